Context: an optimization exercise on an open-source flow, tuned for small area, a short achievable clock period and few clock cycles. The choices shown serve that exercise and are no tape-out recipe. Only simulation tests tie the RTL to the original design; equivalence was not proved. Order is by start time. A run may have started before the one above it ended, and the first run may already hold edits. The series may have gaps, and a smaller design here may also do less where the tests do not look. Power is estimated from default activity; no workload was simulated.

$ cat flow/run.sh
#!/bin/bash
# synth_recipe.tcl (not shown) runs the flow's synth.tcl, then flattens the netlist and writes it again
# the make line also repeats each setting of config.mk as NAME=value (left out here)
make -C /OpenROAD-flow-scripts/flow DESIGN_CONFIG=/design/flow/config.mk WORK_HOME=/design/flow/orfs CLKGATE_MAP_FILE= SYNTH_SCRIPT=/design/flow/synth_recipe.tcl finish
$ cat flow/design.v
module bale_decoder (
    input  wire        clk,
    input  wire        rst,
    input  wire        in_valid,
    output wire        in_ready,
    input  wire [7:0]  in_data,
    input  wire        in_last,
    output wire        out_valid,
    input  wire        out_ready,
    output wire [7:0]  out_data,
    output reg         done,
    output reg         bad,
    output reg         crc_fail,
    output wire [31:0] label
);
    localparam [3:0] S_HDR     = 4'd0,
                     S_STORED  = 4'd1,
                     S_TAG     = 4'd2,
                     S_EXT0    = 4'd3,
                     S_EXT1    = 4'd4,
                     S_LITCHK  = 4'd5,
                     S_LIT     = 4'd6,
                     S_DCHK    = 4'd7,
                     S_DFLD    = 4'd8,
                     S_DEMIT   = 4'd9,
                     S_PAD     = 4'd10,
                     S_TRL     = 4'd11,
                     S_DISCARD = 4'd12,
                     S_DONE    = 4'd13,
                     S_BEND    = 4'd14;
    reg [3:0]  state;
    reg [3:0]  hdr_cnt;
    reg [15:0] magic;
    reg [7:0]  version;
    reg [7:0]  form;
    reg [31:0] clen32;
    reg [31:0] blen32;
    reg [31:0] label_r;
    reg [16:0] content_len;    
    reg [16:0] produced;       
    reg [3:0]  grain_pos;      
    reg [16:0] body_rem;       
    reg [1:0]  pad_rem;
    reg [1:0]  trl_cnt;
    reg [23:0] trailer;        
    reg        fmt_err;
    reg        crc_err;
    reg        tok_delta;      
    reg [4:0]  dw;             
    reg [15:0] ext;            
    reg        ext_is_long;    
    reg [16:0] lit_short_len;
    reg [16:0] lit_rem;
    reg [16:0] grains_rem;
    reg [31:0] bitbuf;
    reg [5:0]  bitcnt;
    reg [1:0]  fidx;
    reg [17:0] g0, g1, g2, g3;
    reg [3:0]  emit_idx;
    reg [35:0] hist;           
    reg [31:0] crc;
    reg        obuf_valid;
    reg [7:0]  obuf_data;
    assign out_valid = obuf_valid;
    assign out_data  = obuf_data;
    assign label     = label_r;
    wire obuf_free = !obuf_valid || out_ready;
    function [31:0] crc32c_byte;
        input [31:0] c;
        input [7:0]  b;
        integer k;
        reg [31:0] x;
        begin
            x = c ^ {24'd0, b};
            for (k = 0; k < 8; k = k + 1)
                x = x[0] ? ((x >> 1) ^ 32'h82F63B78) : (x >> 1);
            crc32c_byte = x;
        end
    endfunction
    reg accept;
    always @(*) begin
        case (state)
            S_HDR, S_TAG, S_PAD, S_TRL, S_DISCARD: accept = 1'b1;
            S_EXT0, S_EXT1:                        accept = (body_rem != 0);
            S_STORED, S_LIT:                       accept = obuf_free;
            S_DFLD:                                accept = (bitcnt < {1'b0, dw});
            default:                               accept = 1'b0;
        endcase
    end
    assign in_ready = accept;
    wire fire = in_valid && accept;
    wire [33:0] bale_size = ({2'b00, blen32} + 34'd23) & ~34'd3;
    wire        hdr_ok = (magic == 16'h5A42) &&
                         (version == 8'h01) &&
                         (form[7:1] == 7'd0) &&
                         (clen32 <= 32'd65536) &&
                         (form[0] || (blen32 == clen32)) &&
                         (bale_size <= ({2'b00, clen32} + 34'd24));
    wire [16:0] lit_len   = tok_delta ? 17'd0 :
                            (ext_is_long ? ({1'b0, ext} + 17'd64) : lit_short_len);
    wire [16:0] grains    = {1'b0, ext} + 17'd1;
    wire [22:0] delta_bits2 = grains * dw;              
    wire [22:0] delta_bytes = (delta_bits2 + 23'd1) >> 1;  
    wire [20:0] delta_out   = grains * 4'd9;
    wire lit_ok   = (lit_len <= body_rem) &&
                    ({1'b0, produced} + {1'b0, lit_len} <= {1'b0, content_len});
    wire delta_ok = (grain_pos == 4'd0) &&
                    (delta_bytes <= {6'd0, body_rem}) &&
                    ({4'd0, produced} + delta_out <= {4'd0, content_len});
    wire [31:0] dmask  = (32'd1 << dw) - 32'd1;
    wire [31:0] draw   = bitbuf & dmask;
    wire        dsign  = draw[dw - 5'd1];
    wire [17:0] dsext  = dsign ? (draw[17:0] | ~dmask[17:0]) : draw[17:0];
    reg  [17:0] pred;
    always @(*) begin
        case (fidx)
            2'd0: pred = hist[17:0];
            2'd1: pred = hist[35:18];
            2'd2: pred = g0;
            default: pred = g1;
        endcase
    end
    wire [17:0] field = pred + dsext;
    wire [71:0] grain = {g3, g2, g1, g0};
    wire [7:0]  grain_byte = grain[emit_idx*8 +: 8];
    wire [1:0] pad_need = 2'd0 - blen32[1:0];
    task automatic end_of_body;
        begin
            state <= S_BEND;
        end
    endtask
    task automatic check_body_end;
        begin
            if (produced != content_len) begin
                fmt_err <= 1'b1;
                state   <= S_DISCARD;
            end else if (pad_need != 2'd0) begin
                pad_rem <= pad_need;
                state   <= S_PAD;
            end else begin
                state   <= S_TRL;
            end
        end
    endtask
    task automatic fault_on_byte;
        begin
            fmt_err <= 1'b1;
            state   <= in_last ? S_DONE : S_DISCARD;
        end
    endtask
    task automatic produce;
        input [7:0] b;
        begin
            obuf_valid <= 1'b1;
            obuf_data  <= b;
            produced   <= produced + 17'd1;
            grain_pos  <= (grain_pos == 4'd8) ? 4'd0 : grain_pos + 4'd1;
            hist       <= {b, hist[35:8]};
            crc        <= crc32c_byte(crc, b);
        end
    endtask
    always @(posedge clk) begin
        if (rst) begin
            state       <= S_HDR;
            hdr_cnt     <= 4'd0;
            obuf_valid  <= 1'b0;
            done        <= 1'b0;
            bad         <= 1'b0;
            crc_fail    <= 1'b0;
            fmt_err     <= 1'b0;
            crc_err     <= 1'b0;
            produced    <= 17'd0;
            grain_pos   <= 4'd0;
            hist        <= 36'd0;
            crc         <= 32'hFFFFFFFF;
        end else begin
            done <= 1'b0;
            if (obuf_valid && out_ready)
                obuf_valid <= 1'b0;
            case (state)
                S_HDR: if (fire) begin
                    case (hdr_cnt)
                        4'd0:  magic[7:0]    <= in_data;
                        4'd1:  magic[15:8]   <= in_data;
                        4'd2:  version       <= in_data;
                        4'd3:  form          <= in_data;
                        4'd4:  clen32[7:0]   <= in_data;
                        4'd5:  clen32[15:8]  <= in_data;
                        4'd6:  clen32[23:16] <= in_data;
                        4'd7:  clen32[31:24] <= in_data;
                        4'd8:  blen32[7:0]   <= in_data;
                        4'd9:  blen32[15:8]  <= in_data;
                        4'd10: blen32[23:16] <= in_data;
                        4'd11: blen32[31:24] <= in_data;
                        4'd12: label_r[7:0]  <= in_data;
                        4'd13: label_r[15:8] <= in_data;
                        4'd14: label_r[23:16]<= in_data;
                        default: label_r[31:24] <= in_data;
                    endcase
                    hdr_cnt <= hdr_cnt + 4'd1;
                    if (in_last) begin
                        fmt_err <= 1'b1;
                        state   <= S_DONE;
                    end else if (hdr_cnt == 4'd15) begin
                        content_len <= clen32[16:0];
                        body_rem    <= blen32[16:0];
                        trl_cnt     <= 2'd0;
                        if (!hdr_ok) begin
                            fmt_err <= 1'b1;
                            state   <= S_DISCARD;
                        end else if (blen32 == 32'd0) begin
                            if (clen32 != 32'd0) begin
                                fmt_err <= 1'b1;
                                state   <= S_DISCARD;
                            end else begin
                                state <= S_TRL;
                            end
                        end else if (form[0]) begin
                            state <= S_TAG;
                        end else begin
                            state <= S_STORED;
                        end
                    end
                end
                S_STORED: if (fire) begin
                    produce(in_data);
                    body_rem <= body_rem - 17'd1;
                    if (in_last)
                        fault_on_byte();
                    else if (body_rem == 17'd1)
                        end_of_body();
                end
                S_TAG: if (fire) begin
                    body_rem <= body_rem - 17'd1;
                    if (in_last) begin
                        fault_on_byte();
                    end else begin
                        case (in_data[7:6])
                            2'b00: begin
                                tok_delta     <= 1'b0;
                                ext_is_long   <= (in_data[5:0] == 6'd63);
                                lit_short_len <= {11'd0, in_data[5:0]} + 17'd1;
                                ext           <= 16'd0;
                                state         <= (in_data[5:0] == 6'd63) ? S_EXT0 : S_LITCHK;
                            end
                            2'b10: begin
                                tok_delta <= 1'b1;
                                dw        <= in_data[4:0] + 5'd1;
                                if (in_data[5] || (in_data[4:0] > 5'd17)) begin
                                    fmt_err <= 1'b1;
                                    state   <= S_DISCARD;
                                end else begin
                                    state <= S_EXT0;
                                end
                            end
                            default: begin
                                fmt_err <= 1'b1;
                                state   <= S_DISCARD;
                            end
                        endcase
                    end
                end
                S_EXT0: begin
                    if (body_rem == 17'd0) begin
                        fmt_err <= 1'b1;
                        state   <= S_DISCARD;
                    end else if (fire) begin
                        body_rem  <= body_rem - 17'd1;
                        ext[7:0]  <= in_data;
                        if (in_last) fault_on_byte();
                        else         state <= S_EXT1;
                    end
                end
                S_EXT1: begin
                    if (body_rem == 17'd0) begin
                        fmt_err <= 1'b1;
                        state   <= S_DISCARD;
                    end else if (fire) begin
                        body_rem  <= body_rem - 17'd1;
                        ext[15:8] <= in_data;
                        if (in_last)        fault_on_byte();
                        else if (tok_delta) state <= S_DCHK;
                        else                state <= S_LITCHK;
                    end
                end
                S_LITCHK: begin
                    if (lit_ok) begin
                        lit_rem <= lit_len;
                        state   <= S_LIT;
                    end else begin
                        fmt_err <= 1'b1;
                        state   <= S_DISCARD;
                    end
                end
                S_LIT: if (fire) begin
                    produce(in_data);
                    body_rem <= body_rem - 17'd1;
                    lit_rem  <= lit_rem - 17'd1;
                    if (in_last)
                        fault_on_byte();
                    else if (lit_rem == 17'd1) begin
                        if (body_rem == 17'd1) end_of_body();
                        else                   state <= S_TAG;
                    end
                end
                S_DCHK: begin
                    if (delta_ok) begin
                        grains_rem <= grains;
                        bitbuf     <= 32'd0;
                        bitcnt     <= 6'd0;
                        fidx       <= 2'd0;
                        state      <= S_DFLD;
                    end else begin
                        fmt_err <= 1'b1;
                        state   <= S_DISCARD;
                    end
                end
                S_DFLD: begin
                    if (bitcnt < {1'b0, dw}) begin
                        if (fire) begin
                            bitbuf   <= bitbuf | ({24'd0, in_data} << bitcnt);
                            bitcnt   <= bitcnt + 6'd8;
                            body_rem <= body_rem - 17'd1;
                            if (in_last) fault_on_byte();
                        end
                    end else begin
                        case (fidx)
                            2'd0: g0 <= field;
                            2'd1: g1 <= field;
                            2'd2: g2 <= field;
                            default: g3 <= field;
                        endcase
                        bitbuf <= bitbuf >> dw;
                        bitcnt <= bitcnt - {1'b0, dw};
                        fidx   <= fidx + 2'd1;
                        if (fidx == 2'd3) begin
                            emit_idx <= 4'd0;
                            state    <= S_DEMIT;
                        end
                    end
                end
                S_DEMIT: if (obuf_free) begin
                    produce(grain_byte);
                    emit_idx <= emit_idx + 4'd1;
                    if (emit_idx == 4'd8) begin
                        grains_rem <= grains_rem - 17'd1;
                        if (grains_rem == 17'd1) begin
                            if (bitbuf != 32'd0) begin
                                fmt_err <= 1'b1;
                                state   <= S_DISCARD;
                            end else if (body_rem == 17'd0) begin
                                end_of_body();
                            end else begin
                                state <= S_TAG;
                            end
                        end else begin
                            state <= S_DFLD;
                        end
                    end
                end
                S_PAD: if (fire) begin
                    pad_rem <= pad_rem - 2'd1;
                    if (in_data != 8'd0)
                        fault_on_byte();
                    else if (in_last)
                        fault_on_byte();
                    else if (pad_rem == 2'd1)
                        state <= S_TRL;
                end
                S_TRL: if (fire) begin
                    trailer <= {in_data, trailer[23:8]};
                    trl_cnt <= trl_cnt + 2'd1;
                    if (trl_cnt == 2'd3) begin
                        if (!in_last) begin
                            fmt_err <= 1'b1;
                            state   <= S_DISCARD;
                        end else begin
                            crc_err <= ({in_data, trailer} != ~crc);
                            state   <= S_DONE;
                        end
                    end else if (in_last) begin
                        fault_on_byte();
                    end
                end
                S_BEND: check_body_end();
                S_DISCARD: if (fire && in_last) begin
                    state <= S_DONE;
                end
                S_DONE: begin
                    if (!obuf_valid) begin
                        done        <= 1'b1;
                        bad         <= fmt_err || crc_err;
                        crc_fail    <= !fmt_err && crc_err;
                        state       <= S_HDR;
                        hdr_cnt     <= 4'd0;
                        fmt_err     <= 1'b0;
                        crc_err     <= 1'b0;
                        produced    <= 17'd0;
                        grain_pos   <= 4'd0;
                        hist        <= 36'd0;
                        crc         <= 32'hFFFFFFFF;
                    end
                end
                default: state <= S_HDR;
            endcase
        end
    end
endmodule
$ cat flow/constraint.sdc
create_clock -name core_clock -period 9.0 [get_ports {clk}]
set_input_delay 1.8000 -clock core_clock [delete_from_list [all_inputs] [get_ports {clk}]]
set_output_delay 1.8000 -clock core_clock [all_outputs]
set_load 0.01 [all_outputs]
$ cat flow/config.mk
export PLATFORM = sky130hd
export DESIGN_NAME = bale_decoder
export DESIGN_NICKNAME = bale_decoder
export VERILOG_FILES = /design/flow/design.v
export SDC_FILE = /design/flow/constraint.sdc
export NUM_CORES = 4
export LEC_CHECK = 0
export CAP_MARGIN = 20
export CORE_MARGIN = 2
export CORE_UTILIZATION = 40
export SLEW_MARGIN = 20
==> reports/qor.csv, run 1 <==
stage,metric,value,unit
floorplan,start_util,40.3,%
yosys,syn_area_per_cell,9.44,um2
worst_setup_path,arrival,8.47,ns
yosys,synth_compound_area_share,14.3,%
global_routing,grt_pass1_wl,173,mm
placement,place_area,0.0386,mm2
drt,drc_errors,0,
floorplan,die_w,307,um
yosys,synth-simple-area-share,16.7,%
yosys,seq_area_frac_synth,36.5,%
worst_hold_path,hp-class,flip-flop to flip-flop,
yosys,synth_comb_area_leader,simple AND/OR/NAND/NOR gates,
drt,wire_per_inst,22.1,um
timing,relSlewSlack,31.9,%
timing,worst_slew_pin_slew,1.01,ns
floorplan,fp-row-count,111,
placement,port_buffers,57,
global_routing,grt.overflow.total,0,
worst_hold_path,min_delay_worst_endpoint,hist[1],
floorplan,core_area,0.0914,mm2
clock_tree,insertion_delay,0.62,ns
worst_setup_path,worstPathRequired,9.28,ns
global_routing,grt_pass1_vias,28300,
drt,drt_pass1_iterations,9,
timing,hold_viol,0,
timing,period_minus_slack,8.19,ns
global_routing,grt_max_degree,81,
clock_tree,cts_tree,built,
yosys,synthArstFlopShare,0,%
worst_setup_path,startpoint_type,flip-flop,
yosys,synth_top_cell_area_share,30.8,%
timing,final-max-slew-violation-count,0,
drt,wl,113,mm
cells_and_area,drive_gt1_share,6.96,%
worst_setup_path,crit_type,flip-flop to flip-flop,
clock_tree,ctsHoldBuffers,0,
yosys,syn-num-nets,4218,
yosys,syn_area,0.0368,mm2
clock_tree,post_cts_buffers,0,
worst_hold_path,whs_path_depth,2,
pwr,finalPower,9.10,mW
clock_tree,cts.sinks,481,
clock_tree,post_cts_resized,0,
clock_tree,cts_max_level,2,
timing,rsz0062_at_grt,no,
clock_tree,ctsRootBufferMaster,clkbuf_16,
clock_tree,clkTransAtPathRegs,0.06,ns
clock_tree,clockBufferDepth,3,
worst_setup_path,r2r_cells,25,
placement,routabilityCongestion,0.943,
cells_and_area,area_growth,9.26,%
worst_hold_path,min_from,hist[9],
worst_setup_path,r2r-start,ext[0],
yosys,yosys.area.top_type,edfxtp_1,
drt,viasPerCell,5.81,
cells_and_area,nets,4199,
worst_setup_path,r2r-end,grains_rem[15],
pwr,power_density,226,mW/mm2
yosys,synthCells,3900,
timing,fin_setup_tns,0,ns
status,status,no timing/DRC/antenna violations,
timing,setup_ws,0.807,ns
global_routing,antenna_found_initial,3,
yosys,synthTopCellsByArea,"edfxtp_1 (31%), ha_1 (8.3%), xnor2_1 (6.9%)",
drt,ant_nets,0,
pwr,p_leak,15.4,nW
yosys,ys_seq_elements,481,
yosys,synth_ff_type,edfxtp_1,
job,drv_cap,0,
pwr,max-vdd-ir-drop,0.266,mV
placement,dp_hpwl,84.0,mm
yosys,yosys_warnings,1,
yosys,synthAdderAreaFrac,11.6,%
floorplan,die_area,0.0944,mm2
timing,setup_viol,0,
timing,timing.fmax,0.122,GHz
clock_tree,cts-buffers-inserted,51,
yosys,ys_types,98,
drt,drtIter0Drc,3039,
yosys,ys_top_cells_by_count,"nand2_1 (385), edfxtp_1 (378), nor2_1 (355)",
yosys,synth_xor_area_share,11.6,%
floorplan,die_height,307,um
yosys,synth_most_common_cell,nand2_1,
drt,num_vias,29700,
placement,pre_cts_slack,0.824,ns
timing,min_period_over_period,91.0,%
timing,fin_skew,0.0325,ns
worst_setup_path,path_max_fanout,17,
global_routing,grt_use_total,23.5,%
cells_and_area,fin_area,0.0402,mm2
worst_setup_path,end_kind,flip-flop,
yosys,synth_edf_count,378,
worst_setup_path,reg2reg_slack,0.81,ns
yosys,synth_mux_area_share,4.56,%
floorplan,pin_count,58,
routing by layer:
layer  GRT usage (%)  vias to the layer above  wire length (um)  part of all wire [%]
met5               0                        -                42                 0.037
met4            6.85                        6              3000                   2.7
met3            2.95                      172              7400                   6.5
met1            33.6                    14300             51000                    45
met2            37.3                     1150             51700                    46
li1                -                    14000                 -                     -
cell type report:
| type | count | area, um2 |
|---|---|---|
| fillers | 8882 | 51200 |
| multi-input cells | 2966 | 21700 |
| flip-flops and latches | 481 | 13400 |
| well taps | 1186 | 1480 |
| clock buffers | 67 | 1380 |
| repair buffers | 118 | 996 |
| inverters | 263 | 987 |
| clock inverters | 28 | 241 |
| diodes | 1 | 2.50 |
sequential cells by signal, summed over array words and instances, names as in the netlist, 8 cells and up:
| name | count |
|---|---|
| hist | 36 |
| bitbuf | 32 |
| blen32 | 32 |
| clen32 | 32 |
| crc | 32 |
| label_r | 32 |
| trailer | 24 |
| g0 | 18 |
| g1 | 18 |
| g2 | 18 |
| g3 | 18 |
| body_rem | 17 |
| content_len | 17 |
| grains_rem | 17 |
| lit_rem | 17 |
| produced | 17 |
| ext | 16 |
| magic | 16 |
| form | 8 |
| obuf_data | 8 |
| version | 8 |
cells by family after synthesis:
| group | count (synthesis) |
|---|---|
| adders and majority gates | 305 |
| DFF | 481 |
| muxes | 133 |
| buffers and inverters | 453 |
| and+or+nand+nor | 1288 |
| xor gates and xnor gates | 450 |
| AOI/OAI and AO/OA | 790 |
worst max-delay path: stages (launching register included):
cell and delay [ns]:
edfxtp_1 0.53, ha_1 0.24, and3_1 0.21, and3_1 0.26, nand2_1 0.09, xnor2_1 0.76, and2_1 0.26, fa_1 0.46
fa_1 0.54, inv_1 0.06, fa_1 0.53, inv_1 0.04, ha_1 0.38, nand2_1 0.19, o41ai_1 0.59, xor2_1 0.15
ha_1 0.32, nand2_1 0.06, nor2_1 0.13, nand2_1 0.10, o32a_1 0.36, a2111oi_0 0.50, buf_4 0.24, a21oi_1 0.22
nor4_2 0.32, buf_4 0.31
how the worst max path moves through the flow:
stage | startpoint | end | slack [ns] | depth (start not counted)
floorplan | dw[3] | grains_rem[0] | 0.25 | 29
global placement | ext[0] | grains_rem[15] | 1.09 | 30
detailed placement | ext[0] | grains_rem[16] | 0.82 | 25
CTS | ext[0] | grains_rem[13] | 0.79 | 25
global route | ext[0] | grains_rem[7] | 0.26 | 30
finish | ext[0] | grains_rem[15] | 0.81 | 25
power breakdown:
group          internal [mW]  leakage, nW  switching [mW]
clock                   1.15        0.792           0.914
combinational           1.69         10.4            2.45
sequential              2.65         4.27           0.251
layout by cell type, fill, tap and decap left out, types with 80 or more instances in the layout:
cell / count
ha_1: 243
inv_1: 259
nor2_1: 353
edfxtp_1: 378
mux2i_1: 80
nand2_1: 384
nor3_1: 101
a21oi_1: 195
o21ai_0: 176
xnor2_1: 291
xor2_1: 130
dfxtp_1: 103
through the flow:
step           hold slack (ns)  utilization (%)  cells
5_1_grt                  0.471             44.0   5109
3_5_place_dp             0.448             42.2   5014
6_report                 0.456             44.0   5110
4_1_cts                  0.453             44.0   5109
2_1_floorplan            0.424                -   3900
3_3_place_gp             0.442             42.2   5014
Testbench counts, summed over its fixed seeds: cycles 182,319.
## Run 2: large edit since run 1, in outline
flow/design.v: 408 -> 324 lines; modules unchanged: 0
  bale_decoder: edited, 408 -> 324 lines, shown in part
==> module bale_decoder, changes in run 2, first 29 of 667 lines <==
@@ -10,60 +10,40 @@
     output wire [7:0]  out_data,
     output reg         done,
-    output reg         bad,
-    output reg         crc_fail,
+    output wire        bad,
+    output wire        crc_fail,
     output wire [31:0] label
 );
-    localparam [3:0] S_HDR     = 4'd0,
-                     S_STORED  = 4'd1,
-                     S_TAG     = 4'd2,
-                     S_EXT0    = 4'd3,
-                     S_EXT1    = 4'd4,
-                     S_LITCHK  = 4'd5,
-                     S_LIT     = 4'd6,
-                     S_DCHK    = 4'd7,
-                     S_DFLD    = 4'd8,
-                     S_DEMIT   = 4'd9,
-                     S_PAD     = 4'd10,
-                     S_TRL     = 4'd11,
-                     S_DISCARD = 4'd12,
-                     S_DONE    = 4'd13,
-                     S_BEND    = 4'd14;
+    localparam [3:0] S_HDR   = 4'd0,
+                     S_TAG   = 4'd1,
+                     S_EXT0  = 4'd2,
+                     S_EXT1  = 4'd3,
+                     S_DATA  = 4'd4,    
==> reports/qor.csv, run 2 <==
stage,metric,value,unit
yosys,synthTopCellsByArea,"edfxtp_1 (20%), dfxtp_1 (13%), xnor2_1 (5.7%)",
clock_tree,post_cts_buffers,0,
cells_and_area,n_antenna_cell,0,
pwr,p_switching,2.77,mW
worst_setup_path,reg2reg_slack,1.95,ns
timing,fin_skew,0.0186,ns
worst_hold_path,hp-class,flip-flop to flip-flop,
yosys,synth_edf_count,109,
worst_setup_path,arrival,7.54,ns
global_routing,grt_max_degree,70,
worst_setup_path,startpoint,dw[0],
floorplan,die_height,204,um
drt,wl_met2,22.9,mm
drt,drt_pass1_iterations,6,
cells_and_area,largest_register_ffs,36,
worst_setup_path,r2r_cells,22,
yosys,syn_area_per_cell,8.51,um2
drt,highest_layer,met4,
yosys,ys_seq_elements,209,
yosys,synth_top_cell_area_share,20.4,%
drt,drtIter0Drc,1413,
cells_and_area,area_growth,11.3,%
clock_tree,insertion_delay,0.56,ns
yosys,synth_most_common_cell,nand2_1,
yosys,ys_types,98,
worst_setup_path,worstPathRequired,9.49,ns
worst_setup_path,crit_end,ib[5],
yosys,synthArstFlopShare,0,%
global_routing,grt_pass1_wl,80.0,mm
timing,worst_slew_pin_slew,1.02,ns
drt,wl,50.9,mm
placement,place_area,0.0169,mm2
timing,min_period_over_period,78.3,%
cells_and_area,top_regs,"hist: 36 flops, crc: 32 flops, label_r: 32 flops",
pwr,p_int,3.49,mW
yosys,synthCells,1882,
worst_setup_path,end_kind,flip-flop,
timing,hold_slack,0.465,ns
worst_setup_path,r2r-start,dw[0],
floorplan,die_area,0.0416,mm2
clock_tree,cts-buffers-inserted,26,
pwr,max-vdd-ir-drop,0.426,mV
drt,num_vias,14500,
cells_and_area,fin_area,0.0178,mm2
clock_tree,cts_max_level,1,
timing,hold_viol,0,
drt,drc_errors,0,
clock_tree,clockBufferDepth,3,
floorplan,core_area,0.0396,mm2
global_routing,grt.overflow.total,0,
global_routing,grt_use_total,24.3,%
yosys,yosys_warnings,1,
timing,setup_ws,1.95,ns
placement,routabilityCongestion,0.952,
timing,relSlewSlack,31.7,%
worst_setup_path,crit_type,flip-flop to flip-flop,
yosys,syn_area,0.0160,mm2
floorplan,die_w,204,um
cells_and_area,top_register,hist,
clock_tree,cts_tree,built,
cells_and_area,final_cell_mix,"nand2_1 (235), a21oi_1 (162), nor2_1 (141), edfxtp_1 (109), xnor2_1 (104)",
drt,wl_met1,22.8,mm
timing,final-max-slew-violation-count,0,
pwr,p_seq_share,23.7,%
worst_setup_path,startpoint_type,flip-flop,
global_routing,antenna_found_initial,0,
clock_tree,ctsHoldBuffers,0,
cells_and_area,nets,1951,
yosys,synth_ff_type,edfxtp_1,
status,status,no timing/DRC/antenna violations,
pwr,swShare,44.3,%
pwr,power_density,351,mW/mm2
timing,rsz0062_at_grt,no,
floorplan,start_util,40.4,%
global_routing,grt_pass1_vias,13800,
yosys,syn-num-nets,1967,
floorplan,fp-row-count,73,
cells_and_area,final_core_util,45.0,%
timing,timing.fmax,0.142,GHz
placement,pre_cts_slack,1.49,ns
timing,fin_setup_tns,0,ns
drt,wire_per_inst,21.1,um
cells_and_area,drive_gt1_share,8.27,%
yosys,yosys.area.top_type,edfxtp_1,
drt,ant_nets,0,
placement,port_buffers,57,
placement,dp_hpwl,36.6,mm
worst_setup_path,r2r-end,ib[5],
pwr,clockPowerShare,18.2,%
clock_tree,ctsRootBufferMaster,clkbuf_16,
cells_and_area,final_common_cell,nand2_1,
clock_tree,cts.sinks,209,
floorplan,pin_count,58,
timing,period_minus_slack,7.05,ns
worst_setup_path,path_max_fanout,57,
pwr,p_leak,6.45,nW
drt,viasPerCell,6.02,
yosys,ys_top_cells_by_count,"nand2_1 (237), a21oi_1 (162), nor2_1 (141)",
timing,setup_viol,0,
pwr,p_comb_share,58.1,%
drt,dr_wl_met3,3.56,mm
yosys,seq_area_frac_synth,33.0,%
clock_tree,post_cts_resized,0,
job,drv_cap,0,
clock_tree,clkTransAtPathRegs,0.06,ns
-- run 2: cell types whose count changed after synthesis, sizes merged, moves of 60 or more --
cell	change
edfxtp	-269
nor2	-214
inv	-207
xnor2	-205
ha	-173
nand2	-147
o21ai	-80
xor2	-71
clkbuf	-62
fa	-60
-- run 2: layer usage --
| layer | vias to the layer above | global-route usage, % |
|---|---|---|
| met5 | - | 0 |
| met4 | 0 | 8.05 |
| met3 | 109 | 2.68 |
| met2 | 554 | 38.5 |
| met1 | 6993 | 34.5 |
| li1 | 6862 | - |
-- run 2: metrics by stage --
stage                     total power, mW  cells
after floorplan                      4.28   1882
after global placement               5.07   2363
after detailed placement             5.08   2363
after CTS                            6.25   2411
after global routing                 6.66   2411
final                                6.26   2411
-- run 2: worst min-delay path by stage --
stage | end | slack (ns) | depth (start not counted) | startpoint
after floorplan | trem[0] | 0.42 | 1 | trem[0]
after global routing | trem[9] | 0.49 | 2 | trem[9]
final | trem[9] | 0.46 | 2 | trem[9]
after global placement | trem[0] | 0.44 | 1 | trem[0]
after detailed placement | trem[0] | 0.44 | 1 | trem[0]
after CTS | trem[9] | 0.46 | 2 | trem[9]
-- run 2: worst max-delay path, cell delays in order (launching register included) --
cell      delay, ns
edfxtp_1       0.32
buf_4          0.46
inv_1          0.08
buf_4          0.22
ha_1           0.67
inv_2          0.24
ha_1           0.35
a21o_1         0.11
a21oi_1        0.07
o21ai_0        0.35
nand3_2        0.16
buf_4          0.35
nor2_1         0.17
buf_4          0.24
clkinv_1       0.68
ha_1           0.65
a21o_1         0.18
a21oi_1        0.17
xnor2_1        0.12
xnor2_1        0.67
nand2_1        0.19
or3_1          0.36
a31oi_1        0.12
-- run 2: power groups by stage --
stage / Clock, mW / Sequential, mW / Combinational [mW]
2_1_floorplan: 0 / 1.37 / 2.91
3_3_place_gp: 0 / 1.49 / 3.58
3_5_place_dp: 0 / 1.49 / 3.59
4_1_cts: 1.16 / 1.48 / 3.61
5_1_grt: 1.19 / 1.51 / 3.97
6_report: 1.14 / 1.48 / 3.64
-- run 2: kinds of logic (layout without fill, tap and decap cells) --
group | Yosys count | after routing | synth area share (%)
fa+ha+maj | 73 | 73 | 5.78
flops | 209 | 209 | 33.0
mux | 79 | 79 | 6.14
compound gates | 506 | 506 | 20.5
buf+inv | 183 | 187 | 4.92
simple gates | 658 | 658 | 19.6
xor+xnor | 174 | 174 | 10.1
-- run 2: cell type report --
class / count / area (um2)
inverters: 56 / 216
clock inverters: 15 / 228
clock buffers: 33 / 701
repair buffers: 83 / 766
fillers: 3897 / 21800
flip-flops and latches: 209 / 5280
well taps: 525 / 657
multi-input cells: 1490 / 9980
Testbench counts for the RTL of run 2, summed over its fixed seeds: cycles 123,047.
==> run 3, diff against run 2 <==
--- a/flow/design.v
+++ b/flow/design.v
@@ -76,7 +76,6 @@
     wire       deliver = out_valid && out_ready;
     wire [3:0] pend_a  = deliver ? pend - 4'd4 : pend;
-    wire [4:0]  w       = dw + 5'd1;
     wire        flast   = (trem == 16'd0) && (fidx == 2'd3);    
-    wire        have    = (ibcnt >= w);
+    wire        have    = (ibcnt > dw);
     wire        fslot   = (state == S_DELTA) && have && (pend_a <= 4'd3);
     wire        cshort  = (crem < 17'd9);
@@ -91,7 +90,6 @@
     end
     wire [17:0] field = hist[17:0] + dx;
-    wire [5:0] w2 = {w, 1'b0};
     wire dload = (ibcnt <= 5'd17) &&
-                 ((ibcnt < w) || (({1'b0, ibcnt} < w2) && !flast));
+                 ((ibcnt <= dw) || ((ibcnt[4:1] <= dw) && !flast));
     reg accept;
     always @(*) begin
@@ -143,5 +141,6 @@
                          ((in_data[7:6] == 2'b10) &&
                           (in_data[5] || (in_data[4:0] > 5'd17) || (pos9 != 4'd0)));
-    wire      ib_left  = ((ib >> w) != 25'd0);
+    wire [24:0] ib_sh = (ib >> dw) >> 1;
+    wire      ib_left  = (ib_sh != 25'd0);
     always @(*) begin
         nstate = state;
@@ -307,10 +306,8 @@
             fidx  <= 2'd0;
         end else begin : ibupd
-            reg [4:0]  sh;
             reg [4:0]  cs;
             reg [24:0] is;
-            sh = fcomp ? w : 5'd0;
-            is = ib >> sh;
-            cs = ibcnt - sh;
+            is = fcomp ? ib_sh : ib;
+            cs = fcomp ? ibcnt + ~dw : ibcnt;
             if (fire && state == S_DELTA) begin
                 ib    <= is | ({17'd0, in_data} << cs);
==> reports/qor.csv, run 3 <==
stage,metric,value,unit
cells_and_area,largest_register_ffs,36,
yosys,syn_area_per_cell,8.70,um2
drt,drt_pass1_iterations,8,
drt,viasPerCell,6.01,
drt,drtIter0Drc,1446,
yosys,synth_ff_type,edfxtp_1,
worst_setup_path,startpoint_type,flip-flop,
yosys,ys_top_cells_by_count,"nand2_1 (227), a21oi_1 (145), nor2_1 (121)",
clock_tree,post_cts_buffers,0,
yosys,synth_edf_count,109,
global_routing,grt.overflow.total,0,
yosys,synth_most_common_cell,nand2_1,
pwr,power_density,224,mW/mm2
clock_tree,cts_max_level,1,
clock_tree,clockBufferDepth,3,
cells_and_area,fill_cells,3734,
floorplan,die_area,0.0412,mm2
pwr,max-vdd-ir-drop,0.650,mV
drt,wire_per_inst,20.6,um
global_routing,grt_use_met3,3.13,%
yosys,synthCells,1818,
floorplan,core_area,0.0388,mm2
placement,port_buffers,57,
global_routing,use_met2,36.7,%
global_routing,grt_pass1_wl,76.3,mm
clock_tree,clkTransAtPathRegs,0.06,ns
timing,hold_slack,0.459,ns
floorplan,fp-row-count,72,
yosys,synthTopCellsByArea,"edfxtp_1 (21%), dfxtp_1 (13%), xnor2_1 (5.6%)",
clock_tree,ctsRootBufferMaster,clkbuf_16,
pwr,p_leak,6.39,nW
global_routing,grt_pass1_vias,13300,
cells_and_area,top_regs,"hist: 36 flops, crc: 32 flops, label_r: 32 flops",
timing,period_minus_slack,5.88,ns
placement,dp_hpwl,33.8,mm
status,status,no timing/DRC/antenna violations,
timing,relSlewSlack,33.7,%
yosys,ys_types,94,
yosys,seq_area_frac_synth,33.3,%
cells_and_area,final_common_cell,nand2_1,
timing,final-max-slew-violation-count,0,
timing,rsz0062_at_grt,no,
global_routing,grt_use_total,23.1,%
clock_tree,cts_tree,built,
cells_and_area,final_cell_mix,"nand2_1 (226), a21oi_1 (145), nor2_1 (120), edfxtp_1 (109), xnor2_1 (102)",
clock_tree,cts-buffers-inserted,24,
worst_setup_path,worstPathRequired,7.20,ns
timing,fin_setup_tns,0,ns
yosys,syn_area,0.0158,mm2
floorplan,die_height,203,um
clock_tree,ctsHoldBuffers,0,
timing,fin_skew,0.0106,ns
timing,hold_viol,0,
clock_tree,insertion_delay,0.53,ns
global_routing,antenna_found_initial,0,
timing,timing.fmax,0.170,GHz
cells_and_area,area_growth,11.0,%
floorplan,die_w,203,um
cells_and_area,nets,1889,
timing,min_period_over_period,65.3,%
worst_setup_path,arrival,4.08,ns
drt,num_vias,14100,
clock_tree,post_cts_resized,0,
placement,pre_cts_slack,3.29,ns
global_routing,busiest_layer,met2,
floorplan,pin_count,58,
cells_and_area,drive_gt1_share,8.27,%
worst_setup_path,path_max_fanout,47,
drt,wl,48.2,mm
timing,setup_viol,0,
drt,drc_errors,0,
global_routing,grt_max_degree,65,
yosys,synth_top_cell_area_share,20.7,%
global_routing,use_met1,32.8,%
job,drv_cap,0,
worst_setup_path,crit_type,flip-flop to output port,
yosys,syn-num-nets,1898,
timing,worst_slew_pin_slew,0.988,ns
yosys,yosys.area.top_type,edfxtp_1,
yosys,ys_seq_elements,209,
yosys,yosys_warnings,1,
cells_and_area,n_antenna_cell,0,
worst_setup_path,end_kind,output port,
worst_hold_path,hp-class,flip-flop to flip-flop,
yosys,synthArstFlopShare,0,%
placement,routabilityCongestion,0.931,
drt,ant_nets,0,
clock_tree,cts.sinks,209,
cells_and_area,top_register,hist,
floorplan,start_util,40.7,%
timing,setup_ws,3.12,ns
-- run 3: cell count changes in the layout (fill, tap and decap cells not counted), sizes merged, moves of 11 or more --
cell   change
nand2     -11
nor3      -12
a21oi     -15
mux2i     +17
nor2      -19
xor2      -14
o22ai     +12
-- run 3: final timing paths --
check	start	endpoint	slack, ns	depth (start not counted)
max reg2reg	dw[0]	hist[30]	3.73	18
min	trem[0]	trem[0]	0.46	1
max	dw[1]	in_ready	3.12	10
min reg2reg	trem[0]	trem[0]	0.46	1
-- run 3: final cells by class --
type	count	area, um2	area share, %
multi-input cells	1431	9840	56.0
well taps	518	648	3.69
clock buffers	37	734	4.18
flip-flops and latches	209	5280	30.0
inverters	55	206	1.18
clock inverters	6	62.6	0.356
repair buffers	88	803	4.57
-- run 3: logic make-up (layout without fill, tap and decap cells) --
logic type,count (synthesis),in the layout,synth area share [%]
buf+inv,178,186,4.63
fa+ha+maj,67,67,5.39
mux,100,100,8.23
flops,209,209,33.3
simple gates,620,620,18.8
xor+xnor,167,167,10.1
compound gates,477,477,19.4
-- run 3: power by group --
group	internal [mW]	switching [mW]	total [mW]
clock	0.589	0.404	0.993
sequential	1.10	0.101	1.20
combinational	0.835	0.914	1.75
-- run 3: per-layer routing --
| metal | wire (um) | share of wire (%) |
|---|---|---|
| met2 | 22000 | 46 |
| met3 | 3420 | 7.1 |
| met4 | 1360 | 2.8 |
| met5 | 0 | 0 |
| met1 | 21500 | 45 |
-- run 3: through the flow --
stage               std cells  utilization, %  power [mW]  area, um2
finish                   2344            45.2        3.94      17600
global route             2344            45.2        4.17      17600
CTS                      2344            45.2        3.97      17600
detailed placement       2301            43.2        2.96      16800
global placement         2301            43.2        2.94      16800
floorplan                1818               -        2.60      15800
-- run 3: critical path, cell delays in order, from the launching register on --
cell and delay, ns:
edfxtp_1 0.32, buf_4 0.46, inv_1 0.36, ha_1 0.41, nor2b_1 0.14, o21a_1 0.16, o21ai_0 0.39, a21oi_1 0.11
o21ai_0 0.42, or2_2 0.19, clkdlybuf4s50_1 0.58
Testbench counts for the RTL of run 3, summed over its fixed seeds: cycles 123,047.
==> run 4, diff against run 3 <==
--- a/flow/config.mk
+++ b/flow/config.mk
@@ -6,6 +6,8 @@
 export NUM_CORES = 4
 export LEC_CHECK = 0
+export ABC_CLOCK_PERIOD_IN_PS = 4500
 export CAP_MARGIN = 20
 export CORE_MARGIN = 2
 export CORE_UTILIZATION = 40
+export SETUP_SLACK_MARGIN = 4
 export SLEW_MARGIN = 20
==> reports/qor.csv, run 4 <==
stage,metric,value,unit
status,status,no timing/DRC/antenna violations,
drt,drt_pass1_iterations,6,
timing,min_period_over_period,54.2,%
worst_hold_path,min_from,trem[0],
timing,relSlewSlack,31.2,%
timing,hold_viol,0,
global_routing,antenna_found_initial,0,
worst_setup_path,slowest_delay,0.52,ns
worst_setup_path,arrival,3.08,ns
timing,timing.fmax,0.205,GHz
worst_setup_path,path_cells,inv_1 > ha_2 > or2_2 > o311ai_1 > o32a_1 > clkdlybuf4s50_1,
floorplan,core_area,0.0388,mm2
worst_setup_path,startpoint_type,flip-flop,
yosys,syn_area,0.0158,mm2
floorplan,fp-row-count,72,
placement,port_buffers,57,
yosys,yosys.area.top_type,edfxtp_1,
clock_tree,clkTransAtPathRegs,0.06,ns
cells_and_area,area_growth,12.8,%
worst_setup_path,r2r-end,hist[31],
yosys,ys_seq_elements,209,
drt,num_vias,14200,
global_routing,grt_use_total,23.2,%
cells_and_area,top_register,hist,
floorplan,die_height,203,um
cells_and_area,drive_gt1_share,9.63,%
cells_and_area,final_cell_mix,"nand2_1 (226), a21oi_1 (145), nor2_1 (120), edfxtp_1 (109), xnor2_1 (102)",
timing,fin_skew,0.0154,ns
placement,dpl.cell_count,2301,
cells_and_area,top_regs,"hist: 36 flops, crc: 32 flops, label_r: 32 flops",
floorplan,die_area,0.0412,mm2
yosys,synthArstFlopShare,0,%
worst_hold_path,min_delay_worst_endpoint,trem[0],
worst_setup_path,worstPathRequired,7.20,ns
worst_setup_path,cpMaxStageDelayCell,clkdlybuf4s50_1,
clock_tree,cts_tree,built,
yosys,synth_edf_count,109,
yosys,synth_top_cell_area_share,20.7,%
drt,drc_errors,0,
worst_setup_path,path_max_fanout,21,
cells_and_area,n_antenna_cell,0,
worst_hold_path,whs_path_depth,1,
worst_setup_path,r2r_cells,20,
floorplan,pin_count,58,
yosys,synthTopCellsByArea,"edfxtp_1 (21%), dfxtp_1 (13%), xnor2_1 (5.6%)",
clock_tree,cts-buffers-inserted,24,
cells_and_area,nets,1901,
yosys,synth_most_common_cell,nand2_1,
global_routing,grt_max_degree,65,
pwr,power_density,222,mW/mm2
drt,ant_nets,0,
clock_tree,insertion_delay,0.53,ns
worst_hold_path,hp-class,flip-flop to flip-flop,
drt,wl,49.2,mm
timing,setup_viol,0,
global_routing,grt.overflow.total,0,
floorplan,die_w,203,um
worst_setup_path,crit_type,flip-flop to output port,
yosys,seq_area_frac_synth,33.3,%
drt,drtIter0Drc,1420,
worst_setup_path,r2r-start,dw[0],
timing,final-max-slew-violation-count,0,
cells_and_area,largest_register_ffs,36,
cells_and_area,fin_cells,2356,
timing,period_minus_slack,4.88,ns
timing,fin_setup_tns,0,ns
drt,viasPerCell,6.04,
cells_and_area,fill_cells,3708,
pwr,max-vdd-ir-drop,0.651,mV
yosys,syn-num-nets,1898,
yosys,ys_top_cells_by_count,"nand2_1 (227), a21oi_1 (145), nor2_1 (121)",
worst_setup_path,end_kind,output port,
yosys,ys_types,94,
clock_tree,cts_max_level,1,
worst_setup_path,reg2reg_slack,4.38,ns
timing,worst_slew_pin_slew,1.02,ns
drt,wire_per_inst,20.9,um
clock_tree,clockBufferDepth,3,
cells_and_area,final_common_cell,nand2_1,
global_routing,grt_pass1_vias,13300,
yosys,synthCells,1818,
placement,routabilityCongestion,0.931,
placement,dp_hpwl,33.8,mm
pwr,p_leak,6.48,nW
floorplan,start_util,40.7,%
yosys,yosys_warnings,1,
timing,rsz0062_at_grt,yes,
clock_tree,cts.sinks,209,
global_routing,grt_pass1_wl,76.5,mm
job,drv_cap,0,
yosys,syn_area_per_cell,8.70,um2
yosys,synth_ff_type,edfxtp_1,
clock_tree,ctsRootBufferMaster,clkbuf_16,
run 4: cell counts after synthesis:
No cell type changed its count.
run 4: kinds of logic after synthesis:
kind of cell | count (synthesis) | synth area share, %
AND/OR/NAND/NOR | 620 | 18.8
AO/OA/AOI/OAI | 477 | 19.4
flip-flops | 209 | 33.3
buffers and inverters | 178 | 4.63
XOR/XNOR | 167 | 10.1
multiplexers | 100 | 8.23
adder cells (fa/ha/maj) | 67 | 5.39
run 4: area by class of cell:
class,instances,area [um2],share of cell area [%]
Multi-Input combinational cell,1431,9930,55.7
Clock buffer,37,734,4.12
Tap cell,518,648,3.63
Clock inverter,6,62.6,0.351
Sequential cell,209,5280,29.6
Inverter,55,215,1.21
Timing Repair Buffer,100,976,5.47
run 4: worst max-delay path by stage:
stage               from     endpoint  slack, ns  depth (start not counted)
6_report         pend[2]  out_data[1]       4.12                          6
5_1_grt            dw[0]     hist[33]       3.96                         20
4_1_cts            dw[1]     in_ready       3.86                         10
3_5_place_dp   out_ready      hist[2]       3.29                          8
3_3_place_gp   out_ready      hist[0]       3.39                          8
2_1_floorplan      dw[1]     hist[30]       4.22                         22
run 4: worst max-delay path, delay by kind of cell, from the launching register on:
kind	cells	cell delay [ns]
AOI/OAI and AO/OA	2	0.65
DFF	1	0.37
adders and majority gates	1	0.46
and+or+nand+nor	1	0.37
buffers and inverters	2	0.70
run 4: routing by layer:
layer	global-route usage, %	routed length, um	vias to the layer above
li1	-	-	6678
met1	32.9	21700	6833
met2	36.7	22400	604
met3	3.13	3520	113
met4	6.80	1540	0
met5	0	0	-
run 4: what timing repair did:
| item | CTS | global route |
|---|---|---|
| endpoints found under the hold margin | 0 | 0 |
| setup buffers | 1 | 9 |
| cloned | 0 | 2 |
| pin swaps | 1 | 3 |
| resized for setup | 17 | 22 |
| endpoints found under the setup margin | 51 | 66 |
| hold buffers | 0 | 0 |
run 4: power breakdown:
| part | internal [mW] | switching, mW |
|---|---|---|
| sequential | 1.10 | 0.103 |
| clock | 0.589 | 0.404 |
| combinational | 0.841 | 0.921 |
| total | 2.53 | 1.43 |
run 4: per-stage QoR:
stage          instance area, um2  util, %  hold WS [ns]  power [mW]  setup WS [ns]
4_1_cts                     17600     45.4         0.459        3.97           3.86
2_1_floorplan               15800        -         0.429        2.60           4.22
6_report                    17800     45.9         0.459        3.96           4.12
5_1_grt                     17800     45.9         0.494        4.18           3.96
3_3_place_gp                16800     43.2         0.443        2.94           3.39
3_5_place_dp                16800     43.2         0.451        2.96           3.29
==> run 5, diff against run 4 <==
--- a/flow/config.mk
+++ b/flow/config.mk
@@ -6,8 +6,7 @@
 export NUM_CORES = 4
 export LEC_CHECK = 0
-export ABC_CLOCK_PERIOD_IN_PS = 4500
 export CAP_MARGIN = 20
 export CORE_MARGIN = 2
 export CORE_UTILIZATION = 40
-export SETUP_SLACK_MARGIN = 4
+export SETUP_SLACK_MARGIN = 5
 export SLEW_MARGIN = 20
==> reports/qor.csv, run 5 <==
stage,metric,value,unit
placement,dp_hpwl,34.1,mm
worst_setup_path,arrival,2.51,ns
cells_and_area,fill_cells,3549,
timing,period_minus_slack,4.31,ns
clock_tree,ctsRootBufferMaster,clkbuf_16,
timing,fin_setup_tns,0,ns
yosys,syn-num-nets,1898,
worst_hold_path,min_from,trem[0],
yosys,synth_most_common_cell,nand2_1,
clock_tree,cts.sinks,209,
yosys,synthCells,1818,
floorplan,die_w,203,um
yosys,synth_edf_count,109,
cells_and_area,n_antenna_cell,0,
timing,hold_slack,0.466,ns
worst_setup_path,crit_type,flip-flop to output port,
job,drv_cap,0,
cells_and_area,nets,1991,
worst_setup_path,startpoint_type,flip-flop,
yosys,ys_top_cells_by_count,"nand2_1 (227), a21oi_1 (145), nor2_1 (121)",
timing,relSlewSlack,24.6,%
cells_and_area,fin_area,0.0194,mm2
worst_hold_path,min_delay_worst_endpoint,trem[0],
yosys,syn_area,0.0158,mm2
yosys,synthTopCellsByArea,"edfxtp_1 (21%), dfxtp_1 (13%), xnor2_1 (5.6%)",
global_routing,grt_pass1_wl,79.7,mm
yosys,syn_area_per_cell,8.70,um2
clock_tree,cts_tree,built,
global_routing,grt_use_total,24.3,%
worst_setup_path,path_cells,buf_12 > clkinvlp_4 > ha_4 > nor2b_4 > o21a_1 > o21ai_2 > a21oi_2 > o21ai_2 > or2_4 > buf_6,
floorplan,die_height,203,um
worst_setup_path,startpoint,dw[1],
drt,drtIter0Drc,1435,
placement,place_area,0.0168,mm2
floorplan,core_area,0.0388,mm2
yosys,seq_area_frac_synth,33.3,%
yosys,synthArstFlopShare,0,%
worst_setup_path,crit_top_cell,o21ai_2,
worst_setup_path,slowest_delay,0.39,ns
status,status,no timing/DRC/antenna violations,
drt,wire_per_inst,21.1,um
timing,timing.fmax,0.232,GHz
floorplan,pin_count,58,
drt,viasPerCell,6.01,
worst_hold_path,hp-class,flip-flop to flip-flop,
worst_setup_path,r2r-start,dw[1],
cells_and_area,largest_register_ffs,36,
clock_tree,cts-buffers-inserted,24,
clock_tree,clkTransAtPathRegs,0.06,ns
drt,wl,51.6,mm
pwr,p_leak,7.12,nW
timing,final-max-slew-violation-count,0,
timing,worst_slew_pin_slew,1.13,ns
worst_setup_path,r2r_cells,18,
clock_tree,cts_max_level,1,
yosys,yosys_warnings,1,
placement,routabilityCongestion,0.951,
global_routing,grt_pass1_vias,14000,
clock_tree,insertion_delay,0.53,ns
yosys,synth_ff_type,edfxtp_1,
cells_and_area,top_register,hist,
drt,drc_errors,0,
worst_setup_path,end_kind,output port,
global_routing,antenna_found_initial,0,
yosys,ys_seq_elements,209,
worst_setup_path,reg2reg_slack,4.90,ns
pwr,max-vdd-ir-drop,0.362,mV
worst_hold_path,whs_path_depth,1,
drt,ant_nets,0,
worst_setup_path,cpMaxStageDelayCell,edfxtp_1,
global_routing,grt.overflow.total,0,
global_routing,grt_max_degree,64,
timing,hold_viol,0,
timing,setup_viol,0,
timing,min_period_over_period,47.9,%
placement,port_buffers,57,
cells_and_area,final_cell_mix,"nand2_1 (222), a21oi_1 (132), nor2_1 (111), edfxtp_1 (109), xnor2_1 (101)",
yosys,ys_types,94,
pwr,power_density,212,mW/mm2
worst_setup_path,crit_family,compound AO/OA/AOI/OAI gates,
floorplan,start_util,40.7,%
cells_and_area,final_common_cell,nand2_1,
drt,drt_pass1_iterations,8,
timing,fin_skew,0.0182,ns
worst_setup_path,path_max_fanout,3,
worst_setup_path,cp.buffers_inverters,3,
worst_setup_path,r2r-end,hist[34],
yosys,synth_top_cell_area_share,20.7,%
cells_and_area,drive_gt1_share,19.6,%
worst_setup_path,worstPathRequired,7.20,ns
cells_and_area,final_core_util,49.9,%
drt,num_vias,14700,
cells_and_area,area_growth,22.4,%
cells_and_area,top_regs,"hist: 36 flops, crc: 32 flops, label_r: 32 flops",
floorplan,fp-row-count,72,
yosys,yosys.area.top_type,edfxtp_1,
clock_tree,clockBufferDepth,3,
floorplan,die_area,0.0412,mm2
timing,rsz0062_at_grt,yes,
[run 5: cell counts after synthesis]
Identical to the previous run, type by type.
[run 5: worst register-to-register path: cells and delay by family, from the launching register on]
family	cells	cell delay (ns)
AOI/OAI and AO/OA	8	1.47
muxes	3	0.85
and+or+nand+nor	4	0.52
DFF	1	0.43
buffers and inverters	2	0.34
adders and majority gates	1	0.23
[run 5: worst max path at each step]
stage	cells past startpoint	endpoint	slack, ns
6_report	10	in_ready	4.69
5_1_grt	10	in_ready	4.60
4_1_cts	10	in_ready	4.68
3_5_place_dp	12	ib[22]	3.46
3_3_place_gp	12	ib[22]	3.52
2_1_floorplan	12	ib[17]	4.88
[run 5: cell families (layout without fill, tap and decap cells)]
kind of cell	Yosys count	in the layout	share of synthesized area (%)
DFF	209	209	33.3
AOI/OAI and AO/OA	477	477	19.4
adders and majority gates	67	67	5.39
muxes	100	100	8.23
xor gates and xnor gates	167	167	10.1
and+or+nand+nor	620	622	18.8
buffers and inverters	178	287	4.63
[run 5: area by class of cell]
cell class | instances | area [um2] | area share [%]
Multi-Input combinational cell | 1433 | 10500 | 54.5
Inverter | 55 | 243 | 1.25
Sequential cell | 209 | 5290 | 27.3
Tap cell | 518 | 648 | 3.35
Timing Repair Buffer | 188 | 1860 | 9.59
Clock buffer | 33 | 696 | 3.59
Clock inverter | 11 | 78.8 | 0.407
[run 5: timing repair]
action,CTS,global route
endpoints found under the setup margin,233,111
gates cloned,5,3
pin swaps,33,45
setup buffers,61,35
endpoints found under the hold margin,0,0
hold buffers,0,0
resized for setup,162,89
[run 5: metal layers]
metal | vias up | routed length, um | GRT usage (%)
met5 | - | 0 | 0
met1 | 7115 | 22600 | 33.8
met4 | 0 | 1750 | 8.79
met2 | 605 | 23800 | 38.7
li1 | 6857 | - | -
met3 | 130 | 3440 | 3.15
[run 5: where the power goes]
group / internal, mW / total (mW) / switching [mW]
Sequential: 1.10 / 1.21 / 0.109
Clock: 0.567 / 0.973 / 0.406
Combinational: 0.948 / 1.92 / 0.973
[run 5: through the flow]
step                      total power, mW  instances  worst slack (ns)
final                                4.10       2447              4.69
after global routing                 4.32       2447              4.60
after CTS                            4.01       2409              4.68
after detailed placement             2.96       2299              3.46
after global placement               2.95       2299              3.52
after floorplan                      2.60       1818              4.88
## Run 6: large edit since run 5, in outline
flow/design.v: 321 -> 336 lines; modules unchanged: 0
  bale_decoder: edited, 321 -> 336 lines, shown in part
==> module bale_decoder, changes in run 6, first 34 of 330 lines <==
@@ -3,13 +3,13 @@
     input  wire        rst,
     input  wire        in_valid,
-    output wire        in_ready,
+    output reg         in_ready,
     input  wire [7:0]  in_data,
     input  wire        in_last,
-    output wire        out_valid,
+    output reg         out_valid,
     input  wire        out_ready,
-    output wire [7:0]  out_data,
+    output reg  [7:0]  out_data,
     output reg         done,
-    output wire        bad,
-    output wire        crc_fail,
+    output reg         bad,
+    output reg         crc_fail,
     output wire [31:0] label
 );
@@ -24,9 +24,10 @@
                      S_DISC  = 4'd8,    
                      S_FIN   = 4'd9;    
+    localparam [31:0] CRC_RESIDUE = 32'hB798B438;
     reg [3:0]  state;
     reg [3:0]  hcnt;           
     reg        form;           
     reg        fmt_err;
-    reg        crc_err;
+    reg        vpend;          
     reg [16:0] crem;           
     reg [16:0] brem;           
@@ -43,7 +44,5 @@
     reg [3:0]  pend;           
     reg [31:0] crc;
==> reports/qor.csv, run 6 <==
stage,metric,value,unit
status,status,no timing/DRC/antenna violations,
drt,ant_nets,0,
drt,viasPerCell,6.10,
worst_setup_path,startpoint_type,flip-flop,
yosys,synth_comb_area_leader,simple AND/OR/NAND/NOR gates,
yosys,synth-simple-area-share,19.1,%
global_routing,grt_max_degree,59,
yosys,ys_types,96,
cells_and_area,n_antenna_cell,0,
placement,place_area,0.0186,mm2
placement,routabilityCongestion,0.927,
yosys,synth_compound_area_share,18.4,%
timing,period_minus_slack,4.27,ns
timing,timing.fmax,0.234,GHz
pwr,p_seq_share,25.2,%
yosys,synth_top_cell_area_share,21.6,%
floorplan,die_w,212,um
timing,final-max-slew-violation-count,0,
global_routing,grt_pass1_vias,15700,
yosys,ys_top_cells_by_count,"nand2_1 (217), nor2_1 (157), a21oi_1 (154)",
drt,drc_errors,0,
timing,hold_viol,0,
timing,setup_viol,0,
drt,drtIter0Drc,1618,
yosys,seq_area_frac_synth,32.9,%
yosys,synthArstFlopShare,0,%
pwr,swShare,39.4,%
cells_and_area,fin_area,0.0220,mm2
timing,rsz0062_at_grt,yes,
timing,relSlewSlack,38.7,%
floorplan,fp-row-count,76,
pwr,max-vdd-ir-drop,0.730,mV
pwr,power_density,235,mW/mm2
clock_tree,insertion_delay,0.57,ns
yosys,synthTopCellsByArea,"edfxtp_1 (22%), dfxtp_1 (11%), ha_1 (7.1%)",
worst_setup_path,path_max_fanout,7,
cells_and_area,area_growth,27.5,%
yosys,synth_most_common_cell,nand2_1,
yosys,syn-num-nets,2064,
floorplan,pin_count,58,
clock_tree,ctsRootBufferMaster,clkbuf_16,
yosys,syn_area,0.0172,mm2
yosys,yosys_warnings,1,
timing,fin_setup_tns,0,ns
yosys,yosys.area.top_type,edfxtp_1,
drt,wire_per_inst,22.2,um
yosys,synth_ff_type,edfxtp_1,
placement,dpl.cell_count,2469,
job,drv_cap,0,
cells_and_area,fin_cells,2677,
pwr,p_switching,2.04,mW
worst_setup_path,cpMaxStageDelayCell,mux4_2,
worst_setup_path,path_cells,buf_12 > buf_12 > mux4_2 > a21o_1 > o21ai_2 > mux2i_4 > buf_6 > mux2_2 > ha_1 > inv_2 > a21oi_2 > o21ai_2 > a21oi_2 > a211oi_2 > nor3_2 > o31a_1 > or3_1 > a32o_1,
yosys,syn_area_per_cell,8.84,um2
cells_and_area,final_cell_mix,"nand2_1 (207), buf_4 (152), nor2_1 (149), a21oi_1 (138), edfxtp_1 (124)",
cells_and_area,drive_gt1_share,23.1,%
floorplan,start_util,40.3,%
cells_and_area,final_common_cell,nand2_1,
worst_setup_path,end_kind,flip-flop,
worst_setup_path,reg2reg_slack,4.73,ns
global_routing,grt_use_total,25.9,%
yosys,synth_xor_area_share,9.81,%
timing,min_period_over_period,47.4,%
global_routing,grt.overflow.total,0,
yosys,synth_edf_count,124,
drt,drt_pass1_iterations,6,
timing,fin_skew,0.0184,ns
drt,num_vias,16300,
pwr,finalPower,5.17,mW
placement,dp_hpwl,38.1,mm
cells_and_area,final_core_util,51.3,%
yosys,synthCells,1949,
clock_tree,clockBufferDepth,3,
floorplan,core_area,0.0428,mm2
pwr,p_leak,8.32,nW
cells_and_area,fill_cells,3863,
global_routing,grt_pass1_wl,91.0,mm
floorplan,die_area,0.0447,mm2
pwr,p_int,3.13,mW
cells_and_area,largest_register_ffs,36,
placement,port_buffers,57,
worst_setup_path,arrival,4.60,ns
clock_tree,cts_tree,built,
cells_and_area,top_register,hist,
timing,worst_slew_pin_slew,0.912,ns
worst_setup_path,worstPathRequired,9.33,ns
floorplan,die_height,212,um
clock_tree,cts-buffers-inserted,25,
yosys,synth_mux_area_share,7.56,%
yosys,synthAdderAreaFrac,7.58,%
worst_setup_path,slowest_delay,0.53,ns
clock_tree,clkTransAtPathRegs,0.07,ns
yosys,ys_seq_elements,221,
worst_hold_path,hp-class,flip-flop to flip-flop,
worst_setup_path,crit_type,flip-flop to flip-flop,
drt,wl,59.4,mm
clock_tree,cts_max_level,1,
pwr,p_comb_share,53.9,%
global_routing,antenna_found_initial,0,
clock_tree,cts.sinks,221,
cells_and_area,nets,2227,
cells_and_area,top_regs,"hist: 36 flops, crc: 32 flops, label_r: 32 flops",
pwr,clockPowerShare,20.9,%
-- run 6: cells by family (layout without fill, tap and decap cells) --
| kind of cell | count (synthesis) | after routing |
|---|---|---|
| DFF | 221 | 221 |
| buffers and inverters | 183 | 363 |
| AOI/OAI and AO/OA | 489 | 489 |
| muxes | 100 | 100 |
| adders and majority gates | 102 | 102 |
| and+or+nand+nor | 675 | 677 |
| xor gates and xnor gates | 179 | 179 |
-- run 6: layout make-up --
| type | count | area [um2] | area share (%) |
|---|---|---|---|
| clock buffer | 30 | 707 | 3.22 |
| clock inverter | 16 | 156 | 0.712 |
| inverter | 68 | 294 | 1.34 |
| multi-input combinational | 1547 | 12000 | 54.6 |
| sequential | 221 | 5670 | 25.8 |
| tap | 546 | 683 | 3.11 |
| timing repair buffer | 247 | 2460 | 11.2 |
| timing repair inverter | 2 | 11.3 | 0.0513 |
-- run 6: what timing repair did --
item	4_1_cts	5_1_grt
gates resized for setup	146	83
setup endpoints to repair	192	72
pin swaps	58	44
hold buffers	0	0
setup buffers	98	53
cloned	10	1
-- run 6: stage by stage --
step | hold slack (ns) | setup WS [ns]
global placement | 0.420 | 2.73
floorplan | 0.387 | 4.26
global route | 0.472 | 4.63
finish | 0.449 | 4.73
detailed placement | 0.420 | 2.69
CTS | 0.444 | 4.84
-- run 6: layer usage --
metal | vias up | routed length (um) | part of all wire (%) | track usage [%]
li1 | 7515 | - | - | -
met1 | 7945 | 25000 | 42 | 34.9
met2 | 700 | 27700 | 47 | 41.8
met3 | 183 | 4120 | 6.9 | 3.53
met4 | 0 | 2720 | 4.6 | 11.0
met5 | - | 0 | 0 | 0
-- run 6: worst paths after layout --
path | start | endpoint | cells past startpoint
min reg2reg | vpend | bad | 1
max | dw[0] | hist[34] | 18
min | vpend | bad | 1
max reg2reg | dw[0] | hist[34] | 18
-- run 6: worst max-delay path, delay by kind of cell, from the launching register on --
family / cells / cell delay [ns]
AO/OA/AOI/OAI: 8 / 1.42
adder cells (fa/ha/maj): 1 / 0.31
buffers and inverters: 4 / 0.49
flip-flops: 1 / 0.46
multiplexers: 3 / 0.95
AND/OR/NAND/NOR: 2 / 0.38
-- run 6: power by group through the flow --
stage | Sequential [mW] | Clock [mW] | Combinational [mW]
finish | 1.30 | 1.08 | 2.78
floorplan | 1.30 | 0 | 1.97
CTS | 1.30 | 1.09 | 2.52
global placement | 1.33 | 0 | 2.42
detailed placement | 1.32 | 0 | 2.44
global route | 1.31 | 1.13 | 3.00
Testbench counts for the RTL of run 6, summed over its fixed seeds: cycles 123,055.
==> run 7, diff against run 6 <==
--- a/flow/design.v
+++ b/flow/design.v
@@ -44,4 +44,7 @@
     reg [3:0]  pend;           
     reg [31:0] crc;
+    reg        szbad;          
+    reg        sk_v;           
+    reg [7:0]  sk_d;
     assign label = label_r;
     function [31:0] crc32c_byte;
@@ -71,5 +74,6 @@
         endcase
     end
-    wire       xfer   = (pend >= 4'd4) && (!out_valid || out_ready);
+    wire       xfer   = (pend >= 4'd4) && !sk_v;
+    wire       o_free = !out_valid || out_ready;
     wire [3:0] pend_a = xfer ? pend - 4'd4 : pend;
     wire        flast  = (trem == 16'd0) && (fidx == 2'd3);    
@@ -77,12 +81,13 @@
     wire        fbad9  = fslot && (fidx == 2'd0) && (crem < 17'd9);  
     wire        fcomp  = fslot && !fbad9;
-    wire        dsign  = ib[dw];
-    reg  [17:0] dx;
+    reg         dsign;         
     integer i;
+    reg  [17:0] dmask;
     always @(*) begin
         for (i = 0; i < 18; i = i + 1)
-            dx[i] = (i <= dw) ? ib[i] : dsign;
+            dmask[i] = (i <= dw);
     end
-    wire [17:0] field = hist[17:0] + dx;
+    wire [17:0] dlo    = ib[17:0] & dmask;
+    wire [17:0] field  = hist[17:0] + (dsign ? (dlo | ~dmask) : dlo);
     wire [24:0] ib_sh   = (ib >> dw) >> 1;
     wire        ib_left = (ib_sh != 25'd0);
@@ -91,5 +96,4 @@
     wire bz   = (brem == 17'd0);
     wire size_bad   = ({1'b0, brem} > ({1'b0, crem | 17'd3} + 18'd1));
-    wire stored_bad = !form && (brem != crem);
     reg  hbad;
     always @(*) begin
@@ -103,5 +107,5 @@
             4'd10: hbad = (in_data[7:1] != 7'd0);
             4'd11: hbad = (in_data != 8'd0);
-            4'd12: hbad = size_bad || stored_bad;
+            4'd12: hbad = szbad;
             default: hbad = 1'b0;
         endcase
@@ -162,5 +166,5 @@
             end
             S_DISC: if (last) nstate = S_FIN;
-            S_FIN:  if (pend == 4'd0 && !out_valid) nstate = S_HDR;
+            S_FIN:  if (pend == 4'd0 && !out_valid && !sk_v) nstate = S_HDR;
             default: nstate = S_HDR;
         endcase
@@ -173,4 +177,5 @@
     reg [4:0] dw_n;
     reg       ovalid_n;
+    reg       skv_n;
     always @(*) begin
         if (state == S_DISC || state == S_FIN)
@@ -187,5 +192,6 @@
             pend_n = pend_a + (fcomp ? 4'd9 : 4'd0) +
                      ((fire && state == S_DATA) ? 4'd4 : 4'd0);
-        ovalid_n = xfer || (out_valid && !out_ready);
+        ovalid_n = o_free ? (sk_v || xfer) : 1'b1;
+        skv_n    = o_free ? 1'b0 : (sk_v || xfer);
         if (state == S_EXT1)
             ibcnt_n = 5'd0;
@@ -231,8 +237,9 @@
         case (state_n)
             S_HDR, S_TAG, S_EXT0, S_EXT1, S_PAD, S_DISC: ready_n = 1'b1;
-            S_DATA:  ready_n = (pend_n <= 4'd4);
+            S_DATA:  ready_n = ((fire && state == S_DATA) ? (pend_a == 4'd0) : (pend_a <= 4'd4));
             S_DELTA: ready_n = rdelta;
-            S_TRL:   ready_n = (pend_n == 4'd0) &&
-                               (((hcnt[1:0] + (fire ? 2'd1 : 2'd0)) != 2'd3) || !ovalid_n);
+            S_TRL:   ready_n = (pend_a == 4'd0) && !fcomp && !(fire && state == S_DATA) &&
+                               (((hcnt[1:0] + (fire ? 2'd1 : 2'd0)) != 2'd3) ||
+                                (!ovalid_n && !skv_n));
             default: ready_n = 1'b0;
         endcase
@@ -244,4 +251,5 @@
             pend      <= 4'd0;
             out_valid <= 1'b0;
+            sk_v      <= 1'b0;
             in_ready  <= 1'b0;
             done      <= 1'b0;
@@ -252,4 +260,5 @@
             pend      <= pend_n;
             out_valid <= ovalid_n;
+            sk_v      <= skv_n;
             in_ready  <= ready_n;
             if (last || (state == S_FIN))
@@ -270,5 +279,9 @@
         bad      <= fmt_err || !vpend || (crc != CRC_RESIDUE);
         crc_fail <= !fmt_err && vpend && (crc != CRC_RESIDUE);
-        if (xfer) out_data <= obyte;
+        szbad    <= size_bad;
+        if (o_free)
+            out_data <= sk_v ? sk_d : obyte;
+        if (xfer)
+            sk_d <= obyte;
         if (state == S_HDR)
             crc <= 32'hFFFFFFFF;
@@ -321,15 +334,18 @@
         end else if (state == S_DATA && fire && trem == 16'd0)
             x64    <= 1'b0;
-        if (state == S_EXT1)
-            ib <= 25'd0;
-        else begin : ibupd
+        begin : ibupd
             reg [24:0] is;
             reg [4:0]  cs;
+            reg [24:0] ibn;
             is = fcomp ? ib_sh : ib;
             cs = fcomp ? ibcnt + ~dw : ibcnt;
-            if (fire && state == S_DELTA)
-                ib <= is | ({17'd0, in_data} << cs);
+            if (state == S_EXT1)
+                ibn = 25'd0;
+            else if (fire && state == S_DELTA)
+                ibn = is | ({17'd0, in_data} << cs);
             else
-                ib <= is;
+                ibn = is;
+            ib    <= ibn;
+            dsign <= ibn[dw_n];
         end
     end
==> reports/qor.csv, run 7 <==
stage,metric,value,unit
floorplan,start_util,40.4,%
clock_tree,cts.sinks,232,
pwr,p_leak,8.61,nW
timing,period_minus_slack,4.11,ns
worst_setup_path,slowest_delay,0.60,ns
cells_and_area,area_growth,28.9,%
worst_setup_path,path_cells,or3_4 > or4_4 > or4b_4 > buf_12 > nand4_1 > buf_4 > mux2i_1 > o211ai_1 > or3_4 > or3_4 > nor3_4 > xnor2_1 > a21oi_1,
drt,wl,64.8,mm
drt,ant_nets,0,
yosys,syn_area,0.0178,mm2
yosys,ys_types,96,
pwr,power_density,349,mW/mm2
global_routing,grt.overflow.total,0,
timing,hold_slack,0.470,ns
yosys,ys_top_cells_by_count,"nand2_1 (283), a21oi_1 (160), nor2_1 (150)",
worst_setup_path,crit_top_cell,or3_4,
timing,final-max-slew-violation-count,0,
timing,setup_viol,0,
clock_tree,cts-buffers-inserted,28,
yosys,synthTopCellsByArea,"edfxtp_1 (21%), dfxtp_1 (12%), ha_1 (6.9%)",
global_routing,grt_max_degree,68,
worst_setup_path,end_kind,flip-flop,
global_routing,grt_pass1_vias,16500,
yosys,ys_seq_elements,232,
clock_tree,clkTransAtPathRegs,0.06,ns
drt,drtIter0Drc,2045,
worst_setup_path,startpoint_type,flip-flop,
drt,num_vias,17500,
yosys,synth_ff_type,edfxtp_1,
floorplan,die_height,215,um
cells_and_area,drive_gt1_share,22.7,%
timing,setup_ws,4.89,ns
cells_and_area,fill_cells,3996,
yosys,syn-num-nets,2163,
placement,pre_cts_slack,3.19,ns
cells_and_area,nets,2323,
timing,min_period_over_period,45.6,%
global_routing,grt_use_total,26.2,%
clock_tree,ctsRootBufferMaster,clkbuf_16,
timing,fin_setup_tns,0,ns
cells_and_area,fin_cells,2822,
job,drv_cap,0,
clock_tree,clockBufferDepth,3,
yosys,yosys_warnings,1,
yosys,seq_area_frac_synth,33.2,%
cells_and_area,top_regs,"hist: 36 flops, crc: 32 flops, label_r: 32 flops",
global_routing,grt_pass1_wl,96.7,mm
worst_hold_path,hp-class,flip-flop to flip-flop,
clock_tree,ctsHoldBuffers,0,
clock_tree,cts_tree,built,
placement,routabilityCongestion,0.948,
timing,timing.fmax,0.244,GHz
placement,dpl.cell_count,2614,
timing,fin_skew,0.0182,ns
status,status,no timing/DRC/antenna violations,
yosys,yosys.area.top_type,edfxtp_1,
yosys,synthCells,2048,
yosys,synthArstFlopShare,0,%
placement,dp_hpwl,41.7,mm
drt,drc_errors,0,
placement,place_area,0.0191,mm2
yosys,synth_edf_count,127,
floorplan,die_w,215,um
yosys,synth_most_common_cell,nand2_1,
cells_and_area,final_common_cell,nand2_1,
cells_and_area,top_register,hist,
timing,rsz0062_at_grt,yes,
yosys,syn_area_per_cell,8.71,um2
drt,drt_pass1_iterations,6,
drt,wire_per_inst,23.0,um
worst_setup_path,cpMaxStageDelayCell,or4b_4,
timing,relSlewSlack,27.9,%
placement,port_buffers,57,
yosys,synth_top_cell_area_share,21.4,%
floorplan,pin_count,58,
floorplan,die_area,0.0463,mm2
worst_setup_path,worstPathRequired,9.28,ns
worst_setup_path,path_max_fanout,6,
timing,worst_slew_pin_slew,1.07,ns
cells_and_area,largest_register_ffs,36,
clock_tree,cts_max_level,1,
pwr,max-vdd-ir-drop,0.499,mV
floorplan,fp-row-count,77,
drt,viasPerCell,6.20,
global_routing,antenna_found_initial,0,
worst_setup_path,crit_type,flip-flop to flip-flop,
cells_and_area,n_antenna_cell,0,
floorplan,core_area,0.0441,mm2
cells_and_area,final_cell_mix,"nand2_1 (276), a21oi_1 (150), buf_4 (143), nor2_1 (142), edfxtp_1 (127)",
timing,hold_viol,0,
worst_setup_path,arrival,4.39,ns
clock_tree,insertion_delay,0.57,ns
cells_and_area,fin_area,0.0230,mm2
run 7: changes by cell type after synthesis, moves of 8 or more:
cell       delta
nand2_1      +66
nor3_1       -21
and3_1       -19
xor2_1       -18
nor4_1       +14
o211ai_1     +13
a31oi_1      -10
o21a_1       +10
and2_1        +9
a2111oi_0     +8
dfxtp_1       +8
run 7: routing by layer:
metal,vias up,wire [um],share of wire [%],track usage (%)
li1,7901,-,-,-
met1,8407,27400,42,36.6
met2,965,28800,44,41.1
met3,237,5410,8.3,3.52
met4,0,3140,4.8,10.3
met5,-,0,0,0
run 7: logic make-up after synthesis:
group | share of synthesized area (%)
simple gates | 19.2
compound gates | 19.6
flops | 33.2
buf+inv | 4.19
xor+xnor | 8.26
mux | 8.25
fa+ha+maj | 7.32
run 7: power by group:
group	switching, mW	leakage, nW	internal (mW)
Combinational	2.91	6.10	2.45
Sequential	0.162	2.03	1.31
Clock	0.490	0.479	0.718
run 7: critical path: cells and delay by family (launching register included):
family / cells / cell delay, ns
buf+inv: 2 / 0.31
flops: 1 / 0.39
simple gates: 7 / 2.61
xor+xnor: 1 / 0.13
mux: 1 / 0.17
compound gates: 2 / 0.20
run 7: final cells by class:
class	instances	area (um2)	area share, %
flip-flops and latches	232	5940	25.8
clock buffers	36	802	3.49
multi-input cells	1630	12400	53.9
well taps	592	741	3.22
clock inverters	16	184	0.800
inverters	70	330	1.44
repair buffers	246	2590	11.3
run 7: final timing paths:
check,start,end,slack [ns],depth (start not counted)
max,crem[12],crem[12],4.89,13
min,vpend,bad,0.47,1
max reg2reg,crem[12],crem[12],4.89,13
min reg2reg,vpend,bad,0.47,1
run 7: what timing repair did:
action | 4_1_cts | 5_1_grt
endpoints found under the setup margin | 185 | 39
pin swaps | 34 | 50
setup buffers | 70 | 71
cloned | 7 | 8
gates resized for setup | 169 | 118
run 7: per-stage QoR:
step,util [%],power (mW)
finish,52.1,8.03
detailed placement,43.4,6.00
global route,52.1,8.53
global placement,43.3,5.93
CTS,49.2,7.69
floorplan,-,5.09
Testbench counts for the RTL of run 7, summed over its fixed seeds: cycles 123,055.
==> run 8: too many edits to list; what changed since run 7 <==
flow/design.v: 352 -> 312 lines; modules unchanged: 0
  bale_decoder: edited, 352 -> 312 lines, shown in part
==> module bale_decoder, changes in run 8, first 33 of 339 lines <==
@@ -3,13 +3,13 @@
     input  wire        rst,
     input  wire        in_valid,
-    output reg         in_ready,
+    output wire        in_ready,
     input  wire [7:0]  in_data,
     input  wire        in_last,
-    output reg         out_valid,
+    output wire        out_valid,
     input  wire        out_ready,
-    output reg  [7:0]  out_data,
+    output wire [7:0]  out_data,
     output reg         done,
-    output reg         bad,
-    output reg         crc_fail,
+    output wire        bad,
+    output wire        crc_fail,
     output wire [31:0] label
 );
@@ -24,10 +24,8 @@
                      S_DISC  = 4'd8,    
                      S_FIN   = 4'd9;    
-    localparam [31:0] CRC_RESIDUE = 32'hB798B438;
     reg [3:0]  state;
     reg [3:0]  hcnt;           
     reg        form;           
     reg        fmt_err;
-    reg        vpend;          
     reg [16:0] crem;           
     reg [16:0] brem;           
@@ -44,8 +42,8 @@
     reg [3:0]  pend;           
     reg [31:0] crc;
==> reports/qor.csv, run 8 <==
stage,metric,value,unit
yosys,synthArstFlopShare,0,%
yosys,yosys.area.top_type,edfxtp_1,
floorplan,die_area,0.0423,mm2
floorplan,die_height,206,um
clock_tree,ctsHoldBuffers,0,
pwr,p_leak,7.97,nW
clock_tree,insertion_delay,0.57,ns
global_routing,grt_use_met3,6.53,%
clock_tree,clkTransAtPathRegs,0.06,ns
clock_tree,clockBufferDepth,3,
drt,ant_nets,0,
clock_tree,cts_max_level,1,
cells_and_area,area_growth,32.7,%
yosys,synth_ff_type,edfxtp_1,
drt,drc_errors,0,
drt,wire_per_inst,24.1,um
worst_setup_path,end_kind,flip-flop,
yosys,yosys_warnings,1,
placement,port_buffers,57,
timing,hold_slack,0.461,ns
drt,dr_wl_met3,6.20,mm
floorplan,fp-row-count,73,
clock_tree,cts-buffers-inserted,26,
job,drv_cap,0,
yosys,ys_types,105,
drt,num_vias,16300,
yosys,seq_area_frac_synth,32.6,%
worst_hold_path,hp-class,flip-flop to flip-flop,
drt,viasPerCell,6.26,
cells_and_area,top_regs,"hist: 36 flops, crc: 32 flops, label_r: 32 flops",
drt,wl_met2,27.7,mm
yosys,syn-num-nets,1956,
clock_tree,ctsRootBufferMaster,clkbuf_16,
drt,drtIter0Drc,1888,
cells_and_area,nets,2137,
pwr,p_switching,1.69,mW
timing,rsz0062_at_grt,yes,
yosys,synth_edf_count,109,
cells_and_area,fill_cells,3525,
worst_setup_path,crit_type,primary input to flip-flop,
pwr,swShare,38.2,%
yosys,synthTopCellsByArea,"edfxtp_1 (20%), dfxtp_1 (12%), nand2_1 (5.7%)",
timing,period_minus_slack,4.34,ns
cells_and_area,drive_gt1_share,26.5,%
floorplan,start_util,40.7,%
cells_and_area,largest_register_ffs,36,
placement,dp_hpwl,38.2,mm
yosys,ys_top_cells_by_count,"nand2_1 (245), nor2_1 (166), a21oi_1 (144)",
drt,drt_pass1_iterations,5,
worst_setup_path,startpoint_type,primary input,
global_routing,busiest_layer,met2,
cells_and_area,final_common_cell,nand2_1,
global_routing,grt.overflow.total,0,
worst_setup_path,arrival,4.79,ns
pwr,p_int,2.73,mW
pwr,max-vdd-ir-drop,0.255,mV
timing,hold_viol,0,
yosys,ys_seq_elements,210,
global_routing,grt_max_degree,63,
status,status,no timing/DRC/antenna violations,
placement,routabilityCongestion,0.923,
global_routing,grt_pass1_vias,15500,
worst_setup_path,reg2reg_slack,4.78,ns
yosys,synth_most_common_cell,nand2_1,
worst_setup_path,worstPathRequired,9.45,ns
pwr,p_seq_share,28.8,%
clock_tree,cts.sinks,210,
timing,worst_slew_pin_slew,0.894,ns
timing,relSlewSlack,40.4,%
yosys,syn_area_per_cell,8.67,um2
timing,fin_skew,0.0285,ns
drt,wl_met1,26.4,mm
cells_and_area,final_cell_mix,"nand2_1 (232), nor2_1 (151), buf_4 (147), a21oi_1 (131), edfxtp_1 (109)",
pwr,clockPowerShare,24.5,%
global_routing,use_met2,44.9,%
global_routing,grt_pass1_wl,93.0,mm
timing,min_period_over_period,48.2,%
drt,wl,62.7,mm
timing,fin_setup_tns,0,ns
floorplan,core_area,0.0399,mm2
worst_setup_path,path_max_fanout,7,
timing,timing.fmax,0.230,GHz
global_routing,grt_use_total,28.6,%
pwr,p_comb_share,46.7,%
yosys,syn_area,0.0163,mm2
timing,final-max-slew-violation-count,0,
timing,setup_viol,0,
cells_and_area,top_register,hist,
global_routing,use_met1,38.6,%
yosys,synth_top_cell_area_share,20.1,%
drt,highest_layer,met4,
global_routing,antenna_found_initial,1,
yosys,synthCells,1875,
floorplan,die_w,206,um
pwr,power_density,205,mW/mm2
floorplan,pin_count,58,
clock_tree,cts_tree,built,
-- run 8: cell types whose count changed in the layout (fill, tap and decap cells not counted), moves of 10 or more --
cell	delta
a21oi_1	-19
buf_6	+13
clkdlybuf4s50_1	-12
edfxtp_1	-18
ha_1	-32
mux2_2	-12
mux2i_1	-10
nand2_1	-44
nor3_1	+10
nor4_1	-10
o21ai_0	-39
-- run 8: logic make-up after synthesis --
family                     Yosys count  synth area share (%)
adders and majority gates           68                  5.33
AOI/OAI and AO/OA                  489                  20.2
DFF                                210                  32.6
xor gates and xnor gates           152                  9.38
muxes                               92                  7.94
and+or+nand+nor                    694                  20.2
buffers and inverters              170                  4.31
-- run 8: area by class of cell --
class | count | area [um2] | area share, %
clock buffers | 26 | 651 | 3.02
repair buffers | 263 | 2860 | 13.3
repair inverters | 1 | 8.76 | 0.0406
multi-input cells | 1499 | 11600 | 53.6
inverters | 55 | 287 | 1.33
diodes | 1 | 2.50 | 0.0116
flip-flops and latches | 210 | 5310 | 24.6
clock inverters | 21 | 223 | 1.03
well taps | 525 | 657 | 3.05
-- run 8: path summary, 6_finish.rpt --
| check | start | endpoint | cells past startpoint |
|---|---|---|---|
| worst max-delay path | out_ready | dsign | 13 |
| worst max register to register | crem[9] | dsign | 12 |
| worst min register to register | trem[3] | trem[3] | 2 |
| worst min-delay path | trem[3] | trem[3] | 2 |
-- run 8: critical path, stage by stage --
cell	delay, ns
buf_8	0.11
nor2b_4	0.12
o31a_1	0.41
nor2_4	0.27
buf_12	0.16
nand4_1	0.18
a211oi_1	0.51
a22oi_1	0.19
and2_1	0.27
a22oi_1	0.19
a2bb2oi_1	0.18
nand4_1	0.14
a211o_1	0.28
-- run 8: through the flow --
step | utilization [%] | setup slack, ns | instance area, um2 | instances | power, mW
final | 54.0 | 4.66 | 21600 | 2601 | 4.42
after global routing | 54.0 | 4.56 | 21600 | 2600 | 4.66
after CTS | 51.1 | 4.73 | 20400 | 2540 | 4.35
after detailed placement | 43.4 | 1.92 | 17300 | 2367 | 2.95
after global placement | 43.4 | 2.07 | 17300 | 2367 | 2.93
after floorplan | - | 4.66 | 16400 | 1875 | 2.55
-- run 8: power groups by stage --
stage                     sequential [mW]  clock [mW]  combinational (mW)
final                                1.27        1.08                2.06
after global routing                 1.28        1.14                2.23
after CTS                            1.26        1.10                1.98
after detailed placement             1.28           0                1.67
after global placement               1.27           0                1.65
after floorplan                      1.22           0                1.33
-- run 8: what timing repair did --
item	in CTS	in global routing
cloned	15	8
pin swaps	53	73
setup buffers	111	52
setup endpoints to repair	266	110
resized for setup	244	139
Testbench counts for the RTL of run 8, summed over its fixed seeds: cycles 123,047.
==> run 9, diff against run 8 <==
--- a/flow/config.mk
+++ b/flow/config.mk
@@ -9,4 +9,4 @@
 export CORE_MARGIN = 2
 export CORE_UTILIZATION = 40
-export SETUP_SLACK_MARGIN = 5
+export SETUP_SLACK_MARGIN = 4
 export SLEW_MARGIN = 20
==> reports/qor.csv, run 9 <==
stage,metric,value,unit
yosys,synth_edf_count,109,
drt,dr_wl_met3,4.66,mm
worst_setup_path,crit_type,flip-flop to output port,
timing,min_period_over_period,55.1,%
worst_setup_path,startpoint_type,flip-flop,
drt,drtIter0Drc,1562,
clock_tree,cts_max_level,1,
timing,worst_slew_pin_slew,1.22,ns
cells_and_area,largest_register_ffs,36,
cells_and_area,seq_area,0.00530,mm2
yosys,synth_top_cell_area_share,20.1,%
clock_tree,clkTransAtPathRegs,0.07,ns
floorplan,die_area,0.0423,mm2
timing,hold_viol,0,
yosys,yosys.area.top_type,edfxtp_1,
clock_tree,cts_tree,built,
drt,wire_per_inst,23.0,um
cells_and_area,top_register,hist,
worst_setup_path,crit_top_cell,buf_12,
floorplan,die_w,206,um
placement,place_area,0.0172,mm2
cells_and_area,final_cell_mix,"nand2_1 (240), nor2_1 (164), a21oi_1 (143), edfxtp_1 (109), dfxtp_1 (97)",
yosys,synth_ff_type,edfxtp_1,
placement,port_buffers,57,
timing,timing.fmax,0.201,GHz
floorplan,start_util,40.7,%
global_routing,grt_max_degree,63,
global_routing,antenna_found_initial,0,
drt,wl_met1,25.0,mm
floorplan,pin_count,58,
worst_setup_path,reg2reg_slack,4.29,ns
global_routing,grt_pass1_wl,85.0,mm
timing,rsz0062_at_grt,yes,
drt,wl,56.4,mm
cells_and_area,nets,1990,
worst_setup_path,cpMaxStageDelayCell,edfxtp_1,
yosys,synthTopCellsByArea,"edfxtp_1 (20%), dfxtp_1 (12%), nand2_1 (5.7%)",
placement,dp_hpwl,38.2,mm
yosys,synthArstFlopShare,0,%
timing,setup_viol,0,
timing,fin_setup_tns,0,ns
clock_tree,ctsRootBufferMaster,clkbuf_16,
pwr,max-vdd-ir-drop,0.386,mV
timing,fin_skew,0.0231,ns
drt,viasPerCell,6.15,
floorplan,die_height,206,um
drt,drt_pass1_iterations,6,
clock_tree,insertion_delay,0.57,ns
timing,final-max-slew-violation-count,0,
cells_and_area,fill_cells,3782,
drt,highest_layer,met4,
drt,drc_errors,0,
worst_setup_path,path_cells,buf_12 > clkinvlp_4 > buf_12 > ha_2 > and3_1 > a31oi_4 > o31a_2 > o21ai_0 > a31o_2 > dlygate4sd2_1,
yosys,syn-num-nets,1956,
placement,routabilityCongestion,0.899,
drt,ant_nets,0,
yosys,syn_area,0.0163,mm2
timing,period_minus_slack,4.96,ns
yosys,synthCells,1875,
worst_setup_path,arrival,3.16,ns
yosys,ys_top_cells_by_count,"nand2_1 (245), nor2_1 (166), a21oi_1 (144)",
job,drv_cap,0,
worst_setup_path,startpoint,dw[2],
clock_tree,cts-buffers-inserted,26,
cells_and_area,area_growth,16.7,%
timing,relSlewSlack,18.8,%
drt,wl_met2,25.2,mm
floorplan,core_area,0.0399,mm2
global_routing,grt.overflow.total,0,
worst_setup_path,r2r-start,dw[4],
pwr,power_density,212,mW/mm2
yosys,yosys_warnings,1,
worst_hold_path,hp-class,flip-flop to flip-flop,
pwr,p_leak,6.81,nW
clock_tree,cts.sinks,210,
worst_setup_path,slowest_delay,0.44,ns
cells_and_area,fin_area,0.0190,mm2
cells_and_area,top_regs,"hist: 36 flops, crc: 32 flops, label_r: 32 flops",
worst_hold_path,min_from,trem[3],
cells_and_area,multi_input_area,0.0107,mm2
status,status,no timing/DRC/antenna violations,
clock_tree,clockBufferDepth,3,
worst_setup_path,worstPathRequired,7.20,ns
yosys,ys_types,105,
yosys,syn_area_per_cell,8.67,um2
yosys,seq_area_frac_synth,32.6,%
worst_setup_path,end_kind,output port,
drt,num_vias,15100,
yosys,synth_most_common_cell,nand2_1,
cells_and_area,drive_gt1_share,14.1,%
worst_setup_path,path_max_fanout,16,
cells_and_area,final_common_cell,nand2_1,
yosys,ys_seq_elements,210,
floorplan,fp-row-count,73,
global_routing,grt_use_total,26.1,%
global_routing,grt_pass1_vias,14200,
## run 9: layout make-up
| cell class | count | share of cell area (%) |
|---|---|---|
| inverter | 55 | 1.19 |
| tap | 525 | 3.46 |
| timing repair inverter | 1 | 0.0330 |
| sequential | 210 | 28.0 |
| timing repair buffer | 120 | 6.62 |
| multi-input combinational | 1495 | 56.2 |
| antenna | 1 | 0.0132 |
| clock inverter | 10 | 0.389 |
| clock buffer | 38 | 4.17 |
## run 9: power breakdown
group          switching, mW  internal (mW)
clock                  0.449          0.612
sequential             0.134           1.13
combinational          0.948          0.745
## run 9: timing repair
action	4_1_cts	5_1_grt
cloned	5	2
hold buffers	0	0
pin swaps	4	14
setup buffers	15	19
resized for setup	54	50
setup endpoints to repair	122	11
## run 9: stage by stage
stage / setup WS [ns] / total power, mW / instances / hold WS [ns] / utilization, %
after floorplan: 4.27 / 2.53 / 1875 / 0.436 / -
after global placement: 2.63 / 2.90 / 2365 / 0.453 / 43.0
after detailed placement: 2.56 / 2.92 / 2365 / 0.458 / 43.1
after CTS: 4.00 / 4.01 / 2433 / 0.467 / 46.4
after global routing: 3.96 / 4.24 / 2454 / 0.488 / 47.5
final: 4.04 / 4.02 / 2455 / 0.465 / 47.5
## run 9: final timing paths
kind,depth (start not counted),end
setup / recovery,10,in_ready
hold / removal,2,trem[3]
setup reg to reg,18,hist[32]
hold reg to reg,2,trem[3]
## run 9: per-layer routing
metal,up-vias,global-route usage [%]
met2,708,40.9
met3,114,4.18
li1,7013,-
met5,-,0
met1,7261,37.2
met4,0,7.19
## run 9: cell families (layout without fill, tap and decap cells)
| family | count (synthesis) | after routing | synth area share, % |
|---|---|---|---|
| buffers and inverters | 170 | 224 | 4.31 |
| DFF | 210 | 210 | 32.6 |
| adders and majority gates | 68 | 68 | 5.33 |
| muxes | 92 | 92 | 7.94 |
| AOI/OAI and AO/OA | 489 | 489 | 20.2 |
| other | 0 | 1 | 0 |
| xor gates and xnor gates | 152 | 152 | 9.38 |
| and+or+nand+nor | 694 | 694 | 20.2 |
## run 9: critical path, delay by kind of cell (launching register included)
family / cells / cell delay [ns]
adder cells (fa/ha/maj): 1 / 0.33
AND/OR/NAND/NOR: 1 / 0.24
buffers and inverters: 4 / 0.69
AO/OA/AOI/OAI: 4 / 0.88
flip-flops: 1 / 0.44
==> run 10, diff against run 9 <==
--- a/flow/design.v
+++ b/flow/design.v
@@ -6,10 +6,10 @@
     input  wire [7:0]  in_data,
     input  wire        in_last,
-    output wire        out_valid,
+    output reg         out_valid,
     input  wire        out_ready,
-    output wire [7:0]  out_data,
+    output reg  [7:0]  out_data,
     output reg         done,
-    output wire        bad,
-    output wire        crc_fail,
+    output reg         bad,
+    output reg         crc_fail,
     output wire [31:0] label
 );
@@ -24,8 +24,11 @@
                      S_DISC  = 4'd8,    
                      S_FIN   = 4'd9;    
+    localparam [31:0] CRC_RESIDUE = 32'hB798B438;
     reg [3:0]  state;
     reg [3:0]  hcnt;           
     reg        form;           
     reg        fmt_err;
+    reg        vpend;          
+    reg        szbad;          
     reg [16:0] crem;           
     reg [16:0] brem;           
@@ -38,12 +41,12 @@
     reg [4:0]  dw;             
     reg [24:0] ib;             
-    reg [4:0]  ibcnt;
+    reg [4:0]  ibcnt;          
+    reg [5:0]  ib1;            
+    reg [6:0]  ib2;            
+    reg        dsign;          
     reg [35:0] hist;
     reg [3:0]  pend;           
     reg [31:0] crc;
-    assign label    = label_r;
-    wire   crc_err  = (crc != 32'hB798B438);
-    assign bad      = fmt_err | crc_err;
-    assign crc_fail = ~fmt_err & crc_err;
+    assign label = label_r;
     function [31:0] crc32c_byte;
         input [31:0] c;
@@ -72,24 +75,20 @@
         endcase
     end
-    assign out_valid = (pend >= 4'd4);
-    assign out_data  = obyte;
-    wire       deliver = out_valid && out_ready;
-    wire [3:0] pend_a  = deliver ? pend - 4'd4 : pend;
-    wire        flast   = (trem == 16'd0) && (fidx == 2'd3);    
-    wire        have    = (ibcnt > dw);
-    wire        fslot   = (state == S_DELTA) && have && (pend_a <= 4'd3);
-    wire        cshort  = (crem < 17'd9);
-    wire        fbad9   = fslot && (fidx == 2'd0) && cshort;   
-    wire        fcomp   = fslot && !fbad9;
-    reg         dsign;         
-    reg  [17:0] dx;
+    wire       xfer   = (pend >= 4'd4) && (!out_valid || out_ready);
+    wire [3:0] pend_a = xfer ? pend - 4'd4 : pend;
+    wire        flast = (trem == 16'd0) && (fidx == 2'd3);    
+    wire        fcomp = (state == S_DELTA) && !ib1[5] && (pend_a <= 4'd3);
     integer i;
+    reg  [17:0] dmask;
     always @(*) begin
         for (i = 0; i < 18; i = i + 1)
-            dx[i] = (i <= dw) ? ib[i] : dsign;
+            dmask[i] = (i <= dw);
     end
-    wire [17:0] field = hist[17:0] + dx;
-    wire dload = (ibcnt <= 5'd17) &&
-                 ((ibcnt <= dw) || ((ibcnt[4:1] <= dw) && !flast));
+    wire [17:0] dlo   = ib[17:0] & dmask;
+    wire [17:0] field = hist[17:0] + (dsign ? (dlo | ~dmask) : dlo);
+    wire [24:0] ib_sh   = (ib >> dw) >> 1;
+    wire        ib_left = (ib_sh != 25'd0);
+    wire dload = ((ibcnt[4] == 1'b0) || (ibcnt[3:1] == 3'd0)) &&    
+                 (ib1[5] || (ib2[6] && !flast));
     reg accept;
     always @(*) begin
@@ -98,5 +97,5 @@
             S_DATA:  accept = (pend <= 4'd4);
             S_DELTA: accept = dload;
-            S_TRL:   accept = (pend == 4'd0);
+            S_TRL:   accept = (pend == 4'd0) && ((hcnt[1:0] != 2'd3) || !out_valid);
             default: accept = 1'b0;
         endcase
@@ -106,6 +105,5 @@
     wire last = fire && in_last;
     wire bz   = (brem == 17'd0);
-    wire size_bad   = ({1'b0, brem} > ({1'b0, crem | 17'd3} + 18'd1));
-    reg  szbad;
+    wire size_bad = ({1'b0, brem} > ({1'b0, crem | 17'd3} + 18'd1));
     reg  hbad;
     always @(*) begin
@@ -131,6 +129,5 @@
                          ((in_data[7:6] == 2'b10) &&
                           (in_data[5] || (in_data[4:0] > 5'd17) || (pos9 != 4'd0)));
-    wire [24:0] ib_sh = (ib >> dw) >> 1;
-    wire      ib_left  = (ib_sh != 25'd0);
+    wire      cshort   = (crem < 17'd9);
     always @(*) begin
         nstate = state;
@@ -162,10 +159,11 @@
             end
             S_DELTA: begin
-                if (fire) fault = bz;
-                if (fbad9) fault = 1'b1;
-                if (fcomp && flast) begin
-                    if (ib_left) fault = 1'b1;
-                    nstate = (brem != 17'd0) ? S_TAG :
-                             ((hcnt[1:0] == 2'd0) ? S_TRL : S_PAD);
+                if (fire && bz) fault = 1'b1;
+                if (fcomp) begin
+                    if (fidx == 2'd0 && cshort) fault = 1'b1;
+                    if (flast) begin
+                        if (ib_left) fault = 1'b1;
+                        nstate = !bz ? S_TAG : ((hcnt[1:0] == 2'd0) ? S_TRL : S_PAD);
+                    end
                 end
             end
@@ -181,40 +179,25 @@
             end
             S_DISC: if (last) nstate = S_FIN;
-            S_FIN:  if (pend == 4'd0) nstate = S_HDR;
+            S_FIN:  if (pend == 4'd0 && !out_valid) nstate = S_HDR;
             default: nstate = S_HDR;
         endcase
     end
+    wire abort = (fault || (last && !fin_ok)) && state != S_DISC && state != S_FIN;
     always @(posedge clk) begin
         if (rst) begin
-            state   <= S_HDR;
-            hcnt    <= 4'd0;
-            pend    <= 4'd0;
-            done    <= 1'b0;
-            fmt_err <= 1'b0;
+            state     <= S_HDR;
+            hcnt      <= 4'd0;
+            pend      <= 4'd0;
+            out_valid <= 1'b0;
+            done      <= 1'b0;
+            vpend     <= 1'b0;
+            fmt_err   <= 1'b0;
         end else begin
-            done <= 1'b0;
-            if (fire) hcnt <= hcnt + 4'd1;
-            if (state == S_DISC || state == S_FIN) begin
-                state <= nstate;
-                if (state == S_FIN && pend == 4'd0) begin
-                    done <= 1'b1;
-                    hcnt <= 4'd0;
-                end
-                if (last) hcnt <= 4'd0;
-            end else if (fault || (last && !fin_ok)) begin
-                fmt_err <= 1'b1;
-                state   <= last ? S_FIN : S_DISC;
-                if (last) hcnt <= 4'd0;
-            end else if (fin_ok) begin
-                if (crem != 17'd0) fmt_err <= 1'b1;
-                done    <= 1'b1;
-                state   <= S_HDR;
-                hcnt    <= 4'd0;
-            end else begin
+            if (abort)
+                state <= last ? S_FIN : S_DISC;
+            else if (fin_ok)
+                state <= S_HDR;
+            else
                 state <= nstate;
-            end
-            if (state == S_HDR && fire && hcnt == 4'd0) begin
-                fmt_err <= fault || last;
-            end
             if (state == S_DISC || state == S_FIN)
                 pend <= (pend_a < 4'd4) ? 4'd0 : pend_a;
@@ -222,12 +205,29 @@
                 pend <= pend_a + (fcomp ? 4'd9 : 4'd0) +
                         ((fire && state == S_DATA) ? 4'd4 : 4'd0);
+            out_valid <= xfer || (out_valid && !out_ready);
+            if (last || (state == S_FIN))
+                hcnt <= 4'd0;
+            else if (fire)
+                hcnt <= hcnt + 4'd1;
+            vpend <= fin_ok;
+            done  <= vpend || (state == S_FIN && nstate == S_HDR);
+            if (state == S_HDR && fire && hcnt == 4'd0)
+                fmt_err <= fault || last;        
+            else if (abort)
+                fmt_err <= 1'b1;
+            else if (fin_ok && crem != 17'd0)    
+                fmt_err <= 1'b1;
         end
     end
     always @(posedge clk) begin
-        szbad <= size_bad;
+        bad      <= fmt_err || !vpend || (crc != CRC_RESIDUE);
+        crc_fail <= !fmt_err && vpend && (crc != CRC_RESIDUE);
+        szbad    <= size_bad;
+        if (xfer)
+            out_data <= obyte;
         if (state == S_HDR)
             crc <= 32'hFFFFFFFF;
-        else if (deliver || (fire && state == S_TRL))
-            crc <= crc32c_byte(crc, deliver ? obyte : in_data);
+        else if (xfer || (fire && state == S_TRL))
+            crc <= crc32c_byte(crc, xfer ? obyte : in_data);
         if (fcomp)
             hist <= {field, hist[35:18]};
@@ -270,5 +270,5 @@
             tdelta <= in_data[7];
             dw     <= in_data[4:0];
-            x64    <= 1'b1;
+            x64    <= !in_data[7] && (in_data[5:0] == 6'd63);
             trem   <= {10'd0, in_data[5:0]};
         end
@@ -282,6 +282,4 @@
                 trem <= trem - 16'd1;
         end
-        if (state == S_TAG && fire && !in_data[7] && in_data[5:0] != 6'd63)
-            x64 <= 1'b0;
         if (fcomp) begin
             fidx <= fidx + 2'd1;
@@ -289,23 +287,28 @@
         end
         if (state == S_EXT1) begin
-            ib    <= 25'd0;
-            ibcnt <= 5'd0;
             fidx  <= 2'd0;
+            ib    <= 25'd0;
             dsign <= 1'b0;
+            ibcnt <= 5'd0;
+            ib1   <= {1'b1, ~dw};             
+            ib2   <= {1'b1, ~dw, 1'b0};       
         end else begin : ibupd
-            reg [4:0]  cs;
             reg [24:0] is;
+            reg [4:0]  cs;
+            reg [5:0]  c1;
+            reg [6:0]  c2;
             reg [24:0] ibn;
-            is = fcomp ? ib_sh : ib;
-            cs = fcomp ? ibcnt + ~dw : ibcnt;
-            if (fire && state == S_DELTA) begin
-                ibn   = is | ({17'd0, in_data} << cs);
-                ibcnt <= cs + 5'd8;
-            end else begin
-                ibn   = is;
-                ibcnt <= cs;
-            end
+            reg        ld;
+            ld  = fire && (state == S_DELTA);
+            is  = fcomp ? ib_sh : ib;
+            cs  = fcomp ? ib1[4:0] : ibcnt;
+            c1  = fcomp ? ib2[5:0] : ib1;
+            c2  = fcomp ? ib2 + {2'b11, ~dw} : ib2;
+            ibn = ld ? (is | ({17'd0, in_data} << cs)) : is;
             ib    <= ibn;
             dsign <= ibn[dw];
+            ibcnt <= cs + (ld ? 5'd8 : 5'd0);
+            ib1   <= c1 + (ld ? 6'd8 : 6'd0);
+            ib2   <= c2 + (ld ? 7'd8 : 7'd0);
         end
     end
--- a/flow/config.mk
+++ b/flow/config.mk
@@ -9,4 +9,4 @@
 export CORE_MARGIN = 2
 export CORE_UTILIZATION = 40
-export SETUP_SLACK_MARGIN = 4
+export SETUP_SLACK_MARGIN = 5
 export SLEW_MARGIN = 20
==> reports/qor.csv, run 10 <==
stage,metric,value,unit
drt,num_vias,15600,
timing,worst_slew_pin_slew,0.921,ns
yosys,yosys.area.top_type,edfxtp_1,
pwr,max-vdd-ir-drop,0.245,mV
placement,routabilityCongestion,0.919,
clock_tree,cts_max_level,1,
drt,drtIter0Drc,1692,
yosys,ys_seq_elements,235,
floorplan,die_w,210,um
yosys,synth_edf_count,122,
yosys,synthCells,1926,
clock_tree,cts-buffers-inserted,27,
timing,period_minus_slack,4.16,ns
clock_tree,ctsRootBufferMaster,clkbuf_16,
clock_tree,insertion_delay,0.55,ns
status,status,no timing/DRC/antenna violations,
global_routing,grt_pass1_wl,86.0,mm
timing,min_period_over_period,46.2,%
drt,wl_met1,24.7,mm
drt,ant_nets,0,
timing,final-max-slew-violation-count,0,
global_routing,grt_use_total,24.9,%
floorplan,start_util,40.5,%
cells_and_area,fill_cells,3951,
pwr,power_density,246,mW/mm2
yosys,syn_area_per_cell,8.85,um2
yosys,ys_top_cells_by_count,"nand2_1 (254), nor2_1 (162), a21oi_1 (147)",
worst_setup_path,startpoint_type,primary input,
timing,fin_skew,0.0151,ns
drt,drt_pass1_iterations,7,
floorplan,pin_count,58,
clock_tree,clockBufferDepth,3,
worst_setup_path,crit_top_cell,mux4_2,
cells_and_area,seq_area,0.00595,mm2
timing,setup_viol,0,
worst_setup_path,cp.buffers_inverters,1,
cells_and_area,final_common_cell,nand2_1,
yosys,syn_area,0.0170,mm2
timing,rsz0062_at_grt,yes,
yosys,ys_types,104,
cells_and_area,top_regs,"hist: 36 flops, crc: 32 flops, label_r: 32 flops",
global_routing,grt_pass1_vias,14500,
floorplan,fp-row-count,75,
worst_setup_path,arrival,4.60,ns
yosys,synth_most_common_cell,nand2_1,
cells_and_area,multi_input_area,0.0109,mm2
timing,relSlewSlack,38.4,%
drt,wl_met2,25.1,mm
worst_setup_path,worstPathRequired,9.44,ns
yosys,synth_top_cell_area_share,21.5,%
cells_and_area,drive_gt1_share,17.3,%
floorplan,die_area,0.0443,mm2
yosys,synthTopCellsByArea,"edfxtp_1 (21%), dfxtp_1 (13%), nand2_1 (5.6%)",
worst_setup_path,end_kind,flip-flop,
timing,fin_setup_tns,0,ns
worst_setup_path,path_cells,buf_8 > nor2b_4 > or4_4 > a21oi_4 > a21o_4 > mux2_4 > mux4_2 > a221oi_2 > mux4_2 > a2111oi_4 > a32o_1,
drt,viasPerCell,6.08,
global_routing,grt.overflow.total,0,
yosys,yosys_warnings,1,
clock_tree,cts_tree,built,
timing,timing.fmax,0.240,GHz
clock_tree,clkTransAtPathRegs,0.06,ns
yosys,synthArstFlopShare,0,%
floorplan,core_area,0.0420,mm2
cells_and_area,top_register,hist,
yosys,seq_area_frac_synth,34.8,%
pwr,p_leak,7.63,nW
yosys,syn-num-nets,2006,
drt,drc_errors,0,
job,drv_cap,0,
global_routing,antenna_found_initial,2,
clock_tree,cts.sinks,235,
worst_setup_path,cpMaxStageDelayCell,mux4_2,
yosys,synth_ff_type,edfxtp_1,
cells_and_area,largest_register_ffs,36,
placement,port_buffers,57,
worst_setup_path,crit_type,primary input to flip-flop,
worst_hold_path,hp-class,flip-flop to flip-flop,
drt,wire_per_inst,22.2,um
cells_and_area,final_cell_mix,"nand2_1 (250), nor2_1 (157), a21oi_1 (142), edfxtp_1 (122), dfxtp_1 (104)",
global_routing,grt_max_degree,85,
cells_and_area,n_antenna_cell,0,
worst_setup_path,slowest_delay,0.53,ns
cells_and_area,area_growth,20.2,%
drt,wl,57.0,mm
worst_setup_path,crit_family,multiplexers,
floorplan,die_height,210,um
cells_and_area,nets,2081,
worst_setup_path,path_max_fanout,6,
drt,highest_layer,met5,
cells_and_area,final_core_util,48.7,%
placement,dp_hpwl,36.2,mm
timing,hold_viol,0,
drt,dr_wl_met3,5.81,mm
-- run 10: cell count changes after synthesis, moves of 9 or more --
| cell | delta |
|---|---|
| buf_2 | -14 |
| clkbuf_1 | +16 |
| dfxtp_1 | +12 |
| edfxtp_1 | +13 |
| mux2i_1 | +19 |
| nand2_1 | +9 |
| o21ai_0 | +19 |
-- run 10: layer usage --
metal	global-route usage (%)	up-vias
met5	0	-
met1	34.7	7445
met4	6.29	4
met3	6.64	108
met2	38.3	795
li1	-	7211
-- run 10: path summary, 6_finish.rpt --
check	from	endpoint	slack, ns	cells after the start
setup / recovery	out_ready	dsign	4.84	11
hold / removal	flip-flop	flip-flop	0.49	2
setup reg to reg	dw[0]	state[0]	5.07	11
hold reg to reg	flip-flop	flip-flop	0.49	2
-- run 10: logic make-up after synthesis --
kind of cell / share of synthesized area [%]
AND/OR/NAND/NOR: 19.4
flip-flops: 34.8
AO/OA/AOI/OAI: 19.2
adder cells (fa/ha/maj): 5.01
XOR/XNOR: 9.40
buffers and inverters: 4.81
multiplexers: 7.43
-- run 10: power by group --
group / total [mW] / switching, mW / internal, mW
Clock: 1.12 / 0.468 / 0.647
Sequential: 1.43 / 0.149 / 1.28
Combinational: 2.49 / 1.34 / 1.16
Total: 5.04 / 1.95 / 3.09
-- run 10: layout make-up --
type | count | area share, %
Timing Repair inverter | 2 | 0.0855
Timing Repair Buffer | 170 | 8.79
Clock buffer | 31 | 3.42
Sequential cell | 235 | 29.0
Multi-Input combinational cell | 1510 | 53.3
Tap cell | 539 | 3.29
Inverter | 55 | 1.22
Clock inverter | 18 | 0.892
-- run 10: stage by stage --
step           hold WS [ns]  power (mW)  cells  cell area, um2  setup WS (ns)
6_report              0.488        5.04   2560           20500           4.84
5_1_grt               0.504        5.32   2560           20500           4.78
4_1_cts               0.483        4.98   2538           20000           4.83
3_5_place_dp          0.463        3.65   2417           18000           2.99
3_3_place_gp          0.451        3.64   2417           18000           3.07
2_1_floorplan         0.387        3.22   1926           17200           4.67
-- run 10: repair_timing --
action,CTS,global route
gates cloned,10,1
hold buffers,0,0
pin swaps,23,28
setup buffers,62,21
setup endpoints to repair,170,28
resized for setup,125,68
-- run 10: worst register-to-register path, delay by kind of cell (launching register included) --
kind,cells,cell delay (ns)
AND/OR/NAND/NOR,3,1.41
AO/OA/AOI/OAI,6,1.02
multiplexers,1,0.71
buffers and inverters,1,0.36
flip-flops,1,0.34
Testbench counts for the RTL of run 10, summed over its fixed seeds: cycles 123,055.
==> run 11, diff against run 10 <==
--- a/flow/config.mk
+++ b/flow/config.mk
@@ -9,4 +9,5 @@
 export CORE_MARGIN = 2
 export CORE_UTILIZATION = 40
+export CTS_BUF_LIST = sky130_fd_sc_hd__clkbuf_8
 export SETUP_SLACK_MARGIN = 5
 export SLEW_MARGIN = 20
==> reports/qor.csv, run 11 <==
stage,metric,value,unit
timing,setup_viol,0,
drt,drtIter0Drc,1654,
pwr,finalPower,4.92,mW
clock_tree,cts_max_level,2,
worst_setup_path,reg2reg_slack,5.06,ns
worst_setup_path,end_kind,flip-flop,
cells_and_area,fill_cells,4004,
worst_setup_path,r2r_cells,11,
status,status,no timing/DRC/antenna violations,
clock_tree,cts_tree,built,
global_routing,grt.overflow.total,0,
drt,wire_per_inst,22.1,um
timing,period_minus_slack,4.14,ns
job,drv_cap,0,
worst_setup_path,startpoint_type,primary input,
floorplan,die_area,0.0443,mm2
worst_setup_path,r2r-end,state[0],
cells_and_area,final_cell_mix,"nand2_1 (250), nor2_1 (158), a21oi_1 (142), edfxtp_1 (122), dfxtp_1 (104)",
timing,hold_viol,0,
clock_tree,clockBufferDepth,3,
timing,final-max-slew-violation-count,0,
placement,dp_hpwl,36.2,mm
yosys,synth_most_common_cell,nand2_1,
yosys,synth_ff_type,edfxtp_1,
cells_and_area,area_growth,19.7,%
timing,fin_setup_tns,0,ns
yosys,synthCells,1926,
worst_setup_path,cp.buffers_inverters,3,
worst_setup_path,startpoint,out_ready,
worst_setup_path,worstPathRequired,9.47,ns
floorplan,start_util,40.5,%
pwr,p_leak,7.64,nW
yosys,synthTopCellsByArea,"edfxtp_1 (21%), dfxtp_1 (13%), nand2_1 (5.6%)",
cells_and_area,seq_area,0.00595,mm2
yosys,synth_top_cell_area_share,21.5,%
yosys,syn-num-nets,2006,
cells_and_area,fin_cells,2585,
global_routing,grt_pass1_vias,14600,
yosys,synthArstFlopShare,0,%
clock_tree,insertion_delay,0.60,ns
floorplan,core_area,0.0420,mm2
clock_tree,ctsRootBufferMaster,clkbuf_8,
worst_setup_path,path_max_fanout,10,
yosys,ys_seq_elements,235,
worst_setup_path,arrival,4.61,ns
clock_tree,cts-buffers-inserted,43,
yosys,syn_area_per_cell,8.85,um2
global_routing,grt_use_total,25.0,%
worst_setup_path,r2r-start,dw[0],
global_routing,antenna_found_initial,1,
yosys,yosys.area.top_type,edfxtp_1,
worst_hold_path,hp-class,flip-flop to flip-flop,
drt,ant_nets,0,
worst_setup_path,path_cells,buf_8 > nand2b_4 > a21boi_4 > o21ai_4 > bufinv_16 > buf_12 > mux2_2 > nand2_1 > o221ai_1 > a221oi_1 > a211oi_1 > nor3_1 > o21ai_0 > a32o_1,
floorplan,die_height,210,um
worst_setup_path,crit_type,primary input to flip-flop,
placement,dpl.cell_count,2417,
cells_and_area,largest_register_ffs,36,
worst_setup_path,crit_family,compound AO/OA/AOI/OAI gates,
timing,fin_skew,0.0301,ns
placement,pre_cts_slack,2.99,ns
timing,rsz0062_at_grt,yes,
cells_and_area,top_register,hist,
drt,drc_errors,0,
floorplan,pin_count,58,
yosys,ys_top_cells_by_count,"nand2_1 (254), nor2_1 (162), a21oi_1 (147)",
cells_and_area,final_common_cell,nand2_1,
placement,routabilityCongestion,0.919,
yosys,ys_types,104,
floorplan,fp-row-count,75,
worst_setup_path,cpMaxStageDelayCell,mux2_2,
timing,timing.fmax,0.242,GHz
timing,min_period_over_period,46.0,%
worst_setup_path,slowest_delay,0.43,ns
drt,wl,57.1,mm
drt,drt_pass1_iterations,8,
clock_tree,clkTransAtPathRegs,0.06,ns
yosys,yosys_warnings,1,
global_routing,grt_pass1_wl,86.1,mm
global_routing,grt_max_degree,85,
timing,setup_ws,4.86,ns
yosys,seq_area_frac_synth,34.8,%
cells_and_area,multi_input_area,0.0109,mm2
floorplan,die_w,210,um
timing,relSlewSlack,41.0,%
cells_and_area,n_antenna_cell,0,
drt,viasPerCell,6.08,
placement,port_buffers,57,
cells_and_area,nets,2092,
cells_and_area,drive_gt1_share,17.3,%
clock_tree,cts.sinks,235,
yosys,synth_edf_count,122,
yosys,syn_area,0.0170,mm2
timing,worst_slew_pin_slew,0.883,ns
cells_and_area,top_regs,"hist: 36 flops, crc: 32 flops, label_r: 32 flops",
pwr,max-vdd-ir-drop,0.260,mV
worst_setup_path,worst-path-stages,14,
pwr,power_density,241,mW/mm2
worst_setup_path,crit_end,dsign,
drt,num_vias,15700,
==> run 11: report_power, final <==
| group | switching, mW | internal, mW | total, mW |
|---|---|---|---|
| clock network | 0.477 | 0.530 | 1.01 |
| logic | 1.33 | 1.15 | 2.48 |
| registers | 0.148 | 1.28 | 1.43 |
| total | 1.96 | 2.97 | 4.92 |
==> run 11: how the worst min path moves through the flow <==
stage,endpoint,slack (ns),cells after the start
after global routing,flip-flop,0.50,2
after global placement,trem[5],0.45,2
after detailed placement,trem[5],0.46,2
after floorplan,bad,0.39,1
after CTS,flip-flop,0.48,2
final,flip-flop,0.49,2
==> run 11: worst min-delay path, cell delays in order (launching register included) <==
cell	delay (ns)
dfxtp_1	0.33
nand2_1	0.06
a21oi_1	0.05
==> run 11: stage by stage <==
step                      utilization [%]  cell area, um2  hold slack, ns
final                                48.5           20400           0.487
after global routing                 48.5           20400           0.503
after CTS                            47.4           19900           0.482
after detailed placement             42.7           18000           0.463
after global placement               42.7           18000           0.451
after floorplan                         -           17200           0.387
==> run 11: final cells by class <==
cell class,count,area share [%]
multi-input combinational,1510,53.5
sequential,235,29.2
inverter,55,1.23
clock buffer,46,3.10
tap,539,3.31
clock inverter,33,0.957
timing repair buffer,165,8.67
timing repair inverter,2,0.0859
==> run 11: timing repair <==
item,4_1_cts,5_1_grt
resized for setup,124,61
setup buffers,57,21
hold buffers,0,0
endpoints found under the hold margin,0,0
pin swaps,21,28
endpoints found under the setup margin,167,26
cloned,10,1
==> run 11: kinds of logic after synthesis <==
group,after synthesis,synth area share (%)
flip-flops,235,34.8
XOR/XNOR,153,9.40
AO/OA/AOI/OAI,491,19.2
multiplexers,98,7.43
adder cells (fa/ha/maj),67,5.01
buffers and inverters,184,4.81
AND/OR/NAND/NOR,698,19.4
==> run 11: layer usage <==
layer  vias to the layer above  wire (um)  track usage [%]
met2                       812      24900             38.0
li1                       7244          -                -
met3                       124       6120             7.12
met5                         -         14                0
met4                         2       1380             7.48
met1                      7522      24700             34.6
==> run 12, diff against run 11 <==
--- a/flow/design.v
+++ b/flow/design.v
@@ -46,5 +46,5 @@
     reg        dsign;          
     reg [35:0] hist;
-    reg [3:0]  pend;           
+    reg [4:0]  pend;           
     reg [31:0] crc;
     assign label = label_r;
@@ -63,5 +63,5 @@
     reg [7:0] obyte;
     always @(*) begin
-        case (pend)
+        case (pend[3:0])
             4'd4:    obyte = hist[35:28];
             4'd5:    obyte = hist[33:26];
@@ -72,11 +72,15 @@
             4'd10:   obyte = hist[23:16];
             4'd11:   obyte = hist[21:14];
-            default: obyte = hist[19:12];
+            4'd12:   obyte = hist[19:12];
+            4'd13:   obyte = hist[17:10];
+            4'd14:   obyte = hist[15:8];
+            4'd15:   obyte = hist[13:6];
+            default: obyte = hist[11:4];
         endcase
     end
-    wire       xfer   = (pend >= 4'd4) && (!out_valid || out_ready);
-    wire [3:0] pend_a = xfer ? pend - 4'd4 : pend;
+    wire       xfer   = (pend >= 5'd4) && (!out_valid || out_ready);
+    wire [4:0] pend_a = xfer ? pend - 5'd4 : pend;
     wire        flast = (trem == 16'd0) && (fidx == 2'd3);    
-    wire        fcomp = (state == S_DELTA) && !ib1[5] && (pend_a <= 4'd3);
+    wire        fcomp = (state == S_DELTA) && !ib1[5] && (pend <= 5'd7);
     integer i;
     reg  [17:0] dmask;
@@ -95,7 +99,7 @@
         case (state)
             S_HDR, S_TAG, S_EXT0, S_EXT1, S_PAD, S_DISC: accept = 1'b1;
-            S_DATA:  accept = (pend <= 4'd4);
+            S_DATA:  accept = (pend <= 5'd4);
             S_DELTA: accept = dload;
-            S_TRL:   accept = (pend == 4'd0) && ((hcnt[1:0] != 2'd3) || !out_valid);
+            S_TRL:   accept = (pend == 5'd0) && ((hcnt[1:0] != 2'd3) || !out_valid);
             default: accept = 1'b0;
         endcase
@@ -179,5 +183,5 @@
             end
             S_DISC: if (last) nstate = S_FIN;
-            S_FIN:  if (pend == 4'd0 && !out_valid) nstate = S_HDR;
+            S_FIN:  if (pend == 5'd0 && !out_valid) nstate = S_HDR;
             default: nstate = S_HDR;
         endcase
@@ -188,5 +192,5 @@
             state     <= S_HDR;
             hcnt      <= 4'd0;
-            pend      <= 4'd0;
+            pend      <= 5'd0;
             out_valid <= 1'b0;
             done      <= 1'b0;
@@ -201,8 +205,8 @@
                 state <= nstate;
             if (state == S_DISC || state == S_FIN)
-                pend <= (pend_a < 4'd4) ? 4'd0 : pend_a;
+                pend <= (pend_a < 5'd4) ? 5'd0 : pend_a;
             else
-                pend <= pend_a + (fcomp ? 4'd9 : 4'd0) +
-                        ((fire && state == S_DATA) ? 4'd4 : 4'd0);
+                pend <= pend_a + (fcomp ? 5'd9 : 5'd0) +
+                        ((fire && state == S_DATA) ? 5'd4 : 5'd0);
             out_valid <= xfer || (out_valid && !out_ready);
             if (last || (state == S_FIN))
==> reports/qor.csv, run 12 <==
stage,metric,value,unit
drt,ant_nets,0,
pwr,power_density,320,mW/mm2
yosys,ys_types,102,
drt,wl,54.6,mm
global_routing,grt_use_total,23.7,%
pwr,p_seq_share,23.5,%
worst_hold_path,hp-class,flip-flop to flip-flop,
pwr,p_leak,7.53,nW
floorplan,fp-row-count,75,
global_routing,busiest_layer,met2,
placement,place_area,0.0181,mm2
global_routing,grt.overflow.total,0,
yosys,synth_top_cell_area_share,21.5,%
yosys,synth_edf_count,122,
pwr,pg_seq,1.51,mW
worst_setup_path,worstPathRequired,9.50,ns
timing,period_minus_slack,4.15,ns
timing,timing.fmax,0.241,GHz
floorplan,core_area,0.0420,mm2
worst_setup_path,startpoint_type,primary input,
global_routing,grt_pass1_vias,14700,
cells_and_area,nets,2096,
global_routing,grt_pass1_wl,83.5,mm
drt,drtIter0Drc,1861,
cells_and_area,n_antenna_cell,0,
cells_and_area,top_regs,"hist: 36 flops, crc: 32 flops, label_r: 32 flops",
placement,dp_hpwl,35.8,mm
floorplan,start_util,40.6,%
clock_tree,cts_max_level,2,
yosys,synth_most_common_cell,nand2_1,
yosys,yosys_warnings,1,
drt,viasPerCell,6.03,
timing,fin_setup_tns,0,ns
cells_and_area,largest_register_ffs,36,
timing,setup_viol,0,
floorplan,die_height,211,um
worst_setup_path,crit_type,primary input to flip-flop,
clock_tree,ctsHoldBuffers,0,
timing,final-max-slew-violation-count,0,
clock_tree,insertion_delay,0.58,ns
pwr,power-top-group,combinational cells,
pwr,swShare,39.7,%
cells_and_area,final_common_cell,nand2_1,
yosys,seq_area_frac_synth,34.8,%
drt,num_vias,15600,
cells_and_area,fin_area,0.0201,mm2
cells_and_area,final_cell_mix,"nand2_1 (282), nor2_1 (195), a21oi_1 (134), edfxtp_1 (122), dfxtp_1 (109)",
job,drv_cap,0,
cells_and_area,area_growth,18.0,%
worst_setup_path,path_max_fanout,15,
yosys,ys_seq_elements,236,
timing,rsz0062_at_grt,yes,
clock_tree,cts-buffers-inserted,43,
yosys,yosys.area.top_type,edfxtp_1,
pwr,p_switching,2.56,mW
yosys,ys_top_cells_by_count,"nand2_1 (284), nor2_1 (197), a21oi_1 (139)",
pwr,p_int,3.89,mW
worst_setup_path,end_kind,flip-flop,
placement,port_buffers,57,
global_routing,use_met1,33.4,%
cells_and_area,drive_gt1_share,15.7,%
clock_tree,clkTransAtPathRegs,0.06,ns
clock_tree,cts_tree,built,
floorplan,die_w,211,um
yosys,synthCells,1939,
yosys,syn-num-nets,2022,
yosys,synthTopCellsByArea,"edfxtp_1 (21%), dfxtp_1 (13%), nand2_1 (6.2%)",
timing,fin_skew,0.0258,ns
pwr,clockPowerShare,17.4,%
global_routing,antenna_found_initial,0,
timing,relSlewSlack,30.5,%
drt,wire_per_inst,21.1,um
worst_hold_path,whs_path_depth,1,
drt,drc_errors,0,
yosys,synthArstFlopShare,0,%
pwr,clk-power,1.12,mW
status,status,no timing/DRC/antenna violations,
worst_setup_path,arrival,4.65,ns
floorplan,die_area,0.0443,mm2
worst_setup_path,r2r_cells,14,
drt,drt_pass1_iterations,5,
cells_and_area,top_register,hist,
yosys,synth_ff_type,edfxtp_1,
global_routing,grt_use_met3,3.46,%
clock_tree,clockBufferDepth,3,
timing,hold_viol,0,
pwr,p_comb_share,59.1,%
global_routing,use_met2,37.3,%
pwr,max-vdd-ir-drop,0.428,mV
timing,min_period_over_period,46.2,%
yosys,syn_area_per_cell,8.80,um2
timing,worst_slew_pin_slew,1.04,ns
global_routing,grt_max_degree,80,
clock_tree,cts.sinks,236,
clock_tree,ctsRootBufferMaster,clkbuf_8,
pwr,comb_power,3.80,mW
placement,routabilityCongestion,0.927,
floorplan,pin_count,58,
yosys,syn_area,0.0171,mm2
run 12: cell count changes after synthesis, moves of 7 or more:
cell	before	now
a21oi_1	147	139
a22oi_1	15	25
inv_1	52	35
mux2_2	20	27
mux2i_1	56	37
mux4_2	19	30
nand2_1	254	284
nand4_1	26	16
nor2_1	162	197
nor3_1	62	49
o22ai_1	12	23
o31ai_1	17	10
xor2_1	51	59
run 12: timing repair:
action	CTS	global route
setup endpoints to repair	78	26
gates resized for setup	64	59
pin swaps	17	18
setup buffers	32	25
gates cloned	4	1
hold endpoints to repair	0	0
run 12: final cells by class:
| type | instances | area (um2) |
|---|---|---|
| Tap cell | 539 | 674 |
| Timing Repair Buffer | 150 | 1490 |
| Timing Repair inverter | 1 | 8.76 |
| Multi-Input combinational cell | 1540 | 10900 |
| Clock buffer | 49 | 674 |
| Sequential cell | 236 | 5950 |
| Inverter | 41 | 189 |
| Clock inverter | 31 | 262 |
| Fill cell | 3961 | 21900 |
run 12: path summary, 6_finish.rpt:
check                   from  endpoint  slack, ns
hold reg to reg        vpend       bad       0.43
setup reg to reg     pend[0]     dsign       4.92
setup / recovery  in_data[5]     dsign       4.85
hold / removal         vpend       bad       0.43
run 12: stage by stage:
step                      total power, mW  hold slack [ns]  utilization, %  cells  setup WS (ns)
after floorplan                      4.18            0.387               -   1939           4.81
after global placement               4.73            0.430            43.1   2444           3.57
after detailed placement             4.79            0.432            43.2   2445           3.38
after CTS                            6.19            0.442            46.8   2561           4.75
after global routing                 6.86            0.451            47.9   2587           4.82
final                                6.44            0.435            47.9   2587           4.85
run 12: routing by layer:
metal | part of all wire, % | vias up | wire [um]
met2 | 45 | 747 | 24500
met4 | 3.1 | 0 | 1690
li1 | - | 7250 | -
met1 | 44 | 7465 | 24200
met3 | 7.6 | 139 | 4170
met5 | 0 | - | 0
run 12: cells by family (layout without fill, tap and decap cells):
kind of cell	Yosys count	in the layout	synth area share, %
and+or+nand+nor	738	738	20.1
DFF	236	236	34.8
buffers and inverters	164	272	4.15
muxes	99	99	8.33
xor gates and xnor gates	161	161	9.34
adders and majority gates	71	71	5.28
AOI/OAI and AO/OA	470	471	17.9
run 12: worst max-delay path, stage by stage:
cell and delay, ns:
clkdlybuf4s50_1 0.46, buf_4 0.30, mux2i_4 0.11, buf_4 0.15
a22oi_1 0.23, o21ai_0 0.25, o221a_1 0.34, and2_0 0.19
a2111oi_2 0.54, nor4_4 0.11, a2bb2oi_1 0.16
Testbench counts for the RTL of run 12, summed over its fixed seeds: cycles 123,055.
==> run 13, diff against run 12 <==
==> flow/design.v: back to that of run 3 <==
--- a/flow/config.mk
+++ b/flow/config.mk
@@ -8,6 +8,5 @@
 export CAP_MARGIN = 20
 export CORE_MARGIN = 2
-export CORE_UTILIZATION = 40
-export CTS_BUF_LIST = sky130_fd_sc_hd__clkbuf_8
+export CORE_UTILIZATION = 65
 export SETUP_SLACK_MARGIN = 5
 export SLEW_MARGIN = 20
==> reports/qor.csv, run 13 <==
stage,metric,value,unit
pwr,max-vdd-ir-drop,0.620,mV
placement,routabilityCongestion,0.981,
placement,place_area,0.0166,mm2
yosys,syn_area,0.0158,mm2
pwr,finalPower,4.17,mW
yosys,ys_seq_elements,209,
cells_and_area,largest_register_ffs,36,
pwr,power_density,212,mW/mm2
worst_hold_path,min_delay_worst_endpoint,trem[0],
drt,drt_pass1_iterations,8,
yosys,synth_edf_count,109,
cells_and_area,area_growth,24.5,%
worst_setup_path,r2r_cells,20,
drt,wl,57.0,mm
clock_tree,cts-buffers-inserted,24,
global_routing,grt_pass1_wl,85.6,mm
global_routing,antenna_found_initial,1,
cells_and_area,top_register,hist,
placement,port_buffers,57,
cells_and_area,fin_cells,2291,
clock_tree,insertion_delay,0.54,ns
timing,relSlewSlack,28.7,%
drt,drc_errors,0,
worst_setup_path,startpoint_type,flip-flop,
timing,hold_viol,0,
worst_setup_path,end_kind,output port,
drt,wire_per_inst,24.9,um
placement,dp_hpwl,33.9,mm
worst_setup_path,reg2reg_slack,4.83,ns
global_routing,grt_use_total,42.4,%
timing,timing.fmax,0.233,GHz
worst_hold_path,min_from,trem[0],
yosys,synth_ff_type,edfxtp_1,
timing,worst_slew_pin_slew,1.07,ns
yosys,yosys.area.top_type,edfxtp_1,
floorplan,fp-row-count,57,
floorplan,pin_count,58,
worst_setup_path,worstPathRequired,7.20,ns
status,status,no timing/DRC/antenna violations,
yosys,synthCells,1818,
drt,viasPerCell,7.02,
drt,ant_nets,0,
yosys,yosys_warnings,1,
worst_hold_path,whs_path_depth,1,
yosys,ys_top_cells_by_count,"nand2_1 (227), a21oi_1 (145), nor2_1 (121)",
yosys,synthTopCellsByArea,"edfxtp_1 (21%), dfxtp_1 (13%), xnor2_1 (5.6%)",
yosys,syn-num-nets,1898,
clock_tree,cts_tree,built,
timing,min_period_over_period,47.7,%
timing,final-max-slew-violation-count,0,
yosys,ys_types,94,
pwr,p_leak,7.39,nW
clock_tree,cts.sinks,209,
job,drv_cap,0,
clock_tree,clockBufferDepth,3,
yosys,seq_area_frac_synth,33.3,%
worst_setup_path,arrival,2.49,ns
clock_tree,cts_max_level,1,
worst_setup_path,r2r-start,dw[0],
clock_tree,ctsHoldBuffers,0,
worst_setup_path,path_max_fanout,3,
yosys,synthArstFlopShare,0,%
global_routing,grt.overflow.total,0,
timing,fin_skew,0.0112,ns
worst_setup_path,r2r-end,hist[29],
drt,num_vias,16100,
cells_and_area,final_cell_mix,"nand2_1 (220), a21oi_1 (130), buf_4 (123), nor2_1 (112), edfxtp_1 (109)",
yosys,synth_most_common_cell,nand2_1,
floorplan,core_area,0.0241,mm2
cells_and_area,top_regs,"hist: 36 flops, crc: 32 flops, label_r: 32 flops",
cells_and_area,final_core_util,81.7,%
drt,drtIter0Drc,2588,
cells_and_area,nets,2028,
clock_tree,ctsRootBufferMaster,clkbuf_16,
clock_tree,clkTransAtPathRegs,0.06,ns
timing,rsz0062_at_grt,yes,
placement,dpl.cell_count,2105,
floorplan,die_w,160,um
yosys,synth_top_cell_area_share,20.7,%
timing,setup_viol,0,
cells_and_area,drive_gt1_share,21.7,%
yosys,syn_area_per_cell,8.70,um2
floorplan,die_area,0.0256,mm2
cells_and_area,final_common_cell,nand2_1,
worst_hold_path,hp-class,flip-flop to flip-flop,
global_routing,grt_pass1_vias,15200,
floorplan,die_height,160,um
timing,period_minus_slack,4.29,ns
cells_and_area,fin_area,0.0197,mm2
timing,fin_setup_tns,0,ns
floorplan,start_util,65.6,%
global_routing,grt_max_degree,55,
worst_setup_path,crit_type,flip-flop to output port,
## run 13: metal layers
metal	vias to the layer above	part of all wire (%)	track usage, %
li1	6942	-	-
met1	7542	36	53.1
met2	1243	46	68.5
met3	355	11	9.61
met4	0	6.9	22.8
met5	-	0	0
## run 13: cell type report
type / count / area [um2]
Inverter: 55 / 265
Timing Repair inverter: 1 / 5.00
Fill cell: 1522 / 4410
Tap cell: 324 / 405
Clock inverter: 10 / 90.1
Timing Repair Buffer: 224 / 2280
Sequential cell: 209 / 5290
Clock buffer: 34 / 668
Multi-Input combinational cell: 1433 / 10700
Antenna cell: 1 / 2.50
## run 13: power breakdown
group	leakage [nW]	switching, mW	internal, mW
clock	0.370	0.418	0.547
combinational	5.20	1.04	0.945
sequential	1.82	0.116	1.10
## run 13: metrics by stage
stage                     hold slack, ns  worst slack (ns)
after floorplan                    0.429              4.88
after global placement             0.441              3.56
after detailed placement           0.450              3.45
after CTS                          0.458              4.76
after global routing               0.488              4.63
final                              0.459              4.71
## run 13: how the worst max path moves through the flow
stage	start	end	slack (ns)
6_report	dw[1]	in_ready	4.71
3_5_place_dp	out_ready	ib[17]	3.45
2_1_floorplan	out_ready	ib[17]	4.88
4_1_cts	dw[1]	in_ready	4.76
5_1_grt	dw[1]	in_ready	4.63
3_3_place_gp	out_ready	ib[20]	3.56
## run 13: timing repair
item / in CTS / in global routing
setup buffers: 86 / 43
cloned: 12 / 0
resized for setup: 195 / 99
setup endpoints to repair: 233 / 86
pin swaps: 47 / 52
## run 13: kinds of logic (layout without fill, tap and decap cells)
| group | count (synthesis) | count (layout) | synth area share (%) |
|---|---|---|---|
| buffers and inverters | 178 | 324 | 4.63 |
| XOR/XNOR | 167 | 167 | 10.1 |
| multiplexers | 100 | 100 | 8.23 |
| other | 0 | 1 | 0 |
| AO/OA/AOI/OAI | 477 | 477 | 19.4 |
| AND/OR/NAND/NOR | 620 | 622 | 18.8 |
| adder cells (fa/ha/maj) | 67 | 67 | 5.39 |
| flip-flops | 209 | 209 | 33.3 |
## run 13: worst max-delay path, cell delays in order (launching register included)
cell and delay, ns:
edfxtp_1 0.40, buf_12 0.13, clkinvlp_4 0.14, ha_4 0.30
nor2b_1 0.14, o21a_1 0.13, o21ai_1 0.07, a21oi_2 0.17
a211oi_2 0.06, or2_4 0.28, buf_6 0.13
Testbench counts for the RTL of run 13, summed over its fixed seeds: cycles 123,047.
==> run 14, diff against run 13 <==
--- a/flow/config.mk
+++ b/flow/config.mk
@@ -8,5 +8,6 @@
 export CAP_MARGIN = 20
 export CORE_MARGIN = 2
-export CORE_UTILIZATION = 65
+export CORE_UTILIZATION = 40
 export SETUP_SLACK_MARGIN = 5
 export SLEW_MARGIN = 20
+export TNS_END_PERCENT = 5
==> reports/qor.csv, run 14 <==
stage,metric,value,unit
timing,relSlewSlack,37.5,%
worst_setup_path,r2r_cells,21,
yosys,synthTopCellsByArea,"edfxtp_1 (21%), dfxtp_1 (13%), xnor2_1 (5.6%)",
yosys,yosys_warnings,1,
cells_and_area,top_register,hist,
global_routing,grt_pass1_wl,80.1,mm
drt,wire_per_inst,21.2,um
worst_setup_path,arrival,2.48,ns
timing,setup_viol,0,
drt,drt_pass1_iterations,6,
worst_setup_path,startpoint,state[2],
cells_and_area,largest_register_ffs,36,
drt,ant_nets,0,
worst_setup_path,reg2reg_slack,4.91,ns
yosys,synth_top_cell_area_share,20.7,%
yosys,ys_top_cells_by_count,"nand2_1 (227), a21oi_1 (145), nor2_1 (121)",
cells_and_area,top_regs,"hist: 36 flops, crc: 32 flops, label_r: 32 flops",
worst_hold_path,hp-class,flip-flop to flip-flop,
timing,period_minus_slack,4.28,ns
clock_tree,insertion_delay,0.54,ns
timing,hold_viol,0,
clock_tree,clockBufferDepth,3,
drt,drc_errors,0,
yosys,ys_seq_elements,209,
global_routing,grt.overflow.total,0,
timing,fin_setup_tns,0,ns
cells_and_area,area_growth,19.7,%
timing,min_period_over_period,47.5,%
timing,setup_ws,4.72,ns
floorplan,pin_count,58,
worst_hold_path,whs_path_depth,1,
drt,drtIter0Drc,1353,
global_routing,grt_use_total,24.4,%
timing,timing.fmax,0.234,GHz
floorplan,die_w,203,um
clock_tree,cts_max_level,1,
worst_setup_path,startpoint_type,flip-flop,
drt,wl_met2,23.3,mm
global_routing,antenna_found_initial,0,
job,drv_cap,0,
yosys,synth_ff_type,edfxtp_1,
global_routing,grt_pass1_vias,13800,
pwr,power_density,217,mW/mm2
pwr,p_leak,6.94,nW
clock_tree,clkTransAtPathRegs,0.06,ns
floorplan,fp-row-count,72,
cells_and_area,final_cell_mix,"nand2_1 (224), a21oi_1 (137), nor2_1 (114), edfxtp_1 (109), xnor2_1 (102)",
worst_hold_path,min_delay_worst_endpoint,trem[0],
timing,fin_skew,0.0263,ns
floorplan,core_area,0.0388,mm2
yosys,synthCells,1818,
status,status,no timing/DRC/antenna violations,
cells_and_area,final_common_cell,nand2_1,
placement,dp_hpwl,33.9,mm
yosys,yosys.area.top_type,edfxtp_1,
drt,highest_layer,met4,
clock_tree,cts_tree,built,
clock_tree,cts-buffers-inserted,24,
clock_tree,cts.sinks,209,
placement,dpl.cell_count,2299,
timing,final-max-slew-violation-count,0,
timing,rsz0062_at_grt,yes,
yosys,seq_area_frac_synth,33.3,%
clock_tree,ctsRootBufferMaster,clkbuf_16,
yosys,syn-num-nets,1898,
yosys,syn_area_per_cell,8.70,um2
drt,wl,51.1,mm
cells_and_area,drive_gt1_share,16.1,%
cells_and_area,multi_input_area,0.0103,mm2
global_routing,grt_max_degree,90,
yosys,synth_edf_count,109,
drt,viasPerCell,6.03,
worst_setup_path,end_kind,output port,
yosys,synth_most_common_cell,nand2_1,
worst_setup_path,r2r-end,hist[35],
floorplan,die_area,0.0412,mm2
drt,num_vias,14500,
cells_and_area,seq_area,0.00529,mm2
worst_hold_path,min_from,trem[0],
pwr,max-vdd-ir-drop,0.425,mV
floorplan,start_util,40.7,%
worst_setup_path,path_max_fanout,15,
cells_and_area,fill_cells,3615,
yosys,syn_area,0.0158,mm2
worst_setup_path,crit_type,flip-flop to output port,
yosys,ys_types,94,
placement,pre_cts_slack,3.55,ns
drt,dr_wl_met3,3.53,mm
timing,worst_slew_pin_slew,0.934,ns
worst_setup_path,worstPathRequired,7.20,ns
yosys,synthArstFlopShare,0,%
drt,wl_met1,22.6,mm
cells_and_area,fin_cells,2409,
placement,port_buffers,57,
cells_and_area,n_antenna_cell,0,
floorplan,die_height,203,um
placement,routabilityCongestion,0.942,
cells_and_area,nets,1953,
worst_setup_path,r2r-start,dw[1],
[run 14: changes by cell type in the layout (fill, tap and decap cells not counted), sizes merged, moves of 2 or more]
cell,previous run,this run
buf,166,93
bufbuf,9,6
bufinv,1,5
clkbuf,35,30
clkdlybuf4s50,44,46
clkinvlp,6,3
dlygate4sd2,1,5
[run 14: worst max-delay path: stages (launching register included)]
cell and delay [ns]:
dfxtp_1 0.62, nand2b_1 0.21, nor2_2 0.32, o21ai_0 0.24
a211oi_2 0.30, or2_4 0.17, buf_6 0.09
[run 14: routing by layer]
metal	track usage (%)	vias up
met1	34.0	7026
met2	38.9	599
met5	0	-
li1	-	6774
met3	3.15	131
met4	8.97	0
[run 14: stage by stage]
step	hold slack (ns)	power, mW	utilization (%)	area (um2)
after global routing	0.498	4.32	48.8	18900
after detailed placement	0.453	2.96	43.2	16800
after CTS	0.462	4.11	48.1	18700
after global placement	0.443	2.95	43.2	16800
final	0.460	4.10	48.8	18900
after floorplan	0.429	2.60	-	15900
[run 14: area by class of cell]
class	count	share of cell area [%]
clock buffers	30	3.52
clock inverters	14	1.03
inverters	55	1.22
multi-input cells	1431	54.5
flip-flops and latches	209	27.9
well taps	518	3.42
repair buffers	152	8.35
[run 14: cells by family (layout without fill, tap and decap cells)]
| logic type | count (synthesis) | in the layout | synth area share [%] |
|---|---|---|---|
| flops | 209 | 209 | 33.3 |
| compound gates | 477 | 477 | 19.4 |
| buf+inv | 178 | 251 | 4.63 |
| xor+xnor | 167 | 167 | 10.1 |
| mux | 100 | 100 | 8.23 |
| simple gates | 620 | 620 | 18.8 |
| fa+ha+maj | 67 | 67 | 5.39 |
[run 14: worst max-delay path by stage]
stage,endpoint,slack (ns),cells after the start
final,in_ready,4.72,6
after CTS,in_ready,4.70,10
after global routing,in_ready,4.60,10
after global placement,ib[17],3.61,12
after floorplan,hist[30],4.81,22
after detailed placement,ib[14],3.55,12
[run 14: what timing repair did]
item	in CTS	in global routing
gates cloned	6	0
gates resized for setup	142	39
pin swaps	23	18
setup endpoints to repair	208	138
hold buffers	0	0
setup buffers	49	11
[run 14: power by group]
group	total [mW]	switching (mW)	internal, mW
logic	1.82	0.942	0.882
registers	1.21	0.107	1.10
clock network	1.07	0.405	0.666
==> run 15, diff against run 14 <==
==> flow/design.v: back to that of run 12 <==
--- a/flow/config.mk
+++ b/flow/config.mk
@@ -9,4 +9,5 @@
 export CORE_MARGIN = 2
 export CORE_UTILIZATION = 40
+export CTS_BUF_LIST = sky130_fd_sc_hd__clkbuf_8
 export SETUP_SLACK_MARGIN = 5
 export SLEW_MARGIN = 20
==> reports/qor.csv, run 15 <==
stage,metric,value,unit
placement,place_area,0.0181,mm2
cells_and_area,area_growth,16.5,%
timing,relSlewSlack,32.2,%
clock_tree,cts-buffers-inserted,44,
placement,pre_cts_slack,3.70,ns
clock_tree,cts_tree,built,
timing,final-max-slew-violation-count,0,
drt,drtIter0Drc,1632,
yosys,synthTopCellsByArea,"edfxtp_1 (21%), dfxtp_1 (13%), nand2_1 (6.2%)",
yosys,syn_area_per_cell,8.80,um2
cells_and_area,nets,2082,
worst_setup_path,r2r-start,pend[3],
pwr,max-vdd-ir-drop,0.374,mV
global_routing,grt_pass1_wl,83.1,mm
yosys,yosys.area.top_type,edfxtp_1,
pwr,power_density,317,mW/mm2
worst_setup_path,cpMaxStageDelayCell,or4_4,
global_routing,grt_use_total,23.8,%
cells_and_area,final_cell_mix,"nand2_1 (282), nor2_1 (195), a21oi_1 (137), edfxtp_1 (122), dfxtp_1 (110)",
floorplan,core_area,0.0420,mm2
yosys,syn-num-nets,2022,
drt,drt_pass1_iterations,7,
floorplan,pin_count,58,
global_routing,grt_max_degree,76,
worst_setup_path,path_max_fanout,2,
cells_and_area,fin_area,0.0199,mm2
timing,hold_viol,0,
yosys,synth_most_common_cell,nand2_1,
worst_setup_path,crit_top_cell,or4_4,
worst_setup_path,end_kind,output port,
worst_setup_path,crit_end,in_ready,
timing,period_minus_slack,4.19,ns
pwr,p_leak,7.43,nW
worst_hold_path,hp-class,flip-flop to flip-flop,
worst_setup_path,startpoint_type,flip-flop,
drt,wire_per_inst,20.8,um
timing,setup_viol,0,
yosys,seq_area_frac_synth,34.8,%
placement,routabilityCongestion,0.934,
placement,dp_hpwl,36.0,mm
floorplan,fp-row-count,75,
timing,fin_skew,0.0356,ns
worst_hold_path,min_from,vpend,
cells_and_area,final_core_util,47.3,%
yosys,synth_ff_type,edfxtp_1,
timing,worst_slew_pin_slew,1.01,ns
worst_setup_path,r2r_cells,15,
worst_setup_path,slowest_delay,0.52,ns
worst_setup_path,crit_type,flip-flop to output port,
timing,min_period_over_period,46.6,%
clock_tree,clkTransAtPathRegs,0.06,ns
placement,port_buffers,57,
timing,hold_slack,0.413,ns
cells_and_area,final_common_cell,nand2_1,
timing,timing.fmax,0.238,GHz
drt,num_vias,15400,
drt,ant_nets,0,
clock_tree,ctsRootBufferMaster,clkbuf_8,
yosys,syn_area,0.0171,mm2
status,status,no timing/DRC/antenna violations,
job,drv_cap,0,
worst_setup_path,startpoint,trem[5],
cells_and_area,top_regs,"hist: 36 flops, crc: 32 flops, label_r: 32 flops",
global_routing,grt.overflow.total,0,
floorplan,die_height,211,um
clock_tree,clockBufferDepth,3,
global_routing,grt_pass1_vias,14500,
clock_tree,insertion_delay,0.63,ns
yosys,synth_edf_count,122,
yosys,synthCells,1939,
worst_setup_path,r2r-end,dsign,
worst_setup_path,path_cells,or4_4 > or4_4 > o21bai_4 > nand2_1 > buf_2,
timing,fin_setup_tns,0,ns
cells_and_area,drive_gt1_share,14.6,%
drt,wl,53.6,mm
floorplan,die_w,211,um
worst_setup_path,arrival,2.39,ns
drt,drc_errors,0,
yosys,synthArstFlopShare,0,%
global_routing,antenna_found_initial,0,
worst_setup_path,reg2reg_slack,4.89,ns
yosys,ys_top_cells_by_count,"nand2_1 (284), nor2_1 (197), a21oi_1 (139)",
floorplan,die_area,0.0443,mm2
clock_tree,cts_max_level,2,
worst_setup_path,worstPathRequired,7.20,ns
cells_and_area,top_register,hist,
clock_tree,ctsHoldBuffers,0,
yosys,ys_seq_elements,236,
timing,rsz0062_at_grt,yes,
timing,setup_ws,4.81,ns
drt,viasPerCell,5.98,
cells_and_area,largest_register_ffs,36,
cells_and_area,n_antenna_cell,0,
floorplan,start_util,40.6,%
yosys,yosys_warnings,1,
yosys,synth_top_cell_area_share,21.5,%
clock_tree,cts.sinks,236,
yosys,ys_types,102,
[run 15: changes by cell type after synthesis, sizes merged, moves of 9 or more]
cell    delta
mux4       +9
nand2     +57
inv       -16
nor2      +75
xnor2     -15
edfxtp    +13
mux2i     -21
xor2      +11
nand3     -15
dfxtp     +14
mux2      +11
a22oi     +14
[run 15: worst min path at each step]
stage | endpoint | slack [ns] | cells past startpoint
floorplan | bad | 0.39 | 1
global placement | bad | 0.43 | 1
detailed placement | bad | 0.43 | 1
CTS | bad | 0.41 | 1
global route | bad | 0.44 | 1
finish | bad | 0.41 | 1
[run 15: cell families (layout without fill, tap and decap cells)]
logic type      count (synthesis)  in the layout  synth area share, %
mux                            99             99                 8.33
xor+xnor                      161            161                 9.34
simple gates                  738            738                 20.1
compound gates                470            470                 17.9
buf+inv                       164            260                 4.15
flops                         236            236                 34.8
fa+ha+maj                      71             71                 5.28
[run 15: layout make-up]
type,instances,area (um2)
clock inverters,26,231
multi-input cells,1539,10700
repair inverters,2,13.8
repair buffers,135,1330
inverters,41,191
well taps,539,674
fillers,4031,22200
clock buffers,56,771
flip-flops and latches,236,5950
[run 15: worst max-delay path, delay by kind of cell (launching register included)]
family | cells | cell delay (ns)
buffers and inverters | 1 | 0.14
AO/OA/AOI/OAI | 1 | 0.23
AND/OR/NAND/NOR | 3 | 1.05
flip-flops | 1 | 0.35
[run 15: metrics by stage]
step           std cells  total power [mW]
2_1_floorplan       1939              4.15
5_1_grt             2574              6.74
4_1_cts             2549              6.12
3_5_place_dp        2446              4.75
6_report            2574              6.31
3_3_place_gp        2445              4.73
[run 15: power breakdown]
part | total, mW | switching, mW | internal (mW)
combinational | 3.62 | 1.82 | 1.80
clock | 1.18 | 0.499 | 0.681
sequential | 1.51 | 0.186 | 1.33
[run 15: per-layer routing]
layer / wire length [um] / GRT usage (%)
met3: 4220 / 4.13
met5: 0 / 0
met4: 2100 / 10.2
met2: 23600 / 36.4
met1: 23700 / 33.0
[run 15: repair_timing]
action,CTS,global route
gates resized for setup,47,30
pin swaps,11,11
setup endpoints to repair,65,40
setup buffers,19,22
gates cloned,2,3
Testbench counts for the RTL of run 15, summed over its fixed seeds: cycles 123,055.
==> run 16, diff against run 15 <==
==> flow/design.v: back to that of run 3 <==
--- a/flow/config.mk
+++ b/flow/config.mk
@@ -12,3 +12,3 @@
 export SETUP_SLACK_MARGIN = 5
 export SLEW_MARGIN = 20
-export TNS_END_PERCENT = 5
+export TNS_END_PERCENT = 0
==> reports/qor.csv, run 16 <==
stage,metric,value,unit
status,status,no timing/DRC/antenna violations,
floorplan,start_util,40.7,%
clock_tree,insertion_delay,0.55,ns
timing,worst_slew_pin_slew,0.895,ns
timing,fin_skew,0.0301,ns
yosys,synthArstFlopShare,0,%
yosys,seq_area_frac_synth,33.3,%
timing,min_period_over_period,47.8,%
worst_hold_path,min_delay_worst_endpoint,trem[0],
pwr,p_int,2.46,mW
yosys,yosys.area.top_type,edfxtp_1,
timing,hold_viol,0,
clock_tree,post_cts_resized,108,
yosys,syn-num-nets,1898,
cells_and_area,top_regs,"hist: 36 flops, crc: 32 flops, label_r: 32 flops",
pwr,power_density,211,mW/mm2
cells_and_area,largest_register_ffs,36,
yosys,ys_types,94,
yosys,synth_most_common_cell,nand2_1,
placement,port_buffers,57,
worst_setup_path,path_max_fanout,7,
clock_tree,cts.sinks,209,
drt,wl,51.1,mm
clock_tree,cts_tree,built,
global_routing,grt_pass1_vias,13900,
worst_setup_path,r2r_cells,18,
drt,drt_pass1_iterations,6,
worst_setup_path,path_cells,inv_2 > ha_4 > clkdlybuf4s18_2 > or2_4 > buf_12 > nor2_1 > a41o_1 > inv_1 > dlygate4sd2_1,
cells_and_area,area_growth,17.3,%
timing,fin_setup_tns,0,ns
pwr,max-vdd-ir-drop,0.461,mV
cells_and_area,nets,1956,
global_routing,grt_use_total,24.4,%
drt,drc_errors,0,
worst_setup_path,reg2reg_slack,4.78,ns
pwr,swShare,37.1,%
worst_setup_path,end_kind,output port,
floorplan,die_height,203,um
clock_tree,clockBufferDepth,3,
global_routing,grt.overflow.total,0,
cells_and_area,drive_gt1_share,14.6,%
timing,setup_viol,0,
cells_and_area,fill_cells,3659,
floorplan,pin_count,58,
timing,final-max-slew-violation-count,0,
placement,dp_hpwl,33.9,mm
timing,relSlewSlack,38.8,%
floorplan,fp-row-count,72,
yosys,syn_area_per_cell,8.70,um2
pwr,p_leak,6.86,nW
placement,routabilityCongestion,0.942,
worst_setup_path,slowest_delay,0.37,ns
clock_tree,cts_max_level,2,
floorplan,die_area,0.0412,mm2
yosys,synth_top_cell_area_share,20.7,%
worst_setup_path,r2r-start,dw[1],
clock_tree,cts-buffers-inserted,38,
global_routing,grt_max_degree,90,
yosys,synthCells,1818,
clock_tree,clkTransAtPathRegs,0.06,ns
drt,viasPerCell,6.03,
yosys,synth_edf_count,109,
pwr,p_seq_share,30.8,%
pwr,clockPowerShare,22.8,%
floorplan,die_w,203,um
yosys,syn_area,0.0158,mm2
worst_setup_path,crit_family,buffers and inverters,
clock_tree,ctsRootBufferMaster,clkbuf_8,
yosys,synthTopCellsByArea,"edfxtp_1 (21%), dfxtp_1 (13%), xnor2_1 (5.6%)",
cells_and_area,fin_cells,2423,
yosys,yosys_warnings,1,
yosys,synth_ff_type,edfxtp_1,
drt,num_vias,14600,
worst_hold_path,whs_path_depth,1,
worst_hold_path,min_from,trem[0],
drt,ant_nets,0,
cells_and_area,final_common_cell,nand2_1,
timing,rsz0062_at_grt,yes,
worst_setup_path,crit_type,flip-flop to output port,
drt,wire_per_inst,21.1,um
job,drv_cap,0,
global_routing,grt_pass1_wl,80.0,mm
cells_and_area,final_cell_mix,"nand2_1 (225), a21oi_1 (140), nor2_1 (117), edfxtp_1 (109), xnor2_1 (102)",
worst_setup_path,r2r-end,hist[32],
yosys,ys_top_cells_by_count,"nand2_1 (227), a21oi_1 (145), nor2_1 (121)",
worst_hold_path,hp-class,flip-flop to flip-flop,
worst_setup_path,cp.buffers_inverters,5,
floorplan,core_area,0.0388,mm2
yosys,ys_seq_elements,209,
placement,dpl.cell_count,2299,
worst_setup_path,worstPathRequired,7.20,ns
timing,period_minus_slack,4.30,ns
cells_and_area,n_antenna_cell,0,
worst_setup_path,arrival,2.50,ns
pwr,p_switching,1.45,mW
cells_and_area,top_register,hist,
pwr,p_comb_share,46.4,%
worst_setup_path,startpoint_type,flip-flop,
clock_tree,post_cts_buffers,42,
global_routing,antenna_found_initial,0,
timing,timing.fmax,0.233,GHz
clock_tree,ctsHoldBuffers,0,
worst_setup_path,cpMaxStageDelayCell,dfxtp_2,
drt,drtIter0Drc,1513,
[run 16: changes by cell type after synthesis, sizes merged, moves of 15 or more]
cell   before  now
mux2i      40   61
inv        37   53
xnor2      92  107
nand3      43   58
nor2      197  122
nand2     284  227
[run 16: kinds of logic (layout without fill, tap and decap cells)]
kind of cell | after synthesis | in the layout | synth area share, %
adder cells (fa/ha/maj) | 67 | 67 | 5.39
XOR/XNOR | 167 | 167 | 10.1
multiplexers | 100 | 100 | 8.23
AND/OR/NAND/NOR | 620 | 620 | 18.8
buffers and inverters | 178 | 265 | 4.63
flip-flops | 209 | 209 | 33.3
AO/OA/AOI/OAI | 477 | 477 | 19.4
[run 16: metal layers]
layer | track usage, % | up-vias | share of wire [%]
li1 | - | 6785 | -
met1 | 33.9 | 7004 | 44
met2 | 38.7 | 683 | 45
met3 | 3.35 | 143 | 7.5
met4 | 9.31 | 0 | 3.6
met5 | 0 | - | 0
[run 16: layout make-up]
type,count,area (um2),share of cell area (%)
multi-input combinational,1431,10200,54.7
timing repair buffer,141,1490,8.03
clock buffer,45,619,3.34
inverter,55,231,1.25
clock inverter,24,129,0.695
tap,518,648,3.49
sequential,209,5280,28.5
[run 16: worst max path at each step]
| stage | start | endpoint | slack [ns] | cells past startpoint |
|---|---|---|---|---|
| 4_1_cts | dw[1] | in_ready | 4.70 | 10 |
| 2_1_floorplan | dw[0] | hist[30] | 4.81 | 22 |
| 3_5_place_dp | out_ready | ib[14] | 3.55 | 12 |
| 6_report | pend[2] | out_data[3] | 4.70 | 9 |
| 5_1_grt | dw[1] | in_ready | 4.57 | 10 |
| 3_3_place_gp | out_ready | ib[17] | 3.61 | 12 |
[run 16: power groups by stage]
| stage | clock [mW] | combinational [mW] | sequential (mW) |
|---|---|---|---|
| 2_1_floorplan | 0 | 1.42 | 1.18 |
| 3_5_place_dp | 0 | 1.74 | 1.22 |
| 5_1_grt | 0.954 | 1.96 | 1.22 |
| 3_3_place_gp | 0 | 1.73 | 1.22 |
| 6_report | 0.894 | 1.82 | 1.21 |
| 4_1_cts | 0.914 | 1.80 | 1.20 |
[run 16: per-stage QoR]
stage | instance area [um2] | utilization, % | hold slack (ns) | total power, mW | worst slack, ns
3_3_place_gp | 16800 | 43.2 | 0.443 | 2.95 | 3.61
5_1_grt | 18600 | 47.8 | 0.498 | 4.14 | 4.57
2_1_floorplan | 15900 | - | 0.429 | 2.60 | 4.81
6_report | 18600 | 47.8 | 0.460 | 3.92 | 4.70
4_1_cts | 18400 | 47.5 | 0.461 | 3.92 | 4.70
3_5_place_dp | 16800 | 43.2 | 0.453 | 2.96 | 3.55
Testbench counts for the RTL of run 16, summed over its fixed seeds: cycles 123,047.
==> run 17, diff against run 16 <==
--- a/flow/design.v
+++ b/flow/design.v
@@ -39,5 +39,7 @@
     reg [4:0]  dw;             
     reg [24:0] ib;             
-    reg [4:0]  ibcnt;
+    reg [4:0]  ibcnt;          
+    reg [5:0]  ib1;            
+    reg [6:0]  ib2;            
     reg [35:0] hist;
     reg [3:0]  pend;           
@@ -77,9 +79,6 @@
     wire [3:0] pend_a  = deliver ? pend - 4'd4 : pend;
     wire        flast   = (trem == 16'd0) && (fidx == 2'd3);    
-    wire        have    = (ibcnt > dw);
-    wire        fslot   = (state == S_DELTA) && have && (pend_a <= 4'd3);
-    wire        cshort  = (crem < 17'd9);
-    wire        fbad9   = fslot && (fidx == 2'd0) && cshort;   
-    wire        fcomp   = fslot && !fbad9;
+    wire        fcomp   = (state == S_DELTA) && !ib1[5] && (pend_a <= 4'd3);
+    wire        fbad9   = fcomp && (fidx == 2'd0) && (crem < 17'd9);   
     wire        dsign   = ib[dw];
     reg  [17:0] dx;
@@ -90,6 +89,6 @@
     end
     wire [17:0] field = hist[17:0] + dx;
-    wire dload = (ibcnt <= 5'd17) &&
-                 ((ibcnt <= dw) || ((ibcnt[4:1] <= dw) && !flast));
+    wire dload = ((ibcnt[4] == 1'b0) || (ibcnt[3:1] == 3'd0)) &&    
+                 (ib1[5] || (ib2[6] && !flast));
     reg accept;
     always @(*) begin
@@ -304,17 +303,22 @@
             ib    <= 25'd0;
             ibcnt <= 5'd0;
+            ib1   <= {1'b1, ~dw};             
+            ib2   <= {1'b1, ~dw, 1'b0};       
             fidx  <= 2'd0;
         end else begin : ibupd
             reg [4:0]  cs;
+            reg [5:0]  c1;
+            reg [6:0]  c2;
             reg [24:0] is;
+            reg        ld;
+            ld = fire && (state == S_DELTA);
             is = fcomp ? ib_sh : ib;
-            cs = fcomp ? ibcnt + ~dw : ibcnt;
-            if (fire && state == S_DELTA) begin
-                ib    <= is | ({17'd0, in_data} << cs);
-                ibcnt <= cs + 5'd8;
-            end else begin
-                ib    <= is;
-                ibcnt <= cs;
-            end
+            cs = fcomp ? ib1[4:0] : ibcnt;
+            c1 = fcomp ? ib2[5:0] : ib1;
+            c2 = fcomp ? ib2 + {2'b11, ~dw} : ib2;
+            ib    <= ld ? (is | ({17'd0, in_data} << cs)) : is;
+            ibcnt <= cs + (ld ? 5'd8 : 5'd0);
+            ib1   <= c1 + (ld ? 6'd8 : 6'd0);
+            ib2   <= c2 + (ld ? 7'd8 : 7'd0);
         end
     end
==> reports/qor.csv, run 17 <==
stage,metric,value,unit
global_routing,grt_use_total,25.2,%
cells_and_area,final_cell_mix,"nand2_1 (259), nor2_1 (147), a21oi_1 (139), edfxtp_1 (114), dfxtp_1 (102)",
worst_setup_path,arrival,4.71,ns
yosys,ys_seq_elements,222,
global_routing,grt_pass1_vias,14400,
pwr,p_leak,7.34,nW
cells_and_area,top_register,hist,
cells_and_area,area_growth,18.6,%
cells_and_area,top_regs,"hist: 36 flops, crc: 32 flops, label_r: 32 flops",
worst_setup_path,cp.buffers_inverters,11,
floorplan,die_w,207,um
yosys,syn-num-nets,1961,
worst_setup_path,slowest_delay,0.49,ns
global_routing,grt.overflow.total,0,
timing,timing.fmax,0.234,GHz
global_routing,antenna_found_initial,1,
worst_setup_path,cpMaxStageDelayCell,mux4_2,
yosys,synth_top_cell_area_share,20.8,%
global_routing,grt_pass1_wl,83.9,mm
timing,rsz0062_at_grt,yes,
timing,relSlewSlack,32.4,%
placement,pre_cts_slack,2.56,ns
yosys,syn_area,0.0165,mm2
timing,fin_setup_tns,0,ns
clock_tree,clkTransAtPathRegs,0.07,ns
placement,routabilityCongestion,0.914,
yosys,syn_area_per_cell,8.76,um2
timing,worst_slew_pin_slew,1.01,ns
yosys,synth_ff_type,edfxtp_1,
pwr,power_density,281,mW/mm2
yosys,ys_types,93,
cells_and_area,drive_gt1_share,17.0,%
yosys,ys_top_cells_by_count,"nand2_1 (262), nor2_1 (151), a21oi_1 (145)",
timing,setup_viol,0,
timing,hold_slack,0.478,ns
pwr,max-vdd-ir-drop,0.367,mV
floorplan,die_height,207,um
clock_tree,cts_max_level,2,
cells_and_area,n_antenna_cell,0,
timing,setup_ws,4.72,ns
status,status,no timing/DRC/antenna violations,
worst_setup_path,crit_type,flip-flop to flip-flop,
cells_and_area,fill_cells,3904,
cells_and_area,final_common_cell,nand2_1,
pwr,finalPower,5.49,mW
drt,num_vias,15200,
clock_tree,ctsHoldBuffers,0,
floorplan,core_area,0.0407,mm2
worst_setup_path,worstPathRequired,9.43,ns
timing,min_period_over_period,47.6,%
worst_hold_path,hp-class,flip-flop to flip-flop,
clock_tree,insertion_delay,0.61,ns
timing,final-max-slew-violation-count,0,
clock_tree,cts_tree,built,
worst_setup_path,path_cells,buf_6 > mux2_4 > mux4_2 > nor2_1 > a21oi_1 > nor2_1 > a21oi_1 > buf_4 > mux2_4 > ha_4 > nor2b_4 > o21ai_2 > a21boi_2 > buf_4 > buf_4 > buf_4 > buf_4 > buf_4 > buf_4 > buf_4 > buf_4 > buf_4 > o31ai_1,
cells_and_area,largest_register_ffs,36,
clock_tree,ctsRootBufferMaster,clkbuf_8,
yosys,synth_most_common_cell,nand2_1,
drt,wl,54.0,mm
yosys,synth_edf_count,114,
clock_tree,clockBufferDepth,3,
timing,hold_viol,0,
floorplan,pin_count,58,
placement,port_buffers,57,
floorplan,start_util,40.4,%
drt,viasPerCell,6.04,
yosys,yosys_warnings,1,
job,drv_cap,0,
yosys,synthArstFlopShare,0,%
cells_and_area,nets,2032,
worst_setup_path,crit_family,buffers and inverters,
worst_setup_path,startpoint_type,flip-flop,
timing,period_minus_slack,4.28,ns
clock_tree,cts.sinks,222,
yosys,synthCells,1881,
drt,ant_nets,0,
drt,wire_per_inst,21.4,um
yosys,yosys.area.top_type,edfxtp_1,
placement,dp_hpwl,34.8,mm
drt,drc_errors,0,
drt,drt_pass1_iterations,7,
worst_setup_path,crit_top_cell,buf_4,
worst_setup_path,path_max_fanout,8,
global_routing,grt_max_degree,69,
floorplan,die_area,0.0428,mm2
worst_setup_path,end_kind,flip-flop,
clock_tree,cts-buffers-inserted,42,
drt,drtIter0Drc,1832,
floorplan,fp-row-count,74,
timing,fin_skew,0.0273,ns
yosys,seq_area_frac_synth,33.9,%
yosys,synthTopCellsByArea,"edfxtp_1 (21%), dfxtp_1 (13%), nand2_1 (6.0%)",
-- run 17: cell types whose count changed in the layout (fill, tap and decap cells not counted), sizes merged, moves of 9 or more --
cell,delta
xnor2,-14
buf,+17
o21ai,+10
a211oi,-11
nand2,+35
nor3b,-9
o211ai,+14
xor2,+33
or3,+9
mux2,+21
mux2i,-11
nor2,+31
-- run 17: where the power goes --
part | internal [mW] | total (mW) | switching (mW)
combinational | 1.36 | 2.99 | 1.63
sequential | 1.25 | 1.45 | 0.204
clock | 0.577 | 1.05 | 0.474
total | 3.19 | 5.49 | 2.31
-- run 17: path summary, 6_finish.rpt --
check | startpoint | end | slack (ns) | cells after the start
worst max-delay path | dw[0] | hist[22] | 4.72 | 23
worst min-delay path | fidx[1] | fidx[1] | 0.48 | 2
worst max register to register | dw[0] | hist[22] | 4.72 | 23
worst min register to register | fidx[1] | fidx[1] | 0.48 | 2
-- run 17: routing by layer --
metal  global-route usage [%]  wire (um)
met3                     4.98       4400
met5                        0         13
met1                     34.8      23300
met2                     39.0      24500
met4                     9.42       1810
-- run 17: metrics by stage --
step	utilization [%]	cell area (um2)	instances
2_1_floorplan	-	16500	1881
3_3_place_gp	42.7	17400	2365
3_5_place_dp	42.7	17400	2366
4_1_cts	47.7	19400	2512
5_1_grt	47.9	19500	2518
6_report	47.9	19500	2518
-- run 17: layout make-up --
class	count	area, um2	share of cell area, %
multi-input combinational	1474	10600	54.2
sequential	222	5600	28.7
timing repair buffer	156	1580	8.06
tap	532	666	3.41
clock buffer	48	661	3.38
inverter	56	234	1.20
clock inverter	30	211	1.08
-- run 17: kinds of logic after synthesis --
family                   after synthesis  synth area share (%)
AO/OA/AOI/OAI                        471                  18.3
flip-flops                           222                  33.9
buffers and inverters                187                  4.63
XOR/XNOR                             182                  11.5
multiplexers                         111                  8.76
adder cells (fa/ha/maj)               67                  5.18
AND/OR/NAND/NOR                      641                  17.7
-- run 17: worst reg2reg max path: cells and delay by family, from the launching register on --
| kind | cells | cell delay (ns) |
|---|---|---|
| AO/OA/AOI/OAI | 5 | 0.59 |
| AND/OR/NAND/NOR | 3 | 0.33 |
| multiplexers | 3 | 1.09 |
| buffers and inverters | 11 | 1.47 |
| adder cells (fa/ha/maj) | 1 | 0.22 |
| flip-flops | 1 | 0.41 |
-- run 17: what timing repair did --
| item | in CTS | in global routing |
|---|---|---|
| setup endpoints to repair | 231 | 69 |
| pin swaps | 40 | 16 |
| setup buffers | 60 | 5 |
| resized for setup | 142 | 6 |
| gates cloned | 8 | 0 |
| hold endpoints to repair | 0 | 0 |
Testbench counts for the RTL of run 17, summed over its fixed seeds: cycles 123,047.
==> run 18, diff against run 17 <==
--- a/flow/design.v
+++ b/flow/design.v
@@ -39,7 +39,5 @@
     reg [4:0]  dw;             
     reg [24:0] ib;             
-    reg [4:0]  ibcnt;          
-    reg [5:0]  ib1;            
-    reg [6:0]  ib2;            
+    reg [4:0]  ibcnt;
     reg [35:0] hist;
     reg [3:0]  pend;           
@@ -79,6 +77,9 @@
     wire [3:0] pend_a  = deliver ? pend - 4'd4 : pend;
     wire        flast   = (trem == 16'd0) && (fidx == 2'd3);    
-    wire        fcomp   = (state == S_DELTA) && !ib1[5] && (pend_a <= 4'd3);
-    wire        fbad9   = fcomp && (fidx == 2'd0) && (crem < 17'd9);   
+    wire        have    = (ibcnt > dw);
+    wire        fslot   = (state == S_DELTA) && have && (pend_a <= 4'd3);
+    wire        cshort  = (crem < 17'd9);
+    wire        fbad9   = fslot && (fidx == 2'd0) && cshort;   
+    wire        fcomp   = fslot && !fbad9;
     wire        dsign   = ib[dw];
     reg  [17:0] dx;
@@ -89,6 +90,6 @@
     end
     wire [17:0] field = hist[17:0] + dx;
-    wire dload = ((ibcnt[4] == 1'b0) || (ibcnt[3:1] == 3'd0)) &&    
-                 (ib1[5] || (ib2[6] && !flast));
+    wire dload = (ibcnt <= 5'd17) &&
+                 ((ibcnt <= dw) || ((ibcnt[4:1] <= dw) && !flast));
     reg accept;
     always @(*) begin
@@ -303,22 +304,17 @@
             ib    <= 25'd0;
             ibcnt <= 5'd0;
-            ib1   <= {1'b1, ~dw};             
-            ib2   <= {1'b1, ~dw, 1'b0};       
             fidx  <= 2'd0;
         end else begin : ibupd
             reg [4:0]  cs;
-            reg [5:0]  c1;
-            reg [6:0]  c2;
             reg [24:0] is;
-            reg        ld;
-            ld = fire && (state == S_DELTA);
             is = fcomp ? ib_sh : ib;
-            cs = fcomp ? ib1[4:0] : ibcnt;
-            c1 = fcomp ? ib2[5:0] : ib1;
-            c2 = fcomp ? ib2 + {2'b11, ~dw} : ib2;
-            ib    <= ld ? (is | ({17'd0, in_data} << cs)) : is;
-            ibcnt <= cs + (ld ? 5'd8 : 5'd0);
-            ib1   <= c1 + (ld ? 6'd8 : 6'd0);
-            ib2   <= c2 + (ld ? 7'd8 : 7'd0);
+            cs = fcomp ? ibcnt + ~dw : ibcnt;
+            if (fire && state == S_DELTA) begin
+                ib    <= is | ({17'd0, in_data} << cs);
+                ibcnt <= cs + 5'd8;
+            end else begin
+                ib    <= is;
+                ibcnt <= cs;
+            end
         end
     end
==> flow/flow/run.sh (new file) <==
#!/bin/bash
# Standard layout (standard.sh: standard synthesis, floorplan, place,
# CTS, route, finish) with a tighter setup-repair target and power/area
# recovery on non-critical gates after global routing.
set -euo pipefail
export SETUP_SLACK_MARGIN=${SETUP_SLACK_MARGIN_OVERRIDE:-5}
export RECOVER_POWER=100
bash standard.sh > standard.log 2>&1
==> flow/standard.sh (new file) <==
#!/bin/bash
# synth_recipe.tcl (not shown) runs the flow's synth.tcl, then flattens the netlist and writes it again
# the make line also repeats each setting of config.mk as NAME=value (left out here)
make -C /OpenROAD-flow-scripts/flow DESIGN_CONFIG=/design/flow/config.mk WORK_HOME=/design/flow/orfs CLKGATE_MAP_FILE= SYNTH_SCRIPT=/design/flow/synth_recipe.tcl "${@:-finish}"
--- a/flow/config.mk
+++ b/flow/config.mk
@@ -10,5 +10,4 @@
 export CORE_UTILIZATION = 40
 export CTS_BUF_LIST = sky130_fd_sc_hd__clkbuf_8
-export SETUP_SLACK_MARGIN = 5
 export SLEW_MARGIN = 20
 export TNS_END_PERCENT = 0
removed: flow/run.sh
==> reports/qor.csv, run 18 <==
stage,metric,value,unit
yosys,ys_seq_elements,209,
worst_setup_path,r2r-start,dw[1],
yosys,synthCells,1818,
floorplan,die_w,203,um
timing,hold_viol,0,
worst_setup_path,crit_type,primary input to flip-flop,
worst_hold_path,min_from,trem[0],
yosys,yosys_warnings,1,
cells_and_area,nets,1956,
clock_tree,cts_max_level,2,
timing,relSlewSlack,-33.6,%
cells_and_area,top_register,hist,
clock_tree,insertion_delay,0.55,ns
drt,wl,51.2,mm
worst_setup_path,arrival,6.32,ns
yosys,syn_area,0.0158,mm2
cells_and_area,fin_cells,2423,
job,drv_cap,4,
drt,drt_pass1_iterations,8,
cells_and_area,n_antenna_cell,0,
timing,min_period_over_period,67.3,%
worst_setup_path,startpoint,out_ready,
yosys,synth_edf_count,109,
timing,timing.fmax,0.165,GHz
floorplan,die_height,203,um
global_routing,grt_pass1_wl,80.0,mm
cells_and_area,fin_area,0.0182,mm2
yosys,syn_area_per_cell,8.70,um2
pwr,max-vdd-ir-drop,0.460,mV
worst_setup_path,end_kind,flip-flop,
global_routing,grt_use_total,24.4,%
placement,place_area,0.0168,mm2
worst_setup_path,startpoint_type,primary input,
pwr,power_density,212,mW/mm2
worst_setup_path,worstPathRequired,9.27,ns
clock_tree,cts-buffers-inserted,38,
cells_and_area,largest_register_ffs,36,
placement,routabilityCongestion,0.942,
yosys,yosys.area.top_type,edfxtp_1,
timing,period_minus_slack,6.06,ns
pwr,p_leak,6.72,nW
drt,wire_per_inst,21.1,um
cells_and_area,final_cell_mix,"nand2_1 (225), a21oi_1 (145), nor2_1 (118), edfxtp_1 (109), xnor2_1 (107)",
cells_and_area,final_common_cell,nand2_1,
floorplan,fp-row-count,72,
yosys,seq_area_frac_synth,33.3,%
placement,dpl.cell_count,2299,
yosys,syn-num-nets,1898,
yosys,synthTopCellsByArea,"edfxtp_1 (21%), dfxtp_1 (13%), xnor2_1 (5.6%)",
clock_tree,clkTransAtPathRegs,0.06,ns
yosys,synth_ff_type,edfxtp_1,
cells_and_area,fill_cells,3741,
global_routing,grt_pass1_vias,13900,
clock_tree,clockBufferDepth,3,
drt,ant_nets,0,
global_routing,antenna_found_initial,0,
cells_and_area,drive_gt1_share,11.4,%
worst_hold_path,hp-class,flip-flop to flip-flop,
timing,setup_viol,0,
placement,port_buffers,57,
clock_tree,cts_tree,built,
clock_tree,cts.sinks,209,
clock_tree,ctsRootBufferMaster,clkbuf_8,
yosys,synth_top_cell_area_share,20.7,%
drt,viasPerCell,6.00,
status,violatedChecks,"max-capacitance violations, max-slew violations",
yosys,synth_most_common_cell,nand2_1,
floorplan,die_area,0.0412,mm2
cells_and_area,seq_area,0.00528,mm2
status,status,"complete, but fails checks",
drt,num_vias,14500,
yosys,synthArstFlopShare,0,%
global_routing,grt_max_degree,90,
placement,pre_cts_slack,3.55,ns
timing,setup_ws,2.94,ns
floorplan,pin_count,58,
placement,dp_hpwl,33.9,mm
timing,worst_slew_pin_slew,2.00,ns
pwr,finalPower,3.86,mW
worst_setup_path,path_max_fanout,35,
clock_tree,ctsHoldBuffers,0,
drt,drc_errors,0,
timing,final-max-slew-violation-count,104,
floorplan,core_area,0.0388,mm2
yosys,ys_types,94,
cells_and_area,area_growth,14.8,%
yosys,ys_top_cells_by_count,"nand2_1 (227), a21oi_1 (145), nor2_1 (121)",
global_routing,grt.overflow.total,0,
timing,rsz0062_at_grt,yes,
floorplan,start_util,40.7,%
drt,drtIter0Drc,1547,
timing,fin_setup_tns,0,ns
timing,fin_skew,0.0300,ns
cells_and_area,multi_input_area,0.00991,mm2
cells_and_area,final_core_util,46.8,%
timing,hold_slack,0.461,ns
cells_and_area,top_regs,"hist: 36 flops, crc: 32 flops, label_r: 32 flops",
[run 18: changes by cell type after synthesis, moves of 10 or more]
cell	delta
a211oi_1	+10
clkbuf_1	-12
mux2_2	-17
mux2i_1	+11
nand2_1	-35
nor2_1	-30
o211ai_1	-14
xnor2_1	+18
xor2_1	-26
[run 18: power by group]
group | leakage, nW | total [mW] | switching [mW] | internal [mW]
Combinational | 4.47 | 1.76 | 0.923 | 0.833
Sequential | 1.82 | 1.21 | 0.106 | 1.10
Clock | 0.430 | 0.893 | 0.409 | 0.484
[run 18: cell families (layout without fill, tap and decap cells)]
kind of cell / after synthesis / after routing / share of synthesized area (%)
flip-flops: 209 / 209 / 33.3
adder cells (fa/ha/maj): 67 / 67 / 5.39
AND/OR/NAND/NOR: 620 / 620 / 18.8
AO/OA/AOI/OAI: 477 / 477 / 19.4
buffers and inverters: 178 / 265 / 4.63
multiplexers: 100 / 100 / 8.23
XOR/XNOR: 167 / 167 / 10.1
[run 18: what timing repair did]
action,in CTS,in global routing
gates cloned,6,0
endpoints found under the setup margin,206,140
pin swaps,16,8
setup buffers,42,7
resized for setup,108,16
[run 18: layer usage]
layer | up-vias | routed length (um) | GRT usage, %
met3 | 145 | 3460 | 3.35
met1 | 6993 | 22600 | 33.9
met2 | 616 | 23200 | 38.7
met5 | - | 0 | 0
met4 | 0 | 1870 | 9.31
li1 | 6786 | - | -
[run 18: worst paths after layout]
| path | end | slack [ns] | cells past startpoint |
|---|---|---|---|
| max reg2reg | crem[12] | 3.18 | 17 |
| max | crem[12] | 2.94 | 13 |
| min | trem[0] | 0.46 | 1 |
| min reg2reg | trem[0] | 0.46 | 1 |
[run 18: cell type report]
cell class / instances / share of cell area (%)
clock buffers: 45 / 3.41
clock inverters: 24 / 0.709
inverters: 55 / 1.26
multi-input cells: 1431 / 54.5
flip-flops and latches: 209 / 29.1
well taps: 518 / 3.57
repair buffers: 141 / 7.45
[run 18: worst max-delay path, cell delays in order]
cell and delay (ns):
dlygate4sd2_1 0.29, and4b_1 0.22, a31oi_1 0.10, nand2b_1 0.22, a211oi_1 0.37, clkbuf_1 0.42
and2_1 0.19, clkbuf_1 1.43, a31oi_1 0.40, or2_0 0.44, nor3_1 0.22, xnor2_1 0.14
a21oi_1 0.08
Testbench counts for the RTL of run 18, summed over its fixed seeds: cycles 123,047.
## Run 19: large edit since run 18, in outline
flow/design.v: 321 -> 324 lines; modules unchanged: 0
  bale_decoder: edited, 321 -> 324 lines, shown in part
==> module bale_decoder, changes in run 19, first 17 of 324 lines <==
@@ -6,10 +6,10 @@
     input  wire [7:0]  in_data,
     input  wire        in_last,
-    output wire        out_valid,
+    output reg         out_valid,
     input  wire        out_ready,
-    output wire [7:0]  out_data,
+    output reg  [7:0]  out_data,
     output reg         done,
-    output wire        bad,
-    output wire        crc_fail,
+    output reg         bad,
+    output reg         crc_fail,
     output wire [31:0] label
 );
@@ -24,9 +24,11 @@
                      S_DISC  = 4'd8,    
removed: flow/flow/run.sh
removed: flow/standard.sh
==> flow/run.sh (new file) <==
#!/bin/bash
# synth_recipe.tcl (not shown) runs the flow's synth.tcl, then flattens the netlist and writes it again
# the make line also repeats each setting of config.mk as NAME=value (left out here)
make -C /OpenROAD-flow-scripts/flow DESIGN_CONFIG=/design/flow/config.mk WORK_HOME=/design/flow/orfs CLKGATE_MAP_FILE= SYNTH_SCRIPT=/design/flow/synth_recipe.tcl finish
--- a/flow/config.mk
+++ b/flow/config.mk
@@ -10,4 +10,5 @@
 export CORE_UTILIZATION = 40
 export CTS_BUF_LIST = sky130_fd_sc_hd__clkbuf_8
+export SETUP_SLACK_MARGIN = 5
 export SLEW_MARGIN = 20
 export TNS_END_PERCENT = 0
==> reports/qor.csv, run 19 <==
stage,metric,value,unit
timing,period_minus_slack,4.13,ns
yosys,synth_most_common_cell,nand2_1,
worst_setup_path,worstPathRequired,9.34,ns
drt,wl,56.6,mm
clock_tree,ctsRootBufferMaster,clkbuf_8,
placement,routabilityCongestion,0.953,
drt,num_vias,15900,
yosys,yosys.area.top_type,edfxtp_1,
clock_tree,cts-buffers-inserted,44,
floorplan,start_util,40.8,%
yosys,synthArstFlopShare,0,%
cells_and_area,fin_area,0.0200,mm2
global_routing,busiest_layer,met2,
yosys,yosys_warnings,1,
timing,hold_viol,0,
yosys,synth_top_cell_area_share,21.3,%
drt,drt_pass1_iterations,12,
cells_and_area,nets,2096,
timing,min_period_over_period,45.9,%
global_routing,use_met1,34.4,%
worst_setup_path,crit_type,flip-flop to flip-flop,
placement,place_area,0.0181,mm2
worst_hold_path,hp-class,flip-flop to flip-flop,
clock_tree,cts_tree,built,
clock_tree,insertion_delay,0.65,ns
pwr,p_leak,7.34,nW
global_routing,grt_pass1_vias,15100,
timing,fin_skew,0.0514,ns
clock_tree,ctsHoldBuffers,0,
timing,final-max-slew-violation-count,0,
worst_setup_path,startpoint_type,flip-flop,
timing,relSlewSlack,37.3,%
cells_and_area,top_regs,"hist: 36 flops, crc: 32 flops, label_r: 32 flops",
global_routing,grt_max_degree,67,
timing,worst_slew_pin_slew,0.940,ns
cells_and_area,largest_register_ffs,36,
global_routing,antenna_found_initial,0,
cells_and_area,top_register,hist,
cells_and_area,n_antenna_cell,0,
floorplan,pin_count,58,
yosys,ys_top_cells_by_count,"nand2_1 (257), nor2_1 (174), a21oi_1 (156)",
yosys,syn_area_per_cell,8.71,um2
yosys,syn_area,0.0172,mm2
cells_and_area,drive_gt1_share,13.9,%
floorplan,die_height,211,um
clock_tree,clockBufferDepth,3,
timing,setup_viol,0,
cells_and_area,final_cell_mix,"nand2_1 (253), nor2_1 (169), a21oi_1 (153), edfxtp_1 (122), dfxtp_1 (106)",
yosys,synthTopCellsByArea,"edfxtp_1 (21%), dfxtp_1 (13%), nand2_1 (5.6%)",
floorplan,core_area,0.0421,mm2
yosys,ys_seq_elements,236,
placement,dp_hpwl,37.2,mm
worst_setup_path,path_max_fanout,5,
global_routing,grt.overflow.total,0,
worst_setup_path,arrival,4.47,ns
cells_and_area,final_common_cell,nand2_1,
yosys,synth_ff_type,edfxtp_1,
job,drv_cap,0,
timing,rsz0062_at_grt,yes,
yosys,synthCells,1972,
yosys,synth_edf_count,122,
drt,drc_errors,0,
floorplan,die_area,0.0446,mm2
yosys,seq_area_frac_synth,34.6,%
cells_and_area,seq_area,0.00597,mm2
worst_setup_path,end_kind,flip-flop,
clock_tree,cts_max_level,2,
pwr,finalPower,5.26,mW
yosys,syn-num-nets,2053,
cells_and_area,fill_cells,3957,
clock_tree,cts.sinks,236,
yosys,ys_types,90,
cells_and_area,area_growth,16.2,%
drt,wire_per_inst,21.8,um
floorplan,die_w,211,um
placement,port_buffers,57,
global_routing,grt_pass1_wl,86.3,mm
pwr,power_density,263,mW/mm2
timing,fin_setup_tns,0,ns
status,status,no timing/DRC/antenna violations,
floorplan,fp-row-count,75,
clock_tree,clkTransAtPathRegs,0.06,ns
cells_and_area,multi_input_area,0.0109,mm2
drt,drtIter0Drc,1754,
global_routing,grt_use_total,24.6,%
timing,timing.fmax,0.242,GHz
global_routing,grt_use_met3,6.11,%
global_routing,use_met2,37.1,%
drt,viasPerCell,6.13,
drt,ant_nets,0,
pwr,max-vdd-ir-drop,0.278,mV
-- run 19: final cells by class --
class	count	share of cell area, %
Inverter	50	1.08
Multi-Input combinational cell	1556	54.5
Timing Repair Buffer	127	6.83
Sequential cell	236	29.9
Clock inverter	32	0.859
Clock buffer	50	3.45
Tap cell	539	3.38
-- run 19: worst max-delay path, cell delays in order, from the launching register on --
cell        delay, ns
edfxtp_1         0.44
buf_12           0.17
clkinvlp_4       0.10
buf_4            0.14
nand2_4          0.09
o21ai_4          0.16
o31ai_4          0.11
fa_2             0.38
a21o_1           0.16
a21o_1           0.20
a21o_1           0.18
a21o_1           0.20
a21oi_2          0.16
o21ai_1          0.11
o41a_1           0.44
a211o_1          0.34
a21oi_2          0.16
xor2_1           0.19
o21ai_2          0.10
-- run 19: kinds of logic after synthesis --
group | synth area share (%)
DFF | 34.6
and+or+nand+nor | 18.8
muxes | 7.15
adders and majority gates | 5.04
xor gates and xnor gates | 9.25
AOI/OAI and AO/OA | 20.9
buffers and inverters | 4.20
-- run 19: report_power, final --
part | switching (mW) | internal, mW | leakage (nW)
clock network | 0.495 | 0.538 | 0.487
registers | 0.215 | 1.33 | 2.08
logic | 1.45 | 1.23 | 4.78
-- run 19: final timing paths --
check / cells after the start / from / slack (ns) / end
worst max-delay path: 18 / dw[2] / 4.87 / hist[34]
worst min-delay path: 1 / vpend / 0.46 / bad
worst max register to register: 18 / dw[2] / 4.87 / hist[34]
worst min register to register: 1 / vpend / 0.46 / bad
-- run 19: metal layers --
metal  routed length (um)  up-vias
met1                24700     7597
met2                25000      778
li1                     -     7361
met5                    0        -
met3                 5420      129
met4                 1480        0
-- run 19: what timing repair did --
| item | 4_1_cts | 5_1_grt |
|---|---|---|
| hold endpoints to repair | 0 | 0 |
| endpoints found under the setup margin | 164 | 44 |
| gates cloned | 3 | 4 |
| setup buffers | 19 | 15 |
| pin swaps | 7 | 11 |
| resized for setup | 75 | 61 |
-- run 19: per-stage QoR --
step                util (%)  std cells  hold slack (ns)  setup slack [ns]
floorplan                  -       1972            0.387              4.77
finish                  47.4       2590            0.459              4.87
global route            47.4       2590            0.497              4.74
global placement        43.1       2466            0.447              3.80
detailed placement      43.1       2466            0.442              3.70
CTS                     46.2       2570            0.467              4.82
Testbench counts for the RTL of run 19, summed over its fixed seeds: cycles 123,055.
## Run 20: large edit since run 19, in outline
flow/design.v: 324 -> 320 lines; modules unchanged: 0
  bale_decoder: edited, 324 -> 320 lines, shown in part
==> module bale_decoder, changes in run 20, first 33 of 323 lines <==
@@ -6,10 +6,10 @@
     input  wire [7:0]  in_data,
     input  wire        in_last,
-    output reg         out_valid,
+    output wire        out_valid,
     input  wire        out_ready,
-    output reg  [7:0]  out_data,
+    output wire [7:0]  out_data,
     output reg         done,
-    output reg         bad,
-    output reg         crc_fail,
+    output wire        bad,
+    output wire        crc_fail,
     output wire [31:0] label
 );
@@ -24,11 +24,9 @@
                      S_DISC  = 4'd8,    
                      S_FIN   = 4'd9;    
-    localparam [31:0] CRC_RESIDUE = 32'hB798B438;
     reg [3:0]  state;
     reg [3:0]  hcnt;           
     reg        form;           
     reg        fmt_err;
-    reg        vpend;          
-    reg        szbad;          
+    reg        crc_err;
     reg [16:0] crem;           
     reg [16:0] brem;           
@@ -41,12 +39,11 @@
     reg [4:0]  dw;             
     reg [24:0] ib;             
-    reg [4:0]  ibcnt;          
-    reg [5:0]  ib1;            
==> reports/qor.csv, run 20 <==
stage,metric,value,unit
placement,port_buffers,57,
timing,final-max-slew-violation-count,0,
yosys,syn_area,0.0154,mm2
pwr,clockPowerShare,18.2,%
floorplan,start_util,40.8,%
cells_and_area,fill_cells,3748,
yosys,yosys.area.top_type,edfxtp_1,
timing,fin_skew,0.0213,ns
yosys,ys_top_cells_by_count,"nand2_1 (236), nor2_1 (139), a21oi_1 (134)",
drt,wl,48.2,mm
cells_and_area,multi_input_area,0.00971,mm2
cells_and_area,largest_register_ffs,36,
worst_setup_path,slowest_delay,0.48,ns
pwr,max-vdd-ir-drop,0.316,mV
cells_and_area,final_common_cell,nand2_1,
pwr,swShare,42.3,%
worst_setup_path,end_kind,flip-flop,
cells_and_area,area_growth,14.7,%
worst_setup_path,arrival,4.96,ns
floorplan,pin_count,58,
pwr,p_comb_share,54.6,%
timing,hold_viol,0,
yosys,yosys_warnings,1,
clock_tree,cts_tree,built,
yosys,synth_most_common_cell,nand2_1,
timing,min_period_over_period,50.6,%
clock_tree,cts_max_level,2,
cells_and_area,final_cell_mix,"nand2_1 (236), nor2_1 (136), a21oi_1 (130), edfxtp_1 (109), xnor2_1 (102)",
timing,rsz0062_at_grt,yes,
floorplan,die_w,200,um
timing,timing.fmax,0.220,GHz
worst_setup_path,path_max_fanout,78,
global_routing,grt_pass1_wl,76.2,mm
timing,relSlewSlack,37.9,%
worst_setup_path,startpoint_type,primary input,
drt,num_vias,13800,
yosys,ys_seq_elements,209,
pwr,power_density,272,mW/mm2
global_routing,grt_max_degree,79,
pwr,p_switching,2.03,mW
timing,hold_slack,0.479,ns
clock_tree,cts-buffers-inserted,41,
yosys,syn-num-nets,1825,
floorplan,fp-row-count,71,
pwr,p_seq_share,27.1,%
cells_and_area,top_register,hist,
worst_setup_path,worstPathRequired,9.41,ns
pwr,p_int,2.78,mW
timing,fin_setup_tns,0,ns
cells_and_area,seq_area,0.00528,mm2
worst_setup_path,cpMaxStageDelayCell,clkdlybuf4s50_1,
yosys,synth_ff_type,edfxtp_1,
drt,ant_nets,0,
global_routing,grt_use_total,23.6,%
global_routing,antenna_found_initial,0,
status,status,no timing/DRC/antenna violations,
floorplan,die_area,0.0402,mm2
yosys,seq_area_frac_synth,34.2,%
yosys,ys_types,99,
timing,setup_viol,0,
drt,drt_pass1_iterations,6,
clock_tree,insertion_delay,0.56,ns
drt,viasPerCell,5.92,
floorplan,core_area,0.0378,mm2
global_routing,grt.overflow.total,0,
drt,drtIter0Drc,1360,
cells_and_area,top_regs,"hist: 36 flops, crc: 32 flops, label_r: 32 flops",
floorplan,die_height,200,um
timing,period_minus_slack,4.55,ns
pwr,p_leak,6.68,nW
cells_and_area,drive_gt1_share,12.5,%
placement,dp_hpwl,33.2,mm
yosys,synthTopCellsByArea,"edfxtp_1 (21%), dfxtp_1 (13%), xnor2_1 (5.8%)",
clock_tree,cts.sinks,209,
yosys,synthCells,1745,
clock_tree,clockBufferDepth,3,
clock_tree,clkTransAtPathRegs,0.06,ns
timing,worst_slew_pin_slew,0.925,ns
yosys,synthArstFlopShare,0,%
global_routing,grt_pass1_vias,13200,
cells_and_area,nets,1874,
drt,wire_per_inst,20.6,um
yosys,synth_top_cell_area_share,21.2,%
worst_hold_path,hp-class,flip-flop to flip-flop,
worst_setup_path,crit_type,primary input to flip-flop,
drt,drc_errors,0,
cells_and_area,n_antenna_cell,0,
yosys,synth_edf_count,109,
yosys,syn_area_per_cell,8.84,um2
worst_setup_path,path_cells,clkdlybuf4s50_1 > nor2b_4 > and3_1 > a21oi_2 > nor2_2 > nand3_4 > buf_12 > inv_12 > mux2i_4 > buf_4 > mux2i_1 > nor3_1 > a211oi_2 > o22ai_1,
job,drv_cap,0,
placement,routabilityCongestion,0.910,
clock_tree,ctsRootBufferMaster,clkbuf_8,
[run 20: critical path: cells and delay by family]
family,cells,cell delay (ns)
buf+inv,4,1.21
simple gates,5,0.78
mux,2,0.64
compound gates,3,0.50
[run 20: cells by family after synthesis]
logic type,share of synthesized area [%]
buffers and inverters,4.33
flip-flops,34.2
AND/OR/NAND/NOR,18.1
XOR/XNOR,9.95
AO/OA/AOI/OAI,19.8
multiplexers,8.00
adder cells (fa/ha/maj),5.60
[run 20: layout make-up]
type	count	share of cell area, %
Inverter	51	1.21
Clock buffer	44	3.42
Tap cell	511	3.61
Multi-Input combinational cell	1378	54.9
Sequential cell	209	29.9
Timing Repair Buffer	113	6.30
Clock inverter	30	0.714
[run 20: timing repair]
action | 4_1_cts | 5_1_grt
cloned | 2 | 0
hold buffers | 0 | 0
pin swaps | 11 | 1
setup buffers | 31 | 0
resized for setup | 64 | 1
endpoints found under the setup margin | 206 | 138
[run 20: worst paths after layout]
path,startpoint,endpoint,slack (ns),cells past startpoint
min,fidx[1],fidx[1],0.48,2
max,out_ready,ib[4],4.45,14
max reg2reg,dw[0],hist[35],4.50,18
min reg2reg,fidx[1],fidx[1],0.48,2
[run 20: power groups by stage]
stage / Clock, mW / Combinational, mW / Sequential [mW]
after detailed placement: 0 / 2.56 / 1.32
after global routing: 0.938 / 2.87 / 1.32
after floorplan: 0 / 2.09 / 1.26
after CTS: 0.896 / 2.63 / 1.30
final: 0.877 / 2.63 / 1.31
after global placement: 0 / 2.52 / 1.32
[run 20: through the flow]
stage | utilization, % | area, um2 | total power, mW | setup slack, ns | instances
after floorplan | - | 15500 | 3.34 | 4.70 | 1745
after CTS | 46.7 | 17700 | 4.83 | 4.49 | 2336
final | 46.8 | 17700 | 4.81 | 4.45 | 2336
after global placement | 43.4 | 16400 | 3.84 | 2.49 | 2229
after detailed placement | 43.4 | 16400 | 3.87 | 2.38 | 2229
after global routing | 46.8 | 17700 | 5.13 | 4.21 | 2336
[run 20: layer usage]
layer / wire length, um / global-route usage, %
met2: 21900 / 37.9
met1: 21500 / 32.8
met3: 3440 / 3.11
met5: 0 / 0
met4: 1420 / 7.57
Testbench counts for the RTL of run 20, summed over its fixed seeds: cycles 123,047.
==> run 21, diff against run 20 <==
--- a/flow/design.v
+++ b/flow/design.v
@@ -107,4 +107,5 @@
     wire bz   = (brem == 17'd0);
     wire size_bad   = ({1'b0, brem} > ({1'b0, crem | 17'd3} + 18'd1));
+    wire stored_bad = !form && (brem != crem);
     reg  hbad;
     always @(*) begin
@@ -118,5 +119,5 @@
             4'd10: hbad = (in_data[7:1] != 7'd0);
             4'd11: hbad = (in_data != 8'd0);
-            4'd12: hbad = size_bad;
+            4'd12: hbad = size_bad || stored_bad;
             default: hbad = 1'b0;
         endcase
==> flow/flow/run.sh (new file) <==
#!/bin/bash
# The standard layout (standard.sh: standard synthesis through finish),
# with the port buffers that placement inserts on every input and output
# made plain sky130 buf_2 cells instead of the slower delay-buffer cell the
# resizer picks by default. Make's full output goes to standard.log here;
# each ORFS step also keeps its own log under orfs/logs.
set -euo pipefail
export BUFFER_PORTS_ARGS="-buffer_cell sky130_fd_sc_hd__buf_2"
bash standard.sh > standard.log 2>&1
==> flow/standard.sh (new file) <==
#!/bin/bash
# synth_recipe.tcl (not shown) runs the flow's synth.tcl, then flattens the netlist and writes it again
# the make line also repeats each setting of config.mk as NAME=value (left out here)
make -C /OpenROAD-flow-scripts/flow DESIGN_CONFIG=/design/flow/config.mk WORK_HOME=/design/flow/orfs CLKGATE_MAP_FILE= SYNTH_SCRIPT=/design/flow/synth_recipe.tcl "${@:-finish}"
removed: flow/run.sh
==> reports/qor.csv, run 21 <==
stage,metric,value,unit
status,status,no timing/DRC/antenna violations,
cells_and_area,final_common_cell,nand2_1,
clock_tree,ctsRootBufferMaster,clkbuf_8,
cells_and_area,top_regs,"hist: 36 flops, crc: 32 flops, label_r: 32 flops",
global_routing,grt.overflow.total,0,
timing,fin_setup_tns,0,ns
worst_setup_path,end_kind,output port,
pwr,p_comb_share,46.3,%
clock_tree,cts_tree,built,
pwr,p_int,2.38,mW
yosys,yosys_warnings,1,
cells_and_area,largest_register_ffs,36,
global_routing,grt_use_met3,3.48,%
worst_setup_path,startpoint_type,flip-flop,
timing,setup_viol,0,
drt,viasPerCell,5.99,
global_routing,antenna_found_initial,0,
yosys,synth_ff_type,edfxtp_1,
worst_setup_path,crit_end,in_ready,
global_routing,grt_max_degree,52,
global_routing,grt_pass1_vias,13800,
yosys,synthCells,1818,
drt,wire_per_inst,20.9,um
worst_setup_path,worstPathRequired,7.20,ns
yosys,synth_top_cell_area_share,20.7,%
worst_setup_path,crit_type,flip-flop to output port,
worst_setup_path,arrival,2.57,ns
timing,relSlewSlack,41.1,%
yosys,ys_top_cells_by_count,"nand2_1 (227), a21oi_1 (145), nor2_1 (121)",
placement,port_buffers,57,
pwr,p_leak,6.69,nW
pwr,finalPower,3.85,mW
cells_and_area,fill_cells,3717,
clock_tree,insertion_delay,0.57,ns
placement,dp_hpwl,34.2,mm
yosys,synthArstFlopShare,0,%
drt,drc_errors,0,
pwr,swShare,38.2,%
pwr,p_seq_share,31.3,%
timing,worst_slew_pin_slew,0.880,ns
clock_tree,ctsHoldBuffers,0,
yosys,yosys.area.top_type,edfxtp_1,
worst_setup_path,r2r-start,dw[0],
yosys,synth_edf_count,109,
floorplan,start_util,40.7,%
global_routing,grt_use_total,24.1,%
cells_and_area,final_cell_mix,"nand2_1 (224), a21oi_1 (139), nor2_1 (119), edfxtp_1 (109), xnor2_1 (102)",
yosys,syn-num-nets,1898,
timing,period_minus_slack,4.37,ns
drt,drtIter0Drc,1221,
timing,fin_skew,0.0329,ns
worst_setup_path,reg2reg_slack,4.74,ns
timing,timing.fmax,0.229,GHz
yosys,ys_seq_elements,209,
yosys,syn_area,0.0158,mm2
placement,dpl.cell_count,2290,
yosys,synth_most_common_cell,nand2_1,
clock_tree,cts_max_level,2,
timing,final-max-slew-violation-count,0,
yosys,syn_area_per_cell,8.70,um2
worst_setup_path,r2r_cells,18,
floorplan,fp-row-count,72,
cells_and_area,n_antenna_cell,0,
floorplan,core_area,0.0388,mm2
floorplan,die_w,203,um
timing,hold_viol,0,
yosys,seq_area_frac_synth,33.3,%
worst_hold_path,hp-class,flip-flop to flip-flop,
job,drv_cap,0,
drt,ant_nets,0,
clock_tree,clkTransAtPathRegs,0.06,ns
floorplan,die_height,203,um
drt,num_vias,14400,
placement,routabilityCongestion,0.959,
floorplan,pin_count,58,
global_routing,grt_pass1_wl,79.1,mm
yosys,synthTopCellsByArea,"edfxtp_1 (21%), dfxtp_1 (13%), xnor2_1 (5.6%)",
global_routing,use_met2,39.0,%
cells_and_area,fin_cells,2400,
pwr,p_switching,1.47,mW
cells_and_area,nets,1931,
cells_and_area,drive_gt1_share,15.5,%
global_routing,use_met1,32.8,%
cells_and_area,area_growth,13.3,%
pwr,clockPowerShare,22.3,%
timing,rsz0062_at_grt,yes,
drt,drt_pass1_iterations,5,
worst_setup_path,path_max_fanout,28,
pwr,max-vdd-ir-drop,0.412,mV
drt,wl,50.3,mm
global_routing,busiest_layer,met2,
clock_tree,cts.sinks,209,
pwr,power_density,215,mW/mm2
cells_and_area,top_register,hist,
yosys,ys_types,94,
clock_tree,clockBufferDepth,3,
clock_tree,cts-buffers-inserted,39,
worst_setup_path,r2r-end,hist[34],
floorplan,die_area,0.0412,mm2
timing,min_period_over_period,48.6,%
worst_setup_path,startpoint,dw[4],
## run 21: worst min-delay path by stage
stage,from,end,cells past startpoint
6_report,trem[0],trem[0],1
3_5_place_dp,trem[0],trem[0],1
5_1_grt,trem[0],trem[0],1
2_1_floorplan,trem[0],trem[0],1
3_3_place_gp,trem[0],trem[0],1
4_1_cts,trem[0],trem[0],1
## run 21: repair_timing
action	4_1_cts	5_1_grt
gates resized for setup	58	24
gates cloned	6	0
endpoints found under the setup margin	236	149
pin swaps	10	15
setup buffers	22	9
## run 21: stage by stage
stage,hold slack [ns],util (%),setup WS [ns],cell area (um2)
floorplan,0.429,-,4.81,15900
global placement,0.445,42.3,3.96,16400
detailed placement,0.461,42.3,3.83,16400
CTS,0.473,45.7,4.65,17800
global route,0.493,46.2,4.55,17900
finish,0.467,46.2,4.63,17900
## run 21: cell type report
type	instances	area (um2)	share of cell area, %
flip-flops and latches	209	5280	29.4
well taps	518	648	3.62
repair inverters	1	5.00	0.0279
multi-input cells	1431	10100	56.4
repair buffers	114	931	5.19
clock inverters	30	134	0.747
inverters	55	235	1.31
clock buffers	42	578	3.22
## run 21: cells by family (layout without fill, tap and decap cells)
kind of cell,Yosys count,in the layout,share of synthesized area (%)
fa+ha+maj,67,67,5.39
flops,209,209,33.3
compound gates,477,477,19.4
buf+inv,178,242,4.63
xor+xnor,167,167,10.1
simple gates,620,620,18.8
mux,100,100,8.23
## run 21: worst max-delay path, stage by stage, from the launching register on
cell        delay (ns)
edfxtp_1          0.34
buf_6             0.25
clkinvlp_4        0.16
ha_1              0.39
mux2i_4           0.23
a21oi_2           0.14
o21ai_2           0.07
or2_4             0.27
buf_6             0.13
## run 21: routing by layer
| metal | vias up | part of all wire (%) |
|---|---|---|
| li1 | 6755 | - |
| met1 | 6884 | 44 |
| met2 | 612 | 46 |
| met3 | 114 | 7.3 |
| met4 | 0 | 3.2 |
| met5 | - | 0 |
## run 21: power groups by stage
stage	Combinational (mW)	Sequential, mW	Clock [mW]
floorplan	1.42	1.18	0
finish	1.78	1.21	0.860
CTS	1.77	1.20	0.881
global route	1.94	1.22	0.922
global placement	1.71	1.22	0
detailed placement	1.74	1.22	0
Testbench counts for the RTL of run 21, summed over its fixed seeds: cycles 123,047.
==> run 22, diff against run 21 <==
==> flow/design.v: back to that of run 19 <==
==> reports/qor.csv, run 22 <==
stage,metric,value,unit
status,status,no timing/DRC/antenna violations,
pwr,max-vdd-ir-drop,0.258,mV
worst_setup_path,end_kind,output port,
yosys,synth_edf_count,122,
worst_setup_path,path_max_fanout,7,
clock_tree,cts.sinks,236,
drt,dr_wl_met3,4.90,mm
drt,drtIter0Drc,1916,
yosys,ys_seq_elements,236,
worst_hold_path,whs_path_depth,1,
yosys,syn_area_per_cell,8.71,um2
clock_tree,cts_tree,built,
placement,dp_hpwl,37.5,mm
floorplan,pin_count,58,
yosys,synthAdderAreaFrac,5.04,%
worst_setup_path,arrival,2.20,ns
yosys,synth_ff_type,edfxtp_1,
timing,fin_skew,0.0218,ns
yosys,synthCells,1972,
timing,timing.fmax,0.250,GHz
cells_and_area,n_antenna_cell,0,
floorplan,fp-row-count,75,
yosys,synth-simple-area-share,18.8,%
yosys,syn_area,0.0172,mm2
placement,dpl.cell_count,2456,
global_routing,antenna_found_initial,0,
cells_and_area,drive_gt1_share,16.9,%
yosys,synth_mux_area_share,7.15,%
floorplan,die_area,0.0446,mm2
yosys,ys_top_cells_by_count,"nand2_1 (257), nor2_1 (174), a21oi_1 (156)",
timing,setup_viol,0,
timing,final-max-slew-violation-count,0,
drt,wl_met1,25.3,mm
drt,wl,56.5,mm
cells_and_area,fin_cells,2591,
yosys,synthArstFlopShare,0,%
cells_and_area,seq_area,0.00597,mm2
cells_and_area,final_common_cell,nand2_1,
global_routing,grt_pass1_vias,14900,
worst_setup_path,crit_type,flip-flop to output port,
cells_and_area,nets,2099,
timing,min_period_over_period,44.5,%
floorplan,core_area,0.0421,mm2
worst_setup_path,worstPathRequired,7.20,ns
pwr,clockPowerShare,20.6,%
global_routing,grt_pass1_wl,86.0,mm
drt,viasPerCell,6.18,
drt,drc_errors,0,
drt,num_vias,16000,
cells_and_area,multi_input_area,0.0109,mm2
clock_tree,clkTransAtPathRegs,0.06,ns
yosys,synth_compound_area_share,20.9,%
yosys,synth_xor_area_share,9.25,%
yosys,synth_comb_area_leader,compound AO/OA/AOI/OAI gates,
worst_setup_path,startpoint_type,flip-flop,
worst_hold_path,hp-class,flip-flop to flip-flop,
clock_tree,ctsRootBufferMaster,clkbuf_8,
timing,relSlewSlack,37.9,%
cells_and_area,top_register,hist,
pwr,p_seq_share,28.9,%
yosys,synth_most_common_cell,nand2_1,
yosys,yosys_warnings,1,
clock_tree,cts_max_level,2,
cells_and_area,fill_cells,3955,
timing,hold_viol,0,
pwr,power_density,272,mW/mm2
timing,worst_slew_pin_slew,0.931,ns
yosys,synth_top_cell_area_share,21.3,%
cells_and_area,area_growth,15.3,%
timing,fin_setup_tns,0,ns
placement,port_buffers,57,
floorplan,die_height,211,um
drt,wl_met2,24.6,mm
drt,wire_per_inst,21.8,um
drt,ant_nets,0,
drt,highest_layer,met4,
clock_tree,insertion_delay,0.58,ns
timing,period_minus_slack,4.00,ns
clock_tree,cts-buffers-inserted,44,
global_routing,grt.overflow.total,0,
floorplan,start_util,40.8,%
yosys,synthTopCellsByArea,"edfxtp_1 (21%), dfxtp_1 (13%), nand2_1 (5.6%)",
pwr,finalPower,5.38,mW
pwr,p_comb_share,50.5,%
yosys,seq_area_frac_synth,34.6,%
clock_tree,clockBufferDepth,3,
global_routing,grt_max_degree,67,
pwr,p_leak,7.38,nW
yosys,ys_types,90,
placement,routabilityCongestion,0.917,
cells_and_area,final_cell_mix,"nand2_1 (253), nor2_1 (172), a21oi_1 (153), edfxtp_1 (122), dfxtp_1 (105)",
pwr,swShare,40.8,%
worst_setup_path,r2r_cells,13,
yosys,syn-num-nets,2053,
job,drv_cap,0,
yosys,yosys.area.top_type,edfxtp_1,
floorplan,die_w,211,um
global_routing,grt_use_total,24.4,%
cells_and_area,top_regs,"hist: 36 flops, crc: 32 flops, label_r: 32 flops",
timing,rsz0062_at_grt,yes,
pwr,p_int,3.19,mW
cells_and_area,largest_register_ffs,36,
drt,drt_pass1_iterations,6,
pwr,p_switching,2.19,mW
[run 22: cell types whose count changed after synthesis, sizes merged, moves of 15 or more]
cell   previous run  this run
mux2i            61        45
xor2             53        72
nor2            122       174
xnor2           107        91
nand2           227       257
nand3            58        33
a31oi            31        16
[run 22: final timing paths]
| kind | start | endpoint | slack (ns) |
|---|---|---|---|
| max | trem[9] | in_ready | 5.00 |
| min | vpend | bad | 0.44 |
| max reg2reg | dw[1] | state[1] | 5.05 |
| min reg2reg | vpend | bad | 0.44 |
[run 22: power groups by stage]
stage | registers, mW | clock network [mW] | logic (mW)
after floorplan | 1.48 | 0 | 2.07
after global placement | 1.56 | 0 | 2.50
after detailed placement | 1.56 | 0 | 2.52
after CTS | 1.54 | 1.14 | 2.58
after global routing | 1.57 | 1.18 | 2.97
final | 1.55 | 1.11 | 2.72
[run 22: routing by layer]
metal | GRT usage, % | vias up
li1 | - | 7375
met3 | 4.31 | 133
met2 | 37.3 | 820
met4 | 7.26 | 0
met5 | 0 | -
met1 | 35.2 | 7684
[run 22: cell type report]
class | count | share of cell area [%]
tap | 539 | 3.40
inverter | 50 | 1.17
multi-input combinational | 1556 | 55.1
clock inverter | 31 | 1.28
timing repair buffer | 130 | 5.48
clock buffer | 49 | 3.40
sequential | 236 | 30.1
[run 22: kinds of logic after synthesis]
logic type,count (synthesis)
mux,93
simple gates,692
compound gates,540
buf+inv,180
fa+ha+maj,68
xor+xnor,163
flops,236
[run 22: through the flow]
stage | hold slack (ns) | utilization (%) | setup WS (ns) | instance area, um2
4_1_cts | 0.459 | 45.5 | 4.93 | 19200
5_1_grt | 0.514 | 47.0 | 4.88 | 19800
2_1_floorplan | 0.387 | - | 4.77 | 17200
6_report | 0.444 | 47.0 | 5.00 | 19800
3_3_place_gp | 0.438 | 42.2 | 4.06 | 17800
3_5_place_dp | 0.447 | 42.2 | 3.93 | 17800
[run 22: repair_timing]
item / CTS / global route
setup buffers: 12 / 34
cloned: 3 / 5
resized for setup: 69 / 50
hold buffers: 0 / 0
endpoints found under the setup margin: 184 / 31
pin swaps: 7 / 9
[run 22: critical path: stages (launching register included)]
cell     delay, ns
dfxtp_1       0.37
nor4_1        0.41
and4_2        0.38
a31o_2        0.22
nand2_2       0.09
buf_6         0.16
Testbench counts for the RTL of run 22, summed over its fixed seeds: cycles 123,055.
==> run 23, diff against run 22 <==
--- a/flow/design.v
+++ b/flow/design.v
@@ -10,6 +10,6 @@
     output reg  [7:0]  out_data,
     output reg         done,
-    output reg         bad,
-    output reg         crc_fail,
+    output wire        bad,
+    output wire        crc_fail,
     output wire [31:0] label
 );
@@ -29,5 +29,4 @@
     reg        form;           
     reg        fmt_err;
-    reg        vpend;          
     reg        szbad;          
     reg [16:0] crem;           
@@ -44,9 +43,11 @@
     reg [5:0]  ib1;            
     reg [6:0]  ib2;            
-    reg        dsign;          
     reg [35:0] hist;
     reg [4:0]  pend;           
     reg [31:0] crc;
     assign label = label_r;
+    wire   crc_err  = (crc != CRC_RESIDUE);
+    assign bad      = fmt_err | crc_err;
+    assign crc_fail = ~fmt_err & crc_err;
     function [31:0] crc32c_byte;
         input [31:0] c;
@@ -92,4 +93,5 @@
     end
     wire [17:0] dlo   = ib[17:0] & dmask;
+    wire        dsign = ib[dw];
     wire [17:0] field = hist[17:0] + (dsign ? (dlo | ~dmask) : dlo);
     wire [24:0] ib_sh   = (ib >> dw) >> 1;
@@ -199,5 +201,4 @@
             out_valid <= 1'b0;
             done      <= 1'b0;
-            vpend     <= 1'b0;
             fmt_err   <= 1'b0;
         end else begin
@@ -219,6 +220,5 @@
             else if (fire)
                 hcnt <= hcnt + 4'd1;
-            vpend <= fin_ok;
-            done  <= vpend || (state == S_FIN && nstate == S_HDR);
+            done  <= fin_ok || (state == S_FIN && nstate == S_HDR);
             if (state == S_HDR && fire && hcnt == 4'd0)
                 fmt_err <= fault || last;        
@@ -230,6 +230,4 @@
     end
     always @(posedge clk) begin
-        bad      <= fmt_err || !vpend || (crc != CRC_RESIDUE);
-        crc_fail <= !fmt_err && vpend && (crc != CRC_RESIDUE);
         szbad    <= size_bad;
         if (xfer)
@@ -298,5 +296,4 @@
             fidx  <= 2'd0;
             ib    <= 25'd0;
-            dsign <= 1'b0;
             ibcnt <= 5'd0;
             ib1   <= {1'b1, ~dw};             
@@ -316,5 +313,4 @@
             ibn = ld ? (is | ({17'd0, in_data} << cs)) : is;
             ib    <= ibn;
-            dsign <= ibn[dw];
             ibcnt <= ld ? cs + 5'd8 : cs;
             ib1   <= ld ? c1 + 6'd8 : c1;
==> flow/flow/run.sh (replaced) <==
#!/bin/bash
# The standard layout (standard.sh: standard synthesis through finish),
# with the port buffers that placement inserts on every input and output
# made plain sky130 buf_2 cells instead of the slower delay-buffer cell the
# resizer picks by default, and the setup repair aimed 6 ns above the
# clock period's slack. Make's full output goes to standard.log here; each
# ORFS step also keeps its own log under orfs/logs.
set -euo pipefail
export BUFFER_PORTS_ARGS="-buffer_cell sky130_fd_sc_hd__buf_2"
export SETUP_SLACK_MARGIN=6
bash standard.sh > standard.log 2>&1
--- a/flow/config.mk
+++ b/flow/config.mk
@@ -10,5 +10,4 @@
 export CORE_UTILIZATION = 40
 export CTS_BUF_LIST = sky130_fd_sc_hd__clkbuf_8
-export SETUP_SLACK_MARGIN = 5
 export SLEW_MARGIN = 20
 export TNS_END_PERCENT = 0
==> reports/qor.csv, run 23 <==
stage,metric,value,unit
status,status,no timing/DRC/antenna violations,
drt,wire_per_inst,20.9,um
yosys,synthTopCellsByArea,"edfxtp_1 (22%), dfxtp_1 (13%), nand2_1 (5.6%)",
global_routing,grt.overflow.total,0,
cells_and_area,largest_register_ffs,36,
drt,ant_nets,0,
clock_tree,cts-buffers-inserted,45,
clock_tree,cts_tree,built,
timing,hold_viol,0,
yosys,yosys.area.top_type,edfxtp_1,
drt,wl,51.2,mm
yosys,syn-num-nets,1923,
global_routing,grt_use_total,23.4,%
drt,drt_pass1_iterations,8,
worst_setup_path,path_max_fanout,7,
placement,dp_hpwl,34.7,mm
drt,drtIter0Drc,1599,
cells_and_area,top_regs,"hist: 36 flops, crc: 32 flops, label_r: 32 flops",
yosys,synthArstFlopShare,0,%
worst_setup_path,r2r-start,dw[0],
floorplan,fp-row-count,74,
clock_tree,insertion_delay,0.61,ns
timing,final-max-slew-violation-count,0,
pwr,max-vdd-ir-drop,0.242,mV
worst_setup_path,crit_type,flip-flop to flip-flop,
yosys,synthCells,1842,
timing,rsz0062_at_grt,yes,
global_routing,grt_max_degree,66,
worst_setup_path,r2r-end,hist[35],
timing,setup_viol,0,
global_routing,grt_pass1_vias,14100,
yosys,ys_top_cells_by_count,"nand2_1 (245), nor2_1 (136), a21oi_1 (129)",
worst_setup_path,arrival,4.43,ns
worst_setup_path,end_kind,flip-flop,
timing,fin_setup_tns,0,ns
cells_and_area,fin_cells,2453,
cells_and_area,seq_area,0.00590,mm2
worst_hold_path,hp-class,flip-flop to flip-flop,
timing,worst_slew_pin_slew,0.906,ns
yosys,ys_seq_elements,232,
worst_setup_path,path_cells,buf_12 > mux4_2 > mux2i_2 > mux2_4 > nor2_2 > o21bai_4 > buf_6 > mux2i_4 > inv_1 > ha_1 > a21o_1 > a21o_1 > nand2_2 > a2111o_1 > nand2_2 > a211oi_2 > o31ai_1 > xnor2_1 > o21ai_1,
worst_setup_path,r2r_cells,19,
yosys,synth_edf_count,122,
cells_and_area,multi_input_area,0.0103,mm2
clock_tree,cts.sinks,232,
clock_tree,ctsRootBufferMaster,clkbuf_8,
placement,routabilityCongestion,0.941,
yosys,seq_area_frac_synth,35.4,%
cells_and_area,drive_gt1_share,16.5,%
clock_tree,clkTransAtPathRegs,0.07,ns
yosys,synth_most_common_cell,nand2_1,
timing,relSlewSlack,39.1,%
timing,timing.fmax,0.244,GHz
yosys,synth_top_cell_area_share,22.1,%
cells_and_area,final_cell_mix,"nand2_1 (241), nor2_1 (134), a21oi_1 (126), edfxtp_1 (122), dfxtp_1 (100)",
worst_setup_path,startpoint,dw[0],
placement,dpl.cell_count,2330,
drt,drc_errors,0,
clock_tree,clockBufferDepth,3,
cells_and_area,nets,1966,
worst_setup_path,startpoint_type,flip-flop,
drt,num_vias,14700,
cells_and_area,fill_cells,3920,
cells_and_area,final_common_cell,nand2_1,
floorplan,core_area,0.0408,mm2
pwr,p_leak,7.16,nW
pwr,power_density,286,mW/mm2
floorplan,start_util,40.6,%
floorplan,pin_count,58,
clock_tree,ctsHoldBuffers,0,
timing,period_minus_slack,4.10,ns
global_routing,antenna_found_initial,3,
timing,min_period_over_period,45.5,%
floorplan,die_w,208,um
floorplan,die_area,0.0431,mm2
yosys,syn_area,0.0166,mm2
worst_setup_path,slowest_delay,0.53,ns
yosys,synth_ff_type,edfxtp_1,
worst_setup_path,worstPathRequired,9.34,ns
floorplan,die_height,208,um
clock_tree,cts_max_level,2,
worst_setup_path,cpMaxStageDelayCell,mux4_2,
yosys,ys_types,94,
global_routing,grt_pass1_wl,81.2,mm
yosys,yosys_warnings,1,
job,drv_cap,0,
timing,fin_skew,0.0495,ns
placement,port_buffers,57,
worst_setup_path,reg2reg_slack,4.90,ns
drt,viasPerCell,6.01,
cells_and_area,top_register,hist,
yosys,syn_area_per_cell,8.99,um2
worst_setup_path,crit_end,hist[35],
cells_and_area,area_growth,13.5,%
-- run 23: cell count changes after synthesis, moves of 13 or more --
cell and change:
a21oi_1 -27, o21ai_0 -16, xor2_1 -17, nand3_1 +20
o21ai_1 +13, nor2_1 -38
-- run 23: cells by family after synthesis --
| group | count (synthesis) | synth area share, % |
|---|---|---|
| DFF | 232 | 35.4 |
| muxes | 101 | 8.36 |
| adders and majority gates | 69 | 5.29 |
| buffers and inverters | 170 | 4.17 |
| xor gates and xnor gates | 155 | 9.81 |
| and+or+nand+nor | 631 | 17.8 |
| AOI/OAI and AO/OA | 484 | 19.2 |
-- run 23: final cells by class --
| type | instances | area share, % |
|---|---|---|
| repair buffers | 114 | 4.42 |
| multi-input cells | 1440 | 54.6 |
| diodes | 1 | 0.0133 |
| inverters | 51 | 1.04 |
| clock buffers | 50 | 3.66 |
| repair inverters | 1 | 0.0266 |
| flip-flops and latches | 232 | 31.4 |
| clock inverters | 32 | 1.31 |
| well taps | 532 | 3.54 |
-- run 23: layer usage --
metal / track usage, % / share of wire [%]
met5: 0 / 0.047
met4: 8.20 / 3.5
met3: 4.74 / 7.8
met2: 37.1 / 46
met1: 31.7 / 43
-- run 23: metrics by stage --
step | utilization, % | power (mW) | setup WS [ns] | hold slack [ns] | cell area (um2)
4_1_cts | 45.8 | 5.38 | 4.90 | 0.478 | 18700
3_3_place_gp | 42.2 | 4.14 | 4.40 | 0.463 | 17200
5_1_grt | 46.1 | 5.73 | 4.76 | 0.522 | 18800
2_1_floorplan | - | 3.66 | 5.12 | 0.447 | 16700
6_report | 46.1 | 5.38 | 4.90 | 0.480 | 18800
3_5_place_dp | 42.2 | 4.18 | 4.28 | 0.470 | 17200
-- run 23: worst min-delay path by stage --
stage,from,end,slack [ns],depth (start not counted)
floorplan,trem[14],trem[14],0.45,1
CTS,flip-flop,flip-flop,0.48,2
global route,trem[2],trem[2],0.52,2
finish,flip-flop,flip-flop,0.48,2
detailed placement,flip-flop,flip-flop,0.47,2
global placement,flip-flop,flip-flop,0.46,2
-- run 23: critical path: cells and delay by family (launching register included) --
kind | cells | cell delay (ns)
AO/OA/AOI/OAI | 7 | 1.32
multiplexers | 4 | 1.11
flip-flops | 1 | 0.39
buffers and inverters | 3 | 0.36
adder cells (fa/ha/maj) | 1 | 0.27
AND/OR/NAND/NOR | 3 | 0.22
XOR/XNOR | 1 | 0.15
-- run 23: what timing repair did --
action	4_1_cts	5_1_grt
resized for setup	54	12
cloned	4	0
setup buffers	29	7
pin swaps	16	12
setup endpoints to repair	247	237
-- run 23: power by group --
part / total [mW] / switching (mW) / internal, mW
clock network: 1.11 / 0.484 / 0.626
logic: 2.76 / 1.47 / 1.29
registers: 1.51 / 0.198 / 1.31
total: 5.38 / 2.15 / 3.23
Testbench counts for the RTL of run 23, summed over its fixed seeds: cycles 123,047.
==> run 24, diff against run 23 <==
==> flow/flow/run.sh (replaced) <==
#!/bin/bash
# The standard layout (standard.sh: standard synthesis through finish),
# with the port buffers that placement inserts on every input and output
# made plain sky130 buf_2 cells instead of the slower delay-buffer cell the
# resizer picks by default. Make's full output goes to standard.log here;
# each ORFS step also keeps its own log under orfs/logs.
set -euo pipefail
export BUFFER_PORTS_ARGS="-buffer_cell sky130_fd_sc_hd__buf_2"
bash standard.sh > standard.log 2>&1
--- a/flow/config.mk
+++ b/flow/config.mk
@@ -10,4 +10,5 @@
 export CORE_UTILIZATION = 40
 export CTS_BUF_LIST = sky130_fd_sc_hd__clkbuf_8
+export SETUP_SLACK_MARGIN = 5
 export SLEW_MARGIN = 20
 export TNS_END_PERCENT = 0
==> reports/qor.csv, run 24 <==
stage,metric,value,unit
cells_and_area,top_regs,"hist: 36 flops, crc: 32 flops, label_r: 32 flops",
drt,drc_errors,0,
timing,period_minus_slack,4.14,ns
worst_setup_path,slowest_delay,0.49,ns
clock_tree,clkTransAtPathRegs,0.06,ns
floorplan,die_area,0.0431,mm2
pwr,p_comb_share,52.1,%
timing,final-max-slew-violation-count,0,
timing,hold_viol,0,
yosys,syn_area_per_cell,8.99,um2
cells_and_area,final_common_cell,nand2_1,
cells_and_area,final_cell_mix,"nand2_1 (243), nor2_1 (134), a21oi_1 (127), edfxtp_1 (122), dfxtp_1 (100)",
floorplan,pin_count,58,
yosys,seq_area_frac_synth,35.4,%
clock_tree,ctsHoldBuffers,0,
pwr,clockPowerShare,19.6,%
worst_setup_path,startpoint_type,flip-flop,
worst_setup_path,path_max_fanout,4,
pwr,p_switching,2.19,mW
yosys,syn-num-nets,1923,
yosys,yosys.area.top_type,edfxtp_1,
cells_and_area,fin_area,0.0187,mm2
timing,setup_viol,0,
clock_tree,cts-buffers-inserted,46,
clock_tree,insertion_delay,0.62,ns
cells_and_area,multi_input_area,0.0103,mm2
clock_tree,ctsRootBufferMaster,clkbuf_8,
yosys,synthArstFlopShare,0,%
yosys,yosys_warnings,1,
timing,worst_slew_pin_slew,0.953,ns
worst_setup_path,path_cells,nor4b_1 > nand4_1 > nor4_4 > nand2b_1 > buf_2,
clock_tree,clockBufferDepth,3,
worst_hold_path,whs_path_depth,2,
worst_hold_path,hp-class,flip-flop to flip-flop,
worst_setup_path,cpMaxStageDelayCell,nor4b_1,
yosys,ys_types,94,
floorplan,die_w,208,um
yosys,synth_ff_type,edfxtp_1,
timing,timing.fmax,0.242,GHz
timing,relSlewSlack,36.0,%
yosys,synthCells,1842,
drt,viasPerCell,6.02,
drt,num_vias,14800,
global_routing,grt_pass1_wl,81.8,mm
placement,port_buffers,57,
placement,routabilityCongestion,0.907,
clock_tree,cts_tree,built,
worst_setup_path,r2r_cells,17,
floorplan,die_height,208,um
pwr,p_leak,7.13,nW
floorplan,fp-row-count,74,
drt,drtIter0Drc,1624,
floorplan,core_area,0.0408,mm2
global_routing,grt_use_total,23.6,%
placement,dp_hpwl,34.8,mm
clock_tree,cts_max_level,2,
worst_setup_path,worstPathRequired,7.20,ns
clock_tree,cts.sinks,232,
cells_and_area,nets,1961,
worst_setup_path,crit_type,flip-flop to output port,
yosys,synth_top_cell_area_share,22.1,%
drt,wire_per_inst,21.1,um
cells_and_area,largest_register_ffs,36,
pwr,p_int,3.16,mW
placement,place_area,0.0172,mm2
pwr,swShare,40.9,%
cells_and_area,area_growth,13.2,%
yosys,syn_area,0.0166,mm2
drt,drt_pass1_iterations,8,
timing,min_period_over_period,46.0,%
yosys,synth_most_common_cell,nand2_1,
global_routing,antenna_found_initial,3,
floorplan,start_util,40.6,%
drt,ant_nets,0,
pwr,p_seq_share,28.3,%
drt,wl,51.6,mm
cells_and_area,drive_gt1_share,16.5,%
yosys,synthTopCellsByArea,"edfxtp_1 (22%), dfxtp_1 (13%), nand2_1 (5.6%)",
yosys,ys_top_cells_by_count,"nand2_1 (245), nor2_1 (136), a21oi_1 (129)",
yosys,ys_seq_elements,232,
timing,fin_skew,0.0308,ns
global_routing,grt_max_degree,64,
pwr,power_density,286,mW/mm2
timing,fin_setup_tns,0,ns
job,drv_cap,0,
worst_setup_path,arrival,2.34,ns
status,status,no timing/DRC/antenna violations,
pwr,max-vdd-ir-drop,0.270,mV
global_routing,grt_pass1_vias,14200,
cells_and_area,fill_cells,3918,
yosys,synth_edf_count,122,
global_routing,grt.overflow.total,0,
cells_and_area,seq_area,0.00589,mm2
cells_and_area,top_register,hist,
worst_setup_path,end_kind,output port,
timing,rsz0062_at_grt,yes,
run 24: cell counts after synthesis:
Identical to the previous run, type by type.
run 24: power groups by stage:
stage                     Sequential, mW  Clock (mW)  Combinational (mW)
after global placement              1.52           0                2.66
after floorplan                     1.45           0                2.20
final                               1.51        1.05                2.79
after CTS                           1.51        1.07                2.77
after global routing                1.53        1.12                3.05
after detailed placement            1.52           0                2.69
run 24: path summary, 6_finish.rpt:
path | end | slack, ns | from
worst min-delay path | trem[2] | 0.48 | trem[2]
worst max register to register | hist[32] | 4.87 | dw[0]
worst max-delay path | bad | 4.86 | crc[1]
worst min register to register | trem[2] | 0.48 | trem[2]
run 24: cell type report:
class,count,share of cell area [%]
Multi-Input combinational cell,1440,55.0
Sequential cell,232,31.4
Timing Repair Buffer,109,4.30
Clock buffer,51,3.74
Tap cell,532,3.55
Inverter,51,1.06
Clock inverter,35,0.981
Antenna cell,1,0.0133
run 24: logic make-up (layout without fill, tap and decap cells):
logic type	after synthesis	after routing	synth area share, %
AO/OA/AOI/OAI	484	484	19.2
other	0	1	0
flip-flops	232	232	35.4
AND/OR/NAND/NOR	631	631	17.8
adder cells (fa/ha/maj)	69	69	5.29
multiplexers	101	101	8.36
XOR/XNOR	155	155	9.81
buffers and inverters	170	246	4.17
run 24: critical path: cells and delay by family, from the launching register on:
family / cells / cell delay [ns]
flops: 1 / 0.40
simple gates: 4 / 1.16
buf+inv: 1 / 0.15
run 24: timing repair:
| item | CTS | global route |
|---|---|---|
| setup buffers | 24 | 6 |
| cloned | 3 | 0 |
| gates resized for setup | 57 | 25 |
| pin swaps | 15 | 12 |
| endpoints found under the setup margin | 66 | 43 |
run 24: metal layers:
metal  vias up  track usage [%]  part of all wire (%)
met5         -                0                 0.050
met4         4             7.93                   3.3
met3       140             4.05                   7.9
met2       659             37.4                    45
met1      7087             32.6                    43
li1       6870                -                     -
run 24: through the flow:
stage	utilization, %	power, mW	hold slack, ns	cells	worst slack [ns]
floorplan	-	3.66	0.447	1842	4.73
global placement	42.1	4.19	0.466	2331	4.10
detailed placement	42.1	4.21	0.470	2331	3.89
CTS	45.5	5.35	0.487	2444	4.87
global route	45.9	5.70	0.513	2450	4.69
finish	45.9	5.35	0.481	2451	4.86
==> run 25, diff against run 24 <==
==> flow/flow/run.sh (replaced) <==
#!/bin/bash
# The standard layout (standard.sh: standard synthesis through finish),
# with the port buffers that placement inserts on every input and output
# made plain sky130 buf_2 cells instead of the slower delay-buffer cell the
# resizer picks by default, and the setup repair aimed 6 ns above the
# clock period's slack. Make's full output goes to standard.log here; each
# ORFS step also keeps its own log under orfs/logs.
set -euo pipefail
export BUFFER_PORTS_ARGS="-buffer_cell sky130_fd_sc_hd__buf_2"
export SETUP_SLACK_MARGIN=6
bash standard.sh > standard.log 2>&1
--- a/flow/config.mk
+++ b/flow/config.mk
@@ -9,6 +9,5 @@
 export CORE_MARGIN = 2
 export CORE_UTILIZATION = 40
-export CTS_BUF_LIST = sky130_fd_sc_hd__clkbuf_8
-export SETUP_SLACK_MARGIN = 5
+export CTS_BUF_LIST = sky130_fd_sc_hd__clkbuf_4
 export SLEW_MARGIN = 20
 export TNS_END_PERCENT = 0
==> reports/qor.csv, run 25 <==
stage,metric,value,unit
timing,fin_setup_tns,0,ns
job,drv_cap,0,
status,status,no timing/DRC/antenna violations,
worst_hold_path,whs_path_depth,2,
pwr,p_leak,7.17,nW
timing,timing.fmax,0.233,GHz
drt,drtIter0Drc,1862,
yosys,ys_top_cells_by_count,"nand2_1 (245), nor2_1 (136), a21oi_1 (129)",
yosys,synthCells,1842,
worst_setup_path,r2r-end,hist[30],
yosys,synth_top_cell_area_share,22.1,%
floorplan,start_util,40.6,%
timing,fin_skew,0.0644,ns
timing,min_period_over_period,47.7,%
yosys,syn_area_per_cell,8.99,um2
drt,wire_per_inst,20.9,um
worst_setup_path,end_kind,flip-flop,
worst_setup_path,startpoint_type,flip-flop,
placement,port_buffers,57,
timing,setup_viol,0,
floorplan,die_height,208,um
cells_and_area,top_regs,"hist: 36 flops, crc: 32 flops, label_r: 32 flops",
cells_and_area,nets,1995,
clock_tree,ctsHoldBuffers,0,
yosys,ys_seq_elements,232,
floorplan,die_w,208,um
floorplan,die_area,0.0431,mm2
clock_tree,clkTransAtPathRegs,0.07,ns
worst_setup_path,arrival,4.80,ns
cells_and_area,fin_area,0.0188,mm2
yosys,yosys_warnings,1,
pwr,power_density,283,mW/mm2
placement,place_area,0.0172,mm2
global_routing,grt_max_degree,66,
global_routing,antenna_found_initial,5,
clock_tree,cts_tree,built,
timing,final-max-slew-violation-count,0,
timing,hold_viol,0,
floorplan,pin_count,58,
yosys,syn_area,0.0166,mm2
drt,wl,52.2,mm
yosys,seq_area_frac_synth,35.4,%
drt,viasPerCell,5.98,
worst_setup_path,worstPathRequired,9.51,ns
worst_setup_path,path_max_fanout,5,
clock_tree,cts-buffers-inserted,70,
yosys,yosys.area.top_type,edfxtp_1,
worst_setup_path,crit_type,flip-flop to flip-flop,
floorplan,core_area,0.0408,mm2
worst_setup_path,r2r-start,dw[0],
worst_setup_path,r2r_cells,18,
clock_tree,cts_max_level,3,
yosys,synth_most_common_cell,nand2_1,
drt,drc_errors,0,
placement,dp_hpwl,34.7,mm
timing,relSlewSlack,37.5,%
floorplan,fp-row-count,74,
cells_and_area,drive_gt1_share,18.7,%
yosys,synth_edf_count,122,
yosys,ys_types,94,
pwr,max-vdd-ir-drop,0.240,mV
global_routing,grt.overflow.total,0,
yosys,synthArstFlopShare,0,%
drt,ant_nets,0,
timing,rsz0062_at_grt,yes,
clock_tree,insertion_delay,0.80,ns
drt,drt_pass1_iterations,7,
global_routing,grt_use_total,23.4,%
cells_and_area,final_cell_mix,"nand2_1 (242), nor2_1 (133), a21oi_1 (127), edfxtp_1 (122)",
clock_tree,clockBufferDepth,3,
cells_and_area,multi_input_area,0.0103,mm2
global_routing,grt_pass1_wl,80.7,mm
yosys,synth_ff_type,edfxtp_1,
worst_hold_path,hp-class,flip-flop to flip-flop,
timing,worst_slew_pin_slew,0.931,ns
clock_tree,ctsRootBufferMaster,clkbuf_4,
cells_and_area,final_common_cell,nand2_1,
cells_and_area,top_register,hist,
global_routing,grt_pass1_vias,14100,
cells_and_area,final_core_util,46.1,%
cells_and_area,seq_area,0.00590,mm2
clock_tree,cts.sinks,232,
cells_and_area,largest_register_ffs,36,
cells_and_area,fill_cells,3943,
timing,period_minus_slack,4.29,ns
placement,routabilityCongestion,0.941,
yosys,synthTopCellsByArea,"edfxtp_1 (22%), dfxtp_1 (13%), nand2_1 (5.6%)",
drt,num_vias,14900,
cells_and_area,area_growth,13.5,%
worst_setup_path,reg2reg_slack,4.71,ns
yosys,syn-num-nets,1923,
==> run 25: cell counts after synthesis <==
Identical to the previous run, type by type.
==> run 25: where the power goes <==
group,switching (mW),internal (mW),total [mW]
Clock,0.508,0.540,1.05
Sequential,0.199,1.31,1.51
Combinational,1.47,1.29,2.76
==> run 25: layout make-up <==
cell class                 count  area share [%]
sequential                   232            31.4
clock buffer                 100            3.99
clock inverter                21           0.625
timing repair buffer         117            4.51
tap                          532            3.54
inverter                      51            1.04
timing repair inverter         1          0.0266
antenna                        4          0.0532
multi-input combinational   1441            54.9
==> run 25: worst max path at each step <==
stage,start,end,slack (ns),cells past startpoint
3_3_place_gp,dw[2],hist[32],4.40,17
2_1_floorplan,dw[1],hist[35],5.12,20
3_5_place_dp,dw[2],hist[28],4.28,16
4_1_cts,trem[11],in_ready,4.69,5
5_1_grt,dw[0],hist[30],4.57,18
6_report,dw[0],hist[30],4.71,18
==> run 25: through the flow <==
stage                     std cells  setup slack [ns]  total power, mW  hold WS (ns)
after floorplan                1842              5.12             3.66         0.447
after global routing           2499              4.57             5.67         0.523
after detailed placement       2330              4.28             4.18         0.470
after CTS                      2468              4.69             5.31         0.480
after global placement         2330              4.40             4.14         0.463
final                          2499              4.71             5.32         0.480
==> run 25: what timing repair did <==
| action | 4_1_cts | 5_1_grt |
|---|---|---|
| setup buffers | 15 | 23 |
| gates cloned | 2 | 4 |
| resized for setup | 46 | 20 |
| pin swaps | 8 | 12 |
| endpoints found under the setup margin | 290 | 278 |
==> run 25: per-layer routing <==
layer  part of all wire [%]  vias up  track usage, %
li1                       -     6982               -
met1                     43     7078            31.6
met2                     45      717            36.5
met3                    8.2      158            4.81
met4                    4.0        4            9.51
met5                  0.046        -               0
==> run 25: kinds of logic (layout without fill, tap and decap cells) <==
group | Yosys count | count (layout) | synth area share [%]
and+or+nand+nor | 631 | 631 | 17.8
AOI/OAI and AO/OA | 484 | 485 | 19.2
DFF | 232 | 232 | 35.4
buffers and inverters | 170 | 290 | 4.17
xor gates and xnor gates | 155 | 155 | 9.81
muxes | 101 | 101 | 8.36
adders and majority gates | 69 | 69 | 5.29
other | 0 | 4 | 0
==> run 25: worst max-delay path, cell delays in order, from the launching register on <==
cell and delay, ns:
edfxtp_1 0.49, buf_12 0.17, mux4_2 0.54, mux2i_2 0.21, nor2_1 0.12, a21oi_4 0.22, o21bai_4 0.13, mux2_4 0.30
ha_4 0.25, nor2b_4 0.13, o21ai_2 0.18, a21boi_2 0.09, o211ai_1 0.24, a21oi_2 0.12, a2111oi_4 0.39, buf_4 0.19
nor2_4 0.04, xnor2_2 0.16, o21ai_1 0.06
==> run 26, diff against run 25 <==
--- a/flow/design.v
+++ b/flow/design.v
@@ -6,7 +6,7 @@
     input  wire [7:0]  in_data,
     input  wire        in_last,
-    output reg         out_valid,
+    output wire        out_valid,
     input  wire        out_ready,
-    output reg  [7:0]  out_data,
+    output wire [7:0]  out_data,
     output reg         done,
     output wire        bad,
@@ -80,5 +80,7 @@
         endcase
     end
-    wire       xfer   = (pend >= 5'd4) && (!out_valid || out_ready);
+    assign out_valid = (pend >= 5'd4);
+    assign out_data  = obyte;
+    wire       xfer   = out_valid && out_ready;
     wire [4:0] pend_a  = xfer ? pend - 5'd4 : pend;
     wire [4:0] pend_up = pend + 5'd4;
@@ -105,5 +107,5 @@
             S_DATA:  accept = (pend <= 5'd4);
             S_DELTA: accept = dload;
-            S_TRL:   accept = (pend == 5'd0) && ((hcnt[1:0] != 2'd3) || !out_valid);
+            S_TRL:   accept = (pend == 5'd0);
             default: accept = 1'b0;
         endcase
@@ -189,5 +191,5 @@
             end
             S_DISC: if (last) nstate = S_FIN;
-            S_FIN:  if (pend == 5'd0 && !out_valid) nstate = S_HDR;
+            S_FIN:  if (pend == 5'd0) nstate = S_HDR;
             default: nstate = S_HDR;
         endcase
@@ -199,5 +201,4 @@
             hcnt      <= 4'd0;
             pend      <= 5'd0;
-            out_valid <= 1'b0;
             done      <= 1'b0;
             fmt_err   <= 1'b0;
@@ -215,5 +216,4 @@
             else
                 pend <= xfer ? pend_fc - 5'd4 : pend_fc;
-            out_valid <= xfer || (out_valid && !out_ready);
             if (last || (state == S_FIN))
                 hcnt <= 4'd0;
@@ -231,6 +231,4 @@
     always @(posedge clk) begin
         szbad    <= size_bad;
-        if (xfer)
-            out_data <= obyte;
         if (state == S_HDR)
             crc <= 32'hFFFFFFFF;
--- a/flow/config.mk
+++ b/flow/config.mk
@@ -9,5 +9,5 @@
 export CORE_MARGIN = 2
 export CORE_UTILIZATION = 40
-export CTS_BUF_LIST = sky130_fd_sc_hd__clkbuf_4
+export CTS_BUF_LIST = sky130_fd_sc_hd__clkbuf_8
 export SLEW_MARGIN = 20
 export TNS_END_PERCENT = 0
==> reports/qor.csv, run 26 <==
stage,metric,value,unit
status,status,no timing/DRC/antenna violations,
clock_tree,insertion_delay,0.60,ns
pwr,p_leak,7.10,nW
worst_setup_path,crit_type,flip-flop to flip-flop,
timing,fin_setup_tns,0,ns
worst_setup_path,arrival,4.60,ns
placement,routabilityCongestion,0.985,
clock_tree,clockBufferDepth,3,
pwr,p_seq_share,24.6,%
worst_setup_path,startpoint_type,flip-flop,
pwr,p_switching,2.41,mW
worst_setup_path,crit_top_cell,o21ai_2,
cells_and_area,top_regs,"hist: 36 flops, crc: 32 flops, label_r: 32 flops",
cells_and_area,n_antenna_cell,0,
yosys,synthTopCellsByArea,"edfxtp_1 (21%), dfxtp_1 (14%), nand2_1 (6.2%)",
global_routing,grt_use_total,23.8,%
floorplan,pin_count,58,
pwr,swShare,41.5,%
floorplan,start_util,40.5,%
floorplan,die_height,205,um
global_routing,grt_pass1_wl,78.8,mm
worst_setup_path,crit_family,compound AO/OA/AOI/OAI gates,
worst_setup_path,worstPathRequired,9.35,ns
worst_setup_path,path_max_fanout,8,
yosys,ys_types,83,
timing,hold_viol,0,
clock_tree,cts_tree,built,
clock_tree,ctsHoldBuffers,0,
worst_setup_path,r2r_cells,19,
worst_setup_path,reg2reg_slack,4.75,ns
timing,min_period_over_period,47.3,%
floorplan,fp-row-count,73,
clock_tree,cts-buffers-inserted,40,
pwr,clockPowerShare,18.5,%
cells_and_area,multi_input_area,0.0100,mm2
job,drv_cap,0,
cells_and_area,top_register,hist,
worst_setup_path,path_cells,buf_12 > mux4_2 > nand2_2 > o31ai_4 > o21ai_2 > nor2_2 > a21o_2 > mux2_4 > ha_4 > nor2b_1 > o21ai_2 > a21boi_2 > o21ai_2 > a21oi_2 > o21ai_2 > a21oi_2 > o21a_1 > or3_1 > a32o_1,
yosys,yosys_warnings,1,
cells_and_area,nets,2014,
floorplan,core_area,0.0397,mm2
drt,drc_errors,0,
cells_and_area,seq_area,0.00563,mm2
worst_setup_path,end_kind,flip-flop,
pwr,max-vdd-ir-drop,0.353,mV
yosys,syn-num-nets,1951,
global_routing,grt_max_degree,89,
pwr,p_comb_share,56.8,%
timing,setup_viol,0,
timing,rsz0062_at_grt,yes,
cells_and_area,final_common_cell,nand2_1,
drt,num_vias,14800,
yosys,synthArstFlopShare,0,%
drt,viasPerCell,5.95,
clock_tree,cts_max_level,2,
yosys,synthCells,1870,
placement,pre_cts_slack,4.23,ns
timing,final-max-slew-violation-count,0,
drt,drt_pass1_iterations,8,
global_routing,grt.overflow.total,0,
yosys,synth_top_cell_area_share,21.3,%
placement,dp_hpwl,34.5,mm
yosys,ys_seq_elements,223,
timing,worst_slew_pin_slew,0.925,ns
cells_and_area,largest_register_ffs,36,
pwr,p_int,3.39,mW
timing,period_minus_slack,4.25,ns
yosys,ys_top_cells_by_count,"nand2_1 (264), nor2_1 (162), a21oi_1 (127)",
cells_and_area,fin_cells,2490,
worst_hold_path,whs_path_depth,2,
placement,dpl.cell_count,2352,
clock_tree,clkTransAtPathRegs,0.06,ns
yosys,synth_ff_type,edfxtp_1,
worst_setup_path,cp.buffers_inverters,1,
cells_and_area,final_core_util,46.4,%
worst_setup_path,slowest_delay,0.52,ns
yosys,syn_area_per_cell,8.60,um2
timing,relSlewSlack,38.3,%
global_routing,grt_pass1_vias,14000,
yosys,yosys.area.top_type,edfxtp_1,
cells_and_area,area_growth,14.6,%
pwr,finalPower,5.80,mW
drt,drtIter0Drc,1429,
timing,setup_ws,4.75,ns
cells_and_area,final_cell_mix,"nand2_1 (262), nor2_1 (157), a21oi_1 (121), edfxtp_1 (114), o21ai_0 (111)",
yosys,synth_most_common_cell,nand2_1,
drt,wl,50.6,mm
clock_tree,cts.sinks,223,
yosys,seq_area_frac_synth,34.9,%
yosys,syn_area,0.0161,mm2
floorplan,die_area,0.0418,mm2
global_routing,antenna_found_initial,1,
drt,wire_per_inst,20.3,um
drt,ant_nets,0,
worst_setup_path,worst-path-stages,19,
yosys,synth_edf_count,114,
timing,timing.fmax,0.235,GHz
timing,fin_skew,0.0225,ns
cells_and_area,fill_cells,3804,
clock_tree,ctsRootBufferMaster,clkbuf_8,
cells_and_area,drive_gt1_share,16.5,%
floorplan,die_w,205,um
pwr,power_density,315,mW/mm2
worst_setup_path,cpMaxStageDelayCell,mux4_2,
worst_hold_path,hp-class,flip-flop to flip-flop,
placement,port_buffers,57,
-- run 26: cell types whose count changed after synthesis, moves of 9 or more --
cell / delta
o21ai_0: +28
nor2_1: +26
nand2_1: +19
mux2i_1: +18
a22o_1: +13
mux4_2: -13
o21ai_1: -11
o211ai_1: +10
inv_1: +9
or3_1: -9
-- run 26: layer usage --
metal  GRT usage [%]  wire, um  vias to the layer above
met5               0         0                        -
li1                -         -                     6933
met3            4.18      3970                      116
met2            37.2     22600                      678
met1            32.7     22400                     7091
met4            9.24      1600                        0
-- run 26: path summary, 6_finish.rpt --
check | endpoint | startpoint
worst min register to register | trem[3] | trem[3]
worst max register to register | hist[32] | dw[0]
worst max-delay path | hist[32] | dw[0]
worst min-delay path | trem[3] | trem[3]
-- run 26: worst reg2reg max path, cell delays in order, from the launching register on --
cell	delay, ns
edfxtp_1	0.41
buf_12	0.15
mux4_2	0.52
nand2_2	0.09
o31ai_4	0.08
o21ai_2	0.20
nor2_2	0.07
a21o_2	0.24
mux2_4	0.30
ha_4	0.25
nor2b_1	0.13
o21ai_2	0.15
a21boi_2	0.10
o21ai_2	0.18
a21oi_2	0.09
o21ai_2	0.19
a21oi_2	0.11
o21a_1	0.20
or3_1	0.30
a32o_1	0.25
-- run 26: logic make-up after synthesis --
| logic type | share of synthesized area [%] |
|---|---|
| AO/OA/AOI/OAI | 19.7 |
| XOR/XNOR | 10.0 |
| adder cells (fa/ha/maj) | 5.45 |
| buffers and inverters | 4.62 |
| flip-flops | 34.9 |
| multiplexers | 6.91 |
| AND/OR/NAND/NOR | 18.5 |
-- run 26: area by class of cell --
class | count | area share, %
clock buffers | 43 | 3.21
repair inverters | 1 | 0.0272
well taps | 525 | 3.56
repair buffers | 142 | 5.44
multi-input cells | 1467 | 54.3
inverters | 58 | 1.26
clock inverters | 31 | 1.64
flip-flops and latches | 223 | 30.5
-- run 26: timing repair --
action                     4_1_cts  5_1_grt
pin swaps                       28       16
gates cloned                     2        1
setup buffers                   50       11
gates resized for setup         62       17
setup endpoints to repair      248      204
-- run 26: per-stage QoR --
| step | cell area (um2) | hold slack [ns] |
|---|---|---|
| after floorplan | 16200 | 0.436 |
| after global placement | 16700 | 0.455 |
| after detailed placement | 16700 | 0.464 |
| after CTS | 18200 | 0.471 |
| after global routing | 18400 | 0.485 |
| final | 18400 | 0.479 |
-- run 26: power by group through the flow --
stage | clock (mW) | combinational (mW) | sequential, mW
after global placement | 0 | 3.02 | 1.44
after CTS | 1.10 | 3.23 | 1.42
final | 1.08 | 3.30 | 1.43
after floorplan | 0 | 2.54 | 1.36
after global routing | 1.14 | 3.60 | 1.45
after detailed placement | 0 | 3.04 | 1.44
Testbench counts for the RTL of run 26, summed over its fixed seeds: cycles 123,047.
==> run 27, diff against run 26 <==
--- a/flow/design.v
+++ b/flow/design.v
@@ -6,10 +6,10 @@
     input  wire [7:0]  in_data,
     input  wire        in_last,
-    output wire        out_valid,
+    output reg         out_valid,
     input  wire        out_ready,
-    output wire [7:0]  out_data,
+    output reg  [7:0]  out_data,
     output reg         done,
-    output wire        bad,
-    output wire        crc_fail,
+    output reg         bad,
+    output reg         crc_fail,
     output wire [31:0] label
 );
@@ -38,4 +38,8 @@
     reg [15:0] trem;           
     reg [1:0]  fidx;           
+    reg        tz;             
+    reg        dchk;           
+    reg [17:0] dx;             
+    reg        dxv;
     reg [4:0]  dw;             
     reg [24:0] ib;             
@@ -47,7 +51,6 @@
     reg [31:0] crc;
     assign label = label_r;
+    reg    vpend;
     wire   crc_err  = (crc != CRC_RESIDUE);
-    assign bad      = fmt_err | crc_err;
-    assign crc_fail = ~fmt_err & crc_err;
     function [31:0] crc32c_byte;
         input [31:0] c;
@@ -80,12 +83,12 @@
         endcase
     end
-    assign out_valid = (pend >= 5'd4);
-    assign out_data  = obyte;
-    wire       xfer   = out_valid && out_ready;
+    wire       xfer   = (pend >= 5'd4) && (!out_valid || out_ready);
     wire [4:0] pend_a  = xfer ? pend - 5'd4 : pend;
     wire [4:0] pend_up = pend + 5'd4;
-    wire        flast = (trem == 16'd0) && (fidx == 2'd3);    
-    wire        fcomp = (state == S_DELTA) && !ib1[5] && (pend <= 5'd7);
-    wire [4:0]  pend_fc = fcomp ? pend + 5'd9 : pend;
+    wire        flast = tz && (fidx == 2'd3);    
+    wire        live  = (state != S_DISC) && (state != S_FIN);
+    wire        fadd  = dxv && live && (pend <= 5'd7);
+    wire        fcomp = (state == S_DELTA) && !ib1[5] && (!dxv || fadd);
+    wire [4:0]  pend_fc = fadd ? pend + 5'd9 : pend;
     integer i;
     reg  [17:0] dmask;
@@ -96,7 +99,7 @@
     wire [17:0] dlo   = ib[17:0] & dmask;
     wire        dsign = ib[dw];
-    wire [17:0] field = hist[17:0] + (dsign ? (dlo | ~dmask) : dlo);
+    wire [17:0] dxn   = dsign ? (dlo | ~dmask) : dlo;
+    wire [17:0] field = hist[17:0] + dx;
     wire [24:0] ib_sh   = (ib >> dw) >> 1;
-    wire        ib_left = (ib_sh != 25'd0);
     wire dload = ((ibcnt[4] == 1'b0) || (ibcnt[3:1] == 3'd0)) &&    
                  (ib1[5] || (ib2[6] && !flast));
@@ -105,7 +108,7 @@
         case (state)
             S_HDR, S_TAG, S_EXT0, S_EXT1, S_PAD, S_DISC: accept = 1'b1;
-            S_DATA:  accept = (pend <= 5'd4);
+            S_DATA:  accept = (pend <= 5'd4) && !dxv;
             S_DELTA: accept = dload;
-            S_TRL:   accept = (pend == 5'd0);
+            S_TRL:   accept = (pend == 5'd0) && !dxv && ((hcnt[1:0] != 2'd3) || !out_valid);
             default: accept = 1'b0;
         endcase
@@ -134,5 +137,5 @@
     reg       fault;
     reg       fin_ok;      
-    wire      lit_end  = form ? ((trem == 16'd0) && !x64) : (brem == 17'd1);
+    wire      lit_end  = form ? (tz && !x64) : (brem == 17'd1);
     wire [3:0] after_body = (hcnt[1:0] == 2'd3) ? S_TRL : S_PAD;   
     wire      tag_bad  = (in_data[7:6] == 2'b01) || (in_data[7:6] == 2'b11) ||
@@ -175,5 +178,4 @@
                     if (fidx == 2'd0 && cshort) fault = 1'b1;
                     if (flast) begin
-                        if (ib_left) fault = 1'b1;
                         nstate = !bz ? S_TAG : ((hcnt[1:0] == 2'd0) ? S_TRL : S_PAD);
                     end
@@ -191,9 +193,10 @@
             end
             S_DISC: if (last) nstate = S_FIN;
-            S_FIN:  if (pend == 5'd0) nstate = S_HDR;
+            S_FIN:  if (pend == 5'd0 && !out_valid) nstate = S_HDR;
             default: nstate = S_HDR;
         endcase
     end
-    wire abort = (fault || (last && !fin_ok)) && state != S_DISC && state != S_FIN;
+    wire ubad  = dchk && (ib != 25'd0);
+    wire abort = (fault || ubad || (last && !fin_ok)) && state != S_DISC && state != S_FIN;
     always @(posedge clk) begin
         if (rst) begin
@@ -201,7 +204,17 @@
             hcnt      <= 4'd0;
             pend      <= 5'd0;
+            out_valid <= 1'b0;
             done      <= 1'b0;
             fmt_err   <= 1'b0;
+            dchk      <= 1'b0;
+            vpend     <= 1'b0;
+            dxv       <= 1'b0;
         end else begin
+            if (!live)
+                dxv <= 1'b0;
+            else if (fcomp)
+                dxv <= 1'b1;
+            else if (fadd)
+                dxv <= 1'b0;
             if (abort)
                 state <= last ? S_FIN : S_DISC;
@@ -216,9 +229,12 @@
             else
                 pend <= xfer ? pend_fc - 5'd4 : pend_fc;
+            out_valid <= xfer || (out_valid && !out_ready);
             if (last || (state == S_FIN))
                 hcnt <= 4'd0;
             else if (fire)
                 hcnt <= hcnt + 4'd1;
-            done  <= fin_ok || (state == S_FIN && nstate == S_HDR);
+            vpend <= fin_ok;
+            done  <= vpend || (state == S_FIN && nstate == S_HDR);
+            dchk <= fcomp && flast;
             if (state == S_HDR && fire && hcnt == 4'd0)
                 fmt_err <= fault || last;        
@@ -230,5 +246,9 @@
     end
     always @(posedge clk) begin
+        bad      <= fmt_err || !vpend || crc_err;
+        crc_fail <= !fmt_err && vpend && crc_err;
         szbad    <= size_bad;
+        if (xfer)
+            out_data <= obyte;
         if (state == S_HDR)
             crc <= 32'hFFFFFFFF;
@@ -236,4 +256,6 @@
             crc <= crc32c_byte(crc, (state == S_TRL && pend == 5'd0) ? in_data : obyte);
         if (fcomp)
+            dx <= dxn;
+        if (fadd)
             hist <= {field, hist[35:18]};
         else if (fire && (state == S_HDR || state == S_DATA))
@@ -277,17 +299,30 @@
             x64    <= !in_data[7] && (in_data[5:0] == 6'd63);
             trem   <= {10'd0, in_data[5:0]};
+            tz     <= (in_data[5:0] == 6'd0);
+        end
+        if (state == S_EXT0 && fire) begin
+            trem[7:0] <= in_data;
+            tz        <= (in_data == 8'd0);     
+        end
+        if (state == S_EXT1 && fire) begin
+            trem[15:8] <= in_data;
+            tz         <= (in_data == 8'd0) && (trem[7:0] == 8'd0);
         end
-        if (state == S_EXT0 && fire) trem[7:0]  <= in_data;
-        if (state == S_EXT1 && fire) trem[15:8] <= in_data;
         if (state == S_DATA && fire) begin
-            if (trem == 16'd0) begin
+            if (tz) begin
                 trem <= 16'd62;
+                tz   <= 1'b0;
                 x64  <= 1'b0;
-            end else
+            end else begin
                 trem <= trem - 16'd1;
+                tz   <= (trem == 16'd1);
+            end
         end
         if (fcomp) begin
             fidx <= fidx + 2'd1;
-            if (fidx == 2'd3) trem <= trem - 16'd1;
+            if (fidx == 2'd3) begin
+                trem <= trem - 16'd1;
+                tz   <= (trem == 16'd1);
+            end
         end
         if (state == S_EXT1) begin
==> reports/qor.csv, run 27 <==
stage,metric,value,unit
cells_and_area,top_regs,"hist: 36 flops, crc: 32 flops, label_r: 32 flops",
placement,place_area,0.0177,mm2
status,status,no timing/DRC/antenna violations,
drt,drt_pass1_iterations,5,
worst_setup_path,crit_type,primary input to flip-flop,
clock_tree,clockBufferDepth,3,
floorplan,die_w,211,um
drt,ant_nets,0,
floorplan,start_util,40.6,%
floorplan,core_area,0.0420,mm2
global_routing,grt_max_degree,60,
worst_setup_path,slowest_delay,0.53,ns
clock_tree,clkTransAtPathRegs,0.07,ns
yosys,synth_ff_type,edfxtp_1,
cells_and_area,final_cell_mix,"nand2_1 (225), nor2_1 (147), a21oi_1 (147), edfxtp_1 (140), o21ai_0 (117)",
pwr,power_density,304,mW/mm2
worst_setup_path,crit_family,simple AND/OR/NAND/NOR gates,
worst_setup_path,path_max_fanout,17,
drt,drc_errors,0,
drt,wl,50.6,mm
clock_tree,ctsHoldBuffers,0,
yosys,synth_most_common_cell,nand2_1,
yosys,seq_area_frac_synth,38.2,%
timing,hold_slack,0.455,ns
global_routing,grt.overflow.total,0,
worst_setup_path,startpoint_type,primary input,
clock_tree,cts-buffers-inserted,46,
yosys,ys_types,95,
floorplan,pin_count,58,
cells_and_area,area_growth,11.9,%
cells_and_area,fill_cells,4012,
placement,dp_hpwl,34.6,mm
timing,period_minus_slack,4.08,ns
cells_and_area,nets,1999,
clock_tree,cts_tree,built,
pwr,p_leak,7.16,nW
yosys,ys_top_cells_by_count,"nand2_1 (226), nor2_1 (152), a21oi_1 (148)",
placement,port_buffers,57,
yosys,synth_edf_count,140,
clock_tree,cts.sinks,256,
pwr,finalPower,5.81,mW
clock_tree,insertion_delay,0.60,ns
worst_setup_path,path_cells,buf_2 > buf_12 > or3_4 > or4b_4 > o31a_1 > o211ai_1 > nand4_1 > a32oi_2 > a31oi_4 > or3b_4 > a31oi_4,
worst_setup_path,end_kind,flip-flop,
drt,viasPerCell,5.93,
worst_setup_path,cp.buffers_inverters,2,
clock_tree,ctsRootBufferMaster,clkbuf_8,
yosys,synthTopCellsByArea,"edfxtp_1 (25%), dfxtp_1 (14%), nand2_1 (5.0%)",
global_routing,antenna_found_initial,0,
cells_and_area,final_common_cell,nand2_1,
timing,relSlewSlack,28.9,%
yosys,yosys.area.top_type,edfxtp_1,
yosys,synthCells,1881,
pwr,max-vdd-ir-drop,0.296,mV
cells_and_area,largest_register_ffs,36,
yosys,synthArstFlopShare,0,%
yosys,syn_area_per_cell,9.07,um2
cells_and_area,top_register,hist,
timing,rsz0062_at_grt,yes,
cells_and_area,seq_area,0.00656,mm2
drt,drtIter0Drc,1487,
worst_setup_path,crit_top_cell,a31oi_4,
timing,final-max-slew-violation-count,0,
timing,hold_viol,0,
timing,min_period_over_period,45.4,%
yosys,yosys_warnings,1,
yosys,syn_area,0.0171,mm2
cells_and_area,fin_area,0.0191,mm2
floorplan,die_area,0.0443,mm2
drt,wire_per_inst,20.3,um
timing,timing.fmax,0.245,GHz
global_routing,grt_use_total,22.5,%
yosys,synth_top_cell_area_share,24.6,%
timing,fin_skew,0.0413,ns
global_routing,grt_pass1_wl,79.2,mm
cells_and_area,drive_gt1_share,14.9,%
worst_setup_path,cpMaxStageDelayCell,or4b_4,
floorplan,fp-row-count,75,
cells_and_area,multi_input_area,0.0100,mm2
worst_hold_path,hp-class,flip-flop to flip-flop,
yosys,ys_seq_elements,256,
clock_tree,cts_max_level,2,
yosys,syn-num-nets,1963,
timing,fin_setup_tns,0,ns
cells_and_area,final_core_util,45.4,%
timing,setup_viol,0,
job,drv_cap,0,
drt,num_vias,14800,
timing,worst_slew_pin_slew,1.06,ns
floorplan,die_height,211,um
placement,routabilityCongestion,0.924,
worst_setup_path,arrival,4.61,ns
worst_setup_path,worstPathRequired,9.53,ns
global_routing,grt_pass1_vias,14000,
run 27: cell types whose count changed in the layout (fill, tap and decap cells not counted), sizes merged, moves of 9 or more:
cell,delta
a21oi,+21
nor3,+16
edfxtp,+26
nand2,-38
buf,-35
o211ai,-14
mux2i,-13
nor2,-9
a31oi,-9
clkinv,+10
run 27: worst paths after layout:
path | depth (start not counted) | startpoint | slack, ns | to
worst min register to register | 1 | vpend | 0.45 | bad
worst max register to register | 12 | pend[0] | 5.07 | crc[2]
worst max-delay path | 11 | in_data[1] | 4.92 | state[2]
worst min-delay path | 1 | vpend | 0.45 | bad
run 27: timing repair:
item	CTS	global route
gates resized for setup	49	17
setup buffers	21	1
setup endpoints to repair	229	154
pin swaps	9	8
gates cloned	0	0
run 27: layer usage:
layer	wire length [um]	up-vias	GRT usage (%)
met5	0	-	0
met4	1450	0	8.79
met3	3510	112	3.72
met2	22900	540	34.6
met1	22700	7152	31.5
li1	-	6992	-
run 27: through the flow:
step | std cells | setup WS [ns]
after floorplan | 1881 | 4.76
after global placement | 2385 | 4.31
after detailed placement | 2386 | 4.25
after CTS | 2493 | 4.98
after global routing | 2494 | 4.89
final | 2495 | 4.92
run 27: layout make-up:
| class | count | share of cell area, % |
|---|---|---|
| tap | 539 | 3.53 |
| sequential | 256 | 34.4 |
| clock buffer | 52 | 3.75 |
| clock inverter | 34 | 1.21 |
| multi-input combinational | 1455 | 52.4 |
| antenna | 1 | 0.0131 |
| inverter | 53 | 1.08 |
| timing repair buffer | 105 | 3.62 |
run 27: cells by family (layout without fill, tap and decap cells):
group                    count (synthesis)  after routing  share of synthesized area, %
AND/OR/NAND/NOR                        634            634                          17.4
AO/OA/AOI/OAI                          510            510                          19.4
flip-flops                             256            256                          38.2
buffers and inverters                  170            244                          4.39
XOR/XNOR                               154            154                          9.26
multiplexers                            87             87                          6.17
adder cells (fa/ha/maj)                 70             70                          5.21
other                                    0              1                             0
run 27: power breakdown:
group          leakage (nW)  total, mW  internal (mW)  switching, mW
clock network         0.521       1.13          0.619          0.515
logic                  4.37       3.07           1.36           1.72
registers              2.27       1.60           1.43          0.176
total                  7.16       5.81           3.40           2.41
Testbench counts for the RTL of run 27, summed over its fixed seeds: cycles 122,397.
==> run 28, diff against run 27 <==
--- a/flow/design.v
+++ b/flow/design.v
@@ -40,6 +40,4 @@
     reg        tz;             
     reg        dchk;           
-    reg [17:0] dx;             
-    reg        dxv;
     reg [4:0]  dw;             
     reg [24:0] ib;             
@@ -87,8 +85,6 @@
     wire [4:0] pend_up = pend + 5'd4;
     wire        flast = tz && (fidx == 2'd3);    
-    wire        live  = (state != S_DISC) && (state != S_FIN);
-    wire        fadd  = dxv && live && (pend <= 5'd7);
-    wire        fcomp = (state == S_DELTA) && !ib1[5] && (!dxv || fadd);
-    wire [4:0]  pend_fc = fadd ? pend + 5'd9 : pend;
+    wire        fcomp = (state == S_DELTA) && !ib1[5] && (pend <= 5'd7);
+    wire [4:0]  pend_fc = fcomp ? pend + 5'd9 : pend;
     integer i;
     reg  [17:0] dmask;
@@ -99,6 +95,5 @@
     wire [17:0] dlo   = ib[17:0] & dmask;
     wire        dsign = ib[dw];
-    wire [17:0] dxn   = dsign ? (dlo | ~dmask) : dlo;
-    wire [17:0] field = hist[17:0] + dx;
+    wire [17:0] field = hist[17:0] + (dsign ? (dlo | ~dmask) : dlo);
     wire [24:0] ib_sh   = (ib >> dw) >> 1;
     wire dload = ((ibcnt[4] == 1'b0) || (ibcnt[3:1] == 3'd0)) &&    
@@ -108,7 +103,7 @@
         case (state)
             S_HDR, S_TAG, S_EXT0, S_EXT1, S_PAD, S_DISC: accept = 1'b1;
-            S_DATA:  accept = (pend <= 5'd4) && !dxv;
+            S_DATA:  accept = (pend <= 5'd4);
             S_DELTA: accept = dload;
-            S_TRL:   accept = (pend == 5'd0) && !dxv && ((hcnt[1:0] != 2'd3) || !out_valid);
+            S_TRL:   accept = (pend == 5'd0) && ((hcnt[1:0] != 2'd3) || !out_valid);
             default: accept = 1'b0;
         endcase
@@ -209,12 +204,5 @@
             dchk      <= 1'b0;
             vpend     <= 1'b0;
-            dxv       <= 1'b0;
         end else begin
-            if (!live)
-                dxv <= 1'b0;
-            else if (fcomp)
-                dxv <= 1'b1;
-            else if (fadd)
-                dxv <= 1'b0;
             if (abort)
                 state <= last ? S_FIN : S_DISC;
@@ -256,6 +244,4 @@
             crc <= crc32c_byte(crc, (state == S_TRL && pend == 5'd0) ? in_data : obyte);
         if (fcomp)
-            dx <= dxn;
-        if (fadd)
             hist <= {field, hist[35:18]};
         else if (fire && (state == S_HDR || state == S_DATA))
==> reports/qor.csv, run 28 <==
stage,metric,value,unit
cells_and_area,top_regs,"hist: 36 flops, crc: 32 flops, label_r: 32 flops",
cells_and_area,fill_cells,3890,
pwr,finalPower,5.47,mW
yosys,synth_top_cell_area_share,22.7,%
clock_tree,cts_max_level,2,
pwr,power_density,298,mW/mm2
cells_and_area,fin_area,0.0184,mm2
yosys,syn_area_per_cell,8.76,um2
job,drv_cap,0,
worst_setup_path,worstPathRequired,9.35,ns
global_routing,grt_use_total,23.7,%
timing,setup_ws,4.55,ns
drt,highest_layer,met4,
clock_tree,clockBufferDepth,3,
status,status,no timing/DRC/antenna violations,
drt,wl,50.3,mm
yosys,synth_most_common_cell,nand2_1,
worst_hold_path,min_from,vpend,
placement,pre_cts_slack,3.45,ns
yosys,ys_types,79,
pwr,p_switching,2.32,mW
worst_setup_path,r2r-start,dw[0],
drt,ant_nets,0,
yosys,synthArstFlopShare,0,%
yosys,synth_edf_count,122,
timing,timing.fmax,0.225,GHz
timing,final-max-slew-violation-count,0,
clock_tree,cts_tree,built,
global_routing,grt.overflow.total,0,
placement,routabilityCongestion,0.933,
timing,period_minus_slack,4.45,ns
timing,fin_setup_tns,0,ns
yosys,synth_ff_type,edfxtp_1,
global_routing,grt_max_degree,67,
drt,dr_wl_met3,3.76,mm
pwr,p_comb_share,53.7,%
cells_and_area,multi_input_area,0.00980,mm2
worst_hold_path,whs_path_depth,1,
drt,num_vias,14700,
yosys,synthCells,1846,
clock_tree,clkTransAtPathRegs,0.06,ns
yosys,ys_seq_elements,237,
floorplan,core_area,0.0398,mm2
floorplan,die_w,205,um
yosys,ys_top_cells_by_count,"nand2_1 (252), nor2_1 (159), a21oi_1 (123)",
yosys,syn-num-nets,1928,
cells_and_area,n_antenna_cell,0,
pwr,clockPowerShare,18.9,%
yosys,synthTopCellsByArea,"edfxtp_1 (23%), dfxtp_1 (14%), nand2_1 (5.9%)",
floorplan,die_height,205,um
clock_tree,cts.sinks,237,
worst_setup_path,reg2reg_slack,4.55,ns
drt,drt_pass1_iterations,10,
pwr,p_int,3.15,mW
floorplan,start_util,40.6,%
floorplan,pin_count,58,
timing,rsz0062_at_grt,yes,
global_routing,antenna_found_initial,0,
global_routing,grt_pass1_vias,13800,
worst_hold_path,hp-class,flip-flop to flip-flop,
worst_setup_path,end_kind,flip-flop,
yosys,yosys_warnings,1,
cells_and_area,seq_area,0.00597,mm2
timing,hold_viol,0,
clock_tree,insertion_delay,0.63,ns
clock_tree,ctsRootBufferMaster,clkbuf_8,
worst_setup_path,r2r-end,hist[34],
yosys,seq_area_frac_synth,36.9,%
timing,setup_viol,0,
cells_and_area,largest_register_ffs,36,
global_routing,grt_pass1_wl,78.4,mm
worst_setup_path,arrival,4.80,ns
placement,dpl.cell_count,2336,
clock_tree,ctsHoldBuffers,0,
worst_setup_path,crit_type,flip-flop to flip-flop,
timing,hold_slack,0.464,ns
worst_setup_path,r2r_cells,22,
pwr,max-vdd-ir-drop,0.320,mV
yosys,syn_area,0.0162,mm2
timing,relSlewSlack,26.9,%
drt,drc_errors,0,
worst_setup_path,startpoint_type,flip-flop,
cells_and_area,final_cell_mix,"nand2_1 (251), nor2_1 (154), edfxtp_1 (122), a21oi_1 (116), dfxtp_1 (113)",
pwr,swShare,42.5,%
drt,wire_per_inst,20.5,um
placement,port_buffers,57,
pwr,p_seq_share,27.4,%
floorplan,fp-row-count,73,
floorplan,die_area,0.0420,mm2
cells_and_area,area_growth,13.6,%
cells_and_area,nets,1978,
drt,wl_met2,22.5,mm
timing,fin_skew,0.0285,ns
yosys,yosys.area.top_type,edfxtp_1,
clock_tree,cts-buffers-inserted,44,
cells_and_area,final_core_util,46.1,%
timing,min_period_over_period,49.4,%
worst_hold_path,min_delay_worst_endpoint,bad,
cells_and_area,fin_cells,2454,
drt,viasPerCell,5.98,
placement,place_area,0.0168,mm2
worst_setup_path,path_max_fanout,6,
cells_and_area,drive_gt1_share,14.6,%
drt,drtIter0Drc,1325,
pwr,p_leak,6.91,nW
cells_and_area,top_register,hist,
drt,wl_met1,22.3,mm
timing,worst_slew_pin_slew,1.07,ns
cells_and_area,final_common_cell,nand2_1,
placement,dp_hpwl,33.8,mm
-- run 28: cell count changes in the layout (fill, tap and decap cells not counted), sizes merged, moves of 16 or more --
cell | before | now
nand2 | 226 | 252
edfxtp | 140 | 122
o21ai | 132 | 113
a21oi | 148 | 123
a222oi | 4 | 20
a22o | 39 | 6
-- run 28: worst max-delay path, cell delays in order, from the launching register on --
cell	delay, ns
edfxtp_1	0.41
buf_4	0.17
buf_12	0.14
mux2i_2	0.22
mux2i_1	0.12
mux2i_1	0.22
nand2_1	0.11
o21ai_2	0.10
nor2_1	0.09
a21o_2	0.25
mux2_4	0.28
ha_4	0.25
nor2b_4	0.12
o21ai_2	0.15
a21boi_2	0.09
o21a_1	0.22
o21ai_2	0.19
a21oi_2	0.10
a2111oi_4	0.37
o31ai_1	0.13
a21oi_1	0.20
xor2_1	0.16
o21ai_1	0.08
-- run 28: worst max-delay path by stage --
stage          slack, ns  endpoint  depth (start not counted)        from
2_1_floorplan       4.48  state[2]                         11  in_data[1]
3_3_place_gp        3.60  hist[32]                         20       dw[2]
3_5_place_dp        3.45  hist[32]                         20       dw[2]
4_1_cts             4.80  state[2]                         12  in_data[2]
5_1_grt             4.42  hist[34]                         22       dw[0]
6_report            4.55  hist[34]                         22       dw[0]
-- run 28: kinds of logic (layout without fill, tap and decap cells) --
kind of cell             after synthesis  in the layout  share of synthesized area [%]
AND/OR/NAND/NOR                      664            664                           19.1
flip-flops                           237            237                           36.9
AO/OA/AOI/OAI                        461            461                           18.3
adder cells (fa/ha/maj)               70             70                           5.49
buffers and inverters                164            247                           4.16
XOR/XNOR                             162            162                           9.84
multiplexers                          88             88                           6.28
-- run 28: power groups by stage --
stage | Combinational, mW | Sequential [mW] | Clock, mW
5_1_grt | 3.20 | 1.52 | 1.11
2_1_floorplan | 2.33 | 1.45 | 0
3_3_place_gp | 2.82 | 1.51 | 0
3_5_place_dp | 2.84 | 1.51 | 0
4_1_cts | 2.91 | 1.49 | 1.06
6_report | 2.94 | 1.50 | 1.03
-- run 28: what timing repair did --
action | CTS | global route
endpoints found under the setup margin | 270 | 251
resized for setup | 53 | 29
cloned | 3 | 0
pin swaps | 21 | 26
setup buffers | 23 | 12
-- run 28: final cells by class --
class                      instances  area share (%)
clock buffer                      47            3.52
multi-input combinational       1445            53.4
sequential                       237            32.5
tap                              525            3.58
timing repair buffer             116            4.81
inverter                          52            1.15
clock inverter                    32            1.10
-- run 28: per-layer routing --
| layer | GRT usage [%] | vias to the layer above |
|---|---|---|
| met1 | 32.7 | 6997 |
| met5 | 0 | - |
| met3 | 4.06 | 130 |
| met4 | 9.66 | 0 |
| met2 | 36.7 | 693 |
| li1 | - | 6858 |
Testbench counts for the RTL of run 28, summed over its fixed seeds: cycles 123,055.
## Run 29: large edit since run 28, in outline
flow/design.v: 339 -> 363 lines; modules unchanged: 0
  bale_decoder: edited, 339 -> 363 lines, shown in part
==> module bale_decoder, changes in run 29, first 27 of 285 lines <==
@@ -24,6 +24,16 @@
                      S_DISC  = 4'd8,    
                      S_FIN   = 4'd9;    
+    localparam [9:0] H_HDR   = 10'b0000000001,
+                     H_TAG   = 10'b0000000010,
+                     H_EXT0  = 10'b0000000100,
+                     H_EXT1  = 10'b0000001000,
+                     H_DATA  = 10'b0000010000,
+                     H_DELTA = 10'b0000100000,
+                     H_PAD   = 10'b0001000000,
+                     H_TRL   = 10'b0010000000,
+                     H_DISC  = 10'b0100000000,
+                     H_FIN   = 10'b1000000000;
     localparam [31:0] CRC_RESIDUE = 32'hB798B438;
-    reg [3:0]  state;
+    reg [9:0]  st;
     reg [3:0]  hcnt;           
     reg        form;           
@@ -40,4 +50,6 @@
     reg        tz;             
     reg        dchk;           
+    reg [17:0] dx;             
+    reg        dxv;
     reg [4:0]  dw;             
     reg [24:0] ib;             
@@ -85,6 +97,8 @@
     wire [4:0] pend_up = pend + 5'd4;
==> reports/qor.csv, run 29 <==
stage,metric,value,unit
timing,hold_slack,0.440,ns
placement,port_buffers,57,
job,drv_cap,0,
timing,timing.fmax,0.257,GHz
floorplan,die_area,0.0452,mm2
pwr,p_leak,7.14,nW
yosys,syn-num-nets,1973,
placement,pre_cts_slack,3.80,ns
yosys,synthTopCellsByArea,"edfxtp_1 (24%), dfxtp_1 (14%), nand2_1 (5.1%)",
pwr,p_int,3.38,mW
yosys,synth_ff_type,edfxtp_1,
timing,hold_viol,0,
clock_tree,cts-buffers-inserted,47,
yosys,synth_top_cell_area_share,24.2,%
clock_tree,cts.sinks,262,
timing,final-max-slew-violation-count,0,
yosys,syn_area_per_cell,9.20,um2
cells_and_area,final_common_cell,nand2_1,
floorplan,start_util,40.5,%
floorplan,fp-row-count,76,
yosys,ys_types,90,
placement,dpl.cell_count,2427,
yosys,ys_seq_elements,262,
worst_hold_path,hp-class,flip-flop to flip-flop,
pwr,power_density,297,mW/mm2
cells_and_area,final_core_util,45.0,%
clock_tree,clkTransAtPathRegs,0.07,ns
clock_tree,cts_tree,built,
global_routing,grt_pass1_wl,80.0,mm
timing,period_minus_slack,3.89,ns
global_routing,antenna_found_initial,2,
timing,fin_setup_tns,0,ns
yosys,synthCells,1892,
cells_and_area,area_growth,11.2,%
floorplan,core_area,0.0430,mm2
drt,drc_errors,0,
worst_setup_path,crit_type,flip-flop to output port,
cells_and_area,top_register,hist,
timing,rsz0062_at_grt,yes,
yosys,synthArstFlopShare,0,%
pwr,max-vdd-ir-drop,0.310,mV
pwr,clockPowerShare,18.9,%
drt,drtIter0Drc,1631,
placement,routabilityCongestion,0.889,
global_routing,grt_max_degree,68,
pwr,swShare,41.2,%
worst_setup_path,end_kind,output port,
cells_and_area,final_cell_mix,"nand2_1 (237), nor2_1 (148), edfxtp_1 (140), a21oi_1 (136), dfxtp_1 (111)",
global_routing,grt.overflow.total,0,
drt,wl,50.8,mm
floorplan,die_height,213,um
cells_and_area,drive_gt1_share,14.6,%
clock_tree,cts_max_level,2,
yosys,ys_top_cells_by_count,"nand2_1 (238), nor2_1 (148), edfxtp_1 (140)",
yosys,seq_area_frac_synth,38.2,%
clock_tree,ctsHoldBuffers,0,
worst_setup_path,path_max_fanout,8,
drt,ant_nets,0,
drt,wire_per_inst,20.0,um
yosys,syn_area,0.0174,mm2
timing,min_period_over_period,43.3,%
pwr,p_switching,2.37,mW
status,status,no timing/DRC/antenna violations,
yosys,yosys.area.top_type,edfxtp_1,
timing,setup_ws,5.11,ns
placement,dp_hpwl,34.3,mm
worst_setup_path,arrival,2.09,ns
yosys,synth_most_common_cell,nand2_1,
clock_tree,clockBufferDepth,3,
timing,relSlewSlack,19.1,%
worst_setup_path,reg2reg_slack,5.15,ns
cells_and_area,top_regs,"hist: 36 flops, crc: 32 flops, label_r: 32 flops",
timing,worst_slew_pin_slew,1.18,ns
drt,viasPerCell,5.90,
pwr,p_comb_share,52.8,%
worst_setup_path,startpoint_type,flip-flop,
pwr,p_seq_share,28.3,%
drt,num_vias,15000,
cells_and_area,nets,2002,
cells_and_area,fill_cells,4142,
cells_and_area,largest_register_ffs,36,
timing,fin_skew,0.0324,ns
global_routing,grt_use_total,22.3,%
drt,drt_pass1_iterations,7,
yosys,synth_edf_count,140,
yosys,yosys_warnings,1,
floorplan,pin_count,58,
timing,setup_viol,0,
cells_and_area,fin_cells,2544,
clock_tree,insertion_delay,0.63,ns
floorplan,die_w,213,um
worst_setup_path,worstPathRequired,7.20,ns
global_routing,grt_pass1_vias,14200,
clock_tree,ctsRootBufferMaster,clkbuf_8,
run 29: critical path, stage by stage, from the launching register on:
cell and delay, ns:
dfxtp_4 0.39, inv_4 0.07, ha_4 0.12, nand4b_1 0.18
o32a_1 0.25, o2111ai_4 0.29, buf_6 0.16
run 29: worst paths after layout:
path / endpoint / start / depth (start not counted)
setup / recovery: in_ready / pend[2] / 6
setup reg to reg: crc[22] / pend[2] / 12
hold reg to reg: bad / vpend / 1
hold / removal: bad / vpend / 1
run 29: layer usage:
layer / track usage, % / wire, um
met3: 4.89 / 4190
met1: 30.3 / 22500
met4: 7.09 / 1250
met2: 35.1 / 22900
met5: 0 / 16
run 29: cell families after synthesis:
group,count (synthesis),share of synthesized area [%]
AOI/OAI and AO/OA,489,18.5
xor gates and xnor gates,159,9.94
adders and majority gates,70,5.09
buffers and inverters,175,4.15
DFF,262,38.2
muxes,86,6.47
and+or+nand+nor,651,17.6
run 29: final cells by class:
class | count | area, um2 | area share [%]
multi-input combinational | 1455 | 10200 | 52.7
sequential | 262 | 6680 | 34.5
tap | 585 | 732 | 3.78
timing repair buffer | 104 | 662 | 3.42
clock buffer | 48 | 661 | 3.41
clock inverter | 38 | 221 | 1.14
inverter | 51 | 205 | 1.06
antenna | 1 | 2.50 | 0.0129
run 29: per-stage QoR:
stage / power, mW / instance area, um2
after floorplan: 3.98 / 17400
after global placement: 4.57 / 18100
after detailed placement: 4.58 / 18100
after CTS: 5.73 / 19200
after global routing: 6.09 / 19300
final: 5.76 / 19400
run 29: repair_timing:
| action | in CTS | in global routing |
|---|---|---|
| setup endpoints to repair | 241 | 220 |
| pin swaps | 8 | 4 |
| setup buffers | 21 | 8 |
| resized for setup | 41 | 7 |
run 29: power groups by stage:
| stage | registers (mW) | clock network, mW | logic [mW] |
|---|---|---|---|
| 2_1_floorplan | 1.58 | 0 | 2.41 |
| 3_3_place_gp | 1.65 | 0 | 2.92 |
| 3_5_place_dp | 1.65 | 0 | 2.93 |
| 4_1_cts | 1.62 | 1.12 | 2.99 |
| 5_1_grt | 1.64 | 1.17 | 3.28 |
| 6_report | 1.63 | 1.09 | 3.04 |
Testbench counts for the RTL of run 29, summed over its fixed seeds: cycles 122,397.
==> run 30, diff against run 29 <==
--- a/flow/design.v
+++ b/flow/design.v
@@ -146,4 +146,5 @@
     reg [9:0] nstate;
     reg       fault;
+    reg       dfault;      
     reg       fin_ok;      
     wire      lit_end  = form ? (tz && !x64) : (brem == 17'd1);
@@ -158,13 +159,14 @@
         nstate = st;
         fault  = 1'b0;
+        dfault = 1'b0;
         fin_ok = 1'b0;
         case (1'b1)
             st[S_HDR]: if (fire) begin
-                fault = hbad;
+                dfault = hbad;
                 if (hcnt == 4'd15)
                     nstate = bz ? H_TRL : (form ? H_TAG : H_DATA);
             end
             st[S_TAG]: if (fire) begin
-                fault = tag_bad;
+                dfault = tag_bad;
                 if (in_data[7] || (in_data[5:0] == 6'd63)) nstate = H_EXT0;
                 else                                       nstate = H_DATA;
@@ -193,5 +195,5 @@
             end
             st[S_PAD]: if (fire) begin
-                fault = (in_data != 8'd0);
+                dfault = (in_data != 8'd0);
                 if (hcnt[1:0] == 2'd3) nstate = H_TRL;
             end
@@ -208,5 +210,6 @@
     end
     wire ubad  = dchk && (ib != 25'd0);
-    wire abort = (fault || ubad || (last && !fin_ok)) && !st[S_DISC] && !st[S_FIN];
+    reg  dfault_q;
+    wire abort = (fault || dfault_q || ubad || (last && !fin_ok)) && !st[S_DISC] && !st[S_FIN];
     always @(posedge clk) begin
         if (rst) begin
@@ -218,4 +221,5 @@
             fmt_err   <= 1'b0;
             dchk      <= 1'b0;
+            dfault_q  <= 1'b0;
             vpend     <= 1'b0;
             dxv       <= 1'b0;
@@ -247,4 +251,5 @@
             done  <= vpend || (st[S_FIN] && nstate[S_HDR]);
             dchk <= fcomp && flast;
+            dfault_q <= dfault;
             if (st[S_HDR] && fire && hcnt == 4'd0)
                 fmt_err <= fault || last;        
==> reports/qor.csv, run 30 <==
stage,metric,value,unit
global_routing,grt_use_met3,4.23,%
cells_and_area,final_cell_mix,"nand2_1 (249), nor2_1 (148), a21oi_1 (143), edfxtp_1 (140)",
timing,period_minus_slack,3.85,ns
timing,hold_viol,0,
yosys,syn_area,0.0172,mm2
worst_setup_path,cpMaxStageDelayCell,dfxtp_2,
floorplan,start_util,40.3,%
worst_setup_path,end_kind,output port,
timing,final-max-slew-violation-count,0,
timing,rsz0062_at_grt,yes,
timing,fin_skew,0.0231,ns
timing,min_period_over_period,42.8,%
pwr,finalPower,5.43,mW
drt,viasPerCell,5.97,
global_routing,use_met2,36.5,%
worst_setup_path,crit_family,compound AO/OA/AOI/OAI gates,
clock_tree,ctsRootBufferMaster,clkbuf_8,
floorplan,pin_count,58,
floorplan,fp-row-count,76,
yosys,synth_edf_count,140,
yosys,synthTopCellsByArea,"edfxtp_1 (24%), dfxtp_1 (14%), nand2_1 (5.4%)",
yosys,seq_area_frac_synth,38.7,%
cells_and_area,top_register,hist,
worst_setup_path,worstPathRequired,7.20,ns
worst_setup_path,cp.buffers_inverters,1,
clock_tree,ctsHoldBuffers,0,
worst_setup_path,arrival,2.05,ns
clock_tree,clockBufferDepth,3,
placement,port_buffers,57,
cells_and_area,fin_cells,2533,
yosys,ys_top_cells_by_count,"nand2_1 (250), nor2_1 (150), a21oi_1 (144)",
placement,dpl.cell_count,2411,
job,drv_cap,0,
clock_tree,cts_tree,built,
global_routing,grt_max_degree,71,
global_routing,grt_pass1_wl,81.2,mm
yosys,synthCells,1910,
pwr,max-vdd-ir-drop,0.254,mV
floorplan,die_area,0.0447,mm2
worst_setup_path,crit_type,flip-flop to output port,
worst_setup_path,startpoint_type,flip-flop,
cells_and_area,drive_gt1_share,14.4,%
cells_and_area,top_regs,"hist: 36 flops, crc: 32 flops, label_r: 32 flops",
global_routing,antenna_found_initial,2,
timing,fin_setup_tns,0,ns
yosys,yosys.area.top_type,edfxtp_1,
floorplan,die_w,212,um
clock_tree,cts-buffers-inserted,47,
worst_hold_path,hp-class,flip-flop to flip-flop,
yosys,syn-num-nets,1991,
yosys,synth_most_common_cell,nand2_1,
pwr,p_leak,7.15,nW
clock_tree,insertion_delay,0.62,ns
yosys,synth_ff_type,edfxtp_1,
worst_setup_path,path_cells,a21boi_0 > o211ai_1 > o2111ai_4 > buf_6,
timing,relSlewSlack,30.7,%
global_routing,grt_pass1_vias,14300,
worst_setup_path,slowest_delay,0.50,ns
status,status,no timing/DRC/antenna violations,
cells_and_area,nets,2028,
cells_and_area,final_common_cell,nand2_1,
floorplan,die_height,212,um
drt,drc_errors,0,
drt,drt_pass1_iterations,6,
clock_tree,cts_max_level,2,
clock_tree,cts.sinks,263,
yosys,syn_area_per_cell,9.02,um2
drt,wire_per_inst,20.4,um
placement,routabilityCongestion,0.905,
drt,drtIter0Drc,1523,
drt,num_vias,15100,
yosys,ys_seq_elements,263,
global_routing,busiest_layer,met2,
timing,timing.fmax,0.260,GHz
placement,pre_cts_slack,4.24,ns
global_routing,grt_use_total,22.9,%
yosys,yosys_warnings,1,
yosys,synth_top_cell_area_share,24.4,%
yosys,synthArstFlopShare,0,%
floorplan,core_area,0.0428,mm2
drt,ant_nets,0,
placement,dp_hpwl,35.1,mm
drt,wl,51.8,mm
cells_and_area,area_growth,12.2,%
global_routing,use_met1,30.9,%
timing,setup_viol,0,
cells_and_area,largest_register_ffs,36,
timing,worst_slew_pin_slew,1.04,ns
pwr,power_density,281,mW/mm2
timing,setup_ws,5.15,ns
yosys,ys_types,91,
clock_tree,clkTransAtPathRegs,0.06,ns
worst_setup_path,path_max_fanout,11,
global_routing,grt.overflow.total,0,
## run 30: power breakdown
part / switching, mW / internal (mW) / total (mW)
logic: 1.50 / 1.27 / 2.77
registers: 0.148 / 1.41 / 1.56
clock network: 0.528 / 0.569 / 1.10
total: 2.17 / 3.25 / 5.43
## run 30: final cells by class
type	instances	area, um2
tap	546	683
timing repair buffer	105	683
sequential	263	6700
inverter	53	214
clock buffer	53	729
multi-input combinational	1477	10100
fill	4098	23500
clock inverter	35	176
antenna	1	2.50
## run 30: cell families (layout without fill, tap and decap cells)
family	after synthesis	count (layout)	share of synthesized area, %
DFF	263	263	38.7
and+or+nand+nor	659	659	18.0
adders and majority gates	69	69	5.08
other	0	1	0
xor gates and xnor gates	163	163	9.73
buffers and inverters	170	246	3.98
muxes	81	81	5.70
AOI/OAI and AO/OA	505	505	18.8
## run 30: final timing paths
kind | to | from | slack [ns] | cells after the start
max | in_ready | tz | 5.15 | 4
max reg2reg | crc[20] | pend[3] | 5.26 | 12
min | bad | vpend | 0.44 | 1
min reg2reg | bad | vpend | 0.44 | 1
## run 30: what timing repair did
action / in CTS / in global routing
setup buffers: 24 / 8
pin swaps: 8 / 6
endpoints found under the setup margin: 293 / 217
endpoints found under the hold margin: 0 / 0
gates resized for setup: 55 / 12
## run 30: stage by stage
step | util [%] | hold WS, ns | instance area, um2
2_1_floorplan | - | 0.387 | 17300
3_3_place_gp | 41.8 | 0.413 | 17900
3_5_place_dp | 41.8 | 0.424 | 17900
4_1_cts | 44.8 | 0.435 | 19200
5_1_grt | 45.1 | 0.451 | 19300
6_report | 45.2 | 0.436 | 19300
## run 30: metal layers
layer / vias up / part of all wire [%]
met2: 650 / 46
met1: 7256 / 43
met3: 113 / 8.0
met4: 4 / 2.9
met5: - / 0.052
li1: 7100 / -
Testbench counts for the RTL of run 30, summed over its fixed seeds: cycles 122,397.
==> run 31, diff against run 30 <==
--- a/flow/design.v
+++ b/flow/design.v
@@ -59,4 +59,6 @@
     reg [35:0] hist;
     reg [4:0]  pend;           
+    reg        p_le4;          
+    reg        p_z;            
     reg [31:0] crc;
     assign label = label_r;
@@ -118,7 +120,7 @@
         case (1'b1)
             st[S_HDR], st[S_TAG], st[S_EXT0], st[S_EXT1], st[S_PAD], st[S_DISC]: accept = 1'b1;
-            st[S_DATA]:  accept = (pend <= 5'd4) && !dxv;
+            st[S_DATA]:  accept = p_le4 && !dxv;
             st[S_DELTA]: accept = dload;
-            st[S_TRL]:   accept = (pend == 5'd0) && !dxv && ((hcnt[1:0] != 2'd3) || !out_valid);
+            st[S_TRL]:   accept = p_z && !dxv && !out_valid;
             default: accept = 1'b0;
         endcase
@@ -211,4 +213,13 @@
     wire ubad  = dchk && (ib != 25'd0);
     reg  dfault_q;
+    reg [4:0] pend_n;
+    always @(*) begin
+        if (st[S_DISC] || st[S_FIN])
+            pend_n = (pend_a < 5'd4) ? 5'd0 : pend_a;
+        else if (fire && st[S_DATA])
+            pend_n = xfer ? pend : pend_up;
+        else
+            pend_n = xfer ? pend_fc - 5'd4 : pend_fc;
+    end
     wire abort = (fault || dfault_q || ubad || (last && !fin_ok)) && !st[S_DISC] && !st[S_FIN];
     always @(posedge clk) begin
@@ -217,4 +228,6 @@
             hcnt      <= 4'd0;
             pend      <= 5'd0;
+            p_le4     <= 1'b1;
+            p_z       <= 1'b1;
             out_valid <= 1'b0;
             done      <= 1'b0;
@@ -237,10 +250,7 @@
             else
                 st    <= nstate;
-            if (st[S_DISC] || st[S_FIN])
-                pend <= (pend_a < 5'd4) ? 5'd0 : pend_a;
-            else if (fire && st[S_DATA])
-                pend <= xfer ? pend : pend_up;
-            else
-                pend <= xfer ? pend_fc - 5'd4 : pend_fc;
+            pend  <= pend_n;
+            p_le4 <= (pend_n <= 5'd4);
+            p_z   <= (pend_n == 5'd0);
             out_valid <= xfer || (out_valid && !out_ready);
             if (last || (st[S_FIN]))
@@ -268,6 +278,6 @@
         if (st[S_HDR])
             crc <= 32'hFFFFFFFF;
-        else if (xfer || (fire && st[S_TRL]))
-            crc <= crc32c_byte(crc, (st[S_TRL] && pend == 5'd0) ? in_data : obyte);
+        else if ((out_valid && out_ready) || (fire && st[S_TRL]))
+            crc <= crc32c_byte(crc, out_valid ? out_data : in_data);
         if (fcomp)
             dx <= dxn;
==> reports/qor.csv, run 31 <==
stage,metric,value,unit
cells_and_area,nets,2037,
timing,worst_slew_pin_slew,0.971,ns
pwr,finalPower,4.63,mW
floorplan,die_w,212,um
timing,final-max-slew-violation-count,0,
floorplan,pin_count,58,
clock_tree,ctsRootBufferMaster,clkbuf_8,
yosys,synthTopCellsByArea,"edfxtp_1 (24%), dfxtp_1 (14%), nand2_1 (5.7%)",
yosys,syn_area_per_cell,8.94,um2
floorplan,start_util,40.3,%
yosys,synth_edf_count,140,
global_routing,grt.overflow.total,0,
clock_tree,clockBufferDepth,3,
clock_tree,ctsHoldBuffers,0,
job,drv_cap,0,
pwr,max-vdd-ir-drop,0.213,mV
placement,dpl.cell_count,2466,
yosys,synthArstFlopShare,0,%
timing,rsz0062_at_grt,yes,
yosys,yosys_warnings,1,
worst_setup_path,cp.buffers_inverters,2,
yosys,synth_most_common_cell,nand2_1,
clock_tree,insertion_delay,0.62,ns
yosys,synthCells,1931,
yosys,synth_top_cell_area_share,24.3,%
yosys,synth_ff_type,edfxtp_1,
drt,viasPerCell,5.93,
global_routing,grt_use_met3,4.04,%
clock_tree,cts-buffers-inserted,50,
worst_setup_path,end_kind,output port,
yosys,ys_top_cells_by_count,"nand2_1 (263), nor2_1 (171), edfxtp_1 (140)",
global_routing,use_met1,31.2,%
floorplan,die_area,0.0448,mm2
cells_and_area,fin_cells,2582,
global_routing,grt_pass1_wl,82.7,mm
drt,drtIter0Drc,1713,
global_routing,busiest_layer,met2,
timing,setup_viol,0,
timing,timing.fmax,0.266,GHz
yosys,syn-num-nets,2012,
floorplan,die_height,212,um
worst_setup_path,startpoint_type,flip-flop,
timing,relSlewSlack,34.7,%
pwr,power_density,238,mW/mm2
global_routing,grt_pass1_vias,14500,
yosys,seq_area_frac_synth,38.8,%
cells_and_area,top_regs,"hist: 36 flops, crc: 32 flops, label_r: 32 flops",
cells_and_area,final_cell_mix,"nand2_1 (263), nor2_1 (171), edfxtp_1 (140), a21oi_1 (131), dfxtp_1 (119)",
worst_setup_path,path_max_fanout,14,
timing,period_minus_slack,3.76,ns
worst_setup_path,worstPathRequired,7.20,ns
global_routing,antenna_found_initial,1,
cells_and_area,n_antenna_cell,0,
yosys,syn_area,0.0173,mm2
worst_setup_path,slowest_delay,0.36,ns
timing,hold_slack,0.441,ns
global_routing,grt_max_degree,67,
worst_setup_path,path_cells,buf_12 > or3_4 > nor4_4 > nand3b_1 > buf_2,
placement,routabilityCongestion,0.957,
timing,hold_viol,0,
yosys,ys_types,87,
cells_and_area,top_register,hist,
clock_tree,clkTransAtPathRegs,0.06,ns
drt,num_vias,15300,
worst_setup_path,cpMaxStageDelayCell,or3_4,
clock_tree,cts_tree,built,
timing,min_period_over_period,41.7,%
placement,port_buffers,57,
drt,drt_pass1_iterations,7,
pwr,p_leak,7.34,nW
worst_setup_path,arrival,1.96,ns
status,status,no timing/DRC/antenna violations,
cells_and_area,largest_register_ffs,36,
worst_setup_path,crit_family,simple AND/OR/NAND/NOR gates,
drt,ant_nets,0,
worst_hold_path,hp-class,flip-flop to flip-flop,
drt,wl,53.5,mm
clock_tree,cts_max_level,2,
yosys,ys_seq_elements,265,
timing,fin_setup_tns,0,ns
floorplan,fp-row-count,76,
floorplan,core_area,0.0429,mm2
global_routing,use_met2,38.1,%
drt,drc_errors,0,
global_routing,grt_use_total,23.5,%
yosys,yosys.area.top_type,edfxtp_1,
worst_setup_path,crit_type,flip-flop to output port,
clock_tree,cts.sinks,265,
placement,dp_hpwl,36.3,mm
cells_and_area,final_common_cell,nand2_1,
cells_and_area,drive_gt1_share,13.3,%
timing,fin_skew,0.0328,ns
drt,wire_per_inst,20.7,um
cells_and_area,area_growth,12.6,%
run 31: cell count changes in the layout (fill, tap and decap cells not counted), moves of 9 or more:
cell / before / now
a21oi_1: 143 / 131
a22oi_1: 29 / 41
buf_4: 45 / 33
ha_1: 56 / 66
mux2i_1: 42 / 58
nand2_1: 249 / 263
nand3_1: 41 / 50
nor2_1: 148 / 171
nor2b_1: 21 / 9
o21ai_0: 111 / 91
run 31: final cells by class:
cell class,count,area (um2)
flip-flops and latches,265,6720
multi-input cells,1489,10000
repair buffers,92,661
clock buffers,61,840
well taps,585,732
fillers,4095,23500
clock inverters,32,218
inverters,58,219
run 31: logic make-up after synthesis:
family          count (synthesis)  synth area share [%]
mux                            97                  6.83
compound gates                489                  18.7
flops                         265                  38.8
xor+xnor                      161                  8.64
simple gates                  674                  17.9
fa+ha+maj                      68                  5.01
buf+inv                       177                  4.07
run 31: worst reg2reg max path: stages (launching register included):
cell and delay (ns):
dfxtp_1 0.45, o41ai_1 0.55, nand2_1 0.15, inv_2 0.09, buf_8 0.38, mux2i_4 0.46, mux4_2 0.65, mux2i_1 0.35
nor3_1 0.11, a221oi_1 0.26, nor2_1 0.06
run 31: worst paths after layout:
check,start,end,slack (ns),depth (start not counted)
worst max-delay path,st[3],in_ready,5.24,5
worst min-delay path,vpend,bad,0.44,1
worst max register to register,st[9],ib[15],5.36,10
worst min register to register,vpend,bad,0.44,1
run 31: stage by stage:
step,cell area (um2),utilization (%),setup WS (ns)
after floorplan,17300,-,5.22
after global placement,17900,41.8,4.15
after detailed placement,17900,41.8,3.99
after CTS,19200,44.8,5.19
after global routing,19400,45.3,5.14
final,19400,45.3,5.24
run 31: metal layers:
metal / wire, um / vias up
met5: 0 / -
met4: 1900 / 0
met3: 4120 / 131
met2: 24400 / 673
met1: 23000 / 7358
li1: - / 7161
run 31: where the power goes:
group | leakage, nW | total [mW] | internal (mW) | switching, mW
Clock | 0.594 | 1.26 | 0.700 | 0.556
Sequential | 2.31 | 1.49 | 1.38 | 0.118
Combinational | 4.44 | 1.88 | 0.865 | 1.01
run 31: timing repair:
action                     4_1_cts  5_1_grt
gates resized for setup         31       16
setup buffers                    6       13
pin swaps                        3        3
gates cloned                     2        0
setup endpoints to repair      207      249
Testbench counts for the RTL of run 31, summed over its fixed seeds: cycles 122,630.
==> run 32, diff against run 31 <==
--- a/flow/design.v
+++ b/flow/design.v
@@ -101,5 +101,5 @@
     wire        live  = (!st[S_DISC]) && (!st[S_FIN]);
     wire        fadd  = dxv && live && (pend <= 5'd7);
-    wire        fcomp = (st[S_DELTA]) && !ib1[5] && (!dxv || fadd);
+    reg         fcomp;
     wire [4:0]  pend_fc = fadd ? pend + 5'd9 : pend;
     integer i;
@@ -223,4 +223,9 @@
     end
     wire abort = (fault || dfault_q || ubad || (last && !fin_ok)) && !st[S_DISC] && !st[S_FIN];
+    wire [9:0] st_n  = abort ? (last ? H_FIN : H_DISC) : (fin_ok ? H_HDR : nstate);
+    wire       dxv_n = !live ? 1'b0 : (fcomp ? 1'b1 : (fadd ? 1'b0 : dxv));
+    wire       ld    = fire && st[S_DELTA];
+    wire [5:0] c1    = fcomp ? ib2[5:0] : ib1;
+    wire [5:0] ib1_n = st[S_EXT1] ? {1'b1, ~dw} : (ld ? c1 + 6'd8 : c1);
     always @(posedge clk) begin
         if (rst) begin
@@ -237,17 +242,9 @@
             vpend     <= 1'b0;
             dxv       <= 1'b0;
+            fcomp     <= 1'b0;
         end else begin
-            if (!live)
-                dxv <= 1'b0;
-            else if (fcomp)
-                dxv <= 1'b1;
-            else if (fadd)
-                dxv <= 1'b0;
-            if (abort)
-                st    <= last ? H_FIN : H_DISC;
-            else if (fin_ok)
-                st    <= H_HDR;
-            else
-                st    <= nstate;
+            dxv   <= dxv_n;
+            st    <= st_n;
+            fcomp <= st_n[S_DELTA] && !ib1_n[5] && (!dxv_n || (pend_n <= 5'd7));
             pend  <= pend_n;
             p_le4 <= (pend_n <= 5'd4);
@@ -355,22 +352,18 @@
             ib    <= 25'd0;
             ibcnt <= 5'd0;
-            ib1   <= {1'b1, ~dw};             
+            ib1   <= ib1_n;                   
             ib2   <= {1'b1, ~dw, 1'b0};       
         end else begin : ibupd
             reg [24:0] is;
             reg [4:0]  cs;
-            reg [5:0]  c1;
             reg [6:0]  c2;
             reg [24:0] ibn;
-            reg        ld;
-            ld  = fire && (st[S_DELTA]);
             is  = fcomp ? ib_sh : ib;
             cs  = fcomp ? ib1[4:0] : ibcnt;
-            c1  = fcomp ? ib2[5:0] : ib1;
             c2  = fcomp ? ib2 + {2'b11, ~dw} : ib2;
             ibn = ld ? (is | ({17'd0, in_data} << cs)) : is;
             ib    <= ibn;
             ibcnt <= ld ? cs + 5'd8 : cs;
-            ib1   <= ld ? c1 + 6'd8 : c1;
+            ib1   <= ib1_n;
             ib2   <= ld ? c2 + 7'd8 : c2;
         end
==> reports/qor.csv, run 32 <==
stage,metric,value,unit
worst_hold_path,hp-class,flip-flop to flip-flop,
floorplan,pin_count,58,
timing,timing.fmax,0.255,GHz
placement,port_buffers,57,
global_routing,grt.overflow.total,0,
clock_tree,clkTransAtPathRegs,0.06,ns
worst_setup_path,worstPathRequired,7.20,ns
timing,setup_viol,0,
floorplan,die_area,0.0446,mm2
floorplan,die_w,211,um
yosys,synth_edf_count,140,
drt,drc_errors,0,
placement,dp_hpwl,36.8,mm
drt,num_vias,15200,
timing,period_minus_slack,3.92,ns
yosys,synth_ff_type,edfxtp_1,
worst_hold_path,min_from,vpend,
yosys,yosys.area.top_type,edfxtp_1,
global_routing,antenna_found_initial,0,
worst_setup_path,arrival,2.12,ns
timing,worst_slew_pin_slew,1.08,ns
cells_and_area,largest_register_ffs,36,
worst_setup_path,r2r-end,fcomp,
drt,viasPerCell,6.04,
timing,final-max-slew-violation-count,0,
cells_and_area,area_growth,10.8,%
placement,routabilityCongestion,0.915,
global_routing,grt_use_total,23.2,%
yosys,syn-num-nets,2003,
cells_and_area,drive_gt1_share,11.5,%
global_routing,grt_pass1_vias,14200,
worst_setup_path,r2r-start,pend[3],
yosys,ys_types,86,
timing,hold_viol,0,
drt,wl,52.3,mm
timing,rsz0062_at_grt,yes,
floorplan,die_height,211,um
clock_tree,ctsHoldBuffers,0,
floorplan,start_util,40.7,%
floorplan,fp-row-count,75,
cells_and_area,top_register,hist,
timing,fin_setup_tns,0,ns
yosys,yosys_warnings,1,
cells_and_area,nets,2016,
pwr,power_density,237,mW/mm2
yosys,synth_most_common_cell,nand2_1,
clock_tree,cts.sinks,266,
clock_tree,clockBufferDepth,3,
cells_and_area,top_regs,"hist: 36 flops, crc: 32 flops, label_r: 32 flops",
timing,relSlewSlack,27.9,%
cells_and_area,final_common_cell,nand2_1,
worst_setup_path,reg2reg_slack,5.39,ns
timing,setup_ws,5.08,ns
yosys,synthTopCellsByArea,"edfxtp_1 (25%), dfxtp_1 (15%), nand2_1 (5.3%)",
drt,drt_pass1_iterations,7,
drt,ant_nets,0,
yosys,seq_area_frac_synth,39.2,%
yosys,syn_area,0.0172,mm2
cells_and_area,final_cell_mix,"nand2_1 (239), nor2_1 (160), edfxtp_1 (140), a21oi_1 (126), dfxtp_1 (119)",
yosys,synth_top_cell_area_share,24.5,%
worst_setup_path,startpoint_type,flip-flop,
yosys,synthArstFlopShare,0,%
global_routing,grt_max_degree,73,
timing,min_period_over_period,43.6,%
job,drv_cap,0,
clock_tree,cts_max_level,2,
yosys,syn_area_per_cell,8.93,um2
global_routing,grt_pass1_wl,81.4,mm
clock_tree,cts-buffers-inserted,49,
worst_setup_path,startpoint,st[1],
status,status,no timing/DRC/antenna violations,
drt,wire_per_inst,20.8,um
drt,drtIter0Drc,1851,
clock_tree,ctsRootBufferMaster,clkbuf_8,
yosys,ys_seq_elements,266,
placement,pre_cts_slack,4.36,ns
yosys,synthCells,1922,
pwr,p_leak,7.19,nW
yosys,ys_top_cells_by_count,"nand2_1 (240), nor2_1 (160), edfxtp_1 (140)",
clock_tree,cts_tree,built,
floorplan,core_area,0.0421,mm2
worst_setup_path,end_kind,output port,
worst_setup_path,crit_type,flip-flop to output port,
cells_and_area,n_antenna_cell,0,
timing,fin_skew,0.0589,ns
worst_setup_path,crit_end,in_ready,
pwr,max-vdd-ir-drop,0.213,mV
worst_setup_path,path_max_fanout,10,
clock_tree,insertion_delay,0.66,ns
worst_setup_path,r2r_cells,12,
[run 32: layer usage]
layer | share of wire (%) | wire length (um) | track usage (%) | vias to the layer above
met2 | 45 | 23700 | 36.6 | 663
met3 | 7.0 | 3670 | 3.39 | 133
met4 | 3.2 | 1690 | 8.91 | 0
li1 | - | - | - | 7097
met1 | 44 | 23200 | 32.2 | 7270
met5 | 0 | 0 | 0 | -
[run 32: metrics by stage]
stage	cells	cell area [um2]	total power, mW	hold slack [ns]	util [%]
after floorplan	1922	17200	2.90	0.379	-
after global placement	2418	17900	3.25	0.385	42.4
after detailed placement	2418	17900	3.25	0.394	42.4
after CTS	2510	19000	4.52	0.376	45.1
after global routing	2512	19000	4.77	0.413	45.1
final	2512	19000	4.51	0.379	45.1
[run 32: logic make-up (layout without fill, tap and decap cells)]
family	after synthesis	in the layout	share of synthesized area, %
AOI/OAI and AO/OA	497	497	19.0
xor gates and xnor gates	155	155	8.34
adders and majority gates	69	69	5.10
buffers and inverters	189	240	4.24
DFF	266	266	39.2
muxes	103	103	6.89
and+or+nand+nor	643	643	17.3
[run 32: worst min-delay path by stage]
stage / end / slack [ns] / cells after the start
3_3_place_gp: bad / 0.38 / 1
3_5_place_dp: bad / 0.39 / 1
6_report: bad / 0.38 / 1
4_1_cts: bad / 0.38 / 1
2_1_floorplan: bad / 0.38 / 1
5_1_grt: bad / 0.41 / 1
[run 32: what timing repair did]
action | CTS | global route
hold endpoints to repair | 0 | 0
setup endpoints to repair | 199 | 211
pin swaps | 3 | 1
setup buffers | 3 | 2
gates resized for setup | 17 | 4
[run 32: critical path, stage by stage (launching register included)]
cell and delay (ns):
dfxtp_1 0.44, or4_4 0.57, nor3_4 0.23, nand2_2 0.11, buf_6 0.13
[run 32: final cells by class]
type / instances / area [um2]
Clock inverter: 27 / 185
Timing Repair Buffer: 80 / 464
Sequential cell: 266 / 6740
Tap cell: 539 / 674
Inverter: 71 / 267
Fill cell: 4079 / 23100
Clock buffer: 62 / 853
Multi-Input combinational cell: 1467 / 9830
[run 32: where the power goes]
part           internal, mW  switching, mW  total (mW)
Clock                 0.681          0.561        1.24
Sequential             1.39          0.109        1.50
Combinational         0.785          0.988        1.77
Testbench counts for the RTL of run 32, summed over its fixed seeds: cycles 122,630.
==> run 33, diff against run 32 <==
--- a/flow/design.v
+++ b/flow/design.v
@@ -101,5 +101,5 @@
     wire        live  = (!st[S_DISC]) && (!st[S_FIN]);
     wire        fadd  = dxv && live && (pend <= 5'd7);
-    reg         fcomp;
+    wire        fcomp = (st[S_DELTA]) && !ib1[5] && (!dxv || fadd);
     wire [4:0]  pend_fc = fadd ? pend + 5'd9 : pend;
     integer i;
@@ -223,9 +223,4 @@
     end
     wire abort = (fault || dfault_q || ubad || (last && !fin_ok)) && !st[S_DISC] && !st[S_FIN];
-    wire [9:0] st_n  = abort ? (last ? H_FIN : H_DISC) : (fin_ok ? H_HDR : nstate);
-    wire       dxv_n = !live ? 1'b0 : (fcomp ? 1'b1 : (fadd ? 1'b0 : dxv));
-    wire       ld    = fire && st[S_DELTA];
-    wire [5:0] c1    = fcomp ? ib2[5:0] : ib1;
-    wire [5:0] ib1_n = st[S_EXT1] ? {1'b1, ~dw} : (ld ? c1 + 6'd8 : c1);
     always @(posedge clk) begin
         if (rst) begin
@@ -242,9 +237,17 @@
             vpend     <= 1'b0;
             dxv       <= 1'b0;
-            fcomp     <= 1'b0;
         end else begin
-            dxv   <= dxv_n;
-            st    <= st_n;
-            fcomp <= st_n[S_DELTA] && !ib1_n[5] && (!dxv_n || (pend_n <= 5'd7));
+            if (!live)
+                dxv <= 1'b0;
+            else if (fcomp)
+                dxv <= 1'b1;
+            else if (fadd)
+                dxv <= 1'b0;
+            if (abort)
+                st    <= last ? H_FIN : H_DISC;
+            else if (fin_ok)
+                st    <= H_HDR;
+            else
+                st    <= nstate;
             pend  <= pend_n;
             p_le4 <= (pend_n <= 5'd4);
@@ -352,18 +355,22 @@
             ib    <= 25'd0;
             ibcnt <= 5'd0;
-            ib1   <= ib1_n;                   
+            ib1   <= {1'b1, ~dw};             
             ib2   <= {1'b1, ~dw, 1'b0};       
         end else begin : ibupd
             reg [24:0] is;
             reg [4:0]  cs;
+            reg [5:0]  c1;
             reg [6:0]  c2;
             reg [24:0] ibn;
+            reg        ld;
+            ld  = fire && (st[S_DELTA]);
             is  = fcomp ? ib_sh : ib;
             cs  = fcomp ? ib1[4:0] : ibcnt;
+            c1  = fcomp ? ib2[5:0] : ib1;
             c2  = fcomp ? ib2 + {2'b11, ~dw} : ib2;
             ibn = ld ? (is | ({17'd0, in_data} << cs)) : is;
             ib    <= ibn;
             ibcnt <= ld ? cs + 5'd8 : cs;
-            ib1   <= ib1_n;
+            ib1   <= ld ? c1 + 6'd8 : c1;
             ib2   <= ld ? c2 + 7'd8 : c2;
         end
--- a/flow/config.mk
+++ b/flow/config.mk
@@ -10,4 +10,5 @@
 export CORE_UTILIZATION = 40
 export CTS_BUF_LIST = sky130_fd_sc_hd__clkbuf_8
+export CTS_CLUSTER_SIZE = 30
 export SLEW_MARGIN = 20
 export TNS_END_PERCENT = 0
==> reports/qor.csv, run 33 <==
stage,metric,value,unit
floorplan,die_area,0.0448,mm2
yosys,ys_seq_elements,265,
timing,hold_slack,0.441,ns
drt,wire_per_inst,20.7,um
global_routing,antenna_found_initial,1,
status,status,no timing/DRC/antenna violations,
pwr,max-vdd-ir-drop,0.213,mV
worst_setup_path,slowest_delay,0.36,ns
clock_tree,ctsHoldBuffers,0,
clock_tree,cts_tree,built,
clock_tree,insertion_delay,0.62,ns
yosys,syn-num-nets,2012,
placement,port_buffers,57,
timing,fin_skew,0.0328,ns
worst_setup_path,cpMaxStageDelayCell,or3_4,
cells_and_area,drive_gt1_share,13.3,%
yosys,synthArstFlopShare,0,%
timing,fin_setup_tns,0,ns
timing,min_period_over_period,41.7,%
cells_and_area,top_register,hist,
clock_tree,cts-buffers-inserted,50,
yosys,synth_edf_count,140,
yosys,synth_mux_area_share,6.83,%
yosys,synth_top_cell_area_share,24.3,%
yosys,seq_area_frac_synth,38.8,%
global_routing,grt_pass1_vias,14500,
drt,drc_errors,0,
timing,rsz0062_at_grt,yes,
global_routing,grt_use_total,23.5,%
timing,worst_slew_pin_slew,0.971,ns
cells_and_area,area_growth,12.6,%
drt,num_vias,15300,
global_routing,grt_max_degree,67,
floorplan,fp-row-count,76,
yosys,synth_compound_area_share,18.7,%
clock_tree,ctsRootBufferMaster,clkbuf_8,
global_routing,grt_pass1_wl,82.7,mm
worst_setup_path,worstPathRequired,7.20,ns
worst_setup_path,crit_type,flip-flop to output port,
drt,viasPerCell,5.93,
placement,pre_cts_slack,3.99,ns
worst_setup_path,startpoint_type,flip-flop,
timing,final-max-slew-violation-count,0,
clock_tree,cts.sinks,265,
worst_setup_path,end_kind,output port,
floorplan,die_w,212,um
floorplan,start_util,40.3,%
yosys,synth-simple-area-share,17.9,%
timing,timing.fmax,0.266,GHz
timing,setup_ws,5.24,ns
drt,ant_nets,0,
worst_setup_path,path_max_fanout,14,
placement,dpl.cell_count,2466,
cells_and_area,nets,2037,
worst_hold_path,hp-class,flip-flop to flip-flop,
cells_and_area,fill_cells,4095,
cells_and_area,top_regs,"hist: 36 flops, crc: 32 flops, label_r: 32 flops",
clock_tree,cts_max_level,2,
yosys,syn_area,0.0173,mm2
yosys,yosys_warnings,1,
floorplan,die_height,212,um
cells_and_area,largest_register_ffs,36,
yosys,synthAdderAreaFrac,5.01,%
pwr,power_density,238,mW/mm2
yosys,synthTopCellsByArea,"edfxtp_1 (24%), dfxtp_1 (14%), nand2_1 (5.7%)",
floorplan,core_area,0.0429,mm2
drt,drt_pass1_iterations,7,
placement,dp_hpwl,36.3,mm
timing,hold_viol,0,
floorplan,pin_count,58,
drt,drtIter0Drc,1713,
cells_and_area,final_common_cell,nand2_1,
yosys,ys_types,87,
cells_and_area,n_antenna_cell,0,
yosys,synth_ff_type,edfxtp_1,
cells_and_area,fin_cells,2582,
worst_setup_path,path_cells,buf_12 > or3_4 > nor4_4 > nand3b_1 > buf_2,
yosys,ys_top_cells_by_count,"nand2_1 (263), nor2_1 (171), edfxtp_1 (140)",
job,drv_cap,0,
cells_and_area,final_core_util,45.3,%
yosys,synth_comb_area_leader,compound AO/OA/AOI/OAI gates,
yosys,synth_xor_area_share,8.64,%
timing,period_minus_slack,3.76,ns
yosys,yosys.area.top_type,edfxtp_1,
placement,routabilityCongestion,0.957,
global_routing,grt.overflow.total,0,
yosys,synth_most_common_cell,nand2_1,
worst_setup_path,arrival,1.96,ns
drt,wl,53.5,mm
clock_tree,clkTransAtPathRegs,0.06,ns
cells_and_area,final_cell_mix,"nand2_1 (263), nor2_1 (171), edfxtp_1 (140), a21oi_1 (131), dfxtp_1 (119)",
timing,relSlewSlack,34.7,%
yosys,synthCells,1931,
yosys,syn_area_per_cell,8.94,um2
timing,setup_viol,0,
clock_tree,clockBufferDepth,3,
pwr,p_leak,7.34,nW
[run 33: critical path, delay by kind of cell, from the launching register on]
kind	cells	cell delay, ns
buffers and inverters	2	0.33
DFF	1	0.35
and+or+nand+nor	3	0.67
[run 33: final cells by class]
| cell class | count | area, um2 | area share [%] |
|---|---|---|---|
| inverter | 58 | 219 | 1.13 |
| sequential | 265 | 6720 | 34.6 |
| clock inverter | 32 | 218 | 1.12 |
| tap | 585 | 732 | 3.77 |
| multi-input combinational | 1489 | 10000 | 51.7 |
| clock buffer | 61 | 840 | 4.32 |
| timing repair buffer | 92 | 661 | 3.40 |
[run 33: routing by layer]
metal	vias to the layer above	wire length (um)	part of all wire, %	GRT usage [%]
met3	131	4120	7.7	4.04
met2	673	24400	46	38.1
li1	7161	-	-	-
met5	-	0	0	0
met4	0	1900	3.5	9.37
met1	7358	23000	43	31.2
[run 33: worst paths after layout]
path,depth (start not counted),start,slack [ns],to
min,1,vpend,0.44,bad
max reg2reg,10,st[9],5.36,ib[15]
max,5,st[3],5.24,in_ready
min reg2reg,1,vpend,0.44,bad
[run 33: timing repair]
action | in CTS | in global routing
setup buffers | 6 | 13
pin swaps | 3 | 3
gates resized for setup | 31 | 16
gates cloned | 2 | 0
setup endpoints to repair | 207 | 249
[run 33: cell families after synthesis]
family / after synthesis
multiplexers: 97
adder cells (fa/ha/maj): 68
AO/OA/AOI/OAI: 489
buffers and inverters: 177
XOR/XNOR: 161
flip-flops: 265
AND/OR/NAND/NOR: 674
[run 33: where the power goes]
part | leakage [nW] | switching [mW] | internal [mW]
Clock | 0.594 | 0.556 | 0.700
Sequential | 2.31 | 0.118 | 1.38
Combinational | 4.44 | 1.01 | 0.865
Total | 7.34 | 1.69 | 2.94
[run 33: stage by stage]
| step | cell area, um2 | power [mW] |
|---|---|---|
| 3_5_place_dp | 17900 | 3.21 |
| 3_3_place_gp | 17900 | 3.19 |
| 5_1_grt | 19400 | 4.85 |
| 6_report | 19400 | 4.63 |
| 4_1_cts | 19200 | 4.52 |
| 2_1_floorplan | 17300 | 2.86 |
Testbench counts for the RTL of run 33, summed over its fixed seeds: cycles 122,630.
==> run 34, diff against run 33 <==
--- a/flow/design.v
+++ b/flow/design.v
@@ -101,5 +101,5 @@
     wire        live  = (!st[S_DISC]) && (!st[S_FIN]);
     wire        fadd  = dxv && live && (pend <= 5'd7);
-    wire        fcomp = (st[S_DELTA]) && !ib1[5] && (!dxv || fadd);
+    reg         fcomp;
     wire [4:0]  pend_fc = fadd ? pend + 5'd9 : pend;
     integer i;
@@ -114,16 +114,5 @@
     wire [17:0] field = hist[17:0] + dx;
     wire [24:0] ib_sh   = (ib >> dw) >> 1;
-    wire dload = ((ibcnt[4] == 1'b0) || (ibcnt[3:1] == 3'd0)) &&    
-                 (ib1[5] || (ib2[6] && !flast));
     reg accept;
-    always @(*) begin
-        case (1'b1)
-            st[S_HDR], st[S_TAG], st[S_EXT0], st[S_EXT1], st[S_PAD], st[S_DISC]: accept = 1'b1;
-            st[S_DATA]:  accept = p_le4 && !dxv;
-            st[S_DELTA]: accept = dload;
-            st[S_TRL]:   accept = p_z && !dxv && !out_valid;
-            default: accept = 1'b0;
-        endcase
-    end
     assign in_ready = accept;
     wire fire = in_valid && accept;
@@ -223,4 +212,39 @@
     end
     wire abort = (fault || dfault_q || ubad || (last && !fin_ok)) && !st[S_DISC] && !st[S_FIN];
+    wire [9:0] st_n  = abort ? (last ? H_FIN : H_DISC) : (fin_ok ? H_HDR : nstate);
+    wire       dxv_n = !live ? 1'b0 : (fcomp ? 1'b1 : (fadd ? 1'b0 : dxv));
+    wire       ld    = fire && st[S_DELTA];
+    wire [5:0] c1    = fcomp ? ib2[5:0] : ib1;
+    wire [5:0] ib1_n = st[S_EXT1] ? {1'b1, ~dw} : (ld ? c1 + 6'd8 : c1);
+    wire [4:0] cs    = fcomp ? ib1[4:0] : ibcnt;
+    wire [6:0] c2    = fcomp ? ib2 + {2'b11, ~dw} : ib2;
+    wire [4:0] ibcnt_n = st[S_EXT1] ? 5'd0 : (ld ? cs + 5'd8 : cs);
+    wire [6:0] ib2_n   = st[S_EXT1] ? {1'b1, ~dw, 1'b0} : (ld ? c2 + 7'd8 : c2);
+    wire [1:0] fidx_n  = st[S_EXT1] ? 2'd0 : (fcomp ? fidx + 2'd1 : fidx);
+    reg        tz_n;
+    always @(*) begin
+        tz_n = tz;
+        if (st[S_TAG] && fire)       tz_n = (in_data[5:0] == 6'd0);
+        else if (st[S_EXT0] && fire) tz_n = (in_data == 8'd0);
+        else if (st[S_EXT1] && fire) tz_n = (in_data == 8'd0) && (trem[7:0] == 8'd0);
+        else if (st[S_DATA] && fire) tz_n = !tz && (trem == 16'd1);
+        else if (fcomp && fidx == 2'd3) tz_n = (trem == 16'd1);
+    end
+    wire flast_n = tz_n && (fidx_n == 2'd3);
+    wire dload_n = ((ibcnt_n[4] == 1'b0) || (ibcnt_n[3:1] == 3'd0)) &&    
+                   (ib1_n[5] || (ib2_n[6] && !flast_n));
+    wire ovalid_n = xfer || (out_valid && !out_ready);
+    wire p_le4_n  = (pend_n <= 5'd4);
+    wire p_z_n    = (pend_n == 5'd0);
+    reg  accept_n;
+    always @(*) begin
+        case (1'b1)
+            st_n[S_HDR], st_n[S_TAG], st_n[S_EXT0], st_n[S_EXT1], st_n[S_PAD], st_n[S_DISC]: accept_n = 1'b1;
+            st_n[S_DATA]:  accept_n = p_le4_n && !dxv_n;
+            st_n[S_DELTA]: accept_n = dload_n;
+            st_n[S_TRL]:   accept_n = p_z_n && !dxv_n && !ovalid_n;
+            default: accept_n = 1'b0;
+        endcase
+    end
     always @(posedge clk) begin
         if (rst) begin
@@ -237,21 +261,15 @@
             vpend     <= 1'b0;
             dxv       <= 1'b0;
+            fcomp     <= 1'b0;
+            accept    <= 1'b1;
         end else begin
-            if (!live)
-                dxv <= 1'b0;
-            else if (fcomp)
-                dxv <= 1'b1;
-            else if (fadd)
-                dxv <= 1'b0;
-            if (abort)
-                st    <= last ? H_FIN : H_DISC;
-            else if (fin_ok)
-                st    <= H_HDR;
-            else
-                st    <= nstate;
+            dxv   <= dxv_n;
+            st    <= st_n;
+            fcomp <= st_n[S_DELTA] && !ib1_n[5] && (!dxv_n || (pend_n <= 5'd7));
             pend  <= pend_n;
-            p_le4 <= (pend_n <= 5'd4);
-            p_z   <= (pend_n == 5'd0);
-            out_valid <= xfer || (out_valid && !out_ready);
+            p_le4 <= p_le4_n;
+            p_z   <= p_z_n;
+            accept <= accept_n;
+            out_valid <= ovalid_n;
             if (last || (st[S_FIN]))
                 hcnt <= 4'd0;
@@ -354,24 +372,16 @@
             fidx  <= 2'd0;
             ib    <= 25'd0;
-            ibcnt <= 5'd0;
-            ib1   <= {1'b1, ~dw};             
-            ib2   <= {1'b1, ~dw, 1'b0};       
+            ibcnt <= ibcnt_n;
+            ib1   <= ib1_n;                   
+            ib2   <= ib2_n;                   
         end else begin : ibupd
             reg [24:0] is;
-            reg [4:0]  cs;
-            reg [5:0]  c1;
-            reg [6:0]  c2;
             reg [24:0] ibn;
-            reg        ld;
-            ld  = fire && (st[S_DELTA]);
             is  = fcomp ? ib_sh : ib;
-            cs  = fcomp ? ib1[4:0] : ibcnt;
-            c1  = fcomp ? ib2[5:0] : ib1;
-            c2  = fcomp ? ib2 + {2'b11, ~dw} : ib2;
             ibn = ld ? (is | ({17'd0, in_data} << cs)) : is;
             ib    <= ibn;
-            ibcnt <= ld ? cs + 5'd8 : cs;
-            ib1   <= ld ? c1 + 6'd8 : c1;
-            ib2   <= ld ? c2 + 7'd8 : c2;
+            ibcnt <= ibcnt_n;
+            ib1   <= ib1_n;
+            ib2   <= ib2_n;
         end
     end
--- a/flow/config.mk
+++ b/flow/config.mk
@@ -10,5 +10,4 @@
 export CORE_UTILIZATION = 40
 export CTS_BUF_LIST = sky130_fd_sc_hd__clkbuf_8
-export CTS_CLUSTER_SIZE = 30
 export SLEW_MARGIN = 20
 export TNS_END_PERCENT = 0
==> reports/qor.csv, run 34 <==
stage,metric,value,unit
yosys,ys_top_cells_by_count,"nor2_1 (177), nand2_1 (173), a21oi_1 (140), edfxtp_1 (140), dfxtp_1 (125)",
yosys,ys_seq_elements,265,
yosys,synth_top_cell_area_share,23.9,%
worst_setup_path,crit_type,primary input to flip-flop,
clock_tree,cts_tree,built,
worst_setup_path,startpoint_type,primary input,
placement,port_buffers,57,
drt,drc_errors,0,
worst_hold_path,whs_path_depth,1,
pwr,max-vdd-ir-drop,0.175,mV
floorplan,die_height,214,um
floorplan,core_area,0.0433,mm2
floorplan,die_w,214,um
timing,min_period_over_period,35.6,%
yosys,synth_compound_area_share,19.3,%
yosys,synth_mux_area_share,7.86,%
job,drv_cap,0,
cells_and_area,top_regs,"hist: 36 flops, crc: 32 flops, label_r: 32 flops",
clock_tree,clockBufferDepth,3,
yosys,synth_ff_type,edfxtp_1,
yosys,synth_xor_area_share,9.23,%
yosys,yosys_warnings,1,
pwr,p_leak,7.34,nW
timing,worst_slew_pin_slew,1.11,ns
yosys,synth_comb_area_leader,compound AO/OA/AOI/OAI gates,
worst_setup_path,end_kind,flip-flop,
cells_and_area,final_cell_mix,"nor2_1 (173), nand2_1 (167), edfxtp_1 (140), a21oi_1 (139), dfxtp_1 (119)",
timing,relSlewSlack,25.4,%
timing,fin_setup_tns,0,ns
yosys,yosys.area.top_type,edfxtp_1,
global_routing,antenna_found_initial,3,
yosys,synthArstFlopShare,0,%
yosys,synth_edf_count,140,
worst_setup_path,path_max_fanout,18,
cells_and_area,area_growth,13.7,%
global_routing,grt.overflow.total,0,
drt,ant_nets,0,
timing,period_minus_slack,3.20,ns
clock_tree,ctsRootBufferMaster,clkbuf_8,
clock_tree,ctsHoldBuffers,0,
timing,rsz0062_at_grt,yes,
placement,pre_cts_slack,4.64,ns
drt,num_vias,15300,
timing,final-max-slew-violation-count,0,
placement,dp_hpwl,35.2,mm
drt,wire_per_inst,20.1,um
worst_setup_path,arrival,3.69,ns
clock_tree,insertion_delay,0.62,ns
floorplan,start_util,40.6,%
clock_tree,cts.sinks,265,
global_routing,grt_use_total,22.3,%
clock_tree,clkTransAtPathRegs,0.06,ns
placement,routabilityCongestion,0.946,
floorplan,fp-row-count,76,
drt,wl,51.7,mm
timing,setup_viol,0,
cells_and_area,final_common_cell,nor2_1,
yosys,ys_types,84,
yosys,syn_area_per_cell,9.12,um2
timing,fin_skew,0.0196,ns
cells_and_area,drive_gt1_share,16.2,%
yosys,syn-num-nets,2009,
worst_hold_path,hp-class,flip-flop to flip-flop,
yosys,synth-simple-area-share,16.4,%
drt,drt_pass1_iterations,7,
cells_and_area,final_core_util,46.2,%
timing,hold_viol,0,
pwr,finalPower,5.15,mW
cells_and_area,largest_register_ffs,36,
yosys,synthCells,1928,
floorplan,die_area,0.0456,mm2
yosys,synthAdderAreaFrac,4.93,%
timing,timing.fmax,0.312,GHz
yosys,synthTopCellsByArea,"edfxtp_1 (24%), dfxtp_1 (14%), ha_1 (4.7%)",
floorplan,pin_count,58,
drt,drtIter0Drc,1721,
yosys,synth_most_common_cell,nor2_1,
cells_and_area,top_register,hist,
cells_and_area,nets,2033,
worst_setup_path,worstPathRequired,9.49,ns
clock_tree,cts_max_level,2,
drt,viasPerCell,5.92,
global_routing,grt_pass1_wl,80.3,mm
status,status,no timing/DRC/antenna violations,
yosys,syn_area,0.0176,mm2
yosys,seq_area_frac_synth,38.2,%
timing,setup_ws,5.80,ns
worst_setup_path,r2r_cells,13,
pwr,power_density,258,mW/mm2
global_routing,grt_max_degree,73,
clock_tree,cts-buffers-inserted,49,
global_routing,grt_pass1_vias,14500,
==> run 34: cell types whose count changed in the layout (fill, tap and decap cells not counted), moves of 18 or more <==
cell	delta
nand2_1	-96
mux2_2	+22
mux2i_1	+18
a22oi_1	-19
==> run 34: kinds of logic after synthesis <==
kind of cell               Yosys count
AOI/OAI and AO/OA                  517
buffers and inverters              178
DFF                                265
and+or+nand+nor                    612
xor gates and xnor gates           161
muxes                              127
adders and majority gates           68
==> run 34: stage by stage <==
step           hold slack [ns]  instances  cell area, um2
4_1_cts                  0.441       2564           19600
3_3_place_gp             0.411       2456           18300
3_5_place_dp             0.420       2456           18300
5_1_grt                  0.468       2578           20000
6_report                 0.440       2579           20000
2_1_floorplan            0.387       1928           17700
==> run 34: area by class of cell <==
class                   instances  area (um2)
repair buffers                103         771
diodes                          2        5.00
well taps                     585         732
clock inverters                38         292
flip-flops and latches        265        6720
clock buffers                  53         729
fillers                      4162       23300
inverters                      48         206
multi-input cells            1485       10500
==> run 34: layer usage <==
| layer | routed length, um | part of all wire (%) | GRT usage, % |
|---|---|---|---|
| met2 | 23200 | 45 | 35.1 |
| met1 | 23100 | 45 | 30.4 |
| met3 | 3950 | 7.6 | 5.07 |
| met5 | 0 | 0 | 0 |
| met4 | 1480 | 2.9 | 7.28 |
==> run 34: final timing paths <==
kind,from,end,slack [ns]
setup / recovery,in_data[4],accept,5.80
hold / removal,vpend,bad,0.44
setup reg to reg,dw[0],accept,5.88
hold reg to reg,vpend,bad,0.44
==> run 34: what timing repair did <==
action,4_1_cts,5_1_grt
pin swaps,10,11
setup buffers,17,13
hold endpoints to repair,0,0
resized for setup,39,69
cloned,0,0
setup endpoints to repair,118,135
==> run 34: worst max-delay path, stage by stage <==
cell	delay, ns
buf_12	0.14
or4_4	0.55
o311a_4	0.34
nor4_4	0.18
a32o_1	0.22
a311oi_1	0.05
o31a_1	0.15
a211oi_2	0.15
o211ai_1	0.10
==> run 34: where the power goes <==
group	internal (mW)	switching, mW	total, mW
clock network	0.687	0.539	1.23
logic	1.03	1.21	2.24
registers	1.46	0.227	1.69
Testbench counts for the RTL of run 34, summed over its fixed seeds: cycles 122,630.
==> run 35, diff against run 34 <==
--- a/flow/config.mk
+++ b/flow/config.mk
@@ -8,5 +8,5 @@
 export CAP_MARGIN = 20
 export CORE_MARGIN = 2
-export CORE_UTILIZATION = 40
+export CORE_UTILIZATION = 50
 export CTS_BUF_LIST = sky130_fd_sc_hd__clkbuf_8
 export SLEW_MARGIN = 20
==> reports/qor.csv, run 35 <==
stage,metric,value,unit
yosys,synthAdderAreaFrac,4.93,%
drt,wl,52.1,mm
timing,worst_slew_pin_slew,1.12,ns
yosys,synth_ff_type,edfxtp_1,
yosys,synth_most_common_cell,nor2_1,
pwr,clockPowerShare,23.4,%
pwr,swShare,38.4,%
yosys,synth_mux_area_share,7.86,%
timing,setup_viol,0,
timing,fin_setup_tns,0,ns
pwr,power_density,257,mW/mm2
worst_setup_path,worstPathRequired,9.51,ns
clock_tree,cts_max_level,2,
worst_setup_path,r2r_cells,13,
clock_tree,insertion_delay,0.63,ns
yosys,synthCells,1928,
cells_and_area,nets,2044,
worst_setup_path,r2r-start,dw[0],
floorplan,pin_count,58,
floorplan,start_util,50.9,%
yosys,ys_types,84,
clock_tree,cts_tree,built,
global_routing,use_met1,38.1,%
global_routing,busiest_layer,met2,
global_routing,grt.overflow.total,0,
worst_hold_path,hp-class,flip-flop to flip-flop,
cells_and_area,area_growth,13.4,%
placement,routabilityCongestion,0.920,
drt,drtIter0Drc,1381,
drt,wire_per_inst,21.2,um
floorplan,core_area,0.0345,mm2
yosys,syn-num-nets,2009,
pwr,max-vdd-ir-drop,0.290,mV
yosys,synth_comb_area_leader,compound AO/OA/AOI/OAI gates,
yosys,synth_top_cell_area_share,23.9,%
clock_tree,clkTransAtPathRegs,0.06,ns
drt,drt_pass1_iterations,9,
worst_setup_path,reg2reg_slack,5.92,ns
pwr,p_seq_share,33.1,%
clock_tree,cts.sinks,265,
yosys,syn_area_per_cell,9.12,um2
global_routing,grt_pass1_wl,80.5,mm
worst_setup_path,r2r-end,accept,
worst_hold_path,min_from,vpend,
cells_and_area,final_common_cell,nor2_1,
yosys,yosys_warnings,1,
pwr,p_switching,1.96,mW
yosys,ys_seq_elements,265,
worst_setup_path,end_kind,flip-flop,
global_routing,use_met2,45.0,%
cells_and_area,final_core_util,57.7,%
yosys,synthTopCellsByArea,"edfxtp_1 (24%), dfxtp_1 (14%), ha_1 (4.7%)",
timing,period_minus_slack,3.19,ns
timing,hold_slack,0.433,ns
cells_and_area,n_antenna_cell,0,
timing,fin_skew,0.0288,ns
floorplan,fp-row-count,68,
pwr,p_int,3.15,mW
floorplan,die_area,0.0367,mm2
floorplan,die_w,191,um
yosys,ys_top_cells_by_count,"nor2_1 (177), nand2_1 (173), a21oi_1 (140), edfxtp_1 (140), dfxtp_1 (125)",
drt,ant_nets,0,
placement,port_buffers,57,
global_routing,grt_use_total,27.9,%
placement,dp_hpwl,35.2,mm
job,drv_cap,0,
cells_and_area,top_regs,"hist: 36 flops, crc: 32 flops, label_r: 32 flops",
drt,drc_errors,0,
drt,num_vias,15400,
timing,relSlewSlack,25.5,%
worst_setup_path,crit_type,primary input to flip-flop,
timing,hold_viol,0,
worst_setup_path,path_max_fanout,18,
yosys,yosys.area.top_type,edfxtp_1,
drt,viasPerCell,6.28,
yosys,synth_edf_count,140,
worst_setup_path,startpoint_type,primary input,
clock_tree,cts-buffers-inserted,48,
timing,min_period_over_period,35.5,%
cells_and_area,drive_gt1_share,16.7,%
cells_and_area,top_register,hist,
yosys,seq_area_frac_synth,38.2,%
pwr,p_leak,7.36,nW
status,status,no timing/DRC/antenna violations,
pwr,p_comb_share,43.5,%
cells_and_area,largest_register_ffs,36,
clock_tree,clockBufferDepth,3,
clock_tree,ctsRootBufferMaster,clkbuf_8,
global_routing,grt_pass1_vias,14400,
pwr,finalPower,5.11,mW
cells_and_area,final_cell_mix,"nor2_1 (171), nand2_1 (167), a21oi_1 (140), edfxtp_1 (140), dfxtp_1 (120)",
timing,timing.fmax,0.313,GHz
timing,rsz0062_at_grt,yes,
yosys,synth_xor_area_share,9.23,%
timing,final-max-slew-violation-count,0,
worst_hold_path,whs_path_depth,1,
worst_hold_path,min_delay_worst_endpoint,bad,
global_routing,grt_use_met3,5.09,%
clock_tree,ctsHoldBuffers,0,
global_routing,antenna_found_initial,0,
yosys,synth-simple-area-share,16.4,%
yosys,synth_compound_area_share,19.3,%
yosys,syn_area,0.0176,mm2
yosys,synthArstFlopShare,0,%
worst_setup_path,arrival,3.70,ns
global_routing,grt_max_degree,81,
floorplan,die_height,191,um
## run 35: cell counts after synthesis
No cell type changed its count.
## run 35: worst max-delay path, stage by stage
cell and delay (ns):
buf_12 0.14, or4_4 0.56, o311a_4 0.34, nor4_4 0.17, a32o_2 0.22, a311oi_2 0.04, o31a_1 0.15, a211oi_2 0.15
o211ai_1 0.10
## run 35: stage by stage
stage          setup slack [ns]  cells  area [um2]
6_report                   5.81   2457       19900
4_1_cts                    5.78   2431       19500
5_1_grt                    5.71   2457       19900
3_3_place_gp               4.66   2322       18100
3_5_place_dp               4.60   2322       18100
2_1_floorplan              5.41   1928       17700
## run 35: logic make-up (layout without fill, tap and decap cells)
logic type	count (synthesis)	in the layout
buffers and inverters	178	252
flip-flops	265	265
multiplexers	127	127
XOR/XNOR	161	161
AO/OA/AOI/OAI	517	517
AND/OR/NAND/NOR	612	612
adder cells (fa/ha/maj)	68	68
## run 35: layout make-up
cell class                 count  area [um2]
tap                          455         569
sequential                   265        6720
fill                        3146       14600
clock buffer                  49         674
inverter                      48         204
multi-input combinational   1485       10600
clock inverter                40         305
timing repair buffer         115         888
## run 35: worst max-delay path by stage
stage | start | to | slack (ns) | depth (start not counted)
floorplan | in_valid | accept | 5.41 | 11
global placement | in_data[2] | crc[30] | 4.66 | 9
finish | in_data[4] | accept | 5.81 | 9
CTS | in_data[4] | accept | 5.78 | 9
global route | in_valid | accept | 5.71 | 11
detailed placement | in_data[2] | crc[5] | 4.60 | 8
## run 35: power groups by stage
stage	sequential [mW]	clock, mW	combinational [mW]
floorplan	1.60	0	1.68
global placement	1.71	0	1.99
detailed placement	1.71	0	1.99
CTS	1.69	1.22	2.10
global route	1.71	1.27	2.42
finish	1.69	1.20	2.22
## run 35: metal layers
layer,wire length (um),share of wire [%]
met1,23000,44
met2,24000,46
met4,1480,2.8
met5,0,0
met3,3560,6.8
## run 35: what timing repair did
item                                    CTS  global route
pin swaps                                14            11
cloned                                    0             3
endpoints found under the setup margin  137           132
setup buffers                            20            23
resized for setup                        63            52
==> run 36, diff against run 35 <==
--- a/flow/config.mk
+++ b/flow/config.mk
@@ -8,6 +8,7 @@
 export CAP_MARGIN = 20
 export CORE_MARGIN = 2
-export CORE_UTILIZATION = 50
+export CORE_UTILIZATION = 40
 export CTS_BUF_LIST = sky130_fd_sc_hd__clkbuf_8
+export PLACE_DENSITY = 0.7
 export SLEW_MARGIN = 20
 export TNS_END_PERCENT = 0
==> reports/qor.csv, run 36 <==
stage,metric,value,unit
status,status,no timing/DRC/antenna violations,
yosys,yosys.area.top_type,edfxtp_1,
clock_tree,cts-buffers-inserted,49,
cells_and_area,final_core_util,46.0,%
pwr,p_leak,7.30,nW
drt,drt_pass1_iterations,7,
cells_and_area,drive_gt1_share,16.3,%
floorplan,start_util,40.6,%
cells_and_area,top_register,hist,
clock_tree,ctsRootBufferMaster,clkbuf_8,
worst_setup_path,slowest_delay,0.79,ns
drt,num_vias,15700,
worst_setup_path,path_max_fanout,10,
floorplan,die_height,214,um
floorplan,pin_count,58,
timing,rsz0062_at_grt,yes,
drt,drc_errors,0,
cells_and_area,fin_area,0.0199,mm2
cells_and_area,nets,2040,
worst_setup_path,cpMaxStageDelayCell,o311ai_0,
pwr,finalPower,5.05,mW
placement,place_area,0.0182,mm2
yosys,synthArstFlopShare,0,%
timing,fin_setup_tns,0,ns
yosys,syn-num-nets,2009,
yosys,synth-simple-area-share,16.4,%
clock_tree,clkTransAtPathRegs,0.06,ns
cells_and_area,final_common_cell,nor2_1,
yosys,syn_area_per_cell,9.12,um2
global_routing,grt_max_degree,82,
worst_setup_path,arrival,3.81,ns
yosys,seq_area_frac_synth,38.2,%
yosys,synthCells,1928,
global_routing,grt.overflow.total,0,
global_routing,grt_pass1_wl,82.5,mm
floorplan,fp-row-count,76,
worst_setup_path,startpoint_type,primary input,
timing,hold_slack,0.499,ns
placement,pre_cts_slack,4.68,ns
timing,setup_viol,0,
timing,final-max-slew-violation-count,0,
placement,dpl.cell_count,2453,
cells_and_area,largest_register_ffs,36,
cells_and_area,fin_cells,2584,
timing,min_period_over_period,36.5,%
cells_and_area,area_growth,13.2,%
timing,hold_viol,0,
worst_hold_path,hp-class,flip-flop to flip-flop,
cells_and_area,top_regs,"hist: 36 flops, crc: 32 flops, label_r: 32 flops",
worst_setup_path,cp.buffers_inverters,1,
yosys,yosys_warnings,1,
floorplan,core_area,0.0433,mm2
timing,timing.fmax,0.304,GHz
timing,worst_slew_pin_slew,1.16,ns
floorplan,die_area,0.0456,mm2
job,drv_cap,0,
worst_setup_path,worstPathRequired,9.52,ns
yosys,syn_area,0.0176,mm2
yosys,synth_mux_area_share,7.86,%
cells_and_area,n_antenna_cell,0,
clock_tree,insertion_delay,0.62,ns
yosys,synth_xor_area_share,9.23,%
placement,port_buffers,57,
clock_tree,cts_max_level,2,
drt,ant_nets,0,
clock_tree,ctsHoldBuffers,0,
worst_setup_path,crit_type,primary input to flip-flop,
floorplan,die_w,214,um
yosys,synth_top_cell_area_share,23.9,%
drt,wire_per_inst,20.4,um
global_routing,grt_pass1_vias,15000,
yosys,ys_top_cells_by_count,"nor2_1 (177), nand2_1 (173), a21oi_1 (140), edfxtp_1 (140), dfxtp_1 (125)",
worst_setup_path,path_cells,clkbuf_4 > and3_1 > nand3_1 > o311ai_0 > a21o_1 > o31ai_1 > o211ai_1,
yosys,synth_most_common_cell,nor2_1,
yosys,synth_ff_type,edfxtp_1,
placement,dp_hpwl,35.6,mm
pwr,power_density,254,mW/mm2
drt,drtIter0Drc,1937,
yosys,synth_compound_area_share,19.3,%
yosys,synthAdderAreaFrac,4.93,%
global_routing,grt_use_total,22.8,%
pwr,max-vdd-ir-drop,0.201,mV
drt,viasPerCell,6.08,
drt,wl,52.7,mm
clock_tree,cts.sinks,265,
global_routing,antenna_found_initial,2,
timing,fin_skew,0.0301,ns
cells_and_area,final_cell_mix,"nor2_1 (172), nand2_1 (168), edfxtp_1 (140), a21oi_1 (139), dfxtp_1 (120)",
yosys,synth_comb_area_leader,compound AO/OA/AOI/OAI gates,
timing,period_minus_slack,3.29,ns
yosys,synth_edf_count,140,
worst_setup_path,end_kind,flip-flop,
timing,relSlewSlack,21.7,%
clock_tree,clockBufferDepth,3,
clock_tree,cts_tree,built,
placement,routabilityCongestion,0.964,
timing,setup_ws,5.71,ns
yosys,synthTopCellsByArea,"edfxtp_1 (24%), dfxtp_1 (14%), ha_1 (4.7%)",
worst_setup_path,crit_family,compound AO/OA/AOI/OAI gates,
yosys,ys_seq_elements,265,
yosys,ys_types,84,
-- run 36: cell counts after synthesis --
No cell type changed its count.
-- run 36: cell families after synthesis --
| logic type | Yosys count |
|---|---|
| DFF | 265 |
| buffers and inverters | 178 |
| adders and majority gates | 68 |
| and+or+nand+nor | 612 |
| muxes | 127 |
| xor gates and xnor gates | 161 |
| AOI/OAI and AO/OA | 517 |
-- run 36: layer usage --
layer	share of wire, %	track usage (%)	vias up
li1	-	-	7226
met1	41	30.7	7471
met2	45	35.7	843
met3	9.8	5.11	155
met4	3.5	8.76	4
met5	0.044	0	-
-- run 36: final timing paths --
check | startpoint | to | slack [ns] | depth (start not counted)
setup / recovery | in_valid | accept | 5.71 | 7
hold / removal | vpend | bad | 0.50 | 1
setup reg to reg | pend[3] | accept | 5.87 | 12
hold reg to reg | vpend | bad | 0.50 | 1
-- run 36: worst register-to-register path, delay by kind of cell, from the launching register on --
kind | cells | cell delay [ns]
adder cells (fa/ha/maj) | 1 | 0.21
buffers and inverters | 3 | 0.53
AND/OR/NAND/NOR | 2 | 0.32
flip-flops | 1 | 0.44
AO/OA/AOI/OAI | 6 | 1.55
-- run 36: power by group --
| group | internal, mW | total (mW) | switching (mW) |
|---|---|---|---|
| clock | 0.591 | 1.13 | 0.536 |
| combinational | 0.994 | 2.22 | 1.23 |
| sequential | 1.46 | 1.70 | 0.235 |
-- run 36: layout make-up --
cell class	count	area, um2
timing repair buffer	108	822
clock buffer	55	757
clock inverter	36	188
fill	4012	23400
timing repair inverter	1	5.00
tap	585	732
multi-input combinational	1486	10500
inverter	48	200
sequential	265	6720
-- run 36: repair_timing --
item                       4_1_cts  5_1_grt
gates resized for setup         40       55
cloned                           2        2
setup endpoints to repair      181      143
pin swaps                       13       13
setup buffers                   28        8
==> run 37, diff against run 36 <==
--- a/flow/design.v
+++ b/flow/design.v
@@ -54,5 +54,5 @@
     reg [4:0]  dw;             
     reg [24:0] ib;             
-    reg [4:0]  ibcnt;          
+    reg [4:0]  ipos;           
     reg [5:0]  ib1;            
     reg [6:0]  ib2;            
@@ -109,9 +109,9 @@
             dmask[i] = (i <= dw);
     end
-    wire [17:0] dlo   = ib[17:0] & dmask;
-    wire        dsign = ib[dw];
+    wire [24:0] iext  = ib >> ipos;    
+    wire [17:0] dlo   = iext[17:0] & dmask;
+    wire        dsign = iext[dw];
     wire [17:0] dxn   = dsign ? (dlo | ~dmask) : dlo;
     wire [17:0] field = hist[17:0] + dx;
-    wire [24:0] ib_sh   = (ib >> dw) >> 1;
     reg accept;
     assign in_ready = accept;
@@ -200,5 +200,5 @@
         endcase
     end
-    wire ubad  = dchk && (ib != 25'd0);
+    wire ubad  = dchk && (iext[7:0] != 8'd0);
     reg  dfault_q;
     reg [4:0] pend_n;
@@ -217,7 +217,7 @@
     wire [5:0] c1    = fcomp ? ib2[5:0] : ib1;
     wire [5:0] ib1_n = st[S_EXT1] ? {1'b1, ~dw} : (ld ? c1 + 6'd8 : c1);
-    wire [4:0] cs    = fcomp ? ib1[4:0] : ibcnt;
     wire [6:0] c2    = fcomp ? ib2 + {2'b11, ~dw} : ib2;
-    wire [4:0] ibcnt_n = st[S_EXT1] ? 5'd0 : (ld ? cs + 5'd8 : cs);
+    wire [4:0] pw      = fcomp ? ipos + dw + 5'd1 : ipos;
+    wire [4:0] ipos_n  = st[S_EXT1] ? 5'd25 : (ld ? pw - 5'd8 : pw);
     wire [6:0] ib2_n   = st[S_EXT1] ? {1'b1, ~dw, 1'b0} : (ld ? c2 + 7'd8 : c2);
     wire [1:0] fidx_n  = st[S_EXT1] ? 2'd0 : (fcomp ? fidx + 2'd1 : fidx);
@@ -232,5 +232,5 @@
     end
     wire flast_n = tz_n && (fidx_n == 2'd3);
-    wire dload_n = ((ibcnt_n[4] == 1'b0) || (ibcnt_n[3:1] == 3'd0)) &&    
+    wire dload_n = (ipos_n >= 5'd8) &&                                    
                    (ib1_n[5] || (ib2_n[6] && !flast_n));
     wire ovalid_n = xfer || (out_valid && !out_ready);
@@ -369,20 +369,11 @@
             end
         end
-        if (st[S_EXT1]) begin
-            fidx  <= 2'd0;
-            ib    <= 25'd0;
-            ibcnt <= ibcnt_n;
-            ib1   <= ib1_n;                   
-            ib2   <= ib2_n;                   
-        end else begin : ibupd
-            reg [24:0] is;
-            reg [24:0] ibn;
-            is  = fcomp ? ib_sh : ib;
-            ibn = ld ? (is | ({17'd0, in_data} << cs)) : is;
-            ib    <= ibn;
-            ibcnt <= ibcnt_n;
-            ib1   <= ib1_n;
-            ib2   <= ib2_n;
-        end
+        if (st[S_EXT1])
+            fidx <= 2'd0;
+        if (ld)
+            ib <= {in_data, ib[24:8]};
+        ipos <= ipos_n;
+        ib1  <= ib1_n;
+        ib2  <= ib2_n;
     end
 endmodule
--- a/flow/config.mk
+++ b/flow/config.mk
@@ -10,5 +10,4 @@
 export CORE_UTILIZATION = 40
 export CTS_BUF_LIST = sky130_fd_sc_hd__clkbuf_8
-export PLACE_DENSITY = 0.7
 export SLEW_MARGIN = 20
 export TNS_END_PERCENT = 0
==> reports/qor.csv, run 37 <==
stage,metric,value,unit
status,status,no timing/DRC/antenna violations,
floorplan,pin_count,58,
placement,dp_hpwl,35.7,mm
global_routing,grt.overflow.total,0,
cells_and_area,fill_cells,4031,
global_routing,grt_pass1_wl,83.0,mm
worst_setup_path,worst-path-stages,9,
timing,hold_slack,0.495,ns
global_routing,grt_max_degree,72,
yosys,synth_most_common_cell,nand2_1,
clock_tree,ctsRootBufferMaster,clkbuf_8,
placement,routabilityCongestion,0.900,
yosys,synth_ff_type,edfxtp_1,
clock_tree,clockBufferDepth,3,
worst_setup_path,slowest_delay,0.41,ns
worst_hold_path,hp-class,flip-flop to flip-flop,
floorplan,die_height,213,um
yosys,yosys.area.top_type,edfxtp_1,
pwr,p_leak,7.24,nW
cells_and_area,largest_register_ffs,36,
drt,drtIter0Drc,1686,
timing,timing.fmax,0.300,GHz
drt,ant_nets,0,
drt,num_vias,15200,
worst_setup_path,cp.buffers_inverters,1,
drt,viasPerCell,5.99,
yosys,synthArstFlopShare,0,%
timing,setup_viol,0,
worst_setup_path,reg2reg_slack,5.74,ns
worst_setup_path,r2r-start,st[9],
yosys,synthCells,1866,
cells_and_area,area_growth,15.1,%
pwr,max-vdd-ir-drop,0.235,mV
yosys,ys_seq_elements,262,
yosys,seq_area_frac_synth,39.3,%
clock_tree,cts_max_level,2,
timing,fin_skew,0.0402,ns
worst_setup_path,crit_family,simple AND/OR/NAND/NOR gates,
floorplan,fp-row-count,76,
drt,wl,53.4,mm
floorplan,core_area,0.0431,mm2
timing,min_period_over_period,37.0,%
global_routing,antenna_found_initial,1,
floorplan,die_area,0.0454,mm2
cells_and_area,drive_gt1_share,18.2,%
worst_setup_path,r2r_cells,12,
cells_and_area,top_regs,"hist: 36 flops, crc: 32 flops, label_r: 32 flops",
clock_tree,cts_tree,built,
placement,place_area,0.0181,mm2
worst_setup_path,startpoint,out_ready,
yosys,yosys_warnings,1,
timing,hold_viol,0,
timing,worst_slew_pin_slew,0.877,ns
yosys,synth_top_cell_area_share,27.8,%
clock_tree,clkTransAtPathRegs,0.06,ns
floorplan,die_w,213,um
cells_and_area,final_common_cell,nand2_1,
cells_and_area,n_antenna_cell,0,
global_routing,grt_pass1_vias,14600,
worst_setup_path,r2r-end,accept,
worst_setup_path,cpMaxStageDelayCell,or4_4,
timing,period_minus_slack,3.33,ns
drt,wire_per_inst,21.0,um
job,drv_cap,0,
yosys,syn-num-nets,1952,
clock_tree,cts.sinks,262,
timing,final-max-slew-violation-count,0,
placement,port_buffers,57,
worst_setup_path,crit_end,accept,
floorplan,start_util,40.6,%
timing,fin_setup_tns,0,ns
cells_and_area,nets,2010,
cells_and_area,top_register,hist,
drt,drc_errors,0,
worst_setup_path,worstPathRequired,9.52,ns
yosys,ys_top_cells_by_count,"nand2_1 (183), edfxtp_1 (162), nor2_1 (152)",
clock_tree,cts-buffers-inserted,47,
worst_setup_path,startpoint_type,primary input,
pwr,finalPower,4.99,mW
cells_and_area,final_cell_mix,"nand2_1 (180), edfxtp_1 (162), nor2_1 (147), a21oi_1 (117), o21ai_0 (101)",
worst_setup_path,end_kind,flip-flop,
worst_setup_path,crit_type,primary input to flip-flop,
yosys,synthTopCellsByArea,"edfxtp_1 (28%), dfxtp_1 (11%), ha_1 (5.0%)",
pwr,power_density,248,mW/mm2
timing,relSlewSlack,41.2,%
global_routing,grt_use_total,23.3,%
yosys,ys_types,87,
worst_setup_path,path_cells,buf_8 > nand2b_4 > nand2_2 > or4_4 > a311oi_2 > nand4bb_4 > o211ai_1 > or3b_4 > o32a_1,
cells_and_area,fin_area,0.0201,mm2
worst_setup_path,path_max_fanout,3,
worst_setup_path,arrival,3.85,ns
yosys,synth_edf_count,162,
drt,drt_pass1_iterations,7,
clock_tree,insertion_delay,0.64,ns
yosys,syn_area,0.0175,mm2
timing,rsz0062_at_grt,yes,
yosys,syn_area_per_cell,9.37,um2
-- run 37: metrics by stage --
stage	setup slack, ns	std cells	utilization, %
final	5.67	2547	46.7
after global routing	5.64	2547	46.7
after CTS	5.76	2534	46.1
after detailed placement	4.48	2397	42.1
after global placement	4.53	2397	42.1
after floorplan	4.86	1866	-
-- run 37: kinds of logic after synthesis --
group | count (synthesis) | synth area share, %
flops | 262 | 39.3
xor+xnor | 152 | 8.30
buf+inv | 184 | 4.21
fa+ha+maj | 74 | 5.41
compound gates | 497 | 18.9
mux | 81 | 6.64
simple gates | 616 | 17.3
-- run 37: how the worst min path moves through the flow --
stage	startpoint	end	slack [ns]	cells after the start
2_1_floorplan	vpend	bad	0.39	1
3_3_place_gp	flip-flop	flip-flop	0.48	2
3_5_place_dp	pos9[1]	pos9[1]	0.49	2
4_1_cts	pos9[1]	pos9[1]	0.50	2
5_1_grt	pos9[1]	pos9[1]	0.53	2
6_report	pos9[1]	pos9[1]	0.50	2
-- run 37: worst reg2reg max path, cell delays in order (launching register included) --
cell and delay (ns):
dfxtp_4 0.39, nor4b_4 0.26, buf_4 0.19, and4_1 0.21, or2_2 0.11, ha_2 0.18, nand2_2 0.05, or4_4 0.41
a311oi_2 0.33, nand4bb_4 0.21, o211ai_1 0.12, or3b_4 0.39, o32a_1 0.32
-- run 37: report_power, final --
group	leakage (nW)	total [mW]	switching, mW	internal (mW)
combinational	4.36	2.24	1.19	1.05
clock	0.553	1.11	0.526	0.581
sequential	2.32	1.64	0.202	1.44
total	7.24	4.99	1.92	3.07
-- run 37: layout make-up --
class / count / area, um2 / share of cell area, %
Multi-Input combinational cell: 1422 / 10400 / 51.6
Tap cell: 585 / 732 / 3.64
Inverter: 64 / 256 / 1.28
Timing Repair Buffer: 125 / 903 / 4.49
Clock buffer: 58 / 798 / 3.97
Clock inverter: 29 / 125 / 0.622
Sequential cell: 262 / 6900 / 34.3
Timing Repair inverter: 2 / 10.0 / 0.0498
-- run 37: timing repair --
action                     CTS  global route
cloned                       3             1
pin swaps                   26            16
hold buffers                 0             0
setup buffers               47            11
resized for setup           96            24
setup endpoints to repair  148            94
-- run 37: metal layers --
layer	track usage (%)	vias to the layer above	share of wire, %
met3	3.99	107	7.8
li1	-	7098	-
met5	0	-	0.024
met1	33.1	7357	45
met4	7.60	2	2.5
met2	36.1	684	45
Testbench counts for the RTL of run 37, summed over its fixed seeds: cycles 122,630.
==> run 38, diff against run 37 <==
--- a/flow/config.mk
+++ b/flow/config.mk
@@ -8,5 +8,5 @@
 export CAP_MARGIN = 20
 export CORE_MARGIN = 2
-export CORE_UTILIZATION = 40
+export CORE_UTILIZATION = 50
 export CTS_BUF_LIST = sky130_fd_sc_hd__clkbuf_8
 export SLEW_MARGIN = 20
==> reports/qor.csv, run 38 <==
stage,metric,value,unit
drt,drt_pass1_iterations,8,
placement,dp_hpwl,34.8,mm
global_routing,grt.overflow.total,0,
cells_and_area,fin_cells,2422,
floorplan,fp-row-count,68,
cells_and_area,largest_register_ffs,36,
timing,fin_skew,0.0192,ns
timing,timing.fmax,0.290,GHz
worst_hold_path,min_delay_worst_endpoint,crc_fail,
worst_hold_path,hp-class,flip-flop to flip-flop,
cells_and_area,fill_cells,3020,
placement,place_area,0.0180,mm2
worst_setup_path,r2r-start,st[9],
yosys,ys_seq_elements,262,
yosys,synth_edf_count,162,
pwr,p_leak,7.32,nW
worst_setup_path,slowest_delay,0.43,ns
drt,drtIter0Drc,1567,
global_routing,antenna_found_initial,1,
worst_setup_path,worstPathRequired,9.50,ns
status,status,no timing/DRC/antenna violations,
worst_hold_path,min_from,fmt_err,
placement,dpl.cell_count,2268,
floorplan,die_area,0.0365,mm2
cells_and_area,top_regs,"hist: 36 flops, crc: 32 flops, label_r: 32 flops",
worst_hold_path,whs_path_depth,1,
floorplan,start_util,50.7,%
drt,num_vias,15400,
worst_setup_path,crit_family,simple AND/OR/NAND/NOR gates,
clock_tree,clkTransAtPathRegs,0.06,ns
yosys,synth_ff_type,edfxtp_1,
pwr,finalPower,5.19,mW
clock_tree,clockBufferDepth,3,
clock_tree,cts_max_level,2,
timing,fin_setup_tns,0,ns
yosys,ys_types,87,
worst_setup_path,path_max_fanout,5,
drt,viasPerCell,6.36,
global_routing,use_met1,42.2,%
worst_setup_path,r2r-end,fcomp,
yosys,syn_area_per_cell,9.37,um2
global_routing,grt_use_met3,6.10,%
placement,routabilityCongestion,0.906,
clock_tree,cts.sinks,262,
clock_tree,cts-buffers-inserted,47,
worst_setup_path,crit_top_cell,buf_6,
worst_setup_path,path_cells,buf_4 > nand2b_4 > nand2_4 > or4_4 > a311oi_4 > buf_4 > buf_6 > buf_6 > buf_6 > buf_6 > buf_6 > buf_6 > nor2_2 > a21o_1 > nand2_2 > nor3_2,
cells_and_area,drive_gt1_share,18.6,%
timing,min_period_over_period,38.3,%
drt,wire_per_inst,21.8,um
global_routing,grt_max_degree,50,
cells_and_area,top_register,hist,
worst_setup_path,crit_type,primary input to flip-flop,
global_routing,use_met2,43.1,%
cells_and_area,nets,2014,
global_routing,grt_use_total,28.9,%
global_routing,grt_pass1_wl,82.5,mm
timing,hold_viol,0,
floorplan,pin_count,58,
drt,wl,52.7,mm
timing,worst_slew_pin_slew,1.00,ns
yosys,syn_area,0.0175,mm2
cells_and_area,final_common_cell,nand2_1,
yosys,yosys.area.top_type,edfxtp_1,
cells_and_area,area_growth,15.3,%
worst_setup_path,reg2reg_slack,5.62,ns
worst_setup_path,cp.buffers_inverters,8,
timing,period_minus_slack,3.45,ns
yosys,synth_most_common_cell,nand2_1,
cells_and_area,fin_area,0.0201,mm2
yosys,synthTopCellsByArea,"edfxtp_1 (28%), dfxtp_1 (11%), ha_1 (5.0%)",
floorplan,die_w,191,um
worst_setup_path,cpMaxStageDelayCell,or4_4,
drt,ant_nets,0,
floorplan,core_area,0.0345,mm2
timing,setup_viol,0,
worst_setup_path,arrival,3.95,ns
worst_setup_path,r2r_cells,19,
drt,drc_errors,0,
pwr,power_density,258,mW/mm2
timing,setup_ws,5.55,ns
floorplan,die_height,191,um
worst_setup_path,end_kind,flip-flop,
yosys,seq_area_frac_synth,39.3,%
yosys,synth_top_cell_area_share,27.8,%
placement,port_buffers,57,
job,drv_cap,0,
yosys,syn-num-nets,1952,
yosys,synthCells,1866,
clock_tree,insertion_delay,0.62,ns
clock_tree,cts_tree,built,
global_routing,busiest_layer,met2,
placement,pre_cts_slack,4.44,ns
pwr,max-vdd-ir-drop,0.248,mV
global_routing,grt_pass1_vias,14300,
worst_setup_path,startpoint_type,primary input,
yosys,synthArstFlopShare,0,%
yosys,ys_top_cells_by_count,"nand2_1 (183), edfxtp_1 (162), nor2_1 (152)",
cells_and_area,multi_input_area,0.0104,mm2
cells_and_area,final_cell_mix,"nand2_1 (178), edfxtp_1 (162), nor2_1 (147), a21oi_1 (117), o21ai_0 (102)",
timing,final-max-slew-violation-count,0,
cells_and_area,seq_area,0.00690,mm2
timing,rsz0062_at_grt,yes,
timing,relSlewSlack,33.3,%
clock_tree,ctsRootBufferMaster,clkbuf_8,
yosys,yosys_warnings,1,
[run 38: cell counts after synthesis]
No cell type changed its count.
[run 38: cell type report]
cell class,count,area share [%]
diodes,1,0.0124
clock buffers,61,4.17
clock inverters,26,1.07
inverters,64,1.25
multi-input cells,1422,51.4
flip-flops and latches,262,34.3
well taps,455,2.83
repair buffers,129,4.93
repair inverters,2,0.0497
[run 38: worst max-delay path by stage]
stage | start | endpoint | slack (ns) | depth (start not counted)
floorplan | in_valid | accept | 4.86 | 10
global placement | in_valid | accept | 4.49 | 9
finish | out_ready | fcomp | 5.55 | 16
detailed placement | in_valid | accept | 4.44 | 9
CTS | st[8] | accept | 5.65 | 13
global route | st[9] | fcomp | 5.52 | 19
[run 38: timing repair]
action,in CTS,in global routing
cloned,5,1
setup buffers,53,7
pin swaps,24,13
gates resized for setup,83,44
hold buffers,0,0
endpoints found under the setup margin,158,119
[run 38: stage by stage]
stage | hold WS [ns] | utilization, %
finish | 0.464 | 58.5
global route | 0.496 | 58.5
CTS | 0.461 | 57.7
detailed placement | 0.455 | 52.1
global placement | 0.451 | 52.1
floorplan | 0.387 | -
[run 38: per-layer routing]
metal	wire [um]	vias up	share of wire (%)
li1	-	7126	-
met3	4480	100	8.5
met1	23800	7433	45
met4	1200	0	2.3
met5	0	-	0
met2	23300	733	44
[run 38: power by group]
part / switching, mW / total [mW] / internal (mW) / leakage (nW)
clock network: 0.543 / 1.27 / 0.723 / 0.582
logic: 1.21 / 2.30 / 1.09 / 4.41
registers: 0.183 / 1.62 / 1.44 / 2.32
[run 38: kinds of logic after synthesis]
family | Yosys count | synth area share (%)
adders and majority gates | 74 | 5.41
xor gates and xnor gates | 152 | 8.30
AOI/OAI and AO/OA | 497 | 18.9
DFF | 262 | 39.3
muxes | 81 | 6.64
buffers and inverters | 184 | 4.21
and+or+nand+nor | 616 | 17.3
[run 38: worst register-to-register path, delay by kind of cell, from the launching register on]
| family | cells | cell delay (ns) |
|---|---|---|
| buffers and inverters | 8 | 0.84 |
| adder cells (fa/ha/maj) | 1 | 0.13 |
| AND/OR/NAND/NOR | 8 | 1.35 |
| flip-flops | 1 | 0.36 |
| AO/OA/AOI/OAI | 2 | 0.57 |
==> run 39, diff against run 38 <==
--- a/flow/design.v
+++ b/flow/design.v
@@ -54,11 +54,9 @@
     reg [4:0]  dw;             
     reg [24:0] ib;             
-    reg [4:0]  ipos;           
+    reg [4:0]  ibcnt;          
     reg [5:0]  ib1;            
     reg [6:0]  ib2;            
     reg [35:0] hist;
     reg [4:0]  pend;           
-    reg        p_le4;          
-    reg        p_z;            
     reg [31:0] crc;
     assign label = label_r;
@@ -109,9 +107,9 @@
             dmask[i] = (i <= dw);
     end
-    wire [24:0] iext  = ib >> ipos;    
-    wire [17:0] dlo   = iext[17:0] & dmask;
-    wire        dsign = iext[dw];
+    wire [17:0] dlo   = ib[17:0] & dmask;
+    wire        dsign = ib[dw];
     wire [17:0] dxn   = dsign ? (dlo | ~dmask) : dlo;
     wire [17:0] field = hist[17:0] + dx;
+    wire [24:0] ib_sh   = (ib >> dw) >> 1;
     reg accept;
     assign in_ready = accept;
@@ -200,15 +198,23 @@
         endcase
     end
-    wire ubad  = dchk && (iext[7:0] != 8'd0);
+    wire ubad  = dchk && (ib != 25'd0);
     reg  dfault_q;
-    reg [4:0] pend_n;
+    reg [4:0] q0, q1;
     always @(*) begin
-        if (st[S_DISC] || st[S_FIN])
-            pend_n = (pend_a < 5'd4) ? 5'd0 : pend_a;
-        else if (fire && st[S_DATA])
-            pend_n = xfer ? pend : pend_up;
-        else
-            pend_n = xfer ? pend_fc - 5'd4 : pend_fc;
+        if (st[S_DISC] || st[S_FIN]) begin
+            q0 = (pend < 5'd4) ? 5'd0 : pend;
+            q1 = (pend < 5'd8) ? 5'd0 : pend - 5'd4;
+        end else if (fire && st[S_DATA]) begin
+            q0 = pend_up;
+            q1 = pend;
+        end else begin
+            q0 = pend_fc;
+            q1 = pend_fc - 5'd4;
+        end
     end
+    wire [4:0] pend_n  = xfer ? q1 : q0;
+    wire       p_le4_n = xfer ? (q1 <= 5'd4) : (q0 <= 5'd4);
+    wire       p_z_n   = xfer ? (q1 == 5'd0) : (q0 == 5'd0);
+    wire       p_le7_n = xfer ? (q1 <= 5'd7) : (q0 <= 5'd7);
     wire abort = (fault || dfault_q || ubad || (last && !fin_ok)) && !st[S_DISC] && !st[S_FIN];
     wire [9:0] st_n  = abort ? (last ? H_FIN : H_DISC) : (fin_ok ? H_HDR : nstate);
@@ -217,7 +223,7 @@
     wire [5:0] c1    = fcomp ? ib2[5:0] : ib1;
     wire [5:0] ib1_n = st[S_EXT1] ? {1'b1, ~dw} : (ld ? c1 + 6'd8 : c1);
+    wire [4:0] cs    = fcomp ? ib1[4:0] : ibcnt;
     wire [6:0] c2    = fcomp ? ib2 + {2'b11, ~dw} : ib2;
-    wire [4:0] pw      = fcomp ? ipos + dw + 5'd1 : ipos;
-    wire [4:0] ipos_n  = st[S_EXT1] ? 5'd25 : (ld ? pw - 5'd8 : pw);
+    wire [4:0] ibcnt_n = st[S_EXT1] ? 5'd0 : (ld ? cs + 5'd8 : cs);
     wire [6:0] ib2_n   = st[S_EXT1] ? {1'b1, ~dw, 1'b0} : (ld ? c2 + 7'd8 : c2);
     wire [1:0] fidx_n  = st[S_EXT1] ? 2'd0 : (fcomp ? fidx + 2'd1 : fidx);
@@ -232,9 +238,7 @@
     end
     wire flast_n = tz_n && (fidx_n == 2'd3);
-    wire dload_n = (ipos_n >= 5'd8) &&                                    
+    wire dload_n = ((ibcnt_n[4] == 1'b0) || (ibcnt_n[3:1] == 3'd0)) &&    
                    (ib1_n[5] || (ib2_n[6] && !flast_n));
     wire ovalid_n = xfer || (out_valid && !out_ready);
-    wire p_le4_n  = (pend_n <= 5'd4);
-    wire p_z_n    = (pend_n == 5'd0);
     reg  accept_n;
     always @(*) begin
@@ -252,6 +256,4 @@
             hcnt      <= 4'd0;
             pend      <= 5'd0;
-            p_le4     <= 1'b1;
-            p_z       <= 1'b1;
             out_valid <= 1'b0;
             done      <= 1'b0;
@@ -266,8 +268,6 @@
             dxv   <= dxv_n;
             st    <= st_n;
-            fcomp <= st_n[S_DELTA] && !ib1_n[5] && (!dxv_n || (pend_n <= 5'd7));
+            fcomp <= st_n[S_DELTA] && !ib1_n[5] && (!dxv_n || p_le7_n);
             pend  <= pend_n;
-            p_le4 <= p_le4_n;
-            p_z   <= p_z_n;
             accept <= accept_n;
             out_valid <= ovalid_n;
@@ -369,11 +369,20 @@
             end
         end
-        if (st[S_EXT1])
-            fidx <= 2'd0;
-        if (ld)
-            ib <= {in_data, ib[24:8]};
-        ipos <= ipos_n;
-        ib1  <= ib1_n;
-        ib2  <= ib2_n;
+        if (st[S_EXT1]) begin
+            fidx  <= 2'd0;
+            ib    <= 25'd0;
+            ibcnt <= ibcnt_n;
+            ib1   <= ib1_n;                   
+            ib2   <= ib2_n;                   
+        end else begin : ibupd
+            reg [24:0] is;
+            reg [24:0] ibn;
+            is  = fcomp ? ib_sh : ib;
+            ibn = ld ? (is | ({17'd0, in_data} << cs)) : is;
+            ib    <= ibn;
+            ibcnt <= ibcnt_n;
+            ib1   <= ib1_n;
+            ib2   <= ib2_n;
+        end
     end
 endmodule
==> reports/qor.csv, run 39 <==
stage,metric,value,unit
drt,drc_errors,0,
pwr,p_seq_share,31.7,%
worst_setup_path,cp.buffers_inverters,2,
global_routing,antenna_found_initial,0,
placement,dpl.cell_count,2371,
yosys,synth_most_common_cell,nand2_1,
clock_tree,insertion_delay,0.63,ns
worst_hold_path,hp-class,flip-flop to flip-flop,
pwr,clockPowerShare,19.7,%
clock_tree,clkTransAtPathRegs,0.06,ns
timing,hold_viol,0,
cells_and_area,final_common_cell,nand2_1,
yosys,syn_area_per_cell,9.01,um2
clock_tree,cts.sinks,265,
yosys,syn-num-nets,2055,
pwr,p_int,3.49,mW
yosys,synth_top_cell_area_share,23.6,%
timing,fin_skew,0.0177,ns
yosys,ys_seq_elements,265,
cells_and_area,seq_area,0.00674,mm2
timing,rsz0062_at_grt,yes,
cells_and_area,multi_input_area,0.0107,mm2
drt,drtIter0Drc,1607,
worst_setup_path,crit_family,XOR/XNOR gates,
timing,relSlewSlack,36.5,%
cells_and_area,largest_register_ffs,36,
global_routing,grt_max_degree,54,
floorplan,pin_count,58,
yosys,syn_area,0.0178,mm2
worst_setup_path,cpMaxStageDelayCell,xnor3_2,
drt,viasPerCell,6.33,
job,drv_cap,0,
drt,num_vias,15800,
timing,min_period_over_period,35.9,%
yosys,synth_ff_type,edfxtp_1,
worst_setup_path,end_kind,flip-flop,
pwr,p_switching,2.44,mW
cells_and_area,fin_area,0.0199,mm2
clock_tree,ctsHoldBuffers,0,
worst_setup_path,path_max_fanout,17,
global_routing,grt_pass1_vias,14600,
cells_and_area,fill_cells,3140,
placement,routabilityCongestion,0.909,
global_routing,grt.overflow.total,0,
timing,period_minus_slack,3.23,ns
floorplan,die_height,193,um
yosys,synthArstFlopShare,0,%
yosys,yosys_warnings,1,
pwr,swShare,41.1,%
timing,final-max-slew-violation-count,0,
clock_tree,clockBufferDepth,3,
pwr,finalPower,5.93,mW
worst_setup_path,arrival,3.75,ns
pwr,p_leak,7.39,nW
cells_and_area,drive_gt1_share,15.9,%
cells_and_area,top_regs,"hist: 36 flops, crc: 32 flops, label_r: 32 flops",
drt,ant_nets,0,
drt,wl,54.2,mm
floorplan,die_w,193,um
cells_and_area,n_antenna_cell,0,
placement,dp_hpwl,36.4,mm
cells_and_area,fin_cells,2494,
cells_and_area,area_growth,12.1,%
cells_and_area,top_register,hist,
placement,port_buffers,57,
clock_tree,ctsRootBufferMaster,clkbuf_8,
yosys,ys_top_cells_by_count,"nand2_1 (210), nor2_1 (165), edfxtp_1 (140)",
drt,drt_pass1_iterations,8,
timing,worst_slew_pin_slew,0.944,ns
worst_setup_path,path_cells,buf_4 > mux2i_4 > xnor2_2 > xnor3_2 > xor2_4 > buf_4 > xnor2_1 > nor2_1 > o21ai_0,
pwr,max-vdd-ir-drop,0.427,mV
timing,timing.fmax,0.310,GHz
global_routing,grt_use_total,28.9,%
timing,fin_setup_tns,0,ns
worst_setup_path,startpoint_type,primary input,
yosys,synthTopCellsByArea,"edfxtp_1 (24%), dfxtp_1 (14%), ha_1 (4.6%)",
pwr,power_density,297,mW/mm2
yosys,synth_edf_count,140,
clock_tree,cts_tree,built,
pwr,p_comb_share,48.6,%
floorplan,fp-row-count,69,
clock_tree,cts-buffers-inserted,47,
worst_setup_path,crit_top_cell,buf_4,
yosys,synthCells,1974,
cells_and_area,final_cell_mix,"nand2_1 (208), nor2_1 (161), edfxtp_1 (140), a21oi_1 (122)",
worst_setup_path,crit_type,primary input to flip-flop,
drt,wire_per_inst,21.7,um
yosys,yosys.area.top_type,edfxtp_1,
floorplan,start_util,50.3,%
yosys,ys_types,93,
floorplan,die_area,0.0371,mm2
global_routing,grt_pass1_wl,83.6,mm
worst_setup_path,worstPathRequired,9.52,ns
yosys,seq_area_frac_synth,37.7,%
worst_setup_path,slowest_delay,0.37,ns
clock_tree,cts_max_level,2,
timing,setup_viol,0,
floorplan,core_area,0.0353,mm2
placement,place_area,0.0183,mm2
status,status,no timing/DRC/antenna violations,
cells_and_area,nets,2078,
==> run 39: cell count changes in the layout (fill, tap and decap cells not counted), sizes merged, moves of 12 or more <==
cell and delta:
edfxtp -22, nand3 +17, nor2 +14, nand2 +27
o211ai +12, mux4 -18, o21ai +12, dfxtp +25
buf -20, mux2i +22
==> run 39: through the flow <==
| stage | utilization, % | hold slack, ns | worst slack, ns |
|---|---|---|---|
| after global routing | 56.5 | 0.450 | 5.65 |
| after global placement | 51.8 | 0.408 | 4.78 |
| final | 56.5 | 0.427 | 5.77 |
| after floorplan | - | 0.387 | 5.48 |
| after detailed placement | 51.8 | 0.413 | 4.73 |
| after CTS | 55.9 | 0.427 | 5.82 |
==> run 39: cell type report <==
class | instances | share of cell area [%]
clock inverter | 35 | 1.33
tap | 461 | 2.89
clock buffer | 50 | 3.45
multi-input combinational | 1520 | 53.7
timing repair buffer | 107 | 3.61
inverter | 56 | 1.19
sequential | 265 | 33.8
==> run 39: kinds of logic after synthesis <==
group / synth area share [%]
flops: 37.7
compound gates: 20.3
xor+xnor: 8.67
fa+ha+maj: 4.93
buf+inv: 4.18
simple gates: 17.9
mux: 6.29
==> run 39: path summary, 6_finish.rpt <==
kind,startpoint,to,slack [ns],cells after the start
worst max-delay path,in_data[7],crc[25],5.77,9
worst min-delay path,vpend,bad,0.43,1
worst max register to register,st[8],accept,5.81,11
worst min register to register,vpend,bad,0.43,1
==> run 39: timing repair <==
action,4_1_cts,5_1_grt
setup buffers,29,8
pin swaps,11,11
gates resized for setup,67,30
cloned,1,0
setup endpoints to repair,149,78
==> run 39: routing by layer <==
metal / wire length (um) / track usage (%) / vias up
met2: 24800 / 45.8 / 703
met3: 4150 / 5.58 / 116
li1: - / - / 7410
met1: 23600 / 39.7 / 7561
met5: 0 / 0 / -
met4: 1580 / 9.69 / 0
==> run 39: power groups by stage <==
stage	combinational [mW]	sequential (mW)	clock, mW
2_1_floorplan	2.14	1.73	0
3_3_place_gp	2.55	1.90	0
3_5_place_dp	2.56	1.90	0
4_1_cts	2.75	1.87	1.19
5_1_grt	3.14	1.90	1.24
6_report	2.88	1.88	1.17
Testbench counts for the RTL of run 39, summed over its fixed seeds: cycles 122,630.
==> run 40, diff against run 39 <==
--- a/flow/design.v
+++ b/flow/design.v
@@ -59,4 +59,6 @@
     reg [35:0] hist;
     reg [4:0]  pend;           
+    reg        p_le4;          
+    reg        p_z;            
     reg [31:0] crc;
     assign label = label_r;
@@ -200,21 +202,13 @@
     wire ubad  = dchk && (ib != 25'd0);
     reg  dfault_q;
-    reg [4:0] q0, q1;
+    reg [4:0] pend_n;
     always @(*) begin
-        if (st[S_DISC] || st[S_FIN]) begin
-            q0 = (pend < 5'd4) ? 5'd0 : pend;
-            q1 = (pend < 5'd8) ? 5'd0 : pend - 5'd4;
-        end else if (fire && st[S_DATA]) begin
-            q0 = pend_up;
-            q1 = pend;
-        end else begin
-            q0 = pend_fc;
-            q1 = pend_fc - 5'd4;
-        end
+        if (st[S_DISC] || st[S_FIN])
+            pend_n = (pend_a < 5'd4) ? 5'd0 : pend_a;
+        else if (fire && st[S_DATA])
+            pend_n = xfer ? pend : pend_up;
+        else
+            pend_n = xfer ? pend_fc - 5'd4 : pend_fc;
     end
-    wire [4:0] pend_n  = xfer ? q1 : q0;
-    wire       p_le4_n = xfer ? (q1 <= 5'd4) : (q0 <= 5'd4);
-    wire       p_z_n   = xfer ? (q1 == 5'd0) : (q0 == 5'd0);
-    wire       p_le7_n = xfer ? (q1 <= 5'd7) : (q0 <= 5'd7);
     wire abort = (fault || dfault_q || ubad || (last && !fin_ok)) && !st[S_DISC] && !st[S_FIN];
     wire [9:0] st_n  = abort ? (last ? H_FIN : H_DISC) : (fin_ok ? H_HDR : nstate);
@@ -241,4 +235,6 @@
                    (ib1_n[5] || (ib2_n[6] && !flast_n));
     wire ovalid_n = xfer || (out_valid && !out_ready);
+    wire p_le4_n  = (pend_n <= 5'd4);
+    wire p_z_n    = (pend_n == 5'd0);
     reg  accept_n;
     always @(*) begin
@@ -256,4 +252,6 @@
             hcnt      <= 4'd0;
             pend      <= 5'd0;
+            p_le4     <= 1'b1;
+            p_z       <= 1'b1;
             out_valid <= 1'b0;
             done      <= 1'b0;
@@ -268,6 +266,8 @@
             dxv   <= dxv_n;
             st    <= st_n;
-            fcomp <= st_n[S_DELTA] && !ib1_n[5] && (!dxv_n || p_le7_n);
+            fcomp <= st_n[S_DELTA] && !ib1_n[5] && (!dxv_n || (pend_n <= 5'd7));
             pend  <= pend_n;
+            p_le4 <= p_le4_n;
+            p_z   <= p_z_n;
             accept <= accept_n;
             out_valid <= ovalid_n;
--- a/flow/config.mk
+++ b/flow/config.mk
@@ -9,5 +9,7 @@
 export CORE_MARGIN = 2
 export CORE_UTILIZATION = 50
-export CTS_BUF_LIST = sky130_fd_sc_hd__clkbuf_8
+export CTS_BUF_LIST = sky130_fd_sc_hd__clkbuf_16
+export CTS_CLUSTER_DIAMETER = 80
+export CTS_CLUSTER_SIZE = 24
 export SLEW_MARGIN = 20
 export TNS_END_PERCENT = 0
==> reports/qor.csv, run 40 <==
stage,metric,value,unit
status,status,no timing/DRC/antenna violations,
timing,hold_viol,0,
yosys,synthTopCellsByArea,"edfxtp_1 (24%), dfxtp_1 (14%), ha_1 (4.7%)",
yosys,synth_top_cell_area_share,23.9,%
drt,ant_nets,0,
floorplan,die_w,191,um
timing,hold_slack,0.445,ns
timing,fin_setup_tns,0,ns
global_routing,grt_pass1_wl,79.3,mm
timing,rsz0062_at_grt,yes,
floorplan,pin_count,58,
pwr,finalPower,4.74,mW
global_routing,grt_max_degree,81,
cells_and_area,nets,2005,
worst_setup_path,path_cells,buf_4 > and2_4 > buf_12 > nand2_4 > o311ai_4 > a221o_1 > a311oi_2 > o31a_1 > a211oi_2 > o211ai_1,
timing,relSlewSlack,24.5,%
drt,drc_errors,0,
floorplan,core_area,0.0345,mm2
pwr,p_int,2.86,mW
yosys,yosys_warnings,1,
worst_setup_path,cp.buffers_inverters,2,
yosys,ys_top_cells_by_count,"nor2_1 (177), nand2_1 (173), a21oi_1 (140), edfxtp_1 (140), dfxtp_1 (125)",
timing,min_period_over_period,37.1,%
yosys,syn-num-nets,2009,
timing,fin_skew,0.0178,ns
floorplan,fp-row-count,68,
yosys,synthArstFlopShare,0,%
worst_setup_path,arrival,3.78,ns
cells_and_area,area_growth,10.1,%
global_routing,grt_use_total,27.2,%
drt,wl,50.7,mm
drt,drtIter0Drc,1572,
worst_setup_path,slowest_delay,0.46,ns
worst_setup_path,end_kind,flip-flop,
clock_tree,clockBufferDepth,3,
worst_setup_path,worst-path-stages,10,
pwr,clockPowerShare,18.8,%
timing,final-max-slew-violation-count,0,
pwr,p_comb_share,45.7,%
timing,period_minus_slack,3.34,ns
cells_and_area,final_core_util,56.0,%
placement,routabilityCongestion,0.920,
drt,drt_pass1_iterations,6,
placement,dp_hpwl,35.2,mm
yosys,ys_types,84,
cells_and_area,drive_gt1_share,14.5,%
cells_and_area,final_cell_mix,"nor2_1 (171), nand2_1 (167), a21oi_1 (140), edfxtp_1 (140), dfxtp_1 (121)",
floorplan,start_util,50.9,%
cells_and_area,top_regs,"hist: 36 flops, crc: 32 flops, label_r: 32 flops",
drt,viasPerCell,6.28,
clock_tree,ctsRootBufferMaster,clkbuf_16,
yosys,synth_most_common_cell,nor2_1,
drt,num_vias,15000,
cells_and_area,largest_register_ffs,36,
drt,wire_per_inst,21.2,um
clock_tree,ctsHoldBuffers,0,
cells_and_area,final_common_cell,nor2_1,
pwr,power_density,245,mW/mm2
cells_and_area,fill_cells,3134,
global_routing,grt.overflow.total,0,
global_routing,antenna_found_initial,0,
yosys,ys_seq_elements,265,
yosys,yosys.area.top_type,edfxtp_1,
yosys,synth_ff_type,edfxtp_1,
worst_setup_path,startpoint_type,primary input,
clock_tree,cts_max_level,1,
pwr,swShare,39.6,%
pwr,p_leak,7.05,nW
yosys,synth_edf_count,140,
worst_setup_path,worstPathRequired,9.44,ns
worst_hold_path,whs_path_depth,1,
worst_setup_path,crit_type,primary input to flip-flop,
clock_tree,cts_tree,built,
worst_hold_path,hp-class,flip-flop to flip-flop,
yosys,syn_area,0.0176,mm2
cells_and_area,n_antenna_cell,0,
pwr,p_switching,1.88,mW
job,drv_cap,0,
timing,timing.fmax,0.300,GHz
yosys,synthCells,1928,
timing,setup_viol,0,
timing,worst_slew_pin_slew,1.13,ns
clock_tree,cts-buffers-inserted,19,
clock_tree,insertion_delay,0.53,ns
worst_setup_path,path_max_fanout,23,
pwr,max-vdd-ir-drop,0.203,mV
clock_tree,cts.sinks,265,
clock_tree,clkTransAtPathRegs,0.09,ns
floorplan,die_height,191,um
worst_setup_path,cpMaxStageDelayCell,a221o_1,
yosys,syn_area_per_cell,9.12,um2
global_routing,grt_pass1_vias,14000,
worst_setup_path,crit_family,compound AO/OA/AOI/OAI gates,
yosys,seq_area_frac_synth,38.2,%
placement,port_buffers,57,
pwr,p_seq_share,35.5,%
worst_setup_path,r2r_cells,10,
cells_and_area,top_register,hist,
floorplan,die_area,0.0367,mm2
[run 40: logic make-up (layout without fill, tap and decap cells)]
group | after synthesis | in the layout | share of synthesized area [%]
buffers and inverters | 178 | 186 | 4.04
DFF | 265 | 265 | 38.2
adders and majority gates | 68 | 68 | 4.93
muxes | 127 | 127 | 7.86
AOI/OAI and AO/OA | 517 | 517 | 19.3
xor gates and xnor gates | 161 | 161 | 9.23
and+or+nand+nor | 612 | 612 | 16.4
[run 40: path summary, 6_finish.rpt]
check / start / end / slack [ns]
setup / recovery: in_valid / accept / 5.66
hold / removal: vpend / bad / 0.44
setup reg to reg: dw[3] / accept / 5.77
hold reg to reg: vpend / bad / 0.44
[run 40: final cells by class]
| class | instances | area [um2] | area share (%) |
|---|---|---|---|
| multi-input combinational | 1485 | 10500 | 54.2 |
| sequential | 265 | 6710 | 34.7 |
| clock buffer | 19 | 475 | 2.46 |
| timing repair buffer | 105 | 783 | 4.05 |
| inverter | 48 | 195 | 1.01 |
| clock inverter | 14 | 120 | 0.621 |
| tap | 455 | 569 | 2.94 |
[run 40: stage by stage]
stage,instances,setup WS [ns],area [um2]
floorplan,1928,5.41,17700
global placement,2322,4.66,18100
detailed placement,2322,4.60,18100
CTS,2370,5.64,19000
global route,2391,5.61,19300
finish,2391,5.66,19300
[run 40: routing by layer]
metal / vias up / part of all wire, % / global-route usage [%]
met5: - / 0 / 0
met4: 0 / 2.2 / 6.60
met3: 75 / 6.4 / 2.88
met2: 562 / 47 / 44.7
met1: 7241 / 45 / 38.4
li1: 7132 / - / -
[run 40: power groups by stage]
stage	clock network (mW)	registers, mW	logic [mW]
detailed placement	0	1.71	1.99
floorplan	0	1.60	1.68
global route	0.955	1.71	2.37
CTS	0.914	1.68	2.07
finish	0.890	1.69	2.17
global placement	0	1.71	1.99
[run 40: repair_timing]
item,in CTS,in global routing
cloned,0,2
pin swaps,12,11
gates resized for setup,55,39
endpoints found under the setup margin,140,147
setup buffers,15,19
Testbench counts for the RTL of run 40, summed over its fixed seeds: cycles 122,630.
==> run 41, diff against run 40 <==
--- a/flow/config.mk
+++ b/flow/config.mk
@@ -8,8 +8,6 @@
 export CAP_MARGIN = 20
 export CORE_MARGIN = 2
-export CORE_UTILIZATION = 50
-export CTS_BUF_LIST = sky130_fd_sc_hd__clkbuf_16
-export CTS_CLUSTER_DIAMETER = 80
-export CTS_CLUSTER_SIZE = 24
+export CORE_UTILIZATION = 55
+export CTS_BUF_LIST = sky130_fd_sc_hd__clkbuf_8
 export SLEW_MARGIN = 20
 export TNS_END_PERCENT = 0
==> reports/qor.csv, run 41 <==
stage,metric,value,unit
timing,worst_slew_pin_slew,1.19,ns
yosys,synthTopCellsByArea,"edfxtp_1 (24%), dfxtp_1 (14%), ha_1 (4.7%)",
worst_hold_path,hp-class,flip-flop to flip-flop,
yosys,synth_top_cell_area_share,23.9,%
pwr,p_leak,7.22,nW
timing,min_period_over_period,38.4,%
yosys,ys_seq_elements,265,
yosys,ys_top_cells_by_count,"nor2_1 (177), nand2_1 (173), a21oi_1 (140), edfxtp_1 (140), dfxtp_1 (125)",
global_routing,antenna_found_initial,1,
pwr,max-vdd-ir-drop,0.211,mV
clock_tree,cts.sinks,265,
cells_and_area,fin_cells,2387,
clock_tree,ctsHoldBuffers,0,
timing,period_minus_slack,3.45,ns
cells_and_area,top_regs,"hist: 36 flops, crc: 32 flops, label_r: 32 flops",
drt,ant_nets,0,
cells_and_area,final_common_cell,nor2_1,
yosys,syn_area,0.0176,mm2
worst_setup_path,slowest_delay,0.53,ns
cells_and_area,drive_gt1_share,14.5,%
timing,timing.fmax,0.290,GHz
floorplan,start_util,55.8,%
timing,hold_viol,0,
floorplan,core_area,0.0315,mm2
placement,routabilityCongestion,0.940,
status,status,no timing/DRC/antenna violations,
drt,wire_per_inst,21.4,um
worst_setup_path,crit_type,primary input to flip-flop,
clock_tree,cts_tree,built,
yosys,seq_area_frac_synth,38.2,%
floorplan,fp-row-count,65,
cells_and_area,top_register,hist,
yosys,synth_most_common_cell,nor2_1,
drt,drt_pass1_iterations,8,
worst_setup_path,path_cells,buf_6 > buf_12 > or4_4 > o311a_4 > nor4_4 > a32o_1 > a311oi_1 > o31a_1 > a211oi_2 > o211ai_1,
timing,fin_skew,0.0157,ns
worst_setup_path,worstPathRequired,9.50,ns
timing,rsz0062_at_grt,yes,
timing,relSlewSlack,20.2,%
drt,drc_errors,0,
placement,pre_cts_slack,4.62,ns
floorplan,pin_count,58,
placement,dp_hpwl,34.9,mm
worst_setup_path,path_max_fanout,4,
global_routing,grt_use_total,30.1,%
placement,place_area,0.0181,mm2
clock_tree,insertion_delay,0.62,ns
yosys,synthArstFlopShare,0,%
global_routing,grt.overflow.total,0,
yosys,synth_ff_type,edfxtp_1,
timing,hold_slack,0.430,ns
cells_and_area,final_core_util,61.7,%
pwr,power_density,255,mW/mm2
yosys,yosys_warnings,1,
cells_and_area,final_cell_mix,"nor2_1 (174), nand2_1 (170), a21oi_1 (140), edfxtp_1 (140), dfxtp_1 (121)",
job,drv_cap,0,
timing,final-max-slew-violation-count,0,
cells_and_area,nets,2027,
cells_and_area,fin_area,0.0194,mm2
yosys,synthCells,1928,
global_routing,grt_pass1_vias,14300,
drt,wl,51.1,mm
floorplan,die_height,183,um
yosys,synth_edf_count,140,
worst_setup_path,startpoint_type,primary input,
placement,port_buffers,57,
worst_setup_path,cpMaxStageDelayCell,or4_4,
floorplan,die_w,183,um
drt,viasPerCell,6.31,
worst_setup_path,end_kind,flip-flop,
floorplan,die_area,0.0334,mm2
drt,num_vias,15100,
timing,setup_ws,5.55,ns
global_routing,grt_pass1_wl,79.2,mm
yosys,ys_types,84,
timing,fin_setup_tns,0,ns
cells_and_area,largest_register_ffs,36,
global_routing,grt_max_degree,82,
yosys,syn_area_per_cell,9.12,um2
yosys,yosys.area.top_type,edfxtp_1,
drt,drtIter0Drc,1781,
clock_tree,clkTransAtPathRegs,0.06,ns
pwr,finalPower,4.94,mW
timing,setup_viol,0,
worst_setup_path,reg2reg_slack,5.63,ns
placement,dpl.cell_count,2277,
worst_setup_path,arrival,3.95,ns
clock_tree,ctsRootBufferMaster,clkbuf_8,
clock_tree,cts_max_level,2,
cells_and_area,area_growth,10.5,%
yosys,syn-num-nets,2009,
clock_tree,clockBufferDepth,3,
clock_tree,cts-buffers-inserted,47,
-- run 41: cell counts after synthesis --
No cell type changed its count.
-- run 41: metal layers --
layer | GRT usage [%] | up-vias | share of wire [%]
met3 | 5.02 | 128 | 7.4
met4 | 13.7 | 0 | 4.2
met1 | 40.2 | 7140 | 43
met5 | 0 | - | 0
met2 | 48.1 | 595 | 45
li1 | - | 7204 | -
-- run 41: cells by family (layout without fill, tap and decap cells) --
logic type,after synthesis,in the layout,share of synthesized area [%]
other,0,1,0
XOR/XNOR,161,161,9.23
adder cells (fa/ha/maj),68,68,4.93
AO/OA/AOI/OAI,517,518,19.3
flip-flops,265,265,38.2
AND/OR/NAND/NOR,612,612,16.4
multiplexers,127,127,7.86
buffers and inverters,178,233,4.04
-- run 41: path summary, 6_finish.rpt --
path,from,endpoint,cells past startpoint
hold reg to reg,vpend,bad,1
hold / removal,vpend,bad,1
setup reg to reg,brem[13],accept,8
setup / recovery,in_data[3],accept,10
-- run 41: final cells by class --
type                            count  area [um2]
Antenna cell                        1        2.50
Clock buffer                       58         798
Clock inverter                     29         149
Fill cell                        2806       12000
Inverter                           48         199
Multi-Input combinational cell   1486       10400
Sequential cell                   265        6710
Tap cell                          402         503
Timing Repair Buffer               98         691
-- run 41: repair_timing --
| action | in CTS | in global routing |
|---|---|---|
| pin swaps | 7 | 9 |
| gates resized for setup | 26 | 27 |
| gates cloned | 1 | 1 |
| setup endpoints to repair | 119 | 124 |
| setup buffers | 11 | 9 |
-- run 41: power breakdown --
group	switching, mW	total [mW]	internal (mW)
Sequential	0.218	1.68	1.46
Combinational	1.18	2.12	0.942
Clock	0.531	1.14	0.610
-- run 41: critical path, delay by kind of cell --
kind,cells,cell delay [ns]
buffers and inverters,2,0.24
AO/OA/AOI/OAI,6,1.14
AND/OR/NAND/NOR,2,0.77
==> run 42, diff against run 41 <==
==> flow/flow/run.sh (replaced) <==
#!/bin/bash
# The standard layout (standard.sh: standard synthesis through finish),
# with the port buffers that placement inserts on every input and output
# made plain sky130 buf_2 cells instead of the slower delay-buffer cell the
# resizer picks by default, and the setup repair aimed 7 ns above the
# clock period's slack. Make's full output goes to standard.log here; each
# ORFS step also keeps its own log under orfs/logs.
set -euo pipefail
export BUFFER_PORTS_ARGS="-buffer_cell sky130_fd_sc_hd__buf_2"
export SETUP_SLACK_MARGIN=7
bash standard.sh > standard.log 2>&1
--- a/flow/config.mk
+++ b/flow/config.mk
@@ -8,5 +8,5 @@
 export CAP_MARGIN = 20
 export CORE_MARGIN = 2
-export CORE_UTILIZATION = 55
+export CORE_UTILIZATION = 50
 export CTS_BUF_LIST = sky130_fd_sc_hd__clkbuf_8
 export SLEW_MARGIN = 20
==> reports/qor.csv, run 42 <==
stage,metric,value,unit
yosys,yosys.area.top_type,edfxtp_1,
pwr,p_leak,7.36,nW
yosys,yosys_warnings,1,
cells_and_area,drive_gt1_share,16.7,%
timing,fin_skew,0.0288,ns
yosys,ys_top_cells_by_count,"nor2_1 (177), nand2_1 (173), a21oi_1 (140), edfxtp_1 (140), dfxtp_1 (125)",
worst_setup_path,worstPathRequired,9.51,ns
floorplan,die_w,191,um
timing,hold_viol,0,
yosys,synth_top_cell_area_share,23.9,%
floorplan,die_height,191,um
clock_tree,cts_max_level,2,
timing,relSlewSlack,25.5,%
clock_tree,ctsHoldBuffers,0,
yosys,syn-num-nets,2009,
floorplan,core_area,0.0345,mm2
yosys,synthTopCellsByArea,"edfxtp_1 (24%), dfxtp_1 (14%), ha_1 (4.7%)",
clock_tree,cts_tree,built,
yosys,synth_ff_type,edfxtp_1,
worst_hold_path,hp-class,flip-flop to flip-flop,
global_routing,antenna_found_initial,0,
global_routing,grt_pass1_vias,14400,
cells_and_area,final_common_cell,nor2_1,
timing,timing.fmax,0.313,GHz
timing,setup_viol,0,
worst_hold_path,min_from,vpend,
worst_hold_path,whs_path_depth,1,
worst_setup_path,r2r-start,dw[0],
clock_tree,insertion_delay,0.63,ns
job,drv_cap,0,
cells_and_area,top_regs,"hist: 36 flops, crc: 32 flops, label_r: 32 flops",
drt,num_vias,15400,
worst_setup_path,crit_type,primary input to flip-flop,
cells_and_area,fill_cells,3146,
floorplan,fp-row-count,68,
yosys,seq_area_frac_synth,38.2,%
cells_and_area,final_cell_mix,"nor2_1 (171), nand2_1 (167), a21oi_1 (140), edfxtp_1 (140), dfxtp_1 (120)",
placement,routabilityCongestion,0.920,
drt,drtIter0Drc,1381,
cells_and_area,top_register,hist,
worst_hold_path,min_delay_worst_endpoint,bad,
yosys,syn_area,0.0176,mm2
timing,final-max-slew-violation-count,0,
yosys,synthCells,1928,
floorplan,pin_count,58,
placement,port_buffers,57,
drt,drc_errors,0,
cells_and_area,nets,2044,
pwr,power_density,257,mW/mm2
status,status,no timing/DRC/antenna violations,
clock_tree,clockBufferDepth,3,
drt,ant_nets,0,
floorplan,die_area,0.0367,mm2
pwr,finalPower,5.11,mW
cells_and_area,largest_register_ffs,36,
global_routing,busiest_layer,met2,
drt,wl,52.1,mm
timing,period_minus_slack,3.19,ns
global_routing,grt_use_met3,5.09,%
global_routing,grt_use_total,27.9,%
drt,viasPerCell,6.28,
yosys,syn_area_per_cell,9.12,um2
placement,dp_hpwl,35.2,mm
clock_tree,clkTransAtPathRegs,0.06,ns
drt,wire_per_inst,21.2,um
yosys,synth_edf_count,140,
worst_setup_path,path_max_fanout,18,
yosys,ys_types,84,
cells_and_area,area_growth,13.4,%
global_routing,grt_pass1_wl,80.5,mm
global_routing,grt_max_degree,81,
timing,fin_setup_tns,0,ns
worst_setup_path,startpoint_type,primary input,
timing,worst_slew_pin_slew,1.12,ns
cells_and_area,n_antenna_cell,0,
cells_and_area,final_core_util,57.7,%
clock_tree,cts-buffers-inserted,48,
yosys,synth_most_common_cell,nor2_1,
timing,min_period_over_period,35.5,%
drt,drt_pass1_iterations,9,
clock_tree,ctsRootBufferMaster,clkbuf_8,
yosys,ys_seq_elements,265,
worst_setup_path,r2r-end,accept,
global_routing,use_met2,45.0,%
global_routing,grt.overflow.total,0,
worst_setup_path,end_kind,flip-flop,
pwr,max-vdd-ir-drop,0.290,mV
global_routing,use_met1,38.1,%
yosys,synthArstFlopShare,0,%
clock_tree,cts.sinks,265,
worst_setup_path,arrival,3.70,ns
worst_setup_path,r2r_cells,13,
floorplan,start_util,50.9,%
timing,rsz0062_at_grt,yes,
worst_setup_path,reg2reg_slack,5.92,ns
timing,hold_slack,0.433,ns
==> run 42: layout make-up <==
class	count	area, um2	area share [%]
well taps	455	569	2.86
flip-flops and latches	265	6720	33.7
repair buffers	115	888	4.46
inverters	48	204	1.02
clock inverters	40	305	1.53
multi-input cells	1485	10600	53.0
clock buffers	49	674	3.38
==> run 42: cells by family (layout without fill, tap and decap cells) <==
| kind of cell | after synthesis | in the layout | share of synthesized area (%) |
|---|---|---|---|
| xor gates and xnor gates | 161 | 161 | 9.23 |
| muxes | 127 | 127 | 7.86 |
| AOI/OAI and AO/OA | 517 | 517 | 19.3 |
| and+or+nand+nor | 612 | 612 | 16.4 |
| adders and majority gates | 68 | 68 | 4.93 |
| buffers and inverters | 178 | 252 | 4.04 |
| DFF | 265 | 265 | 38.2 |
==> run 42: repair_timing <==
item,CTS,global route
gates cloned,0,3
pin swaps,14,11
setup buffers,20,23
setup endpoints to repair,376,374
endpoints found under the hold margin,0,0
gates resized for setup,63,52
==> run 42: how the worst max path moves through the flow <==
| stage | from | endpoint | slack (ns) | cells past startpoint |
|---|---|---|---|---|
| floorplan | in_valid | accept | 5.41 | 11 |
| global placement | in_data[2] | crc[30] | 4.66 | 9 |
| detailed placement | in_data[2] | crc[5] | 4.60 | 8 |
| CTS | in_data[4] | accept | 5.78 | 9 |
| global route | in_valid | accept | 5.71 | 11 |
| finish | in_data[4] | accept | 5.81 | 9 |
==> run 42: per-layer routing <==
| metal | vias up | share of wire, % |
|---|---|---|
| met4 | 0 | 2.8 |
| met5 | - | 0 |
| met3 | 112 | 6.8 |
| li1 | 7243 | - |
| met1 | 7467 | 44 |
| met2 | 603 | 46 |
==> run 42: power breakdown <==
part	switching, mW	internal (mW)	total, mW	leakage [nW]
logic	1.19	1.03	2.22	4.49
clock network	0.542	0.654	1.20	0.535
registers	0.229	1.46	1.69	2.33
total	1.96	3.15	5.11	7.36
==> run 42: worst max-delay path, cell delays in order <==
cell	delay (ns)
buf_12	0.14
or4_4	0.56
o311a_4	0.34
nor4_4	0.17
a32o_2	0.22
a311oi_2	0.04
o31a_1	0.15
a211oi_2	0.15
o211ai_1	0.10
==> run 42: through the flow <==
step / cells / setup WS (ns) / instance area [um2]
6_report: 2457 / 5.81 / 19900
5_1_grt: 2457 / 5.71 / 19900
4_1_cts: 2431 / 5.78 / 19500
3_5_place_dp: 2322 / 4.60 / 18100
3_3_place_gp: 2322 / 4.66 / 18100
2_1_floorplan: 1928 / 5.41 / 17700
==> run 43, diff against run 42 <==
==> flow/flow/run.sh (replaced) <==
#!/bin/bash
# The standard layout (standard.sh: standard synthesis through finish),
# with the port buffers that placement inserts on every input and output
# made plain sky130 buf_2 cells instead of the slower delay-buffer cell the
# resizer picks by default, and the setup repair aimed 6 ns above the
# clock period's slack. Make's full output goes to standard.log here; each
# ORFS step also keeps its own log under orfs/logs.
set -euo pipefail
export BUFFER_PORTS_ARGS="-buffer_cell sky130_fd_sc_hd__buf_2"
export SETUP_SLACK_MARGIN=6
bash standard.sh > standard.log 2>&1
--- a/flow/config.mk
+++ b/flow/config.mk
@@ -9,5 +9,5 @@
 export CORE_MARGIN = 2
 export CORE_UTILIZATION = 50
-export CTS_BUF_LIST = sky130_fd_sc_hd__clkbuf_8
+export CTS_BUF_LIST = sky130_fd_sc_hd__clkbuf_16
 export SLEW_MARGIN = 20
 export TNS_END_PERCENT = 0
==> reports/qor.csv, run 43 <==
stage,metric,value,unit
timing,fin_setup_tns,0,ns
yosys,syn-num-nets,2009,
drt,ant_nets,0,
cells_and_area,top_register,hist,
cells_and_area,final_common_cell,nor2_1,
yosys,synthCells,1928,
yosys,synth_most_common_cell,nor2_1,
clock_tree,clkTransAtPathRegs,0.06,ns
global_routing,grt_use_total,27.5,%
global_routing,antenna_found_initial,1,
yosys,synth_edf_count,140,
yosys,yosys.area.top_type,edfxtp_1,
timing,hold_viol,0,
cells_and_area,fin_area,0.0198,mm2
clock_tree,cts.sinks,265,
status,status,no timing/DRC/antenna violations,
drt,drc_errors,0,
pwr,power_density,258,mW/mm2
timing,setup_ws,5.74,ns
worst_setup_path,startpoint_type,primary input,
yosys,ys_types,84,
yosys,synthArstFlopShare,0,%
drt,drt_pass1_iterations,9,
yosys,syn_area_per_cell,9.12,um2
floorplan,die_height,191,um
placement,place_area,0.0181,mm2
clock_tree,cts-buffers-inserted,30,
clock_tree,insertion_delay,0.59,ns
yosys,synth_ff_type,edfxtp_1,
yosys,syn_area,0.0176,mm2
drt,drtIter0Drc,1411,
timing,period_minus_slack,3.26,ns
floorplan,pin_count,58,
placement,dp_hpwl,35.2,mm
worst_setup_path,path_max_fanout,18,
worst_setup_path,r2r-start,dw[0],
worst_setup_path,reg2reg_slack,5.85,ns
placement,port_buffers,57,
job,drv_cap,0,
drt,wl,51.3,mm
timing,setup_viol,0,
worst_setup_path,r2r_cells,13,
worst_setup_path,crit_type,primary input to flip-flop,
global_routing,grt_pass1_vias,14200,
cells_and_area,fin_cells,2422,
global_routing,grt_pass1_wl,79.5,mm
global_routing,grt_max_degree,81,
timing,worst_slew_pin_slew,1.11,ns
clock_tree,clockBufferDepth,3,
cells_and_area,drive_gt1_share,15.7,%
clock_tree,cts_tree,built,
yosys,synth_top_cell_area_share,23.9,%
global_routing,grt.overflow.total,0,
yosys,ys_top_cells_by_count,"nor2_1 (177), nand2_1 (173), a21oi_1 (140), edfxtp_1 (140), dfxtp_1 (125)",
yosys,seq_area_frac_synth,38.2,%
cells_and_area,top_regs,"hist: 36 flops, crc: 32 flops, label_r: 32 flops",
timing,fin_skew,0.0166,ns
yosys,ys_seq_elements,265,
timing,final-max-slew-violation-count,0,
timing,relSlewSlack,25.5,%
drt,wire_per_inst,21.2,um
cells_and_area,final_core_util,57.4,%
drt,num_vias,15200,
cells_and_area,final_cell_mix,"nor2_1 (171), nand2_1 (167), edfxtp_1 (140), a21oi_1 (139), dfxtp_1 (120)",
floorplan,die_area,0.0367,mm2
clock_tree,cts_max_level,1,
drt,viasPerCell,6.27,
cells_and_area,largest_register_ffs,36,
pwr,p_leak,7.26,nW
yosys,yosys_warnings,1,
placement,dpl.cell_count,2322,
placement,pre_cts_slack,4.60,ns
cells_and_area,fill_cells,3087,
cells_and_area,nets,2023,
worst_hold_path,min_delay_worst_endpoint,bad,
timing,timing.fmax,0.306,GHz
timing,hold_slack,0.433,ns
yosys,synthTopCellsByArea,"edfxtp_1 (24%), dfxtp_1 (14%), ha_1 (4.7%)",
floorplan,fp-row-count,68,
pwr,max-vdd-ir-drop,0.227,mV
floorplan,start_util,50.9,%
floorplan,core_area,0.0345,mm2
cells_and_area,area_growth,12.8,%
clock_tree,ctsRootBufferMaster,clkbuf_16,
worst_hold_path,whs_path_depth,1,
worst_hold_path,min_from,vpend,
worst_setup_path,worstPathRequired,9.45,ns
timing,rsz0062_at_grt,yes,
placement,routabilityCongestion,0.920,
worst_setup_path,arrival,3.71,ns
worst_setup_path,r2r-end,accept,
worst_hold_path,hp-class,flip-flop to flip-flop,
worst_setup_path,end_kind,flip-flop,
floorplan,die_w,191,um
timing,min_period_over_period,36.3,%
pwr,finalPower,5.11,mW
run 43: logic make-up after synthesis:
group                      count (synthesis)  share of synthesized area, %
buffers and inverters                    178                          4.04
adders and majority gates                 68                          4.93
and+or+nand+nor                          612                          16.4
DFF                                      265                          38.2
xor gates and xnor gates                 161                          9.23
muxes                                    127                          7.86
AOI/OAI and AO/OA                        517                          19.3
run 43: layout make-up:
class                   count  area (um2)  share of cell area, %
clock buffers              31         776                   3.91
clock inverters            25         201                   1.02
flip-flops and latches    265        6720                   33.9
repair buffers            112         856                   4.31
diodes                      1        2.50                 0.0126
multi-input cells        1485       10500                   53.0
inverters                  48         200                   1.01
well taps                 455         569                   2.87
run 43: routing by layer:
| metal | vias up | track usage [%] | part of all wire [%] | wire length (um) |
|---|---|---|---|---|
| met2 | 586 | 44.0 | 46 | 23500 |
| met1 | 7313 | 37.8 | 44 | 22500 |
| met3 | 103 | 4.57 | 6.9 | 3550 |
| li1 | 7194 | - | - | - |
| met4 | 0 | 8.76 | 3.3 | 1710 |
| met5 | - | 0 | 0 | 0 |
run 43: timing repair:
action	in CTS	in global routing
setup endpoints to repair	134	131
gates cloned	0	2
pin swaps	14	10
setup buffers	23	18
hold buffers	0	0
resized for setup	58	43
hold endpoints to repair	0	0
run 43: critical path: stages:
cell      delay, ns
buf_12         0.14
or4_4          0.56
o311a_4        0.34
nor4_4         0.17
a32o_2         0.22
a311oi_2       0.04
o31a_1         0.15
a211oi_2       0.15
o211ai_1       0.12
run 43: how the worst max path moves through the flow:
stage                from       to  slack [ns]  cells past startpoint
2_1_floorplan    in_valid   accept        5.41                     11
3_3_place_gp   in_data[2]  crc[30]        4.66                      9
6_report       in_data[4]   accept        5.74                      9
5_1_grt        in_data[4]   accept        5.67                      9
4_1_cts        in_data[4]   accept        5.70                      9
3_5_place_dp   in_data[2]   crc[5]        4.60                      8
run 43: power breakdown:
group	switching [mW]	internal [mW]	leakage, nW	total (mW)
clock network	0.532	0.685	0.458	1.22
registers	0.228	1.46	2.33	1.69
logic	1.18	1.02	4.47	2.21
total	1.95	3.17	7.26	5.11
==> run 44, diff against run 43 <==
--- a/flow/config.mk
+++ b/flow/config.mk
@@ -9,5 +9,5 @@
 export CORE_MARGIN = 2
 export CORE_UTILIZATION = 50
-export CTS_BUF_LIST = sky130_fd_sc_hd__clkbuf_16
+export CTS_BUF_LIST = sky130_fd_sc_hd__clkbuf_8 sky130_fd_sc_hd__clkbuf_16
 export SLEW_MARGIN = 20
 export TNS_END_PERCENT = 0
==> reports/qor.csv, run 44 <==
stage,metric,value,unit
pwr,power_density,258,mW/mm2
floorplan,pin_count,58,
worst_setup_path,startpoint,in_data[4],
drt,num_vias,15200,
cells_and_area,final_common_cell,nor2_1,
yosys,synthTopCellsByArea,"edfxtp_1 (24%), dfxtp_1 (14%), ha_1 (4.7%)",
worst_setup_path,crit_end,accept,
drt,drtIter0Drc,1412,
worst_hold_path,hp-class,flip-flop to flip-flop,
timing,hold_viol,0,
floorplan,die_w,191,um
timing,relSlewSlack,25.9,%
worst_setup_path,r2r_cells,13,
timing,rsz0062_at_grt,yes,
worst_setup_path,arrival,3.71,ns
worst_setup_path,startpoint_type,primary input,
clock_tree,cts_max_level,1,
drt,wire_per_inst,21.2,um
yosys,yosys.area.top_type,edfxtp_1,
clock_tree,insertion_delay,0.59,ns
clock_tree,cts-buffers-inserted,30,
clock_tree,cts.sinks,265,
cells_and_area,fin_area,0.0198,mm2
worst_setup_path,crit_type,primary input to flip-flop,
yosys,yosys_warnings,1,
yosys,synthCells,1928,
timing,fin_skew,0.0191,ns
status,status,no timing/DRC/antenna violations,
drt,wl,51.3,mm
timing,final-max-slew-violation-count,0,
placement,place_area,0.0181,mm2
cells_and_area,fin_cells,2422,
timing,hold_slack,0.433,ns
timing,worst_slew_pin_slew,1.10,ns
yosys,syn_area,0.0176,mm2
clock_tree,cts_tree,built,
timing,setup_viol,0,
drt,drc_errors,0,
cells_and_area,area_growth,12.9,%
worst_setup_path,path_max_fanout,18,
cells_and_area,fill_cells,3084,
yosys,syn-num-nets,2009,
yosys,synthArstFlopShare,0,%
yosys,synth_edf_count,140,
worst_setup_path,end_kind,flip-flop,
floorplan,core_area,0.0345,mm2
worst_setup_path,reg2reg_slack,5.84,ns
cells_and_area,drive_gt1_share,15.8,%
clock_tree,clkTransAtPathRegs,0.06,ns
cells_and_area,final_core_util,57.4,%
yosys,ys_types,84,
cells_and_area,largest_register_ffs,36,
floorplan,fp-row-count,68,
timing,fin_setup_tns,0,ns
drt,drt_pass1_iterations,9,
global_routing,antenna_found_initial,1,
yosys,ys_seq_elements,265,
drt,ant_nets,0,
global_routing,grt_pass1_vias,14200,
yosys,syn_area_per_cell,9.12,um2
global_routing,grt_pass1_wl,79.5,mm
worst_setup_path,worstPathRequired,9.45,ns
timing,timing.fmax,0.306,GHz
drt,viasPerCell,6.26,
cells_and_area,final_cell_mix,"nor2_1 (171), nand2_1 (167), edfxtp_1 (140), a21oi_1 (139), dfxtp_1 (120)",
placement,dpl.cell_count,2322,
yosys,synth_top_cell_area_share,23.9,%
pwr,p_leak,7.27,nW
cells_and_area,top_regs,"hist: 36 flops, crc: 32 flops, label_r: 32 flops",
timing,period_minus_slack,3.26,ns
global_routing,grt.overflow.total,0,
yosys,seq_area_frac_synth,38.2,%
clock_tree,ctsRootBufferMaster,clkbuf_16,
placement,dp_hpwl,35.2,mm
placement,routabilityCongestion,0.920,
clock_tree,clockBufferDepth,3,
timing,min_period_over_period,36.3,%
floorplan,die_height,191,um
worst_setup_path,r2r-start,dw[0],
floorplan,start_util,50.9,%
cells_and_area,top_register,hist,
floorplan,die_area,0.0367,mm2
job,drv_cap,0,
placement,port_buffers,57,
pwr,max-vdd-ir-drop,0.227,mV
cells_and_area,nets,2023,
global_routing,grt_max_degree,81,
yosys,ys_top_cells_by_count,"nor2_1 (177), nand2_1 (173), a21oi_1 (140), edfxtp_1 (140), dfxtp_1 (125)",
yosys,synth_ff_type,edfxtp_1,
yosys,synth_most_common_cell,nor2_1,
worst_setup_path,r2r-end,accept,
clock_tree,ctsHoldBuffers,0,
global_routing,grt_use_total,27.5,%
## run 44: cell counts after synthesis
Identical to the previous run, type by type.
## run 44: worst min path at each step
stage	cells after the start	startpoint	slack, ns	endpoint
after floorplan	1	vpend	0.39	bad
after global placement	1	vpend	0.41	bad
after detailed placement	1	vpend	0.42	bad
after CTS	1	vpend	0.44	bad
after global routing	1	vpend	0.46	bad
final	1	vpend	0.43	bad
## run 44: layout make-up
| type | count | area, um2 | share of cell area [%] |
|---|---|---|---|
| Tap cell | 455 | 569 | 2.87 |
| Sequential cell | 265 | 6720 | 33.8 |
| Clock buffer | 32 | 790 | 3.98 |
| Multi-Input combinational cell | 1485 | 10500 | 53.0 |
| Antenna cell | 1 | 2.50 | 0.0126 |
| Inverter | 48 | 200 | 1.01 |
| Timing Repair Buffer | 112 | 856 | 4.31 |
| Clock inverter | 24 | 198 | 0.996 |
## run 44: through the flow
step	setup slack (ns)	power (mW)
after global routing	5.67	5.40
after global placement	4.66	3.70
final	5.74	5.12
after detailed placement	4.60	3.70
after CTS	5.70	5.05
after floorplan	5.41	3.28
## run 44: kinds of logic (layout without fill, tap and decap cells)
| group | Yosys count | count (layout) | share of synthesized area [%] |
|---|---|---|---|
| other | 0 | 1 | 0 |
| DFF | 265 | 265 | 38.2 |
| and+or+nand+nor | 612 | 612 | 16.4 |
| xor gates and xnor gates | 161 | 161 | 9.23 |
| buffers and inverters | 178 | 216 | 4.04 |
| muxes | 127 | 127 | 7.86 |
| adders and majority gates | 68 | 68 | 4.93 |
| AOI/OAI and AO/OA | 517 | 517 | 19.3 |
## run 44: worst max-delay path, stage by stage
cell,delay (ns)
buf_12,0.14
or4_4,0.56
o311a_4,0.34
nor4_4,0.17
a32o_2,0.22
a311oi_2,0.04
o31a_1,0.15
a211oi_2,0.15
o211ai_1,0.12
## run 44: report_power, final
group	internal (mW)	total (mW)	leakage (nW)	switching [mW]
combinational	1.02	2.21	4.47	1.19
clock	0.694	1.23	0.463	0.533
sequential	1.46	1.69	2.33	0.228
## run 44: metal layers
| layer | up-vias | routed length (um) | GRT usage (%) |
|---|---|---|---|
| met5 | - | 0 | 0 |
| met4 | 0 | 1730 | 8.76 |
| met3 | 107 | 3460 | 4.57 |
| met2 | 579 | 23500 | 44.0 |
| met1 | 7288 | 22600 | 37.8 |
| li1 | 7194 | - | - |
## run 44: repair_timing
item | CTS | global route
endpoints found under the setup margin | 134 | 131
pin swaps | 14 | 10
gates resized for setup | 58 | 43
cloned | 0 | 2
setup buffers | 23 | 18
==> run 45, diff against run 44 <==
--- a/flow/config.mk
+++ b/flow/config.mk
@@ -9,5 +9,5 @@
 export CORE_MARGIN = 2
 export CORE_UTILIZATION = 50
-export CTS_BUF_LIST = sky130_fd_sc_hd__clkbuf_8 sky130_fd_sc_hd__clkbuf_16
+export CTS_BUF_LIST = sky130_fd_sc_hd__clkbuf_8
 export SLEW_MARGIN = 20
-export TNS_END_PERCENT = 0
+export TNS_END_PERCENT = 10
==> reports/qor.csv, run 45 <==
stage,metric,value,unit
status,status,no timing/DRC/antenna violations,
pwr,p_seq_share,32.5,%
pwr,power_density,261,mW/mm2
worst_setup_path,cpMaxStageDelayCell,a2111oi_2,
yosys,synth_top_cell_area_share,23.9,%
placement,dp_hpwl,35.3,mm
global_routing,grt_pass1_wl,81.2,mm
floorplan,fp-row-count,68,
floorplan,die_area,0.0367,mm2
timing,hold_viol,0,
yosys,synthArstFlopShare,0,%
yosys,ys_seq_elements,265,
clock_tree,cts_max_level,2,
cells_and_area,final_common_cell,nor2_1,
timing,period_minus_slack,3.25,ns
floorplan,core_area,0.0345,mm2
drt,drc_errors,0,
global_routing,grt.overflow.total,0,
drt,num_vias,15400,
drt,wire_per_inst,21.3,um
yosys,synth_edf_count,140,
worst_setup_path,crit_type,primary input to flip-flop,
global_routing,grt_use_total,28.3,%
placement,routabilityCongestion,0.914,
job,drv_cap,0,
drt,drtIter0Drc,1386,
worst_setup_path,cp.buffers_inverters,1,
pwr,p_leak,7.39,nW
yosys,synthTopCellsByArea,"edfxtp_1 (24%), dfxtp_1 (14%), ha_1 (4.7%)",
pwr,max-vdd-ir-drop,0.238,mV
worst_setup_path,path_cells,buf_2 > nor2b_1 > o2111ai_1 > a21oi_2 > o22ai_1 > a2111oi_2 > a211oi_2 > o211ai_1,
pwr,p_comb_share,44.1,%
yosys,synth_most_common_cell,nor2_1,
worst_setup_path,end_kind,flip-flop,
global_routing,grt_pass1_vias,14400,
clock_tree,ctsRootBufferMaster,clkbuf_8,
clock_tree,clkTransAtPathRegs,0.06,ns
timing,setup_ws,5.75,ns
timing,relSlewSlack,24.9,%
clock_tree,ctsHoldBuffers,0,
pwr,clockPowerShare,23.3,%
floorplan,die_height,191,um
timing,min_period_over_period,36.1,%
floorplan,start_util,50.9,%
cells_and_area,top_register,hist,
cells_and_area,seq_area,0.00672,mm2
yosys,synthCells,1928,
clock_tree,clockBufferDepth,3,
yosys,syn_area,0.0176,mm2
drt,drt_pass1_iterations,10,
drt,viasPerCell,6.24,
drt,wl,52.4,mm
cells_and_area,top_regs,"hist: 36 flops, crc: 32 flops, label_r: 32 flops",
cells_and_area,final_cell_mix,"nor2_1 (172), nand2_1 (167), edfxtp_1 (140), a21oi_1 (139), dfxtp_1 (117)",
timing,worst_slew_pin_slew,1.12,ns
yosys,seq_area_frac_synth,38.2,%
pwr,swShare,38.4,%
worst_hold_path,hp-class,flip-flop to flip-flop,
cells_and_area,multi_input_area,0.0106,mm2
worst_setup_path,arrival,3.79,ns
cells_and_area,fill_cells,3100,
cells_and_area,nets,2047,
cells_and_area,drive_gt1_share,17.6,%
floorplan,die_w,191,um
timing,setup_viol,0,
cells_and_area,area_growth,13.8,%
worst_setup_path,worstPathRequired,9.53,ns
yosys,syn_area_per_cell,9.12,um2
yosys,yosys.area.top_type,edfxtp_1,
yosys,synth_ff_type,edfxtp_1,
clock_tree,insertion_delay,0.62,ns
clock_tree,cts.sinks,265,
drt,ant_nets,0,
clock_tree,cts_tree,built,
yosys,ys_top_cells_by_count,"nor2_1 (177), nand2_1 (173), a21oi_1 (140), edfxtp_1 (140), dfxtp_1 (125)",
placement,pre_cts_slack,4.61,ns
cells_and_area,final_core_util,57.9,%
yosys,ys_types,84,
pwr,finalPower,5.22,mW
global_routing,antenna_found_initial,1,
placement,port_buffers,57,
timing,fin_setup_tns,0,ns
yosys,syn-num-nets,2009,
timing,final-max-slew-violation-count,0,
timing,rsz0062_at_grt,yes,
worst_setup_path,slowest_delay,0.62,ns
cells_and_area,largest_register_ffs,36,
pwr,p_int,3.21,mW
pwr,p_switching,2.00,mW
worst_setup_path,startpoint_type,primary input,
timing,fin_skew,0.0212,ns
worst_setup_path,path_max_fanout,4,
yosys,yosys_warnings,1,
timing,timing.fmax,0.307,GHz
floorplan,pin_count,58,
clock_tree,cts-buffers-inserted,47,
worst_setup_path,crit_family,compound AO/OA/AOI/OAI gates,
global_routing,grt_max_degree,82,
==> run 45: changes by cell type in the layout (fill, tap and decap cells not counted), moves of 3 or more <==
cell	before	now
clkbuf_16	33	1
dfxtp_1	120	117
clkinv_2	5	8
buf_4	49	55
clkinv_4	3	0
inv_1	41	49
clkbuf_8	1	56
==> run 45: routing by layer <==
| layer | vias to the layer above | GRT usage [%] | part of all wire (%) |
|---|---|---|---|
| met5 | - | 0 | 0 |
| met3 | 106 | 4.04 | 6.9 |
| met2 | 584 | 45.4 | 46 |
| met4 | 0 | 9.82 | 2.7 |
| li1 | 7233 | - | - |
| met1 | 7430 | 39.0 | 45 |
==> run 45: repair_timing <==
action	CTS	global route
setup endpoints to repair	120	119
cloned	1	1
setup buffers	34	14
resized for setup	73	48
pin swaps	17	9
==> run 45: path summary, 6_finish.rpt <==
path,from,end,slack (ns),cells after the start
worst max-delay path,out_ready,accept,5.75,8
worst min-delay path,vpend,bad,0.44,1
worst max register to register,dw[0],accept,5.91,13
worst min register to register,vpend,bad,0.44,1
==> run 45: power groups by stage <==
| stage | sequential [mW] | clock (mW) | combinational, mW |
|---|---|---|---|
| 2_1_floorplan | 1.60 | 0 | 1.68 |
| 3_3_place_gp | 1.71 | 0 | 1.99 |
| 3_5_place_dp | 1.71 | 0 | 2.00 |
| 4_1_cts | 1.69 | 1.25 | 2.23 |
| 5_1_grt | 1.72 | 1.29 | 2.51 |
| 6_report | 1.70 | 1.22 | 2.30 |
==> run 45: final cells by class <==
class,count,area share [%]
diodes,1,0.0125
clock buffers,56,3.85
clock inverters,32,1.24
inverters,48,1.04
multi-input cells,1485,52.8
flip-flops and latches,265,33.6
well taps,455,2.85
repair buffers,119,4.60
==> run 45: per-stage QoR <==
step,hold WS (ns),instances,cell area [um2]
4_1_cts,0.442,2445,19700
6_report,0.441,2461,20000
5_1_grt,0.467,2461,20000
3_5_place_dp,0.429,2322,18100
2_1_floorplan,0.387,1928,17700
3_3_place_gp,0.437,2322,18100
==> run 45: logic make-up (layout without fill, tap and decap cells) <==
group	count (synthesis)	in the layout	synth area share, %
AND/OR/NAND/NOR	612	612	16.4
AO/OA/AOI/OAI	517	517	19.3
flip-flops	265	265	38.2
buffers and inverters	178	255	4.04
XOR/XNOR	161	161	9.23
multiplexers	127	127	7.86
adder cells (fa/ha/maj)	68	68	4.93
other	0	1	0
==> run 46, diff against run 45 <==
--- a/flow/design.v
+++ b/flow/design.v
@@ -119,5 +119,6 @@
     wire last = fire && in_last;
     wire bz   = (brem == 17'd0);
-    wire size_bad = ({1'b0, brem} > ({1'b0, crem | 17'd3} + 18'd1));
+    wire [15:0] szd      = crem[16:2] - brem[16:2];    
+    wire        size_bad = szd[15] && !((brem[1:0] == 2'd0) && (szd == 16'hFFFF));
     reg  hbad;
     always @(*) begin
--- a/flow/config.mk
+++ b/flow/config.mk
@@ -11,3 +11,3 @@
 export CTS_BUF_LIST = sky130_fd_sc_hd__clkbuf_8
 export SLEW_MARGIN = 20
-export TNS_END_PERCENT = 10
+export TNS_END_PERCENT = 0
==> reports/qor.csv, run 46 <==
stage,metric,value,unit
status,status,no timing/DRC/antenna violations,
cells_and_area,final_common_cell,nand2_1,
yosys,synth-simple-area-share,16.8,%
timing,rsz0062_at_grt,yes,
worst_setup_path,crit_type,primary input to flip-flop,
drt,drtIter0Drc,1493,
clock_tree,cts_tree,built,
timing,worst_slew_pin_slew,0.945,ns
placement,port_buffers,57,
floorplan,core_area,0.0345,mm2
pwr,swShare,39.2,%
cells_and_area,top_regs,"hist: 36 flops, crc: 32 flops, label_r: 32 flops",
yosys,ys_seq_elements,265,
timing,fin_skew,0.0200,ns
floorplan,die_height,191,um
yosys,synth_most_common_cell,nand2_1,
clock_tree,insertion_delay,0.63,ns
floorplan,fp-row-count,68,
yosys,syn-num-nets,2006,
cells_and_area,fill_cells,3095,
yosys,synthTopCellsByArea,"edfxtp_1 (24%), dfxtp_1 (14%), xnor2_1 (4.6%)",
yosys,synth_top_cell_area_share,24.0,%
job,drv_cap,0,
worst_hold_path,min_from,vpend,
worst_setup_path,r2r-end,accept,
drt,wire_per_inst,21.7,um
clock_tree,ctsRootBufferMaster,clkbuf_8,
floorplan,die_w,191,um
worst_setup_path,startpoint_type,primary input,
global_routing,grt_pass1_wl,82.1,mm
yosys,yosys.area.top_type,edfxtp_1,
cells_and_area,final_cell_mix,"nand2_1 (169), nor2_1 (158), edfxtp_1 (140), o21ai_0 (120), dfxtp_1 (119)",
cells_and_area,area_growth,15.1,%
timing,setup_viol,0,
worst_hold_path,hp-class,flip-flop to flip-flop,
worst_setup_path,r2r_cells,14,
yosys,syn_area,0.0175,mm2
pwr,p_seq_share,31.8,%
yosys,ys_types,89,
cells_and_area,largest_register_ffs,36,
floorplan,pin_count,58,
worst_setup_path,worstPathRequired,9.53,ns
timing,period_minus_slack,3.27,ns
yosys,synth_comb_area_leader,compound AO/OA/AOI/OAI gates,
drt,viasPerCell,6.26,
timing,min_period_over_period,36.4,%
global_routing,grt_max_degree,69,
pwr,clockPowerShare,23.1,%
global_routing,antenna_found_initial,3,
floorplan,start_util,50.8,%
clock_tree,clkTransAtPathRegs,0.07,ns
timing,hold_viol,0,
worst_setup_path,reg2reg_slack,5.88,ns
timing,hold_slack,0.419,ns
placement,dpl.cell_count,2328,
pwr,p_leak,7.43,nW
pwr,finalPower,5.52,mW
yosys,synth_compound_area_share,19.2,%
worst_setup_path,path_max_fanout,13,
clock_tree,cts_max_level,2,
yosys,synth_mux_area_share,8.24,%
cells_and_area,drive_gt1_share,18.3,%
clock_tree,clockBufferDepth,3,
yosys,synthCells,1927,
yosys,synth_ff_type,edfxtp_1,
yosys,syn_area_per_cell,9.10,um2
placement,dp_hpwl,35.7,mm
cells_and_area,top_register,hist,
placement,routabilityCongestion,0.924,
drt,drt_pass1_iterations,9,
worst_setup_path,crit_end,accept,
global_routing,grt_use_total,28.5,%
yosys,synth_xor_area_share,8.36,%
drt,wl,53.6,mm
pwr,p_int,3.36,mW
yosys,synthArstFlopShare,0,%
worst_setup_path,startpoint,in_valid,
clock_tree,cts-buffers-inserted,47,
worst_setup_path,arrival,3.80,ns
drt,drc_errors,0,
global_routing,grt_pass1_vias,14500,
drt,num_vias,15500,
cells_and_area,fin_cells,2471,
worst_setup_path,r2r-start,pend[3],
pwr,max-vdd-ir-drop,0.212,mV
drt,ant_nets,0,
yosys,ys_top_cells_by_count,"nand2_1 (171), nor2_1 (164), edfxtp_1 (140)",
clock_tree,cts.sinks,265,
timing,relSlewSlack,35.2,%
pwr,p_comb_share,45.1,%
yosys,synth_edf_count,140,
yosys,yosys_warnings,1,
floorplan,die_area,0.0366,mm2
cells_and_area,final_core_util,58.5,%
clock_tree,ctsHoldBuffers,0,
pwr,p_switching,2.16,mW
yosys,seq_area_frac_synth,38.2,%
timing,fin_setup_tns,0,ns
global_routing,grt.overflow.total,0,
pwr,power_density,273,mW/mm2
cells_and_area,nets,2055,
timing,timing.fmax,0.306,GHz
worst_setup_path,end_kind,flip-flop,
timing,final-max-slew-violation-count,0,
yosys,synthAdderAreaFrac,4.89,%
[run 46: cell count changes after synthesis, sizes merged, moves of 7 or more]
cell / previous run / this run
nand4: 22 / 15
nor4: 24 / 31
o21ai: 109 / 128
buf: 26 / 15
nand2b: 13 / 20
a31oi: 17 / 25
a21oi: 140 / 117
a21boi: 1 / 14
o21a: 13 / 6
mux2i: 80 / 72
nor2: 177 / 164
mux4: 2 / 9
o31ai: 19 / 7
inv: 45 / 62
[run 46: worst max-delay path, stage by stage]
cell      delay, ns
buf_2          0.27
and3_4         0.37
o311ai_1       0.14
a211oi_1       0.25
a21o_1         0.18
nand3_1        0.13
o31ai_1        0.30
a31oi_1        0.14
o211ai_1       0.20
[run 46: timing repair]
action | in CTS | in global routing
setup buffers | 26 | 24
gates resized for setup | 80 | 59
pin swaps | 17 | 15
hold endpoints to repair | 0 | 0
cloned | 1 | 2
endpoints found under the setup margin | 199 | 103
[run 46: layer usage]
layer / vias to the layer above / track usage (%) / share of wire [%]
met2: 638 / 46.2 / 47
met1: 7455 / 39.1 / 44
li1: 7248 / - / -
met5: - / 0 / 0
met3: 133 / 4.02 / 6.7
met4: 0 / 9.88 / 3.1
[run 46: power by group through the flow]
stage | logic [mW] | clock network (mW) | registers [mW]
final | 2.49 | 1.28 | 1.75
after global routing | 2.68 | 1.34 | 1.77
after CTS | 2.27 | 1.29 | 1.74
after detailed placement | 2.07 | 0 | 1.76
after global placement | 2.06 | 0 | 1.77
after floorplan | 1.70 | 0 | 1.65
[run 46: kinds of logic (layout without fill, tap and decap cells)]
logic type                 after synthesis  after routing
buffers and inverters                  189            276
xor gates and xnor gates               156            156
other                                    0              1
and+or+nand+nor                        609            610
DFF                                    265            265
AOI/OAI and AO/OA                      514            514
muxes                                  127            127
adders and majority gates               67             67
[run 46: worst min-delay path by stage]
stage,cells past startpoint,endpoint,slack [ns]
final,1,bad,0.42
after global routing,1,bad,0.44
after CTS,1,bad,0.43
after detailed placement,1,bad,0.42
after global placement,1,bad,0.42
after floorplan,1,bad,0.39
[run 46: area by class of cell]
class                      count  area (um2)  area share, %
timing repair buffer         122         953           4.72
tap                          455         569           2.82
clock inverter                38         355           1.76
sequential                   265        6720           33.3
clock buffer                  50         688           3.41
antenna                        1        2.50         0.0124
timing repair inverter         1        5.00         0.0248
inverter                      65         260           1.29
multi-input combinational   1474       10600           52.7
[run 46: through the flow]
stage | setup slack (ns) | instance area (um2)
3_5_place_dp | 4.56 | 18100
3_3_place_gp | 4.69 | 18100
4_1_cts | 5.81 | 19600
2_1_floorplan | 5.36 | 17600
5_1_grt | 5.68 | 20200
6_report | 5.73 | 20200
Testbench counts for the RTL of run 46, summed over its fixed seeds: cycles 122,630.
==> run 47, diff against run 46 <==
--- a/flow/design.v
+++ b/flow/design.v
@@ -119,6 +119,5 @@
     wire last = fire && in_last;
     wire bz   = (brem == 17'd0);
-    wire [15:0] szd      = crem[16:2] - brem[16:2];    
-    wire        size_bad = szd[15] && !((brem[1:0] == 2'd0) && (szd == 16'hFFFF));
+    wire size_bad = ({1'b0, brem} > ({1'b0, crem | 17'd3} + 18'd1));
     reg  hbad;
     always @(*) begin
@@ -232,7 +231,11 @@
         else if (fcomp && fidx == 2'd3) tz_n = (trem == 16'd1);
     end
-    wire flast_n = tz_n && (fidx_n == 2'd3);
-    wire dload_n = ((ibcnt_n[4] == 1'b0) || (ibcnt_n[3:1] == 3'd0)) &&    
-                   (ib1_n[5] || (ib2_n[6] && !flast_n));
+    wire       fl_s = ((fcomp && fidx == 2'd3) ? (trem == 16'd1) : tz) && (fidx_n == 2'd3);
+    wire [4:0] cs8  = cs + 5'd8;
+    wire [5:0] c18  = c1 + 6'd8;
+    wire [6:0] c28  = c2 + 7'd8;
+    wire dl0 = ((cs[4]  == 1'b0) || (cs[3:1]  == 3'd0)) && (c1[5]  || (c2[6]  && !fl_s));
+    wire dl1 = ((cs8[4] == 1'b0) || (cs8[3:1] == 3'd0)) && (c18[5] || (c28[6] && !fl_s));
+    wire dload_n = st[S_EXT1] ? 1'b1 : (ld ? dl1 : dl0);
     wire ovalid_n = xfer || (out_valid && !out_ready);
     wire p_le4_n  = (pend_n <= 5'd4);
==> reports/qor.csv, run 47 <==
stage,metric,value,unit
worst_setup_path,reg2reg_slack,5.62,ns
timing,relSlewSlack,37.9,%
floorplan,fp-row-count,68,
worst_setup_path,worstPathRequired,9.48,ns
cells_and_area,area_growth,11.1,%
worst_setup_path,r2r-end,accept,
timing,timing.fmax,0.291,GHz
worst_setup_path,slowest_delay,0.48,ns
yosys,yosys_warnings,1,
placement,dp_hpwl,36.7,mm
yosys,seq_area_frac_synth,38.4,%
worst_setup_path,cp.buffers_inverters,2,
status,status,no timing/DRC/antenna violations,
drt,viasPerCell,6.16,
worst_setup_path,r2r_cells,13,
floorplan,die_w,191,um
worst_setup_path,path_cells,buf_6 > buf_12 > or4_4 > or3_4 > nor3_4 > nor3b_2 > a31oi_1 > a21oi_1 > o311ai_1 > a21oi_1,
timing,rsz0062_at_grt,yes,
timing,hold_viol,0,
drt,ant_nets,0,
floorplan,die_height,191,um
timing,fin_skew,0.0397,ns
yosys,synthCells,1962,
global_routing,grt.overflow.total,0,
cells_and_area,largest_register_ffs,36,
clock_tree,insertion_delay,0.63,ns
yosys,synth-simple-area-share,18.2,%
timing,worst_slew_pin_slew,0.924,ns
yosys,synth_mux_area_share,6.59,%
cells_and_area,final_core_util,56.3,%
yosys,synth_xor_area_share,8.79,%
timing,fin_setup_tns,0,ns
worst_setup_path,crit_family,simple AND/OR/NAND/NOR gates,
floorplan,die_area,0.0364,mm2
cells_and_area,multi_input_area,0.0102,mm2
global_routing,antenna_found_initial,0,
clock_tree,cts_tree,built,
placement,port_buffers,57,
drt,wl,53.0,mm
worst_setup_path,end_kind,flip-flop,
worst_setup_path,worst-path-stages,10,
timing,setup_viol,0,
drt,drtIter0Drc,1510,
yosys,syn_area_per_cell,8.90,um2
job,drv_cap,0,
worst_hold_path,hp-class,flip-flop to flip-flop,
yosys,ys_seq_elements,265,
floorplan,start_util,50.7,%
global_routing,grt_max_degree,88,
worst_setup_path,arrival,3.92,ns
worst_setup_path,path_max_fanout,8,
placement,routabilityCongestion,0.920,
worst_hold_path,whs_path_depth,1,
clock_tree,clkTransAtPathRegs,0.06,ns
pwr,power_density,263,mW/mm2
cells_and_area,top_regs,"hist: 36 flops, crc: 32 flops, label_r: 32 flops",
timing,min_period_over_period,38.1,%
clock_tree,cts_max_level,2,
clock_tree,cts.sinks,265,
worst_hold_path,min_delay_worst_endpoint,bad,
timing,final-max-slew-violation-count,0,
worst_hold_path,min_from,vpend,
drt,drc_errors,0,
timing,period_minus_slack,3.43,ns
worst_setup_path,cpMaxStageDelayCell,or4_4,
drt,drt_pass1_iterations,8,
cells_and_area,drive_gt1_share,12.8,%
worst_setup_path,startpoint_type,primary input,
floorplan,pin_count,58,
yosys,synth_most_common_cell,nand2_1,
worst_setup_path,crit_type,primary input to flip-flop,
yosys,synth_compound_area_share,19.0,%
yosys,syn-num-nets,2043,
placement,place_area,0.0180,mm2
yosys,ys_top_cells_by_count,"nand2_1 (238), nor2_1 (171), edfxtp_1 (140)",
yosys,synth_top_cell_area_share,24.1,%
worst_setup_path,r2r-start,dw[0],
yosys,yosys.area.top_type,edfxtp_1,
cells_and_area,fill_cells,3232,
pwr,p_leak,7.40,nW
yosys,synth_edf_count,140,
floorplan,core_area,0.0345,mm2
global_routing,grt_pass1_wl,83.2,mm
drt,wire_per_inst,21.3,um
cells_and_area,nets,2070,
clock_tree,clockBufferDepth,3,
clock_tree,cts-buffers-inserted,49,
cells_and_area,final_cell_mix,"nand2_1 (237), nor2_1 (170), edfxtp_1 (140), a21oi_1 (132), dfxtp_1 (122)",
cells_and_area,final_common_cell,nand2_1,
yosys,syn_area,0.0175,mm2
global_routing,grt_pass1_vias,14800,
drt,num_vias,15300,
global_routing,grt_use_total,29.0,%
cells_and_area,n_antenna_cell,0,
yosys,synth_ff_type,edfxtp_1,
cells_and_area,seq_area,0.00671,mm2
cells_and_area,top_register,hist,
cells_and_area,fin_area,0.0194,mm2
timing,hold_slack,0.478,ns
yosys,ys_types,87,
yosys,synthArstFlopShare,0,%
worst_setup_path,crit_top_cell,a21oi_1,
yosys,synthAdderAreaFrac,5.02,%
yosys,synth_comb_area_leader,compound AO/OA/AOI/OAI gates,
yosys,synthTopCellsByArea,"edfxtp_1 (24%), dfxtp_1 (14%), nand2_1 (5.1%)",
pwr,max-vdd-ir-drop,0.228,mV
clock_tree,ctsRootBufferMaster,clkbuf_8,
## run 47: cell types whose count changed after synthesis, sizes merged, moves of 9 or more
cell | before | now
mux2 | 46 | 19
or3 | 15 | 25
inv | 62 | 52
a21oi | 117 | 132
nand2 | 171 | 238
o21ai | 128 | 119
a31oi | 25 | 35
a21boi | 14 | 3
## run 47: cell type report
class / count / share of cell area [%]
multi-input cells: 1514 / 52.6
repair buffers: 104 / 3.67
clock inverters: 33 / 0.858
well taps: 455 / 2.93
repair inverters: 1 / 0.0258
flip-flops and latches: 265 / 34.6
clock buffers: 59 / 4.19
inverters: 54 / 1.10
## run 47: worst max path at each step
stage | start | endpoint
final | in_data[1] | dfault_q
after global routing | in_data[1] | dfault_q
after CTS | in_data[2] | dfault_q
after detailed placement | in_data[1] | crc[11]
after global placement | in_data[1] | crc[11]
after floorplan | in_data[5] | dfault_q
## run 47: metrics by stage
stage	cells	setup slack, ns	power, mW
finish	2485	5.57	5.10
global route	2485	5.49	5.42
CTS	2476	5.65	5.10
detailed placement	2365	4.55	3.80
global placement	2365	4.66	3.78
floorplan	1962	5.28	3.31
## run 47: kinds of logic (layout without fill, tap and decap cells)
logic type / Yosys count / after routing
and+or+nand+nor: 676 / 676
AOI/OAI and AO/OA: 511 / 511
DFF: 265 / 265
buffers and inverters: 183 / 251
xor gates and xnor gates: 157 / 157
muxes: 101 / 101
adders and majority gates: 69 / 69
## run 47: worst reg2reg max path, stage by stage, from the launching register on
cell       delay, ns
edfxtp_1        0.35
buf_6           0.27
clkinv_4        0.23
ha_1            0.28
inv_1           0.08
fa_1            0.21
nor2b_1         0.09
o211a_1         0.22
a2111oi_1       0.45
xor2_1          0.27
xnor2_1         0.16
nand3_1         0.17
a211o_1         0.38
a31oi_1         0.13
## run 47: report_power, final
part	internal (mW)	switching [mW]	total, mW	leakage (nW)
clock network	0.622	0.541	1.16	0.571
logic	0.970	1.24	2.21	4.50
registers	1.48	0.242	1.73	2.33
total	3.08	2.02	5.10	7.40
## run 47: routing by layer
layer	up-vias	GRT usage [%]	routed length [um]
met1	7375	38.7	22800
met2	553	47.8	25300
met3	103	3.96	3270
met5	-	0	0
li1	7284	-	-
met4	0	11.1	1500
## run 47: what timing repair did
item,4_1_cts,5_1_grt
setup buffers,18,9
hold buffers,0,0
pin swaps,8,7
gates cloned,1,0
setup endpoints to repair,90,140
resized for setup,30,15
Testbench counts for the RTL of run 47, summed over its fixed seeds: cycles 122,630.
==> run 48, diff against run 47 <==
--- a/flow/config.mk
+++ b/flow/config.mk
@@ -8,5 +8,5 @@
 export CAP_MARGIN = 20
 export CORE_MARGIN = 2
-export CORE_UTILIZATION = 50
+export CORE_UTILIZATION = 40
 export CTS_BUF_LIST = sky130_fd_sc_hd__clkbuf_8
 export SLEW_MARGIN = 20
==> reports/qor.csv, run 48 <==
stage,metric,value,unit
drt,drc_errors,0,
timing,min_period_over_period,36.1,%
yosys,syn-num-nets,2043,
worst_setup_path,startpoint_type,primary input,
placement,routabilityCongestion,0.961,
cells_and_area,n_antenna_cell,0,
cells_and_area,area_growth,14.0,%
global_routing,grt.overflow.total,0,
pwr,power_density,265,mW/mm2
yosys,synth_most_common_cell,nand2_1,
clock_tree,insertion_delay,0.63,ns
pwr,swShare,39.9,%
status,status,no timing/DRC/antenna violations,
yosys,syn_area,0.0175,mm2
cells_and_area,largest_register_ffs,36,
clock_tree,cts_tree,built,
cells_and_area,top_regs,"hist: 36 flops, crc: 32 flops, label_r: 32 flops",
pwr,p_int,3.17,mW
placement,dp_hpwl,36.0,mm
timing,rsz0062_at_grt,yes,
yosys,synth_edf_count,140,
floorplan,start_util,40.5,%
pwr,p_switching,2.10,mW
worst_setup_path,r2r-start,brem[11],
drt,ant_nets,0,
worst_setup_path,end_kind,flip-flop,
global_routing,grt_pass1_vias,14800,
cells_and_area,fill_cells,4139,
yosys,ys_seq_elements,265,
job,drv_cap,0,
worst_setup_path,worstPathRequired,9.49,ns
timing,worst_slew_pin_slew,1.03,ns
pwr,p_comb_share,45.1,%
floorplan,pin_count,58,
timing,fin_skew,0.0397,ns
yosys,synthCells,1962,
floorplan,die_area,0.0453,mm2
yosys,ys_top_cells_by_count,"nand2_1 (238), nor2_1 (171), edfxtp_1 (140)",
clock_tree,ctsHoldBuffers,0,
yosys,synthTopCellsByArea,"edfxtp_1 (24%), dfxtp_1 (14%), nand2_1 (5.1%)",
placement,pre_cts_slack,4.28,ns
floorplan,core_area,0.0431,mm2
pwr,max-vdd-ir-drop,0.235,mV
floorplan,die_w,213,um
drt,viasPerCell,5.94,
drt,num_vias,15500,
worst_hold_path,min_from,vpend,
worst_hold_path,hp-class,flip-flop to flip-flop,
placement,port_buffers,57,
worst_setup_path,crit_type,primary input to flip-flop,
yosys,yosys_warnings,1,
worst_setup_path,path_max_fanout,18,
cells_and_area,fin_cells,2619,
clock_tree,cts_max_level,2,
timing,setup_viol,0,
clock_tree,cts-buffers-inserted,48,
yosys,synthArstFlopShare,0,%
pwr,p_leak,7.46,nW
yosys,synth_top_cell_area_share,24.1,%
worst_setup_path,r2r_cells,9,
drt,drtIter0Drc,1665,
yosys,ys_types,87,
global_routing,grt_max_degree,57,
worst_setup_path,startpoint,in_data[4],
clock_tree,clkTransAtPathRegs,0.06,ns
timing,final-max-slew-violation-count,0,
clock_tree,clockBufferDepth,3,
floorplan,fp-row-count,76,
drt,wire_per_inst,20.4,um
clock_tree,cts.sinks,265,
global_routing,grt_use_total,23.3,%
pwr,finalPower,5.27,mW
global_routing,antenna_found_initial,0,
placement,dpl.cell_count,2494,
drt,wl,53.4,mm
timing,hold_viol,0,
cells_and_area,final_common_cell,nand2_1,
floorplan,die_height,213,um
timing,period_minus_slack,3.25,ns
yosys,seq_area_frac_synth,38.4,%
cells_and_area,nets,2077,
cells_and_area,drive_gt1_share,14.2,%
clock_tree,ctsRootBufferMaster,clkbuf_8,
drt,drt_pass1_iterations,7,
timing,relSlewSlack,30.5,%
pwr,clockPowerShare,21.8,%
yosys,syn_area_per_cell,8.90,um2
timing,setup_ws,5.75,ns
worst_hold_path,whs_path_depth,1,
cells_and_area,final_cell_mix,"nand2_1 (238), nor2_1 (170), edfxtp_1 (140), a21oi_1 (132), dfxtp_1 (119)",
timing,timing.fmax,0.308,GHz
yosys,yosys.area.top_type,edfxtp_1,
worst_setup_path,arrival,3.74,ns
cells_and_area,top_register,hist,
yosys,synth_ff_type,edfxtp_1,
global_routing,grt_pass1_wl,83.2,mm
pwr,p_seq_share,33.2,%
timing,fin_setup_tns,0,ns
run 48: per-layer routing:
layer / routed length, um / global-route usage, %
met3: 3720 / 3.31
met5: 0 / 0
met2: 24500 / 37.6
met4: 1460 / 7.11
met1: 23700 / 32.3
run 48: critical path, stage by stage:
cell and delay [ns]:
clkbuf_4 0.26, mux2i_1 0.28, xnor2_2 0.14, buf_4 0.19, xor2_2 0.31, xnor2_1 0.29
xor2_1 0.21, xnor2_1 0.08, nor2_1 0.11, o21ai_1 0.07
run 48: timing repair:
| item | CTS | global route |
|---|---|---|
| cloned | 2 | 1 |
| setup buffers | 21 | 13 |
| endpoints found under the setup margin | 111 | 92 |
| pin swaps | 16 | 13 |
| resized for setup | 59 | 42 |
run 48: cell families (layout without fill, tap and decap cells):
family / count (synthesis) / after routing / share of synthesized area, %
compound gates: 511 / 511 / 19.0
xor+xnor: 157 / 157 / 8.79
fa+ha+maj: 69 / 69 / 5.02
buf+inv: 183 / 254 / 3.96
flops: 265 / 265 / 38.4
mux: 101 / 101 / 6.59
simple gates: 676 / 677 / 18.2
run 48: power by group through the flow:
stage	registers [mW]	clock network [mW]	logic [mW]
floorplan	1.63	0	1.69
global placement	1.75	0	2.04
detailed placement	1.75	0	2.05
CTS	1.73	1.18	2.21
global route	1.77	1.23	2.58
finish	1.75	1.15	2.37
run 48: final timing paths:
| kind | end | slack, ns |
|---|---|---|
| max | crc[6] | 5.75 |
| max reg2reg | accept | 5.85 |
| min reg2reg | bad | 0.46 |
| min | bad | 0.46 |
run 48: metrics by stage:
stage	util [%]	hold slack, ns	instance area [um2]
6_report	46.2	0.461	19900
5_1_grt	46.2	0.478	19900
4_1_cts	45.4	0.446	19600
3_5_place_dp	42.2	0.468	18200
3_3_place_gp	42.2	0.464	18200
2_1_floorplan	-	0.387	17500
run 48: final cells by class:
cell class              instances  area (um2)  area share (%)
multi-input cells            1515       10400            52.4
clock buffers                  55         757            3.80
well taps                     585         732            3.68
inverters                      54         224            1.13
flip-flops and latches        265        6720            33.8
clock inverters                33         191           0.962
repair inverters                1        5.00          0.0251
repair buffers                111         851            4.28

[afterwards: timing with drivers on the ports]
The flow's constraints put no driver on any port. The routed layouts listed below were extracted and timed again, unchanged, in two steps. Step 1, drivers: a clkbuf_16 drives clk and a buf_2 each remaining input, both assumed. Step 2 also shifts input and output timing later by t, the mid clock arrival at the registers, as if the neighbouring blocks saw the same clock. Three values: ideal ports, drivers, drivers and shift; two values: the first two.
| run | t (ns) | slack for setup (ns) | slew at the worst register clock pin (ns) |
|---|---|---|---|
| run 1 | 0.672 | 0.807 / 0.807 / 0.807 | 0.07 / 0.07 |
| run 2 | 0.601 | 1.950 / 1.950 / 1.398 | 0.06 / 0.06 |
| run 3 | 0.571 | 3.125 / 3.075 / 3.162 | 0.06 / 0.06 |
| run 4 | 0.572 | 4.123 / 4.073 / 3.714 | 0.06 / 0.06 |
| run 5 | 0.575 | 4.686 / 4.635 / 4.522 | 0.07 / 0.07 |
| run 6 | 0.614 | 4.733 / 4.733 / 4.415 | 0.07 / 0.07 |
| run 7 | 0.616 | 4.895 / 4.895 / 4.328 | 0.07 / 0.07 |
| run 8 | 0.606 | 4.658 / 4.659 / 4.065 | 0.07 / 0.07 |
| run 9 | 0.609 | 4.037 / 3.983 / 3.489 | 0.07 / 0.07 |
| run 10 | 0.602 | 4.841 / 4.835 / 4.233 | 0.07 / 0.07 |
| run 11 | 0.631 | 4.862 / 4.858 / 4.227 | 0.07 / 0.07 |
| run 12 | 0.616 | 4.846 / 4.846 / 4.250 | 0.07 / 0.07 |
| run 13 | 0.587 | 4.708 / 4.659 / 4.388 | 0.06 / 0.06 |
| run 14 | 0.578 | 4.725 / 4.673 / 4.262 | 0.07 / 0.07 |
| run 15 | 0.659 | 4.807 / 4.759 / 4.299 | 0.07 / 0.07 |
| run 16 | 0.583 | 4.701 / 4.651 / 4.174 | 0.07 / 0.07 |
| run 17 | 0.645 | 4.719 / 4.700 / 4.311 | 0.07 / 0.07 |
| run 18 | 0.581 | 2.944 / 2.972 / 2.391 | 0.07 / 0.07 |
| run 19 | 0.667 | 4.865 / 4.832 / 4.279 | 0.08 / 0.08 |
| run 20 | 0.600 | 4.450 / 4.465 / 3.877 | 0.06 / 0.06 |
| run 21 | 0.601 | 4.627 / 4.575 / 4.159 | 0.06 / 0.06 |
| run 22 | 0.619 | 4.997 / 4.947 / 4.473 | 0.07 / 0.07 |
| run 23 | 0.636 | 4.904 / 4.886 / 4.666 | 0.07 / 0.07 |
| run 24 | 0.663 | 4.863 / 4.807 / 4.545 | 0.07 / 0.07 |
| run 25 | 0.825 | 4.706 / 4.679 / 4.688 | 0.08 / 0.08 |
| run 26 | 0.639 | 4.746 / 4.706 / 4.631 | 0.07 / 0.07 |
| run 27 | 0.629 | 4.918 / 4.948 / 4.319 | 0.07 / 0.07 |
| run 28 | 0.665 | 4.553 / 4.553 / 4.041 | 0.07 / 0.07 |
| run 29 | 0.669 | 5.107 / 5.056 / 4.662 | 0.07 / 0.07 |
| run 30 | 0.665 | 5.151 / 5.096 / 4.642 | 0.07 / 0.07 |
| run 31 | 0.653 | 5.243 / 5.192 / 4.625 | 0.07 / 0.07 |
| run 32 | 0.690 | 5.080 / 5.027 / 4.527 | 0.07 / 0.07 |
| run 33 | 0.653 | 5.243 / 5.192 / 4.625 | 0.07 / 0.07 |
| run 34 | 0.671 | 5.795 / 5.774 / 5.104 | 0.07 / 0.07 |
| run 35 | 0.669 | 5.809 / 5.810 / 5.140 | 0.07 / 0.07 |
| run 36 | 0.663 | 5.711 / 5.662 / 4.999 | 0.06 / 0.06 |
| run 37 | 0.671 | 5.668 / 5.635 / 4.964 | 0.07 / 0.07 |
| run 38 | 0.665 | 5.551 / 5.562 / 4.897 | 0.07 / 0.07 |
| run 39 | 0.669 | 5.770 / 5.793 / 5.125 | 0.07 / 0.07 |
| run 40 | 0.577 | 5.665 / 5.649 / 5.092 | 0.09 / 0.09 |
| run 41 | 0.663 | 5.547 / 5.564 / 4.901 | 0.07 / 0.07 |
| run 42 | 0.669 | 5.809 / 5.810 / 5.140 | 0.07 / 0.07 |
| run 43 | 0.634 | 5.737 / 5.720 / 5.111 | 0.07 / 0.07 |
| run 44 | 0.635 | 5.736 / 5.721 / 5.110 | 0.07 / 0.07 |
| run 45 | 0.659 | 5.748 / 5.775 / 5.115 | 0.07 / 0.07 |
| run 46 | 0.675 | 5.728 / 5.734 / 5.059 | 0.07 / 0.07 |
| run 47 | 0.664 | 5.567 / 5.574 / 4.910 | 0.06 / 0.06 |
| run 48 | 0.662 | 5.750 / 5.740 / 5.078 | 0.07 / 0.07 |
For run 36, which loses most, drivers alone change the setup slack by -0.049 ns; drivers and shift together by -0.712 ns.
